Source: an optimization exercise on an open RTL-to-GDS flow (aim: small area and a short achievable clock period). Production flows keep margins and buffers that such runs may drop.
At most, simulation tests tie the RTL to the original design; equivalence was not proved.
Order is by start time. A run may have started before the one above it ended, and the first run may already hold edits.
Some runs may be left out. An edit can pass the tests and still lose a function that they never use.
Only the layout flow was run in runs 2 to 8, 13 to 15, 20, 22 and 24 to 28; the RTL was not checked for function there.
No activity file was given, so power comes from the tool's default toggle rates.

<file path="design/flow/run.sh">
#!/bin/bash
# synth_recipe.tcl (not shown) runs the flow's synth.tcl, then flattens the netlist and writes it again
# the make line also repeats each setting of config.mk as NAME=value (left out here)
make -C /OpenROAD-flow-scripts/flow DESIGN_CONFIG=/design/flow/config.mk WORK_HOME=/design/flow/orfs CLKGATE_MAP_FILE= SYNTH_SCRIPT=/design/flow/synth_recipe.tcl finish
</file>
<file path="design/flow/config.mk">
export PLATFORM = sky130hd
export DESIGN_NAME = ce_dalu
export DESIGN_NICKNAME = ce_dalu
export VERILOG_FILES = /design/flow/design.v
export SDC_FILE = /design/flow/constraint.sdc
export NUM_CORES = 8
export LEC_CHECK = 0
export CAP_MARGIN = 20
export CORE_MARGIN = 2
export CORE_UTILIZATION = 55
export CTS_CLUSTER_DIAMETER = 50
export CTS_CLUSTER_SIZE = 10
export SLEW_MARGIN = 20
</file>
<file path="design/flow/constraint.sdc">
create_clock -name core_clock -period 20.0 [get_ports {clk}]
set_input_delay 4.0000 -clock core_clock [delete_from_list [all_inputs] [get_ports {clk}]]
set_output_delay 4.0000 -clock core_clock [all_outputs]
set_load 0.01 [all_outputs]
</file>
<file path="design/flow/design.v">
module ce_dalu (
    input  wire        clk,
    input  wire        rst,          
    input  wire        ins_valid,    
    input  wire [31:0] ins,          
    input  wire [2:0]  rd_sel,       
    output wire [15:0] rd_data,
    output wire [39:0] acc,          
    output wire [4:0]  flags         
);
    localparam [5:0] OP_LDI  = 6'h07, OP_MOV  = 6'h08, OP_MTS  = 6'h09;
    localparam [5:0] OP_MPY  = 6'h10, OP_MAC  = 6'h11, OP_MSU  = 6'h12;
    localparam [5:0] OP_MPYI = 6'h13, OP_MACI = 6'h14, OP_CLRA = 6'h15;
    localparam [5:0] OP_LDA  = 6'h16, OP_ADDA = 6'h17, OP_SUBA = 6'h18;
    localparam [5:0] OP_RND  = 6'h19, OP_SHRA = 6'h1A, OP_SHLA = 6'h1B;
    localparam [5:0] OP_ADD  = 6'h20, OP_SUB  = 6'h21, OP_ADDI = 6'h22;
    localparam [5:0] OP_AND  = 6'h23, OP_OR   = 6'h24, OP_XOR  = 6'h25;
    localparam [5:0] OP_SHL  = 6'h26, OP_SHR  = 6'h27, OP_CMP  = 6'h28;
    localparam [5:0] OP_CMPI = 6'h29, OP_MIN  = 6'h2A, OP_MAX  = 6'h2B;
    localparam [5:0] OP_LIM  = 6'h2C, OP_NEG  = 6'h2D, OP_ABS  = 6'h2E;
    localparam F_N = 0, F_Z = 1, F_V = 2, F_C = 3, F_SAT = 4;
    reg [15:0] d [0:7];
    reg [39:0] acc_r;
    reg [4:0]  sr;
    assign rd_data = d[rd_sel];
    assign acc     = acc_r;
    assign flags   = sr;
    wire [5:0]  op   = ins[31:26];
    wire [2:0]  fd   = ins[25:23];
    wire [2:0]  fa   = ins[22:20];
    wire [2:0]  fb   = ins[19:17];
    wire        s_r  = ins[16];       
    wire        s_i  = ins[19];       
    wire [15:0] imm  = ins[15:0];
    wire [5:0]  sel  = ins[22:17];    
    wire [15:0] da = d[fa];
    wire [15:0] db = d[fb];
    wire [15:0] dd = d[fd];
    wire signed [41:0] acc_s   = {{2{acc_r[39]}}, acc_r};
    wire signed [31:0] prod    = $signed(da) * $signed(db);
    wire signed [41:0] p_frac  = {{9{prod[31]}}, prod, 1'b0};
    wire signed [41:0] p_int   = {{10{prod[31]}}, prod};
    wire signed [41:0] da_hi   = {{10{da[15]}}, da, 16'd0};
    wire signed [41:0] r_mpy   = p_frac;
    wire signed [41:0] r_mac   = acc_s + p_frac;
    wire signed [41:0] r_msu   = acc_s - p_frac;
    wire signed [41:0] r_mpyi  = p_int;
    wire signed [41:0] r_maci  = acc_s + p_int;
    wire signed [41:0] r_lda   = da_hi;
    wire signed [41:0] r_adda  = acc_s + da_hi;
    wire signed [41:0] r_suba  = acc_s - da_hi;
    wire signed [41:0] rnd_t   = acc_s + 42'sd32768;
    wire signed [25:0] rnd_v   = rnd_t[41:16];
    wire               rnd_hi  = rnd_v > 26'sd32767;
    wire               rnd_lo  = rnd_v < -26'sd32768;
    wire               rnd_sat = s_r && (rnd_hi || rnd_lo);
    wire [15:0]        rnd_out = (s_r && rnd_hi) ? 16'h7FFF :
                                 (s_r && rnd_lo) ? 16'h8000 : rnd_v[15:0];
    wire [5:0]  sh_acc  = (imm[5:0] > 6'd39) ? 6'd39 : imm[5:0];
    wire [39:0] r_shra  = $signed(acc_r) >>> sh_acc;
    wire [39:0] r_shla  = acc_r << sh_acc;
    wire [79:0] shla_w  = {40'd0, acc_r} << sh_acc;
    wire [39:0] shla_out = shla_w[79:40];
    wire [39:0] shla_ext = (40'hFF_FFFF_FFFF >> (6'd40 - {1'b0, sh_acc}));
    wire        shla_v  = (sh_acc != 6'd0) &&
                          (shla_out != (r_shla[39] ? shla_ext : 40'd0));
    wire signed [17:0] da_s = {{2{da[15]}}, da};
    wire signed [17:0] db_s = {{2{db[15]}}, db};
    wire signed [17:0] im_s = {{2{imm[15]}}, imm};
    wire signed [17:0] x_add  = da_s + db_s;
    wire signed [17:0] x_sub  = da_s - db_s;
    wire signed [17:0] x_addi = da_s + im_s;
    wire signed [17:0] x_cmpi = da_s - im_s;
    wire signed [17:0] x_neg  = -da_s;
    wire signed [17:0] x_abs  = da[15] ? -da_s : da_s;
    wire        c_add   = ({1'b0, da} + {1'b0, db})  > 17'h0FFFF;
    wire        c_addi  = ({1'b0, da} + {1'b0, imm}) > 17'h0FFFF;
    wire        c_sub   = da < db;
    wire        c_cmpi  = da < imm;
    wire signed [31:0] x_shl  = $signed({{16{da[15]}}, da}) <<< imm[3:0];
    wire        shl_ovf = (x_shl > 32'sd32767) || (x_shl < -32'sd32768);
    wire [15:0] r_shl   = (shl_ovf && s_i) ? (x_shl[31] ? 16'h8000 : 16'h7FFF) : x_shl[15:0];
    wire [15:0] shr_log = da >> imm[3:0];
    wire [15:0] shr_ari = $signed(da) >>> imm[3:0];
    wire [15:0] r_shr   = imm[4] ? shr_log : shr_ari;
    wire [15:0] r_min   = ($signed(da) < $signed(db)) ? da : db;
    wire [15:0] r_max   = ($signed(da) > $signed(db)) ? da : db;
    wire [15:0] lim_lo  = ($signed(dd) > $signed(da)) ? dd : da;
    wire [15:0] r_lim   = ($signed(da) > $signed(db)) ? db :
                          (($signed(lim_lo) < $signed(db)) ? lim_lo : db);
    function [16:0] sat16;       
        input signed [17:0] x;
        input               s;
        reg                 ovf;
        begin
            ovf = (x > 18'sd32767) || (x < -18'sd32768);
            if (ovf && s)
                sat16 = {1'b1, x[17] ? 16'h8000 : 16'h7FFF};
            else
                sat16 = {ovf, x[15:0]};
        end
    endfunction
    wire [16:0] q_add  = sat16(x_add,  s_r);
    wire [16:0] q_sub  = sat16(x_sub,  s_r);
    wire [16:0] q_addi = sat16(x_addi, s_i);
    wire [16:0] q_neg  = sat16(x_neg,  s_r);
    wire [16:0] q_abs  = sat16(x_abs,  s_r);
    reg        wr_d;
    reg [15:0] d_val;
    reg        wr_acc;
    reg [41:0] acc_x;        
    reg [4:0]  sr_next;
    task flags16;
        input [15:0] r;
        input        c;
        input        v_upd;
        input        v;
        input        sat;
        begin
            sr_next[F_N] = r[15];
            sr_next[F_Z] = (r == 16'd0);
            sr_next[F_C] = c;
            if (v_upd)
                sr_next[F_V] = v;
            if (sat)
                sr_next[F_SAT] = 1'b1;
        end
    endtask
    task flags40;
        input [41:0] x;
        begin
            sr_next[F_N] = x[39];
            sr_next[F_Z] = (x[39:0] == 40'd0);
            sr_next[F_C] = 1'b0;
            sr_next[F_V] = ($signed(x) > 42'sh7F_FFFF_FFFF) ||
                           ($signed(x) < -42'sh80_0000_0000);
        end
    endtask
    always @(*) begin
        wr_d    = 1'b0;
        d_val   = 16'd0;
        wr_acc  = 1'b0;
        acc_x   = acc_s;
        sr_next = sr;
        if (ins_valid) begin
            case (op)
                OP_LDI: begin wr_d = 1'b1; d_val = imm; end
                OP_MOV: begin wr_d = 1'b1; d_val = da; end
                OP_MTS: if (sel == 6'd24) sr_next = dd[4:0];
                OP_MPY:  begin wr_acc = 1'b1; acc_x = r_mpy;  flags40(r_mpy);  end
                OP_MAC:  begin wr_acc = 1'b1; acc_x = r_mac;  flags40(r_mac);  end
                OP_MSU:  begin wr_acc = 1'b1; acc_x = r_msu;  flags40(r_msu);  end
                OP_MPYI: begin wr_acc = 1'b1; acc_x = r_mpyi; flags40(r_mpyi); end
                OP_MACI: begin wr_acc = 1'b1; acc_x = r_maci; flags40(r_maci); end
                OP_CLRA: begin wr_acc = 1'b1; acc_x = 42'd0;  flags40(42'd0);  end
                OP_LDA:  begin wr_acc = 1'b1; acc_x = r_lda;  flags40(r_lda);  end
                OP_ADDA: begin wr_acc = 1'b1; acc_x = r_adda; flags40(r_adda); end
                OP_SUBA: begin wr_acc = 1'b1; acc_x = r_suba; flags40(r_suba); end
                OP_RND: begin
                    wr_d = 1'b1; d_val = rnd_out;
                    flags16(rnd_out, 1'b0, 1'b0, 1'b0, rnd_sat);
                end
                OP_SHRA: begin
                    wr_acc = 1'b1; acc_x = {2'b00, r_shra};
                    sr_next[F_N] = r_shra[39];
                    sr_next[F_Z] = (r_shra == 40'd0);
                    sr_next[F_C] = 1'b0;
                    sr_next[F_V] = 1'b0;
                end
                OP_SHLA: begin
                    wr_acc = 1'b1; acc_x = {2'b00, r_shla};
                    sr_next[F_N] = r_shla[39];
                    sr_next[F_Z] = (r_shla == 40'd0);
                    sr_next[F_C] = 1'b0;
                    sr_next[F_V] = shla_v;
                end
                OP_ADD: begin
                    wr_d = 1'b1; d_val = q_add[15:0];
                    flags16(q_add[15:0], c_add, 1'b1, q_add[16], q_add[16] && s_r);
                end
                OP_SUB: begin
                    wr_d = 1'b1; d_val = q_sub[15:0];
                    flags16(q_sub[15:0], c_sub, 1'b1, q_sub[16], q_sub[16] && s_r);
                end
                OP_ADDI: begin
                    wr_d = 1'b1; d_val = q_addi[15:0];
                    flags16(q_addi[15:0], c_addi, 1'b1, q_addi[16], q_addi[16] && s_i);
                end
                OP_AND: begin
                    wr_d = 1'b1; d_val = da & db;
                    flags16(da & db, 1'b0, 1'b1, 1'b0, 1'b0);
                end
                OP_OR: begin
                    wr_d = 1'b1; d_val = da | db;
                    flags16(da | db, 1'b0, 1'b1, 1'b0, 1'b0);
                end
                OP_XOR: begin
                    wr_d = 1'b1; d_val = da ^ db;
                    flags16(da ^ db, 1'b0, 1'b1, 1'b0, 1'b0);
                end
                OP_SHL: begin
                    wr_d = 1'b1; d_val = r_shl;
                    flags16(r_shl, 1'b0, 1'b1, shl_ovf, shl_ovf && s_i);
                end
                OP_SHR: begin
                    wr_d = 1'b1; d_val = r_shr;
                    flags16(r_shr, 1'b0, 1'b1, 1'b0, 1'b0);
                end
                OP_CMP:
                    flags16(x_sub[15:0], c_sub, 1'b1, q_sub[16], 1'b0);
                OP_CMPI:
                    flags16(x_cmpi[15:0], c_cmpi, 1'b1,
                            (x_cmpi > 18'sd32767) || (x_cmpi < -18'sd32768), 1'b0);
                OP_MIN: begin
                    wr_d = 1'b1; d_val = r_min;
                    flags16(r_min, 1'b0, 1'b0, 1'b0, 1'b0);
                end
                OP_MAX: begin
                    wr_d = 1'b1; d_val = r_max;
                    flags16(r_max, 1'b0, 1'b0, 1'b0, 1'b0);
                end
                OP_LIM: begin
                    wr_d = 1'b1; d_val = r_lim;
                    flags16(r_lim, 1'b0, 1'b0, 1'b0, 1'b0);
                end
                OP_NEG: begin
                    wr_d = 1'b1; d_val = q_neg[15:0];
                    flags16(q_neg[15:0], 1'b0, 1'b1, q_neg[16], q_neg[16] && s_r);
                end
                OP_ABS: begin
                    wr_d = 1'b1; d_val = q_abs[15:0];
                    flags16(q_abs[15:0], 1'b0, 1'b1, q_abs[16], q_abs[16] && s_r);
                end
                default: ;
            endcase
        end
    end
    integer i;
    always @(posedge clk) begin
        if (rst) begin
            for (i = 0; i < 8; i = i + 1)
                d[i] <= 16'd0;
            acc_r <= 40'd0;
            sr    <= 5'd0;
        end else begin
            if (wr_d)
                d[fd] <= d_val;
            if (wr_acc)
                acc_r <= acc_x[39:0];
            sr <= sr_next;
        end
    end
endmodule
</file>
==> results.sh, run 1 <==
export IMPL_post_cts_buffers=0
export IMPL_numCtsBuffers=17
export IMPL_path_clk_slew_ns=0.13
export IMPL_ant_nets=0
export IMPL_cp_end_kind="flip-flop"
export IMPL_drc=0
export IMPL_route_met3_wl_um=44800
export IMPL_fp_dieW_um=310
export IMPL_drt_iter0_drc=11300
export IMPL_clk_path_buf_depth=2
export IMPL_skew_ns=0.0453
export IMPL_slew_headroom=0.0856
export IMPL_async_flop_share=0
export IMPL_synthCells=6855
export IMPL_critPathSlowestCell="xor2_1"
export IMPL_ios=99
export IMPL_synth_warnings=1
export IMPL_met2WireLength_um=103000
export IMPL_rsz0062_at_grt="no"
export IMPL_grt_antenna_before_repair=18
export IMPL_slowest_delay_ns=0.92
export IMPL_finalSetupTns_ns=0
export IMPL_max_freq_mhz=59.1
export IMPL_grt_start_max_net_pins=79
export IMPL_grt_usage=0.542
export IMPL_path_class="input port to flip-flop"
export IMPL_h_tree_depth=4
export IMPL_critPathRequiredTime_ns=20.39
export IMPL_met1_length_um=92400
export IMPL_cts_tree="done"
export IMPL_gr_total_overflow=0
export IMPL_core_area_um2=93200
export IMPL_cts_num_sinks=173
export IMPL_fp_dieArea_um2=96200
export IMPL_rows=112
export IMPL_crit_path_start_kind="input port"
export IMPL_synth_edf_count=128
export IMPL_slew_viol_final=0
export IMPL_synth_avg_cell_area_um2=7.52
export IMPL_dp_hpwl_um=197000
export IMPL_hold_path_class="flip-flop to flip-flop"
export IMPL_drt_first_pass_iters=17
export IMPL_highest_layer="met5"
export IMPL_synth_seq_cells=173
export IMPL_outcome="timing/DRC/antenna clean"
export IMPL_period_share=0.846
export IMPL_grt_pass1_vias=56274
export IMPL_syn_nets=7531
export IMPL_critPathMostFrequentCell="inv_1"
export IMPL_place_gp_congestion=1.15
export IMPL_io_buffers=98
export IMPL_tightest_slew_ns=1.36
export IMPL_worstPathMaxFanout=33
export IMPL_start_util=0.553
export IMPL_via_per_inst=7.61
export IMPL_routed_wl_um=267000
export IMPL_final_nets=7352
export IMPL_setup_viol=0
export IMPL_synth_cell_types=113
export IMPL_avgRoutedWirePerCell_um=33.5
export IMPL_ctsResizeCount=0
export IMPL_drive_gt1_frac=0.0922
export IMPL_drv_cap=0
export IMPL_cp_arrival_ns=17.32
export IMPL_fp_dieH_um=310
export IMPL_vias=60564
export IMPL_root_buffer="clkbuf_16"
export IMPL_finalCriticalPeriod_ns=16.93
export IMPL_ys_flop_type="edfxtp_1"
export IMPL_area_growth_pct=5.45
export IMPL_grt_pass1_wl_um=384000
export IMPL_ys_seq_area_frac=0.0920
export IMPL_holdBufCountCts=0
export IMPL_worstSkewPairLatency_ns=0.56
export IMPL_syn_area_um2=51600
export IMPL_hold_viol=0
-- state kept, by name, summed over array words and instances, names as in the netlist --
signal and flops:
d 128, acc_r 40, sr 5
-- logic make-up (layout without fill, tap and decap cells) --
group | Yosys count | count (layout) | share of synthesized area
flip-flops | 173 | 173 | 0.0920
AO/OA/AOI/OAI | 2044 | 2044 | 0.263
XOR/XNOR | 266 | 266 | 0.0452
AND/OR/NAND/NOR | 2270 | 2270 | 0.204
multiplexers | 408 | 408 | 0.121
other | 0 | 15 | 0
adder cells (fa/ha/maj) | 638 | 638 | 0.194
buffers and inverters | 1056 | 890 | 0.0805
-- synthesized netlist by cell type, types with 36 or more instances --
library cell	n	area, µm²
a211oi_1	88	661
a21o_1	62	465
a21oi_1	494	2470
a221oi_1	107	937
a22oi_1	63	473
a31oi_1	79	494
and2_1	45	282
and3_1	36	225
buf_1	51	191
buf_2	63	315
clkbuf_1	370	1390
dfxtp_1	45	901
edfxtp_1	128	3840
fa_1	271	5430
ha_1	367	4590
inv_1	529	1990
mux2_2	73	822
mux2i_1	168	1680
mux4_2	164	3690
nand2_1	665	2500
nand2b_1	84	526
nand3_1	118	591
nand4_1	76	475
nor2_1	792	2970
nor2b_1	66	413
nor3_1	153	766
nor4_1	59	369
o211ai_1	152	1140
o21a_1	38	285
o21ai_0	430	2150
o21bai_1	42	315
o221ai_1	56	490
o22ai_1	83	519
or3_1	38	238
xnor2_1	197	1730
xor2_1	69	604
-- placed cells by master (no fill, tap or decap), types with 26 or more instances in the layout --
cell type / instances
nor2_1: 787
nand2_1: 663
inv_1: 528
a21oi_1: 492
o21ai_0: 428
ha_1: 367
fa_1: 271
buf_4: 212
xnor2_1: 197
mux4_2: 164
mux2i_1: 154
o211ai_1: 152
nor3_1: 152
edfxtp_1: 128
nand3_1: 118
a221oi_1: 107
a211oi_1: 88
nand2b_1: 84
o22ai_1: 83
clkdlybuf4s50_1: 82
a31oi_1: 79
nand4_1: 76
mux2_2: 73
xor2_1: 69
nor2b_1: 65
a22oi_1: 63
a21o_1: 62
nor4_1: 59
o221ai_1: 55
and2_1: 45
dfxtp_1: 45
o21bai_1: 42
or3_1: 38
o21a_1: 37
and3_1: 36
o2111ai_1: 35
a211o_1: 29
o31ai_1: 26
-- worst max-delay path: cells and delay by family --
| family | cells | cell delay [ns] |
|---|---|---|
| AOI/OAI and AO/OA | 14 | 4.32 |
| xor gates and xnor gates | 2 | 1.14 |
| adders and majority gates | 9 | 3.99 |
| buffers and inverters | 9 | 2.00 |
| muxes | 1 | 0.39 |
| and+or+nand+nor | 6 | 1.41 |
-- final cells by class --
type                    count  area (µm²)
multi-input cells        5626       42900
fillers                  8864       38800
flip-flops and latches    173        4740
repair buffers            306        2470
inverters                 552        2070
well taps                1254        1570
clock buffers              17         425
clock inverters            15         184
diodes                     15        37.5
-- metal layers --
metal | up-vias | track usage
met2 | 5786 | 0.749
li1 | 24692 | -
met3 | 1687 | 0.228
met4 | 20 | 0.386
met1 | 28379 | 0.675
met5 | - | 0
-- path summary, 6_finish.rpt --
| check | startpoint | endpoint | slack [ns] | cells past startpoint |
|---|---|---|---|---|
| worst max-delay path | ins[18] | acc_r[39]$_SDFFE_PP0P_ | 3.07 | 41 |
| worst min-delay path | sr[3]$_SDFFE_PP0P_ | sr[3]$_SDFFE_PP0P_ | 0.56 | 3 |
| worst max register to register | d[4][7]$_SDFFCE_PN0P_ | acc_r[39]$_SDFFE_PP0P_ | 6.85 | 39 |
| worst min register to register | sr[3]$_SDFFE_PP0P_ | sr[3]$_SDFFE_PP0P_ | 0.56 | 3 |
-- stage by stage --
step           setup slack [ns]  instances  hold WS (ns)  area, µm²  utilization
6_report                   3.07       7958         0.556      54400        0.584
3_3_place_gp               3.43       7908         0.531      53700        0.576
4_1_cts                    3.60       7941         0.557      54300        0.583
3_5_place_dp               3.08       7909         0.533      53700        0.576
2_1_floorplan              4.59       6855         0.518      51600            -
5_1_grt                    2.63       7943         0.595      54300        0.583
Power of run 1 is not shown: default switching activity piles up to over one toggle a cycle in this logic, so the estimate is an artifact.
==> run 2: changes to the inputs <==
==> design/flow/design.v (replaced) <==
module ce_dalu (
    input  wire        clk,
    input  wire        rst,          
    input  wire        ins_valid,    
    input  wire [31:0] ins,          
    input  wire [2:0]  rd_sel,       
    output wire [15:0] rd_data,
    output wire [39:0] acc,          
    output wire [4:0]  flags         
);
    localparam [5:0] OP_LDI  = 6'h07, OP_MOV  = 6'h08, OP_MTS  = 6'h09;
    localparam [5:0] OP_MPY  = 6'h10, OP_MAC  = 6'h11, OP_MSU  = 6'h12;
    localparam [5:0] OP_MPYI = 6'h13, OP_MACI = 6'h14, OP_CLRA = 6'h15;
    localparam [5:0] OP_LDA  = 6'h16, OP_ADDA = 6'h17, OP_SUBA = 6'h18;
    localparam [5:0] OP_RND  = 6'h19, OP_SHRA = 6'h1A, OP_SHLA = 6'h1B;
    localparam [5:0] OP_ADD  = 6'h20, OP_SUB  = 6'h21, OP_ADDI = 6'h22;
    localparam [5:0] OP_AND  = 6'h23, OP_OR   = 6'h24, OP_XOR  = 6'h25;
    localparam [5:0] OP_SHL  = 6'h26, OP_SHR  = 6'h27, OP_CMP  = 6'h28;
    localparam [5:0] OP_CMPI = 6'h29, OP_MIN  = 6'h2A, OP_MAX  = 6'h2B;
    localparam [5:0] OP_LIM  = 6'h2C, OP_NEG  = 6'h2D, OP_ABS  = 6'h2E;
    reg [15:0] d0, d1, d2, d3, d4, d5, d6, d7;
    reg [39:0] acc_r;
    reg        f_n, f_zr, f_za, f_v, f_c, f_sat;    
    function [15:0] rdmux;
        input [2:0] s;
        input [15:0] r0, r1, r2, r3, r4, r5, r6, r7;
        begin
            rdmux = ({16{s == 3'd0}} & r0) | ({16{s == 3'd1}} & r1) |
                    ({16{s == 3'd2}} & r2) | ({16{s == 3'd3}} & r3) |
                    ({16{s == 3'd4}} & r4) | ({16{s == 3'd5}} & r5) |
                    ({16{s == 3'd6}} & r6) | ({16{s == 3'd7}} & r7);
        end
    endfunction
    wire [5:0]  op   = ins[31:26];
    wire [2:0]  fd   = ins[25:23];
    wire [2:0]  fa   = ins[22:20];
    wire [2:0]  fb   = ins[19:17];
    wire        s_r  = ins[16];
    wire        s_i  = ins[19];
    wire [15:0] imm  = ins[15:0];
    wire [15:0] da = rdmux(fa, d0, d1, d2, d3, d4, d5, d6, d7);
    wire [15:0] db = rdmux(fb, d0, d1, d2, d3, d4, d5, d6, d7);
    wire [15:0] dd = rdmux(fd, d0, d1, d2, d3, d4, d5, d6, d7);
    assign rd_data = rdmux(rd_sel, d0, d1, d2, d3, d4, d5, d6, d7);
    assign acc     = acc_r;
    assign flags   = {f_sat, f_c, f_v, f_za ? (acc_r == 40'd0) : f_zr, f_n};
    wire ex = ins_valid & ~rst;
    wire i_ldi  = (op == OP_LDI);
    wire i_mov  = (op == OP_MOV);
    wire i_mts  = (op == OP_MTS) & (ins[22:17] == 6'd24);
    wire i_mpy  = (op == OP_MPY);
    wire i_mac  = (op == OP_MAC);
    wire i_msu  = (op == OP_MSU);
    wire i_mpyi = (op == OP_MPYI);
    wire i_maci = (op == OP_MACI);
    wire i_clra = (op == OP_CLRA);
    wire i_lda  = (op == OP_LDA);
    wire i_adda = (op == OP_ADDA);
    wire i_suba = (op == OP_SUBA);
    wire i_rnd  = (op == OP_RND);
    wire i_shra = (op == OP_SHRA);
    wire i_shla = (op == OP_SHLA);
    wire i_add  = (op == OP_ADD);
    wire i_sub  = (op == OP_SUB);
    wire i_addi = (op == OP_ADDI);
    wire i_and  = (op == OP_AND);
    wire i_or   = (op == OP_OR);
    wire i_xor  = (op == OP_XOR);
    wire i_shl  = (op == OP_SHL);
    wire i_shr  = (op == OP_SHR);
    wire i_cmp  = (op == OP_CMP);
    wire i_cmpi = (op == OP_CMPI);
    wire i_min  = (op == OP_MIN);
    wire i_max  = (op == OP_MAX);
    wire i_lim  = (op == OP_LIM);
    wire i_neg  = (op == OP_NEG);
    wire i_abs  = (op == OP_ABS);
    wire g_mul = i_mpy | i_mac | i_msu | i_mpyi | i_maci;
    wire g_hi  = i_lda | i_adda | i_suba;
    wire g_acc = g_mul | g_hi | i_clra;
    wire u_acc = i_mac | i_msu | i_maci | i_adda | i_suba;
    wire m_sub = i_msu | i_suba;
    wire m_x2  = i_mpy | i_mac | i_msu | g_hi;
    wire [16:0] mx = m_x2 ? {da, 1'b0} : {da[15], da};
    reg [7:0] b_one, b_two, b_neg;
    integer k;
    reg     b2, b1, b0;
    always @(*) begin
        for (k = 0; k < 8; k = k + 1) begin
            b2 = db[2*k+1];
            b1 = db[2*k];
            b0 = (k == 0) ? 1'b0 : db[2*k-1];
            b_one[k] = g_mul & (b1 ^ b0);
            b_two[k] = (g_mul & ((b2 & ~b1 & ~b0) | (~b2 & b1 & b0))) | (g_hi & (k == 7));
            b_neg[k] = (g_mul & (b2 ^ m_sub)) | (g_hi & (k == 7) & m_sub);
        end
    end
    wire [7:0]  a_hi_m = {acc_r[39], acc_r[39:33]} - 8'd1;
    wire [40:0] a_op   = {u_acc ? a_hi_m : 8'hFF, acc_r[32:0] & {33{u_acc}}};
    wire [40:0] s_mac;
    ce_dalu_mac u_mac (.x(mx), .one(b_one), .two(b_two), .neg(b_neg),
                       .a(a_op), .s(s_mac));
    wire        v_mac = s_mac[40] ^ s_mac[39];
    function [39:0] rev40;
        input [39:0] x;
        integer j;
        begin
            for (j = 0; j < 40; j = j + 1) rev40[j] = x[39-j];
        end
    endfunction
    function [15:0] rev16;
        input [15:0] x;
        integer j;
        begin
            for (j = 0; j < 16; j = j + 1) rev16[j] = x[15-j];
        end
    endfunction
    wire        over39 = imm[5] & (imm[4] | imm[3]);
    wire [5:0]  amt_a  = over39 ? 6'd39 : imm[5:0];
    wire        sh_acc = i_shra | i_shla;
    wire [5:0]  sh_amt = sh_acc ? amt_a : {2'b00, imm[3:0]};
    wire [39:0] acc_rv = rev40(acc_r);
    wire [39:0] sh_in;
    assign sh_in[23:0]  = i_shla ? acc_rv[23:0] : acc_r[23:0];
    assign sh_in[39:24] = i_shla ? acc_rv[39:24] :
                          i_shr  ? da :
                          i_shl  ? rev16(da) : acc_r[39:24];
    wire        sh_fill = i_shra ? acc_r[39] : (i_shr & ~imm[4] & da[15]);
    wire [39:0] sh_1   = sh_amt[0] ? {sh_fill, sh_in[39:1]} : sh_in;
    wire [39:0] sh_2   = sh_amt[1] ? {{2{sh_fill}}, sh_1[39:2]} : sh_1;
    wire [39:0] sh_3   = sh_amt[2] ? {{4{sh_fill}}, sh_2[39:4]} : sh_2;
    wire [39:0] sh_4   = sh_amt[3] ? {{8{sh_fill}}, sh_3[39:8]} : sh_3;
    wire [39:0] sh_5   = sh_amt[4] ? {{16{sh_fill}}, sh_4[39:16]} : sh_4;
    wire [39:0] sh_out = sh_amt[5] ? {{32{sh_fill}}, sh_5[39:32]} : sh_5;
    wire [39:0] acc_shf = i_shla ? rev40(sh_out) : sh_out;
    reg  [39:0] ga;
    integer q;
    always @(*) begin
        ga[39] = 1'b0;
        for (q = 38; q >= 0; q = q - 1)
            ga[q] = ga[q+1] | (acc_r[q] ^ acc_r[39]);
    end
    wire shla_v = ga[6'd39 - amt_a];
    reg  [15:0] gd;
    always @(*) begin
        gd[15] = 1'b0;
        for (q = 14; q >= 0; q = q - 1)
            gd[q] = gd[q+1] | (da[q] ^ da[15]);
    end
    wire        shl_ovf = gd[4'd15 - imm[3:0]];
    wire [15:0] shl_raw = rev16(sh_out[39:24]);
    wire [15:0] r_shl   = (shl_ovf & s_i) ? {da[15], {15{~da[15]}}} : shl_raw;
    wire [15:0] r_shr   = sh_out[39:24];
    wire [24:0] rnd_v   = {acc_r[39], acc_r[39:16]} + {24'd0, acc_r[15]};
    wire        rnd_hi  = ~rnd_v[24] & (rnd_v[23:15] != 9'h000);
    wire        rnd_lo  =  rnd_v[24] & (rnd_v[23:15] != 9'h1FF);
    wire        rnd_sat = s_r & (rnd_hi | rnd_lo);
    wire [15:0] r_rnd   = rnd_sat ? {rnd_v[24], {15{~rnd_v[24]}}} : rnd_v[15:0];
    wire a_zero = i_neg | i_abs;
    wire a_imm  = i_addi | i_cmpi;
    wire a_da   = i_neg | i_abs;
    wire a_inv  = i_sub | i_cmp | i_cmpi | i_neg | (i_abs & da[15]) |
                  i_min | i_max | i_lim;
    wire [15:0] al  = a_zero ? 16'd0 : da;
    wire [15:0] ar0 = a_imm ? imm : a_da ? da : db;
    wire [15:0] ar  = ar0 ^ {16{a_inv}};
    wire [16:0] asum = {1'b0, al} + {1'b0, ar} + {16'd0, a_inv};
    wire        a_c16 = asum[16];
    wire        a_x16 = al[15] ^ ar[15] ^ a_c16;           
    wire        a_ovf = a_x16 ^ asum[15];
    wire        a_s   = (i_addi ? s_i : s_r) & ~(i_cmp | i_cmpi);
    wire [15:0] r_add = (a_ovf & a_s) ? {a_x16, {15{~a_x16}}} : asum[15:0];
    wire        c_alu = (i_add | i_addi) ? a_c16 : ~a_c16;
    wire lt_ab = a_x16;                                     
    wire lt_da = $signed(dd) < $signed(da);
    wire gt_db = $signed(dd) > $signed(db);
    wire gt_ab = ~lt_ab & (asum[15:0] != 16'd0);            
    wire sel_a = i_mov | (i_min & lt_ab) | (i_max & ~lt_ab) | (i_lim & ~gt_ab & lt_da);
    wire sel_b = (i_min & ~lt_ab) | (i_max & lt_ab) | (i_lim & (gt_ab | (~lt_da & gt_db)));
    wire sel_d = i_lim & ~gt_ab & ~lt_da & ~gt_db;
    wire g_add = i_add | i_sub | i_addi | i_cmp | i_cmpi | i_neg | i_abs;
    wire [15:0] wd = ({16{i_ldi}} & imm) |
                     ({16{sel_a}} & da) | ({16{sel_b}} & db) | ({16{sel_d}} & dd) |
                     ({16{i_rnd}} & r_rnd) |
                     ({16{g_add}} & r_add) |
                     ({16{i_and}} & (da & db)) |
                     ({16{i_or}}  & (da | db)) |
                     ({16{i_xor}} & (da ^ db)) |
                     ({16{i_shl}} & r_shl) |
                     ({16{i_shr}} & r_shr);
    wire wd_z = (wd == 16'd0);
    wire wr_d = i_ldi | i_mov | i_rnd | i_add | i_sub | i_addi | i_and | i_or |
                i_xor | i_shl | i_shr | i_min | i_max | i_lim | i_neg | i_abs;
    wire [15:0] wdat = wd & {16{~rst}};
    wire        we   = ex & wr_d;
    always @(posedge clk) begin
        if (rst | (we & (fd == 3'd0))) d0 <= wdat;
        if (rst | (we & (fd == 3'd1))) d1 <= wdat;
        if (rst | (we & (fd == 3'd2))) d2 <= wdat;
        if (rst | (we & (fd == 3'd3))) d3 <= wdat;
        if (rst | (we & (fd == 3'd4))) d4 <= wdat;
        if (rst | (we & (fd == 3'd5))) d5 <= wdat;
        if (rst | (we & (fd == 3'd6))) d6 <= wdat;
        if (rst | (we & (fd == 3'd7))) d7 <= wdat;
    end
    always @(posedge clk) begin
        if (rst)
            acc_r <= 40'd0;
        else if (ex & g_acc)
            acc_r <= s_mac[39:0];
        else if (ex & sh_acc)
            acc_r <= acc_shf;
    end
    wire g_nz16 = i_rnd | g_add | i_and | i_or | i_xor | i_shl | i_shr |
                  i_min | i_max | i_lim;
    wire v_upd16 = g_add | i_and | i_or | i_xor | i_shl | i_shr;
    wire v16 = (g_add & a_ovf) | (i_shl & shl_ovf);
    wire sat16 = (g_add & a_ovf & a_s) | (i_shl & shl_ovf & s_i) | (i_rnd & rnd_sat);
    wire c16 = (i_add | i_addi | i_sub | i_cmp | i_cmpi) & c_alu;
    always @(posedge clk) begin
        if (rst) begin
            f_n <= 1'b0; f_zr <= 1'b0; f_za <= 1'b0;
            f_v <= 1'b0; f_c <= 1'b0; f_sat <= 1'b0;
        end else if (ex) begin
            if (i_mts) begin
                f_n <= dd[0]; f_zr <= dd[1]; f_za <= 1'b0;
                f_v <= dd[2]; f_c <= dd[3]; f_sat <= dd[4];
            end else if (g_acc) begin
                f_n <= s_mac[39]; f_za <= 1'b1; f_v <= v_mac; f_c <= 1'b0;
            end else if (sh_acc) begin
                f_n <= acc_shf[39]; f_za <= 1'b1; f_v <= i_shla & shla_v; f_c <= 1'b0;
            end else if (g_nz16) begin
                f_n <= wd[15]; f_zr <= wd_z; f_za <= 1'b0; f_c <= c16;
                if (v_upd16) f_v <= v16;
                if (sat16) f_sat <= 1'b1;
            end
        end
    end
endmodule
module ce_dalu_mac (
    input  wire [16:0] x,       
    input  wire [7:0]  one,     
    input  wire [7:0]  two,     
    input  wire [7:0]  neg,     
    input  wire [40:0] a,       
    output wire [40:0] s        
);
    wire p0_0;
    wire p0_1;
    wire p0_2;
    wire p0_3;
    wire p0_4;
    wire p0_5;
    wire p0_6;
    wire p0_7;
    wire p0_8;
    wire p0_9;
    wire p0_10;
    wire p0_11;
    wire p0_12;
    wire p0_13;
    wire p0_14;
    wire p0_15;
    wire p0_16;
    wire p0_17;
    wire p1_0;
    wire p1_1;
    wire p1_2;
    wire p1_3;
    wire p1_4;
    wire p1_5;
    wire p1_6;
    wire p1_7;
    wire p1_8;
    wire p1_9;
    wire p1_10;
    wire p1_11;
    wire p1_12;
    wire p1_13;
    wire p1_14;
    wire p1_15;
    wire p1_16;
    wire p1_17;
    wire p2_0;
    wire p2_1;
    wire p2_2;
    wire p2_3;
    wire p2_4;
    wire p2_5;
    wire p2_6;
    wire p2_7;
    wire p2_8;
    wire p2_9;
    wire p2_10;
    wire p2_11;
    wire p2_12;
    wire p2_13;
    wire p2_14;
    wire p2_15;
    wire p2_16;
    wire p2_17;
    wire p3_0;
    wire p3_1;
    wire p3_2;
    wire p3_3;
    wire p3_4;
    wire p3_5;
    wire p3_6;
    wire p3_7;
    wire p3_8;
    wire p3_9;
    wire p3_10;
    wire p3_11;
    wire p3_12;
    wire p3_13;
    wire p3_14;
    wire p3_15;
    wire p3_16;
    wire p3_17;
    wire p4_0;
    wire p4_1;
    wire p4_2;
    wire p4_3;
    wire p4_4;
    wire p4_5;
    wire p4_6;
    wire p4_7;
    wire p4_8;
    wire p4_9;
    wire p4_10;
    wire p4_11;
    wire p4_12;
    wire p4_13;
    wire p4_14;
    wire p4_15;
    wire p4_16;
    wire p4_17;
    wire p5_0;
    wire p5_1;
    wire p5_2;
    wire p5_3;
    wire p5_4;
    wire p5_5;
    wire p5_6;
    wire p5_7;
    wire p5_8;
    wire p5_9;
    wire p5_10;
    wire p5_11;
    wire p5_12;
    wire p5_13;
    wire p5_14;
    wire p5_15;
    wire p5_16;
    wire p5_17;
    wire p6_0;
    wire p6_1;
    wire p6_2;
    wire p6_3;
    wire p6_4;
    wire p6_5;
    wire p6_6;
    wire p6_7;
    wire p6_8;
    wire p6_9;
    wire p6_10;
    wire p6_11;
    wire p6_12;
    wire p6_13;
    wire p6_14;
    wire p6_15;
    wire p6_16;
    wire p6_17;
    wire p7_0;
    wire p7_1;
    wire p7_2;
    wire p7_3;
    wire p7_4;
    wire p7_5;
    wire p7_6;
    wire p7_7;
    wire p7_8;
    wire p7_9;
    wire p7_10;
    wire p7_11;
    wire p7_12;
    wire p7_13;
    wire p7_14;
    wire p7_15;
    wire p7_16;
    wire p7_17;
    wire hs0;
    wire hc0;
    wire hs1;
    wire hc1;
    wire hs2;
    wire hc2;
    wire fs0;
    wire fc0;
    wire hs3;
    wire hc3;
    wire hs4;
    wire hc4;
    wire hs5;
    wire hc5;
    wire fs1;
    wire fc1;
    wire hs6;
    wire hc6;
    wire fs2;
    wire fc2;
    wire hs7;
    wire hc7;
    wire fs3;
    wire fc3;
    wire fs4;
    wire fc4;
    wire hs8;
    wire hc8;
    wire fs5;
    wire fc5;
    wire fs6;
    wire fc6;
    wire hs9;
    wire hc9;
    wire fs7;
    wire fc7;
    wire fs8;
    wire fc8;
    wire fs9;
    wire fc9;
    wire fs10;
    wire fc10;
    wire fs11;
    wire fc11;
    wire fs12;
    wire fc12;
    wire fs13;
    wire fc13;
    wire fs14;
    wire fc14;
    wire fs15;
    wire fc15;
    wire fs16;
    wire fc16;
    wire fs17;
    wire fc17;
    wire fs18;
    wire fc18;
    wire fs19;
    wire fc19;
    wire fs20;
    wire fc20;
    wire fs21;
    wire fc21;
    wire fs22;
    wire fc22;
    wire fs23;
    wire fc23;
    wire fs24;
    wire fc24;
    wire fs25;
    wire fc25;
    wire fs26;
    wire fc26;
    wire hs10;
    wire hc10;
    wire fs27;
    wire fc27;
    wire fs28;
    wire fc28;
    wire fs29;
    wire fc29;
    wire hs11;
    wire hc11;
    wire fs30;
    wire fc30;
    wire hs12;
    wire hc12;
    wire hs13;
    wire hc13;
    wire hs14;
    wire hc14;
    wire fs31;
    wire fc31;
    wire hs15;
    wire hc15;
    wire fs32;
    wire fc32;
    wire hs16;
    wire hc16;
    wire fs33;
    wire fc33;
    wire fs34;
    wire fc34;
    wire fs35;
    wire fc35;
    wire fs36;
    wire fc36;
    wire fs37;
    wire fc37;
    wire fs38;
    wire fc38;
    wire fs39;
    wire fc39;
    wire fs40;
    wire fc40;
    wire fs41;
    wire fc41;
    wire fs42;
    wire fc42;
    wire fs43;
    wire fc43;
    wire fs44;
    wire fc44;
    wire fs45;
    wire fc45;
    wire fs46;
    wire fc46;
    wire fs47;
    wire fc47;
    wire fs48;
    wire fc48;
    wire fs49;
    wire fc49;
    wire fs50;
    wire fc50;
    wire fs51;
    wire fc51;
    wire fs52;
    wire fc52;
    wire fs53;
    wire fc53;
    wire fs54;
    wire fc54;
    wire fs55;
    wire fc55;
    wire fs56;
    wire fc56;
    wire fs57;
    wire fc57;
    wire fs58;
    wire fc58;
    wire fs59;
    wire fc59;
    wire fs60;
    wire fc60;
    wire fs61;
    wire fc61;
    wire fs62;
    wire fc62;
    wire fs63;
    wire fc63;
    wire fs64;
    wire fc64;
    wire fs65;
    wire fc65;
    wire fs66;
    wire fc66;
    wire fs67;
    wire fc67;
    wire fs68;
    wire fc68;
    wire fs69;
    wire fc69;
    wire hs17;
    wire hc17;
    wire fs70;
    wire fc70;
    wire hs18;
    wire hc18;
    wire hs19;
    wire hc19;
    wire hs20;
    wire hc20;
    wire fs71;
    wire fc71;
    wire fs72;
    wire fc72;
    wire fs73;
    wire fc73;
    wire fs74;
    wire fc74;
    wire fs75;
    wire fc75;
    wire fs76;
    wire fc76;
    wire fs77;
    wire fc77;
    wire fs78;
    wire fc78;
    wire fs79;
    wire fc79;
    wire fs80;
    wire fc80;
    wire fs81;
    wire fc81;
    wire fs82;
    wire fc82;
    wire fs83;
    wire fc83;
    wire fs84;
    wire fc84;
    wire fs85;
    wire fc85;
    wire fs86;
    wire fc86;
    wire fs87;
    wire fc87;
    wire fs88;
    wire fc88;
    wire fs89;
    wire fc89;
    wire fs90;
    wire fc90;
    wire fs91;
    wire fc91;
    wire fs92;
    wire fc92;
    wire fs93;
    wire fc93;
    wire fs94;
    wire fc94;
    wire fs95;
    wire fc95;
    wire fs96;
    wire fc96;
    wire hs21;
    wire hc21;
    wire hs22;
    wire hc22;
    wire hs23;
    wire hc23;
    wire fs97;
    wire fc97;
    wire fs98;
    wire fc98;
    wire fs99;
    wire fc99;
    wire fs100;
    wire fc100;
    wire fs101;
    wire fc101;
    wire fs102;
    wire fc102;
    wire fs103;
    wire fc103;
    wire fs104;
    wire fc104;
    wire fs105;
    wire fc105;
    wire fs106;
    wire fc106;
    wire fs107;
    wire fc107;
    wire fs108;
    wire fc108;
    wire fs109;
    wire fc109;
    wire fs110;
    wire fc110;
    wire fs111;
    wire fc111;
    wire fs112;
    wire fc112;
    wire fs113;
    wire fc113;
    wire fs114;
    wire fc114;
    wire fs115;
    wire fc115;
    wire fs116;
    wire fc116;
    wire fs117;
    wire fc117;
    wire fs118;
    wire fc118;
    wire fs119;
    wire fc119;
    wire fs120;
    wire fc120;
    wire fs121;
    wire fc121;
    wire fs122;
    wire fc122;
    wire fs123;
    wire fc123;
    wire fs124;
    wire fc124;
    wire fs125;
    wire fc125;
    wire fs126;
    wire fc126;
    wire hs24;
    wire hc24;
    assign p0_0 = (one[0] & x[0]) ^ neg[0];
    assign p0_1 = ((one[0] & x[1]) | (two[0] & x[0])) ^ neg[0];
    assign p0_2 = ((one[0] & x[2]) | (two[0] & x[1])) ^ neg[0];
    assign p0_3 = ((one[0] & x[3]) | (two[0] & x[2])) ^ neg[0];
    assign p0_4 = ((one[0] & x[4]) | (two[0] & x[3])) ^ neg[0];
    assign p0_5 = ((one[0] & x[5]) | (two[0] & x[4])) ^ neg[0];
    assign p0_6 = ((one[0] & x[6]) | (two[0] & x[5])) ^ neg[0];
    assign p0_7 = ((one[0] & x[7]) | (two[0] & x[6])) ^ neg[0];
    assign p0_8 = ((one[0] & x[8]) | (two[0] & x[7])) ^ neg[0];
    assign p0_9 = ((one[0] & x[9]) | (two[0] & x[8])) ^ neg[0];
    assign p0_10 = ((one[0] & x[10]) | (two[0] & x[9])) ^ neg[0];
    assign p0_11 = ((one[0] & x[11]) | (two[0] & x[10])) ^ neg[0];
    assign p0_12 = ((one[0] & x[12]) | (two[0] & x[11])) ^ neg[0];
    assign p0_13 = ((one[0] & x[13]) | (two[0] & x[12])) ^ neg[0];
    assign p0_14 = ((one[0] & x[14]) | (two[0] & x[13])) ^ neg[0];
    assign p0_15 = ((one[0] & x[15]) | (two[0] & x[14])) ^ neg[0];
    assign p0_16 = ((one[0] & x[16]) | (two[0] & x[15])) ^ neg[0];
    assign p0_17 = ~((((one[0] & x[16]) | (two[0] & x[16])) ^ neg[0]));
    assign p1_0 = (one[1] & x[0]) ^ neg[1];
    assign p1_1 = ((one[1] & x[1]) | (two[1] & x[0])) ^ neg[1];
    assign p1_2 = ((one[1] & x[2]) | (two[1] & x[1])) ^ neg[1];
    assign p1_3 = ((one[1] & x[3]) | (two[1] & x[2])) ^ neg[1];
    assign p1_4 = ((one[1] & x[4]) | (two[1] & x[3])) ^ neg[1];
    assign p1_5 = ((one[1] & x[5]) | (two[1] & x[4])) ^ neg[1];
    assign p1_6 = ((one[1] & x[6]) | (two[1] & x[5])) ^ neg[1];
    assign p1_7 = ((one[1] & x[7]) | (two[1] & x[6])) ^ neg[1];
    assign p1_8 = ((one[1] & x[8]) | (two[1] & x[7])) ^ neg[1];
    assign p1_9 = ((one[1] & x[9]) | (two[1] & x[8])) ^ neg[1];
    assign p1_10 = ((one[1] & x[10]) | (two[1] & x[9])) ^ neg[1];
    assign p1_11 = ((one[1] & x[11]) | (two[1] & x[10])) ^ neg[1];
    assign p1_12 = ((one[1] & x[12]) | (two[1] & x[11])) ^ neg[1];
    assign p1_13 = ((one[1] & x[13]) | (two[1] & x[12])) ^ neg[1];
    assign p1_14 = ((one[1] & x[14]) | (two[1] & x[13])) ^ neg[1];
    assign p1_15 = ((one[1] & x[15]) | (two[1] & x[14])) ^ neg[1];
    assign p1_16 = ((one[1] & x[16]) | (two[1] & x[15])) ^ neg[1];
    assign p1_17 = ~((((one[1] & x[16]) | (two[1] & x[16])) ^ neg[1]));
    assign p2_0 = (one[2] & x[0]) ^ neg[2];
    assign p2_1 = ((one[2] & x[1]) | (two[2] & x[0])) ^ neg[2];
    assign p2_2 = ((one[2] & x[2]) | (two[2] & x[1])) ^ neg[2];
    assign p2_3 = ((one[2] & x[3]) | (two[2] & x[2])) ^ neg[2];
    assign p2_4 = ((one[2] & x[4]) | (two[2] & x[3])) ^ neg[2];
    assign p2_5 = ((one[2] & x[5]) | (two[2] & x[4])) ^ neg[2];
    assign p2_6 = ((one[2] & x[6]) | (two[2] & x[5])) ^ neg[2];
    assign p2_7 = ((one[2] & x[7]) | (two[2] & x[6])) ^ neg[2];
    assign p2_8 = ((one[2] & x[8]) | (two[2] & x[7])) ^ neg[2];
    assign p2_9 = ((one[2] & x[9]) | (two[2] & x[8])) ^ neg[2];
    assign p2_10 = ((one[2] & x[10]) | (two[2] & x[9])) ^ neg[2];
    assign p2_11 = ((one[2] & x[11]) | (two[2] & x[10])) ^ neg[2];
    assign p2_12 = ((one[2] & x[12]) | (two[2] & x[11])) ^ neg[2];
    assign p2_13 = ((one[2] & x[13]) | (two[2] & x[12])) ^ neg[2];
    assign p2_14 = ((one[2] & x[14]) | (two[2] & x[13])) ^ neg[2];
    assign p2_15 = ((one[2] & x[15]) | (two[2] & x[14])) ^ neg[2];
    assign p2_16 = ((one[2] & x[16]) | (two[2] & x[15])) ^ neg[2];
    assign p2_17 = ~((((one[2] & x[16]) | (two[2] & x[16])) ^ neg[2]));
    assign p3_0 = (one[3] & x[0]) ^ neg[3];
    assign p3_1 = ((one[3] & x[1]) | (two[3] & x[0])) ^ neg[3];
    assign p3_2 = ((one[3] & x[2]) | (two[3] & x[1])) ^ neg[3];
    assign p3_3 = ((one[3] & x[3]) | (two[3] & x[2])) ^ neg[3];
    assign p3_4 = ((one[3] & x[4]) | (two[3] & x[3])) ^ neg[3];
    assign p3_5 = ((one[3] & x[5]) | (two[3] & x[4])) ^ neg[3];
    assign p3_6 = ((one[3] & x[6]) | (two[3] & x[5])) ^ neg[3];
    assign p3_7 = ((one[3] & x[7]) | (two[3] & x[6])) ^ neg[3];
    assign p3_8 = ((one[3] & x[8]) | (two[3] & x[7])) ^ neg[3];
    assign p3_9 = ((one[3] & x[9]) | (two[3] & x[8])) ^ neg[3];
    assign p3_10 = ((one[3] & x[10]) | (two[3] & x[9])) ^ neg[3];
    assign p3_11 = ((one[3] & x[11]) | (two[3] & x[10])) ^ neg[3];
    assign p3_12 = ((one[3] & x[12]) | (two[3] & x[11])) ^ neg[3];
    assign p3_13 = ((one[3] & x[13]) | (two[3] & x[12])) ^ neg[3];
    assign p3_14 = ((one[3] & x[14]) | (two[3] & x[13])) ^ neg[3];
    assign p3_15 = ((one[3] & x[15]) | (two[3] & x[14])) ^ neg[3];
    assign p3_16 = ((one[3] & x[16]) | (two[3] & x[15])) ^ neg[3];
    assign p3_17 = ~((((one[3] & x[16]) | (two[3] & x[16])) ^ neg[3]));
    assign p4_0 = (one[4] & x[0]) ^ neg[4];
    assign p4_1 = ((one[4] & x[1]) | (two[4] & x[0])) ^ neg[4];
    assign p4_2 = ((one[4] & x[2]) | (two[4] & x[1])) ^ neg[4];
    assign p4_3 = ((one[4] & x[3]) | (two[4] & x[2])) ^ neg[4];
    assign p4_4 = ((one[4] & x[4]) | (two[4] & x[3])) ^ neg[4];
    assign p4_5 = ((one[4] & x[5]) | (two[4] & x[4])) ^ neg[4];
    assign p4_6 = ((one[4] & x[6]) | (two[4] & x[5])) ^ neg[4];
    assign p4_7 = ((one[4] & x[7]) | (two[4] & x[6])) ^ neg[4];
    assign p4_8 = ((one[4] & x[8]) | (two[4] & x[7])) ^ neg[4];
    assign p4_9 = ((one[4] & x[9]) | (two[4] & x[8])) ^ neg[4];
    assign p4_10 = ((one[4] & x[10]) | (two[4] & x[9])) ^ neg[4];
    assign p4_11 = ((one[4] & x[11]) | (two[4] & x[10])) ^ neg[4];
    assign p4_12 = ((one[4] & x[12]) | (two[4] & x[11])) ^ neg[4];
    assign p4_13 = ((one[4] & x[13]) | (two[4] & x[12])) ^ neg[4];
    assign p4_14 = ((one[4] & x[14]) | (two[4] & x[13])) ^ neg[4];
    assign p4_15 = ((one[4] & x[15]) | (two[4] & x[14])) ^ neg[4];
    assign p4_16 = ((one[4] & x[16]) | (two[4] & x[15])) ^ neg[4];
    assign p4_17 = ~((((one[4] & x[16]) | (two[4] & x[16])) ^ neg[4]));
    assign p5_0 = (one[5] & x[0]) ^ neg[5];
    assign p5_1 = ((one[5] & x[1]) | (two[5] & x[0])) ^ neg[5];
    assign p5_2 = ((one[5] & x[2]) | (two[5] & x[1])) ^ neg[5];
    assign p5_3 = ((one[5] & x[3]) | (two[5] & x[2])) ^ neg[5];
    assign p5_4 = ((one[5] & x[4]) | (two[5] & x[3])) ^ neg[5];
    assign p5_5 = ((one[5] & x[5]) | (two[5] & x[4])) ^ neg[5];
    assign p5_6 = ((one[5] & x[6]) | (two[5] & x[5])) ^ neg[5];
    assign p5_7 = ((one[5] & x[7]) | (two[5] & x[6])) ^ neg[5];
    assign p5_8 = ((one[5] & x[8]) | (two[5] & x[7])) ^ neg[5];
    assign p5_9 = ((one[5] & x[9]) | (two[5] & x[8])) ^ neg[5];
    assign p5_10 = ((one[5] & x[10]) | (two[5] & x[9])) ^ neg[5];
    assign p5_11 = ((one[5] & x[11]) | (two[5] & x[10])) ^ neg[5];
    assign p5_12 = ((one[5] & x[12]) | (two[5] & x[11])) ^ neg[5];
    assign p5_13 = ((one[5] & x[13]) | (two[5] & x[12])) ^ neg[5];
    assign p5_14 = ((one[5] & x[14]) | (two[5] & x[13])) ^ neg[5];
    assign p5_15 = ((one[5] & x[15]) | (two[5] & x[14])) ^ neg[5];
    assign p5_16 = ((one[5] & x[16]) | (two[5] & x[15])) ^ neg[5];
    assign p5_17 = ~((((one[5] & x[16]) | (two[5] & x[16])) ^ neg[5]));
    assign p6_0 = (one[6] & x[0]) ^ neg[6];
    assign p6_1 = ((one[6] & x[1]) | (two[6] & x[0])) ^ neg[6];
    assign p6_2 = ((one[6] & x[2]) | (two[6] & x[1])) ^ neg[6];
    assign p6_3 = ((one[6] & x[3]) | (two[6] & x[2])) ^ neg[6];
    assign p6_4 = ((one[6] & x[4]) | (two[6] & x[3])) ^ neg[6];
    assign p6_5 = ((one[6] & x[5]) | (two[6] & x[4])) ^ neg[6];
    assign p6_6 = ((one[6] & x[6]) | (two[6] & x[5])) ^ neg[6];
    assign p6_7 = ((one[6] & x[7]) | (two[6] & x[6])) ^ neg[6];
    assign p6_8 = ((one[6] & x[8]) | (two[6] & x[7])) ^ neg[6];
    assign p6_9 = ((one[6] & x[9]) | (two[6] & x[8])) ^ neg[6];
    assign p6_10 = ((one[6] & x[10]) | (two[6] & x[9])) ^ neg[6];
    assign p6_11 = ((one[6] & x[11]) | (two[6] & x[10])) ^ neg[6];
    assign p6_12 = ((one[6] & x[12]) | (two[6] & x[11])) ^ neg[6];
    assign p6_13 = ((one[6] & x[13]) | (two[6] & x[12])) ^ neg[6];
    assign p6_14 = ((one[6] & x[14]) | (two[6] & x[13])) ^ neg[6];
    assign p6_15 = ((one[6] & x[15]) | (two[6] & x[14])) ^ neg[6];
    assign p6_16 = ((one[6] & x[16]) | (two[6] & x[15])) ^ neg[6];
    assign p6_17 = ~((((one[6] & x[16]) | (two[6] & x[16])) ^ neg[6]));
    assign p7_0 = (one[7] & x[0]) ^ neg[7];
    assign p7_1 = ((one[7] & x[1]) | (two[7] & x[0])) ^ neg[7];
    assign p7_2 = ((one[7] & x[2]) | (two[7] & x[1])) ^ neg[7];
    assign p7_3 = ((one[7] & x[3]) | (two[7] & x[2])) ^ neg[7];
    assign p7_4 = ((one[7] & x[4]) | (two[7] & x[3])) ^ neg[7];
    assign p7_5 = ((one[7] & x[5]) | (two[7] & x[4])) ^ neg[7];
    assign p7_6 = ((one[7] & x[6]) | (two[7] & x[5])) ^ neg[7];
    assign p7_7 = ((one[7] & x[7]) | (two[7] & x[6])) ^ neg[7];
    assign p7_8 = ((one[7] & x[8]) | (two[7] & x[7])) ^ neg[7];
    assign p7_9 = ((one[7] & x[9]) | (two[7] & x[8])) ^ neg[7];
    assign p7_10 = ((one[7] & x[10]) | (two[7] & x[9])) ^ neg[7];
    assign p7_11 = ((one[7] & x[11]) | (two[7] & x[10])) ^ neg[7];
    assign p7_12 = ((one[7] & x[12]) | (two[7] & x[11])) ^ neg[7];
    assign p7_13 = ((one[7] & x[13]) | (two[7] & x[12])) ^ neg[7];
    assign p7_14 = ((one[7] & x[14]) | (two[7] & x[13])) ^ neg[7];
    assign p7_15 = ((one[7] & x[15]) | (two[7] & x[14])) ^ neg[7];
    assign p7_16 = ((one[7] & x[16]) | (two[7] & x[15])) ^ neg[7];
    assign p7_17 = ~((((one[7] & x[16]) | (two[7] & x[16])) ^ neg[7]));
    assign hs0 = a[14] ^ neg[7];
    assign hc0 = a[14] & neg[7];
    assign hs1 = a[15] ^ p0_15;
    assign hc1 = a[15] & p0_15;
    assign hs2 = a[16] ^ p0_16;
    assign hc2 = a[16] & p0_16;
    assign fs0 = 1'b1 ^ a[17] ^ p0_17;
    assign fc0 = (1'b1 & a[17]) | (1'b1 & p0_17) | (a[17] & p0_17);
    assign hs3 = 1'b1 ^ a[18];
    assign hc3 = 1'b1 & a[18];
    assign hs4 = a[8] ^ neg[4];
    assign hc4 = a[8] & neg[4];
    assign hs5 = a[9] ^ p0_9;
    assign hc5 = a[9] & p0_9;
    assign fs1 = a[10] ^ neg[5] ^ p0_10;
    assign fc1 = (a[10] & neg[5]) | (a[10] & p0_10) | (neg[5] & p0_10);
    assign hs6 = p1_8 ^ p2_6;
    assign hc6 = p1_8 & p2_6;
    assign fs2 = a[11] ^ p0_11 ^ p1_9;
    assign fc2 = (a[11] & p0_11) | (a[11] & p1_9) | (p0_11 & p1_9);
    assign hs7 = p2_7 ^ p3_5;
    assign hc7 = p2_7 & p3_5;
    assign fs3 = a[12] ^ neg[6] ^ p0_12;
    assign fc3 = (a[12] & neg[6]) | (a[12] & p0_12) | (neg[6] & p0_12);
    assign fs4 = p1_10 ^ p2_8 ^ p3_6;
    assign fc4 = (p1_10 & p2_8) | (p1_10 & p3_6) | (p2_8 & p3_6);
    assign hs8 = p4_4 ^ p5_2;
    assign hc8 = p4_4 & p5_2;
    assign fs5 = a[13] ^ p0_13 ^ p1_11;
    assign fc5 = (a[13] & p0_13) | (a[13] & p1_11) | (p0_13 & p1_11);
    assign fs6 = p2_9 ^ p3_7 ^ p4_5;
    assign fc6 = (p2_9 & p3_7) | (p2_9 & p4_5) | (p3_7 & p4_5);
    assign hs9 = p5_3 ^ p6_1;
    assign hc9 = p5_3 & p6_1;
    assign fs7 = hs0 ^ p0_14 ^ p1_12;
    assign fc7 = (hs0 & p0_14) | (hs0 & p1_12) | (p0_14 & p1_12);
    assign fs8 = p2_10 ^ p3_8 ^ p4_6;
    assign fc8 = (p2_10 & p3_8) | (p2_10 & p4_6) | (p3_8 & p4_6);
    assign fs9 = p5_4 ^ p6_2 ^ p7_0;
    assign fc9 = (p5_4 & p6_2) | (p5_4 & p7_0) | (p6_2 & p7_0);
    assign fs10 = hc0 ^ p1_13 ^ p2_11;
    assign fc10 = (hc0 & p1_13) | (hc0 & p2_11) | (p1_13 & p2_11);
    assign fs11 = p3_9 ^ p4_7 ^ p5_5;
    assign fc11 = (p3_9 & p4_7) | (p3_9 & p5_5) | (p4_7 & p5_5);
    assign fs12 = p6_3 ^ p7_1 ^ hs1;
    assign fc12 = (p6_3 & p7_1) | (p6_3 & hs1) | (p7_1 & hs1);
    assign fs13 = p1_14 ^ p2_12 ^ p3_10;
    assign fc13 = (p1_14 & p2_12) | (p1_14 & p3_10) | (p2_12 & p3_10);
    assign fs14 = p4_8 ^ p5_6 ^ p6_4;
    assign fc14 = (p4_8 & p5_6) | (p4_8 & p6_4) | (p5_6 & p6_4);
    assign fs15 = p7_2 ^ hc1 ^ hs2;
    assign fc15 = (p7_2 & hc1) | (p7_2 & hs2) | (hc1 & hs2);
    assign fs16 = p1_15 ^ p2_13 ^ p3_11;
    assign fc16 = (p1_15 & p2_13) | (p1_15 & p3_11) | (p2_13 & p3_11);
    assign fs17 = p4_9 ^ p5_7 ^ p6_5;
    assign fc17 = (p4_9 & p5_7) | (p4_9 & p6_5) | (p5_7 & p6_5);
    assign fs18 = p7_3 ^ hc2 ^ fs0;
    assign fc18 = (p7_3 & hc2) | (p7_3 & fs0) | (hc2 & fs0);
    assign fs19 = hs3 ^ p1_16 ^ p2_14;
    assign fc19 = (hs3 & p1_16) | (hs3 & p2_14) | (p1_16 & p2_14);
    assign fs20 = p3_12 ^ p4_10 ^ p5_8;
    assign fc20 = (p3_12 & p4_10) | (p3_12 & p5_8) | (p4_10 & p5_8);
    assign fs21 = p6_6 ^ p7_4 ^ fc0;
    assign fc21 = (p6_6 & p7_4) | (p6_6 & fc0) | (p7_4 & fc0);
    assign fs22 = a[19] ^ hc3 ^ p1_17;
    assign fc22 = (a[19] & hc3) | (a[19] & p1_17) | (hc3 & p1_17);
    assign fs23 = p2_15 ^ p3_13 ^ p4_11;
    assign fc23 = (p2_15 & p3_13) | (p2_15 & p4_11) | (p3_13 & p4_11);
    assign fs24 = p5_9 ^ p6_7 ^ p7_5;
    assign fc24 = (p5_9 & p6_7) | (p5_9 & p7_5) | (p6_7 & p7_5);
    assign fs25 = 1'b1 ^ a[20] ^ p2_16;
    assign fc25 = (1'b1 & a[20]) | (1'b1 & p2_16) | (a[20] & p2_16);
    assign fs26 = p3_14 ^ p4_12 ^ p5_10;
    assign fc26 = (p3_14 & p4_12) | (p3_14 & p5_10) | (p4_12 & p5_10);
    assign hs10 = p6_8 ^ p7_6;
    assign hc10 = p6_8 & p7_6;
    assign fs27 = a[21] ^ p2_17 ^ p3_15;
    assign fc27 = (a[21] & p2_17) | (a[21] & p3_15) | (p2_17 & p3_15);
    assign fs28 = p4_13 ^ p5_11 ^ p6_9;
    assign fc28 = (p4_13 & p5_11) | (p4_13 & p6_9) | (p5_11 & p6_9);
    assign fs29 = 1'b1 ^ a[22] ^ p3_16;
    assign fc29 = (1'b1 & a[22]) | (1'b1 & p3_16) | (a[22] & p3_16);
    assign hs11 = p4_14 ^ p5_12;
    assign hc11 = p4_14 & p5_12;
    assign fs30 = a[23] ^ p3_17 ^ p4_15;
    assign fc30 = (a[23] & p3_17) | (a[23] & p4_15) | (p3_17 & p4_15);
    assign hs12 = 1'b1 ^ a[24];
    assign hc12 = 1'b1 & a[24];
    assign hs13 = a[4] ^ neg[2];
    assign hc13 = a[4] & neg[2];
    assign hs14 = a[5] ^ p0_5;
    assign hc14 = a[5] & p0_5;
    assign fs31 = a[6] ^ neg[3] ^ p0_6;
    assign fc31 = (a[6] & neg[3]) | (a[6] & p0_6) | (neg[3] & p0_6);
    assign hs15 = p1_4 ^ p2_2;
    assign hc15 = p1_4 & p2_2;
    assign fs32 = a[7] ^ p0_7 ^ p1_5;
    assign fc32 = (a[7] & p0_7) | (a[7] & p1_5) | (p0_7 & p1_5);
    assign hs16 = p2_3 ^ p3_1;
    assign hc16 = p2_3 & p3_1;
    assign fs33 = hs4 ^ p0_8 ^ p1_6;
    assign fc33 = (hs4 & p0_8) | (hs4 & p1_6) | (p0_8 & p1_6);
    assign fs34 = p2_4 ^ p3_2 ^ p4_0;
    assign fc34 = (p2_4 & p3_2) | (p2_4 & p4_0) | (p3_2 & p4_0);
    assign fs35 = hc4 ^ p1_7 ^ p2_5;
    assign fc35 = (hc4 & p1_7) | (hc4 & p2_5) | (p1_7 & p2_5);
    assign fs36 = p3_3 ^ p4_1 ^ hs5;
    assign fc36 = (p3_3 & p4_1) | (p3_3 & hs5) | (p4_1 & hs5);
    assign fs37 = p3_4 ^ p4_2 ^ p5_0;
    assign fc37 = (p3_4 & p4_2) | (p3_4 & p5_0) | (p4_2 & p5_0);
    assign fs38 = hc5 ^ fs1 ^ hs6;
    assign fc38 = (hc5 & fs1) | (hc5 & hs6) | (fs1 & hs6);
    assign fs39 = p4_3 ^ p5_1 ^ fc1;
    assign fc39 = (p4_3 & p5_1) | (p4_3 & fc1) | (p5_1 & fc1);
    assign fs40 = hc6 ^ fs2 ^ hs7;
    assign fc40 = (hc6 & fs2) | (hc6 & hs7) | (fs2 & hs7);
    assign fs41 = p6_0 ^ fc2 ^ hc7;
    assign fc41 = (p6_0 & fc2) | (p6_0 & hc7) | (fc2 & hc7);
    assign fs42 = fs3 ^ fs4 ^ hs8;
    assign fc42 = (fs3 & fs4) | (fs3 & hs8) | (fs4 & hs8);
    assign fs43 = fc3 ^ fc4 ^ hc8;
    assign fc43 = (fc3 & fc4) | (fc3 & hc8) | (fc4 & hc8);
    assign fs44 = fs5 ^ fs6 ^ hs9;
    assign fc44 = (fs5 & fs6) | (fs5 & hs9) | (fs6 & hs9);
    assign fs45 = fc5 ^ fc6 ^ hc9;
    assign fc45 = (fc5 & fc6) | (fc5 & hc9) | (fc6 & hc9);
    assign fs46 = fs7 ^ fs8 ^ fs9;
    assign fc46 = (fs7 & fs8) | (fs7 & fs9) | (fs8 & fs9);
    assign fs47 = fc7 ^ fc8 ^ fc9;
    assign fc47 = (fc7 & fc8) | (fc7 & fc9) | (fc8 & fc9);
    assign fs48 = fs10 ^ fs11 ^ fs12;
    assign fc48 = (fs10 & fs11) | (fs10 & fs12) | (fs11 & fs12);
    assign fs49 = fc10 ^ fc11 ^ fs13;
    assign fc49 = (fc10 & fc11) | (fc10 & fs13) | (fc11 & fs13);
    assign fs50 = fs14 ^ fc12 ^ fs15;
    assign fc50 = (fs14 & fc12) | (fs14 & fs15) | (fc12 & fs15);
    assign fs51 = fc13 ^ fc14 ^ fs16;
    assign fc51 = (fc13 & fc14) | (fc13 & fs16) | (fc14 & fs16);
    assign fs52 = fs17 ^ fc15 ^ fs18;
    assign fc52 = (fs17 & fc15) | (fs17 & fs18) | (fc15 & fs18);
    assign fs53 = fc16 ^ fc17 ^ fs19;
    assign fc53 = (fc16 & fc17) | (fc16 & fs19) | (fc17 & fs19);
    assign fs54 = fs20 ^ fc18 ^ fs21;
    assign fc54 = (fs20 & fc18) | (fs20 & fs21) | (fc18 & fs21);
    assign fs55 = fc19 ^ fc20 ^ fs22;
    assign fc55 = (fc19 & fc20) | (fc19 & fs22) | (fc20 & fs22);
    assign fs56 = fs23 ^ fs24 ^ fc21;
    assign fc56 = (fs23 & fs24) | (fs23 & fc21) | (fs24 & fc21);
    assign fs57 = fc22 ^ fc23 ^ fc24;
    assign fc57 = (fc22 & fc23) | (fc22 & fc24) | (fc23 & fc24);
    assign fs58 = fs25 ^ fs26 ^ hs10;
    assign fc58 = (fs25 & fs26) | (fs25 & hs10) | (fs26 & hs10);
    assign fs59 = p7_7 ^ fc25 ^ fc26;
    assign fc59 = (p7_7 & fc25) | (p7_7 & fc26) | (fc25 & fc26);
    assign fs60 = hc10 ^ fs27 ^ fs28;
    assign fc60 = (hc10 & fs27) | (hc10 & fs28) | (fs27 & fs28);
    assign fs61 = p6_10 ^ p7_8 ^ fc27;
    assign fc61 = (p6_10 & p7_8) | (p6_10 & fc27) | (p7_8 & fc27);
    assign fs62 = fc28 ^ fs29 ^ hs11;
    assign fc62 = (fc28 & fs29) | (fc28 & hs11) | (fs29 & hs11);
    assign fs63 = p5_13 ^ p6_11 ^ p7_9;
    assign fc63 = (p5_13 & p6_11) | (p5_13 & p7_9) | (p6_11 & p7_9);
    assign fs64 = fc29 ^ hc11 ^ fs30;
    assign fc64 = (fc29 & hc11) | (fc29 & fs30) | (hc11 & fs30);
    assign fs65 = hs12 ^ p4_16 ^ p5_14;
    assign fc65 = (hs12 & p4_16) | (hs12 & p5_14) | (p4_16 & p5_14);
    assign fs66 = p6_12 ^ p7_10 ^ fc30;
    assign fc66 = (p6_12 & p7_10) | (p6_12 & fc30) | (p7_10 & fc30);
    assign fs67 = a[25] ^ hc12 ^ p4_17;
    assign fc67 = (a[25] & hc12) | (a[25] & p4_17) | (hc12 & p4_17);
    assign fs68 = p5_15 ^ p6_13 ^ p7_11;
    assign fc68 = (p5_15 & p6_13) | (p5_15 & p7_11) | (p6_13 & p7_11);
    assign fs69 = 1'b1 ^ a[26] ^ p5_16;
    assign fc69 = (1'b1 & a[26]) | (1'b1 & p5_16) | (a[26] & p5_16);
    assign hs17 = p6_14 ^ p7_12;
    assign hc17 = p6_14 & p7_12;
    assign fs70 = a[27] ^ p5_17 ^ p6_15;
    assign fc70 = (a[27] & p5_17) | (a[27] & p6_15) | (p5_17 & p6_15);
    assign hs18 = 1'b1 ^ a[28];
    assign hc18 = 1'b1 & a[28];
    assign hs19 = a[2] ^ neg[1];
    assign hc19 = a[2] & neg[1];
    assign hs20 = a[3] ^ p0_3;
    assign hc20 = a[3] & p0_3;
    assign fs71 = hs13 ^ p0_4 ^ p1_2;
    assign fc71 = (hs13 & p0_4) | (hs13 & p1_2) | (p0_4 & p1_2);
    assign fs72 = hc13 ^ p1_3 ^ p2_1;
    assign fc72 = (hc13 & p1_3) | (hc13 & p2_1) | (p1_3 & p2_1);
    assign fs73 = p3_0 ^ hc14 ^ fs31;
    assign fc73 = (p3_0 & hc14) | (p3_0 & fs31) | (hc14 & fs31);
    assign fs74 = fc31 ^ hc15 ^ fs32;
    assign fc74 = (fc31 & hc15) | (fc31 & fs32) | (hc15 & fs32);
    assign fs75 = fc32 ^ hc16 ^ fs33;
    assign fc75 = (fc32 & hc16) | (fc32 & fs33) | (hc16 & fs33);
    assign fs76 = fc33 ^ fc34 ^ fs35;
    assign fc76 = (fc33 & fc34) | (fc33 & fs35) | (fc34 & fs35);
    assign fs77 = fc35 ^ fs37 ^ fc36;
    assign fc77 = (fc35 & fs37) | (fc35 & fc36) | (fs37 & fc36);
    assign fs78 = fc37 ^ fc38 ^ fs39;
    assign fc78 = (fc37 & fc38) | (fc37 & fs39) | (fc38 & fs39);
    assign fs79 = fc39 ^ fc40 ^ fs41;
    assign fc79 = (fc39 & fc40) | (fc39 & fs41) | (fc40 & fs41);
    assign fs80 = fc41 ^ fc42 ^ fs43;
    assign fc80 = (fc41 & fc42) | (fc41 & fs43) | (fc42 & fs43);
    assign fs81 = fc43 ^ fc44 ^ fs45;
    assign fc81 = (fc43 & fc44) | (fc43 & fs45) | (fc44 & fs45);
    assign fs82 = fc45 ^ fc46 ^ fs47;
    assign fc82 = (fc45 & fc46) | (fc45 & fs47) | (fc46 & fs47);
    assign fs83 = fc47 ^ fs49 ^ fc48;
    assign fc83 = (fc47 & fs49) | (fc47 & fc48) | (fs49 & fc48);
    assign fs84 = fc49 ^ fs51 ^ fc50;
    assign fc84 = (fc49 & fs51) | (fc49 & fc50) | (fs51 & fc50);
    assign fs85 = fc51 ^ fs53 ^ fc52;
    assign fc85 = (fc51 & fs53) | (fc51 & fc52) | (fs53 & fc52);
    assign fs86 = fc53 ^ fs55 ^ fc54;
    assign fc86 = (fc53 & fs55) | (fc53 & fc54) | (fs55 & fc54);
    assign fs87 = fc55 ^ fs57 ^ fs58;
    assign fc87 = (fc55 & fs57) | (fc55 & fs58) | (fs57 & fs58);
    assign fs88 = fc57 ^ fc58 ^ fs59;
    assign fc88 = (fc57 & fc58) | (fc57 & fs59) | (fc58 & fs59);
    assign fs89 = fc59 ^ fc60 ^ fs61;
    assign fc89 = (fc59 & fc60) | (fc59 & fs61) | (fc60 & fs61);
    assign fs90 = fs63 ^ fc61 ^ fc62;
    assign fc90 = (fs63 & fc61) | (fs63 & fc62) | (fc61 & fc62);
    assign fs91 = fc63 ^ fs65 ^ fc64;
    assign fc91 = (fc63 & fs65) | (fc63 & fc64) | (fs65 & fc64);
    assign fs92 = fc65 ^ fs67 ^ fs68;
    assign fc92 = (fc65 & fs67) | (fc65 & fs68) | (fs67 & fs68);
    assign fs93 = fc67 ^ fc68 ^ fs69;
    assign fc93 = (fc67 & fc68) | (fc67 & fs69) | (fc68 & fs69);
    assign fs94 = p7_13 ^ fc69 ^ hc17;
    assign fc94 = (p7_13 & fc69) | (p7_13 & hc17) | (fc69 & hc17);
    assign fs95 = hs18 ^ p6_16 ^ p7_14;
    assign fc95 = (hs18 & p6_16) | (hs18 & p7_14) | (p6_16 & p7_14);
    assign fs96 = a[29] ^ hc18 ^ p6_17;
    assign fc96 = (a[29] & hc18) | (a[29] & p6_17) | (hc18 & p6_17);
    assign hs21 = 1'b1 ^ a[30];
    assign hc21 = 1'b1 & a[30];
    assign hs22 = a[0] ^ neg[0];
    assign hc22 = a[0] & neg[0];
    assign hs23 = a[1] ^ p0_1;
    assign hc23 = a[1] & p0_1;
    assign fs97 = hs19 ^ p0_2 ^ p1_0;
    assign fc97 = (hs19 & p0_2) | (hs19 & p1_0) | (p0_2 & p1_0);
    assign fs98 = hc19 ^ p1_1 ^ hs20;
    assign fc98 = (hc19 & p1_1) | (hc19 & hs20) | (p1_1 & hs20);
    assign fs99 = p2_0 ^ hc20 ^ fs71;
    assign fc99 = (p2_0 & hc20) | (p2_0 & fs71) | (hc20 & fs71);
    assign fs100 = fc71 ^ fs72 ^ hs14;
    assign fc100 = (fc71 & fs72) | (fc71 & hs14) | (fs72 & hs14);
    assign fs101 = fc72 ^ hs15 ^ fs73;
    assign fc101 = (fc72 & hs15) | (fc72 & fs73) | (hs15 & fs73);
    assign fs102 = hs16 ^ fc73 ^ fs74;
    assign fc102 = (hs16 & fc73) | (hs16 & fs74) | (fc73 & fs74);
    assign fs103 = fs34 ^ fc74 ^ fs75;
    assign fc103 = (fs34 & fc74) | (fs34 & fs75) | (fc74 & fs75);
    assign fs104 = fc75 ^ fs36 ^ fs76;
    assign fc104 = (fc75 & fs36) | (fc75 & fs76) | (fs36 & fs76);
    assign fs105 = fc76 ^ fs38 ^ fs77;
    assign fc105 = (fc76 & fs38) | (fc76 & fs77) | (fs38 & fs77);
    assign fs106 = fs40 ^ fc77 ^ fs78;
    assign fc106 = (fs40 & fc77) | (fs40 & fs78) | (fc77 & fs78);
    assign fs107 = fs42 ^ fc78 ^ fs79;
    assign fc107 = (fs42 & fc78) | (fs42 & fs79) | (fc78 & fs79);
    assign fs108 = fs44 ^ fc79 ^ fs80;
    assign fc108 = (fs44 & fc79) | (fs44 & fs80) | (fc79 & fs80);
    assign fs109 = fs46 ^ fc80 ^ fs81;
    assign fc109 = (fs46 & fc80) | (fs46 & fs81) | (fc80 & fs81);
    assign fs110 = fc81 ^ fs82 ^ fs48;
    assign fc110 = (fc81 & fs82) | (fc81 & fs48) | (fs82 & fs48);
    assign fs111 = fc82 ^ fs50 ^ fs83;
    assign fc111 = (fc82 & fs50) | (fc82 & fs83) | (fs50 & fs83);
    assign fs112 = fs52 ^ fc83 ^ fs84;
    assign fc112 = (fs52 & fc83) | (fs52 & fs84) | (fc83 & fs84);
    assign fs113 = fs54 ^ fc84 ^ fs85;
    assign fc113 = (fs54 & fc84) | (fs54 & fs85) | (fc84 & fs85);
    assign fs114 = fs56 ^ fc85 ^ fs86;
    assign fc114 = (fs56 & fc85) | (fs56 & fs86) | (fc85 & fs86);
    assign fs115 = fc56 ^ fs87 ^ fc86;
    assign fc115 = (fc56 & fs87) | (fc56 & fc86) | (fs87 & fc86);
    assign fs116 = fs60 ^ fc87 ^ fs88;
    assign fc116 = (fs60 & fc87) | (fs60 & fs88) | (fc87 & fs88);
    assign fs117 = fs62 ^ fc88 ^ fs89;
    assign fc117 = (fs62 & fc88) | (fs62 & fs89) | (fc88 & fs89);
    assign fs118 = fs64 ^ fc89 ^ fs90;
    assign fc118 = (fs64 & fc89) | (fs64 & fs90) | (fc89 & fs90);
    assign fs119 = fs66 ^ fc90 ^ fs91;
    assign fc119 = (fs66 & fc90) | (fs66 & fs91) | (fc90 & fs91);
    assign fs120 = fc66 ^ fs92 ^ fc91;
    assign fc120 = (fc66 & fs92) | (fc66 & fc91) | (fs92 & fc91);
    assign fs121 = hs17 ^ fc92 ^ fs93;
    assign fc121 = (hs17 & fc92) | (hs17 & fs93) | (fc92 & fs93);
    assign fs122 = fs70 ^ fc93 ^ fs94;
    assign fc122 = (fs70 & fc93) | (fs70 & fs94) | (fc93 & fs94);
    assign fs123 = fc70 ^ fs95 ^ fc94;
    assign fc123 = (fc70 & fs95) | (fc70 & fc94) | (fs95 & fc94);
    assign fs124 = p7_15 ^ fc95 ^ fs96;
    assign fc124 = (p7_15 & fc95) | (p7_15 & fs96) | (fc95 & fs96);
    assign fs125 = hs21 ^ p7_16 ^ fc96;
    assign fc125 = (hs21 & p7_16) | (hs21 & fc96) | (p7_16 & fc96);
    assign fs126 = a[31] ^ hc21 ^ p7_17;
    assign fc126 = (a[31] & hc21) | (a[31] & p7_17) | (hc21 & p7_17);
    assign hs24 = 1'b1 ^ a[32];
    assign hc24 = 1'b1 & a[32];
    wire [40:0] r0 = {a[40], a[39], a[38], a[37], a[36], a[35], a[34], a[33], hs24, fs126, fc124, fs124, fc122, fc121, fs121, fc119, fc118, fc117, fc116, fs116, fc114, fc113, fc112, fc111, fc110, fc109, fc108, fc107, fc106, fc105, fc104, fc103, fc102, fc101, fc100, fc99, fc98, fc97, hc23, hc22, hs22};
    wire [40:0] r1 = {1'b0, 1'b0, 1'b0, 1'b0, 1'b0, 1'b0, 1'b0, hc24, fc126, fc125, fs125, fc123, fs123, fs122, fc120, fs120, fs119, fs118, fs117, fc115, fs115, fs114, fs113, fs112, fs111, fs110, fs109, fs108, fs107, fs106, fs105, fs104, fs103, fs102, fs101, fs100, fs99, fs98, fs97, hs23, p0_0};
    assign s = r0 + r1;
endmodule
--- a/design/flow/config.mk
+++ b/design/flow/config.mk
@@ -5,6 +5,7 @@
 export SDC_FILE = /design/flow/constraint.sdc
 export NUM_CORES = 8
 export LEC_CHECK = 0
+export ABC_AREA = 1
 export CAP_MARGIN = 20
 export CORE_MARGIN = 2
 export CORE_UTILIZATION = 55
==> results.sh, run 2 <==
export IMPL_h_tree_depth=4
export IMPL_place_gp_congestion=1.11
export IMPL_holdBufCountCts=0
export IMPL_min_from="acc_r[9]$_SDFFE_PP0P_"
export IMPL_path_class="input port to flip-flop"
export IMPL_power_density_nw_per_um2=69.7
export IMPL_ys_top_cells_by_count="nand2_1 (827), inv_1 (574), nor2_1 (381), nand3_1 (314), a21oi_1 (307)"
export IMPL_min_delay_path_depth=2
export IMPL_ios=99
export IMPL_slew_viol_final=0
export IMPL_placed_cells=4971
export IMPL_area_growth_pct=8.06
export IMPL_async_flop_share=0
export IMPL_synth_seq_cells=174
export IMPL_synth_cell_types=67
export IMPL_leakage_uw=0.0141
export IMPL_ys_top_cells_by_area="edfxtp_1 (14%), nand2_1 (11%), fa_1 (8.9%), inv_1 (7.6%), ha_1 (6.4%)"
export IMPL_reg2reg_from="d1[12]$_DFFE_PP_"
export IMPL_period_share=0.666
export IMPL_regMostFlops="acc_r"
export IMPL_swShare=0.527
export IMPL_max_freq_mhz=75.0
export IMPL_numCtsBuffers=17
export IMPL_post_cts_buffers=0
export IMPL_syn_area_um2=28200
export IMPL_final_common_cell="nand2_1"
export IMPL_fp_dieArea_um2=53100
export IMPL_fp_dieH_um=231
export IMPL_drive_gt1_frac=0.0571
export IMPL_setup_viol=0
export IMPL_synth_most_common_cell="nand2_1"
export IMPL_synth_edf_count=128
export IMPL_core_area_um2=51000
export IMPL_drt_iter0_drc=6128
export IMPL_critPathRequiredTime_ns=20.41
export IMPL_synth_top_area_frac=0.136
export IMPL_worstSkewPairLatency_ns=0.50
export IMPL_routed_wl_um=138000
export IMPL_power_switching_uw=1120
export IMPL_grt_start_max_net_pins=71
export IMPL_avgRoutedWirePerCell_um=27.7
export IMPL_cts_tree="done"
export IMPL_vias=33949
export IMPL_drc=0
export IMPL_worstPathMaxFanout=16
export IMPL_hold_path_class="flip-flop to flip-flop"
export IMPL_final_cell_mix="nand2_1 (827), inv_1 (574), nor2_1 (375)"
export IMPL_sequentialPowerShare=0.229
export IMPL_slew_headroom=0.153
export IMPL_ir_drop_mv=0.107
export IMPL_rr_worst_depth=34
export IMPL_rows=83
export IMPL_whs_endpoint="acc_r[9]$_SDFFE_PP0P_"
export IMPL_ys_flop_type="edfxtp_1"
export IMPL_gr_total_overflow=0
export IMPL_ys_seq_area_frac=0.169
export IMPL_dp_hpwl_um=103000
export IMPL_grt_antenna_before_repair=2
export IMPL_grt_usage=0.506
export IMPL_cts_num_sinks=174
export IMPL_grt_pass1_wl_um=200000
export IMPL_tightest_slew_ns=1.27
export IMPL_final_design_area_no_fill_um2=30500
export IMPL_grt_pass1_vias=30688
export IMPL_rsz0062_at_grt="no"
export IMPL_final_nets=4618
export IMPL_start_util=0.553
export IMPL_p_comb_frac=0.599
export IMPL_p_int_uw=1010
export IMPL_crit_path_start_kind="input port"
export IMPL_root_buffer="clkbuf_16"
export IMPL_critPathSlowestCell="clkdlybuf4s50_1"
export IMPL_rrSetupSlack_ns=11.60
export IMPL_syn_nets=4626
export IMPL_power_share_clock=0.172
export IMPL_ant_nets=0
export IMPL_critPathMostFrequentCell="inv_1"
export IMPL_skew_ns=0.0223
export IMPL_cp_arrival_ns=13.74
export IMPL_cp_end_kind="flip-flop"
export IMPL_drv_cap=0
export IMPL_largest_reg_flops=40
export IMPL_ctsResizeCount=0
export IMPL_finalNonFillerCells=5005
export IMPL_outcome="timing/DRC/antenna clean"
export IMPL_io_buffers=98
export IMPL_synthCells=4318
export IMPL_drt_first_pass_iters=11
export IMPL_via_per_inst=6.78
export IMPL_synth_warnings=1
export IMPL_hold_viol=0
export IMPL_reg2reg_to="f_v$_SDFFE_PP0P_"
export IMPL_path_clk_slew_ns=0.08
export IMPL_clk_path_buf_depth=2
export IMPL_finalCriticalPeriod_ns=13.33
export IMPL_synth_largest_area_cell="edfxtp_1"
export IMPL_slowest_delay_ns=0.86
export IMPL_synth_avg_cell_area_um2=6.54
export IMPL_place_area_um2=29900
export IMPL_fp_dieW_um=231
export IMPL_finalSetupTns_ns=0
## run 2: power by group through the flow
stage               combinational (µW)  sequential, µW  clock [µW]
floorplan                          797             474           0
global placement                  1190             489           0
detailed placement                1200             489           0
CTS                               1200             481         366
global route                      1360             487         379
finish                            1270             486         366
## run 2: logic make-up (layout without fill, tap and decap cells)
group	count (synthesis)	in the layout	synth area share
muxes	4	4	0.00142
and+or+nand+nor	1743	1743	0.267
other	0	2	0
AOI/OAI and AO/OA	1074	1074	0.226
xor gates and xnor gates	208	208	0.0646
DFF	174	174	0.169
buffers and inverters	845	850	0.119
adders and majority gates	270	270	0.153
## run 2: metal layers
| layer | vias to the layer above | part of all wire | GRT usage |
|---|---|---|---|
| met5 | - | 0.00030 | 0.00551 |
| met2 | 3044 | 0.40 | 0.708 |
| met4 | 2 | 0.067 | 0.272 |
| met1 | 15563 | 0.37 | 0.665 |
| li1 | 14700 | - | - |
| met3 | 640 | 0.17 | 0.200 |
## run 2: cell type report
cell class	count	area [µm²]
antenna	2	5.00
clock buffer	17	425
clock inverter	15	203
fill	5074	20500
inverter	624	2350
multi-input combinational	3299	20200
sequential	174	4760
tap	680	851
timing repair buffer	194	1700
## run 2: stage by stage
stage | power [µW] | utilization | hold slack [ns] | setup slack, ns
6_report | 2120 | 0.598 | 0.542 | 6.67
5_1_grt | 2220 | 0.598 | 0.571 | 6.28
4_1_cts | 2050 | 0.598 | 0.539 | 7.11
3_5_place_dp | 1690 | 0.586 | 0.526 | 6.63
3_3_place_gp | 1680 | 0.586 | 0.518 | 7.00
2_1_floorplan | 1270 | - | 0.444 | 9.12
## run 2: worst max-delay path by stage
stage / slack, ns / to / start
after CTS: 7.11 / f_v$_SDFFE_PP0P_ / ins[19]
after global routing: 6.28 / f_v$_SDFFE_PP0P_ / ins[19]
after detailed placement: 6.63 / f_v$_SDFFE_PP0P_ / ins[19]
after global placement: 7.00 / f_v$_SDFFE_PP0P_ / ins[19]
after floorplan: 9.12 / acc_r[38]$_SDFFE_PP0P_ / ins[18]
final: 6.67 / f_v$_SDFFE_PP0P_ / ins[19]
## run 2: worst max-delay path: cells and delay by family
kind / cells / cell delay, ns
adders and majority gates: 4 / 1.97
xor gates and xnor gates: 2 / 0.44
AOI/OAI and AO/OA: 10 / 2.54
buffers and inverters: 8 / 2.71
and+or+nand+nor: 9 / 2.02
==> run 3: changes to the inputs <==
--- a/design/flow/design.v
+++ b/design/flow/design.v
@@ -19,8 +19,11 @@
     localparam [5:0] OP_CMPI = 6'h29, OP_MIN  = 6'h2A, OP_MAX  = 6'h2B;
     localparam [5:0] OP_LIM  = 6'h2C, OP_NEG  = 6'h2D, OP_ABS  = 6'h2E;
     reg [15:0] d0, d1, d2, d3, d4, d5, d6, d7;
-    reg [39:0] acc_r;
-    reg        f_n, f_zr, f_za, f_v, f_c, f_sat;    
+    reg [40:0] cs_s, cs_c;                         
+    reg        f_n, f_z, f_v, f_c, f_sat;
+    reg        f_na, f_za, f_va;                   
+    wire [40:0] acc_x = cs_s + cs_c;               
+    wire [39:0] acc_r = acc_x[39:0];
     function [15:0] rdmux;
         input [2:0] s;
         input [15:0] r0, r1, r2, r3, r4, r5, r6, r7;
@@ -43,7 +46,10 @@
     wire [15:0] dd = rdmux(fd, d0, d1, d2, d3, d4, d5, d6, d7);
     assign rd_data = rdmux(rd_sel, d0, d1, d2, d3, d4, d5, d6, d7);
     assign acc     = acc_r;
-    assign flags   = {f_sat, f_c, f_v, f_za ? (acc_r == 40'd0) : f_zr, f_n};
+    assign flags   = {f_sat, f_c,
+                      f_va ? (acc_x[40] ^ acc_x[39]) : f_v,
+                      f_za ? (acc_r == 40'd0) : f_z,
+                      f_na ? acc_r[39] : f_n};
     wire ex = ins_valid & ~rst;
     wire i_ldi  = (op == OP_LDI);
     wire i_mov  = (op == OP_MOV);
@@ -97,10 +103,9 @@
     end
     wire [7:0]  a_hi_m = {acc_r[39], acc_r[39:33]} - 8'd1;
     wire [40:0] a_op   = {u_acc ? a_hi_m : 8'hFF, acc_r[32:0] & {33{u_acc}}};
-    wire [40:0] s_mac;
+    wire [40:0] t_s, t_c;
     ce_dalu_mac u_mac (.x(mx), .one(b_one), .two(b_two), .neg(b_neg),
-                       .a(a_op), .s(s_mac));
-    wire        v_mac = s_mac[40] ^ s_mac[39];
+                       .a(a_op), .s0(t_s), .s1(t_c));
     function [39:0] rev40;
         input [39:0] x;
         integer j;
@@ -204,12 +209,16 @@
         if (rst | (we & (fd == 3'd7))) d7 <= wdat;
     end
     always @(posedge clk) begin
-        if (rst)
-            acc_r <= 40'd0;
-        else if (ex & g_acc)
-            acc_r <= s_mac[39:0];
-        else if (ex & sh_acc)
-            acc_r <= acc_shf;
+        if (rst) begin
+            cs_s <= 41'd0;
+            cs_c <= 41'd0;
+        end else if (ex & g_acc) begin
+            cs_s <= t_s;
+            cs_c <= t_c;
+        end else if (ex & sh_acc) begin
+            cs_s <= {1'b0, acc_shf};
+            cs_c <= 41'd0;
+        end
     end
     wire g_nz16 = i_rnd | g_add | i_and | i_or | i_xor | i_shl | i_shr |
                   i_min | i_max | i_lim;
@@ -219,19 +228,23 @@
     wire c16 = (i_add | i_addi | i_sub | i_cmp | i_cmpi) & c_alu;
     always @(posedge clk) begin
         if (rst) begin
-            f_n <= 1'b0; f_zr <= 1'b0; f_za <= 1'b0;
-            f_v <= 1'b0; f_c <= 1'b0; f_sat <= 1'b0;
+            f_n <= 1'b0; f_z <= 1'b0; f_v <= 1'b0; f_c <= 1'b0; f_sat <= 1'b0;
+            f_na <= 1'b0; f_za <= 1'b0; f_va <= 1'b0;
         end else if (ex) begin
             if (i_mts) begin
-                f_n <= dd[0]; f_zr <= dd[1]; f_za <= 1'b0;
-                f_v <= dd[2]; f_c <= dd[3]; f_sat <= dd[4];
+                f_n <= dd[0]; f_z <= dd[1]; f_v <= dd[2]; f_c <= dd[3]; f_sat <= dd[4];
+                f_na <= 1'b0; f_za <= 1'b0; f_va <= 1'b0;
             end else if (g_acc) begin
-                f_n <= s_mac[39]; f_za <= 1'b1; f_v <= v_mac; f_c <= 1'b0;
+                f_na <= 1'b1; f_za <= 1'b1; f_va <= 1'b1; f_c <= 1'b0;
             end else if (sh_acc) begin
-                f_n <= acc_shf[39]; f_za <= 1'b1; f_v <= i_shla & shla_v; f_c <= 1'b0;
+                f_na <= 1'b1; f_za <= 1'b1; f_va <= 1'b0; f_c <= 1'b0;
+                f_v <= i_shla & shla_v;
             end else if (g_nz16) begin
-                f_n <= wd[15]; f_zr <= wd_z; f_za <= 1'b0; f_c <= c16;
-                if (v_upd16) f_v <= v16;
+                f_n <= wd[15]; f_z <= wd_z; f_c <= c16;
+                f_na <= 1'b0; f_za <= 1'b0;
+                if (v_upd16) begin
+                    f_v <= v16; f_va <= 1'b0;
+                end
                 if (sat16) f_sat <= 1'b1;
             end
         end
@@ -243,7 +256,8 @@
     input  wire [7:0]  two,     
     input  wire [7:0]  neg,     
     input  wire [40:0] a,       
-    output wire [40:0] s        
+    output wire [40:0] s0,      
+    output wire [40:0] s1
 );
     wire p0_0;
     wire p0_1;
@@ -1143,5 +1157,6 @@
     assign hc24 = 1'b1 & a[32];
     wire [40:0] r0 = {a[40], a[39], a[38], a[37], a[36], a[35], a[34], a[33], hs24, fs126, fc124, fs124, fc122, fc121, fs121, fc119, fc118, fc117, fc116, fs116, fc114, fc113, fc112, fc111, fc110, fc109, fc108, fc107, fc106, fc105, fc104, fc103, fc102, fc101, fc100, fc99, fc98, fc97, hc23, hc22, hs22};
     wire [40:0] r1 = {1'b0, 1'b0, 1'b0, 1'b0, 1'b0, 1'b0, 1'b0, hc24, fc126, fc125, fs125, fc123, fs123, fs122, fc120, fs120, fs119, fs118, fs117, fc115, fs115, fs114, fs113, fs112, fs111, fs110, fs109, fs108, fs107, fs106, fs105, fs104, fs103, fs102, fs101, fs100, fs99, fs98, fs97, hs23, p0_0};
-    assign s = r0 + r1;
+    assign s0 = r0;
+    assign s1 = r1;
 endmodule
--- a/design/flow/config.mk
+++ b/design/flow/config.mk
@@ -8,7 +8,7 @@
 export ABC_AREA = 1
 export CAP_MARGIN = 20
 export CORE_MARGIN = 2
-export CORE_UTILIZATION = 55
+export CORE_UTILIZATION = 45
 export CTS_CLUSTER_DIAMETER = 50
 export CTS_CLUSTER_SIZE = 10
 export SLEW_MARGIN = 20
==> results.sh, run 3 <==
export IMPL_dp_hpwl_um=115000
export IMPL_yosys_area_share_xor_xnor=0.0609
export IMPL_synth_warnings=1
export IMPL_synth_edf_count=128
export IMPL_setup_viol=0
export IMPL_place_gp_congestion=1.07
export IMPL_skew_ns=0.0777
export IMPL_hold_viol=0
export IMPL_grt_antenna_before_repair=3
export IMPL_utilization=0.501
export IMPL_finalCriticalPeriod_ns=11.77
export IMPL_avgRoutedWirePerCell_um=27.3
export IMPL_final_seq_area_um2=5490
export IMPL_start_util=0.453
export IMPL_rsz0062_at_grt="no"
export IMPL_slew_headroom=0.191
export IMPL_final_common_cell="nand2_1"
export IMPL_core_area_um2=67000
export IMPL_power_density_nw_per_um2=67.1
export IMPL_largest_reg_flops=41
export IMPL_drt_iter0_drc=5295
export IMPL_ant_nets=0
export IMPL_fp_dieH_um=264
export IMPL_routed_wl_um=155000
export IMPL_tightest_slew_ns=1.21
export IMPL_synth_most_common_cell="nand2_1"
export IMPL_cp_arrival_ns=12.07
export IMPL_fp_dieW_um=264
export IMPL_area_growth_pct=10.6
export IMPL_synth_top_area_frac=0.143
export IMPL_grt_usage=0.430
export IMPL_ios=99
export IMPL_ys_top_cells_by_count="nand2_1 (1155), inv_1 (639), nor2_1 (394), a21oi_1 (332), nand3_1 (328)"
export IMPL_vias=36116
export IMPL_cp_end_kind="flip-flop"
export IMPL_slew_viol_final=0
export IMPL_path_buf_inv=7
export IMPL_finalSetupTns_ns=0
export IMPL_final_nets=5067
export IMPL_num_fill_cells=7138
export IMPL_rows=95
export IMPL_drc=0
export IMPL_grt_pass1_wl_um=222000
export IMPL_hold_path_class="flip-flop to flip-flop"
export IMPL_period_share=0.589
export IMPL_yosys_area_share_simple=0.295
export IMPL_ctsResizeCount=0
export IMPL_synth_seq_cells=210
export IMPL_final_cell_mix="nand2_1 (1155), inv_1 (638), nor2_1 (388)"
export IMPL_ys_flop_type="edfxtp_1"
export IMPL_fp_dieArea_um2=69600
export IMPL_crit_path_start_kind="input port"
export IMPL_cp_top_family="buffers and inverters"
export IMPL_grt_start_max_net_pins=84
export IMPL_synth_mux_area_fraction=0.00132
export IMPL_syn_nets=5059
export IMPL_h_tree_depth=2
export IMPL_synthAdderAreaFrac=0.141
export IMPL_cts_tree="done"
export IMPL_synthCells=4753
export IMPL_ys_seq_area_frac=0.181
export IMPL_critPathMostFrequentCell="o21ai_0"
export IMPL_clk_path_buf_depth=3
export IMPL_ys_top_cells_by_area="nand2_1 (14%), edfxtp_1 (13%), fa_1 (8.2%), inv_1 (7.9%), ha_1 (5.9%)"
export IMPL_holdBufCountCts=0
export IMPL_syn_area_um2=30400
export IMPL_critPathSlowestCell="nor3_2"
export IMPL_regMostFlops="cs_s"
export IMPL_multi_input_area_um2=21500
export IMPL_synth_comb_area_leader="simple AND/OR/NAND/NOR gates"
export IMPL_post_cts_buffers=0
export IMPL_worstPathMaxFanout=16
export IMPL_path_clk_slew_ns=0.06
export IMPL_slowest_delay_ns=0.88
export IMPL_cts_num_sinks=210
export IMPL_leakage_uw=0.0153
export IMPL_max_freq_mhz=85.0
export IMPL_synth_compound_area_frac=0.206
export IMPL_synth_cell_types=65
export IMPL_path_class="input port to flip-flop"
export IMPL_drt_first_pass_iters=8
export IMPL_drv_cap=0
export IMPL_synth_largest_area_cell="nand2_1"
export IMPL_outcome="timing/DRC/antenna clean"
export IMPL_gr_total_overflow=0
export IMPL_synth_avg_cell_area_um2=6.39
export IMPL_numCtsBuffers=39
export IMPL_io_buffers=98
export IMPL_drive_gt1_frac=0.0604
export IMPL_async_flop_share=0
export IMPL_critPathRequiredTime_ns=20.30
export IMPL_grt_pass1_vias=32808
export IMPL_worstSkewPairLatency_ns=0.63
export IMPL_ir_drop_mv=0.0661
export IMPL_via_per_inst=6.38
export IMPL_root_buffer="clkbuf_16"
export IMPL_reg_largest_list="cs_s (41), cs_c (34)"
==> run 3: cell type report <==
cell class / instances / share of cell area
multi-input combinational: 3645 / 0.642
sequential: 210 / 0.163
inverter: 682 / 0.0763
timing repair buffer: 183 / 0.0481
tap: 873 / 0.0325
clock buffer: 44 / 0.0302
clock inverter: 23 / 0.00731
antenna: 2 / 0.000149
==> run 3: layer usage <==
| metal | wire length (µm) | part of all wire | track usage | vias up |
|---|---|---|---|---|
| met5 | 24 | 0.00016 | 0 | - |
| met4 | 9800 | 0.063 | 0.234 | 4 |
| met3 | 22100 | 0.14 | 0.130 | 560 |
| met2 | 61600 | 0.40 | 0.608 | 2729 |
| met1 | 61100 | 0.39 | 0.584 | 16869 |
| li1 | - | - | - | 15954 |
==> run 3: cells by family (layout without fill, tap and decap cells) <==
logic type	after synthesis	count (layout)
other	0	2
adder cells (fa/ha/maj)	268	268
buffers and inverters	898	932
AND/OR/NAND/NOR	2106	2106
flip-flops	210	210
multiplexers	4	4
XOR/XNOR	211	211
AO/OA/AOI/OAI	1056	1056
==> run 3: final timing paths <==
path                                       startpoint                    end  slack [ns]  cells after the start
worst max-delay path                          ins[19]        d1[2]$_DFFE_PP_        8.23                     28
worst min-delay path            cs_s[14]$_SDFFE_PP0P_  cs_s[14]$_SDFFE_PP0P_        0.47                      2
worst max register to register   cs_c[0]$_SDFFE_PP0P_        d1[2]$_DFFE_PP_       13.37                     25
worst min register to register  cs_s[14]$_SDFFE_PP0P_  cs_s[14]$_SDFFE_PP0P_        0.47                      2
==> run 3: where the power goes <==
part / total [µW] / switching (µW) / leakage (µW) / internal (µW)
combinational: 1050 / 758 / 0.0127 / 293
clock: 654 / 268 / 0.000601 / 386
sequential: 547 / 32.7 / 0.00198 / 514
==> run 3: through the flow <==
step / area [µm²] / instances / setup slack, ns / power, µW / hold slack [ns]
after detailed placement: 32300 / 5592 / 8.24 / 1550 / 0.464
after floorplan: 30400 / 4753 / 10.81 / 1160 / 0.445
after global routing: 33600 / 5660 / 8.04 / 2340 / 0.492
after CTS: 33600 / 5659 / 8.81 / 2200 / 0.473
after global placement: 32300 / 5591 / 8.38 / 1550 / 0.461
final: 33600 / 5662 / 8.23 / 2250 / 0.471
==> run 3: worst register-to-register path: stages, from the launching register on <==
cell and delay (ns):
dfxtp_1 0.36, ha_1 0.30, fa_1 0.49, nand3_1 0.11
nand3_1 0.19, nand2_1 0.11, nand2_1 0.15, nand2_1 0.09
nand2_1 0.13, xor2_1 0.76, ha_1 0.35, nand3_1 0.22
nor2_1 0.37, nand2_1 0.11, xor2_1 0.51, nor2_1 0.08
nand2_1 0.12, nor2_1 0.05, nand2_1 0.09, nand4_2 0.18
nand2_2 0.22, inv_1 0.11, nand2_1 0.18, nand3_1 0.15
o21ai_0 0.63, inv_1 0.31
==> run 4: changes to the inputs <==
==> design/flow/flow/run.sh (new file) <==
#!/bin/bash
# Standard layout, with plain buffers (not delay cells) on the ports.
set -euo pipefail
bash standard.sh BUFFER_PORTS_ARGS="-buffer_cell sky130_fd_sc_hd__buf_2" finish > make.log 2>&1
==> design/flow/standard.sh (new file) <==
#!/bin/bash
# synth_recipe.tcl (not shown) runs the flow's synth.tcl, then flattens the netlist and writes it again
# the make line also repeats each setting of config.mk as NAME=value (left out here)
make -C /OpenROAD-flow-scripts/flow DESIGN_CONFIG=/design/flow/config.mk WORK_HOME=/design/flow/orfs CLKGATE_MAP_FILE= SYNTH_SCRIPT=/design/flow/synth_recipe.tcl "${@:-finish}"
removed: design/flow/run.sh
==> results.sh, run 4 <==
export IMPL_final_design_area_no_fill_um2=33300
export IMPL_final_cell_mix="nand2_1 (1155), inv_1 (638), nor2_1 (387)"
export IMPL_ys_top_cells_by_count="nand2_1 (1155), inv_1 (639), nor2_1 (394), a21oi_1 (332), nand3_1 (328)"
export IMPL_rsz0062_at_grt="no"
export IMPL_worstSkewPairLatency_ns=0.66
export IMPL_power_uw=2340
export IMPL_core_area_um2=67000
export IMPL_root_buffer="clkbuf_16"
export IMPL_period_share=0.534
export IMPL_syn_area_um2=30400
export IMPL_drt_first_pass_iters=9
export IMPL_finalSetupTns_ns=0
export IMPL_synth_most_common_cell="nand2_1"
export IMPL_synth_seq_cells=210
export IMPL_regMostFlops="cs_s"
export IMPL_fp_dieW_um=264
export IMPL_ys_top_cells_by_area="nand2_1 (14%), edfxtp_1 (13%), fa_1 (8.2%), inv_1 (7.9%), ha_1 (5.9%)"
export IMPL_synth_warnings=1
export IMPL_cts_num_sinks=210
export IMPL_drive_gt1_frac=0.0824
export IMPL_routed_wl_um=157000
export IMPL_skew_ns=0.0864
export IMPL_via_per_inst=6.40
export IMPL_dp_hpwl_um=118000
export IMPL_syn_nets=5059
export IMPL_synthCells=4753
export IMPL_outcome="timing/DRC/antenna clean"
export IMPL_tightest_slew_ns=1.26
export IMPL_drt_iter0_drc=5860
export IMPL_rr_worst_depth=24
export IMPL_path_class="input port to flip-flop"
export IMPL_io_buffers=98
export IMPL_final_common_cell="nand2_1"
export IMPL_min_delay_path_depth=2
export IMPL_hold_path_class="flip-flop to flip-flop"
export IMPL_ir_drop_mv=0.0742
export IMPL_synth_cell_types=65
export IMPL_ctsResizeCount=0
export IMPL_post_cts_buffers=0
export IMPL_reg_largest_list="cs_s (41), cs_c (34)"
export IMPL_critPathSlowestCell="a21oi_1"
export IMPL_crit_path_start_kind="input port"
export IMPL_ant_nets=0
export IMPL_grt_antenna_before_repair=5
export IMPL_holdBufCountCts=0
export IMPL_ios=99
export IMPL_final_nets=5071
export IMPL_leakage_uw=0.0155
export IMPL_setup_viol=0
export IMPL_synth_avg_cell_area_um2=6.39
export IMPL_cp_end_kind="flip-flop"
export IMPL_slew_viol_final=0
export IMPL_worstPathMaxFanout=12
export IMPL_power_density_nw_per_um2=70.3
export IMPL_critPathRequiredTime_ns=20.31
export IMPL_place_gp_congestion=1.04
export IMPL_rrSetupSlack_ns=13.43
export IMPL_numCtsBuffers=41
export IMPL_async_flop_share=0
export IMPL_synth_top_area_frac=0.143
export IMPL_grt_pass1_wl_um=226000
export IMPL_ys_flop_type="edfxtp_1"
export IMPL_rows=95
export IMPL_synth_edf_count=128
export IMPL_reg2reg_from="cs_c[0]$_SDFFE_PP0P_"
export IMPL_synth_largest_area_cell="nand2_1"
export IMPL_hold_viol=0
export IMPL_place_area_um2=31800
export IMPL_grt_start_max_net_pins=86
export IMPL_whs_endpoint="cs_c[15]$_SDFFE_PP0P_"
export IMPL_path_clk_slew_ns=0.06
export IMPL_largest_reg_flops=41
export IMPL_max_freq_mhz=93.7
export IMPL_fp_dieH_um=264
export IMPL_clk_path_buf_depth=3
export IMPL_critPathMostFrequentCell="nand2_1"
export IMPL_gr_total_overflow=0
export IMPL_slew_headroom=0.154
export IMPL_reg2reg_to="d4[13]$_DFFE_PP_"
export IMPL_drv_cap=0
export IMPL_avgRoutedWirePerCell_um=27.7
export IMPL_cts_tree="done"
export IMPL_finalCriticalPeriod_ns=10.67
export IMPL_min_from="cs_c[15]$_SDFFE_PP0P_"
export IMPL_drc=0
export IMPL_slowest_delay_ns=0.83
export IMPL_grt_pass1_vias=33076
export IMPL_area_growth_pct=9.59
export IMPL_h_tree_depth=2
export IMPL_vias=36282
export IMPL_start_util=0.453
export IMPL_cp_arrival_ns=10.98
export IMPL_ys_seq_area_frac=0.181
export IMPL_fp_dieArea_um2=69600
export IMPL_grt_usage=0.438
-- run 4: cell counts after synthesis --
Identical to the previous run, type by type.
-- run 4: how the worst max path moves through the flow --
stage / start / endpoint / slack [ns] / cells past startpoint
5_1_grt: ins[17] / d4[13]$_DFFE_PP_ / 9.05 / 28
6_report: ins[19] / d4[13]$_DFFE_PP_ / 9.33 / 29
3_3_place_gp: ins[17] / d0[13]$_DFFE_PP_ / 9.15 / 28
2_1_floorplan: rd_sel[2] / rd_data[10] / 10.81 / 8
3_5_place_dp: ins[19] / cs_c[17]$_SDFFE_PP0P_ / 9.16 / 22
4_1_cts: rd_sel[2] / rd_data[3] / 9.72 / 9
-- run 4: where the power goes --
group	leakage, µW	internal, µW	switching, µW	total [µW]
Combinational	0.0128	278	771	1050
Sequential	0.00198	514	32.2	546
Clock	0.000691	451	292	743
-- run 4: worst max-delay path: cells and delay by family --
kind	cells	cell delay (ns)
AO/OA/AOI/OAI	8	2.28
AND/OR/NAND/NOR	14	2.30
buffers and inverters	4	1.45
XOR/XNOR	2	0.59
adder cells (fa/ha/maj)	1	0.33
-- run 4: kinds of logic (layout without fill, tap and decap cells) --
logic type	after synthesis	after routing	synth area share
AND/OR/NAND/NOR	2106	2106	0.295
AO/OA/AOI/OAI	1056	1056	0.206
buffers and inverters	898	941	0.114
adder cells (fa/ha/maj)	268	268	0.141
XOR/XNOR	211	211	0.0609
flip-flops	210	210	0.181
multiplexers	4	4	0.00132
other	0	2	0
-- run 4: layer usage --
| metal | vias to the layer above | routed length, µm | track usage |
|---|---|---|---|
| met4 | 8 | 8680 | 0.203 |
| met3 | 542 | 22700 | 0.133 |
| met2 | 2739 | 62200 | 0.622 |
| met5 | - | 57 | 0 |
| met1 | 17017 | 63200 | 0.605 |
| li1 | 15976 | - | - |
-- run 4: through the flow --
| step | utilization | instances | worst slack (ns) | hold WS, ns |
|---|---|---|---|---|
| finish | 0.496 | 5671 | 9.33 | 0.467 |
| global route | 0.496 | 5669 | 9.05 | 0.484 |
| CTS | 0.496 | 5669 | 9.72 | 0.469 |
| detailed placement | 0.475 | 5595 | 9.16 | 0.460 |
| global placement | 0.475 | 5595 | 9.15 | 0.458 |
| floorplan | - | 4753 | 10.81 | 0.445 |
-- run 4: area by class of cell --
cell class,instances,area (µm²)
tap,873,1090
fill,7170,33800
clock inverter,26,359
timing repair buffer,185,1140
sequential,210,5490
inverter,682,2560
clock buffer,48,1080
multi-input combinational,3645,21500
antenna,2,5.00
==> run 5: changes to the inputs <==
==> design/flow/run.sh (new file) <==
#!/bin/bash
# synth_recipe.tcl (not shown) runs the flow's synth.tcl, then flattens the netlist and writes it again
# the make line also repeats each setting of config.mk as NAME=value (left out here)
make -C /OpenROAD-flow-scripts/flow DESIGN_CONFIG=/design/flow/config.mk WORK_HOME=/design/flow/orfs CLKGATE_MAP_FILE= SYNTH_SCRIPT=/design/flow/synth_recipe.tcl finish
--- a/design/flow/config.mk
+++ b/design/flow/config.mk
@@ -6,9 +6,9 @@
 export NUM_CORES = 8
 export LEC_CHECK = 0
 export ABC_AREA = 1
-export CAP_MARGIN = 20
+export CAP_MARGIN = 60
 export CORE_MARGIN = 2
 export CORE_UTILIZATION = 45
 export CTS_CLUSTER_DIAMETER = 50
 export CTS_CLUSTER_SIZE = 10
-export SLEW_MARGIN = 20
+export SLEW_MARGIN = 60
removed: design/flow/flow/run.sh
removed: design/flow/standard.sh
==> results.sh, run 5 <==
export IMPL_fp_dieH_um=264
export IMPL_rr_worst_depth=24
export IMPL_synth_warnings=1
export IMPL_path_buf_inv=3
export IMPL_final_common_cell="nand2_1"
export IMPL_path_clk_slew_ns=0.05
export IMPL_synth_largest_area_cell="nand2_1"
export IMPL_cp_top_family="buffers and inverters"
export IMPL_reg2reg_from="cs_c[0]$_SDFFE_PP0P_"
export IMPL_rows=95
export IMPL_fp_dieArea_um2=69600
export IMPL_synthAdderAreaFrac=0.141
export IMPL_async_flop_share=0
export IMPL_slowest_delay_ns=0.76
export IMPL_yosys_area_share_simple=0.295
export IMPL_synth_mux_area_fraction=0.00132
export IMPL_holdBufCountCts=0
export IMPL_swShare=0.467
export IMPL_regMostFlops="cs_s"
export IMPL_tightest_slew_ns=0.674
export IMPL_grt_pass1_wl_um=224000
export IMPL_route_met3_wl_um=21400
export IMPL_yosys_area_share_xor_xnor=0.0609
export IMPL_dp_hpwl_um=116000
export IMPL_fin_hold_ws_ns=0.471
export IMPL_synth_edf_count=128
export IMPL_reg2reg_to="d4[3]$_DFFE_PP_"
export IMPL_p_int_uw=1230
export IMPL_place_gp_congestion=1.07
export IMPL_ant_nets=0
export IMPL_rrSetupSlack_ns=13.80
export IMPL_highest_layer="met5"
export IMPL_syn_area_um2=30400
export IMPL_cp_end_kind="primary output"
export IMPL_syn_nets=5059
export IMPL_fp_dieW_um=264
export IMPL_reg_largest_list="cs_s (41), cs_c (34)"
export IMPL_via_per_inst=6.41
export IMPL_num_fill_cells=7031
export IMPL_outcome="timing/DRC/antenna clean"
export IMPL_crit_path_start_kind="input port"
export IMPL_p_comb_frac=0.464
export IMPL_critPathMostFrequentCell="clkdlybuf4s50_1"
export IMPL_start_util=0.453
export IMPL_area_growth_pct=12.6
export IMPL_ir_drop_mv=0.0710
export IMPL_final_nets=5083
export IMPL_ys_flop_type="edfxtp_1"
export IMPL_post_cts_buffers=0
export IMPL_ys_top_cells_by_count="nand2_1 (1155), inv_1 (639), nor2_1 (394), a21oi_1 (332), nand3_1 (328)"
export IMPL_power_uw=2310
export IMPL_power_switching_uw=1080
export IMPL_grt_usage=0.432
export IMPL_ctsResizeCount=0
export IMPL_whs_endpoint="cs_s[14]$_SDFFE_PP0P_"
export IMPL_grt_antenna_before_repair=3
export IMPL_synth_compound_area_frac=0.206
export IMPL_min_delay_path_depth=2
export IMPL_hold_viol=0
export IMPL_drive_gt1_frac=0.0833
export IMPL_numCtsBuffers=40
export IMPL_multi_input_area_um2=21900
export IMPL_power_share_clock=0.298
export IMPL_routed_wl_um=155000
export IMPL_synth_avg_cell_area_um2=6.39
export IMPL_crit_chain="clkdlybuf4s50_1 > inv_1 > nand2_2 > o22ai_1 > a221oi_1 > o21ai_0 > a21oi_1 > o221ai_1 > clkdlybuf4s50_1"
export IMPL_ios=99
export IMPL_ys_top_cells_by_area="nand2_1 (14%), edfxtp_1 (13%), fa_1 (8.2%), inv_1 (7.9%), ha_1 (5.9%)"
export IMPL_synth_most_common_cell="nand2_1"
export IMPL_synthCells=4753
export IMPL_synth_top_area_frac=0.143
export IMPL_h_tree_depth=2
export IMPL_slew_headroom=0.550
export IMPL_finalCriticalPeriod_ns=11.01
export IMPL_clk_path_buf_depth=3
export IMPL_skew_ns=0.0594
export IMPL_root_buffer="clkbuf_16"
export IMPL_critPathSlowestCell="clkdlybuf4s50_1"
export IMPL_critPathRequiredTime_ns=16.00
export IMPL_grt_pass1_vias=33104
export IMPL_setup_viol=0
export IMPL_min_from="cs_s[14]$_SDFFE_PP0P_"
export IMPL_worstPathMaxFanout=14
export IMPL_avgRoutedWirePerCell_um=27.3
export IMPL_drt_iter0_drc=5379
export IMPL_cts_tree="done"
export IMPL_hold_path_class="flip-flop to flip-flop"
export IMPL_path_class="input port to primary output"
export IMPL_worstSkewPairLatency_ns=0.61
export IMPL_largest_reg_flops=41
export IMPL_met1_length_um=61600
export IMPL_drv_cap=0
export IMPL_drc=0
export IMPL_crit_start="rd_sel[2]"
export IMPL_io_buffers=98
export IMPL_period_share=0.551
export IMPL_synth_comb_area_leader="simple AND/OR/NAND/NOR gates"
export IMPL_grt_start_max_net_pins=84
export IMPL_final_cell_mix="nand2_1 (1143), inv_1 (611), nor2_1 (382)"
export IMPL_cp_arrival_ns=7.01
export IMPL_rsz0062_at_grt="no"
export IMPL_drt_first_pass_iters=6
export IMPL_leakage_uw=0.0155
export IMPL_met2WireLength_um=61600
export IMPL_max_freq_mhz=90.8
export IMPL_final_seq_area_um2=5490
export IMPL_core_area_um2=67000
export IMPL_finalSetupTns_ns=0
export IMPL_power_density_nw_per_um2=67.4
export IMPL_synth_cell_types=65
export IMPL_sequentialPowerShare=0.238
export IMPL_slew_viol_final=0
export IMPL_vias=36411
export IMPL_cts_num_sinks=210
export IMPL_gr_total_overflow=0
export IMPL_ys_seq_area_frac=0.181
export IMPL_synth_seq_cells=210
-- run 5: metal layers --
metal	vias to the layer above	global-route usage
met5	-	0
met4	6	0.232
met3	635	0.126
met2	2755	0.616
met1	17040	0.586
li1	15975	-
-- run 5: stage by stage --
stage / instances / utilization / worst slack (ns) / instance area, µm²
2_1_floorplan: 4753 / - / 10.81 / 30400
3_3_place_gp: 5591 / 0.482 / 8.38 / 32300
3_5_place_dp: 5601 / 0.488 / 8.77 / 32700
4_1_cts: 5670 / 0.508 / 9.11 / 34100
5_1_grt: 5677 / 0.510 / 8.72 / 34200
6_report: 5678 / 0.510 / 8.99 / 34200
-- run 5: cell families (layout without fill, tap and decap cells) --
| logic type | count (synthesis) | in the layout |
|---|---|---|
| mux | 4 | 4 |
| fa+ha+maj | 268 | 268 |
| flops | 210 | 210 |
| compound gates | 1056 | 1056 |
| xor+xnor | 211 | 211 |
| other cells | 0 | 1 |
| simple gates | 2106 | 2106 |
| buf+inv | 898 | 949 |
-- run 5: worst max-delay path by stage --
stage                             endpoint  slack, ns  cells after the start
after floorplan                rd_data[10]      10.81                      8
after global placement     d3[2]$_DFFE_PP_       8.38                     27
after detailed placement   d1[3]$_DFFE_PP_       8.77                     35
after CTS                      rd_data[12]       9.11                      9
after global routing      f_z$_SDFFE_PP0P_       8.72                     35
final                          rd_data[12]       8.99                      9
-- run 5: power by group through the flow --
stage / sequential [µW] / combinational (µW) / clock (µW)
3_5_place_dp: 553 / 1010 / 0
5_1_grt: 550 / 1130 / 709
6_report: 548 / 1070 / 687
2_1_floorplan: 540 / 619 / 0
3_3_place_gp: 554 / 993 / 0
4_1_cts: 545 / 1010 / 690
-- run 5: final cells by class --
| class | count | area share |
|---|---|---|
| Sequential cell | 210 | 0.160 |
| Multi-Input combinational cell | 3645 | 0.642 |
| Clock inverter | 23 | 0.00911 |
| Inverter | 682 | 0.0752 |
| Antenna cell | 1 | 0.0000732 |
| Timing Repair Buffer | 198 | 0.0516 |
| Tap cell | 873 | 0.0319 |
| Clock buffer | 46 | 0.0299 |
-- run 5: worst register-to-register path, delay by kind of cell (launching register included) --
kind            cells  cell delay, ns
simple gates       16            2.92
fa+ha+maj           3            1.09
xor+xnor            2            1.00
flops               1            0.37
compound gates      1            0.29
buf+inv             2            0.24
## Run 6: large edit since run 5, in outline
design/flow/design.v: 1162 -> 1488 lines; modules unchanged: 0
  ce_dalu: edited, 252 -> 266 lines
  ce_dalu_mac: edited, 910 -> 940 lines, shown in part
  ce_dalu_add41: new, 121 lines
  ce_dalu_add16: new, 53 lines
  ce_dalu_inc16: new, 54 lines
  ce_dalu_cmp16: new, 54 lines
==> module ce_dalu, changes in run 6 <==
@@ -22,7 +22,10 @@
     reg [40:0] cs_s, cs_c;                         
     reg        f_n, f_z, f_v, f_c, f_sat;
     reg        f_na, f_za, f_va;                   
-    wire [40:0] acc_x = cs_s + cs_c;               
+    wire [40:0] acc_x;                             
+    wire        acc_co;
+    wire [40:0] acc_p, acc_g;
+    ce_dalu_add41 u_accadd (.a(cs_s), .b(cs_c), .s(acc_x), .p(acc_p), .g(acc_g), .co(acc_co));
     wire [39:0] acc_r = acc_x[39:0];
     function [15:0] rdmux;
         input [2:0] s;
@@ -101,8 +104,7 @@
             b_neg[k] = (g_mul & (b2 ^ m_sub)) | (g_hi & (k == 7) & m_sub);
         end
     end
-    wire [7:0]  a_hi_m = {acc_r[39], acc_r[39:33]} - 8'd1;
-    wire [40:0] a_op   = {u_acc ? a_hi_m : 8'hFF, acc_r[32:0] & {33{u_acc}}};
+    wire [40:0] a_op = {acc_r[39], acc_r} & {41{u_acc}};
     wire [40:0] t_s, t_c;
     ce_dalu_mac u_mac (.x(mx), .one(b_one), .two(b_two), .neg(b_neg),
                        .a(a_op), .s0(t_s), .s1(t_c));
@@ -156,11 +158,17 @@
     wire [15:0] shl_raw = rev16(sh_out[39:24]);
     wire [15:0] r_shl   = (shl_ovf & s_i) ? {da[15], {15{~da[15]}}} : shl_raw;
     wire [15:0] r_shr   = sh_out[39:24];
-    wire [24:0] rnd_v   = {acc_r[39], acc_r[39:16]} + {24'd0, acc_r[15]};
-    wire        rnd_hi  = ~rnd_v[24] & (rnd_v[23:15] != 9'h000);
-    wire        rnd_lo  =  rnd_v[24] & (rnd_v[23:15] != 9'h1FF);
+    wire [15:0] rnd_v;
+    wire [15:0] rnd_p, rnd_g;
+    wire        rnd_co;
+    ce_dalu_inc16 u_rnd (.a(acc_r[31:16]), .b(16'd0), .ci(acc_r[15]),
+                         .s(rnd_v), .p(rnd_p), .g(rnd_g), .co(rnd_co));
+    wire        r_ones  = &acc_r[30:15];
+    wire        rnd_hi  = ~acc_r[39] & ((|acc_r[38:31]) | r_ones);
+    wire        rnd_lo  =  acc_r[39] & ~(&acc_r[38:31]) &
+                          ~((&acc_r[38:32]) & ~acc_r[31] & r_ones);
     wire        rnd_sat = s_r & (rnd_hi | rnd_lo);
-    wire [15:0] r_rnd   = rnd_sat ? {rnd_v[24], {15{~rnd_v[24]}}} : rnd_v[15:0];
+    wire [15:0] r_rnd   = rnd_sat ? {rnd_lo, {15{rnd_hi}}} : rnd_v;
     wire a_zero = i_neg | i_abs;
     wire a_imm  = i_addi | i_cmpi;
     wire a_da   = i_neg | i_abs;
@@ -169,17 +177,24 @@
     wire [15:0] al  = a_zero ? 16'd0 : da;
     wire [15:0] ar0 = a_imm ? imm : a_da ? da : db;
     wire [15:0] ar  = ar0 ^ {16{a_inv}};
-    wire [16:0] asum = {1'b0, al} + {1'b0, ar} + {16'd0, a_inv};
-    wire        a_c16 = asum[16];
+    wire [15:0] asum, a_p, a_g;
+    wire        a_c16;
+    ce_dalu_add16 u_alu (.a(al), .b(ar), .ci(a_inv), .s(asum), .p(a_p), .g(a_g), .co(a_c16));
     wire        a_x16 = al[15] ^ ar[15] ^ a_c16;           
     wire        a_ovf = a_x16 ^ asum[15];
     wire        a_s   = (i_addi ? s_i : s_r) & ~(i_cmp | i_cmpi);
-    wire [15:0] r_add = (a_ovf & a_s) ? {a_x16, {15{~a_x16}}} : asum[15:0];
+    wire [15:0] r_add = (a_ovf & a_s) ? {a_x16, {15{~a_x16}}} : asum;
     wire        c_alu = (i_add | i_addi) ? a_c16 : ~a_c16;
+    wire [15:0] c1_s, c1_p, c1_g, c2_s, c2_p, c2_g;
+    wire        c1_co, c2_co;
+    ce_dalu_cmp16 u_cmp1 (.a({~dd[15], dd[14:0]}), .b({da[15], ~da[14:0]}), .ci(1'b1),
+                          .s(c1_s), .p(c1_p), .g(c1_g), .co(c1_co));
+    ce_dalu_cmp16 u_cmp2 (.a({~db[15], db[14:0]}), .b({dd[15], ~dd[14:0]}), .ci(1'b1),
+                          .s(c2_s), .p(c2_p), .g(c2_g), .co(c2_co));
     wire lt_ab = a_x16;                                     
-    wire lt_da = $signed(dd) < $signed(da);
-    wire gt_db = $signed(dd) > $signed(db);
-    wire gt_ab = ~lt_ab & (asum[15:0] != 16'd0);            
+    wire lt_da = ~c1_co;                                    
+    wire gt_db = ~c2_co;                                    
+    wire gt_ab = ~lt_ab & (asum != 16'd0);                  
     wire sel_a = i_mov | (i_min & lt_ab) | (i_max & ~lt_ab) | (i_lim & ~gt_ab & lt_da);
     wire sel_b = (i_min & ~lt_ab) | (i_max & lt_ab) | (i_lim & (gt_ab | (~lt_da & gt_db)));
     wire sel_d = i_lim & ~gt_ab & ~lt_da & ~gt_db;
@@ -188,9 +203,8 @@
                      ({16{sel_a}} & da) | ({16{sel_b}} & db) | ({16{sel_d}} & dd) |
                      ({16{i_rnd}} & r_rnd) |
                      ({16{g_add}} & r_add) |
-                     ({16{i_and}} & (da & db)) |
-                     ({16{i_or}}  & (da | db)) |
-                     ({16{i_xor}} & (da ^ db)) |
+                     ({16{i_and | i_or}} & a_g) |
+                     ({16{i_or | i_xor}} & a_p) |
                      ({16{i_shl}} & r_shl) |
                      ({16{i_shr}} & r_shr);
     wire wd_z = (wd == 16'd0);
==> module ce_dalu_mac, changes in run 6, first 44 of 669 lines <==
@@ -455,6 +455,22 @@
     wire fc126;
     wire hs24;
     wire hc24;
+    wire hs25;
+    wire hc25;
+    wire hs26;
+    wire hc26;
+    wire hs27;
+    wire hc27;
+    wire hs28;
+    wire hc28;
+    wire hs29;
+    wire hc29;
+    wire hs30;
+    wire hc30;
+    wire hs31;
+    wire hc31;
+    wire hs32;
+    wire hc32;
     assign p0_0 = (one[0] & x[0]) ^ neg[0];
     assign p0_1 = ((one[0] & x[1]) | (two[0] & x[0])) ^ neg[0];
     assign p0_2 = ((one[0] & x[2]) | (two[0] & x[1])) ^ neg[0];
@@ -472,7 +488,7 @@
     assign p0_14 = ((one[0] & x[14]) | (two[0] & x[13])) ^ neg[0];
     assign p0_15 = ((one[0] & x[15]) | (two[0] & x[14])) ^ neg[0];
     assign p0_16 = ((one[0] & x[16]) | (two[0] & x[15])) ^ neg[0];
-    assign p0_17 = ~((((one[0] & x[16]) | (two[0] & x[16])) ^ neg[0]));
+    assign p0_17 = ~(((one[0] & x[16]) | (two[0] & x[16])) ^ neg[0]);
     assign p1_0 = (one[1] & x[0]) ^ neg[1];
     assign p1_1 = ((one[1] & x[1]) | (two[1] & x[0])) ^ neg[1];
     assign p1_2 = ((one[1] & x[2]) | (two[1] & x[1])) ^ neg[1];
@@ -490,7 +506,7 @@
     assign p1_14 = ((one[1] & x[14]) | (two[1] & x[13])) ^ neg[1];
     assign p1_15 = ((one[1] & x[15]) | (two[1] & x[14])) ^ neg[1];
     assign p1_16 = ((one[1] & x[16]) | (two[1] & x[15])) ^ neg[1];
-    assign p1_17 = ~((((one[1] & x[16]) | (two[1] & x[16])) ^ neg[1]));
+    assign p1_17 = ~(((one[1] & x[16]) | (two[1] & x[16])) ^ neg[1]);
     assign p2_0 = (one[2] & x[0]) ^ neg[2];
     assign p2_1 = ((one[2] & x[1]) | (two[2] & x[0])) ^ neg[2];
     assign p2_2 = ((one[2] & x[2]) | (two[2] & x[1])) ^ neg[2];
@@ -508,7 +524,7 @@
     assign p2_14 = ((one[2] & x[14]) | (two[2] & x[13])) ^ neg[2];
     assign p2_15 = ((one[2] & x[15]) | (two[2] & x[14])) ^ neg[2];
==> module ce_dalu_add41 as of run 6 <==
module ce_dalu_add41 (
    input  wire [40:0] a,
    input  wire [40:0] b,
    output wire [40:0] s,
    output wire [40:0] p,    
    output wire [40:0] g,    
    output wire        co
);
    assign p = a ^ b;
    assign g = a & b;
    wire G0 = g[1] | (p[1] & g[0]);
    wire G1 = g[2] | (p[2] & G0);
    wire G2 = g[4] | (p[4] & g[3]);
    wire P2 = p[4] & p[3];
    wire G3 = g[5] | (p[5] & G2);
    wire P3 = p[5] & P2;
    wire G4 = g[7] | (p[7] & g[6]);
    wire P4 = p[7] & p[6];
    wire G5 = g[8] | (p[8] & G4);
    wire P5 = p[8] & P4;
    wire G6 = g[10] | (p[10] & g[9]);
    wire P6 = p[10] & p[9];
    wire G7 = g[11] | (p[11] & G6);
    wire P7 = p[11] & P6;
    wire G8 = g[13] | (p[13] & g[12]);
    wire P8 = p[13] & p[12];
    wire G9 = g[14] | (p[14] & G8);
    wire P9 = p[14] & P8;
    wire G10 = g[16] | (p[16] & g[15]);
    wire P10 = p[16] & p[15];
    wire G11 = g[17] | (p[17] & G10);
    wire P11 = p[17] & P10;
    wire G12 = g[19] | (p[19] & g[18]);
    wire P12 = p[19] & p[18];
    wire G13 = g[20] | (p[20] & G12);
    wire P13 = p[20] & P12;
    wire G14 = g[22] | (p[22] & g[21]);
    wire P14 = p[22] & p[21];
    wire G15 = g[23] | (p[23] & G14);
    wire P15 = p[23] & P14;
    wire G16 = g[25] | (p[25] & g[24]);
    wire P16 = p[25] & p[24];
    wire G17 = g[26] | (p[26] & G16);
    wire P17 = p[26] & P16;
    wire G18 = g[28] | (p[28] & g[27]);
    wire P18 = p[28] & p[27];
    wire G19 = g[29] | (p[29] & G18);
    wire P19 = p[29] & P18;
    wire G20 = g[31] | (p[31] & g[30]);
    wire P20 = p[31] & p[30];
    wire G21 = g[32] | (p[32] & G20);
    wire P21 = p[32] & P20;
    wire G22 = g[34] | (p[34] & g[33]);
    wire P22 = p[34] & p[33];
    wire G23 = g[35] | (p[35] & G22);
    wire P23 = p[35] & P22;
    wire G24 = g[37] | (p[37] & g[36]);
    wire P24 = p[37] & p[36];
    wire G25 = g[38] | (p[38] & G24);
    wire P25 = p[38] & P24;
    wire G26 = g[40] | (p[40] & g[39]);
    wire P26 = p[40] & p[39];
    wire G27 = G3 | (P3 & G1);
    wire G28 = G7 | (P7 & G5);
    wire P28 = P7 & P5;
    wire G29 = G11 | (P11 & G9);
    wire P29 = P11 & P9;
    wire G30 = G15 | (P15 & G13);
    wire P30 = P15 & P13;
    wire G31 = G19 | (P19 & G17);
    wire P31 = P19 & P17;
    wire G32 = G23 | (P23 & G21);
    wire P32 = P23 & P21;
    wire G33 = G26 | (P26 & G25);
    wire P33 = P26 & P25;
    wire G34 = G28 | (P28 & G27);
    wire G35 = G30 | (P30 & G29);
    wire P35 = P30 & P29;
    wire G36 = G32 | (P32 & G31);
    wire P36 = P32 & P31;
    wire G37 = G35 | (P35 & G34);
    wire G38 = G36 | (P36 & G37);
    wire G39 = G29 | (P29 & G34);
    wire G40 = G31 | (P31 & G37);
    wire G41 = G33 | (P33 & G38);
    wire G42 = G5 | (P5 & G27);
    wire G43 = G9 | (P9 & G34);
    wire G44 = G13 | (P13 & G39);
    wire G45 = G17 | (P17 & G37);
    wire G46 = G21 | (P21 & G40);
    wire G47 = G25 | (P25 & G38);
    wire G48 = g[1] | (p[1] & g[0]);
    wire G49 = g[3] | (p[3] & G1);
    wire G50 = g[4] | (p[4] & G49);
    wire G51 = g[6] | (p[6] & G27);
    wire G52 = g[7] | (p[7] & G51);
    wire G53 = g[9] | (p[9] & G42);
    wire G54 = g[10] | (p[10] & G53);
    wire G55 = g[12] | (p[12] & G34);
    wire G56 = g[13] | (p[13] & G55);
    wire G57 = g[15] | (p[15] & G43);
    wire G58 = g[16] | (p[16] & G57);
    wire G59 = g[18] | (p[18] & G39);
    wire G60 = g[19] | (p[19] & G59);
    wire G61 = g[21] | (p[21] & G44);
    wire G62 = g[22] | (p[22] & G61);
    wire G63 = g[24] | (p[24] & G37);
    wire G64 = g[25] | (p[25] & G63);
    wire G65 = g[27] | (p[27] & G45);
    wire G66 = g[28] | (p[28] & G65);
    wire G67 = g[30] | (p[30] & G40);
    wire G68 = g[31] | (p[31] & G67);
    wire G69 = g[33] | (p[33] & G46);
    wire G70 = g[34] | (p[34] & G69);
    wire G71 = g[36] | (p[36] & G38);
    wire G72 = g[37] | (p[37] & G71);
    wire G73 = g[39] | (p[39] & G47);
    wire [40:0] c = {G73, G47, G72, G71, G38, G70, G69, G46, G68, G67, G40, G66, G65, G45, G64, G63, G37, G62, G61, G44, G60, G59, G39, G58, G57, G43, G56, G55, G34, G54, G53, G42, G52, G51, G27, G50, G49, G1, G48, g[0], 1'b0};
    assign s = p ^ c;
    assign co = G41;
endmodule
==> module ce_dalu_add16 as of run 6 <==
module ce_dalu_add16 (
    input  wire [15:0] a,
    input  wire [15:0] b,
    input  wire        ci,
    output wire [15:0] s,
    output wire [15:0] p,    
    output wire [15:0] g,    
    output wire        co
);
    assign p = a ^ b;
    assign g = a & b;
    wire gc0 = g[0] | (p[0] & ci);
    wire G0 = g[1] | (p[1] & gc0);
    wire G1 = g[3] | (p[3] & g[2]);
    wire P1 = p[3] & p[2];
    wire G2 = g[5] | (p[5] & g[4]);
    wire P2 = p[5] & p[4];
    wire G3 = g[7] | (p[7] & g[6]);
    wire P3 = p[7] & p[6];
    wire G4 = g[9] | (p[9] & g[8]);
    wire P4 = p[9] & p[8];
    wire G5 = g[11] | (p[11] & g[10]);
    wire P5 = p[11] & p[10];
    wire G6 = g[13] | (p[13] & g[12]);
    wire P6 = p[13] & p[12];
    wire G7 = g[15] | (p[15] & g[14]);
    wire P7 = p[15] & p[14];
    wire G8 = G1 | (P1 & G0);
    wire G9 = G3 | (P3 & G2);
    wire P9 = P3 & P2;
    wire G10 = G5 | (P5 & G4);
    wire P10 = P5 & P4;
    wire G11 = G7 | (P7 & G6);
    wire P11 = P7 & P6;
    wire G12 = G9 | (P9 & G8);
    wire G13 = G11 | (P11 & G10);
    wire P13 = P11 & P10;
    wire G14 = G13 | (P13 & G12);
    wire G15 = G10 | (P10 & G12);
    wire G16 = G2 | (P2 & G8);
    wire G17 = G4 | (P4 & G12);
    wire G18 = G6 | (P6 & G15);
    wire G19 = g[2] | (p[2] & G0);
    wire G20 = g[4] | (p[4] & G8);
    wire G21 = g[6] | (p[6] & G16);
    wire G22 = g[8] | (p[8] & G12);
    wire G23 = g[10] | (p[10] & G17);
    wire G24 = g[12] | (p[12] & G15);
    wire G25 = g[14] | (p[14] & G18);
    wire [15:0] c = {G25, G18, G24, G15, G23, G17, G22, G12, G21, G16, G20, G8, G19, G0, gc0, ci};
    assign s = p ^ c;
    assign co = G14;
endmodule
==> module ce_dalu_inc16 as of run 6 <==
module ce_dalu_inc16 (
    input  wire [15:0] a,
    input  wire [15:0] b,
    input  wire        ci,
    output wire [15:0] s,
    output wire [15:0] p,    
    output wire [15:0] g,    
    output wire        co
);
    assign p = a ^ b;
    assign g = a & b;
    wire gc0 = g[0] | (p[0] & ci);
    wire G0 = g[1] | (p[1] & gc0);
    wire G1 = g[2] | (p[2] & G0);
    wire G2 = g[3] | (p[3] & G1);
    wire G3 = g[5] | (p[5] & g[4]);
    wire P3 = p[5] & p[4];
    wire G4 = g[6] | (p[6] & G3);
    wire P4 = p[6] & P3;
    wire G5 = g[7] | (p[7] & G4);
    wire P5 = p[7] & P4;
    wire G6 = g[9] | (p[9] & g[8]);
    wire P6 = p[9] & p[8];
    wire G7 = g[10] | (p[10] & G6);
    wire P7 = p[10] & P6;
    wire G8 = g[11] | (p[11] & G7);
    wire P8 = p[11] & P7;
    wire G9 = g[13] | (p[13] & g[12]);
    wire P9 = p[13] & p[12];
    wire G10 = g[14] | (p[14] & G9);
    wire P10 = p[14] & P9;
    wire G11 = g[15] | (p[15] & G10);
    wire P11 = p[15] & P10;
    wire G12 = G5 | (P5 & G2);
    wire G13 = G11 | (P11 & G8);
    wire P13 = P11 & P8;
    wire G14 = G13 | (P13 & G12);
    wire G15 = G8 | (P8 & G12);
    wire G16 = g[1] | (p[1] & gc0);
    wire G17 = g[1] | (p[1] & gc0);
    wire G18 = g[2] | (p[2] & G17);
    wire G19 = g[4] | (p[4] & G2);
    wire G20 = g[5] | (p[5] & G19);
    wire G21 = g[6] | (p[6] & G20);
    wire G22 = g[8] | (p[8] & G12);
    wire G23 = g[9] | (p[9] & G22);
    wire G24 = g[10] | (p[10] & G23);
    wire G25 = g[12] | (p[12] & G15);
    wire G26 = g[13] | (p[13] & G25);
    wire G27 = g[14] | (p[14] & G26);
    wire [15:0] c = {G27, G26, G25, G15, G24, G23, G22, G12, G21, G20, G19, G2, G18, G16, gc0, ci};
    assign s = p ^ c;
    assign co = G14;
endmodule
==> module ce_dalu_cmp16 as of run 6 <==
module ce_dalu_cmp16 (
    input  wire [15:0] a,
    input  wire [15:0] b,
    input  wire        ci,
    output wire [15:0] s,
    output wire [15:0] p,    
    output wire [15:0] g,    
    output wire        co
);
    assign p = a ^ b;
    assign g = a & b;
    wire gc0 = g[0] | (p[0] & ci);
    wire G0 = g[1] | (p[1] & gc0);
    wire G1 = g[2] | (p[2] & G0);
    wire G2 = g[3] | (p[3] & G1);
    wire G3 = g[5] | (p[5] & g[4]);
    wire P3 = p[5] & p[4];
    wire G4 = g[6] | (p[6] & G3);
    wire P4 = p[6] & P3;
    wire G5 = g[7] | (p[7] & G4);
    wire P5 = p[7] & P4;
    wire G6 = g[9] | (p[9] & g[8]);
    wire P6 = p[9] & p[8];
    wire G7 = g[10] | (p[10] & G6);
    wire P7 = p[10] & P6;
    wire G8 = g[11] | (p[11] & G7);
    wire P8 = p[11] & P7;
    wire G9 = g[13] | (p[13] & g[12]);
    wire P9 = p[13] & p[12];
    wire G10 = g[14] | (p[14] & G9);
    wire P10 = p[14] & P9;
    wire G11 = g[15] | (p[15] & G10);
    wire P11 = p[15] & P10;
    wire G12 = G5 | (P5 & G2);
    wire G13 = G11 | (P11 & G8);
    wire P13 = P11 & P8;
    wire G14 = G13 | (P13 & G12);
    wire G15 = G8 | (P8 & G12);
    wire G16 = g[1] | (p[1] & gc0);
    wire G17 = g[1] | (p[1] & gc0);
    wire G18 = g[2] | (p[2] & G17);
    wire G19 = g[4] | (p[4] & G2);
    wire G20 = g[5] | (p[5] & G19);
    wire G21 = g[6] | (p[6] & G20);
    wire G22 = g[8] | (p[8] & G12);
    wire G23 = g[9] | (p[9] & G22);
    wire G24 = g[10] | (p[10] & G23);
    wire G25 = g[12] | (p[12] & G15);
    wire G26 = g[13] | (p[13] & G25);
    wire G27 = g[14] | (p[14] & G26);
    wire [15:0] c = {G27, G26, G25, G15, G24, G23, G22, G12, G21, G20, G19, G2, G18, G16, gc0, ci};
    assign s = p ^ c;
    assign co = G14;
endmodule
removed: design/flow/run.sh
==> design/flow/flow/run.sh (new file) <==
#!/bin/bash
# Standard layout, with plain buffers (not delay cells) on the ports.
set -euo pipefail
bash standard.sh BUFFER_PORTS_ARGS="-buffer_cell sky130_fd_sc_hd__buf_2" finish > make.log 2>&1
==> design/flow/standard.sh (new file) <==
#!/bin/bash
# synth_recipe.tcl (not shown) runs the flow's synth.tcl, then flattens the netlist and writes it again
# the make line also repeats each setting of config.mk as NAME=value (left out here)
make -C /OpenROAD-flow-scripts/flow DESIGN_CONFIG=/design/flow/config.mk WORK_HOME=/design/flow/orfs CLKGATE_MAP_FILE= SYNTH_SCRIPT=/design/flow/synth_recipe.tcl "${@:-finish}"
--- a/design/flow/config.mk
+++ b/design/flow/config.mk
@@ -6,9 +6,9 @@
 export NUM_CORES = 8
 export LEC_CHECK = 0
 export ABC_AREA = 1
-export CAP_MARGIN = 60
+export CAP_MARGIN = 20
 export CORE_MARGIN = 2
 export CORE_UTILIZATION = 45
 export CTS_CLUSTER_DIAMETER = 50
 export CTS_CLUSTER_SIZE = 10
-export SLEW_MARGIN = 60
+export SLEW_MARGIN = 20
==> results.sh, run 6 <==
export IMPL_outcome="timing/DRC/antenna clean"
export IMPL_numCtsBuffers=40
export IMPL_hold_path_class="flip-flop to flip-flop"
export IMPL_dp_hpwl_um=105000
export IMPL_grt_start_max_net_pins=83
export IMPL_cts_tree="done"
export IMPL_io_buffers=98
export IMPL_synth_edf_count=128
export IMPL_drc=0
export IMPL_slowest_delay_ns=0.80
export IMPL_slew_headroom=0.257
export IMPL_grt_pass1_vias=29131
export IMPL_grt_antenna_before_repair=5
export IMPL_ctsResizeCount=0
export IMPL_fp_dieArea_um2=64700
export IMPL_start_util=0.456
export IMPL_ys_flop_type="edfxtp_1"
export IMPL_regMostFlops="cs_s"
export IMPL_power_share_clock=0.305
export IMPL_final_common_cell="nand2_1"
export IMPL_skew_ns=0.0392
export IMPL_area_growth_pct=9.46
export IMPL_drt_first_pass_iters=8
export IMPL_power_switching_uw=1050
export IMPL_leakage_uw=0.0136
export IMPL_p_int_uw=1250
export IMPL_h_tree_depth=2
export IMPL_ios=99
export IMPL_place_area_um2=29500
export IMPL_holdBufCountCts=0
export IMPL_crit_path_start_kind="flip-flop"
export IMPL_fp_dieW_um=254
export IMPL_path_class="flip-flop to primary output"
export IMPL_setup_viol=0
export IMPL_final_seq_area_um2=5610
export IMPL_place_gp_congestion=1.06
export IMPL_ys_top_cells_by_count="nand2_1 (746), inv_1 (506), nor2_1 (341), nand3_1 (315), a21oi_1 (309)"
export IMPL_rows=91
export IMPL_grt_pass1_wl_um=201000
export IMPL_power_density_nw_per_um2=74.4
export IMPL_drt_iter0_drc=5120
export IMPL_synth_warnings=1
export IMPL_tightest_slew_ns=1.11
export IMPL_rsz0062_at_grt="no"
export IMPL_syn_nets=4419
export IMPL_largest_reg_flops=41
export IMPL_synth_cell_types=64
export IMPL_cp_arrival_ns=7.70
export IMPL_routed_wl_um=141000
export IMPL_critPathRequiredTime_ns=16.00
export IMPL_path_clk_slew_ns=0.05
export IMPL_synth_seq_cells=216
export IMPL_critPathMostFrequentCell="nor2_1"
export IMPL_ys_top_cells_by_area="edfxtp_1 (14%), fa_1 (11%), nand2_1 (9.9%), inv_1 (6.7%), dfxtp_1 (6.2%)"
export IMPL_synthCells=4105
export IMPL_core_area_um2=61800
export IMPL_worstPathMaxFanout=5
export IMPL_drv_cap=0
export IMPL_final_nets=4432
export IMPL_ant_nets=0
export IMPL_synth_largest_area_cell="edfxtp_1"
export IMPL_num_fill_cells=6514
export IMPL_fp_dieH_um=254
export IMPL_p_comb_frac=0.443
export IMPL_multi_input_area_um2=19500
export IMPL_reg_largest_list="cs_s (41), cs_c (40)"
export IMPL_gr_total_overflow=0
export IMPL_finalSetupTns_ns=0
export IMPL_post_cts_buffers=0
export IMPL_final_cell_mix="nand2_1 (746), inv_1 (506), nor2_1 (334)"
export IMPL_worstSkewPairLatency_ns=0.62
export IMPL_swShare=0.458
export IMPL_ir_drop_mv=0.0736
export IMPL_synth_top_area_frac=0.136
export IMPL_cts_num_sinks=216
export IMPL_cp_end_kind="primary output"
export IMPL_drive_gt1_frac=0.0990
export IMPL_max_freq_mhz=85.5
export IMPL_period_share=0.585
export IMPL_clk_path_buf_depth=3
export IMPL_async_flop_share=0
export IMPL_grt_usage=0.428
export IMPL_ys_seq_area_frac=0.199
export IMPL_critPathSlowestCell="o41ai_1"
export IMPL_syn_area_um2=28200
export IMPL_sequentialPowerShare=0.252
export IMPL_synth_most_common_cell="nand2_1"
export IMPL_via_per_inst=6.43
export IMPL_finalCriticalPeriod_ns=11.70
export IMPL_root_buffer="clkbuf_16"
export IMPL_synth_avg_cell_area_um2=6.87
export IMPL_final_design_area_no_fill_um2=30900
export IMPL_hold_viol=0
export IMPL_slew_viol_final=0
export IMPL_vias=32016
export IMPL_avgRoutedWirePerCell_um=28.3
[run 6: cell count changes after synthesis, moves of 21 or more]
cell / change
a21oi_1: -23
buf_2: +30
clkbuf_1: -28
fa_1: +29
ha_1: -21
inv_1: -133
nand2_1: -409
nand4_1: +40
nor2_1: -53
o21ai_0: -47
o21ai_1: +26
o22ai_1: -25
xnor2_1: +22
xor2_1: -47
[run 6: area by class of cell]
type / count / area share
diodes: 3 / 0.000243
clock buffers: 41 / 0.0329
clock inverters: 25 / 0.0105
inverters: 557 / 0.0679
multi-input cells: 3104 / 0.633
flip-flops and latches: 216 / 0.182
well taps: 837 / 0.0339
repair buffers: 199 / 0.0404
[run 6: logic make-up after synthesis]
logic type / count (synthesis) / synth area share
simple gates: 1660 / 0.259
flops: 216 / 0.199
mux: 5 / 0.00177
xor+xnor: 187 / 0.0583
fa+ha+maj: 276 / 0.163
compound gates: 976 / 0.205
buf+inv: 785 / 0.114
[run 6: final timing paths]
path / start / slack, ns / cells after the start / to
worst max-delay path: cs_s[0]$_SDFFE_PP0P_ / 8.30 / 28 / flags[1]
worst min register to register: cs_c[29]$_SDFFE_PP0P_ / 0.46 / 2 / cs_c[29]$_SDFFE_PP0P_
worst min-delay path: cs_c[29]$_SDFFE_PP0P_ / 0.46 / 2 / cs_c[29]$_SDFFE_PP0P_
worst max register to register: cs_s[0]$_SDFFE_PP0P_ / 10.79 / 41 / d6[6]$_DFFE_PP_
[run 6: power by group through the flow]
stage	Combinational [µW]	Sequential, µW	Clock, µW
2_1_floorplan	612	563	0
3_3_place_gp	978	586	0
3_5_place_dp	972	582	0
4_1_cts	978	575	707
5_1_grt	1090	581	726
6_report	1020	579	701
[run 6: critical path: cells and delay by family (launching register included)]
family | cells | cell delay [ns]
AO/OA/AOI/OAI | 4 | 1.76
buffers and inverters | 5 | 0.65
AND/OR/NAND/NOR | 12 | 1.75
adder cells (fa/ha/maj) | 6 | 2.03
flip-flops | 1 | 0.37
XOR/XNOR | 1 | 0.54
[run 6: per-stage QoR]
stage          utilization  std cells  hold slack (ns)  power, µW  setup WS, ns
2_1_floorplan            -       4105            0.441       1180         10.72
6_report             0.500       4982            0.464       2300          8.30
3_5_place_dp         0.478       4913            0.457       1550          8.34
5_1_grt              0.499       4979            0.473       2390          8.05
3_3_place_gp         0.478       4913            0.451       1560          8.40
4_1_cts              0.499       4979            0.464       2260          8.51
[run 6: layer usage]
metal | up-vias | global-route usage | part of all wire
li1 | 14060 | - | -
met1 | 15172 | 0.576 | 0.40
met2 | 2294 | 0.612 | 0.40
met3 | 478 | 0.136 | 0.14
met4 | 12 | 0.220 | 0.061
met5 | - | 0.0143 | 0.0013
==> run 7: changes to the inputs <==
==> design/flow/flow/run.sh (replaced) <==
#!/bin/bash
# Standard layout with plain buffers (not delay cells) on the ports, and the
# resizer's timing repair asked for more setup slack than the standard flow.
set -euo pipefail
bash standard.sh BUFFER_PORTS_ARGS="-buffer_cell sky130_fd_sc_hd__buf_2" \
    SETUP_SLACK_MARGIN=10 TNS_END_PERCENT=0 finish > make.log 2>&1
==> results.sh, run 7 <==
export IMPL_path_clk_slew_ns=0.05
export IMPL_power_density_nw_per_um2=74.3
export IMPL_reg_largest_list="cs_s (41), cs_c (40)"
export IMPL_synth_largest_area_cell="edfxtp_1"
export IMPL_synth_edf_count=128
export IMPL_slew_headroom=0.241
export IMPL_syn_nets=4419
export IMPL_cp_end_kind="primary output"
export IMPL_synth_cell_types=64
export IMPL_tightest_slew_ns=1.13
export IMPL_drive_gt1_frac=0.117
export IMPL_drt_iter0_drc=5170
export IMPL_num_fill_cells=6479
export IMPL_synth_avg_cell_area_um2=6.87
export IMPL_worstPathMaxFanout=13
export IMPL_synth_warnings=1
export IMPL_area_growth_pct=11.3
export IMPL_regMostFlops="cs_s"
export IMPL_critPathSlowestCell="clkinvlp_4"
export IMPL_crit_path_start_kind="input port"
export IMPL_final_nets=4444
export IMPL_clk_path_buf_depth=3
export IMPL_syn_area_um2=28200
export IMPL_grtUsageMet1=0.576
export IMPL_setup_viol=0
export IMPL_critPathMostFrequentCell="nand2_1"
export IMPL_fp_dieW_um=254
export IMPL_finalCriticalPeriod_ns=10.09
export IMPL_period_share=0.504
export IMPL_slew_viol_final=0
export IMPL_finalSetupTns_ns=0
export IMPL_fp_dieH_um=254
export IMPL_power_uw=2330
export IMPL_grt_antenna_before_repair=4
export IMPL_ys_top_cells_by_count="nand2_1 (746), inv_1 (506), nor2_1 (341), nand3_1 (315), a21oi_1 (309)"
export IMPL_synthCells=4105
export IMPL_fp_dieArea_um2=64700
export IMPL_drc=0
export IMPL_critPathRequiredTime_ns=16.00
export IMPL_vias=32143
export IMPL_largest_reg_flops=41
export IMPL_grt_busiest_layer="met2"
export IMPL_path_class="input port to primary output"
export IMPL_holdBufCountCts=0
export IMPL_worstSkewPairLatency_ns=0.62
export IMPL_grt_start_max_net_pins=83
export IMPL_place_area_um2=29500
export IMPL_rsz0062_at_grt="yes"
export IMPL_ys_top_cells_by_area="edfxtp_1 (14%), fa_1 (11%), nand2_1 (9.9%), inv_1 (6.7%), dfxtp_1 (6.2%)"
export IMPL_min_from="cs_c[29]$_SDFFE_PP0P_"
export IMPL_grt_usage=0.429
export IMPL_slowest_delay_ns=0.49
export IMPL_hold_path_class="flip-flop to flip-flop"
export IMPL_cts_num_sinks=216
export IMPL_avgRoutedWirePerCell_um=28.3
export IMPL_ys_flop_type="edfxtp_1"
export IMPL_max_freq_mhz=99.1
export IMPL_leakage_uw=0.0137
export IMPL_reg2reg_from="cs_s[0]$_SDFFE_PP0P_"
export IMPL_io_buffers=98
export IMPL_rows=91
export IMPL_core_area_um2=61800
export IMPL_ys_seq_area_frac=0.199
export IMPL_crit_chain="buf_2 > nor2_1 > nand2_1 > clkinvlp_4 > nand2_1 > nand2_1 > a21oi_1 > o221ai_1 > buf_2"
export IMPL_via_per_inst=6.44
export IMPL_ir_drop_mv=0.0735
export IMPL_ant_nets=0
export IMPL_crit_start="rd_sel[1]"
export IMPL_h_tree_depth=2
export IMPL_drv_cap=0
export IMPL_synth_seq_cells=216
export IMPL_synth_top_area_frac=0.136
export IMPL_hold_viol=0
export IMPL_start_util=0.456
export IMPL_dp_hpwl_um=105000
export IMPL_met2_usage=0.612
export IMPL_synth_most_common_cell="nand2_1"
export IMPL_grt_pass1_vias=29174
export IMPL_drt_first_pass_iters=10
export IMPL_final_common_cell="nand2_1"
export IMPL_cts_tree="done"
export IMPL_cp_top_family="buffers and inverters"
export IMPL_skew_ns=0.0364
export IMPL_final_cell_mix="nand2_1 (741), inv_1 (500), nor2_1 (324)"
export IMPL_numCtsBuffers=40
export IMPL_grt_use_met3=0.137
export IMPL_async_flop_share=0
export IMPL_final_design_area_no_fill_um2=31400
export IMPL_grt_pass1_wl_um=202000
export IMPL_root_buffer="clkbuf_16"
export IMPL_gr_total_overflow=0
export IMPL_path_buf_inv=3
export IMPL_outcome="timing/DRC/antenna clean"
export IMPL_routed_wl_um=141000
export IMPL_ios=99
export IMPL_cp_arrival_ns=6.09
export IMPL_place_gp_congestion=1.06
-- run 7: cell types whose count changed in the layout (fill, tap and decap cells not counted), moves of 5 or more --
cell | before | now
nor2_1 | 334 | 324
nor2_2 | 27 | 33
nor4_1 | 19 | 14
a21oi_1 | 309 | 294
a21oi_4 | 0 | 7
fa_1 | 154 | 149
buf_4 | 101 | 108
nand2_1 | 746 | 741
fa_2 | 0 | 5
a21oi_2 | 3 | 11
inv_1 | 506 | 500
clkinvlp_4 | 4 | 9
-- run 7: tightest hold or removal path, delay by kind of cell, from the launching register on --
| family | cells | cell delay, ns |
|---|---|---|
| DFF | 1 | 0.31 |
| and+or+nand+nor | 1 | 0.06 |
| AOI/OAI and AO/OA | 1 | 0.05 |
-- run 7: repair_timing --
item	in CTS	in global routing
setup endpoints to repair	145	172
pin swaps	4	11
setup buffers	2	10
resized for setup	39	69
-- run 7: report_power, final --
part / internal (µW) / switching (µW)
sequential: 532 / 46.2
combinational: 301 / 751
clock: 427 / 274
-- run 7: kinds of logic (layout without fill, tap and decap cells) --
| kind of cell | count (synthesis) | count (layout) | synth area share |
|---|---|---|---|
| other | 0 | 2 | 0 |
| buffers and inverters | 785 | 834 | 0.114 |
| AND/OR/NAND/NOR | 1660 | 1660 | 0.259 |
| AO/OA/AOI/OAI | 976 | 976 | 0.205 |
| adder cells (fa/ha/maj) | 276 | 276 | 0.163 |
| XOR/XNOR | 187 | 187 | 0.0583 |
| multiplexers | 5 | 5 | 0.00177 |
| flip-flops | 216 | 216 | 0.199 |
-- run 7: final cells by class --
type	count	area [µm²]	share of cell area
Antenna cell	2	5.00	0.000159
Sequential cell	216	5610	0.179
Clock buffer	41	1010	0.0323
Timing Repair Buffer	211	1360	0.0434
Inverter	557	2160	0.0687
Multi-Input combinational cell	3104	19900	0.633
Clock inverter	25	323	0.0103
Tap cell	837	1050	0.0334
-- run 7: path summary, 6_finish.rpt --
| path | to | slack [ns] | cells past startpoint |
|---|---|---|---|
| min reg2reg | cs_c[29]$_SDFFE_PP0P_ | 0.46 | 2 |
| min | cs_c[29]$_SDFFE_PP0P_ | 0.46 | 2 |
| max reg2reg | d0[6]$_DFFE_PP_ | 12.03 | 40 |
| max | rd_data[7] | 9.91 | 9 |
-- run 7: metal layers --
metal	wire, µm	part of all wire
met5	158	0.0011
met4	8880	0.063
met3	18800	0.13
met2	57300	0.41
met1	56100	0.40
-- run 7: per-stage QoR --
stage | std cells | util | worst slack, ns | hold WS (ns)
after floorplan | 4105 | - | 10.72 | 0.441
after global placement | 4913 | 0.478 | 8.40 | 0.451
after detailed placement | 4913 | 0.478 | 8.34 | 0.457
after CTS | 4981 | 0.502 | 9.85 | 0.464
after global routing | 4991 | 0.508 | 9.81 | 0.481
final | 4993 | 0.508 | 9.91 | 0.463
==> run 8: changes to the inputs <==
--- a/design/flow/design.v
+++ b/design/flow/design.v
@@ -184,6 +184,9 @@
     wire        a_ovf = a_x16 ^ asum[15];
     wire        a_s   = (i_addi ? s_i : s_r) & ~(i_cmp | i_cmpi);
     wire [15:0] r_add = (a_ovf & a_s) ? {a_x16, {15{~a_x16}}} : asum;
+    wire [15:0] a_k   = al | ar;
+    wire        a_z   = &(~(a_p ^ {a_k[14:0], a_inv}));
+    wire        z_add = a_z & ~(a_ovf & a_s);
     wire        c_alu = (i_add | i_addi) ? a_c16 : ~a_c16;
     wire [15:0] c1_s, c1_p, c1_g, c2_s, c2_p, c2_g;
     wire        c1_co, c2_co;
@@ -199,15 +202,15 @@
     wire sel_b = (i_min & ~lt_ab) | (i_max & lt_ab) | (i_lim & (gt_ab | (~lt_da & gt_db)));
     wire sel_d = i_lim & ~gt_ab & ~lt_da & ~gt_db;
     wire g_add = i_add | i_sub | i_addi | i_cmp | i_cmpi | i_neg | i_abs;
-    wire [15:0] wd = ({16{i_ldi}} & imm) |
+    wire [15:0] wd_o = ({16{i_ldi}} & imm) |
                      ({16{sel_a}} & da) | ({16{sel_b}} & db) | ({16{sel_d}} & dd) |
                      ({16{i_rnd}} & r_rnd) |
-                     ({16{g_add}} & r_add) |
                      ({16{i_and | i_or}} & a_g) |
                      ({16{i_or | i_xor}} & a_p) |
                      ({16{i_shl}} & r_shl) |
                      ({16{i_shr}} & r_shr);
-    wire wd_z = (wd == 16'd0);
+    wire [15:0] wd   = ({16{g_add}} & r_add) | wd_o;
+    wire        wd_z = g_add ? z_add : (wd_o == 16'd0);
     wire wr_d = i_ldi | i_mov | i_rnd | i_add | i_sub | i_addi | i_and | i_or |
                 i_xor | i_shl | i_shr | i_min | i_max | i_lim | i_neg | i_abs;
     wire [15:0] wdat = wd & {16{~rst}};
@@ -1215,115 +1218,114 @@
     assign p = a ^ b;
     assign g = a & b;
     wire G0 = g[1] | (p[1] & g[0]);
-    wire G1 = g[2] | (p[2] & G0);
-    wire G2 = g[4] | (p[4] & g[3]);
-    wire P2 = p[4] & p[3];
-    wire G3 = g[5] | (p[5] & G2);
-    wire P3 = p[5] & P2;
-    wire G4 = g[7] | (p[7] & g[6]);
-    wire P4 = p[7] & p[6];
-    wire G5 = g[8] | (p[8] & G4);
-    wire P5 = p[8] & P4;
-    wire G6 = g[10] | (p[10] & g[9]);
-    wire P6 = p[10] & p[9];
-    wire G7 = g[11] | (p[11] & G6);
-    wire P7 = p[11] & P6;
-    wire G8 = g[13] | (p[13] & g[12]);
-    wire P8 = p[13] & p[12];
-    wire G9 = g[14] | (p[14] & G8);
-    wire P9 = p[14] & P8;
-    wire G10 = g[16] | (p[16] & g[15]);
-    wire P10 = p[16] & p[15];
-    wire G11 = g[17] | (p[17] & G10);
-    wire P11 = p[17] & P10;
-    wire G12 = g[19] | (p[19] & g[18]);
-    wire P12 = p[19] & p[18];
-    wire G13 = g[20] | (p[20] & G12);
-    wire P13 = p[20] & P12;
-    wire G14 = g[22] | (p[22] & g[21]);
-    wire P14 = p[22] & p[21];
-    wire G15 = g[23] | (p[23] & G14);
-    wire P15 = p[23] & P14;
-    wire G16 = g[25] | (p[25] & g[24]);
-    wire P16 = p[25] & p[24];
-    wire G17 = g[26] | (p[26] & G16);
-    wire P17 = p[26] & P16;
-    wire G18 = g[28] | (p[28] & g[27]);
-    wire P18 = p[28] & p[27];
-    wire G19 = g[29] | (p[29] & G18);
-    wire P19 = p[29] & P18;
-    wire G20 = g[31] | (p[31] & g[30]);
-    wire P20 = p[31] & p[30];
-    wire G21 = g[32] | (p[32] & G20);
-    wire P21 = p[32] & P20;
-    wire G22 = g[34] | (p[34] & g[33]);
-    wire P22 = p[34] & p[33];
-    wire G23 = g[35] | (p[35] & G22);
-    wire P23 = p[35] & P22;
-    wire G24 = g[37] | (p[37] & g[36]);
-    wire P24 = p[37] & p[36];
-    wire G25 = g[38] | (p[38] & G24);
-    wire P25 = p[38] & P24;
-    wire G26 = g[40] | (p[40] & g[39]);
-    wire P26 = p[40] & p[39];
-    wire G27 = G3 | (P3 & G1);
-    wire G28 = G7 | (P7 & G5);
-    wire P28 = P7 & P5;
-    wire G29 = G11 | (P11 & G9);
-    wire P29 = P11 & P9;
-    wire G30 = G15 | (P15 & G13);
-    wire P30 = P15 & P13;
-    wire G31 = G19 | (P19 & G17);
-    wire P31 = P19 & P17;
-    wire G32 = G23 | (P23 & G21);
-    wire P32 = P23 & P21;
-    wire G33 = G26 | (P26 & G25);
-    wire P33 = P26 & P25;
-    wire G34 = G28 | (P28 & G27);
-    wire G35 = G30 | (P30 & G29);
-    wire P35 = P30 & P29;
-    wire G36 = G32 | (P32 & G31);
-    wire P36 = P32 & P31;
-    wire G37 = G35 | (P35 & G34);
-    wire G38 = G36 | (P36 & G37);
-    wire G39 = G29 | (P29 & G34);
-    wire G40 = G31 | (P31 & G37);
-    wire G41 = G33 | (P33 & G38);
-    wire G42 = G5 | (P5 & G27);
-    wire G43 = G9 | (P9 & G34);
-    wire G44 = G13 | (P13 & G39);
-    wire G45 = G17 | (P17 & G37);
-    wire G46 = G21 | (P21 & G40);
-    wire G47 = G25 | (P25 & G38);
-    wire G48 = g[1] | (p[1] & g[0]);
-    wire G49 = g[3] | (p[3] & G1);
-    wire G50 = g[4] | (p[4] & G49);
-    wire G51 = g[6] | (p[6] & G27);
-    wire G52 = g[7] | (p[7] & G51);
-    wire G53 = g[9] | (p[9] & G42);
-    wire G54 = g[10] | (p[10] & G53);
-    wire G55 = g[12] | (p[12] & G34);
-    wire G56 = g[13] | (p[13] & G55);
-    wire G57 = g[15] | (p[15] & G43);
-    wire G58 = g[16] | (p[16] & G57);
-    wire G59 = g[18] | (p[18] & G39);
-    wire G60 = g[19] | (p[19] & G59);
-    wire G61 = g[21] | (p[21] & G44);
-    wire G62 = g[22] | (p[22] & G61);
-    wire G63 = g[24] | (p[24] & G37);
-    wire G64 = g[25] | (p[25] & G63);
-    wire G65 = g[27] | (p[27] & G45);
-    wire G66 = g[28] | (p[28] & G65);
-    wire G67 = g[30] | (p[30] & G40);
-    wire G68 = g[31] | (p[31] & G67);
-    wire G69 = g[33] | (p[33] & G46);
-    wire G70 = g[34] | (p[34] & G69);
-    wire G71 = g[36] | (p[36] & G38);
-    wire G72 = g[37] | (p[37] & G71);
-    wire G73 = g[39] | (p[39] & G47);
-    wire [40:0] c = {G73, G47, G72, G71, G38, G70, G69, G46, G68, G67, G40, G66, G65, G45, G64, G63, G37, G62, G61, G44, G60, G59, G39, G58, G57, G43, G56, G55, G34, G54, G53, G42, G52, G51, G27, G50, G49, G1, G48, g[0], 1'b0};
+    wire G1 = g[3] | (p[3] & g[2]);
+    wire P1 = p[3] & p[2];
+    wire G2 = g[5] | (p[5] & g[4]);
+    wire P2 = p[5] & p[4];
+    wire G3 = g[7] | (p[7] & g[6]);
+    wire P3 = p[7] & p[6];
+    wire G4 = g[9] | (p[9] & g[8]);
+    wire P4 = p[9] & p[8];
+    wire G5 = g[11] | (p[11] & g[10]);
+    wire P5 = p[11] & p[10];
+    wire G6 = g[13] | (p[13] & g[12]);
+    wire P6 = p[13] & p[12];
+    wire G7 = g[15] | (p[15] & g[14]);
+    wire P7 = p[15] & p[14];
+    wire G8 = g[17] | (p[17] & g[16]);
+    wire P8 = p[17] & p[16];
+    wire G9 = g[19] | (p[19] & g[18]);
+    wire P9 = p[19] & p[18];
+    wire G10 = g[21] | (p[21] & g[20]);
+    wire P10 = p[21] & p[20];
+    wire G11 = g[23] | (p[23] & g[22]);
+    wire P11 = p[23] & p[22];
+    wire G12 = g[25] | (p[25] & g[24]);
+    wire P12 = p[25] & p[24];
+    wire G13 = g[27] | (p[27] & g[26]);
+    wire P13 = p[27] & p[26];
+    wire G14 = g[29] | (p[29] & g[28]);
+    wire P14 = p[29] & p[28];
+    wire G15 = g[31] | (p[31] & g[30]);
+    wire P15 = p[31] & p[30];
+    wire G16 = g[33] | (p[33] & g[32]);
+    wire P16 = p[33] & p[32];
+    wire G17 = g[35] | (p[35] & g[34]);
+    wire P17 = p[35] & p[34];
+    wire G18 = g[37] | (p[37] & g[36]);
+    wire P18 = p[37] & p[36];
+    wire G19 = g[39] | (p[39] & g[38]);
+    wire P19 = p[39] & p[38];
+    wire G20 = G1 | (P1 & G0);
+    wire G21 = G3 | (P3 & G2);
+    wire P21 = P3 & P2;
+    wire G22 = G5 | (P5 & G4);
+    wire P22 = P5 & P4;
+    wire G23 = G7 | (P7 & G6);
+    wire P23 = P7 & P6;
+    wire G24 = G9 | (P9 & G8);
+    wire P24 = P9 & P8;
+    wire G25 = G11 | (P11 & G10);
+    wire P25 = P11 & P10;
+    wire G26 = G13 | (P13 & G12);
+    wire P26 = P13 & P12;
+    wire G27 = G15 | (P15 & G14);
+    wire P27 = P15 & P14;
+    wire G28 = G17 | (P17 & G16);
+    wire P28 = P17 & P16;
+    wire G29 = G19 | (P19 & G18);
+    wire P29 = P19 & P18;
+    wire G30 = G21 | (P21 & G20);
+    wire G31 = G23 | (P23 & G22);
+    wire P31 = P23 & P22;
+    wire G32 = G25 | (P25 & G24);
+    wire P32 = P25 & P24;
+    wire G33 = G27 | (P27 & G26);
+    wire P33 = P27 & P26;
+    wire G34 = G29 | (P29 & G28);
+    wire P34 = P29 & P28;
+    wire G35 = G31 | (P31 & G30);
+    wire G36 = G33 | (P33 & G32);
+    wire P36 = P33 & P32;
+    wire G37 = G36 | (P36 & G35);
+    wire G38 = G32 | (P32 & G35);
+    wire G39 = G34 | (P34 & G37);
+    wire G40 = G22 | (P22 & G30);
+    wire G41 = G24 | (P24 & G35);
+    wire G42 = G26 | (P26 & G38);
+    wire G43 = G28 | (P28 & G37);
+    wire G44 = G2 | (P2 & G20);
+    wire G45 = G4 | (P4 & G30);
+    wire G46 = G6 | (P6 & G40);
+    wire G47 = G8 | (P8 & G35);
+    wire G48 = G10 | (P10 & G41);
+    wire G49 = G12 | (P12 & G38);
+    wire G50 = G14 | (P14 & G42);
+    wire G51 = G16 | (P16 & G37);
+    wire G52 = G18 | (P18 & G43);
+    wire G53 = g[2] | (p[2] & G0);
+    wire G54 = g[4] | (p[4] & G20);
+    wire G55 = g[6] | (p[6] & G44);
+    wire G56 = g[8] | (p[8] & G30);
+    wire G57 = g[10] | (p[10] & G45);
+    wire G58 = g[12] | (p[12] & G40);
+    wire G59 = g[14] | (p[14] & G46);
+    wire G60 = g[16] | (p[16] & G35);
+    wire G61 = g[18] | (p[18] & G47);
+    wire G62 = g[20] | (p[20] & G41);
+    wire G63 = g[22] | (p[22] & G48);
+    wire G64 = g[24] | (p[24] & G38);
+    wire G65 = g[26] | (p[26] & G49);
+    wire G66 = g[28] | (p[28] & G42);
+    wire G67 = g[30] | (p[30] & G50);
+    wire G68 = g[32] | (p[32] & G37);
+    wire G69 = g[34] | (p[34] & G51);
+    wire G70 = g[36] | (p[36] & G43);
+    wire G71 = g[38] | (p[38] & G52);
+    wire G72 = g[40] | (p[40] & G39);
+    wire [40:0] c = {G39, G71, G52, G70, G43, G69, G51, G68, G37, G67, G50, G66, G42, G65, G49, G64, G38, G63, G48, G62, G41, G61, G47, G60, G35, G59, G46, G58, G40, G57, G45, G56, G30, G55, G44, G54, G20, G53, G0, g[0], 1'b0};
     assign s = p ^ c;
-    assign co = G41;
+    assign co = G72;
 endmodule
 module ce_dalu_add16 (
     input  wire [15:0] a,
@@ -1338,45 +1340,91 @@
     assign g = a & b;
     wire gc0 = g[0] | (p[0] & ci);
     wire G0 = g[1] | (p[1] & gc0);
-    wire G1 = g[3] | (p[3] & g[2]);
-    wire P1 = p[3] & p[2];
-    wire G2 = g[5] | (p[5] & g[4]);
-    wire P2 = p[5] & p[4];
-    wire G3 = g[7] | (p[7] & g[6]);
-    wire P3 = p[7] & p[6];
-    wire G4 = g[9] | (p[9] & g[8]);
-    wire P4 = p[9] & p[8];
-    wire G5 = g[11] | (p[11] & g[10]);
-    wire P5 = p[11] & p[10];
-    wire G6 = g[13] | (p[13] & g[12]);
-    wire P6 = p[13] & p[12];
-    wire G7 = g[15] | (p[15] & g[14]);
-    wire P7 = p[15] & p[14];
-    wire G8 = G1 | (P1 & G0);
-    wire G9 = G3 | (P3 & G2);
-    wire P9 = P3 & P2;
-    wire G10 = G5 | (P5 & G4);
-    wire P10 = P5 & P4;
-    wire G11 = G7 | (P7 & G6);
-    wire P11 = P7 & P6;
-    wire G12 = G9 | (P9 & G8);
-    wire G13 = G11 | (P11 & G10);
-    wire P13 = P11 & P10;
-    wire G14 = G13 | (P13 & G12);
-    wire G15 = G10 | (P10 & G12);
-    wire G16 = G2 | (P2 & G8);
-    wire G17 = G4 | (P4 & G12);
-    wire G18 = G6 | (P6 & G15);
-    wire G19 = g[2] | (p[2] & G0);
-    wire G20 = g[4] | (p[4] & G8);
-    wire G21 = g[6] | (p[6] & G16);
-    wire G22 = g[8] | (p[8] & G12);
-    wire G23 = g[10] | (p[10] & G17);
-    wire G24 = g[12] | (p[12] & G15);
-    wire G25 = g[14] | (p[14] & G18);
-    wire [15:0] c = {G25, G18, G24, G15, G23, G17, G22, G12, G21, G16, G20, G8, G19, G0, gc0, ci};
+    wire G1 = g[2] | (p[2] & g[1]);
+    wire P1 = p[2] & p[1];
+    wire G2 = g[3] | (p[3] & g[2]);
+    wire P2 = p[3] & p[2];
+    wire G3 = g[4] | (p[4] & g[3]);
+    wire P3 = p[4] & p[3];
+    wire G4 = g[5] | (p[5] & g[4]);
+    wire P4 = p[5] & p[4];
+    wire G5 = g[6] | (p[6] & g[5]);
+    wire P5 = p[6] & p[5];
+    wire G6 = g[7] | (p[7] & g[6]);
+    wire P6 = p[7] & p[6];
+    wire G7 = g[8] | (p[8] & g[7]);
+    wire P7 = p[8] & p[7];
+    wire G8 = g[9] | (p[9] & g[8]);
+    wire P8 = p[9] & p[8];
+    wire G9 = g[10] | (p[10] & g[9]);
+    wire P9 = p[10] & p[9];
+    wire G10 = g[11] | (p[11] & g[10]);
+    wire P10 = p[11] & p[10];
+    wire G11 = g[12] | (p[12] & g[11]);
+    wire P11 = p[12] & p[11];
+    wire G12 = g[13] | (p[13] & g[12]);
+    wire P12 = p[13] & p[12];
+    wire G13 = g[14] | (p[14] & g[13]);
+    wire P13 = p[14] & p[13];
+    wire G14 = g[15] | (p[15] & g[14]);
+    wire P14 = p[15] & p[14];
+    wire G15 = G1 | (P1 & gc0);
+    wire G16 = G2 | (P2 & G0);
+    wire G17 = G3 | (P3 & G1);
+    wire P17 = P3 & P1;
+    wire G18 = G4 | (P4 & G2);
+    wire P18 = P4 & P2;
+    wire G19 = G5 | (P5 & G3);
+    wire P19 = P5 & P3;
+    wire G20 = G6 | (P6 & G4);
+    wire P20 = P6 & P4;
+    wire G21 = G7 | (P7 & G5);
+    wire P21 = P7 & P5;
+    wire G22 = G8 | (P8 & G6);
+    wire P22 = P8 & P6;
+    wire G23 = G9 | (P9 & G7);
+    wire P23 = P9 & P7;
+    wire G24 = G10 | (P10 & G8);
+    wire P24 = P10 & P8;
+    wire G25 = G11 | (P11 & G9);
+    wire P25 = P11 & P9;
+    wire G26 = G12 | (P12 & G10);
+    wire P26 = P12 & P10;
+    wire G27 = G13 | (P13 & G11);
+    wire P27 = P13 & P11;
+    wire G28 = G14 | (P14 & G12);
+    wire P28 = P14 & P12;
+    wire G29 = G17 | (P17 & gc0);
+    wire G30 = G18 | (P18 & G0);
+    wire G31 = G19 | (P19 & G15);
+    wire G32 = G20 | (P20 & G16);
+    wire G33 = G21 | (P21 & G17);
+    wire P33 = P21 & P17;
+    wire G34 = G22 | (P22 & G18);
+    wire P34 = P22 & P18;
+    wire G35 = G23 | (P23 & G19);
+    wire P35 = P23 & P19;
+    wire G36 = G24 | (P24 & G20);
+    wire P36 = P24 & P20;
+    wire G37 = G25 | (P25 & G21);
+    wire P37 = P25 & P21;
+    wire G38 = G26 | (P26 & G22);
+    wire P38 = P26 & P22;
+    wire G39 = G27 | (P27 & G23);
+    wire P39 = P27 & P23;
+    wire G40 = G28 | (P28 & G24);
+    wire P40 = P28 & P24;
+    wire G41 = G33 | (P33 & gc0);
+    wire G42 = G34 | (P34 & G0);
+    wire G43 = G35 | (P35 & G15);
+    wire G44 = G36 | (P36 & G16);
+    wire G45 = G37 | (P37 & G29);
+    wire G46 = G38 | (P38 & G30);
+    wire G47 = G39 | (P39 & G31);
+    wire G48 = G40 | (P40 & G32);
+    wire [15:0] c = {G47, G46, G45, G44, G43, G42, G41, G32, G31, G30, G29, G16, G15, G0, gc0, ci};
     assign s = p ^ c;
-    assign co = G14;
+    assign co = G48;
 endmodule
 module ce_dalu_inc16 (
     input  wire [15:0] a,
@@ -1445,44 +1493,43 @@
     assign g = a & b;
     wire gc0 = g[0] | (p[0] & ci);
     wire G0 = g[1] | (p[1] & gc0);
-    wire G1 = g[2] | (p[2] & G0);
-    wire G2 = g[3] | (p[3] & G1);
-    wire G3 = g[5] | (p[5] & g[4]);
-    wire P3 = p[5] & p[4];
-    wire G4 = g[6] | (p[6] & G3);
-    wire P4 = p[6] & P3;
-    wire G5 = g[7] | (p[7] & G4);
-    wire P5 = p[7] & P4;
-    wire G6 = g[9] | (p[9] & g[8]);
-    wire P6 = p[9] & p[8];
-    wire G7 = g[10] | (p[10] & G6);
-    wire P7 = p[10] & P6;
-    wire G8 = g[11] | (p[11] & G7);
-    wire P8 = p[11] & P7;
-    wire G9 = g[13] | (p[13] & g[12]);
-    wire P9 = p[13] & p[12];
-    wire G10 = g[14] | (p[14] & G9);
-    wire P10 = p[14] & P9;
-    wire G11 = g[15] | (p[15] & G10);
-    wire P11 = p[15] & P10;
-    wire G12 = G5 | (P5 & G2);
-    wire G13 = G11 | (P11 & G8);
-    wire P13 = P11 & P8;
+    wire G1 = g[3] | (p[3] & g[2]);
+    wire P1 = p[3] & p[2];
+    wire G2 = g[5] | (p[5] & g[4]);
+    wire P2 = p[5] & p[4];
+    wire G3 = g[7] | (p[7] & g[6]);
+    wire P3 = p[7] & p[6];
+    wire G4 = g[9] | (p[9] & g[8]);
+    wire P4 = p[9] & p[8];
+    wire G5 = g[11] | (p[11] & g[10]);
+    wire P5 = p[11] & p[10];
+    wire G6 = g[13] | (p[13] & g[12]);
+    wire P6 = p[13] & p[12];
+    wire G7 = g[15] | (p[15] & g[14]);
+    wire P7 = p[15] & p[14];
+    wire G8 = G1 | (P1 & G0);
+    wire G9 = G3 | (P3 & G2);
+    wire P9 = P3 & P2;
+    wire G10 = G5 | (P5 & G4);
+    wire P10 = P5 & P4;
+    wire G11 = G7 | (P7 & G6);
+    wire P11 = P7 & P6;
+    wire G12 = G9 | (P9 & G8);
+    wire G13 = G11 | (P11 & G10);
+    wire P13 = P11 & P10;
     wire G14 = G13 | (P13 & G12);
-    wire G15 = G8 | (P8 & G12);
-    wire G16 = g[1] | (p[1] & gc0);
-    wire G17 = g[1] | (p[1] & gc0);
-    wire G18 = g[2] | (p[2] & G17);
-    wire G19 = g[4] | (p[4] & G2);
-    wire G20 = g[5] | (p[5] & G19);
-    wire G21 = g[6] | (p[6] & G20);
+    wire G15 = G10 | (P10 & G12);
+    wire G16 = G2 | (P2 & G8);
+    wire G17 = G4 | (P4 & G12);
+    wire G18 = G6 | (P6 & G15);
+    wire G19 = g[2] | (p[2] & G0);
+    wire G20 = g[4] | (p[4] & G8);
+    wire G21 = g[6] | (p[6] & G16);
     wire G22 = g[8] | (p[8] & G12);
-    wire G23 = g[9] | (p[9] & G22);
-    wire G24 = g[10] | (p[10] & G23);
-    wire G25 = g[12] | (p[12] & G15);
-    wire G26 = g[13] | (p[13] & G25);
-    wire G27 = g[14] | (p[14] & G26);
-    wire [15:0] c = {G27, G26, G25, G15, G24, G23, G22, G12, G21, G20, G19, G2, G18, G16, gc0, ci};
+    wire G23 = g[10] | (p[10] & G17);
+    wire G24 = g[12] | (p[12] & G15);
+    wire G25 = g[14] | (p[14] & G18);
+    wire [15:0] c = {G25, G18, G24, G15, G23, G17, G22, G12, G21, G16, G20, G8, G19, G0, gc0, ci};
     assign s = p ^ c;
     assign co = G14;
 endmodule
==> results.sh, run 8 <==
export IMPL_ys_seq_area_frac=0.196
export IMPL_h_tree_depth=2
export IMPL_fp_dieH_um=256
export IMPL_reg2reg_to="f_z$_SDFFE_PP0P_"
export IMPL_synthCells=4240
export IMPL_final_nets=4551
export IMPL_grt_pass1_wl_um=206000
export IMPL_met2WireLength_um=58000
export IMPL_reg2reg_from="cs_s[0]$_SDFFE_PP0P_"
export IMPL_met1_length_um=55800
export IMPL_rr_worst_depth=42
export IMPL_synth_largest_area_cell="edfxtp_1"
export IMPL_drt_iter0_drc=5016
export IMPL_rsz0062_at_grt="yes"
export IMPL_routed_wl_um=144000
export IMPL_critPathRequiredTime_ns=16.00
export IMPL_start_util=0.454
export IMPL_cp_arrival_ns=6.08
export IMPL_synth_edf_count=128
export IMPL_ys_flop_type="edfxtp_1"
export IMPL_tightest_slew_ns=1.28
export IMPL_ys_top_cells_by_count="nand2_1 (845), inv_1 (578), nor2_1 (349), nand3_1 (298), a21oi_1 (281)"
export IMPL_min_from="cs_c[27]$_SDFFE_PP0P_"
export IMPL_grt_antenna_before_repair=4
export IMPL_rrSetupSlack_ns=11.24
export IMPL_period_share=0.504
export IMPL_outcome="timing/DRC/antenna clean"
export IMPL_worstSkewPairLatency_ns=0.58
export IMPL_core_area_um2=63000
export IMPL_setup_viol=0
export IMPL_drv_cap=0
export IMPL_cts_tree="done"
export IMPL_numCtsBuffers=36
export IMPL_synth_avg_cell_area_um2=6.74
export IMPL_drc=0
export IMPL_syn_area_um2=28600
export IMPL_min_delay_path_depth=2
export IMPL_drt_first_pass_iters=6
export IMPL_fp_dieW_um=256
export IMPL_cts_num_sinks=216
export IMPL_path_clk_slew_ns=0.05
export IMPL_clk_path_buf_depth=3
export IMPL_whs_endpoint="cs_c[27]$_SDFFE_PP0P_"
export IMPL_route_met3_wl_um=19300
export IMPL_worstPathMaxFanout=11
export IMPL_leakage_uw=0.0143
export IMPL_place_gp_congestion=1.04
export IMPL_num_fill_cells=6595
export IMPL_syn_nets=4557
export IMPL_avgRoutedWirePerCell_um=28.1
export IMPL_gr_total_overflow=0
export IMPL_power_density_nw_per_um2=74.1
export IMPL_reg_largest_list="cs_s (41), cs_c (40)"
export IMPL_utilization=0.498
export IMPL_crit_path_start_kind="input port"
export IMPL_regMostFlops="cs_s"
export IMPL_rows=92
export IMPL_ir_drop_mv=0.0718
export IMPL_cp_end_kind="primary output"
export IMPL_hold_viol=0
export IMPL_holdBufCountCts=0
export IMPL_grt_usage=0.425
export IMPL_highest_layer="met5"
export IMPL_async_flop_share=0
export IMPL_synth_most_common_cell="nand2_1"
export IMPL_largest_reg_flops=41
export IMPL_multi_input_area_um2=20000
export IMPL_final_common_cell="nand2_1"
export IMPL_path_class="input port to primary output"
export IMPL_final_cell_mix="nand2_1 (842), inv_1 (573), nor2_1 (344)"
export IMPL_ios=99
export IMPL_vias=32238
export IMPL_finalSetupTns_ns=0
export IMPL_power_uw=2320
export IMPL_drive_gt1_frac=0.0909
export IMPL_ant_nets=0
export IMPL_ys_top_cells_by_area="edfxtp_1 (13%), nand2_1 (11%), fa_1 (9.8%), inv_1 (7.6%), dfxtp_1 (6.2%)"
export IMPL_area_growth_pct=9.65
export IMPL_grt_start_max_net_pins=80
export IMPL_slew_headroom=0.144
export IMPL_skew_ns=0.0356
export IMPL_root_buffer="clkbuf_16"
export IMPL_max_freq_mhz=99.2
export IMPL_hold_path_class="flip-flop to flip-flop"
export IMPL_final_seq_area_um2=5610
export IMPL_slew_viol_final=0
export IMPL_via_per_inst=6.31
export IMPL_synth_top_area_frac=0.134
export IMPL_dp_hpwl_um=108000
export IMPL_finalCriticalPeriod_ns=10.08
export IMPL_grt_pass1_vias=29613
export IMPL_io_buffers=98
export IMPL_synth_warnings=1
export IMPL_fp_dieArea_um2=65600
export IMPL_synth_cell_types=64
export IMPL_synth_seq_cells=216
==> run 8: cell count changes after synthesis, sizes merged, moves of 14 or more <==
| cell | before | now |
|---|---|---|
| clkbuf | 124 | 141 |
| inv | 541 | 612 |
| ha | 122 | 139 |
| buf | 104 | 77 |
| nand4 | 117 | 55 |
| nand2 | 765 | 871 |
| o21a | 1 | 15 |
| fa | 154 | 140 |
| o22ai | 215 | 255 |
| xor2 | 142 | 164 |
| o211ai | 29 | 45 |
| a21oi | 312 | 285 |
==> run 8: through the flow <==
step / setup WS [ns] / area (µm²) / hold slack, ns / std cells
global route: 9.75 / 31300 / 0.484 / 5105
global placement: 8.83 / 29900 / 0.452 / 5035
detailed placement: 8.61 / 29900 / 0.459 / 5035
floorplan: 10.56 / 28600 / 0.441 / 4240
CTS: 10.0 / 31300 / 0.467 / 5101
finish: 9.92 / 31400 / 0.468 / 5108
==> run 8: per-layer routing <==
layer,vias to the layer above,GRT usage
met3,504,0.115
li1,14363,-
met4,4,0.269
met2,2313,0.600
met1,15054,0.572
met5,-,0
==> run 8: cell families after synthesis <==
kind of cell | after synthesis | share of synthesized area
AND/OR/NAND/NOR | 1665 | 0.250
AO/OA/AOI/OAI | 1033 | 0.217
buffers and inverters | 844 | 0.115
adder cells (fa/ha/maj) | 279 | 0.159
flip-flops | 216 | 0.196
XOR/XNOR | 199 | 0.0612
multiplexers | 4 | 0.00140
==> run 8: timing repair <==
action,4_1_cts,5_1_grt
setup buffers,3,4
resized for setup,25,14
pin swaps,1,1
endpoints found under the setup margin,157,134
gates cloned,0,0
==> run 8: worst max-delay path by stage <==
| stage | from | end | slack, ns | depth (start not counted) |
|---|---|---|---|---|
| after floorplan | cs_s[0]$_SDFFE_PP0P_ | flags[1] | 10.56 | 31 |
| after global placement | ins[19] | d3[4]$_DFFE_PP_ | 8.83 | 31 |
| after detailed placement | ins[19] | d0[4]$_DFFE_PP_ | 8.61 | 31 |
| after CTS | ins[18] | d0[4]$_DFFE_PP_ | 10.0 | 31 |
| after global routing | ins[19] | d0[15]$_DFFE_PP_ | 9.75 | 32 |
| final | rd_sel[1] | rd_data[3] | 9.92 | 7 |
==> run 8: power breakdown <==
group / total (µW) / switching, µW / internal (µW) / leakage (µW)
Combinational: 1110 / 798 / 309 / 0.0116
Sequential: 564 / 33.6 / 530 / 0.00203
Clock: 653 / 245 / 408 / 0.000597
==> run 8: critical path, cell delays in order <==
cell and delay (ns):
buf_2 0.14, nor2_1 0.16, nand2_1 0.31, inv_1 0.74, a21oi_1 0.16, o2111ai_1 0.30
buf_2 0.25
==> run 8: layout make-up <==
class	count	area share
Antenna cell	3	0.000239
Clock buffer	43	0.0302
Clock inverter	20	0.00978
Inverter	626	0.0754
Multi-Input combinational cell	3180	0.638
Sequential cell	216	0.179
Tap cell	846	0.0338
Timing Repair Buffer	174	0.0342
==> run 9: changes to the inputs <==
--- a/design/flow/design.v
+++ b/design/flow/design.v
@@ -84,10 +84,10 @@
     wire i_lim  = (op == OP_LIM);
     wire i_neg  = (op == OP_NEG);
     wire i_abs  = (op == OP_ABS);
-    wire g_mul = i_mpy | i_mac | i_msu | i_mpyi | i_maci;
-    wire g_hi  = i_lda | i_adda | i_suba;
-    wire g_acc = g_mul | g_hi | i_clra;
-    wire u_acc = i_mac | i_msu | i_maci | i_adda | i_suba;
+    wire g_mul = (i_mpy | i_mac | i_msu | i_mpyi | i_maci) & ~rst;
+    wire g_hi  = (i_lda | i_adda | i_suba) & ~rst;
+    wire g_acc = i_mpy | i_mac | i_msu | i_mpyi | i_maci | i_lda | i_adda | i_suba | i_clra;
+    wire u_acc = (i_mac | i_msu | i_maci | i_adda | i_suba) & ~rst;
     wire m_sub = i_msu | i_suba;
     wire m_x2  = i_mpy | i_mac | i_msu | g_hi;
     wire [16:0] mx = m_x2 ? {da, 1'b0} : {da[15], da};
@@ -225,16 +225,11 @@
         if (rst | (we & (fd == 3'd6))) d6 <= wdat;
         if (rst | (we & (fd == 3'd7))) d7 <= wdat;
     end
+    wire cs_tree = rst | g_acc;
     always @(posedge clk) begin
-        if (rst) begin
-            cs_s <= 41'd0;
-            cs_c <= 41'd0;
-        end else if (ex & g_acc) begin
-            cs_s <= t_s;
-            cs_c <= t_c;
-        end else if (ex & sh_acc) begin
-            cs_s <= {1'b0, acc_shf};
-            cs_c <= 41'd0;
+        if (rst | (ex & (g_acc | sh_acc))) begin
+            cs_s <= cs_tree ? t_s : {1'b0, acc_shf};
+            cs_c <= cs_tree ? t_c : 41'd0;
         end
     end
     wire g_nz16 = i_rnd | g_add | i_and | i_or | i_xor | i_shl | i_shr |
==> design/flow/flow/run.sh (replaced) <==
#!/bin/bash
# Standard layout, with: our own ABC script in an otherwise unchanged
# standard synthesis; plain buffers (not delay cells) on the ports; and the
# resizer's timing repair asked for more setup slack than the standard flow.
set -euo pipefail
W=$PWD
F=$W/flow
# synthesis script: the standard one, sourcing a copy of ORFS's synth.tcl
# whose only change is the ABC script
sed 's#^  log_cmd abc {\*}$abc_args$#  log_cmd abc -script '"$F"'/abc.script {*}[lrange $abc_args 2 end]#' \
    "$FLOW_HOME/scripts/synth.tcl" > "$W/synth_mine.tcl"
grep -q "abc.script" "$W/synth_mine.tcl"
sed 's#source $::env(SCRIPTS_DIR)/synth.tcl#source '"$W"'/synth_mine.tcl#' \
    "$W/synth_recipe.tcl" > "$W/synth_recipe_mine.tcl"
grep -q "synth_mine.tcl" "$W/synth_recipe_mine.tcl"
bash standard.sh SYNTH_SCRIPT="$W/synth_recipe_mine.tcl" \
    BUFFER_PORTS_ARGS="-buffer_cell sky130_fd_sc_hd__buf_2" \
    SETUP_SLACK_MARGIN=10 TNS_END_PERCENT=0 finish > make.log 2>&1
==> design/flow/flow/abc.script (new file) <==
strash
dch -f
map -a
topo
stime -c
buffer -c
upsize -c
dnsize -c
--- a/design/flow/config.mk
+++ b/design/flow/config.mk
@@ -9,6 +9,7 @@
 export CAP_MARGIN = 20
 export CORE_MARGIN = 2
 export CORE_UTILIZATION = 45
-export CTS_CLUSTER_DIAMETER = 50
-export CTS_CLUSTER_SIZE = 10
+export CTS_BUF_LIST = sky130_fd_sc_hd__clkbuf_8
+export CTS_CLUSTER_DIAMETER = 60
+export CTS_CLUSTER_SIZE = 15
 export SLEW_MARGIN = 20
==> results.sh, run 9 <==
export IMPL_crit_chain="buf_2 > inv_1 > nor3_2 > buf_4 > inv_1 > o221ai_1 > buf_2"
export IMPL_reg_largest_list="cs_s (41), cs_c (40)"
export IMPL_fp_dieArea_um2=63300
export IMPL_synth_avg_cell_area_um2=7.23
export IMPL_via_per_inst=6.35
export IMPL_power_share_clock=0.144
export IMPL_crit_path_start_kind="input port"
export IMPL_final_nets=4204
export IMPL_synth_most_common_cell="nand2_1"
export IMPL_grt_pass1_vias=27717
export IMPL_outcome="timing/DRC/antenna clean"
export IMPL_vias=29789
export IMPL_grt_start_max_net_pins=86
export IMPL_sequentialPowerShare=0.254
export IMPL_route_met3_wl_um=16100
export IMPL_skew_ns=0.0789
export IMPL_cts_num_sinks=216
export IMPL_grt_usage=0.394
export IMPL_ys_top_cells_by_area="edfxtp_1 (23%), fa_1 (10%), nand2_1 (8.1%), inv_1 (7.7%), ha_1 (6.3%)"
export IMPL_fin_hold_ws_ns=0.532
export IMPL_ys_seq_area_frac=0.233
export IMPL_dp_hpwl_um=96000
export IMPL_p_int_uw=1110
export IMPL_ant_nets=0
export IMPL_regMostFlops="cs_s"
export IMPL_whs_endpoint="f_sat$_SDFFE_PP0P_"
export IMPL_finalCriticalPeriod_ns=9.97
export IMPL_synth_cell_types=64
export IMPL_met1_length_um=49200
export IMPL_reg2reg_to="d1[3]$_DFFE_PP_"
export IMPL_highest_layer="met4"
export IMPL_rr_worst_depth=45
export IMPL_max_freq_mhz=100
export IMPL_utilization=0.505
export IMPL_slowest_delay_ns=0.51
export IMPL_fp_dieH_um=252
export IMPL_leakage_uw=0.0136
export IMPL_grt_pass1_wl_um=185000
export IMPL_worstPathMaxFanout=8
export IMPL_io_buffers=98
export IMPL_ios=99
export IMPL_final_common_cell="nand2_1"
export IMPL_p_comb_frac=0.602
export IMPL_syn_nets=4133
export IMPL_power_switching_uw=1230
export IMPL_syn_area_um2=27600
export IMPL_placed_cells=4612
export IMPL_place_gp_congestion=1.07
export IMPL_synth_warnings=1
export IMPL_power_density_nw_per_um2=76.6
export IMPL_synth_largest_area_cell="edfxtp_1"
export IMPL_ys_top_cells_by_count="nand2_1 (596), inv_1 (568), nor2_1 (411), o21ai_0 (328), a21oi_1 (231)"
export IMPL_tightest_slew_ns=1.20
export IMPL_period_share=0.498
export IMPL_rrSetupSlack_ns=11.53
export IMPL_reg2reg_from="cs_s[0]$_DFFE_PP_"
export IMPL_drc=0
export IMPL_synth_top_area_frac=0.228
export IMPL_min_delay_path_depth=2
export IMPL_cp_arrival_ns=5.97
export IMPL_h_tree_depth=1
export IMPL_synthCells=3816
export IMPL_async_flop_share=0
export IMPL_critPathRequiredTime_ns=16.00
export IMPL_ys_flop_type="edfxtp_1"
export IMPL_start_util=0.456
export IMPL_slew_viol_final=0
export IMPL_drt_iter0_drc=4397
export IMPL_grt_antenna_before_repair=1
export IMPL_ir_drop_mv=0.0572
export IMPL_path_class="input port to primary output"
export IMPL_largest_reg_flops=41
export IMPL_fp_dieW_um=252
export IMPL_core_area_um2=60500
export IMPL_worstSkewPairLatency_ns=0.68
export IMPL_finalNonFillerCells=4688
export IMPL_synth_seq_cells=216
export IMPL_cts_tree="done"
export IMPL_holdBufCountCts=0
export IMPL_path_buf_inv=5
export IMPL_final_cell_mix="nand2_1 (588), inv_1 (563), nor2_1 (386)"
export IMPL_swShare=0.524
export IMPL_setup_viol=0
export IMPL_numCtsBuffers=25
export IMPL_hold_path_class="flip-flop to flip-flop"
export IMPL_finalSetupTns_ns=0
export IMPL_area_growth_pct=10.8
export IMPL_drive_gt1_frac=0.112
export IMPL_routed_wl_um=128000
export IMPL_path_clk_slew_ns=0.10
export IMPL_critPathSlowestCell="nor3_2"
export IMPL_hold_viol=0
export IMPL_synth_edf_count=209
export IMPL_drv_cap=0
export IMPL_rows=90
export IMPL_clk_path_buf_depth=3
export IMPL_min_from="f_sat$_SDFFE_PP0P_"
export IMPL_cp_top_family="buffers and inverters"
export IMPL_met2WireLength_um=53400
export IMPL_root_buffer="clkbuf_8"
export IMPL_avgRoutedWirePerCell_um=27.2
export IMPL_slew_headroom=0.191
export IMPL_drt_first_pass_iters=8
export IMPL_rsz0062_at_grt="yes"
export IMPL_gr_total_overflow=0
export IMPL_cp_end_kind="primary output"
-- run 9: power by group through the flow --
stage	sequential [µW]	combinational (µW)	clock, µW
global placement	604	1300	0
floorplan	587	770	0
finish	595	1410	336
global route	599	1500	358
detailed placement	602	1290	0
CTS	592	1320	344
-- run 9: per-layer routing --
layer	vias to the layer above	track usage
li1	13250	-
met1	13973	0.514
met2	2094	0.589
met3	472	0.106
met4	0	0.227
met5	-	0
-- run 9: through the flow --
step	total power [µW]	cell area, µm²	setup WS [ns]
5_1_grt	2460	30600	9.83
6_report	2340	30600	10.03
3_3_place_gp	1900	29400	8.51
4_1_cts	2250	30100	9.96
3_5_place_dp	1900	29400	8.36
2_1_floorplan	1360	27600	10.52
-- run 9: layout make-up --
cell class / instances / area, µm²
clock buffer: 25 / 344
sequential: 216 / 6420
clock inverter: 19 / 181
multi-input combinational: 2807 / 18700
inverter: 593 / 2260
timing repair buffer: 244 / 1690
tap: 782 / 978
antenna: 2 / 5.00
fill: 6129 / 29900
-- run 9: how the worst max path moves through the flow --
stage               from  slack (ns)  depth (start not counted)               end
5_1_grt          ins[31]        9.83                         40  f_z$_SDFFE_PP0P_
3_3_place_gp     ins[20]        8.51                         35  d0[11]$_DFFE_PP_
6_report       rd_sel[2]       10.03                          7        rd_data[1]
3_5_place_dp     ins[20]        8.36                         35  d1[11]$_DFFE_PP_
4_1_cts        rd_sel[2]        9.96                          9       rd_data[12]
2_1_floorplan    ins[17]       10.52                         36  f_z$_SDFFE_PP0P_
-- run 9: what timing repair did --
action	4_1_cts	5_1_grt
cloned	0	2
setup buffers	7	20
endpoints found under the setup margin	138	136
gates resized for setup	42	62
pin swaps	4	10
-- run 9: worst register-to-register path, delay by kind of cell, from the launching register on --
family,cells,cell delay (ns)
AND/OR/NAND/NOR,16,1.98
flip-flops,1,0.33
buffers and inverters,9,0.98
AO/OA/AOI/OAI,17,4.09
adder cells (fa/ha/maj),3,0.88
-- run 9: logic make-up after synthesis --
logic type | count (synthesis) | synth area share
flops | 216 | 0.233
compound gates | 1113 | 0.250
buf+inv | 793 | 0.109
xor+xnor | 198 | 0.0629
fa+ha+maj | 279 | 0.165
simple gates | 1214 | 0.180
mux | 3 | 0.00109
==> run 10: changes to the inputs <==
--- a/design/flow/design.v
+++ b/design/flow/design.v
@@ -54,40 +54,40 @@
                       f_za ? (acc_r == 40'd0) : f_z,
                       f_na ? acc_r[39] : f_n};
     wire ex = ins_valid & ~rst;
-    wire i_ldi  = (op == OP_LDI);
-    wire i_mov  = (op == OP_MOV);
-    wire i_mts  = (op == OP_MTS) & (ins[22:17] == 6'd24);
-    wire i_mpy  = (op == OP_MPY);
-    wire i_mac  = (op == OP_MAC);
-    wire i_msu  = (op == OP_MSU);
-    wire i_mpyi = (op == OP_MPYI);
-    wire i_maci = (op == OP_MACI);
-    wire i_clra = (op == OP_CLRA);
-    wire i_lda  = (op == OP_LDA);
-    wire i_adda = (op == OP_ADDA);
-    wire i_suba = (op == OP_SUBA);
-    wire i_rnd  = (op == OP_RND);
-    wire i_shra = (op == OP_SHRA);
-    wire i_shla = (op == OP_SHLA);
-    wire i_add  = (op == OP_ADD);
-    wire i_sub  = (op == OP_SUB);
-    wire i_addi = (op == OP_ADDI);
-    wire i_and  = (op == OP_AND);
-    wire i_or   = (op == OP_OR);
-    wire i_xor  = (op == OP_XOR);
-    wire i_shl  = (op == OP_SHL);
-    wire i_shr  = (op == OP_SHR);
-    wire i_cmp  = (op == OP_CMP);
-    wire i_cmpi = (op == OP_CMPI);
-    wire i_min  = (op == OP_MIN);
-    wire i_max  = (op == OP_MAX);
-    wire i_lim  = (op == OP_LIM);
-    wire i_neg  = (op == OP_NEG);
-    wire i_abs  = (op == OP_ABS);
-    wire g_mul = (i_mpy | i_mac | i_msu | i_mpyi | i_maci) & ~rst;
-    wire g_hi  = (i_lda | i_adda | i_suba) & ~rst;
+    wire i_ldi  = (op == OP_LDI) & ~rst;
+    wire i_mov  = (op == OP_MOV) & ~rst;
+    wire i_mts  = (op == OP_MTS) & (ins[22:17] == 6'd24) & ~rst;
+    wire i_mpy  = (op == OP_MPY) & ~rst;
+    wire i_mac  = (op == OP_MAC) & ~rst;
+    wire i_msu  = (op == OP_MSU) & ~rst;
+    wire i_mpyi = (op == OP_MPYI) & ~rst;
+    wire i_maci = (op == OP_MACI) & ~rst;
+    wire i_clra = (op == OP_CLRA) & ~rst;
+    wire i_lda  = (op == OP_LDA) & ~rst;
+    wire i_adda = (op == OP_ADDA) & ~rst;
+    wire i_suba = (op == OP_SUBA) & ~rst;
+    wire i_rnd  = (op == OP_RND) & ~rst;
+    wire i_shra = (op == OP_SHRA) & ~rst;
+    wire i_shla = (op == OP_SHLA) & ~rst;
+    wire i_add  = (op == OP_ADD) & ~rst;
+    wire i_sub  = (op == OP_SUB) & ~rst;
+    wire i_addi = (op == OP_ADDI) & ~rst;
+    wire i_and  = (op == OP_AND) & ~rst;
+    wire i_or   = (op == OP_OR) & ~rst;
+    wire i_xor  = (op == OP_XOR) & ~rst;
+    wire i_shl  = (op == OP_SHL) & ~rst;
+    wire i_shr  = (op == OP_SHR) & ~rst;
+    wire i_cmp  = (op == OP_CMP) & ~rst;
+    wire i_cmpi = (op == OP_CMPI) & ~rst;
+    wire i_min  = (op == OP_MIN) & ~rst;
+    wire i_max  = (op == OP_MAX) & ~rst;
+    wire i_lim  = (op == OP_LIM) & ~rst;
+    wire i_neg  = (op == OP_NEG) & ~rst;
+    wire i_abs  = (op == OP_ABS) & ~rst;
+    wire g_mul = i_mpy | i_mac | i_msu | i_mpyi | i_maci;
+    wire g_hi  = i_lda | i_adda | i_suba;
     wire g_acc = i_mpy | i_mac | i_msu | i_mpyi | i_maci | i_lda | i_adda | i_suba | i_clra;
-    wire u_acc = (i_mac | i_msu | i_maci | i_adda | i_suba) & ~rst;
+    wire u_acc = i_mac | i_msu | i_maci | i_adda | i_suba;
     wire m_sub = i_msu | i_suba;
     wire m_x2  = i_mpy | i_mac | i_msu | g_hi;
     wire [16:0] mx = m_x2 ? {da, 1'b0} : {da[15], da};
@@ -213,7 +213,7 @@
     wire        wd_z = g_add ? z_add : (wd_o == 16'd0);
     wire wr_d = i_ldi | i_mov | i_rnd | i_add | i_sub | i_addi | i_and | i_or |
                 i_xor | i_shl | i_shr | i_min | i_max | i_lim | i_neg | i_abs;
-    wire [15:0] wdat = wd & {16{~rst}};
+    wire [15:0] wdat = wd;
     wire        we   = ex & wr_d;
     always @(posedge clk) begin
         if (rst | (we & (fd == 3'd0))) d0 <= wdat;
==> design/flow/flow/run.sh (replaced) <==
#!/bin/bash
# Standard layout, with these changes:
#  - synthesis: the standard synthesis script, sourcing a copy of ORFS's
#    synth.tcl whose only change is the ABC script (flow/abc.script);
#  - after synthesis, fapol.py removes inverters around full adders by
#    flipping adder polarities; the result is kept only if ABC proves it
#    equivalent to the synthesized netlist;
#  - plain buffers (not delay cells) on the ports;
#  - the resizer's timing repair asked for more setup slack than the
#    standard flow.
set -euo pipefail
W=$PWD
F=$W/flow
sed 's#^  log_cmd abc {\*}$abc_args$#  log_cmd abc -script '"$F"'/abc.script {*}[lrange $abc_args 2 end]#' \
    "$FLOW_HOME/scripts/synth.tcl" > "$W/synth_mine.tcl"
grep -q "abc.script" "$W/synth_mine.tcl"
sed 's#source $::env(SCRIPTS_DIR)/synth.tcl#source '"$W"'/synth_mine.tcl#' \
    "$W/synth_recipe.tcl" > "$W/synth_recipe_mine.tcl"
grep -q "synth_mine.tcl" "$W/synth_recipe_mine.tcl"
ARGS=(SYNTH_SCRIPT="$W/synth_recipe_mine.tcl"
      BUFFER_PORTS_ARGS="-buffer_cell sky130_fd_sc_hd__buf_2"
      SETUP_SLACK_MARGIN=10 TNS_END_PERCENT=0)
bash standard.sh "${ARGS[@]}" synth > make_synth.log 2>&1

# full-adder polarity clean-up, checked by ABC's combinational equivalence
R=$W/orfs/results/sky130hd/ce_dalu/base
LIB=$FLOW_HOME/platforms/sky130hd/lib/sky130_fd_sc_hd__tt_025C_1v80.lib
cp "$R/1_2_yosys.v" "$W/netlist_synth.v"
python3 "$F/fapol.py" "$W/netlist_synth.v" "$W/netlist_fapol.v" > fapol.log 2>&1
for n in synth fapol; do
  cat > "$W/blif_$n.ys" <<EOY
read_liberty -ignore_miss_func $LIB
read_verilog $W/netlist_$n.v
hierarchy -top ce_dalu
flatten
opt_clean
techmap
opt -fast
dfflegalize -cell \$_DFF_P_ x
write_blif $W/netlist_$n.blif
EOY
  yosys -q -s "$W/blif_$n.ys" > "yosys_blif_$n.log" 2>&1
done
yosys-abc -c "cec $W/netlist_synth.blif $W/netlist_fapol.blif" > cec.log 2>&1 || true
if grep -q "Networks are equivalent" cec.log; then
  cp "$W/netlist_fapol.v" "$R/1_2_yosys.v"
  echo "fapol netlist used" >> fapol.log
else
  echo "fapol netlist NOT used" >> fapol.log
fi
bash standard.sh "${ARGS[@]}" finish > make.log 2>&1
==> design/flow/flow/fapol.py (new file) <==
#!/usr/bin/env python3
"""Full-adder polarity clean-up of a synthesized netlist.

A full adder is self-dual: FA(~a, ~b, ~c) = (~cout, ~sum).  Synthesis leaves
inverters between full adders (and between full adders and other logic)
wherever the polarity it picked for an adder does not match its neighbours.
This pass flips an adder (connects its inputs to the complemented nets and
complements its outputs) whenever that removes more inverters than it adds,
until no flip helps.  The function of the netlist is unchanged; registers and
all other cells are left as they are.

Usage: fapol.py in.v out.v
"""
import re
import sys
from collections import defaultdict

FA = re.compile(r"sky130_fd_sc_hd__fa_\d+$")
INV = re.compile(r"sky130_fd_sc_hd__(inv|clkinv)_\d+$")
INV_CELL = "sky130_fd_sc_hd__inv_1"


def main(src, dst):
    text = open(src).read()
    m = re.search(r"^module\s+\w+\s*\(.*?\);\n", text, re.S | re.M)
    head_end = m.end()
    end = text.rindex("endmodule")
    body = text[head_end:end]

    # split body into declarations and cell instances
    cell_re = re.compile(r"^  (sky130_fd_sc_hd__\w+)\s+(\S+)\s*\((.*?)\n  \);\n", re.S | re.M)
    decl_parts = []
    cells = {}
    order = []
    pos = 0
    for cm in cell_re.finditer(body):
        decl_parts.append(body[pos:cm.start()])
        pos = cm.end()
        typ, name, pinstxt = cm.group(1), cm.group(2), cm.group(3)
        pins = {}
        for pm in re.finditer(r"\.(\w+)\(([^()]*)\)", pinstxt):
            pins[pm.group(1)] = pm.group(2).strip()
        cells[name] = [typ, pins]
        order.append(name)
    decl_parts.append(body[pos:])
    decls = "".join(decl_parts)
    if re.search(r"^\s*assign\b", decls, re.M):
        # aliased nets: leave the netlist alone
        open(dst, "w").write(text)
        print("fapol: netlist has assign statements, unchanged")
        return

    outputs = {"X", "Y", "Q", "Q_N", "SUM", "COUT", "HI", "LO"}
    ports_out = set()
    for pm in re.finditer(r"^\s*output\s+(\[\d+:\d+\]\s*)?(\S+);", text[:head_end] + decls, re.M):
        rng, nm = pm.group(1), pm.group(2)
        if rng:
            hi, lo = map(int, re.findall(r"\d+", rng))
            for i in range(min(hi, lo), max(hi, lo) + 1):
                ports_out.add(f"{nm}[{i}]")
        else:
            ports_out.add(nm)

    driver = {}
    loads = defaultdict(set)

    def rebuild():
        driver.clear()
        loads.clear()
        for name, (typ, pins) in cells.items():
            for p, n in pins.items():
                if not n:
                    continue
                if p in outputs:
                    driver[n] = (name, p)
                else:
                    loads[n].add((name, p))

    rebuild()

    def is_inv(name):
        return INV.match(cells[name][0]) is not None

    def inv_of(n):
        """An inverter whose input is net n, if any."""
        for (c, p) in loads[n]:
            if is_inv(c) and p == "A":
                return c
        return None

    newid = [0]

    def new_net():
        newid[0] += 1
        return f"fapol_n{newid[0]}"

    def new_inv(a):
        newid[0] += 1
        name = f"fapol_i{newid[0]}"
        y = new_net()
        cells[name] = [INV_CELL, {"A": a, "Y": y}]
        order.append(name)
        driver[y] = (name, "Y")
        loads[a].add((name, "A"))
        return y

    def remove_cell(name):
        typ, pins = cells.pop(name)
        for p, n in pins.items():
            if p in outputs:
                driver.pop(n, None)
            else:
                loads[n].discard((name, p))

    def connect(cell, pin, net):
        old = cells[cell][1][pin]
        loads[old].discard((cell, pin))
        cells[cell][1][pin] = net
        loads[net].add((cell, pin))

    def flip_gain(f):
        pins = cells[f][1]
        gain = 0
        for p in ("A", "B", "CIN"):
            n = pins[p]
            d = driver.get(n)
            if d and is_inv(d[0]):
                if len(loads[n]) == 1 and n not in ports_out:
                    gain += 1
            elif inv_of(n) is None:
                gain -= 1
        for q in ("COUT", "SUM"):
            o = pins[q]
            invs = [c for (c, p) in loads[o] if is_inv(c) and p == "A"]
            others = [x for x in loads[o] if not (is_inv(x[0]) and x[1] == "A")]
            if o in ports_out:
                others.append(("<port>", ""))
            gain += len(invs)
            if others:
                gain -= 1
        return gain

    def flip(f):
        pins = cells[f][1]
        # inputs
        for p in ("A", "B", "CIN"):
            n = pins[p]
            d = driver.get(n)
            if d and is_inv(d[0]):
                src = cells[d[0]][1]["A"]
                connect(f, p, src)
                if not loads[n] and n not in ports_out:
                    remove_cell(d[0])
            else:
                i = inv_of(n)
                y = cells[i][1]["Y"] if i else new_inv(n)
                connect(f, p, y)
        # outputs: the adder now drives the complement of o
        for q in ("COUT", "SUM"):
            o = pins[q]
            invs = [c for (c, p) in list(loads[o]) if is_inv(c) and p == "A"]
            others = [x for x in loads[o] if not (is_inv(x[0]) and x[1] == "A")]
            is_port = o in ports_out
            if not invs and not others and not is_port:
                continue
            nn = new_net()
            driver.pop(o, None)
            pins[q] = nn
            driver[nn] = (f, q)
            # loads that wanted ~o take the adder's output directly
            for c in invs:
                y = cells[c][1]["Y"]
                for (lc, lp) in list(loads[y]):
                    connect(lc, lp, nn)
                if y in ports_out:
                    # keep the port net: regenerate it from nn
                    loads[o].discard((c, "A"))
                    cells[c] = ["sky130_fd_sc_hd__buf_1", {"A": nn, "X": y}]
                    loads[nn].add((c, "A"))
                    driver[y] = (c, "X")
                    continue
                remove_cell(c)
            # loads that want o get an inverter of the adder's output
            if others or is_port:
                name = f"fapol_i{newid[0] + 1}"
                newid[0] += 1
                cells[name] = [INV_CELL, {"A": nn, "Y": o}]
                order.append(name)
                driver[o] = (name, "Y")
                loads[nn].add((name, "A"))

    fas = [c for c in order if FA.match(cells[c][0])]
    ninv0 = sum(1 for c in cells if is_inv(c))
    changed = True
    rounds = 0
    nflip = 0
    while changed and rounds < 50:
        changed = False
        rounds += 1
        for f in fas:
            if flip_gain(f) > 0:
                flip(f)
                nflip += 1
                changed = True
    ninv1 = sum(1 for c in cells if is_inv(c))

    # emit
    used = set()
    for name in order:
        if name in cells:
            for n in cells[name][1].values():
                used.add(n)

    def fmt(n):
        return n + " " if n.startswith("\\") else n

    out = [text[:head_end], decls.rstrip("\n") + "\n"]
    for i in range(1, newid[0] + 1):
        if f"fapol_n{i}" in used:
            out.append(f"  wire fapol_n{i};\n")
    for name in order:
        if name not in cells:
            continue
        typ, pins = cells[name]
        pl = ",\n".join(f"    .{p}({fmt(n)})" for p, n in pins.items())
        out.append(f"  {typ} {fmt(name)} (\n{pl}\n  );\n")
    out.append(text[end:])
    open(dst, "w").write("".join(out))
    print(f"fapol: {len(fas)} full adders, {nflip} flips, inverters {ninv0} -> {ninv1}")


if __name__ == "__main__":
    main(sys.argv[1], sys.argv[2])
==> results.sh, run 10 <==
export IMPL_outcome="timing/DRC/antenna clean"
export IMPL_drv_cap=0
export IMPL_avgRoutedWirePerCell_um=30.1
export IMPL_holdBufCountCts=0
export IMPL_routed_wl_um=136000
export IMPL_vias=29976
export IMPL_numCtsBuffers=30
export IMPL_leakage_uw=0.0131
export IMPL_area_growth_pct=11.0
export IMPL_grtUsageMet1=0.580
export IMPL_skew_ns=0.119
export IMPL_cts_tree="done"
export IMPL_max_freq_mhz=98.5
export IMPL_fin_hold_ws_ns=0.552
export IMPL_drt_iter0_drc=4415
export IMPL_slowest_delay_ns=0.65
export IMPL_place_gp_congestion=1.10
export IMPL_grt_pass1_vias=28081
export IMPL_cts_num_sinks=216
export IMPL_synthCells=3641
export IMPL_drt_first_pass_iters=9
export IMPL_slew_headroom=0.143
export IMPL_ir_drop_mv=0.0579
export IMPL_grt_pass1_wl_um=195000
export IMPL_ios=99
export IMPL_path_class="input port to primary output"
export IMPL_final_nets=4029
export IMPL_period_share=0.508
export IMPL_worstPathMaxFanout=11
export IMPL_fp_dieH_um=249
export IMPL_dp_hpwl_um=101000
export IMPL_cp_end_kind="primary output"
export IMPL_hold_path_class="flip-flop to flip-flop"
export IMPL_slew_viol_final=0
export IMPL_rows=89
export IMPL_worstSkewPairLatency_ns=0.73
export IMPL_grt_start_max_net_pins=66
export IMPL_tightest_slew_ns=1.27
export IMPL_root_buffer="clkbuf_8"
export IMPL_fp_dieArea_um2=62200
export IMPL_cp_arrival_ns=6.15
export IMPL_critPathMostFrequentCell="buf_2"
export IMPL_clk_path_buf_depth=3
export IMPL_final_common_cell="nand2_1"
export IMPL_rsz0062_at_grt="yes"
export IMPL_start_util=0.457
export IMPL_critPathSlowestCell="nand2_1"
export IMPL_met2_usage=0.602
export IMPL_hold_viol=0
export IMPL_gr_total_overflow=0
export IMPL_grt_use_met3=0.125
export IMPL_drc=0
export IMPL_h_tree_depth=1
export IMPL_io_buffers=98
export IMPL_grt_usage=0.425
export IMPL_final_cell_mix="nand2_1 (522), inv_1 (435), nor2_1 (355)"
export IMPL_syn_area_um2=27100
export IMPL_power_density_nw_per_um2=78.5
export IMPL_synth_avg_cell_area_um2=7.44
export IMPL_fp_dieW_um=249
export IMPL_grt_antenna_before_repair=10
export IMPL_crit_path_start_kind="input port"
export IMPL_crit_chain="buf_2 > nor2_1 > nand2_1 > inv_1 > a221oi_1 > o221ai_1 > buf_2"
export IMPL_largest_reg_flops=41
export IMPL_critPathRequiredTime_ns=16.00
export IMPL_finalSetupTns_ns=0
export IMPL_ant_nets=0
export IMPL_finalCriticalPeriod_ns=10.15
export IMPL_grt_busiest_layer="met2"
export IMPL_drive_gt1_frac=0.116
export IMPL_reg_largest_list="cs_s (41), cs_c (40)"
export IMPL_via_per_inst=6.64
export IMPL_synth_warnings=1
export IMPL_regMostFlops="cs_s"
export IMPL_core_area_um2=59200
export IMPL_setup_viol=0
export IMPL_syn_nets=3958
export IMPL_power_uw=2360
export IMPL_path_clk_slew_ns=0.08
run 10: where the power goes:
| group | switching [µW] | leakage (µW) | internal, µW | total [µW] |
|---|---|---|---|---|
| Sequential | 41.3 | 0.00220 | 556 | 597 |
| Clock | 223 | 0.000368 | 196 | 419 |
| Combinational | 974 | 0.0105 | 373 | 1350 |
| Total | 1240 | 0.0131 | 1120 | 2360 |
run 10: what timing repair did:
action | CTS | global route
gates resized for setup | 22 | 43
pin swaps | 9 | 16
setup endpoints to repair | 142 | 138
setup buffers | 6 | 30
gates cloned | 1 | 0
run 10: critical path, delay by kind of cell:
family / cells / cell delay, ns
AND/OR/NAND/NOR: 2 / 0.73
AO/OA/AOI/OAI: 2 / 0.60
buffers and inverters: 3 / 0.81
run 10: worst paths after layout:
check                    start           endpoint  slack, ns  cells past startpoint
max                  rd_sel[1]        rd_data[10]       9.85                      7
min          f_va$_SDFFE_PP0P_  f_va$_SDFFE_PP0P_       0.55                      2
max reg2reg  cs_s[0]$_DFFE_PP_   f_z$_SDFFE_PP0P_      10.68                     38
min reg2reg  f_va$_SDFFE_PP0P_  f_va$_SDFFE_PP0P_       0.55                      2
run 10: area by class of cell:
| cell class | count | area, µm² |
|---|---|---|
| inverter | 463 | 1770 |
| clock buffer | 30 | 413 |
| multi-input combinational | 2761 | 18500 |
| antenna | 4 | 10.0 |
| tap | 773 | 967 |
| sequential | 216 | 6420 |
| fill | 6045 | 29200 |
| timing repair buffer | 240 | 1650 |
| clock inverter | 26 | 317 |
run 10: through the flow:
step / worst slack [ns] / instance area, µm² / std cells / utilization
2_1_floorplan: 10.29 / 27100 / 3641 / -
3_3_place_gp: 8.52 / 28700 / 4415 / 0.485
3_5_place_dp: 8.48 / 28700 / 4415 / 0.485
4_1_cts: 9.78 / 29600 / 4478 / 0.500
5_1_grt: 9.80 / 30100 / 4510 / 0.508
6_report: 9.85 / 30100 / 4513 / 0.508
run 10: per-layer routing:
metal  part of all wire  vias up
met3               0.14      525
met4              0.066       12
met1               0.39    14183
met5            0.00065        -
li1                   -    12874
met2               0.40     2382
==> run 11: changes to the inputs <==
==> design/flow/flow/run.sh (replaced) <==
#!/bin/bash
# Standard layout, with: our own ABC script in an otherwise unchanged
# standard synthesis; plain buffers (not delay cells) on the ports; and the
# resizer's timing repair asked for more setup slack than the standard flow.
set -euo pipefail
W=$PWD
F=$W/flow
# synthesis script: the standard one, sourcing a copy of ORFS's synth.tcl
# whose only change is the ABC script
sed 's#^  log_cmd abc {\*}$abc_args$#  log_cmd abc -script '"$F"'/abc.script {*}[lrange $abc_args 2 end]#' \
    "$FLOW_HOME/scripts/synth.tcl" > "$W/synth_mine.tcl"
grep -q "abc.script" "$W/synth_mine.tcl"
sed 's#source $::env(SCRIPTS_DIR)/synth.tcl#source '"$W"'/synth_mine.tcl#' \
    "$W/synth_recipe.tcl" > "$W/synth_recipe_mine.tcl"
grep -q "synth_mine.tcl" "$W/synth_recipe_mine.tcl"
bash standard.sh SYNTH_SCRIPT="$W/synth_recipe_mine.tcl" \
    BUFFER_PORTS_ARGS="-buffer_cell sky130_fd_sc_hd__buf_2" \
    SETUP_SLACK_MARGIN=10 TNS_END_PERCENT=0 finish > make.log 2>&1
removed: design/flow/flow/fapol.py
==> results.sh, run 11 <==
export IMPL_slowest_delay_ns=0.59
export IMPL_finalSetupTns_ns=0
export IMPL_hold_path_class="flip-flop to flip-flop"
export IMPL_drt_iter0_drc=4615
export IMPL_ys_top_cells_by_area="edfxtp_1 (23%), fa_1 (10%), inv_1 (7.3%), nand2_1 (7.3%), ha_1 (6.4%)"
export IMPL_synth_seq_cells=216
export IMPL_multi_input_area_um2=18500
export IMPL_ios=99
export IMPL_drv_cap=0
export IMPL_via_per_inst=6.42
export IMPL_final_common_cell="inv_1"
export IMPL_gr_total_overflow=0
export IMPL_tightest_slew_ns=1.13
export IMPL_final_design_area_no_fill_um2=30000
export IMPL_fin_hold_ws_ns=0.513
export IMPL_path_clk_slew_ns=0.08
export IMPL_critPathSlowestCell="nand2_1"
export IMPL_ys_seq_area_frac=0.234
export IMPL_ys_top_cells_by_count="inv_1 (529), nand2_1 (529), nor2_1 (365), o21ai_0 (340), a21oi_1 (233)"
export IMPL_syn_area_um2=27400
export IMPL_reg2reg_from="cs_s[0]$_DFFE_PP_"
export IMPL_slew_viol_final=0
export IMPL_async_flop_share=0
export IMPL_drt_first_pass_iters=9
export IMPL_crit_path_start_kind="input port"
export IMPL_path_class="input port to primary output"
export IMPL_final_nets=4102
export IMPL_clk_path_buf_depth=3
export IMPL_fp_dieH_um=251
export IMPL_critPathMostFrequentCell="buf_2"
export IMPL_grt_pass1_wl_um=185000
export IMPL_rows=90
export IMPL_grt_start_max_net_pins=70
export IMPL_place_gp_congestion=1.05
export IMPL_grt_usage=0.394
export IMPL_crit_start="rd_sel[0]"
export IMPL_skew_ns=0.0900
export IMPL_drc=0
export IMPL_regMostFlops="cs_s"
export IMPL_period_share=0.507
export IMPL_final_seq_area_um2=6420
export IMPL_leakage_uw=0.0132
export IMPL_slew_headroom=0.243
export IMPL_power_density_nw_per_um2=72.9
export IMPL_synth_cell_types=69
export IMPL_vias=29444
export IMPL_synth_largest_area_cell="edfxtp_1"
export IMPL_area_growth_pct=9.65
export IMPL_h_tree_depth=1
export IMPL_num_fill_cells=6136
export IMPL_ant_nets=0
export IMPL_core_area_um2=60200
export IMPL_numCtsBuffers=25
export IMPL_ir_drop_mv=0.0601
export IMPL_grt_pass1_vias=27742
export IMPL_hold_viol=0
export IMPL_cp_end_kind="primary output"
export IMPL_synthCells=3720
export IMPL_outcome="timing/DRC/antenna clean"
export IMPL_holdBufCountCts=0
export IMPL_dp_hpwl_um=95400
export IMPL_avgRoutedWirePerCell_um=27.7
export IMPL_rsz0062_at_grt="yes"
export IMPL_rrSetupSlack_ns=11.18
export IMPL_fp_dieW_um=251
export IMPL_synth_edf_count=209
export IMPL_utilization=0.498
export IMPL_start_util=0.454
export IMPL_final_cell_mix="inv_1 (525), nand2_1 (523), nor2_1 (353)"
export IMPL_grt_antenna_before_repair=5
export IMPL_place_area_um2=29100
export IMPL_cts_tree="done"
export IMPL_setup_viol=0
export IMPL_cp_top_family="buffers and inverters"
export IMPL_path_buf_inv=3
export IMPL_root_buffer="clkbuf_8"
export IMPL_routed_wl_um=127000
export IMPL_ys_flop_type="edfxtp_1"
export IMPL_synth_avg_cell_area_um2=7.36
export IMPL_min_from="f_c$_SDFFE_PP0P_"
export IMPL_synth_warnings=1
export IMPL_max_freq_mhz=98.6
export IMPL_largest_reg_flops=41
export IMPL_critPathRequiredTime_ns=16.00
export IMPL_reg_largest_list="cs_s (41), cs_c (40)"
export IMPL_worstPathMaxFanout=11
export IMPL_cts_num_sinks=216
export IMPL_worstSkewPairLatency_ns=0.67
export IMPL_cp_arrival_ns=6.15
export IMPL_fp_dieArea_um2=62800
export IMPL_finalCriticalPeriod_ns=10.15
export IMPL_synth_top_area_frac=0.229
export IMPL_io_buffers=98
export IMPL_crit_chain="buf_2 > nor2_1 > nand2_1 > inv_1 > a221oi_1 > o221ai_1 > buf_2"
export IMPL_drive_gt1_frac=0.107
export IMPL_syn_nets=4037
## run 11: worst reg2reg max path, delay by kind of cell, from the launching register on
kind	cells	cell delay [ns]
adder cells (fa/ha/maj)	3	0.86
AO/OA/AOI/OAI	21	4.12
XOR/XNOR	1	0.17
AND/OR/NAND/NOR	15	2.22
flip-flops	1	0.37
buffers and inverters	6	1.01
## run 11: cell families (layout without fill, tap and decap cells)
| kind of cell | after synthesis | after routing | share of synthesized area |
|---|---|---|---|
| xor+xnor | 208 | 208 | 0.0668 |
| simple gates | 1136 | 1136 | 0.174 |
| mux | 9 | 9 | 0.00334 |
| other cells | 0 | 3 | 0 |
| compound gates | 1129 | 1130 | 0.252 |
| fa+ha+maj | 279 | 279 | 0.166 |
| flops | 216 | 216 | 0.234 |
| buf+inv | 743 | 824 | 0.103 |
## run 11: where the power goes
group          total, µW  internal, µW  switching (µW)
Combinational       1270           365             905
Sequential           593           556            37.4
Clock                326           130             196
## run 11: repair_timing
action | in CTS | in global routing
endpoints found under the hold margin | 0 | 0
pin swaps | 5 | 6
cloned | 0 | 1
resized for setup | 28 | 35
setup buffers | 7 | 15
setup endpoints to repair | 142 | 135
## run 11: metal layers
layer	GRT usage	share of wire	vias up
met5	0	0.000071	-
met4	0.246	0.078	2
met3	0.0979	0.13	498
met2	0.585	0.41	2184
met1	0.515	0.38	13748
li1	-	-	13012
## run 11: area by class of cell
cell class	instances	area share
Antenna cell	3	0.000250
Clock buffer	25	0.0115
Clock inverter	19	0.00546
Inverter	557	0.0707
Multi-Input combinational cell	2762	0.617
Sequential cell	216	0.214
Tap cell	782	0.0326
Timing Repair Buffer	223	0.0484
## run 11: worst paths after layout
check,endpoint,cells past startpoint
worst min register to register,f_c$_SDFFE_PP0P_,2
worst min-delay path,f_c$_SDFFE_PP0P_,2
worst max register to register,f_v$_SDFFE_PP0P_,46
worst max-delay path,rd_data[10],7
## run 11: per-stage QoR
stage / worst slack (ns) / cells / total power (µW)
3_5_place_dp: 8.60 / 4517 / 1790
6_report: 9.85 / 4587 / 2190
4_1_cts: 9.94 / 4568 / 2130
5_1_grt: 9.72 / 4586 / 2300
2_1_floorplan: 10.29 / 3720 / 1310
3_3_place_gp: 8.67 / 4517 / 1790
==> run 12: changes to the inputs <==
--- a/design/flow/design.v
+++ b/design/flow/design.v
@@ -104,10 +104,6 @@
             b_neg[k] = (g_mul & (b2 ^ m_sub)) | (g_hi & (k == 7) & m_sub);
         end
     end
-    wire [40:0] a_op = {acc_r[39], acc_r} & {41{u_acc}};
-    wire [40:0] t_s, t_c;
-    ce_dalu_mac u_mac (.x(mx), .one(b_one), .two(b_two), .neg(b_neg),
-                       .a(a_op), .s0(t_s), .s1(t_c));
     function [39:0] rev40;
         input [39:0] x;
         integer j;
@@ -128,7 +124,7 @@
     wire [5:0]  sh_amt = sh_acc ? amt_a : {2'b00, imm[3:0]};
     wire [39:0] acc_rv = rev40(acc_r);
     wire [39:0] sh_in;
-    assign sh_in[23:0]  = i_shla ? acc_rv[23:0] : acc_r[23:0];
+    assign sh_in[23:0]  = i_shla ? acc_rv[23:0] : i_shl ? {24{da[15]}} : acc_r[23:0];
     assign sh_in[39:24] = i_shla ? acc_rv[39:24] :
                           i_shr  ? da :
                           i_shl  ? rev16(da) : acc_r[39:24];
@@ -140,6 +136,11 @@
     wire [39:0] sh_5   = sh_amt[4] ? {{16{sh_fill}}, sh_4[39:16]} : sh_4;
     wire [39:0] sh_out = sh_amt[5] ? {{32{sh_fill}}, sh_5[39:32]} : sh_5;
     wire [39:0] acc_shf = i_shla ? rev40(sh_out) : sh_out;
+    wire [40:0] a_op = ({41{u_acc}} & {acc_r[39], acc_r}) |
+                       ({41{sh_acc}} & {acc_shf[39], acc_shf});
+    wire [40:0] t_s, t_c;
+    ce_dalu_mac u_mac (.x(mx), .one(b_one), .two(b_two), .neg(b_neg),
+                       .a(a_op), .s0(t_s), .s1(t_c));
     reg  [39:0] ga;
     integer q;
     always @(*) begin
@@ -148,13 +149,7 @@
             ga[q] = ga[q+1] | (acc_r[q] ^ acc_r[39]);
     end
     wire shla_v = ga[6'd39 - amt_a];
-    reg  [15:0] gd;
-    always @(*) begin
-        gd[15] = 1'b0;
-        for (q = 14; q >= 0; q = q - 1)
-            gd[q] = gd[q+1] | (da[q] ^ da[15]);
-    end
-    wire        shl_ovf = gd[4'd15 - imm[3:0]];
+    wire        shl_ovf = ~((&sh_out[24:9]) | ~(|sh_out[24:9]));
     wire [15:0] shl_raw = rev16(sh_out[39:24]);
     wire [15:0] r_shl   = (shl_ovf & s_i) ? {da[15], {15{~da[15]}}} : shl_raw;
     wire [15:0] r_shr   = sh_out[39:24];
@@ -169,8 +164,8 @@
                           ~((&acc_r[38:32]) & ~acc_r[31] & r_ones);
     wire        rnd_sat = s_r & (rnd_hi | rnd_lo);
     wire [15:0] r_rnd   = rnd_sat ? {rnd_lo, {15{rnd_hi}}} : rnd_v;
-    wire a_zero = i_neg | i_abs;
-    wire a_imm  = i_addi | i_cmpi;
+    wire a_zero = i_neg | i_abs | i_ldi;
+    wire a_imm  = i_addi | i_cmpi | i_ldi;
     wire a_da   = i_neg | i_abs;
     wire a_inv  = i_sub | i_cmp | i_cmpi | i_neg | (i_abs & da[15]) |
                   i_min | i_max | i_lim;
@@ -202,14 +197,13 @@
     wire sel_b = (i_min & ~lt_ab) | (i_max & lt_ab) | (i_lim & (gt_ab | (~lt_da & gt_db)));
     wire sel_d = i_lim & ~gt_ab & ~lt_da & ~gt_db;
     wire g_add = i_add | i_sub | i_addi | i_cmp | i_cmpi | i_neg | i_abs;
-    wire [15:0] wd_o = ({16{i_ldi}} & imm) |
-                     ({16{sel_a}} & da) | ({16{sel_b}} & db) | ({16{sel_d}} & dd) |
+    wire [15:0] wd_o = ({16{sel_a}} & da) | ({16{sel_b}} & db) | ({16{sel_d}} & dd) |
                      ({16{i_rnd}} & r_rnd) |
                      ({16{i_and | i_or}} & a_g) |
                      ({16{i_or | i_xor}} & a_p) |
                      ({16{i_shl}} & r_shl) |
                      ({16{i_shr}} & r_shr);
-    wire [15:0] wd   = ({16{g_add}} & r_add) | wd_o;
+    wire [15:0] wd   = ({16{g_add | i_ldi}} & r_add) | wd_o;
     wire        wd_z = g_add ? z_add : (wd_o == 16'd0);
     wire wr_d = i_ldi | i_mov | i_rnd | i_add | i_sub | i_addi | i_and | i_or |
                 i_xor | i_shl | i_shr | i_min | i_max | i_lim | i_neg | i_abs;
@@ -225,11 +219,10 @@
         if (rst | (we & (fd == 3'd6))) d6 <= wdat;
         if (rst | (we & (fd == 3'd7))) d7 <= wdat;
     end
-    wire cs_tree = rst | g_acc;
     always @(posedge clk) begin
         if (rst | (ex & (g_acc | sh_acc))) begin
-            cs_s <= cs_tree ? t_s : {1'b0, acc_shf};
-            cs_c <= cs_tree ? t_c : 41'd0;
+            cs_s <= t_s;
+            cs_c <= t_c;
         end
     end
     wire g_nz16 = i_rnd | g_add | i_and | i_or | i_xor | i_shl | i_shr |
@@ -415,6 +408,7 @@
     wire p7_15;
     wire p7_16;
     wire p7_17;
+    wire [7:0] ah;
     wire hs0;
     wire hc0;
     wire hs1;
@@ -719,22 +713,6 @@
     wire fc126;
     wire hs24;
     wire hc24;
-    wire hs25;
-    wire hc25;
-    wire hs26;
-    wire hc26;
-    wire hs27;
-    wire hc27;
-    wire hs28;
-    wire hc28;
-    wire hs29;
-    wire hc29;
-    wire hs30;
-    wire hc30;
-    wire hs31;
-    wire hc31;
-    wire hs32;
-    wire hc32;
     assign p0_0 = (one[0] & x[0]) ^ neg[0];
     assign p0_1 = ((one[0] & x[1]) | (two[0] & x[0])) ^ neg[0];
     assign p0_2 = ((one[0] & x[2]) | (two[0] & x[1])) ^ neg[0];
@@ -879,6 +857,7 @@
     assign p7_15 = ((one[7] & x[15]) | (two[7] & x[14])) ^ neg[7];
     assign p7_16 = ((one[7] & x[16]) | (two[7] & x[15])) ^ neg[7];
     assign p7_17 = ~(((one[7] & x[16]) | (two[7] & x[16])) ^ neg[7]);
+    assign ah = a[40:33] + 8'd255;
     assign hs0 = p0_14 ^ p1_12;
     assign hc0 = p0_14 & p1_12;
     assign hs1 = p0_15 ^ p1_13;
@@ -1183,24 +1162,8 @@
     assign fc126 = (hc21 & p7_17) | (hc21 & a[31]) | (p7_17 & a[31]);
     assign hs24 = 1'b1 ^ a[32];
     assign hc24 = 1'b1 & a[32];
-    assign hs25 = 1'b1 ^ a[33];
-    assign hc25 = 1'b1 & a[33];
-    assign hs26 = 1'b1 ^ a[34];
-    assign hc26 = 1'b1 & a[34];
-    assign hs27 = 1'b1 ^ a[35];
-    assign hc27 = 1'b1 & a[35];
-    assign hs28 = 1'b1 ^ a[36];
-    assign hc28 = 1'b1 & a[36];
-    assign hs29 = 1'b1 ^ a[37];
-    assign hc29 = 1'b1 & a[37];
-    assign hs30 = 1'b1 ^ a[38];
-    assign hc30 = 1'b1 & a[38];
-    assign hs31 = 1'b1 ^ a[39];
-    assign hc31 = 1'b1 & a[39];
-    assign hs32 = 1'b1 ^ a[40];
-    assign hc32 = 1'b1 & a[40];
-    assign s0 = {hc31, hc30, hc29, hc28, hc27, hc26, hc25, hc24, fc126, fc125, fc124, fc123, fc122, fc121, fc120, fc119, fc118, fc117, fc116, fc115, fc114, fc113, fc112, fc111, fc110, fc109, fc108, fc107, fc106, fc105, fc104, fc103, fc102, fc101, fc100, fc99, fc98, fc97, hc23, hc22, hs22};
-    assign s1 = {hs32, hs31, hs30, hs29, hs28, hs27, hs26, hs25, hs24, fs126, fs125, fs124, fs123, fs122, fs121, fs120, fs119, fs118, fs117, fs116, fs115, fs114, fs113, fs112, fs111, fs110, fs109, fs108, fs107, fs106, fs105, fs104, fs103, fs102, fs101, fs100, fs99, fs98, fs97, hs23, a[0]};
+    assign s0 = {ah[7], ah[6], ah[5], ah[4], ah[3], ah[2], ah[1], hc24, fc126, fc125, fc124, fc123, fc122, fc121, fc120, fc119, fc118, fc117, fc116, fc115, fc114, fc113, fc112, fc111, fc110, fc109, fc108, fc107, fc106, fc105, fc104, fc103, fc102, fc101, fc100, fc99, fc98, fc97, hc23, hc22, hs22};
+    assign s1 = {1'b0, 1'b0, 1'b0, 1'b0, 1'b0, 1'b0, 1'b0, ah[0], hs24, fs126, fs125, fs124, fs123, fs122, fs121, fs120, fs119, fs118, fs117, fs116, fs115, fs114, fs113, fs112, fs111, fs110, fs109, fs108, fs107, fs106, fs105, fs104, fs103, fs102, fs101, fs100, fs99, fs98, fs97, hs23, a[0]};
 endmodule
 module ce_dalu_add41 (
     input  wire [40:0] a,
==> design/flow/flow/run.sh (replaced) <==
#!/bin/bash
# Standard layout, with these changes:
#  - synthesis: the standard synthesis script, sourcing a copy of ORFS's
#    synth.tcl whose only change is the ABC script (flow/abc.script);
#  - after synthesis, fapol.py removes inverters around full adders by
#    flipping adder polarities; the result is kept only if ABC proves it
#    equivalent to the synthesized netlist;
#  - plain buffers (not delay cells) on the ports;
#  - the resizer's timing repair asked for more setup slack than the
#    standard flow.
set -euo pipefail
W=$PWD
F=$W/flow
sed 's#^  log_cmd abc {\*}$abc_args$#  log_cmd abc -script '"$F"'/abc.script {*}[lrange $abc_args 2 end]#' \
    "$FLOW_HOME/scripts/synth.tcl" > "$W/synth_mine.tcl"
grep -q "abc.script" "$W/synth_mine.tcl"
sed 's#source $::env(SCRIPTS_DIR)/synth.tcl#source '"$W"'/synth_mine.tcl#' \
    "$W/synth_recipe.tcl" > "$W/synth_recipe_mine.tcl"
grep -q "synth_mine.tcl" "$W/synth_recipe_mine.tcl"
ARGS=(SYNTH_SCRIPT="$W/synth_recipe_mine.tcl"
      BUFFER_PORTS_ARGS="-buffer_cell sky130_fd_sc_hd__buf_2"
      SETUP_SLACK_MARGIN=10 TNS_END_PERCENT=0)
bash standard.sh "${ARGS[@]}" synth > make_synth.log 2>&1

# full-adder polarity clean-up, checked by ABC's combinational equivalence
R=$W/orfs/results/sky130hd/ce_dalu/base
LIB=$FLOW_HOME/platforms/sky130hd/lib/sky130_fd_sc_hd__tt_025C_1v80.lib
cp "$R/1_2_yosys.v" "$W/netlist_synth.v"
python3 "$F/fapol.py" "$W/netlist_synth.v" "$W/netlist_fapol.v" > fapol.log 2>&1
for n in synth fapol; do
  cat > "$W/blif_$n.ys" <<EOY
read_liberty -ignore_miss_func $LIB
read_verilog $W/netlist_$n.v
hierarchy -top ce_dalu
flatten
opt_clean
techmap
opt -fast
dfflegalize -cell \$_DFF_P_ x
write_blif $W/netlist_$n.blif
EOY
  yosys -q -s "$W/blif_$n.ys" > "yosys_blif_$n.log" 2>&1
done
yosys-abc -c "cec $W/netlist_synth.blif $W/netlist_fapol.blif" > cec.log 2>&1 || true
if grep -q "Networks are equivalent" cec.log; then
  cp "$W/netlist_fapol.v" "$R/1_2_yosys.v"
  echo "fapol netlist used" >> fapol.log
else
  echo "fapol netlist NOT used" >> fapol.log
fi
bash standard.sh "${ARGS[@]}" finish > make.log 2>&1
==> design/flow/flow/abc.script (replaced) <==
strash
dch -f
map -D 3000
topo
stime -c
buffer -c
upsize -c -D 3000
dnsize -c -D 3000
==> design/flow/flow/fapol.py: back to that of run 10 <==
==> results.sh, run 12 <==
export IMPL_drt_iter0_drc=4236
export IMPL_cp_arrival_ns=10.37
export IMPL_drive_gt1_frac=0.119
export IMPL_drc=0
export IMPL_h_tree_depth=1
export IMPL_worstSkewPairLatency_ns=0.65
export IMPL_rsz0062_at_grt="yes"
export IMPL_gr_total_overflow=0
export IMPL_final_seq_area_um2=6240
export IMPL_area_growth_pct=10.4
export IMPL_drt_first_pass_iters=7
export IMPL_holdBufCountCts=0
export IMPL_synth_avg_cell_area_um2=7.70
export IMPL_power_share_clock=0.085
export IMPL_setup_viol=0
export IMPL_grt_antenna_before_repair=5
export IMPL_place_gp_congestion=1.06
export IMPL_clk_path_buf_depth=3
export IMPL_routed_wl_um=131000
export IMPL_p_int_uw=1750
export IMPL_multi_input_area_um2=18000
export IMPL_avgRoutedWirePerCell_um=30.7
export IMPL_hold_path_class="flip-flop to flip-flop"
export IMPL_fp_dieH_um=246
export IMPL_final_cell_mix="nand2_1 (525), inv_1 (411), nor2_1 (217)"
export IMPL_hold_viol=0
export IMPL_final_nets=3785
export IMPL_grt_use_met3=0.112
export IMPL_synth_warnings=1
export IMPL_ios=99
export IMPL_ir_drop_mv=0.0854
export IMPL_finalCriticalPeriod_ns=10.11
export IMPL_leakage_uw=0.0124
export IMPL_critPathRequiredTime_ns=20.26
export IMPL_period_share=0.505
export IMPL_power_switching_uw=2420
export IMPL_cp_top_family="compound AO/OA/AOI/OAI gates"
export IMPL_slowest_delay_ns=0.49
export IMPL_path_class="input port to flip-flop"
export IMPL_via_per_inst=6.70
export IMPL_slew_headroom=0.233
export IMPL_cp_end_kind="flip-flop"
export IMPL_worstPathMaxFanout=20
export IMPL_path_clk_slew_ns=0.09
export IMPL_max_freq_mhz=98.9
export IMPL_met2_usage=0.634
export IMPL_io_buffers=98
export IMPL_largest_reg_flops=41
export IMPL_rows=88
export IMPL_critPathSlowestCell="a2111oi_4"
export IMPL_final_common_cell="nand2_1"
export IMPL_finalNonFillerCells=4257
export IMPL_placed_cells=4168
export IMPL_synthCells=3415
export IMPL_grt_usage=0.423
export IMPL_root_buffer="clkbuf_8"
export IMPL_sequentialPowerShare=0.223
export IMPL_grtUsageMet1=0.566
export IMPL_vias=28510
export IMPL_grt_pass1_wl_um=186000
export IMPL_crit_path_start_kind="input port"
export IMPL_grt_busiest_layer="met2"
export IMPL_grt_start_max_net_pins=69
export IMPL_ant_nets=0
export IMPL_tightest_slew_ns=1.15
export IMPL_swShare=0.581
export IMPL_fp_dieW_um=246
export IMPL_power_density_nw_per_um2=144
export IMPL_fp_dieArea_um2=60400
export IMPL_reg_largest_list="cs_s (41), cs_c (34)"
export IMPL_cts_num_sinks=210
export IMPL_num_fill_cells=5687
export IMPL_finalSetupTns_ns=0
export IMPL_numCtsBuffers=23
export IMPL_syn_area_um2=26300
export IMPL_critPathMostFrequentCell="a21oi_1"
export IMPL_dp_hpwl_um=97800
export IMPL_skew_ns=0.0346
export IMPL_path_buf_inv=6
export IMPL_regMostFlops="cs_s"
export IMPL_grt_pass1_vias=26896
export IMPL_cts_tree="done"
export IMPL_p_comb_frac=0.693
export IMPL_slew_viol_final=0
export IMPL_start_util=0.456
export IMPL_drv_cap=0
export IMPL_syn_nets=3727
export IMPL_outcome="timing/DRC/antenna clean"
export IMPL_core_area_um2=57700
## run 12: metrics by stage
step | total power [µW] | hold slack (ns) | utilization | setup WS (ns) | cell area, µm²
6_report | 4170 | 0.490 | 0.503 | 9.89 | 29000
3_5_place_dp | 3570 | 0.472 | 0.482 | 8.06 | 27800
3_3_place_gp | 3560 | 0.477 | 0.482 | 7.87 | 27800
2_1_floorplan | 2440 | 0.439 | - | 10.48 | 26300
5_1_grt | 4340 | 0.510 | 0.503 | 9.73 | 29000
4_1_cts | 3970 | 0.485 | 0.496 | 9.82 | 28600
## run 12: worst paths after layout
kind                                        start  depth (start not counted)  slack (ns)                 end
worst max-delay path                      ins[20]                         32        9.89     d1[1]$_DFFE_PP_
worst min-delay path             f_n$_SDFFE_PP0P_                          2        0.49    f_n$_SDFFE_PP0P_
worst max register to register  cs_s[0]$_DFFE_PP_                         44       10.75  cs_c[16]$_DFFE_PP_
worst min register to register   f_n$_SDFFE_PP0P_                          2        0.49    f_n$_SDFFE_PP0P_
## run 12: cell type report
| type | count | area share |
|---|---|---|
| antenna | 4 | 0.000345 |
| clock buffer | 23 | 0.0109 |
| clock inverter | 17 | 0.00784 |
| inverter | 441 | 0.0579 |
| multi-input combinational | 2563 | 0.620 |
| sequential | 210 | 0.215 |
| tap | 765 | 0.0330 |
| timing repair buffer | 234 | 0.0550 |
## run 12: power by group through the flow
stage	clock, µW	combinational (µW)	sequential [µW]
6_report	353	2890	929
5_1_grt	372	3020	942
2_1_floorplan	0	1570	872
4_1_cts	357	2700	920
3_3_place_gp	0	2630	932
3_5_place_dp	0	2640	930
## run 12: what timing repair did
| item | CTS | global route |
|---|---|---|
| setup endpoints to repair | 164 | 177 |
| resized for setup | 26 | 43 |
| cloned | 0 | 1 |
| setup buffers | 16 | 28 |
| pin swaps | 10 | 10 |
## run 12: worst register-to-register path: cells and delay by family (launching register included)
kind	cells	cell delay, ns
adder cells (fa/ha/maj)	7	2.80
AND/OR/NAND/NOR	19	2.84
flip-flops	1	0.38
AO/OA/AOI/OAI	8	1.60
buffers and inverters	10	1.44
## run 12: per-layer routing
layer | wire (µm) | up-vias
li1 | - | 12236
met1 | 51200 | 13680
met2 | 55100 | 2093
met3 | 16500 | 499
met4 | 8020 | 2
met5 | 13 | -
==> run 13: changes to the inputs <==
--- a/design/flow/design.v
+++ b/design/flow/design.v
@@ -166,21 +166,22 @@
     wire [15:0] r_rnd   = rnd_sat ? {rnd_lo, {15{rnd_hi}}} : rnd_v;
     wire a_zero = i_neg | i_abs | i_ldi;
     wire a_imm  = i_addi | i_cmpi | i_ldi;
-    wire a_da   = i_neg | i_abs;
-    wire a_inv  = i_sub | i_cmp | i_cmpi | i_neg | (i_abs & da[15]) |
-                  i_min | i_max | i_lim;
+    wire a_inv  = i_sub | i_cmp | i_cmpi | i_neg | i_min | i_max | i_lim;
+    wire a_cin  = a_inv | (i_abs & da[15]);
     wire [15:0] al  = a_zero ? 16'd0 : da;
-    wire [15:0] ar0 = a_imm ? imm : a_da ? da : db;
+    wire [15:0] ar0 = a_imm ? imm :
+                      i_abs ? (da ^ {16{da[15]}}) :
+                      i_neg ? da : db;
     wire [15:0] ar  = ar0 ^ {16{a_inv}};
     wire [15:0] asum, a_p, a_g;
     wire        a_c16;
-    ce_dalu_add16 u_alu (.a(al), .b(ar), .ci(a_inv), .s(asum), .p(a_p), .g(a_g), .co(a_c16));
+    ce_dalu_add16 u_alu (.a(al), .b(ar), .ci(a_cin), .s(asum), .p(a_p), .g(a_g), .co(a_c16));
     wire        a_x16 = al[15] ^ ar[15] ^ a_c16;           
     wire        a_ovf = a_x16 ^ asum[15];
     wire        a_s   = (i_addi ? s_i : s_r) & ~(i_cmp | i_cmpi);
     wire [15:0] r_add = (a_ovf & a_s) ? {a_x16, {15{~a_x16}}} : asum;
     wire [15:0] a_k   = al | ar;
-    wire        a_z   = &(~(a_p ^ {a_k[14:0], a_inv}));
+    wire        a_z   = &(~(a_p ^ {a_k[14:0], a_cin}));
     wire        z_add = a_z & ~(a_ovf & a_s);
     wire        c_alu = (i_add | i_addi) ? a_c16 : ~a_c16;
     wire [15:0] c1_s, c1_p, c1_g, c2_s, c2_p, c2_g;
==> results.sh, run 13 <==
export IMPL_outcome="timing/DRC/antenna clean"
export IMPL_finalCriticalPeriod_ns=9.95
export IMPL_swShare=0.566
export IMPL_fp_dieW_um=247
export IMPL_grt_pass1_vias=27018
export IMPL_start_util=0.452
export IMPL_crit_chain="buf_2 > nor2_1 > nand2_1 > clkinv_2 > a221oi_1 > o2111ai_1 > buf_2"
export IMPL_routed_wl_um=134000
export IMPL_ant_nets=0
export IMPL_cp_arrival_ns=5.95
export IMPL_power_switching_uw=1890
export IMPL_synth_warnings=1
export IMPL_power_density_nw_per_um2=112
export IMPL_path_class="input port to primary output"
export IMPL_cp_end_kind="primary output"
export IMPL_finalSetupTns_ns=0
export IMPL_critPathRequiredTime_ns=16.00
export IMPL_hold_path_class="flip-flop to flip-flop"
export IMPL_io_buffers=98
export IMPL_worstPathMaxFanout=10
export IMPL_numCtsBuffers=29
export IMPL_grt_antenna_before_repair=4
export IMPL_largest_reg_flops=41
export IMPL_ios=99
export IMPL_rows=89
export IMPL_clk_path_buf_depth=3
export IMPL_path_clk_slew_ns=0.09
export IMPL_leakage_uw=0.0126
export IMPL_power_uw=3330
export IMPL_root_buffer="clkbuf_8"
export IMPL_core_area_um2=58700
export IMPL_drive_gt1_frac=0.148
export IMPL_skew_ns=0.0736
export IMPL_via_per_inst=6.79
export IMPL_grt_usage=0.429
export IMPL_h_tree_depth=1
export IMPL_rrSetupSlack_ns=10.82
export IMPL_final_common_cell="nand2_1"
export IMPL_max_freq_mhz=101
export IMPL_syn_area_um2=26600
export IMPL_ir_drop_mv=0.0817
export IMPL_crit_path_start_kind="input port"
export IMPL_cts_num_sinks=210
export IMPL_critPathSlowestCell="clkinv_2"
export IMPL_slew_headroom=0.176
export IMPL_fp_dieArea_um2=61000
export IMPL_regMostFlops="cs_s"
export IMPL_final_cell_mix="nand2_1 (489), inv_1 (395), nor2_1 (234)"
export IMPL_syn_nets=3715
export IMPL_slew_viol_final=0
export IMPL_period_share=0.497
export IMPL_dp_hpwl_um=100000
export IMPL_place_gp_congestion=1.10
export IMPL_holdBufCountCts=0
export IMPL_synthCells=3402
export IMPL_worstSkewPairLatency_ns=0.73
export IMPL_power_share_clock=0.115
export IMPL_drv_cap=0
export IMPL_drt_first_pass_iters=8
export IMPL_gr_total_overflow=0
export IMPL_avgRoutedWirePerCell_um=31.3
export IMPL_rsz0062_at_grt="yes"
export IMPL_hold_viol=0
export IMPL_final_nets=3802
export IMPL_sequentialPowerShare=0.228
export IMPL_tightest_slew_ns=1.23
export IMPL_p_comb_frac=0.657
export IMPL_reg_largest_list="cs_s (41), cs_c (34)"
export IMPL_grt_pass1_wl_um=189000
export IMPL_p_int_uw=1450
export IMPL_path_buf_inv=3
export IMPL_drt_iter0_drc=4775
export IMPL_vias=29095
export IMPL_cts_tree="done"
export IMPL_critPathMostFrequentCell="buf_2"
export IMPL_cp_top_family="buffers and inverters"
export IMPL_grt_start_max_net_pins=67
export IMPL_fp_dieH_um=247
export IMPL_area_growth_pct=11.7
export IMPL_setup_viol=0
export IMPL_drc=0
export IMPL_slowest_delay_ns=0.42
export IMPL_synth_avg_cell_area_um2=7.81
-- run 13: changes by cell type in the layout (fill, tap and decap cells not counted), moves of 11 or more --
cell | previous run | this run
a31oi_1 | 19 | 30
buf_4 | 127 | 145
inv_1 | 411 | 395
nand2_1 | 525 | 489
nand4_1 | 61 | 30
nor2_1 | 217 | 234
o2111ai_1 | 33 | 19
o211ai_1 | 75 | 61
o21ai_0 | 139 | 153
xor2_1 | 133 | 122
-- run 13: repair_timing --
action	4_1_cts	5_1_grt
setup buffers	11	30
cloned	1	2
endpoints found under the setup margin	140	145
resized for setup	34	94
pin swaps	10	29
-- run 13: cell type report --
type | count | area, µm²
diodes | 4 | 10.0
fillers | 5750 | 29000
inverters | 435 | 1660
repair inverters | 1 | 5.00
clock inverters | 21 | 248
repair buffers | 248 | 1690
well taps | 773 | 967
clock buffers | 29 | 399
multi-input cells | 2564 | 18400
flip-flops and latches | 210 | 6240
-- run 13: worst paths after layout --
check / from / endpoint / cells after the start
worst max-delay path: rd_sel[1] / rd_data[0] / 7
worst min-delay path: f_n$_SDFFE_PP0P_ / f_n$_SDFFE_PP0P_ / 2
worst max register to register: cs_c[0]$_DFFE_PP_ / cs_c[16]$_DFFE_PP_ / 41
worst min register to register: f_n$_SDFFE_PP0P_ / f_n$_SDFFE_PP0P_ / 2
-- run 13: power by group through the flow --
| stage | clock [µW] | sequential (µW) | combinational [µW] |
|---|---|---|---|
| final | 382 | 761 | 2190 |
| after global routing | 401 | 769 | 2290 |
| after CTS | 385 | 753 | 1990 |
| after detailed placement | 0 | 760 | 1950 |
| after global placement | 0 | 764 | 1940 |
| after floorplan | 0 | 717 | 1160 |
-- run 13: per-stage QoR --
stage | area (µm²) | utilization | setup WS (ns) | hold WS, ns | cells
after floorplan | 26600 | - | 9.99 | 0.445 | 3402
after global placement | 28100 | 0.479 | 8.15 | 0.465 | 4186
after detailed placement | 28100 | 0.479 | 8.07 | 0.468 | 4186
after CTS | 29000 | 0.494 | 9.89 | 0.482 | 4248
after global routing | 29600 | 0.505 | 9.90 | 0.505 | 4282
final | 29700 | 0.505 | 10.05 | 0.486 | 4285
-- run 13: metal layers --
layer / part of all wire / global-route usage / up-vias
li1: - / - / 12329
met1: 0.39 / 0.585 / 13991
met2: 0.41 / 0.627 / 2278
met3: 0.14 / 0.122 / 495
met4: 0.060 / 0.195 / 2
met5: 0.000067 / 0 / -
-- run 13: worst min-delay path, cell delays in order (launching register included) --
cell and delay [ns]:
dfxtp_1 0.33, nand2_1 0.06, a21oi_1 0.06
==> run 14: changes to the inputs <==
--- a/design/flow/design.v
+++ b/design/flow/design.v
@@ -414,38 +414,32 @@
     wire hc0;
     wire hs1;
     wire hc1;
-    wire hs2;
-    wire hc2;
     wire fs0;
     wire fc0;
-    wire hs3;
-    wire hc3;
-    wire hs4;
-    wire hc4;
-    wire hs5;
-    wire hc5;
+    wire hs2;
+    wire hc2;
     wire fs1;
     wire fc1;
-    wire hs6;
-    wire hc6;
+    wire hs3;
+    wire hc3;
     wire fs2;
     wire fc2;
-    wire hs7;
-    wire hc7;
     wire fs3;
     wire fc3;
+    wire hs4;
+    wire hc4;
     wire fs4;
     wire fc4;
-    wire hs8;
-    wire hc8;
     wire fs5;
     wire fc5;
+    wire hs5;
+    wire hc5;
     wire fs6;
     wire fc6;
-    wire hs9;
-    wire hc9;
     wire fs7;
     wire fc7;
+    wire hs6;
+    wire hc6;
     wire fs8;
     wire fc8;
     wire fs9;
@@ -456,18 +450,32 @@
     wire fc11;
     wire fs12;
     wire fc12;
+    wire hs7;
+    wire hc7;
     wire fs13;
     wire fc13;
     wire fs14;
     wire fc14;
     wire fs15;
     wire fc15;
+    wire hs8;
+    wire hc8;
     wire fs16;
     wire fc16;
+    wire hs9;
+    wire hc9;
+    wire hs10;
+    wire hc10;
+    wire hs11;
+    wire hc11;
     wire fs17;
     wire fc17;
+    wire hs12;
+    wire hc12;
     wire fs18;
     wire fc18;
+    wire hs13;
+    wire hc13;
     wire fs19;
     wire fc19;
     wire fs20;
@@ -484,32 +492,18 @@
     wire fc25;
     wire fs26;
     wire fc26;
-    wire hs10;
-    wire hc10;
     wire fs27;
     wire fc27;
     wire fs28;
     wire fc28;
     wire fs29;
     wire fc29;
-    wire hs11;
-    wire hc11;
     wire fs30;
     wire fc30;
-    wire hs12;
-    wire hc12;
-    wire hs13;
-    wire hc13;
-    wire hs14;
-    wire hc14;
     wire fs31;
     wire fc31;
-    wire hs15;
-    wire hc15;
     wire fs32;
     wire fc32;
-    wire hs16;
-    wire hc16;
     wire fs33;
     wire fc33;
     wire fs34;
@@ -540,8 +534,16 @@
     wire fc46;
     wire fs47;
     wire fc47;
+    wire hs14;
+    wire hc14;
     wire fs48;
     wire fc48;
+    wire hs15;
+    wire hc15;
+    wire hs16;
+    wire hc16;
+    wire hs17;
+    wire hc17;
     wire fs49;
     wire fc49;
     wire fs50;
@@ -584,8 +586,6 @@
     wire fc68;
     wire fs69;
     wire fc69;
-    wire hs17;
-    wire hc17;
     wire fs70;
     wire fc70;
     wire hs18;
@@ -859,238 +859,238 @@
     assign p7_16 = ((one[7] & x[16]) | (two[7] & x[15])) ^ neg[7];
     assign p7_17 = ~(((one[7] & x[16]) | (two[7] & x[16])) ^ neg[7]);
     assign ah = a[40:33] + 8'd255;
-    assign hs0 = p0_14 ^ p1_12;
-    assign hc0 = p0_14 & p1_12;
-    assign hs1 = p0_15 ^ p1_13;
-    assign hc1 = p0_15 & p1_13;
-    assign hs2 = p0_16 ^ p1_14;
-    assign hc2 = p0_16 & p1_14;
-    assign fs0 = 1'b1 ^ p0_17 ^ p1_15;
-    assign fc0 = (1'b1 & p0_17) | (1'b1 & p1_15) | (p0_17 & p1_15);
-    assign hs3 = 1'b1 ^ p1_16;
-    assign hc3 = 1'b1 & p1_16;
-    assign hs4 = p0_8 ^ p1_6;
-    assign hc4 = p0_8 & p1_6;
-    assign hs5 = p0_9 ^ p1_7;
-    assign hc5 = p0_9 & p1_7;
-    assign fs1 = p0_10 ^ p1_8 ^ p2_6;
-    assign fc1 = (p0_10 & p1_8) | (p0_10 & p2_6) | (p1_8 & p2_6);
-    assign hs6 = p3_4 ^ p4_2;
-    assign hc6 = p3_4 & p4_2;
-    assign fs2 = p0_11 ^ p1_9 ^ p2_7;
-    assign fc2 = (p0_11 & p1_9) | (p0_11 & p2_7) | (p1_9 & p2_7);
-    assign hs7 = p3_5 ^ p4_3;
-    assign hc7 = p3_5 & p4_3;
-    assign fs3 = p0_12 ^ p1_10 ^ p2_8;
-    assign fc3 = (p0_12 & p1_10) | (p0_12 & p2_8) | (p1_10 & p2_8);
-    assign fs4 = p3_6 ^ p4_4 ^ p5_2;
-    assign fc4 = (p3_6 & p4_4) | (p3_6 & p5_2) | (p4_4 & p5_2);
-    assign hs8 = p6_0 ^ neg[6];
-    assign hc8 = p6_0 & neg[6];
-    assign fs5 = p0_13 ^ p1_11 ^ p2_9;
-    assign fc5 = (p0_13 & p1_11) | (p0_13 & p2_9) | (p1_11 & p2_9);
-    assign fs6 = p3_7 ^ p4_5 ^ p5_3;
-    assign fc6 = (p3_7 & p4_5) | (p3_7 & p5_3) | (p4_5 & p5_3);
-    assign hs9 = p6_1 ^ a[13];
-    assign hc9 = p6_1 & a[13];
-    assign fs7 = hs0 ^ p2_10 ^ p3_8;
-    assign fc7 = (hs0 & p2_10) | (hs0 & p3_8) | (p2_10 & p3_8);
-    assign fs8 = p4_6 ^ p5_4 ^ p6_2;
-    assign fc8 = (p4_6 & p5_4) | (p4_6 & p6_2) | (p5_4 & p6_2);
-    assign fs9 = p7_0 ^ neg[7] ^ a[14];
-    assign fc9 = (p7_0 & neg[7]) | (p7_0 & a[14]) | (neg[7] & a[14]);
-    assign fs10 = hc0 ^ hs1 ^ p2_11;
-    assign fc10 = (hc0 & hs1) | (hc0 & p2_11) | (hs1 & p2_11);
-    assign fs11 = p3_9 ^ p4_7 ^ p5_5;
-    assign fc11 = (p3_9 & p4_7) | (p3_9 & p5_5) | (p4_7 & p5_5);
-    assign fs12 = p6_3 ^ p7_1 ^ a[15];
-    assign fc12 = (p6_3 & p7_1) | (p6_3 & a[15]) | (p7_1 & a[15]);
-    assign fs13 = hc1 ^ hs2 ^ p2_12;
-    assign fc13 = (hc1 & hs2) | (hc1 & p2_12) | (hs2 & p2_12);
-    assign fs14 = p3_10 ^ p4_8 ^ p5_6;
-    assign fc14 = (p3_10 & p4_8) | (p3_10 & p5_6) | (p4_8 & p5_6);
-    assign fs15 = p6_4 ^ p7_2 ^ a[16];
-    assign fc15 = (p6_4 & p7_2) | (p6_4 & a[16]) | (p7_2 & a[16]);
-    assign fs16 = hc2 ^ fs0 ^ p2_13;
-    assign fc16 = (hc2 & fs0) | (hc2 & p2_13) | (fs0 & p2_13);
-    assign fs17 = p3_11 ^ p4_9 ^ p5_7;
-    assign fc17 = (p3_11 & p4_9) | (p3_11 & p5_7) | (p4_9 & p5_7);
-    assign fs18 = p6_5 ^ p7_3 ^ a[17];
-    assign fc18 = (p6_5 & p7_3) | (p6_5 & a[17]) | (p7_3 & a[17]);
-    assign fs19 = fc0 ^ hs3 ^ p2_14;
-    assign fc19 = (fc0 & hs3) | (fc0 & p2_14) | (hs3 & p2_14);
-    assign fs20 = p3_12 ^ p4_10 ^ p5_8;
-    assign fc20 = (p3_12 & p4_10) | (p3_12 & p5_8) | (p4_10 & p5_8);
-    assign fs21 = p6_6 ^ p7_4 ^ a[18];
-    assign fc21 = (p6_6 & p7_4) | (p6_6 & a[18]) | (p7_4 & a[18]);
-    assign fs22 = hc3 ^ p1_17 ^ p2_15;
-    assign fc22 = (hc3 & p1_17) | (hc3 & p2_15) | (p1_17 & p2_15);
-    assign fs23 = p3_13 ^ p4_11 ^ p5_9;
-    assign fc23 = (p3_13 & p4_11) | (p3_13 & p5_9) | (p4_11 & p5_9);
-    assign fs24 = p6_7 ^ p7_5 ^ a[19];
-    assign fc24 = (p6_7 & p7_5) | (p6_7 & a[19]) | (p7_5 & a[19]);
-    assign fs25 = 1'b1 ^ p2_16 ^ p3_14;
-    assign fc25 = (1'b1 & p2_16) | (1'b1 & p3_14) | (p2_16 & p3_14);
-    assign fs26 = p4_12 ^ p5_10 ^ p6_8;
-    assign fc26 = (p4_12 & p5_10) | (p4_12 & p6_8) | (p5_10 & p6_8);
-    assign hs10 = p7_6 ^ a[20];
-    assign hc10 = p7_6 & a[20];
-    assign fs27 = p2_17 ^ p3_15 ^ p4_13;
-    assign fc27 = (p2_17 & p3_15) | (p2_17 & p4_13) | (p3_15 & p4_13);
-    assign fs28 = p5_11 ^ p6_9 ^ p7_7;
-    assign fc28 = (p5_11 & p6_9) | (p5_11 & p7_7) | (p6_9 & p7_7);
-    assign fs29 = 1'b1 ^ p3_16 ^ p4_14;
-    assign fc29 = (1'b1 & p3_16) | (1'b1 & p4_14) | (p3_16 & p4_14);
-    assign hs11 = p5_12 ^ p6_10;
-    assign hc11 = p5_12 & p6_10;
-    assign fs30 = p3_17 ^ p4_15 ^ p5_13;
-    assign fc30 = (p3_17 & p4_15) | (p3_17 & p5_13) | (p4_15 & p5_13);
-    assign hs12 = 1'b1 ^ p4_16;
-    assign hc12 = 1'b1 & p4_16;
-    assign hs13 = p0_4 ^ p1_2;
-    assign hc13 = p0_4 & p1_2;
-    assign hs14 = p0_5 ^ p1_3;
-    assign hc14 = p0_5 & p1_3;
-    assign fs31 = p0_6 ^ p1_4 ^ p2_2;
-    assign fc31 = (p0_6 & p1_4) | (p0_6 & p2_2) | (p1_4 & p2_2);
-    assign hs15 = p3_0 ^ neg[3];
-    assign hc15 = p3_0 & neg[3];
-    assign fs32 = p0_7 ^ p1_5 ^ p2_3;
-    assign fc32 = (p0_7 & p1_5) | (p0_7 & p2_3) | (p1_5 & p2_3);
-    assign hs16 = p3_1 ^ a[7];
-    assign hc16 = p3_1 & a[7];
-    assign fs33 = hs4 ^ p2_4 ^ p3_2;
-    assign fc33 = (hs4 & p2_4) | (hs4 & p3_2) | (p2_4 & p3_2);
-    assign fs34 = p4_0 ^ neg[4] ^ a[8];
-    assign fc34 = (p4_0 & neg[4]) | (p4_0 & a[8]) | (neg[4] & a[8]);
-    assign fs35 = hc4 ^ hs5 ^ p2_5;
-    assign fc35 = (hc4 & hs5) | (hc4 & p2_5) | (hs5 & p2_5);
-    assign fs36 = p3_3 ^ p4_1 ^ a[9];
-    assign fc36 = (p3_3 & p4_1) | (p3_3 & a[9]) | (p4_1 & a[9]);
-    assign fs37 = hc5 ^ fs1 ^ hs6;
-    assign fc37 = (hc5 & fs1) | (hc5 & hs6) | (fs1 & hs6);
-    assign fs38 = p5_0 ^ neg[5] ^ a[10];
-    assign fc38 = (p5_0 & neg[5]) | (p5_0 & a[10]) | (neg[5] & a[10]);
-    assign fs39 = fc1 ^ hc6 ^ fs2;
-    assign fc39 = (fc1 & hc6) | (fc1 & fs2) | (hc6 & fs2);
-    assign fs40 = hs7 ^ p5_1 ^ a[11];
-    assign fc40 = (hs7 & p5_1) | (hs7 & a[11]) | (p5_1 & a[11]);
-    assign fs41 = fc2 ^ hc7 ^ fs3;
-    assign fc41 = (fc2 & hc7) | (fc2 & fs3) | (hc7 & fs3);
-    assign fs42 = fs4 ^ hs8 ^ a[12];
-    assign fc42 = (fs4 & hs8) | (fs4 & a[12]) | (hs8 & a[12]);
-    assign fs43 = fc3 ^ fc4 ^ hc8;
-    assign fc43 = (fc3 & fc4) | (fc3 & hc8) | (fc4 & hc8);
-    assign fs44 = fs5 ^ fs6 ^ hs9;
-    assign fc44 = (fs5 & fs6) | (fs5 & hs9) | (fs6 & hs9);
-    assign fs45 = fc5 ^ fc6 ^ hc9;
-    assign fc45 = (fc5 & fc6) | (fc5 & hc9) | (fc6 & hc9);
-    assign fs46 = fs7 ^ fs8 ^ fs9;
-    assign fc46 = (fs7 & fs8) | (fs7 & fs9) | (fs8 & fs9);
-    assign fs47 = fc7 ^ fc8 ^ fc9;
-    assign fc47 = (fc7 & fc8) | (fc7 & fc9) | (fc8 & fc9);
-    assign fs48 = fs10 ^ fs11 ^ fs12;
-    assign fc48 = (fs10 & fs11) | (fs10 & fs12) | (fs11 & fs12);
-    assign fs49 = fc10 ^ fc11 ^ fc12;
-    assign fc49 = (fc10 & fc11) | (fc10 & fc12) | (fc11 & fc12);
-    assign fs50 = fs13 ^ fs14 ^ fs15;
-    assign fc50 = (fs13 & fs14) | (fs13 & fs15) | (fs14 & fs15);
-    assign fs51 = fc13 ^ fc14 ^ fc15;
-    assign fc51 = (fc13 & fc14) | (fc13 & fc15) | (fc14 & fc15);
-    assign fs52 = fs16 ^ fs17 ^ fs18;
-    assign fc52 = (fs16 & fs17) | (fs16 & fs18) | (fs17 & fs18);
-    assign fs53 = fc16 ^ fc17 ^ fc18;
-    assign fc53 = (fc16 & fc17) | (fc16 & fc18) | (fc17 & fc18);
-    assign fs54 = fs19 ^ fs20 ^ fs21;
-    assign fc54 = (fs19 & fs20) | (fs19 & fs21) | (fs20 & fs21);
-    assign fs55 = fc19 ^ fc20 ^ fc21;
-    assign fc55 = (fc19 & fc20) | (fc19 & fc21) | (fc20 & fc21);
-    assign fs56 = fs22 ^ fs23 ^ fs24;
-    assign fc56 = (fs22 & fs23) | (fs22 & fs24) | (fs23 & fs24);
-    assign fs57 = fc22 ^ fc23 ^ fc24;
-    assign fc57 = (fc22 & fc23) | (fc22 & fc24) | (fc23 & fc24);
-    assign fs58 = fs25 ^ fs26 ^ hs10;
-    assign fc58 = (fs25 & fs26) | (fs25 & hs10) | (fs26 & hs10);
-    assign fs59 = fc25 ^ fc26 ^ hc10;
-    assign fc59 = (fc25 & fc26) | (fc25 & hc10) | (fc26 & hc10);
-    assign fs60 = fs27 ^ fs28 ^ a[21];
-    assign fc60 = (fs27 & fs28) | (fs27 & a[21]) | (fs28 & a[21]);
-    assign fs61 = fc27 ^ fc28 ^ fs29;
-    assign fc61 = (fc27 & fc28) | (fc27 & fs29) | (fc28 & fs29);
-    assign fs62 = hs11 ^ p7_8 ^ a[22];
-    assign fc62 = (hs11 & p7_8) | (hs11 & a[22]) | (p7_8 & a[22]);
-    assign fs63 = fc29 ^ hc11 ^ fs30;
-    assign fc63 = (fc29 & hc11) | (fc29 & fs30) | (hc11 & fs30);
-    assign fs64 = p6_11 ^ p7_9 ^ a[23];
-    assign fc64 = (p6_11 & p7_9) | (p6_11 & a[23]) | (p7_9 & a[23]);
-    assign fs65 = fc30 ^ hs12 ^ p5_14;
-    assign fc65 = (fc30 & hs12) | (fc30 & p5_14) | (hs12 & p5_14);
-    assign fs66 = p6_12 ^ p7_10 ^ a[24];
-    assign fc66 = (p6_12 & p7_10) | (p6_12 & a[24]) | (p7_10 & a[24]);
-    assign fs67 = hc12 ^ p4_17 ^ p5_15;
-    assign fc67 = (hc12 & p4_17) | (hc12 & p5_15) | (p4_17 & p5_15);
-    assign fs68 = p6_13 ^ p7_11 ^ a[25];
-    assign fc68 = (p6_13 & p7_11) | (p6_13 & a[25]) | (p7_11 & a[25]);
-    assign fs69 = 1'b1 ^ p5_16 ^ p6_14;
-    assign fc69 = (1'b1 & p5_16) | (1'b1 & p6_14) | (p5_16 & p6_14);
-    assign hs17 = p7_12 ^ a[26];
-    assign hc17 = p7_12 & a[26];
-    assign fs70 = p5_17 ^ p6_15 ^ p7_13;
-    assign fc70 = (p5_17 & p6_15) | (p5_17 & p7_13) | (p6_15 & p7_13);
+    assign hs0 = p0_10 ^ p1_8;
+    assign hc0 = p0_10 & p1_8;
+    assign hs1 = p0_11 ^ p1_9;
+    assign hc1 = p0_11 & p1_9;
+    assign fs0 = p0_12 ^ p1_10 ^ p2_8;
+    assign fc0 = (p0_12 & p1_10) | (p0_12 & p2_8) | (p1_10 & p2_8);
+    assign hs2 = p3_6 ^ p4_4;
+    assign hc2 = p3_6 & p4_4;
+    assign fs1 = p0_13 ^ p1_11 ^ p2_9;
+    assign fc1 = (p0_13 & p1_11) | (p0_13 & p2_9) | (p1_11 & p2_9);
+    assign hs3 = p3_7 ^ p4_5;
+    assign hc3 = p3_7 & p4_5;
+    assign fs2 = p0_14 ^ p1_12 ^ p2_10;
+    assign fc2 = (p0_14 & p1_12) | (p0_14 & p2_10) | (p1_12 & p2_10);
+    assign fs3 = p3_8 ^ p4_6 ^ p5_4;
+    assign fc3 = (p3_8 & p4_6) | (p3_8 & p5_4) | (p4_6 & p5_4);
+    assign hs4 = p6_2 ^ p7_0;
+    assign hc4 = p6_2 & p7_0;
+    assign fs4 = p0_15 ^ p1_13 ^ p2_11;
+    assign fc4 = (p0_15 & p1_13) | (p0_15 & p2_11) | (p1_13 & p2_11);
+    assign fs5 = p3_9 ^ p4_7 ^ p5_5;
+    assign fc5 = (p3_9 & p4_7) | (p3_9 & p5_5) | (p4_7 & p5_5);
+    assign hs5 = p6_3 ^ p7_1;
+    assign hc5 = p6_3 & p7_1;
+    assign fs6 = p0_16 ^ p1_14 ^ p2_12;
+    assign fc6 = (p0_16 & p1_14) | (p0_16 & p2_12) | (p1_14 & p2_12);
+    assign fs7 = p3_10 ^ p4_8 ^ p5_6;
+    assign fc7 = (p3_10 & p4_8) | (p3_10 & p5_6) | (p4_8 & p5_6);
+    assign hs6 = p6_4 ^ p7_2;
+    assign hc6 = p6_4 & p7_2;
+    assign fs8 = 1'b1 ^ p0_17 ^ p1_15;
+    assign fc8 = (1'b1 & p0_17) | (1'b1 & p1_15) | (p0_17 & p1_15);
+    assign fs9 = p2_13 ^ p3_11 ^ p4_9;
+    assign fc9 = (p2_13 & p3_11) | (p2_13 & p4_9) | (p3_11 & p4_9);
+    assign fs10 = p5_7 ^ p6_5 ^ p7_3;
+    assign fc10 = (p5_7 & p6_5) | (p5_7 & p7_3) | (p6_5 & p7_3);
+    assign fs11 = 1'b1 ^ p1_16 ^ p2_14;
+    assign fc11 = (1'b1 & p1_16) | (1'b1 & p2_14) | (p1_16 & p2_14);
+    assign fs12 = p3_12 ^ p4_10 ^ p5_8;
+    assign fc12 = (p3_12 & p4_10) | (p3_12 & p5_8) | (p4_10 & p5_8);
+    assign hs7 = p6_6 ^ p7_4;
+    assign hc7 = p6_6 & p7_4;
+    assign fs13 = p1_17 ^ p2_15 ^ p3_13;
+    assign fc13 = (p1_17 & p2_15) | (p1_17 & p3_13) | (p2_15 & p3_13);
+    assign fs14 = p4_11 ^ p5_9 ^ p6_7;
+    assign fc14 = (p4_11 & p5_9) | (p4_11 & p6_7) | (p5_9 & p6_7);
+    assign fs15 = 1'b1 ^ p2_16 ^ p3_14;
+    assign fc15 = (1'b1 & p2_16) | (1'b1 & p3_14) | (p2_16 & p3_14);
+    assign hs8 = p4_12 ^ p5_10;
+    assign hc8 = p4_12 & p5_10;
+    assign fs16 = p2_17 ^ p3_15 ^ p4_13;
+    assign fc16 = (p2_17 & p3_15) | (p2_17 & p4_13) | (p3_15 & p4_13);
+    assign hs9 = 1'b1 ^ p3_16;
+    assign hc9 = 1'b1 & p3_16;
+    assign hs10 = p0_6 ^ p1_4;
+    assign hc10 = p0_6 & p1_4;
+    assign hs11 = p0_7 ^ p1_5;
+    assign hc11 = p0_7 & p1_5;
+    assign fs17 = p0_8 ^ p1_6 ^ p2_4;
+    assign fc17 = (p0_8 & p1_6) | (p0_8 & p2_4) | (p1_6 & p2_4);
+    assign hs12 = p3_2 ^ p4_0;
+    assign hc12 = p3_2 & p4_0;
+    assign fs18 = p0_9 ^ p1_7 ^ p2_5;
+    assign fc18 = (p0_9 & p1_7) | (p0_9 & p2_5) | (p1_7 & p2_5);
+    assign hs13 = p3_3 ^ p4_1;
+    assign hc13 = p3_3 & p4_1;
+    assign fs19 = hs0 ^ p2_6 ^ p3_4;
+    assign fc19 = (hs0 & p2_6) | (hs0 & p3_4) | (p2_6 & p3_4);
+    assign fs20 = p4_2 ^ p5_0 ^ neg[5];
+    assign fc20 = (p4_2 & p5_0) | (p4_2 & neg[5]) | (p5_0 & neg[5]);
+    assign fs21 = hc0 ^ hs1 ^ p2_7;
+    assign fc21 = (hc0 & hs1) | (hc0 & p2_7) | (hs1 & p2_7);
+    assign fs22 = p3_5 ^ p4_3 ^ p5_1;
+    assign fc22 = (p3_5 & p4_3) | (p3_5 & p5_1) | (p4_3 & p5_1);
+    assign fs23 = hc1 ^ fs0 ^ hs2;
+    assign fc23 = (hc1 & fs0) | (hc1 & hs2) | (fs0 & hs2);
+    assign fs24 = p5_2 ^ p6_0 ^ neg[6];
+    assign fc24 = (p5_2 & p6_0) | (p5_2 & neg[6]) | (p6_0 & neg[6]);
+    assign fs25 = fc0 ^ hc2 ^ fs1;
+    assign fc25 = (fc0 & hc2) | (fc0 & fs1) | (hc2 & fs1);
+    assign fs26 = hs3 ^ p5_3 ^ p6_1;
+    assign fc26 = (hs3 & p5_3) | (hs3 & p6_1) | (p5_3 & p6_1);
+    assign fs27 = fc1 ^ hc3 ^ fs2;
+    assign fc27 = (fc1 & hc3) | (fc1 & fs2) | (hc3 & fs2);
+    assign fs28 = fs3 ^ hs4 ^ neg[7];
+    assign fc28 = (fs3 & hs4) | (fs3 & neg[7]) | (hs4 & neg[7]);
+    assign fs29 = fc2 ^ fc3 ^ hc4;
+    assign fc29 = (fc2 & fc3) | (fc2 & hc4) | (fc3 & hc4);
+    assign fs30 = fs4 ^ fs5 ^ hs5;
+    assign fc30 = (fs4 & fs5) | (fs4 & hs5) | (fs5 & hs5);
+    assign fs31 = fc4 ^ fc5 ^ hc5;
+    assign fc31 = (fc4 & fc5) | (fc4 & hc5) | (fc5 & hc5);
+    assign fs32 = fs6 ^ fs7 ^ hs6;
+    assign fc32 = (fs6 & fs7) | (fs6 & hs6) | (fs7 & hs6);
+    assign fs33 = fc6 ^ fc7 ^ hc6;
+    assign fc33 = (fc6 & fc7) | (fc6 & hc6) | (fc7 & hc6);
+    assign fs34 = fs8 ^ fs9 ^ fs10;
+    assign fc34 = (fs8 & fs9) | (fs8 & fs10) | (fs9 & fs10);
+    assign fs35 = fc8 ^ fc9 ^ fc10;
+    assign fc35 = (fc8 & fc9) | (fc8 & fc10) | (fc9 & fc10);
+    assign fs36 = fs11 ^ fs12 ^ hs7;
+    assign fc36 = (fs11 & fs12) | (fs11 & hs7) | (fs12 & hs7);
+    assign fs37 = fc11 ^ fc12 ^ hc7;
+    assign fc37 = (fc11 & fc12) | (fc11 & hc7) | (fc12 & hc7);
+    assign fs38 = fs13 ^ fs14 ^ p7_5;
+    assign fc38 = (fs13 & fs14) | (fs13 & p7_5) | (fs14 & p7_5);
+    assign fs39 = fc13 ^ fc14 ^ fs15;
+    assign fc39 = (fc13 & fc14) | (fc13 & fs15) | (fc14 & fs15);
+    assign fs40 = hs8 ^ p6_8 ^ p7_6;
+    assign fc40 = (hs8 & p6_8) | (hs8 & p7_6) | (p6_8 & p7_6);
+    assign fs41 = fc15 ^ hc8 ^ fs16;
+    assign fc41 = (fc15 & hc8) | (fc15 & fs16) | (hc8 & fs16);
+    assign fs42 = p5_11 ^ p6_9 ^ p7_7;
+    assign fc42 = (p5_11 & p6_9) | (p5_11 & p7_7) | (p6_9 & p7_7);
+    assign fs43 = fc16 ^ hs9 ^ p4_14;
+    assign fc43 = (fc16 & hs9) | (fc16 & p4_14) | (hs9 & p4_14);
+    assign fs44 = p5_12 ^ p6_10 ^ p7_8;
+    assign fc44 = (p5_12 & p6_10) | (p5_12 & p7_8) | (p6_10 & p7_8);
+    assign fs45 = hc9 ^ p3_17 ^ p4_15;
+    assign fc45 = (hc9 & p3_17) | (hc9 & p4_15) | (p3_17 & p4_15);
+    assign fs46 = p5_13 ^ p6_11 ^ p7_9;
+    assign fc46 = (p5_13 & p6_11) | (p5_13 & p7_9) | (p6_11 & p7_9);
+    assign fs47 = 1'b1 ^ p4_16 ^ p5_14;
+    assign fc47 = (1'b1 & p4_16) | (1'b1 & p5_14) | (p4_16 & p5_14);
+    assign hs14 = p6_12 ^ p7_10;
+    assign hc14 = p6_12 & p7_10;
+    assign fs48 = p4_17 ^ p5_15 ^ p6_13;
+    assign fc48 = (p4_17 & p5_15) | (p4_17 & p6_13) | (p5_15 & p6_13);
+    assign hs15 = 1'b1 ^ p5_16;
+    assign hc15 = 1'b1 & p5_16;
+    assign hs16 = p0_4 ^ p1_2;
+    assign hc16 = p0_4 & p1_2;
+    assign hs17 = p0_5 ^ p1_3;
+    assign hc17 = p0_5 & p1_3;
+    assign fs49 = hs10 ^ p2_2 ^ p3_0;
+    assign fc49 = (hs10 & p2_2) | (hs10 & p3_0) | (p2_2 & p3_0);
+    assign fs50 = hc10 ^ hs11 ^ p2_3;
+    assign fc50 = (hc10 & hs11) | (hc10 & p2_3) | (hs11 & p2_3);
+    assign fs51 = hc11 ^ fs17 ^ hs12;
+    assign fc51 = (hc11 & fs17) | (hc11 & hs12) | (fs17 & hs12);
+    assign fs52 = fc17 ^ hc12 ^ fs18;
+    assign fc52 = (fc17 & hc12) | (fc17 & fs18) | (hc12 & fs18);
+    assign fs53 = fc18 ^ hc13 ^ fs19;
+    assign fc53 = (fc18 & hc13) | (fc18 & fs19) | (hc13 & fs19);
+    assign fs54 = fc19 ^ fc20 ^ fs21;
+    assign fc54 = (fc19 & fc20) | (fc19 & fs21) | (fc20 & fs21);
+    assign fs55 = fc21 ^ fc22 ^ fs23;
+    assign fc55 = (fc21 & fc22) | (fc21 & fs23) | (fc22 & fs23);
+    assign fs56 = fc23 ^ fc24 ^ fs25;
+    assign fc56 = (fc23 & fc24) | (fc23 & fs25) | (fc24 & fs25);
+    assign fs57 = fc25 ^ fc26 ^ fs27;
+    assign fc57 = (fc25 & fc26) | (fc25 & fs27) | (fc26 & fs27);
+    assign fs58 = fc27 ^ fc28 ^ fs29;
+    assign fc58 = (fc27 & fc28) | (fc27 & fs29) | (fc28 & fs29);
+    assign fs59 = fc29 ^ fc30 ^ fs31;
+    assign fc59 = (fc29 & fc30) | (fc29 & fs31) | (fc30 & fs31);
+    assign fs60 = fc31 ^ fc32 ^ fs33;
+    assign fc60 = (fc31 & fc32) | (fc31 & fs33) | (fc32 & fs33);
+    assign fs61 = fc33 ^ fc34 ^ fs35;
+    assign fc61 = (fc33 & fc34) | (fc33 & fs35) | (fc34 & fs35);
+    assign fs62 = fc35 ^ fc36 ^ fs37;
+    assign fc62 = (fc35 & fc36) | (fc35 & fs37) | (fc36 & fs37);
+    assign fs63 = fc37 ^ fc38 ^ fs39;
+    assign fc63 = (fc37 & fc38) | (fc37 & fs39) | (fc38 & fs39);
+    assign fs64 = fc39 ^ fc40 ^ fs41;
+    assign fc64 = (fc39 & fc40) | (fc39 & fs41) | (fc40 & fs41);
+    assign fs65 = fc41 ^ fc42 ^ fs43;
+    assign fc65 = (fc41 & fc42) | (fc41 & fs43) | (fc42 & fs43);
+    assign fs66 = fc43 ^ fc44 ^ fs45;
+    assign fc66 = (fc43 & fc44) | (fc43 & fs45) | (fc44 & fs45);
+    assign fs67 = fc45 ^ fc46 ^ fs47;
+    assign fc67 = (fc45 & fc46) | (fc45 & fs47) | (fc46 & fs47);
+    assign fs68 = fc47 ^ hc14 ^ fs48;
+    assign fc68 = (fc47 & hc14) | (fc47 & fs48) | (hc14 & fs48);
+    assign fs69 = fc48 ^ hs15 ^ p6_14;
+    assign fc69 = (fc48 & hs15) | (fc48 & p6_14) | (hs15 & p6_14);
+    assign fs70 = hc15 ^ p5_17 ^ p6_15;
+    assign fc70 = (hc15 & p5_17) | (hc15 & p6_15) | (p5_17 & p6_15);
     assign hs18 = 1'b1 ^ p6_16;
     assign hc18 = 1'b1 & p6_16;
     assign hs19 = p0_2 ^ p1_0;
     assign hc19 = p0_2 & p1_0;
     assign hs20 = p0_3 ^ p1_1;
     assign hc20 = p0_3 & p1_1;
-    assign fs71 = hs13 ^ p2_0 ^ neg[2];
-    assign fc71 = (hs13 & p2_0) | (hs13 & neg[2]) | (p2_0 & neg[2]);
-    assign fs72 = hc13 ^ hs14 ^ p2_1;
-    assign fc72 = (hc13 & hs14) | (hc13 & p2_1) | (hs14 & p2_1);
-    assign fs73 = hc14 ^ fs31 ^ hs15;
-    assign fc73 = (hc14 & fs31) | (hc14 & hs15) | (fs31 & hs15);
-    assign fs74 = fc31 ^ hc15 ^ fs32;
-    assign fc74 = (fc31 & hc15) | (fc31 & fs32) | (hc15 & fs32);
-    assign fs75 = fc32 ^ hc16 ^ fs33;
-    assign fc75 = (fc32 & hc16) | (fc32 & fs33) | (hc16 & fs33);
-    assign fs76 = fc33 ^ fc34 ^ fs35;
-    assign fc76 = (fc33 & fc34) | (fc33 & fs35) | (fc34 & fs35);
-    assign fs77 = fc35 ^ fc36 ^ fs37;
-    assign fc77 = (fc35 & fc36) | (fc35 & fs37) | (fc36 & fs37);
-    assign fs78 = fc37 ^ fc38 ^ fs39;
-    assign fc78 = (fc37 & fc38) | (fc37 & fs39) | (fc38 & fs39);
-    assign fs79 = fc39 ^ fc40 ^ fs41;
-    assign fc79 = (fc39 & fc40) | (fc39 & fs41) | (fc40 & fs41);
-    assign fs80 = fc41 ^ fc42 ^ fs43;
-    assign fc80 = (fc41 & fc42) | (fc41 & fs43) | (fc42 & fs43);
-    assign fs81 = fc43 ^ fc44 ^ fs45;
-    assign fc81 = (fc43 & fc44) | (fc43 & fs45) | (fc44 & fs45);
-    assign fs82 = fc45 ^ fc46 ^ fs47;
-    assign fc82 = (fc45 & fc46) | (fc45 & fs47) | (fc46 & fs47);
-    assign fs83 = fc47 ^ fc48 ^ fs49;
-    assign fc83 = (fc47 & fc48) | (fc47 & fs49) | (fc48 & fs49);
-    assign fs84 = fc49 ^ fc50 ^ fs51;
-    assign fc84 = (fc49 & fc50) | (fc49 & fs51) | (fc50 & fs51);
-    assign fs85 = fc51 ^ fc52 ^ fs53;
-    assign fc85 = (fc51 & fc52) | (fc51 & fs53) | (fc52 & fs53);
-    assign fs86 = fc53 ^ fc54 ^ fs55;
-    assign fc86 = (fc53 & fc54) | (fc53 & fs55) | (fc54 & fs55);
-    assign fs87 = fc55 ^ fc56 ^ fs57;
-    assign fc87 = (fc55 & fc56) | (fc55 & fs57) | (fc56 & fs57);
-    assign fs88 = fc57 ^ fc58 ^ fs59;
-    assign fc88 = (fc57 & fc58) | (fc57 & fs59) | (fc58 & fs59);
-    assign fs89 = fc59 ^ fc60 ^ fs61;
-    assign fc89 = (fc59 & fc60) | (fc59 & fs61) | (fc60 & fs61);
-    assign fs90 = fc61 ^ fc62 ^ fs63;
-    assign fc90 = (fc61 & fc62) | (fc61 & fs63) | (fc62 & fs63);
-    assign fs91 = fc63 ^ fc64 ^ fs65;
-    assign fc91 = (fc63 & fc64) | (fc63 & fs65) | (fc64 & fs65);
-    assign fs92 = fc65 ^ fc66 ^ fs67;
-    assign fc92 = (fc65 & fc66) | (fc65 & fs67) | (fc66 & fs67);
-    assign fs93 = fc67 ^ fc68 ^ fs69;
-    assign fc93 = (fc67 & fc68) | (fc67 & fs69) | (fc68 & fs69);
-    assign fs94 = fc69 ^ hc17 ^ fs70;
-    assign fc94 = (fc69 & hc17) | (fc69 & fs70) | (hc17 & fs70);
+    assign fs71 = hs16 ^ p2_0 ^ neg[2];
+    assign fc71 = (hs16 & p2_0) | (hs16 & neg[2]) | (p2_0 & neg[2]);
+    assign fs72 = hc16 ^ hs17 ^ p2_1;
+    assign fc72 = (hc16 & hs17) | (hc16 & p2_1) | (hs17 & p2_1);
+    assign fs73 = hc17 ^ fs49 ^ neg[3];
+    assign fc73 = (hc17 & fs49) | (hc17 & neg[3]) | (fs49 & neg[3]);
+    assign fs74 = fc49 ^ fs50 ^ p3_1;
+    assign fc74 = (fc49 & fs50) | (fc49 & p3_1) | (fs50 & p3_1);
+    assign fs75 = fc50 ^ fs51 ^ neg[4];
+    assign fc75 = (fc50 & fs51) | (fc50 & neg[4]) | (fs51 & neg[4]);
+    assign fs76 = fc51 ^ fs52 ^ hs13;
+    assign fc76 = (fc51 & fs52) | (fc51 & hs13) | (fs52 & hs13);
+    assign fs77 = fc52 ^ fs53 ^ fs20;
+    assign fc77 = (fc52 & fs53) | (fc52 & fs20) | (fs53 & fs20);
+    assign fs78 = fc53 ^ fs54 ^ fs22;
+    assign fc78 = (fc53 & fs54) | (fc53 & fs22) | (fs54 & fs22);
+    assign fs79 = fc54 ^ fs55 ^ fs24;
+    assign fc79 = (fc54 & fs55) | (fc54 & fs24) | (fs55 & fs24);
+    assign fs80 = fc55 ^ fs56 ^ fs26;
+    assign fc80 = (fc55 & fs56) | (fc55 & fs26) | (fs56 & fs26);
+    assign fs81 = fc56 ^ fs57 ^ fs28;
+    assign fc81 = (fc56 & fs57) | (fc56 & fs28) | (fs57 & fs28);
+    assign fs82 = fc57 ^ fs58 ^ fs30;
+    assign fc82 = (fc57 & fs58) | (fc57 & fs30) | (fs58 & fs30);
+    assign fs83 = fc58 ^ fs59 ^ fs32;
+    assign fc83 = (fc58 & fs59) | (fc58 & fs32) | (fs59 & fs32);
+    assign fs84 = fc59 ^ fs60 ^ fs34;
+    assign fc84 = (fc59 & fs60) | (fc59 & fs34) | (fs60 & fs34);
+    assign fs85 = fc60 ^ fs61 ^ fs36;
+    assign fc85 = (fc60 & fs61) | (fc60 & fs36) | (fs61 & fs36);
+    assign fs86 = fc61 ^ fs62 ^ fs38;
+    assign fc86 = (fc61 & fs62) | (fc61 & fs38) | (fs62 & fs38);
+    assign fs87 = fc62 ^ fs63 ^ fs40;
+    assign fc87 = (fc62 & fs63) | (fc62 & fs40) | (fs63 & fs40);
+    assign fs88 = fc63 ^ fs64 ^ fs42;
+    assign fc88 = (fc63 & fs64) | (fc63 & fs42) | (fs64 & fs42);
+    assign fs89 = fc64 ^ fs65 ^ fs44;
+    assign fc89 = (fc64 & fs65) | (fc64 & fs44) | (fs65 & fs44);
+    assign fs90 = fc65 ^ fs66 ^ fs46;
+    assign fc90 = (fc65 & fs66) | (fc65 & fs46) | (fs66 & fs46);
+    assign fs91 = fc66 ^ fs67 ^ hs14;
+    assign fc91 = (fc66 & fs67) | (fc66 & hs14) | (fs67 & hs14);
+    assign fs92 = fc67 ^ fs68 ^ p7_11;
+    assign fc92 = (fc67 & fs68) | (fc67 & p7_11) | (fs68 & p7_11);
+    assign fs93 = fc68 ^ fs69 ^ p7_12;
+    assign fc93 = (fc68 & fs69) | (fc68 & p7_12) | (fs69 & p7_12);
+    assign fs94 = fc69 ^ fs70 ^ p7_13;
+    assign fc94 = (fc69 & fs70) | (fc69 & p7_13) | (fs70 & p7_13);
     assign fs95 = fc70 ^ hs18 ^ p7_14;
     assign fc95 = (fc70 & hs18) | (fc70 & p7_14) | (hs18 & p7_14);
     assign fs96 = hc18 ^ p6_17 ^ p7_15;
@@ -1111,46 +1111,46 @@
     assign fc100 = (fc71 & fs72) | (fc71 & a[5]) | (fs72 & a[5]);
     assign fs101 = fc72 ^ fs73 ^ a[6];
     assign fc101 = (fc72 & fs73) | (fc72 & a[6]) | (fs73 & a[6]);
-    assign fs102 = fc73 ^ fs74 ^ hs16;
-    assign fc102 = (fc73 & fs74) | (fc73 & hs16) | (fs74 & hs16);
-    assign fs103 = fc74 ^ fs75 ^ fs34;
-    assign fc103 = (fc74 & fs75) | (fc74 & fs34) | (fs75 & fs34);
-    assign fs104 = fc75 ^ fs76 ^ fs36;
-    assign fc104 = (fc75 & fs76) | (fc75 & fs36) | (fs76 & fs36);
-    assign fs105 = fc76 ^ fs77 ^ fs38;
-    assign fc105 = (fc76 & fs77) | (fc76 & fs38) | (fs77 & fs38);
-    assign fs106 = fc77 ^ fs78 ^ fs40;
-    assign fc106 = (fc77 & fs78) | (fc77 & fs40) | (fs78 & fs40);
-    assign fs107 = fc78 ^ fs79 ^ fs42;
-    assign fc107 = (fc78 & fs79) | (fc78 & fs42) | (fs79 & fs42);
-    assign fs108 = fc79 ^ fs80 ^ fs44;
-    assign fc108 = (fc79 & fs80) | (fc79 & fs44) | (fs80 & fs44);
-    assign fs109 = fc80 ^ fs81 ^ fs46;
-    assign fc109 = (fc80 & fs81) | (fc80 & fs46) | (fs81 & fs46);
-    assign fs110 = fc81 ^ fs82 ^ fs48;
-    assign fc110 = (fc81 & fs82) | (fc81 & fs48) | (fs82 & fs48);
-    assign fs111 = fc82 ^ fs83 ^ fs50;
-    assign fc111 = (fc82 & fs83) | (fc82 & fs50) | (fs83 & fs50);
-    assign fs112 = fc83 ^ fs84 ^ fs52;
-    assign fc112 = (fc83 & fs84) | (fc83 & fs52) | (fs84 & fs52);
-    assign fs113 = fc84 ^ fs85 ^ fs54;
-    assign fc113 = (fc84 & fs85) | (fc84 & fs54) | (fs85 & fs54);
-    assign fs114 = fc85 ^ fs86 ^ fs56;
-    assign fc114 = (fc85 & fs86) | (fc85 & fs56) | (fs86 & fs56);
-    assign fs115 = fc86 ^ fs87 ^ fs58;
-    assign fc115 = (fc86 & fs87) | (fc86 & fs58) | (fs87 & fs58);
-    assign fs116 = fc87 ^ fs88 ^ fs60;
-    assign fc116 = (fc87 & fs88) | (fc87 & fs60) | (fs88 & fs60);
-    assign fs117 = fc88 ^ fs89 ^ fs62;
-    assign fc117 = (fc88 & fs89) | (fc88 & fs62) | (fs89 & fs62);
-    assign fs118 = fc89 ^ fs90 ^ fs64;
-    assign fc118 = (fc89 & fs90) | (fc89 & fs64) | (fs90 & fs64);
-    assign fs119 = fc90 ^ fs91 ^ fs66;
-    assign fc119 = (fc90 & fs91) | (fc90 & fs66) | (fs91 & fs66);
-    assign fs120 = fc91 ^ fs92 ^ fs68;
-    assign fc120 = (fc91 & fs92) | (fc91 & fs68) | (fs92 & fs68);
-    assign fs121 = fc92 ^ fs93 ^ hs17;
-    assign fc121 = (fc92 & fs93) | (fc92 & hs17) | (fs93 & hs17);
+    assign fs102 = fc73 ^ fs74 ^ a[7];
+    assign fc102 = (fc73 & fs74) | (fc73 & a[7]) | (fs74 & a[7]);
+    assign fs103 = fc74 ^ fs75 ^ a[8];
+    assign fc103 = (fc74 & fs75) | (fc74 & a[8]) | (fs75 & a[8]);
+    assign fs104 = fc75 ^ fs76 ^ a[9];
+    assign fc104 = (fc75 & fs76) | (fc75 & a[9]) | (fs76 & a[9]);
+    assign fs105 = fc76 ^ fs77 ^ a[10];
+    assign fc105 = (fc76 & fs77) | (fc76 & a[10]) | (fs77 & a[10]);
+    assign fs106 = fc77 ^ fs78 ^ a[11];
+    assign fc106 = (fc77 & fs78) | (fc77 & a[11]) | (fs78 & a[11]);
+    assign fs107 = fc78 ^ fs79 ^ a[12];
+    assign fc107 = (fc78 & fs79) | (fc78 & a[12]) | (fs79 & a[12]);
+    assign fs108 = fc79 ^ fs80 ^ a[13];
+    assign fc108 = (fc79 & fs80) | (fc79 & a[13]) | (fs80 & a[13]);
+    assign fs109 = fc80 ^ fs81 ^ a[14];
+    assign fc109 = (fc80 & fs81) | (fc80 & a[14]) | (fs81 & a[14]);
+    assign fs110 = fc81 ^ fs82 ^ a[15];
+    assign fc110 = (fc81 & fs82) | (fc81 & a[15]) | (fs82 & a[15]);
+    assign fs111 = fc82 ^ fs83 ^ a[16];
+    assign fc111 = (fc82 & fs83) | (fc82 & a[16]) | (fs83 & a[16]);
+    assign fs112 = fc83 ^ fs84 ^ a[17];
+    assign fc112 = (fc83 & fs84) | (fc83 & a[17]) | (fs84 & a[17]);
+    assign fs113 = fc84 ^ fs85 ^ a[18];
+    assign fc113 = (fc84 & fs85) | (fc84 & a[18]) | (fs85 & a[18]);
+    assign fs114 = fc85 ^ fs86 ^ a[19];
+    assign fc114 = (fc85 & fs86) | (fc85 & a[19]) | (fs86 & a[19]);
+    assign fs115 = fc86 ^ fs87 ^ a[20];
+    assign fc115 = (fc86 & fs87) | (fc86 & a[20]) | (fs87 & a[20]);
+    assign fs116 = fc87 ^ fs88 ^ a[21];
+    assign fc116 = (fc87 & fs88) | (fc87 & a[21]) | (fs88 & a[21]);
+    assign fs117 = fc88 ^ fs89 ^ a[22];
+    assign fc117 = (fc88 & fs89) | (fc88 & a[22]) | (fs89 & a[22]);
+    assign fs118 = fc89 ^ fs90 ^ a[23];
+    assign fc118 = (fc89 & fs90) | (fc89 & a[23]) | (fs90 & a[23]);
+    assign fs119 = fc90 ^ fs91 ^ a[24];
+    assign fc119 = (fc90 & fs91) | (fc90 & a[24]) | (fs91 & a[24]);
+    assign fs120 = fc91 ^ fs92 ^ a[25];
+    assign fc120 = (fc91 & fs92) | (fc91 & a[25]) | (fs92 & a[25]);
+    assign fs121 = fc92 ^ fs93 ^ a[26];
+    assign fc121 = (fc92 & fs93) | (fc92 & a[26]) | (fs93 & a[26]);
     assign fs122 = fc93 ^ fs94 ^ a[27];
     assign fc122 = (fc93 & fs94) | (fc93 & a[27]) | (fs94 & a[27]);
     assign fs123 = fc94 ^ fs95 ^ a[28];
==> results.sh, run 14 <==
export IMPL_leakage_uw=0.0127
export IMPL_path_class="input port to primary output"
export IMPL_reg2reg_from="cs_s[0]$_DFFE_PP_"
export IMPL_vias=29190
export IMPL_cp_arrival_ns=5.93
export IMPL_rows=89
export IMPL_grt_pass1_vias=27413
export IMPL_num_fill_cells=5656
export IMPL_grt_pass1_wl_um=191000
export IMPL_drt_iter0_drc=4613
export IMPL_cts_tree="done"
export IMPL_largest_reg_flops=41
export IMPL_synthCells=3406
export IMPL_max_freq_mhz=101
export IMPL_via_per_inst=6.85
export IMPL_numCtsBuffers=23
export IMPL_cp_end_kind="primary output"
export IMPL_path_clk_slew_ns=0.09
export IMPL_crit_start="rd_sel[1]"
export IMPL_syn_area_um2=26900
export IMPL_slew_viol_final=0
export IMPL_place_area_um2=28200
export IMPL_h_tree_depth=1
export IMPL_place_gp_congestion=1.09
export IMPL_drv_cap=0
export IMPL_min_delay_path_depth=2
export IMPL_min_from="f_n$_SDFFE_PP0P_"
export IMPL_clk_path_buf_depth=3
export IMPL_slew_headroom=0.193
export IMPL_fp_dieH_um=249
export IMPL_rr_worst_depth=54
export IMPL_fp_dieW_um=249
export IMPL_grtUsageMet1=0.559
export IMPL_drc=0
export IMPL_grt_antenna_before_repair=2
export IMPL_avgRoutedWirePerCell_um=31.4
export IMPL_reg_largest_list="cs_s (41), cs_c (34)"
export IMPL_tightest_slew_ns=1.20
export IMPL_io_buffers=98
export IMPL_setup_viol=0
export IMPL_area_growth_pct=10.6
export IMPL_met2_usage=0.608
export IMPL_routed_wl_um=134000
export IMPL_multi_input_area_um2=18700
export IMPL_core_area_um2=59000
export IMPL_final_design_area_no_fill_um2=29800
export IMPL_final_cell_mix="nand2_1 (458), inv_1 (427), nor2_1 (218)"
export IMPL_root_buffer="clkbuf_8"
export IMPL_rrSetupSlack_ns=10.74
export IMPL_grt_usage=0.415
export IMPL_rsz0062_at_grt="yes"
export IMPL_drt_first_pass_iters=9
export IMPL_ant_nets=0
export IMPL_crit_path_start_kind="input port"
export IMPL_regMostFlops="cs_s"
export IMPL_ir_drop_mv=0.0777
export IMPL_cts_num_sinks=210
export IMPL_grt_start_max_net_pins=76
export IMPL_fp_dieArea_um2=61800
export IMPL_dp_hpwl_um=100000
export IMPL_synth_warnings=1
export IMPL_skew_ns=0.0430
export IMPL_syn_nets=3720
export IMPL_critPathRequiredTime_ns=16.00
export IMPL_period_share=0.497
export IMPL_final_seq_area_um2=6240
export IMPL_finalCriticalPeriod_ns=9.93
export IMPL_grt_busiest_layer="met2"
export IMPL_gr_total_overflow=0
export IMPL_drive_gt1_frac=0.159
export IMPL_final_common_cell="nand2_1"
export IMPL_finalSetupTns_ns=0
export IMPL_hold_viol=0
export IMPL_hold_path_class="flip-flop to flip-flop"
export IMPL_worstSkewPairLatency_ns=0.65
export IMPL_final_nets=3787
export IMPL_ios=99
export IMPL_outcome="timing/DRC/antenna clean"
export IMPL_power_density_nw_per_um2=77.6
export IMPL_worstPathMaxFanout=10
export IMPL_synth_avg_cell_area_um2=7.90
export IMPL_grt_use_met3=0.115
export IMPL_start_util=0.456
## run 14: where the power goes
group	internal [µW]	switching, µW
sequential	543	37.9
clock	116	186
combinational	404	1020
total	1060	1250
## run 14: cell type report
| type | instances | area share |
|---|---|---|
| timing repair buffer | 231 | 0.0521 |
| tap | 773 | 0.0325 |
| clock inverter | 15 | 0.00454 |
| clock buffer | 23 | 0.0106 |
| inverter | 479 | 0.0625 |
| sequential | 210 | 0.209 |
| antenna | 4 | 0.000336 |
| multi-input combinational | 2528 | 0.628 |
## run 14: worst max-delay path, cell delays in order
cell and delay [ns]:
buf_2 0.15, inv_1 0.09, nor3_1 0.06, buf_4 0.21
inv_1 0.30, o22ai_1 0.11, a221oi_1 0.27, o21ai_0 0.15
a21oi_1 0.14, o221ai_1 0.22, buf_2 0.22
## run 14: layer usage
layer  vias up  wire length, µm
li1      12237                -
met1     14093            51600
met2      2360            55000
met3       500            18500
met4         0             8890
met5         -                0
## run 14: what timing repair did
action,in CTS,in global routing
hold buffers,0,0
setup endpoints to repair,159,137
setup buffers,26,23
cloned,1,1
pin swaps,10,23
gates resized for setup,57,111
## run 14: final timing paths
check                                   endpoint
worst min register to register  f_n$_SDFFE_PP0P_
worst max register to register  f_v$_SDFFE_PP0P_
worst max-delay path                 rd_data[14]
worst min-delay path            f_n$_SDFFE_PP0P_
## run 14: per-stage QoR
stage	utilization	cells	power [µW]	worst slack, ns	hold WS, ns
2_1_floorplan	-	3406	1360	10.07	0.445
3_3_place_gp	0.478	4170	1870	7.26	0.467
3_5_place_dp	0.478	4170	1880	7.21	0.466
4_1_cts	0.494	4235	2200	9.87	0.479
5_1_grt	0.504	4260	2390	9.93	0.504
6_report	0.504	4263	2310	10.07	0.482
==> run 15: changes to the inputs <==
--- a/design/flow/design.v
+++ b/design/flow/design.v
@@ -182,7 +182,7 @@
     wire [15:0] r_add = (a_ovf & a_s) ? {a_x16, {15{~a_x16}}} : asum;
     wire [15:0] a_k   = al | ar;
     wire        a_z   = &(~(a_p ^ {a_k[14:0], a_cin}));
-    wire        z_add = a_z & ~(a_ovf & a_s);
+    wire        z_add = a_z & ~(a_s & al[15] & ar[15]);
     wire        c_alu = (i_add | i_addi) ? a_c16 : ~a_c16;
     wire [15:0] c1_s, c1_p, c1_g, c2_s, c2_p, c2_g;
     wire        c1_co, c2_co;
==> results.sh, run 15 <==
export IMPL_grt_start_max_net_pins=72
export IMPL_ios=99
export IMPL_ant_nets=0
export IMPL_rsz0062_at_grt="yes"
export IMPL_synthCells=3430
export IMPL_via_per_inst=6.75
export IMPL_crit_path_start_kind="input port"
export IMPL_place_gp_congestion=1.04
export IMPL_slowest_delay_ns=0.31
export IMPL_cts_num_sinks=210
export IMPL_cp_arrival_ns=5.86
export IMPL_reg_largest_list="cs_s (41), cs_c (34)"
export IMPL_grt_antenna_before_repair=3
export IMPL_numCtsBuffers=27
export IMPL_period_share=0.493
export IMPL_root_buffer="clkbuf_8"
export IMPL_routed_wl_um=134000
export IMPL_ir_drop_mv=0.102
export IMPL_crit_chain="buf_2 > inv_1 > nand2_1 > clkinvlp_4 > a22oi_1 > o2111ai_1 > a221oi_1 > o21ai_0 > buf_2"
export IMPL_sequentialPowerShare=0.232
export IMPL_setup_viol=0
export IMPL_rows=89
export IMPL_fp_dieH_um=248
export IMPL_slew_viol_final=0
export IMPL_cp_end_kind="primary output"
export IMPL_final_common_cell="nand2_1"
export IMPL_drive_gt1_frac=0.161
export IMPL_largest_reg_flops=41
export IMPL_dp_hpwl_um=101000
export IMPL_outcome="timing/DRC/antenna clean"
export IMPL_grt_usage=0.426
export IMPL_drt_iter0_drc=4403
export IMPL_core_area_um2=59000
export IMPL_holdBufCountCts=0
export IMPL_final_design_area_no_fill_um2=30100
export IMPL_leakage_uw=0.0129
export IMPL_path_buf_inv=4
export IMPL_worstSkewPairLatency_ns=0.67
export IMPL_drt_first_pass_iters=7
export IMPL_hold_path_class="flip-flop to flip-flop"
export IMPL_skew_ns=0.0265
export IMPL_worst_slack_ns=10.14
export IMPL_worstPathMaxFanout=8
export IMPL_critPathSlowestCell="clkinvlp_4"
export IMPL_cp_top_family="buffers and inverters"
export IMPL_path_clk_slew_ns=0.09
export IMPL_cts_tree="done"
export IMPL_gr_total_overflow=0
export IMPL_syn_nets=3744
export IMPL_syn_area_um2=26900
export IMPL_pre_cts_ws_ns=7.53
export IMPL_max_freq_mhz=101
export IMPL_h_tree_depth=1
export IMPL_power_density_nw_per_um2=101
export IMPL_finalCriticalPeriod_ns=9.86
export IMPL_final_nets=3834
export IMPL_synth_avg_cell_area_um2=7.83
export IMPL_finalSetupTns_ns=0
export IMPL_tightest_slew_ns=1.13
export IMPL_hold_viol=0
export IMPL_drc=0
export IMPL_swShare=0.562
export IMPL_critPathRequiredTime_ns=16.00
export IMPL_regMostFlops="cs_s"
export IMPL_power_share_clock=0.116
export IMPL_slew_headroom=0.243
export IMPL_grt_pass1_vias=27281
export IMPL_io_buffers=98
export IMPL_power_switching_uw=1700
export IMPL_avgRoutedWirePerCell_um=31.2
export IMPL_drv_cap=0
export IMPL_p_int_uw=1320
export IMPL_vias=29105
export IMPL_place_area_um2=28500
export IMPL_fp_dieArea_um2=61700
export IMPL_p_comb_frac=0.651
export IMPL_path_class="input port to primary output"
export IMPL_grt_pass1_wl_um=190000
export IMPL_area_growth_pct=11.9
export IMPL_fp_dieW_um=248
export IMPL_final_cell_mix="nand2_1 (533), inv_1 (400), nor2_1 (231)"
export IMPL_synth_warnings=1
export IMPL_critPathMostFrequentCell="buf_2"
export IMPL_clk_path_buf_depth=3
export IMPL_start_util=0.455
run 15: cell types whose count changed in the layout (fill, tap and decap cells not counted), moves of 12 or more:
cell / previous run / this run
a22oi_1: 108 / 157
inv_1: 427 / 400
nand2_1: 458 / 533
nand2_2: 17 / 5
nor2_1: 218 / 231
nor4_1: 26 / 13
o211ai_1: 46 / 34
o211ai_2: 7 / 21
o21ai_0: 115 / 132
o221ai_1: 88 / 58
xnor2_1: 47 / 69
xor2_1: 155 / 137
run 15: through the flow:
step | instances | util | hold WS [ns] | total power [µW]
floorplan | 3430 | - | 0.445 | 1730
CTS | 4271 | 0.498 | 0.477 | 2870
finish | 4312 | 0.509 | 0.479 | 3020
global route | 4310 | 0.509 | 0.504 | 3130
detailed placement | 4213 | 0.482 | 0.466 | 2490
global placement | 4213 | 0.482 | 0.464 | 2480
run 15: repair_timing:
| item | CTS | global route |
|---|---|---|
| resized for setup | 59 | 86 |
| setup buffers | 12 | 34 |
| cloned | 1 | 4 |
| endpoints found under the hold margin | 0 | 0 |
| pin swaps | 7 | 23 |
| setup endpoints to repair | 144 | 162 |
run 15: layout make-up:
type / count / area, µm²
antenna: 3 / 7.51
clock buffer: 27 / 372
clock inverter: 18 / 214
fill: 5774 / 29000
inverter: 441 / 1690
multi-input combinational: 2587 / 18700
sequential: 210 / 6240
tap: 773 / 967
timing repair buffer: 252 / 1830
timing repair inverter: 1 / 5.00
run 15: power groups by stage:
stage | clock network (µW) | logic (µW) | registers [µW]
after floorplan | 0 | 1070 | 664
after global placement | 0 | 1780 | 705
after CTS | 354 | 1830 | 694
after global routing | 367 | 2060 | 707
final | 351 | 1970 | 703
after detailed placement | 0 | 1790 | 701
run 15: path summary, 6_finish.rpt:
path,startpoint,end,slack (ns),depth (start not counted)
worst max register to register,cs_s[0]$_DFFE_PP_,f_v$_SDFFE_PP0P_,10.82,50
worst min register to register,f_n$_SDFFE_PP0P_,f_n$_SDFFE_PP0P_,0.48,2
worst max-delay path,rd_sel[2],rd_data[2],10.14,9
worst min-delay path,f_n$_SDFFE_PP0P_,f_n$_SDFFE_PP0P_,0.48,2
run 15: worst min-delay path, stage by stage, from the launching register on:
cell,delay [ns]
dfxtp_1,0.32
nand2_1,0.06
a21oi_1,0.06
run 15: routing by layer:
layer / global-route usage / up-vias / share of wire
met5: 0 / - / 0.000052
met4: 0.205 / 2 / 0.064
met3: 0.0961 / 449 / 0.13
met2: 0.634 / 2172 / 0.42
met1: 0.585 / 14152 / 0.39
li1: - / 12330 / -
==> run 16: changes to the inputs <==
--- a/design/flow/design.v
+++ b/design/flow/design.v
@@ -198,14 +198,17 @@
     wire sel_b = (i_min & ~lt_ab) | (i_max & lt_ab) | (i_lim & (gt_ab | (~lt_da & gt_db)));
     wire sel_d = i_lim & ~gt_ab & ~lt_da & ~gt_db;
     wire g_add = i_add | i_sub | i_addi | i_cmp | i_cmpi | i_neg | i_abs;
-    wire [15:0] wd_o = ({16{sel_a}} & da) | ({16{sel_b}} & db) | ({16{sel_d}} & dd) |
-                     ({16{i_rnd}} & r_rnd) |
-                     ({16{i_and | i_or}} & a_g) |
-                     ({16{i_or | i_xor}} & a_p) |
-                     ({16{i_shl}} & r_shl) |
-                     ({16{i_shr}} & r_shr);
-    wire [15:0] wd   = ({16{g_add | i_ldi}} & r_add) | wd_o;
-    wire        wd_z = g_add ? z_add : (wd_o == 16'd0);
+    wire [15:0] wd_m = ({16{sel_a}} & da) | ({16{sel_b}} & db) | ({16{sel_d}} & dd);
+    wire [15:0] wd_x = ({16{i_rnd}} & r_rnd) |
+                       ({16{i_and | i_or}} & a_g) |
+                       ({16{i_or | i_xor}} & a_p) |
+                       ({16{i_shl}} & r_shl) |
+                       ({16{i_shr}} & r_shr);
+    wire [15:0] wd   = ({16{g_add | i_ldi}} & r_add) | wd_m | wd_x;
+    wire        z_m  = (sel_a & (da == 16'd0)) | (sel_b & (db == 16'd0)) |
+                       (sel_d & (dd == 16'd0));
+    wire        wd_z = (g_add & z_add) | ((i_min | i_max | i_lim) & z_m) |
+                       ((i_rnd | i_and | i_or | i_xor | i_shl | i_shr) & (wd_x == 16'd0));
     wire wr_d = i_ldi | i_mov | i_rnd | i_add | i_sub | i_addi | i_and | i_or |
                 i_xor | i_shl | i_shr | i_min | i_max | i_lim | i_neg | i_abs;
     wire [15:0] wdat = wd;
==> results.sh, run 16 <==
export IMPL_outcome="timing/DRC/antenna clean"
export IMPL_slew_headroom=0.204
export IMPL_final_nets=3888
export IMPL_synth_avg_cell_area_um2=7.76
export IMPL_cts_num_sinks=210
export IMPL_grt_start_max_net_pins=75
export IMPL_period_share=0.499
export IMPL_syn_nets=3779
export IMPL_path_class="input port to primary output"
export IMPL_setup_viol=0
export IMPL_grt_antenna_before_repair=2
export IMPL_avgRoutedWirePerCell_um=31.9
export IMPL_h_tree_depth=1
export IMPL_dp_hpwl_um=107000
export IMPL_worstSkewPairLatency_ns=0.66
export IMPL_final_cell_mix="nand2_1 (477), inv_1 (418), nor2_1 (236)"
export IMPL_numCtsBuffers=24
export IMPL_drv_cap=0
export IMPL_grt_pass1_wl_um=195000
export IMPL_vias=29674
export IMPL_syn_area_um2=26900
export IMPL_reg_largest_list="cs_s (41), cs_c (34)"
export IMPL_clk_path_buf_depth=3
export IMPL_ios=99
export IMPL_place_gp_congestion=1.05
export IMPL_fp_dieArea_um2=61700
export IMPL_core_area_um2=59000
export IMPL_drt_first_pass_iters=9
export IMPL_via_per_inst=6.81
export IMPL_drive_gt1_frac=0.155
export IMPL_area_growth_pct=11.7
export IMPL_drc=0
export IMPL_path_clk_slew_ns=0.07
export IMPL_worstPathMaxFanout=11
export IMPL_drt_iter0_drc=4543
export IMPL_hold_viol=0
export IMPL_root_buffer="clkbuf_8"
export IMPL_finalSetupTns_ns=0
export IMPL_largest_reg_flops=41
export IMPL_final_common_cell="nand2_1"
export IMPL_fin_hold_ws_ns=0.495
export IMPL_skew_ns=0.0583
export IMPL_grt_usage=0.429
export IMPL_tightest_slew_ns=1.18
export IMPL_ant_nets=0
export IMPL_finalCriticalPeriod_ns=9.97
export IMPL_rows=89
export IMPL_cts_tree="done"
export IMPL_crit_path_start_kind="input port"
export IMPL_max_freq_mhz=100
export IMPL_synthCells=3464
export IMPL_hold_path_class="flip-flop to flip-flop"
export IMPL_critPathRequiredTime_ns=16.00
export IMPL_num_fill_cells=5810
export IMPL_routed_wl_um=139000
export IMPL_cp_end_kind="primary output"
export IMPL_io_buffers=98
export IMPL_rsz0062_at_grt="yes"
export IMPL_regMostFlops="cs_s"
export IMPL_power_density_nw_per_um2=114
export IMPL_slew_viol_final=0
export IMPL_leakage_uw=0.0129
export IMPL_cp_arrival_ns=5.97
export IMPL_synth_warnings=1
export IMPL_grt_pass1_vias=27757
export IMPL_fp_dieW_um=248
export IMPL_fp_dieH_um=248
export IMPL_gr_total_overflow=0
export IMPL_ir_drop_mv=0.109
export IMPL_start_util=0.456
## run 16: changes by cell type in the layout (fill, tap and decap cells not counted), moves of 12 or more
cell and delta:
o221ai_1 +21, buf_4 +29, inv_1 +18, nand4_1 +12
nand2_1 -56, inv_2 +14, o21ai_0 +36, o21ai_2 -30
o22ai_1 +15, o211ai_2 -20, a22oi_1 -44, nand3_1 -22
o21ai_1 +27
## run 16: final cells by class
type,count,area (µm²),share of cell area
Tap cell,773,967,0.0322
Multi-Input combinational cell,2591,18700,0.621
Clock inverter,15,155,0.00517
Inverter,477,1850,0.0615
Timing Repair inverter,1,5.00,0.000167
Antenna cell,1,2.50,0.0000833
Sequential cell,210,6240,0.208
Clock buffer,24,330,0.0110
Timing Repair Buffer,268,1830,0.0609
## run 16: routing by layer
layer / global-route usage / wire length (µm) / vias up
met4: 0.222 / 9520 / 2
li1: - / - / 12520
met3: 0.103 / 17900 / 524
met1: 0.568 / 52400 / 14226
met5: 0 / 14 / -
met2: 0.652 / 59100 / 2402
## run 16: power by group
| part | internal [µW] | switching (µW) | total [µW] |
|---|---|---|---|
| clock network | 123 | 189 | 312 |
| registers | 653 | 102 | 754 |
| logic | 684 | 1670 | 2350 |
| total | 1460 | 1960 | 3420 |
## run 16: worst paths after layout
path / depth (start not counted) / to / slack [ns] / from
worst max register to register: 52 / f_z$_SDFFE_PP0P_ / 10.92 / cs_c[0]$_DFFE_PP_
worst max-delay path: 7 / rd_data[4] / 10.03 / rd_sel[1]
worst min register to register: 2 / f_n$_SDFFE_PP0P_ / 0.50 / f_n$_SDFFE_PP0P_
worst min-delay path: 2 / f_n$_SDFFE_PP0P_ / 0.50 / f_n$_SDFFE_PP0P_
## run 16: repair_timing
item | CTS | global route
gates resized for setup | 48 | 96
gates cloned | 0 | 2
hold buffers | 0 | 0
setup endpoints to repair | 161 | 159
setup buffers | 28 | 44
pin swaps | 11 | 22
## run 16: critical path, stage by stage
cell and delay [ns]:
buf_2 0.15, nor2_1 0.09, nand2_1 0.38, inv_1 0.46, a211oi_1 0.38, o2111ai_1 0.28
buf_2 0.23
## run 16: metrics by stage
| step | util | total power, µW | cells | setup WS [ns] | cell area, µm² |
|---|---|---|---|---|---|
| 2_1_floorplan | - | 1960 | 3464 | 10.03 | 26900 |
| 3_3_place_gp | 0.481 | 2860 | 4246 | 7.98 | 28400 |
| 3_5_place_dp | 0.481 | 2870 | 4246 | 7.95 | 28400 |
| 4_1_cts | 0.496 | 3230 | 4313 | 9.86 | 29300 |
| 5_1_grt | 0.509 | 3550 | 4360 | 9.80 | 30000 |
| 6_report | 0.509 | 3420 | 4360 | 10.03 | 30000 |
==> run 17: changes to the inputs <==
--- a/design/flow/flow/run.sh
+++ b/design/flow/flow/run.sh
@@ -1,7 +1,7 @@
 #!/bin/bash
 # Standard layout, with these changes:
 #  - synthesis: the standard synthesis script, sourcing a copy of ORFS's
-#    synth.tcl whose only change is the ABC script (flow/abc.script);
+#    synth.tcl whose only change is the ABC step (see below);
 #  - after synthesis, fapol.py removes inverters around full adders by
 #    flipping adder polarities; the result is kept only if ABC proves it
 #    equivalent to the synthesized netlist;
@@ -11,15 +11,21 @@
 set -euo pipefail
 W=$PWD
 F=$W/flow
-sed 's#^  log_cmd abc {\*}$abc_args$#  log_cmd abc -script '"$F"'/abc.script {*}[lrange $abc_args 2 end]#' \
+# the ALU adder is kept apart until the end of synthesis (as
+# SYNTH_KEEP_MODULES does), left out of full-adder extraction and mapped
+# for delay (flow/abc_fast.script); the rest is mapped with flow/abc.script
+FAST="ce_dalu_add16"
+sed 's#^  log_cmd abc {\*}$abc_args$#  log_cmd abc -script '"$F"'/abc.script {*}[lrange $abc_args 2 end] '"$FAST"' %% %n\n  log_cmd abc -script '"$F"'/abc_fast.script {*}[lrange $abc_args 2 end] '"$FAST"'#' \
     "$FLOW_HOME/scripts/synth.tcl" > "$W/synth_mine.tcl"
-grep -q "abc.script" "$W/synth_mine.tcl"
+sed -i 's#^  extract_fa {\*}\[dont_use_extract_fa_args\]$#  extract_fa {*}[dont_use_extract_fa_args] '"$FAST"' %% %n#' "$W/synth_mine.tcl"
+grep -q "abc_fast.script" "$W/synth_mine.tcl"
+grep -q "extract_fa .*%n" "$W/synth_mine.tcl"
 sed 's#source $::env(SCRIPTS_DIR)/synth.tcl#source '"$W"'/synth_mine.tcl#' \
     "$W/synth_recipe.tcl" > "$W/synth_recipe_mine.tcl"
 grep -q "synth_mine.tcl" "$W/synth_recipe_mine.tcl"
-ARGS=(SYNTH_SCRIPT="$W/synth_recipe_mine.tcl"
+ARGS=(SYNTH_SCRIPT="$W/synth_recipe_mine.tcl" SYNTH_KEEP_MODULES="$FAST"
       BUFFER_PORTS_ARGS="-buffer_cell sky130_fd_sc_hd__buf_2"
-      SETUP_SLACK_MARGIN=10 TNS_END_PERCENT=0)
+      SETUP_SLACK_MARGIN=10 TNS_END_PERCENT=100)
 bash standard.sh "${ARGS[@]}" synth > make_synth.log 2>&1
 
 # full-adder polarity clean-up, checked by ABC's combinational equivalence
==> design/flow/flow/abc_fast.script (new file) <==
strash
dch -f
map -D 500
topo
stime -c
buffer -c
upsize -c -D 500
dnsize -c -D 500
==> results.sh, run 17 <==
export IMPL_io_buffers=98
export IMPL_holdBufCountCts=0
export IMPL_synth_warnings=1
export IMPL_grt_antenna_before_repair=3
export IMPL_hold_viol=0
export IMPL_setup_viol=0
export IMPL_drv_cap=0
export IMPL_finalSetupTns_ns=0
export IMPL_skew_ns=0.103
export IMPL_ant_nets=0
export IMPL_numCtsBuffers=26
export IMPL_synth_avg_cell_area_um2=7.63
export IMPL_rsz0062_at_grt="no"
export IMPL_cts_num_sinks=210
export IMPL_reg_largest_list="cs_s (41), cs_c (34)"
export IMPL_syn_nets=3888
export IMPL_grt_usage=0.392
export IMPL_fp_dieArea_um2=63200
export IMPL_met2WireLength_um=53300
export IMPL_multi_input_area_um2=19400
export IMPL_ir_drop_mv=0.0601
export IMPL_tightest_slew_ns=1.16
export IMPL_num_fill_cells=6016
export IMPL_fp_dieW_um=251
export IMPL_highest_layer="met5"
export IMPL_final_nets=3931
export IMPL_h_tree_depth=1
export IMPL_route_met3_wl_um=15800
export IMPL_slew_viol_final=0
export IMPL_syn_area_um2=27500
export IMPL_final_common_cell="nand2_1"
export IMPL_via_per_inst=6.62
export IMPL_leakage_uw=0.0130
export IMPL_routed_wl_um=127000
export IMPL_dp_hpwl_um=94200
export IMPL_path_clk_slew_ns=0.09
export IMPL_largest_reg_flops=41
export IMPL_core_area_um2=60500
export IMPL_root_buffer="clkbuf_8"
export IMPL_fin_hold_ws_ns=0.501
export IMPL_power_density_nw_per_um2=76.9
export IMPL_regMostFlops="cs_s"
export IMPL_crit_path_start_kind="input port"
export IMPL_gr_total_overflow=0
export IMPL_cts_tree="done"
export IMPL_ios=99
export IMPL_slew_headroom=0.221
export IMPL_outcome="timing/DRC/antenna clean"
export IMPL_drive_gt1_frac=0.148
export IMPL_worstPathMaxFanout=16
export IMPL_place_gp_congestion=1.07
export IMPL_finalCriticalPeriod_ns=9.91
export IMPL_drt_first_pass_iters=9
export IMPL_rrSetupSlack_ns=11.26
export IMPL_drc=0
export IMPL_max_freq_mhz=101
export IMPL_clk_path_buf_depth=3
export IMPL_path_class="input port to primary output"
export IMPL_rr_worst_depth=51
export IMPL_rows=90
export IMPL_critPathRequiredTime_ns=16.00
export IMPL_period_share=0.495
export IMPL_drt_iter0_drc=4251
export IMPL_fp_dieH_um=251
export IMPL_cp_end_kind="primary output"
export IMPL_final_cell_mix="nand2_1 (546), inv_1 (393), nor2_1 (272)"
export IMPL_cp_arrival_ns=5.91
export IMPL_final_seq_area_um2=6240
export IMPL_grt_pass1_wl_um=184000
export IMPL_vias=29496
export IMPL_grt_pass1_vias=27294
export IMPL_worstSkewPairLatency_ns=0.70
export IMPL_area_growth_pct=10.3
export IMPL_synthCells=3606
export IMPL_met1_length_um=49600
export IMPL_hold_path_class="flip-flop to flip-flop"
export IMPL_start_util=0.455
export IMPL_grt_start_max_net_pins=86
export IMPL_min_delay_path_depth=2
export IMPL_avgRoutedWirePerCell_um=28.5
## run 17: per-stage QoR
| step | cells | worst slack (ns) | total power [µW] | cell area [µm²] | utilization |
|---|---|---|---|---|---|
| 2_1_floorplan | 3606 | 10.58 | 1370 | 27500 | - |
| 3_3_place_gp | 4374 | 8.79 | 1870 | 29100 | 0.481 |
| 3_5_place_dp | 4374 | 8.81 | 1870 | 29100 | 0.481 |
| 4_1_cts | 4426 | 9.81 | 2240 | 29800 | 0.493 |
| 5_1_grt | 4453 | 9.95 | 2430 | 30400 | 0.502 |
| 6_report | 4454 | 10.09 | 2330 | 30400 | 0.502 |
## run 17: repair_timing
action / 4_1_cts / 5_1_grt
setup buffers: 4 / 23
gates cloned: 0 / 2
pin swaps: 2 / 9
endpoints found under the setup margin: 136 / 155
resized for setup: 20 / 60
## run 17: layout make-up
| type | count | area share |
|---|---|---|
| inverters | 425 | 0.0541 |
| repair buffers | 224 | 0.0502 |
| flip-flops and latches | 210 | 0.205 |
| clock inverters | 20 | 0.00750 |
| well taps | 782 | 0.0322 |
| multi-input cells | 2762 | 0.638 |
| clock buffers | 28 | 0.0127 |
| diodes | 3 | 0.000247 |
## run 17: power breakdown
group | switching (µW) | leakage, µW | internal, µW
clock | 200 | 0.000319 | 168
sequential | 37.0 | 0.00211 | 539
combinational | 986 | 0.0106 | 403
total | 1220 | 0.0130 | 1110
## run 17: worst paths after layout
check,from,end
setup / recovery,rd_sel[2],rd_data[9]
hold / removal,f_n$_SDFFE_PP0P_,f_n$_SDFFE_PP0P_
setup reg to reg,cs_s[0]$_DFFE_PP_,f_v$_SDFFE_PP0P_
hold reg to reg,f_n$_SDFFE_PP0P_,f_n$_SDFFE_PP0P_
## run 17: worst max-delay path, stage by stage
cell and delay (ns):
buf_2 0.19, inv_1 0.17, nor3_4 0.87, a221oi_1 0.23, nand3_1 0.27, buf_2 0.18
## run 17: per-layer routing
metal,vias up,track usage
met4,2,0.206
met3,511,0.0836
met1,13911,0.533
li1,12892,-
met5,-,0
met2,2180,0.584
==> run 18: changes to the inputs <==
--- a/design/flow/flow/run.sh
+++ b/design/flow/flow/run.sh
@@ -1,7 +1,7 @@
 #!/bin/bash
 # Standard layout, with these changes:
 #  - synthesis: the standard synthesis script, sourcing a copy of ORFS's
-#    synth.tcl whose only change is the ABC step (see below);
+#    synth.tcl whose only change is the ABC script (flow/abc.script);
 #  - after synthesis, fapol.py removes inverters around full adders by
 #    flipping adder polarities; the result is kept only if ABC proves it
 #    equivalent to the synthesized netlist;
@@ -11,19 +11,13 @@
 set -euo pipefail
 W=$PWD
 F=$W/flow
-# the ALU adder is kept apart until the end of synthesis (as
-# SYNTH_KEEP_MODULES does), left out of full-adder extraction and mapped
-# for delay (flow/abc_fast.script); the rest is mapped with flow/abc.script
-FAST="ce_dalu_add16"
-sed 's#^  log_cmd abc {\*}$abc_args$#  log_cmd abc -script '"$F"'/abc.script {*}[lrange $abc_args 2 end] '"$FAST"' %% %n\n  log_cmd abc -script '"$F"'/abc_fast.script {*}[lrange $abc_args 2 end] '"$FAST"'#' \
+sed 's#^  log_cmd abc {\*}$abc_args$#  log_cmd abc -script '"$F"'/abc.script {*}[lrange $abc_args 2 end]#' \
     "$FLOW_HOME/scripts/synth.tcl" > "$W/synth_mine.tcl"
-sed -i 's#^  extract_fa {\*}\[dont_use_extract_fa_args\]$#  extract_fa {*}[dont_use_extract_fa_args] '"$FAST"' %% %n#' "$W/synth_mine.tcl"
-grep -q "abc_fast.script" "$W/synth_mine.tcl"
-grep -q "extract_fa .*%n" "$W/synth_mine.tcl"
+grep -q "abc.script" "$W/synth_mine.tcl"
 sed 's#source $::env(SCRIPTS_DIR)/synth.tcl#source '"$W"'/synth_mine.tcl#' \
     "$W/synth_recipe.tcl" > "$W/synth_recipe_mine.tcl"
 grep -q "synth_mine.tcl" "$W/synth_recipe_mine.tcl"
-ARGS=(SYNTH_SCRIPT="$W/synth_recipe_mine.tcl" SYNTH_KEEP_MODULES="$FAST"
+ARGS=(SYNTH_SCRIPT="$W/synth_recipe_mine.tcl"
       BUFFER_PORTS_ARGS="-buffer_cell sky130_fd_sc_hd__buf_2"
       SETUP_SLACK_MARGIN=10 TNS_END_PERCENT=100)
 bash standard.sh "${ARGS[@]}" synth > make_synth.log 2>&1
removed: design/flow/flow/abc_fast.script
==> results.sh, run 18 <==
export IMPL_core_area_um2=59000
export IMPL_grt_antenna_before_repair=3
export IMPL_drv_cap=0
export IMPL_io_buffers=98
export IMPL_period_share=0.497
export IMPL_rows=89
export IMPL_cts_tree="done"
export IMPL_grtUsageMet1=0.574
export IMPL_finalSetupTns_ns=0
export IMPL_regMostFlops="cs_s"
export IMPL_utilization=0.514
export IMPL_grt_pass1_vias=27850
export IMPL_syn_nets=3779
export IMPL_finalCriticalPeriod_ns=9.94
export IMPL_fp_dieH_um=248
export IMPL_worstSkewPairLatency_ns=0.66
export IMPL_fp_dieW_um=248
export IMPL_final_nets=3912
export IMPL_final_design_area_no_fill_um2=30400
export IMPL_hold_path_class="flip-flop to flip-flop"
export IMPL_ir_drop_mv=0.114
export IMPL_synth_warnings=1
export IMPL_outcome="timing/DRC/antenna clean"
export IMPL_h_tree_depth=1
export IMPL_ant_nets=0
export IMPL_grt_busiest_layer="met2"
export IMPL_drt_first_pass_iters=9
export IMPL_power_density_nw_per_um2=114
export IMPL_reg_largest_list="cs_s (41), cs_c (34)"
export IMPL_crit_chain="buf_2 > inv_1 > nand2_2 > inv_1 > buf_4 > a221oi_1 > o21ai_0 > a21oi_1 > o221ai_1 > buf_2"
export IMPL_slew_headroom=0.208
export IMPL_cp_arrival_ns=5.94
export IMPL_tightest_slew_ns=1.18
export IMPL_synth_avg_cell_area_um2=7.76
export IMPL_crit_path_start_kind="input port"
export IMPL_multi_input_area_um2=18700
export IMPL_avgRoutedWirePerCell_um=31.8
export IMPL_max_freq_mhz=101
export IMPL_place_area_um2=28400
export IMPL_start_util=0.456
export IMPL_crit_start="rd_sel[2]"
export IMPL_drc=0
export IMPL_skew_ns=0.0471
export IMPL_gr_total_overflow=0
export IMPL_met2_usage=0.657
export IMPL_synthCells=3464
export IMPL_reg2reg_from="cs_c[0]$_DFFE_PP_"
export IMPL_hold_viol=0
export IMPL_area_growth_pct=12.9
export IMPL_drive_gt1_frac=0.165
export IMPL_numCtsBuffers=24
export IMPL_cp_end_kind="primary output"
export IMPL_syn_area_um2=26900
export IMPL_drt_iter0_drc=4423
export IMPL_slowest_delay_ns=0.30
export IMPL_grt_pass1_wl_um=196000
export IMPL_largest_reg_flops=41
export IMPL_final_seq_area_um2=6240
export IMPL_final_common_cell="nand2_1"
export IMPL_critPathSlowestCell="a221oi_1"
export IMPL_path_clk_slew_ns=0.07
export IMPL_worstPathMaxFanout=10
export IMPL_path_class="input port to primary output"
export IMPL_fp_dieArea_um2=61700
export IMPL_leakage_uw=0.0130
export IMPL_critPathRequiredTime_ns=16.00
export IMPL_min_from="f_z$_SDFFE_PP0P_"
export IMPL_place_gp_congestion=1.05
export IMPL_power_uw=3450
export IMPL_dp_hpwl_um=107000
export IMPL_grt_usage=0.431
export IMPL_cts_num_sinks=210
export IMPL_root_buffer="clkbuf_8"
export IMPL_final_cell_mix="nand2_1 (475), inv_1 (414), nor2_1 (234)"
export IMPL_routed_wl_um=139000
export IMPL_grt_start_max_net_pins=75
export IMPL_slew_viol_final=0
export IMPL_vias=29809
export IMPL_ios=99
export IMPL_clk_path_buf_depth=3
export IMPL_num_fill_cells=5779
export IMPL_setup_viol=0
export IMPL_via_per_inst=6.80
export IMPL_grt_use_met3=0.0949
export IMPL_rsz0062_at_grt="no"
[run 18: power by group]
group	internal (µW)	leakage, µW	switching [µW]
registers	653	0.00211	102
clock network	123	0.000244	191
logic	702	0.0107	1680
[run 18: area by class of cell]
class / instances / area share
inverter: 477 / 0.0612
clock buffer: 24 / 0.0109
clock inverter: 15 / 0.00511
timing repair inverter: 1 / 0.000165
timing repair buffer: 292 / 0.0680
tap: 773 / 0.0319
antenna: 2 / 0.000165
multi-input combinational: 2591 / 0.617
sequential: 210 / 0.205
[run 18: worst paths after layout]
path | to | slack [ns] | cells past startpoint
max | rd_data[13] | 10.06 | 10
min | f_z$_SDFFE_PP0P_ | 0.49 | 2
max reg2reg | f_n$_SDFFE_PP0P_ | 11.04 | 51
min reg2reg | f_z$_SDFFE_PP0P_ | 0.49 | 2
[run 18: worst max-delay path: cells and delay by family]
family	cells	cell delay (ns)
buffers and inverters	5	0.92
AND/OR/NAND/NOR	1	0.18
AO/OA/AOI/OAI	4	0.82
[run 18: per-layer routing]
layer	vias to the layer above	wire [µm]
li1	12559	-
met5	-	13
met2	2416	59300
met1	14288	53000
met4	2	9600
met3	544	17500
[run 18: through the flow]
step,worst slack (ns),hold WS [ns],instances
2_1_floorplan,10.03,0.445,3464
3_3_place_gp,7.98,0.468,4246
3_5_place_dp,7.95,0.480,4246
4_1_cts,10.01,0.491,4326
5_1_grt,9.90,0.516,4384
6_report,10.06,0.493,4385
[run 18: repair_timing]
item,4_1_cts,5_1_grt
setup buffers,40,55
endpoints found under the setup margin,161,159
pin swaps,18,27
cloned,1,2
hold buffers,0,0
hold endpoints to repair,0,0
gates resized for setup,69,103
==> run 19: changes to the inputs <==
--- a/design/flow/flow/run.sh
+++ b/design/flow/flow/run.sh
@@ -19,7 +19,7 @@
 grep -q "synth_mine.tcl" "$W/synth_recipe_mine.tcl"
 ARGS=(SYNTH_SCRIPT="$W/synth_recipe_mine.tcl"
       BUFFER_PORTS_ARGS="-buffer_cell sky130_fd_sc_hd__buf_2"
-      SETUP_SLACK_MARGIN=10 TNS_END_PERCENT=100)
+      SETUP_SLACK_MARGIN=10 TNS_END_PERCENT=0)
 bash standard.sh "${ARGS[@]}" synth > make_synth.log 2>&1
 
 # full-adder polarity clean-up, checked by ABC's combinational equivalence
==> design/flow/flow/abc.script (replaced) <==
&get -n
&st
&dch -f
&nf -a -K 6 -R 1000
&put
topo
stime -c
buffer -c
upsize -c
dnsize -c
==> results.sh, run 19 <==
export IMPL_gr_total_overflow=0
export IMPL_final_cell_mix="nand2_1 (334), a21oi_1 (223), nor2_1 (220)"
export IMPL_io_buffers=98
export IMPL_cp_top_family="simple AND/OR/NAND/NOR gates"
export IMPL_final_common_cell="nand2_1"
export IMPL_drc=0
export IMPL_power_density_nw_per_um2=82.2
export IMPL_rsz0062_at_grt="yes"
export IMPL_ir_drop_mv=0.0681
export IMPL_ant_nets=0
export IMPL_syn_area_um2=26100
export IMPL_hold_path_class="flip-flop to flip-flop"
export IMPL_drive_gt1_frac=0.158
export IMPL_numCtsBuffers=22
export IMPL_rows=88
export IMPL_grt_pass1_vias=26072
export IMPL_synth_warnings=1
export IMPL_syn_nets=3436
export IMPL_avgRoutedWirePerCell_um=31.5
export IMPL_path_class="input port to primary output"
export IMPL_ios=99
export IMPL_core_area_um2=57500
export IMPL_dp_hpwl_um=90500
export IMPL_drt_first_pass_iters=12
export IMPL_vias=27811
export IMPL_skew_ns=0.0841
export IMPL_h_tree_depth=1
export IMPL_holdBufCountCts=0
export IMPL_grt_usage=0.404
export IMPL_final_nets=3503
export IMPL_drv_cap=0
export IMPL_max_freq_mhz=101
export IMPL_finalCriticalPeriod_ns=9.94
export IMPL_place_gp_congestion=1.05
export IMPL_finalSetupTns_ns=0
export IMPL_cp_end_kind="primary output"
export IMPL_cts_tree="done"
export IMPL_hold_viol=0
export IMPL_slowest_delay_ns=0.94
export IMPL_fp_dieArea_um2=59900
export IMPL_clk_path_buf_depth=3
export IMPL_period_share=0.497
export IMPL_rrSetupSlack_ns=10.60
export IMPL_cts_num_sinks=210
export IMPL_final_design_area_no_fill_um2=29300
export IMPL_worstSkewPairLatency_ns=0.64
export IMPL_slew_headroom=0.192
export IMPL_routed_wl_um=125000
export IMPL_critPathRequiredTime_ns=16.00
export IMPL_outcome="timing/DRC/antenna clean"
export IMPL_critPathMostFrequentCell="buf_2"
export IMPL_critPathSlowestCell="and3b_1"
export IMPL_worstPathMaxFanout=16
export IMPL_fp_dieW_um=245
export IMPL_path_buf_inv=3
export IMPL_crit_chain="buf_2 > and3b_1 > a222oi_1 > inv_1 > a221oi_1 > nand2_1 > buf_2"
export IMPL_grt_pass1_wl_um=179000
export IMPL_path_clk_slew_ns=0.08
export IMPL_regMostFlops="cs_s"
export IMPL_largest_reg_flops=41
export IMPL_synthCells=3121
export IMPL_place_area_um2=27600
export IMPL_synth_avg_cell_area_um2=8.36
export IMPL_leakage_uw=0.0115
export IMPL_cp_arrival_ns=5.94
export IMPL_crit_path_start_kind="input port"
export IMPL_start_util=0.454
export IMPL_grt_start_max_net_pins=76
export IMPL_setup_viol=0
export IMPL_slew_viol_final=0
export IMPL_reg_largest_list="cs_s (41), cs_c (34)"
export IMPL_root_buffer="clkbuf_8"
export IMPL_via_per_inst=7.00
export IMPL_fp_dieH_um=245
export IMPL_area_growth_pct=12.4
export IMPL_drt_iter0_drc=4894
export IMPL_tightest_slew_ns=1.20
export IMPL_grt_antenna_before_repair=8
## run 19: final timing paths
| kind | start | endpoint | cells after the start |
|---|---|---|---|
| worst max-delay path | rd_sel[0] | rd_data[1] | 7 |
| worst min-delay path | f_va$_SDFFE_PP0P_ | f_va$_SDFFE_PP0P_ | 2 |
| worst max register to register | cs_c[0]$_DFFE_PP_ | f_v$_SDFFE_PP0P_ | 48 |
| worst min register to register | f_va$_SDFFE_PP0P_ | f_va$_SDFFE_PP0P_ | 2 |
## run 19: power breakdown
part / switching, µW / total (µW) / internal, µW / leakage (µW)
sequential: 43.2 / 588 / 545 / 0.00211
clock: 171 / 320 / 149 / 0.000243
combinational: 1030 / 1500 / 469 / 0.00917
total: 1250 / 2410 / 1160 / 0.0115
## run 19: repair_timing
item / CTS / global route
gates resized for setup: 57 / 112
setup endpoints to repair: 141 / 134
gates cloned: 2 / 3
pin swaps: 20 / 38
setup buffers: 22 / 47
endpoints found under the hold margin: 0 / 0
## run 19: routing by layer
layer  GRT usage  up-vias  routed length [µm]
met1       0.521    13319               46900
met3       0.105      519               15900
met4       0.259        6                9480
met2       0.598     2272               52800
li1            -    11695                   -
met5           0        -                  79
## run 19: tightest hold or removal path: stages, from the launching register on
cell and delay, ns:
dfxtp_1 0.36, nand2_1 0.07, a21oi_1 0.05
## run 19: layout make-up
cell class / count / area (µm²)
Fill cell: 5547 / 28100
Multi-Input combinational cell: 2481 / 19000
Sequential cell: 210 / 6240
Timing Repair Buffer: 264 / 1870
Tap cell: 765 / 957
Inverter: 208 / 792
Clock buffer: 22 / 303
Clock inverter: 14 / 193
Antenna cell: 8 / 20.0
Timing Repair inverter: 1 / 5.00
## run 19: metrics by stage
stage	util	total power, µW	cells	setup slack, ns	hold WS, ns
2_1_floorplan	-	1370	3121	9.95	0.432
3_3_place_gp	0.479	1910	3854	7.68	0.481
3_5_place_dp	0.479	1920	3855	7.54	0.498
4_1_cts	0.496	2280	3915	9.90	0.512
5_1_grt	0.510	2490	3966	9.87	0.556
6_report	0.511	2410	3973	10.06	0.524
==> run 20: changes to the inputs <==
--- a/design/flow/design.v
+++ b/design/flow/design.v
@@ -205,10 +205,17 @@
                        ({16{i_shl}} & r_shl) |
                        ({16{i_shr}} & r_shr);
     wire [15:0] wd   = ({16{g_add | i_ldi}} & r_add) | wd_m | wd_x;
-    wire        z_m  = (sel_a & (da == 16'd0)) | (sel_b & (db == 16'd0)) |
-                       (sel_d & (dd == 16'd0));
-    wire        wd_z = (g_add & z_add) | ((i_min | i_max | i_lim) & z_m) |
+    wire za = (da == 16'd0), zb = (db == 16'd0), zd = (dd == 16'd0);
+    wire sa = da[15], sb = db[15], sd = dd[15];
+    wire z_min = (za & ~sb) | (zb & ~sa);
+    wire z_max = (za & (sb | zb)) | (zb & (sa | za));
+    wire z_clp = (sa | za) & ~sb & (zd | (za & sd) | (zb & ~sd & ~zd));
+    wire z_lim = gt_ab ? zb : z_clp;
+    wire n_lim = sb | (~gt_ab & sa & sd);
+    wire        wd_z = (g_add & z_add) | (i_min & z_min) | (i_max & z_max) | (i_lim & z_lim) |
                        ((i_rnd | i_and | i_or | i_xor | i_shl | i_shr) & (wd_x == 16'd0));
+    wire        wd_n = (i_min & (sa | sb)) | (i_max & (sa & sb)) | (i_lim & n_lim) |
+                       (~(i_min | i_max | i_lim) & wd[15]);
     wire wr_d = i_ldi | i_mov | i_rnd | i_add | i_sub | i_addi | i_and | i_or |
                 i_xor | i_shl | i_shr | i_min | i_max | i_lim | i_neg | i_abs;
     wire [15:0] wdat = wd;
@@ -249,7 +256,7 @@
                 f_na <= 1'b1; f_za <= 1'b1; f_va <= 1'b0; f_c <= 1'b0;
                 f_v <= i_shla & shla_v;
             end else if (g_nz16) begin
-                f_n <= wd[15]; f_z <= wd_z; f_c <= c16;
+                f_n <= wd_n; f_z <= wd_z; f_c <= c16;
                 f_na <= 1'b0; f_za <= 1'b0;
                 if (v_upd16) begin
                     f_v <= v16; f_va <= 1'b0;
==> results.sh, run 20 <==
export IMPL_p_int_uw=1560
export IMPL_rrSetupSlack_ns=9.86
export IMPL_via_per_inst=6.99
export IMPL_grt_pass1_wl_um=185000
export IMPL_finalNonFillerCells=3975
export IMPL_finalCriticalPeriod_ns=10.27
export IMPL_area_growth_pct=12.8
export IMPL_synth_warnings=1
export IMPL_ir_drop_mv=0.0907
export IMPL_crit_path_start_kind="input port"
export IMPL_cp_top_family="compound AO/OA/AOI/OAI gates"
export IMPL_fp_dieW_um=244
export IMPL_place_gp_congestion=1.10
export IMPL_tightest_slew_ns=1.19
export IMPL_core_area_um2=57500
export IMPL_grt_antenna_before_repair=2
export IMPL_outcome="timing/DRC/antenna clean"
export IMPL_utilization=0.511
export IMPL_power_share_clock=0.082
export IMPL_syn_nets=3437
export IMPL_cts_num_sinks=210
export IMPL_cts_tree="done"
export IMPL_ios=99
export IMPL_grt_start_max_net_pins=76
export IMPL_drt_first_pass_iters=13
export IMPL_fp_dieArea_um2=59800
export IMPL_drv_cap=0
export IMPL_ant_nets=0
export IMPL_rsz0062_at_grt="yes"
export IMPL_drive_gt1_frac=0.156
export IMPL_leakage_uw=0.0115
export IMPL_setup_viol=0
export IMPL_h_tree_depth=1
export IMPL_vias=27775
export IMPL_placed_cells=3858
export IMPL_cp_arrival_ns=10.81
export IMPL_path_class="input port to flip-flop"
export IMPL_power_uw=3580
export IMPL_critPathRequiredTime_ns=20.54
export IMPL_swShare=0.565
export IMPL_io_buffers=98
export IMPL_period_share=0.514
export IMPL_rows=88
export IMPL_worstPathMaxFanout=16
export IMPL_dp_hpwl_um=95500
export IMPL_slew_viol_final=0
export IMPL_slowest_delay_ns=0.42
export IMPL_power_density_nw_per_um2=122
export IMPL_reg_largest_list="cs_s (41), cs_c (34)"
export IMPL_synth_avg_cell_area_um2=8.34
export IMPL_hold_viol=0
export IMPL_gr_total_overflow=0
export IMPL_sequentialPowerShare=0.220
export IMPL_regMostFlops="cs_s"
export IMPL_path_buf_inv=3
export IMPL_final_cell_mix="nand2_1 (332), a21oi_1 (239), nor2_1 (215)"
export IMPL_avgRoutedWirePerCell_um=32.8
export IMPL_routed_wl_um=130000
export IMPL_finalSetupTns_ns=0
export IMPL_drt_iter0_drc=4343
export IMPL_root_buffer="clkbuf_8"
export IMPL_clk_path_buf_depth=3
export IMPL_fp_dieH_um=244
export IMPL_syn_area_um2=26000
export IMPL_start_util=0.453
export IMPL_final_nets=3508
export IMPL_drc=0
export IMPL_path_clk_slew_ns=0.10
export IMPL_hold_path_class="flip-flop to flip-flop"
export IMPL_max_freq_mhz=97.4
export IMPL_grt_pass1_vias=26309
export IMPL_grt_usage=0.422
export IMPL_power_switching_uw=2020
export IMPL_worstSkewPairLatency_ns=0.61
export IMPL_slew_headroom=0.196
export IMPL_largest_reg_flops=41
export IMPL_critPathSlowestCell="a222oi_1"
export IMPL_cp_end_kind="flip-flop"
export IMPL_p_comb_frac=0.698
export IMPL_synthCells=3122
export IMPL_final_common_cell="nand2_1"
export IMPL_skew_ns=0.0343
export IMPL_numCtsBuffers=22
run 20: area by class of cell:
type	count	area, µm²
Inverter	213	800
Clock buffer	24	330
Clock inverter	13	109
Fill cell	5544	28100
Antenna cell	4	10.0
Sequential cell	210	6240
Tap cell	765	957
Multi-Input combinational cell	2479	19000
Timing Repair Buffer	267	1920
run 20: what timing repair did:
action | CTS | global route
pin swaps | 41 | 37
setup buffers | 52 | 16
hold buffers | 0 | 0
endpoints found under the setup margin | 149 | 135
gates resized for setup | 109 | 57
gates cloned | 4 | 2
run 20: worst paths after layout:
kind	from	to	cells past startpoint
hold / removal	f_n$_SDFFE_PP0P_	f_n$_SDFFE_PP0P_	2
hold reg to reg	f_n$_SDFFE_PP0P_	f_n$_SDFFE_PP0P_	2
setup / recovery	ins[20]	f_z$_SDFFE_PP0P_	35
setup reg to reg	cs_s[0]$_DFFE_PP_	f_z$_SDFFE_PP0P_	52
run 20: worst min-delay path, stage by stage, from the launching register on:
cell     delay [ns]
dfxtp_1        0.34
a21oi_1        0.06
nor2_1         0.07
run 20: power by group through the flow:
stage               Clock (µW)  Sequential (µW)  Combinational, µW
global route               312              796               2590
finish                     294              787               2500
floorplan                    0              737               1240
CTS                        298              777               2310
global placement             0              788               2130
detailed placement           0              786               2150
run 20: routing by layer:
metal  wire, µm  up-vias  part of all wire  GRT usage
li1           -    11751                 -          -
met1      48000    13361              0.37      0.528
met2      55700     2075              0.43      0.647
met3      14700      588              0.11     0.0936
met4      11800        0             0.091      0.297
met5          0        -                 0          0
run 20: metrics by stage:
step / instance area (µm²) / setup slack (ns) / hold WS [ns]
floorplan: 26100 / 9.95 / 0.442
detailed placement: 27500 / 7.14 / 0.485
global route: 29300 / 9.61 / 0.542
finish: 29400 / 9.73 / 0.509
global placement: 27500 / 7.43 / 0.489
CTS: 28900 / 9.95 / 0.510
==> run 21: changes to the inputs <==
--- a/design/flow/design.v
+++ b/design/flow/design.v
@@ -205,17 +205,10 @@
                        ({16{i_shl}} & r_shl) |
                        ({16{i_shr}} & r_shr);
     wire [15:0] wd   = ({16{g_add | i_ldi}} & r_add) | wd_m | wd_x;
-    wire za = (da == 16'd0), zb = (db == 16'd0), zd = (dd == 16'd0);
-    wire sa = da[15], sb = db[15], sd = dd[15];
-    wire z_min = (za & ~sb) | (zb & ~sa);
-    wire z_max = (za & (sb | zb)) | (zb & (sa | za));
-    wire z_clp = (sa | za) & ~sb & (zd | (za & sd) | (zb & ~sd & ~zd));
-    wire z_lim = gt_ab ? zb : z_clp;
-    wire n_lim = sb | (~gt_ab & sa & sd);
-    wire        wd_z = (g_add & z_add) | (i_min & z_min) | (i_max & z_max) | (i_lim & z_lim) |
+    wire        z_m  = (sel_a & (da == 16'd0)) | (sel_b & (db == 16'd0)) |
+                       (sel_d & (dd == 16'd0));
+    wire        wd_z = (g_add & z_add) | ((i_min | i_max | i_lim) & z_m) |
                        ((i_rnd | i_and | i_or | i_xor | i_shl | i_shr) & (wd_x == 16'd0));
-    wire        wd_n = (i_min & (sa | sb)) | (i_max & (sa & sb)) | (i_lim & n_lim) |
-                       (~(i_min | i_max | i_lim) & wd[15]);
     wire wr_d = i_ldi | i_mov | i_rnd | i_add | i_sub | i_addi | i_and | i_or |
                 i_xor | i_shl | i_shr | i_min | i_max | i_lim | i_neg | i_abs;
     wire [15:0] wdat = wd;
@@ -256,7 +249,7 @@
                 f_na <= 1'b1; f_za <= 1'b1; f_va <= 1'b0; f_c <= 1'b0;
                 f_v <= i_shla & shla_v;
             end else if (g_nz16) begin
-                f_n <= wd_n; f_z <= wd_z; f_c <= c16;
+                f_n <= wd[15]; f_z <= wd_z; f_c <= c16;
                 f_na <= 1'b0; f_za <= 1'b0;
                 if (v_upd16) begin
                     f_v <= v16; f_va <= 1'b0;
==> design/flow/flow/abc.script (replaced) <==
&get -n
&st
&dch -f
&nf -a -K 6 -R 1000
&put
topo
dnsize -c
==> results.sh, run 21 <==
export IMPL_io_buffers=98
export IMPL_grt_pass1_vias=26425
export IMPL_holdBufCountCts=0
export IMPL_drv_cap=0
export IMPL_leakage_uw=0.0111
export IMPL_skew_ns=0.0702
export IMPL_crit_path_start_kind="input port"
export IMPL_ir_drop_mv=0.0779
export IMPL_drive_gt1_frac=0.169
export IMPL_tightest_slew_ns=1.23
export IMPL_utilization=0.543
export IMPL_placed_cells=3854
export IMPL_syn_area_um2=25000
export IMPL_finalNonFillerCells=3982
export IMPL_vias=28331
export IMPL_synthCells=2903
export IMPL_root_buffer="clkbuf_8"
export IMPL_final_common_cell="nand2_1"
export IMPL_worstPathMaxFanout=16
export IMPL_routed_wl_um=128000
export IMPL_grt_antenna_before_repair=3
export IMPL_slew_headroom=0.173
export IMPL_cp_arrival_ns=5.98
export IMPL_power_density_nw_per_um2=82.4
export IMPL_drt_first_pass_iters=14
export IMPL_clk_path_buf_depth=3
export IMPL_dp_hpwl_um=90800
export IMPL_cts_num_sinks=210
export IMPL_final_nets=3531
export IMPL_start_util=0.455
export IMPL_period_share=0.499
export IMPL_path_clk_slew_ns=0.08
export IMPL_power_uw=2470
export IMPL_ios=99
export IMPL_finalCriticalPeriod_ns=9.98
export IMPL_grt_pass1_wl_um=182000
export IMPL_path_class="input port to primary output"
export IMPL_setup_viol=0
export IMPL_reg_largest_list="cs_s (41), cs_c (34)"
export IMPL_worst_slack_ns=10.02
export IMPL_place_gp_congestion=1.08
export IMPL_grt_start_max_net_pins=76
export IMPL_hold_path_class="flip-flop to flip-flop"
export IMPL_rsz0062_at_grt="yes"
export IMPL_rows=86
export IMPL_finalSetupTns_ns=0
export IMPL_hold_viol=0
export IMPL_grt_usage=0.435
export IMPL_gr_total_overflow=0
export IMPL_area_growth_pct=19.5
export IMPL_ant_nets=0
export IMPL_fp_dieArea_um2=57600
export IMPL_cp_end_kind="primary output"
export IMPL_synth_avg_cell_area_um2=8.63
export IMPL_numCtsBuffers=26
export IMPL_fp_dieW_um=240
export IMPL_regMostFlops="cs_s"
export IMPL_critPathRequiredTime_ns=16.00
export IMPL_via_per_inst=7.11
export IMPL_drt_iter0_drc=5482
export IMPL_fp_dieH_um=240
export IMPL_syn_nets=3218
export IMPL_avgRoutedWirePerCell_um=32.2
export IMPL_worstSkewPairLatency_ns=0.66
export IMPL_outcome="timing/DRC/antenna clean"
export IMPL_core_area_um2=55100
export IMPL_final_cell_mix="nand2_1 (335), nor2_1 (223), a21oi_1 (213)"
export IMPL_drc=0
export IMPL_synth_warnings=1
export IMPL_max_freq_mhz=100
export IMPL_slew_viol_final=0
export IMPL_cts_tree="done"
export IMPL_h_tree_depth=1
export IMPL_largest_reg_flops=41
export IMPL_pre_cts_ws_ns=7.40
==> run 21: path summary, 6_finish.rpt <==
path	end	slack, ns	startpoint	depth (start not counted)
worst min-delay path	f_va$_SDFFE_PP0P_	0.48	f_va$_SDFFE_PP0P_	2
worst max-delay path	rd_data[15]	10.02	rd_sel[0]	6
worst max register to register	f_v$_SDFFE_PP0P_	10.38	cs_s[0]$_DFFE_PP_	45
worst min register to register	f_va$_SDFFE_PP0P_	0.48	f_va$_SDFFE_PP0P_	2
==> run 21: final cells by class <==
class	count	area [µm²]
timing repair inverter	2	17.5
antenna	2	5.00
clock buffer	26	358
timing repair buffer	290	2100
inverter	205	807
multi-input combinational	2481	19300
fill	5224	25200
clock inverter	18	216
tap	748	936
sequential	210	6240
==> run 21: what timing repair did <==
item                       in CTS  in global routing
gates resized for setup       129                116
pin swaps                      28                 47
setup buffers                  38                 38
setup endpoints to repair     145                137
hold endpoints to repair        0                  0
gates cloned                    3                  2
==> run 21: report_power, final <==
| part | switching [µW] | total (µW) | leakage [µW] | internal, µW |
|---|---|---|---|---|
| registers | 43.5 | 588 | 0.00211 | 545 |
| logic | 1060 | 1530 | 0.00874 | 476 |
| clock network | 198 | 346 | 0.000288 | 148 |
==> run 21: worst max-delay path, cell delays in order <==
cell and delay, ns:
buf_2 0.22, nor3b_4 0.96, a222oi_1 0.23, a21boi_0 0.20, nand3_1 0.20, buf_2 0.16
==> run 21: through the flow <==
step / hold slack, ns / area (µm²)
6_report: 0.475 / 29900
5_1_grt: 0.496 / 29900
2_1_floorplan: 0.426 / 25200
3_3_place_gp: 0.463 / 27600
3_5_place_dp: 0.465 / 27600
4_1_cts: 0.478 / 29100
==> run 21: per-layer routing <==
metal | wire length, µm | up-vias | global-route usage
li1 | - | 11762 | -
met1 | 49100 | 13580 | 0.593
met2 | 51300 | 2420 | 0.618
met3 | 18800 | 567 | 0.130
met4 | 8980 | 2 | 0.231
met5 | 13 | - | 0.00173
==> run 22: changes to the inputs <==
--- a/design/flow/design.v
+++ b/design/flow/design.v
@@ -205,10 +205,17 @@
                        ({16{i_shl}} & r_shl) |
                        ({16{i_shr}} & r_shr);
     wire [15:0] wd   = ({16{g_add | i_ldi}} & r_add) | wd_m | wd_x;
-    wire        z_m  = (sel_a & (da == 16'd0)) | (sel_b & (db == 16'd0)) |
-                       (sel_d & (dd == 16'd0));
-    wire        wd_z = (g_add & z_add) | ((i_min | i_max | i_lim) & z_m) |
+    wire za = (da == 16'd0), zb = (db == 16'd0), zd = (dd == 16'd0);
+    wire sa = da[15], sb = db[15], sd = dd[15];
+    wire z_min = (za & ~sb) | (zb & ~sa);
+    wire z_max = (za & (sb | zb)) | (zb & (sa | za));
+    wire z_clp = (sa | za) & ~sb & (zd | (za & sd) | (zb & ~sd & ~zd));
+    wire z_lim = gt_ab ? zb : z_clp;
+    wire n_lim = sb | (~gt_ab & sa & sd);
+    wire        wd_z = (g_add & z_add) | (i_min & z_min) | (i_max & z_max) | (i_lim & z_lim) |
                        ((i_rnd | i_and | i_or | i_xor | i_shl | i_shr) & (wd_x == 16'd0));
+    wire        wd_n = (i_min & (sa | sb)) | (i_max & (sa & sb)) | (i_lim & n_lim) |
+                       (~(i_min | i_max | i_lim) & wd[15]);
     wire wr_d = i_ldi | i_mov | i_rnd | i_add | i_sub | i_addi | i_and | i_or |
                 i_xor | i_shl | i_shr | i_min | i_max | i_lim | i_neg | i_abs;
     wire [15:0] wdat = wd;
@@ -249,7 +256,7 @@
                 f_na <= 1'b1; f_za <= 1'b1; f_va <= 1'b0; f_c <= 1'b0;
                 f_v <= i_shla & shla_v;
             end else if (g_nz16) begin
-                f_n <= wd[15]; f_z <= wd_z; f_c <= c16;
+                f_n <= wd_n; f_z <= wd_z; f_c <= c16;
                 f_na <= 1'b0; f_za <= 1'b0;
                 if (v_upd16) begin
                     f_v <= v16; f_va <= 1'b0;
--- a/design/flow/flow/run.sh
+++ b/design/flow/flow/run.sh
@@ -2,9 +2,9 @@
 # Standard layout, with these changes:
 #  - synthesis: the standard synthesis script, sourcing a copy of ORFS's
 #    synth.tcl whose only change is the ABC script (flow/abc.script);
-#  - after synthesis, fapol.py removes inverters around full adders by
-#    flipping adder polarities; the result is kept only if ABC proves it
-#    equivalent to the synthesized netlist;
+#  - after synthesis, fapol2.py picks a polarity for every full adder so
+#    that the netlist needs fewer inverters; the result is kept only if ABC
+#    proves it equivalent to the synthesized netlist;
 #  - plain buffers (not delay cells) on the ports;
 #  - the resizer's timing repair asked for more setup slack than the
 #    standard flow.
@@ -26,7 +26,7 @@
 R=$W/orfs/results/sky130hd/ce_dalu/base
 LIB=$FLOW_HOME/platforms/sky130hd/lib/sky130_fd_sc_hd__tt_025C_1v80.lib
 cp "$R/1_2_yosys.v" "$W/netlist_synth.v"
-python3 "$F/fapol.py" "$W/netlist_synth.v" "$W/netlist_fapol.v" > fapol.log 2>&1
+python3 "$F/fapol2.py" "$W/netlist_synth.v" "$W/netlist_fapol.v" > fapol.log 2>&1
 for n in synth fapol; do
   cat > "$W/blif_$n.ys" <<EOY
 read_liberty -ignore_miss_func $LIB
==> design/flow/flow/abc.script (replaced) <==
&get -n
&st
&dch -f
&nf -a -K 6 -R 1000
&put
topo
stime -c
buffer -c
upsize -c
dnsize -c
==> design/flow/flow/fapol2.py (new file) <==
#!/usr/bin/env python3
"""Full-adder polarity optimisation of a synthesized netlist.

A full adder is self-dual: FA(~a, ~b, ~c) = (~cout, ~sum).  Each full adder
may therefore work in true or in complemented polarity.  This pass picks a
polarity for every adder so that as few inverters as possible are needed
(one inverter per signal that some reader needs in the polarity opposite to
the one it is produced in), then rebuilds the inverters of the netlist
accordingly.  The function of the netlist is unchanged; registers and all
cells other than inverters and full adders' connections are left as they are.

Usage: fapol2.py in.v out.v [seed]
"""
import random
import re
import sys
from collections import defaultdict

FA = re.compile(r"sky130_fd_sc_hd__fa_\d+$")
INV = re.compile(r"sky130_fd_sc_hd__(inv|clkinv)_\d+$")
INV_CELL = "sky130_fd_sc_hd__inv_1"
OUTPUTS = {"X", "Y", "Q", "Q_N", "SUM", "COUT", "HI", "LO"}


def main(src, dst, seed=1):
    text = open(src).read()
    m = re.search(r"^module\s+\w+\s*\(.*?\);\n", text, re.S | re.M)
    head_end = m.end()
    end = text.rindex("endmodule")
    body = text[head_end:end]
    cell_re = re.compile(r"^  (sky130_fd_sc_hd__\w+)\s+(\S+)\s*\((.*?)\n  \);\n", re.S | re.M)
    decl_parts, cells, order = [], {}, []
    pos = 0
    for cm in cell_re.finditer(body):
        decl_parts.append(body[pos:cm.start()])
        pos = cm.end()
        pins = {pm.group(1): pm.group(2).strip()
                for pm in re.finditer(r"\.(\w+)\(([^()]*)\)", cm.group(3))}
        cells[cm.group(2)] = [cm.group(1), pins]
        order.append(cm.group(2))
    decl_parts.append(body[pos:])
    decls = "".join(decl_parts)
    if re.search(r"^\s*assign\b", decls, re.M):
        open(dst, "w").write(text)
        print("fapol2: netlist has assign statements, unchanged")
        return

    ports_out = set()
    for pm in re.finditer(r"^\s*output\s+(\[\d+:\d+\]\s*)?(\S+);", text[:head_end] + decls, re.M):
        rng, nm = pm.group(1), pm.group(2)
        if rng:
            hi, lo = map(int, re.findall(r"\d+", rng))
            ports_out.update(f"{nm}[{i}]" for i in range(min(hi, lo), max(hi, lo) + 1))
        else:
            ports_out.add(nm)

    driver = {}
    for name, (typ, pins) in cells.items():
        for p, n in pins.items():
            if p in OUTPUTS:
                driver[n] = (name, p)

    # inverters that can be rebuilt: not driving a port
    def rebuildable(c):
        typ, pins = cells[c]
        return INV.match(typ) is not None and pins["Y"] not in ports_out

    invs = {c for c in cells if rebuildable(c)}
    inv_in = {c: cells[c][1]["A"] for c in invs}
    ninv0 = sum(1 for c in cells if INV.match(cells[c][0]))

    def root(n):
        par = 0
        seen = 0
        while True:
            d = driver.get(n)
            if d is None or d[0] not in invs:
                return n, par
            n = inv_in[d[0]]
            par ^= 1
            seen += 1
            if seen > 1000:
                raise RuntimeError("inverter loop")

    fas = [c for c in order if FA.match(cells[c][0])]
    fa_idx = {f: i for i, f in enumerate(fas)}
    # producer of each root: FA index or None
    prod = {}
    for f in fas:
        for q in ("COUT", "SUM"):
            prod[cells[f][1][q]] = fa_idx[f]
    # demands: root -> list of (pol, fa index or None)
    dem = defaultdict(list)
    for name, (typ, pins) in cells.items():
        if name in invs:
            continue
        for p, n in pins.items():
            if p in OUTPUTS or not n:
                continue
            r, par = root(n)
            dem[r].append((par, fa_idx.get(name) if FA.match(typ) else None))
    for n in ports_out:
        if n in driver:
            r, par = root(n)
            dem[r].append((par, None))

    fixed = set()
    for f in fas:
        pins = cells[f][1]
        for q in ("COUT", "SUM"):
            if pins[q] in ports_out:
                fixed.add(fa_idx[f])
        for p in ("A", "B", "CIN"):
            if "'" in pins[p]:
                fixed.add(fa_idx[f])

    roots_of_fa = [set() for _ in fas]
    for r, lst in dem.items():
        if r in prod:
            roots_of_fa[prod[r]].add(r)
        for pol, fi in lst:
            if fi is not None:
                roots_of_fa[fi].add(r)
    for f in fas:
        for q in ("COUT", "SUM"):
            roots_of_fa[fa_idx[f]].add(cells[f][1][q])

    x = [0] * len(fas)

    def cost(r):
        P = x[prod[r]] if r in prod else 0
        for pol, fi in dem.get(r, ()):
            d = pol ^ (x[fi] if fi is not None else 0)
            if d != P:
                return 1
        return 0

    total = sum(cost(r) for r in dem)
    cost0 = total
    best, bestx = total, list(x)
    rnd = random.Random(seed)
    free = [i for i in range(len(fas)) if i not in fixed]
    T = 0.6
    for it in range(400):
        rnd.shuffle(free)
        for i in free:
            rs = roots_of_fa[i]
            before = sum(cost(r) for r in rs)
            x[i] ^= 1
            after = sum(cost(r) for r in rs)
            delta = after - before
            if delta <= 0 or rnd.random() < T ** delta * 0.05:
                total += delta
                if total < best:
                    best, bestx = total, list(x)
            else:
                x[i] ^= 1
        T *= 0.99
    x = bestx

    # rebuild: drop the rebuildable inverters, flip the chosen adders, and
    # add one inverter per root needed in the opposite polarity
    for c in invs:
        del cells[c]
    order = [c for c in order if c in cells]
    newid = [0]
    inv_net = {}

    def P_of(r):
        return x[prod[r]] if r in prod else 0

    def net_for(r, d):
        if d == P_of(r):
            return r
        if r not in inv_net:
            newid[0] += 1
            nm = f"fapol_n{newid[0]}"
            cells[f"fapol_i{newid[0]}"] = [INV_CELL, {"A": r, "Y": nm}]
            order.append(f"fapol_i{newid[0]}")
            inv_net[r] = nm
        return inv_net[r]

    for name in list(order):
        typ, pins = cells[name]
        if name.startswith("fapol_i"):
            continue
        fi = fa_idx.get(name) if FA.match(typ) else None
        for p, n in list(pins.items()):
            if p in OUTPUTS or not n:
                continue
            r, par = root(n)
            d = par ^ (x[fi] if fi is not None else 0)
            pins[p] = net_for(r, d)
    # ports driven through rebuilt inverters need a driver of their own
    for n in sorted(ports_out):
        d0 = driver.get(n)
        if d0 is None or d0[0] in cells:
            continue
        r, par = root(n)
        src = net_for(r, par)
        newid[0] += 1
        cells[f"fapol_b{newid[0]}"] = ["sky130_fd_sc_hd__buf_1", {"A": src, "X": n}]
        order.append(f"fapol_b{newid[0]}")

    ninv1 = sum(1 for c in cells if INV.match(cells[c][0]))

    used = set()
    for name in order:
        for n in cells[name][1].values():
            used.add(n)

    def fmt(n):
        return n + " " if n.startswith("\\") else n

    out = [text[:head_end], decls.rstrip("\n") + "\n"]
    for i in range(1, newid[0] + 1):
        if f"fapol_n{i}" in used:
            out.append(f"  wire fapol_n{i};\n")
    for name in order:
        typ, pins = cells[name]
        pl = ",\n".join(f"    .{p}({fmt(n)})" for p, n in pins.items())
        out.append(f"  {typ} {fmt(name)} (\n{pl}\n  );\n")
    out.append(text[end:])
    open(dst, "w").write("".join(out))
    print(f"fapol2: {len(fas)} full adders, {sum(x)} flipped, "
          f"inverters {ninv0} -> {ninv1} (model cost {cost0} -> {best})")


if __name__ == "__main__":
    main(sys.argv[1], sys.argv[2], int(sys.argv[3]) if len(sys.argv) > 3 else 1)
removed: design/flow/flow/fapol.py
==> results.sh, run 22 <==
export IMPL_drv_cap=0
export IMPL_whs_endpoint="f_v$_SDFFE_PP0P_"
export IMPL_critPathMostFrequentCell="nor2_1"
export IMPL_grt_pass1_wl_um=180000
export IMPL_num_fill_cells=5461
export IMPL_leakage_uw=0.0115
export IMPL_path_buf_inv=3
export IMPL_worstPathMaxFanout=16
export IMPL_drc=0
export IMPL_finalCriticalPeriod_ns=10.42
export IMPL_min_from="f_v$_SDFFE_PP0P_"
export IMPL_core_area_um2=57400
export IMPL_skew_ns=0.0437
export IMPL_synth_avg_cell_area_um2=8.37
export IMPL_slowest_delay_ns=0.39
export IMPL_reg2reg_to="f_z$_SDFFE_PP0P_"
export IMPL_slew_headroom=0.176
export IMPL_avgRoutedWirePerCell_um=31.8
export IMPL_final_nets=3462
export IMPL_max_freq_mhz=96.0
export IMPL_via_per_inst=7.00
export IMPL_vias=27501
export IMPL_fp_dieArea_um2=59600
export IMPL_grt_pass1_vias=25866
export IMPL_reg_largest_list="cs_s (41), cs_c (34)"
export IMPL_reg2reg_from="cs_s[0]$_DFFE_PP_"
export IMPL_crit_path_start_kind="input port"
export IMPL_h_tree_depth=1
export IMPL_drt_iter0_drc=4753
export IMPL_grt_start_max_net_pins=76
export IMPL_critPathRequiredTime_ns=20.55
export IMPL_synth_warnings=1
export IMPL_gr_total_overflow=0
export IMPL_clk_path_buf_depth=3
export IMPL_slew_viol_final=0
export IMPL_final_common_cell="nand2_1"
export IMPL_period_share=0.521
export IMPL_cp_end_kind="flip-flop"
export IMPL_setup_viol=0
export IMPL_finalNonFillerCells=3928
export IMPL_rr_worst_depth=52
export IMPL_worstSkewPairLatency_ns=0.64
export IMPL_path_class="input port to flip-flop"
export IMPL_numCtsBuffers=23
export IMPL_root_buffer="clkbuf_8"
export IMPL_grt_antenna_before_repair=6
export IMPL_rows=88
export IMPL_tightest_slew_ns=1.22
export IMPL_cp_arrival_ns=10.97
export IMPL_start_util=0.452
export IMPL_min_delay_path_depth=2
export IMPL_finalSetupTns_ns=0
export IMPL_fp_dieH_um=244
export IMPL_hold_path_class="flip-flop to flip-flop"
export IMPL_fp_dieW_um=244
export IMPL_cts_tree="done"
export IMPL_outcome="timing/DRC/antenna clean"
export IMPL_synthCells=3101
export IMPL_ios=99
export IMPL_rsz0062_at_grt="yes"
export IMPL_syn_area_um2=25900
export IMPL_syn_nets=3416
export IMPL_path_clk_slew_ns=0.09
export IMPL_rrSetupSlack_ns=9.98
export IMPL_routed_wl_um=125000
export IMPL_cp_top_family="compound AO/OA/AOI/OAI gates"
export IMPL_io_buffers=98
export IMPL_dp_hpwl_um=92100
export IMPL_placed_cells=3842
export IMPL_area_growth_pct=11.1
export IMPL_drt_first_pass_iters=14
export IMPL_cts_num_sinks=210
export IMPL_power_density_nw_per_um2=118
export IMPL_ir_drop_mv=0.0718
export IMPL_holdBufCountCts=0
export IMPL_largest_reg_flops=41
export IMPL_grt_usage=0.409
export IMPL_drive_gt1_frac=0.136
export IMPL_critPathSlowestCell="nor4_1"
export IMPL_place_gp_congestion=1.04
export IMPL_regMostFlops="cs_s"
export IMPL_hold_viol=0
export IMPL_final_cell_mix="nand2_1 (337), a21oi_1 (241), nor2_1 (220)"
export IMPL_ant_nets=0
run 22: metal layers:
| layer | track usage | routed length [µm] |
|---|---|---|
| met1 | 0.524 | 46500 |
| met3 | 0.0995 | 15400 |
| met4 | 0.236 | 9170 |
| met5 | 0 | 41 |
| met2 | 0.629 | 53900 |
run 22: worst max path at each step:
| stage | slack [ns] | cells past startpoint | from | endpoint |
|---|---|---|---|---|
| final | 9.58 | 36 | ins[20] | f_z$_SDFFE_PP0P_ |
| after global routing | 9.41 | 34 | cs_c[0]$_DFFE_PP_ | flags[1] |
| after CTS | 9.68 | 34 | cs_c[0]$_DFFE_PP_ | flags[1] |
| after detailed placement | 7.85 | 29 | rst | d5[1]$_DFFE_PP_ |
| after global placement | 8.02 | 29 | rst | d0[4]$_DFFE_PP_ |
| after floorplan | 9.97 | 37 | ins[21] | f_n$_SDFFE_PP0P_ |
run 22: worst reg2reg max path: cells and delay by family, from the launching register on:
family	cells	cell delay, ns
adders and majority gates	3	0.72
buffers and inverters	4	0.51
and+or+nand+nor	21	3.51
xor gates and xnor gates	1	0.19
DFF	1	0.38
AOI/OAI and AO/OA	21	4.23
muxes	2	0.39
run 22: metrics by stage:
stage          hold WS (ns)  total power [µW]  instance area [µm²]  setup WS [ns]  utilization
6_report              0.496              3400                28800           9.58        0.502
5_1_grt               0.520              3530                28800           9.41        0.502
4_1_cts               0.493              3270                28600           9.68        0.499
3_3_place_gp          0.470              2830                27400           8.02        0.478
3_5_place_dp          0.482              2850                27400           7.85        0.478
2_1_floorplan         0.442              1980                26000           9.97            -
run 22: what timing repair did:
item	4_1_cts	5_1_grt
pin swaps	36	19
setup buffers	35	6
gates cloned	4	0
resized for setup	74	36
endpoints found under the setup margin	147	139
run 22: power by group:
group | internal [µW] | switching, µW
Sequential | 656 | 131
Clock | 130 | 185
Combinational | 716 | 1580
Total | 1500 | 1900
run 22: layout make-up:
| type | instances | area, µm² | share of cell area |
|---|---|---|---|
| tap | 765 | 957 | 0.0332 |
| timing repair buffer | 237 | 1660 | 0.0577 |
| inverter | 198 | 751 | 0.0260 |
| sequential | 210 | 6240 | 0.216 |
| antenna | 4 | 10.0 | 0.000347 |
| multi-input combinational | 2477 | 18700 | 0.650 |
| clock buffer | 23 | 317 | 0.0110 |
| clock inverter | 14 | 159 | 0.00551 |
==> run 23: changes to the inputs <==
--- a/design/flow/design.v
+++ b/design/flow/design.v
@@ -205,17 +205,10 @@
                        ({16{i_shl}} & r_shl) |
                        ({16{i_shr}} & r_shr);
     wire [15:0] wd   = ({16{g_add | i_ldi}} & r_add) | wd_m | wd_x;
-    wire za = (da == 16'd0), zb = (db == 16'd0), zd = (dd == 16'd0);
-    wire sa = da[15], sb = db[15], sd = dd[15];
-    wire z_min = (za & ~sb) | (zb & ~sa);
-    wire z_max = (za & (sb | zb)) | (zb & (sa | za));
-    wire z_clp = (sa | za) & ~sb & (zd | (za & sd) | (zb & ~sd & ~zd));
-    wire z_lim = gt_ab ? zb : z_clp;
-    wire n_lim = sb | (~gt_ab & sa & sd);
-    wire        wd_z = (g_add & z_add) | (i_min & z_min) | (i_max & z_max) | (i_lim & z_lim) |
+    wire        z_m  = (sel_a & (da == 16'd0)) | (sel_b & (db == 16'd0)) |
+                       (sel_d & (dd == 16'd0));
+    wire        wd_z = (g_add & z_add) | ((i_min | i_max | i_lim) & z_m) |
                        ((i_rnd | i_and | i_or | i_xor | i_shl | i_shr) & (wd_x == 16'd0));
-    wire        wd_n = (i_min & (sa | sb)) | (i_max & (sa & sb)) | (i_lim & n_lim) |
-                       (~(i_min | i_max | i_lim) & wd[15]);
     wire wr_d = i_ldi | i_mov | i_rnd | i_add | i_sub | i_addi | i_and | i_or |
                 i_xor | i_shl | i_shr | i_min | i_max | i_lim | i_neg | i_abs;
     wire [15:0] wdat = wd;
@@ -256,7 +249,7 @@
                 f_na <= 1'b1; f_za <= 1'b1; f_va <= 1'b0; f_c <= 1'b0;
                 f_v <= i_shla & shla_v;
             end else if (g_nz16) begin
-                f_n <= wd_n; f_z <= wd_z; f_c <= c16;
+                f_n <= wd[15]; f_z <= wd_z; f_c <= c16;
                 f_na <= 1'b0; f_za <= 1'b0;
                 if (v_upd16) begin
                     f_v <= v16; f_va <= 1'b0;
==> results.sh, run 23 <==
export IMPL_crit_path_start_kind="input port"
export IMPL_cp_arrival_ns=5.97
export IMPL_drt_iter0_drc=4364
export IMPL_h_tree_depth=1
export IMPL_vias=27253
export IMPL_hold_viol=0
export IMPL_power_share_clock=0.134
export IMPL_critPathSlowestCell="and3b_1"
export IMPL_swShare=0.520
export IMPL_drive_gt1_frac=0.154
export IMPL_core_area_um2=57500
export IMPL_rsz0062_at_grt="yes"
export IMPL_reg2reg_to="f_v$_SDFFE_PP0P_"
export IMPL_holdBufCountCts=0
export IMPL_reg_largest_list="cs_s (41), cs_c (34)"
export IMPL_fp_dieW_um=244
export IMPL_grt_usage=0.398
export IMPL_grtUsageMet1=0.519
export IMPL_fp_dieH_um=244
export IMPL_syn_area_um2=26000
export IMPL_reg2reg_from="cs_s[0]$_DFFE_PP_"
export IMPL_met2_usage=0.592
export IMPL_dp_hpwl_um=89400
export IMPL_cp_end_kind="primary output"
export IMPL_cts_tree="done"
export IMPL_pre_cts_ws_ns=7.80
export IMPL_power_density_nw_per_um2=81.8
export IMPL_grt_busiest_layer="met2"
export IMPL_final_common_cell="nand2_1"
export IMPL_crit_end="rd_data[7]"
export IMPL_gr_total_overflow=0
export IMPL_numCtsBuffers=23
export IMPL_rows=88
export IMPL_cts_num_sinks=210
export IMPL_critPathMostFrequentCell="buf_2"
export IMPL_drv_cap=0
export IMPL_slew_viol_final=0
export IMPL_synthCells=3100
export IMPL_leakage_uw=0.0116
export IMPL_slowest_delay_ns=0.94
export IMPL_ios=99
export IMPL_area_growth_pct=11.9
export IMPL_via_per_inst=6.93
export IMPL_p_int_uw=1140
export IMPL_final_cell_mix="nand2_1 (341), nor2_1 (222), a21oi_1 (218)"
export IMPL_crit_start="rd_sel[2]"
export IMPL_worstPathMaxFanout=16
export IMPL_drc=0
export IMPL_period_share=0.499
export IMPL_path_depth=7
export IMPL_worstSkewPairLatency_ns=0.60
export IMPL_regMostFlops="cs_s"
export IMPL_synth_avg_cell_area_um2=8.39
export IMPL_root_buffer="clkbuf_8"
export IMPL_ir_drop_mv=0.0673
export IMPL_grt_start_max_net_pins=76
export IMPL_drt_first_pass_iters=12
export IMPL_io_buffers=98
export IMPL_slew_headroom=0.131
export IMPL_p_comb_frac=0.619
export IMPL_worst_slack_ns=10.03
export IMPL_ant_nets=0
export IMPL_rrSetupSlack_ns=10.74
export IMPL_synth_warnings=1
export IMPL_crit_chain="buf_2 > and3b_1 > a222oi_1 > inv_1 > a221oi_1 > nand2_1 > buf_2"
export IMPL_power_switching_uw=1240
export IMPL_sequentialPowerShare=0.246
export IMPL_min_delay_path_depth=2
export IMPL_critPathRequiredTime_ns=16.00
export IMPL_setup_viol=0
export IMPL_routed_wl_um=122000
export IMPL_grt_pass1_vias=25536
export IMPL_outcome="timing/DRC/antenna clean"
export IMPL_skew_ns=0.0258
export IMPL_path_class="input port to primary output"
export IMPL_largest_reg_flops=41
export IMPL_finalCriticalPeriod_ns=9.97
export IMPL_grt_use_met3=0.106
export IMPL_tightest_slew_ns=1.29
export IMPL_avgRoutedWirePerCell_um=31.1
export IMPL_hold_path_class="flip-flop to flip-flop"
export IMPL_final_nets=3465
export IMPL_path_clk_slew_ns=0.09
export IMPL_path_buf_inv=3
export IMPL_clk_path_buf_depth=3
export IMPL_grt_antenna_before_repair=9
export IMPL_fp_dieArea_um2=59800
export IMPL_finalSetupTns_ns=0
export IMPL_syn_nets=3415
export IMPL_rr_worst_depth=45
export IMPL_cp_top_family="simple AND/OR/NAND/NOR gates"
export IMPL_max_freq_mhz=100
export IMPL_grt_pass1_wl_um=177000
export IMPL_start_util=0.453
export IMPL_place_gp_congestion=1.09
==> run 23: worst min-delay path by stage <==
| stage | start | endpoint | slack [ns] |
|---|---|---|---|
| after floorplan | f_z$_SDFFE_PP0P_ | f_z$_SDFFE_PP0P_ | 0.43 |
| after global placement | f_va$_SDFFE_PP0P_ | f_va$_SDFFE_PP0P_ | 0.46 |
| after detailed placement | f_va$_SDFFE_PP0P_ | f_va$_SDFFE_PP0P_ | 0.46 |
| after CTS | f_va$_SDFFE_PP0P_ | f_va$_SDFFE_PP0P_ | 0.47 |
| after global routing | f_va$_SDFFE_PP0P_ | f_va$_SDFFE_PP0P_ | 0.50 |
| final | f_va$_SDFFE_PP0P_ | f_va$_SDFFE_PP0P_ | 0.47 |
==> run 23: area by class of cell <==
type	count	area, µm²
Antenna cell	5	12.5
Fill cell	5561	28400
Inverter	191	736
Sequential cell	210	6240
Tap cell	765	957
Clock buffer	23	317
Multi-Input combinational cell	2480	19000
Clock inverter	17	181
Timing Repair Buffer	244	1690
==> run 23: layer usage <==
metal | up-vias | wire length, µm | share of wire
li1 | 11599 | - | -
met1 | 13043 | 45900 | 0.38
met2 | 2063 | 51000 | 0.42
met3 | 538 | 15900 | 0.13
met4 | 10 | 9430 | 0.077
met5 | - | 65 | 0.00053
==> run 23: metrics by stage <==
step / hold WS (ns) / total power, µW / area [µm²] / instances / utilization
2_1_floorplan: 0.432 / 1360 / 26100 / 3100 / -
3_3_place_gp: 0.458 / 1910 / 27500 / 3839 / 0.479
3_5_place_dp: 0.463 / 1920 / 27500 / 3839 / 0.479
4_1_cts: 0.474 / 2260 / 28400 / 3897 / 0.493
5_1_grt: 0.498 / 2470 / 29100 / 3931 / 0.506
6_report: 0.475 / 2380 / 29100 / 3935 / 0.506
==> run 23: timing repair <==
item                       in CTS  in global routing
gates cloned                    0                  2
hold endpoints to repair        0                  0
setup buffers                  18                 31
pin swaps                      11                 34
setup endpoints to repair     138                137
gates resized for setup        54                113
==> run 23: power groups by stage <==
| stage | clock (µW) | sequential [µW] | combinational [µW] |
|---|---|---|---|
| finish | 320 | 586 | 1470 |
| global route | 341 | 591 | 1540 |
| CTS | 326 | 584 | 1350 |
| detailed placement | 0 | 593 | 1320 |
| global placement | 0 | 592 | 1320 |
| floorplan | 0 | 579 | 786 |
==> run 23: worst register-to-register path: cells and delay by family (launching register included) <==
| kind | cells | cell delay (ns) |
|---|---|---|
| buffers and inverters | 3 | 0.56 |
| AOI/OAI and AO/OA | 27 | 5.71 |
| adders and majority gates | 3 | 0.73 |
| and+or+nand+nor | 11 | 1.59 |
| xor gates and xnor gates | 1 | 0.16 |
| DFF | 1 | 0.38 |
==> run 24: changes to the inputs <==
--- a/design/flow/design.v
+++ b/design/flow/design.v
@@ -84,10 +84,10 @@
     wire i_lim  = (op == OP_LIM) & ~rst;
     wire i_neg  = (op == OP_NEG) & ~rst;
     wire i_abs  = (op == OP_ABS) & ~rst;
-    wire g_mul = i_mpy | i_mac | i_msu | i_mpyi | i_maci;
-    wire g_hi  = i_lda | i_adda | i_suba;
+    wire g_mul = (i_mpy | i_mac | i_msu | i_mpyi | i_maci) & ins_valid;
+    wire g_hi  = (i_lda | i_adda | i_suba) & ins_valid;
     wire g_acc = i_mpy | i_mac | i_msu | i_mpyi | i_maci | i_lda | i_adda | i_suba | i_clra;
-    wire u_acc = i_mac | i_msu | i_maci | i_adda | i_suba;
+    wire u_acc = (i_mac | i_msu | i_maci | i_adda | i_suba) & ins_valid;
     wire m_sub = i_msu | i_suba;
     wire m_x2  = i_mpy | i_mac | i_msu | g_hi;
     wire [16:0] mx = m_x2 ? {da, 1'b0} : {da[15], da};
@@ -136,8 +136,11 @@
     wire [39:0] sh_5   = sh_amt[4] ? {{16{sh_fill}}, sh_4[39:16]} : sh_4;
     wire [39:0] sh_out = sh_amt[5] ? {{32{sh_fill}}, sh_5[39:32]} : sh_5;
     wire [39:0] acc_shf = i_shla ? rev40(sh_out) : sh_out;
+    wire        a_sh   = sh_acc & ins_valid;
+    wire        a_keep = ~rst & ~(ins_valid & (g_acc | sh_acc));
     wire [40:0] a_op = ({41{u_acc}} & {acc_r[39], acc_r}) |
-                       ({41{sh_acc}} & {acc_shf[39], acc_shf});
+                       ({41{a_sh}} & {acc_shf[39], acc_shf}) |
+                       ({41{a_keep}} & acc_x);
     wire [40:0] t_s, t_c;
     ce_dalu_mac u_mac (.x(mx), .one(b_one), .two(b_two), .neg(b_neg),
                        .a(a_op), .s0(t_s), .s1(t_c));
@@ -224,10 +227,8 @@
         if (rst | (we & (fd == 3'd7))) d7 <= wdat;
     end
     always @(posedge clk) begin
-        if (rst | (ex & (g_acc | sh_acc))) begin
-            cs_s <= t_s;
-            cs_c <= t_c;
-        end
+        cs_s <= t_s;
+        cs_c <= t_c;
     end
     wire g_nz16 = i_rnd | g_add | i_and | i_or | i_xor | i_shl | i_shr |
                   i_min | i_max | i_lim;
==> results.sh, run 24 <==
export IMPL_outcome="timing/DRC/antenna clean"
export IMPL_grt_start_max_net_pins=85
export IMPL_drt_iter0_drc=5066
export IMPL_path_clk_slew_ns=0.09
export IMPL_io_buffers=98
export IMPL_area_growth_pct=13.9
export IMPL_via_per_inst=7.03
export IMPL_root_buffer="clkbuf_8"
export IMPL_fp_dieH_um=240
export IMPL_grt_pass1_wl_um=177000
export IMPL_cp_end_kind="primary output"
export IMPL_rsz0062_at_grt="yes"
export IMPL_leakage_uw=0.0117
export IMPL_gr_total_overflow=0
export IMPL_final_nets=3487
export IMPL_reg_largest_list="cs_s (41), cs_c (34)"
export IMPL_num_fill_cells=5282
export IMPL_hold_path_class="flip-flop to flip-flop"
export IMPL_syn_area_um2=25100
export IMPL_largest_reg_flops=41
export IMPL_synth_avg_cell_area_um2=8.06
export IMPL_power_density_nw_per_um2=143
export IMPL_fp_dieArea_um2=57600
export IMPL_place_area_um2=26700
export IMPL_dp_hpwl_um=90300
export IMPL_cp_arrival_ns=6.14
export IMPL_finalSetupTns_ns=0
export IMPL_pre_cts_ws_ns=7.65
export IMPL_drv_cap=0
export IMPL_drt_first_pass_iters=10
export IMPL_crit_path_start_kind="flip-flop"
export IMPL_clk_path_buf_depth=3
export IMPL_grt_antenna_before_repair=1
export IMPL_grt_pass1_vias=25958
export IMPL_max_freq_mhz=98.6
export IMPL_rows=86
export IMPL_cts_num_sinks=210
export IMPL_worstPathMaxFanout=7
export IMPL_synthCells=3109
export IMPL_critPathRequiredTime_ns=16.00
export IMPL_final_common_cell="nand2_1"
export IMPL_period_share=0.507
export IMPL_holdBufCountCts=0
export IMPL_utilization=0.519
export IMPL_setup_viol=0
export IMPL_core_area_um2=55100
export IMPL_syn_nets=3424
export IMPL_slew_viol_final=0
export IMPL_tightest_slew_ns=1.22
export IMPL_worst_slack_ns=9.86
export IMPL_slew_headroom=0.188
export IMPL_synth_warnings=1
export IMPL_ir_drop_mv=0.0975
export IMPL_rrSetupSlack_ns=10.32
export IMPL_h_tree_depth=1
export IMPL_final_design_area_no_fill_um2=28600
export IMPL_regMostFlops="cs_s"
export IMPL_grt_usage=0.421
export IMPL_drive_gt1_frac=0.156
export IMPL_avgRoutedWirePerCell_um=31.7
export IMPL_path_class="flip-flop to primary output"
export IMPL_routed_wl_um=125000
export IMPL_start_util=0.455
export IMPL_power_uw=4090
export IMPL_finalCriticalPeriod_ns=10.14
export IMPL_cts_tree="done"
export IMPL_place_gp_congestion=1.08
export IMPL_fp_dieW_um=240
export IMPL_hold_viol=0
export IMPL_numCtsBuffers=23
export IMPL_worstSkewPairLatency_ns=0.66
export IMPL_drc=0
export IMPL_skew_ns=0.0618
export IMPL_final_cell_mix="nand2_1 (314), nor2_1 (225), a21oi_1 (218)"
export IMPL_vias=27663
export IMPL_ant_nets=0
export IMPL_ios=99
==> run 24: changes by cell type in the layout (fill, tap and decap cells not counted), moves of 17 or more <==
cell / change
a211oi_1: -17
o22ai_1: +68
xor2_1: +19
xnor2_1: -28
o21ai_0: +65
a22oi_1: -22
nand2_1: -27
edfxtp_1: -75
dfxtp_1: +72
o221ai_1: -26
buf_4: +19
==> run 24: area by class of cell <==
cell class                 instances  area (µm²)  share of cell area
inverter                         194         757              0.0265
antenna                            1        2.50           0.0000876
clock buffer                      23         317              0.0111
clock inverter                    18         195             0.00683
tap                              748         936              0.0328
sequential                       210        5490               0.192
multi-input combinational       2474       18900               0.663
timing repair buffer             269        1930              0.0675
==> run 24: final timing paths <==
kind / startpoint / endpoint / cells past startpoint
max: cs_s[0]$_DFF_P_ / flags[1] / 27
min: f_z$_SDFFE_PP0P_ / f_z$_SDFFE_PP0P_ / 2
max reg2reg: cs_s[0]$_DFF_P_ / f_z$_SDFFE_PP0P_ / 47
min reg2reg: f_z$_SDFFE_PP0P_ / f_z$_SDFFE_PP0P_ / 2
==> run 24: repair_timing <==
action,4_1_cts,5_1_grt
setup endpoints to repair,149,136
setup buffers,42,16
gates cloned,3,1
gates resized for setup,96,83
pin swaps,26,35
==> run 24: routing by layer <==
metal  vias up  track usage  wire, µm
li1      11640            -         -
met1     13235        0.558     48000
met2      2283        0.623     51800
met3       503        0.112     16700
met4         2        0.230      8440
met5         -            0        12
==> run 24: stage by stage <==
| stage | instances | hold slack, ns |
|---|---|---|
| floorplan | 3109 | 0.432 |
| CTS | 3918 | 0.469 |
| global placement | 3831 | 0.462 |
| detailed placement | 3832 | 0.458 |
| global route | 3936 | 0.502 |
| finish | 3937 | 0.471 |
==> run 24: critical path, stage by stage, from the launching register on <==
cell and delay, ns:
dfxtp_2 0.34, ha_4 0.16, fa_2 0.35, inv_2 0.07
o21ai_2 0.06, a21o_1 0.20, a21oi_2 0.15, o21bai_1 0.09
a21oi_2 0.16, nor2_1 0.07, a211oi_2 0.27, o21ai_2 0.09
and3_4 0.18, a31o_4 0.25, and3_4 0.19, a31oi_4 0.23
nor2_4 0.07, a31oi_4 0.31, o21a_1 0.21, fa_1 0.29
xor2_4 0.38, inv_1 0.24, nor3_2 0.15, nand4_1 0.12
nor4_2 0.27, nand4_1 0.21, o21ai_1 0.17, buf_2 0.17
==> run 24: power breakdown <==
group	internal [µW]	switching (µW)	total [µW]
clock	143	186	329
combinational	939	2030	2970
sequential	645	140	785
==> run 25: changes to the inputs <==
--- a/design/flow/design.v
+++ b/design/flow/design.v
@@ -210,8 +210,19 @@
     wire [15:0] wd   = ({16{g_add | i_ldi}} & r_add) | wd_m | wd_x;
     wire        z_m  = (sel_a & (da == 16'd0)) | (sel_b & (db == 16'd0)) |
                        (sel_d & (dd == 16'd0));
+    reg  [15:0] m_ge, m_le;                     
+    integer mj;
+    always @(*) begin
+        for (mj = 0; mj < 16; mj = mj + 1) begin
+            m_ge[mj] = (mj >= imm[3:0]);
+            m_le[mj] = (mj + imm[3:0] <= 15);
+        end
+    end
+    wire        z_shr = ((da & m_ge) == 16'd0);
+    wire        z_shl = ((da & m_le) == 16'd0) & (~s_i | (da == 16'd0));
     wire        wd_z = (g_add & z_add) | ((i_min | i_max | i_lim) & z_m) |
-                       ((i_rnd | i_and | i_or | i_xor | i_shl | i_shr) & (wd_x == 16'd0));
+                       (i_shr & z_shr) | (i_shl & z_shl) |
+                       ((i_rnd | i_and | i_or | i_xor) & (wd_x == 16'd0));
     wire wr_d = i_ldi | i_mov | i_rnd | i_add | i_sub | i_addi | i_and | i_or |
                 i_xor | i_shl | i_shr | i_min | i_max | i_lim | i_neg | i_abs;
     wire [15:0] wdat = wd;
--- a/design/flow/flow/run.sh
+++ b/design/flow/flow/run.sh
@@ -1,7 +1,7 @@
 #!/bin/bash
 # Standard layout, with these changes:
 #  - synthesis: the standard synthesis script, sourcing a copy of ORFS's
-#    synth.tcl whose only change is the ABC script (flow/abc.script);
+#    synth.tcl whose only change is the ABC step (see below);
 #  - after synthesis, fapol2.py picks a polarity for every full adder so
 #    that the netlist needs fewer inverters; the result is kept only if ABC
 #    proves it equivalent to the synthesized netlist;
@@ -11,13 +11,19 @@
 set -euo pipefail
 W=$PWD
 F=$W/flow
-sed 's#^  log_cmd abc {\*}$abc_args$#  log_cmd abc -script '"$F"'/abc.script {*}[lrange $abc_args 2 end]#' \
+# the ALU adder module is kept apart until the end of synthesis (as
+# SYNTH_KEEP_MODULES does), left out of full-adder extraction and mapped for
+# delay (flow/abc_fast.script); the rest is mapped with flow/abc.script
+FAST="ce_dalu_add16"
+sed 's#^  log_cmd abc {\*}$abc_args$#  log_cmd abc -script '"$F"'/abc.script {*}[lrange $abc_args 2 end] '"$FAST"' %% %n\n  log_cmd abc -script '"$F"'/abc_fast.script {*}[lrange $abc_args 2 end] '"$FAST"'#' \
     "$FLOW_HOME/scripts/synth.tcl" > "$W/synth_mine.tcl"
-grep -q "abc.script" "$W/synth_mine.tcl"
+sed -i 's#^  extract_fa {\*}\[dont_use_extract_fa_args\]$#  extract_fa {*}[dont_use_extract_fa_args] '"$FAST"' %% %n#' "$W/synth_mine.tcl"
+grep -q "abc_fast.script" "$W/synth_mine.tcl"
+grep -q "extract_fa .*%n" "$W/synth_mine.tcl"
 sed 's#source $::env(SCRIPTS_DIR)/synth.tcl#source '"$W"'/synth_mine.tcl#' \
     "$W/synth_recipe.tcl" > "$W/synth_recipe_mine.tcl"
 grep -q "synth_mine.tcl" "$W/synth_recipe_mine.tcl"
-ARGS=(SYNTH_SCRIPT="$W/synth_recipe_mine.tcl"
+ARGS=(SYNTH_SCRIPT="$W/synth_recipe_mine.tcl" SYNTH_KEEP_MODULES="$FAST"
       BUFFER_PORTS_ARGS="-buffer_cell sky130_fd_sc_hd__buf_2"
       SETUP_SLACK_MARGIN=10 TNS_END_PERCENT=0)
 bash standard.sh "${ARGS[@]}" synth > make_synth.log 2>&1
==> design/flow/flow/abc_fast.script (new file) <==
strash
dch -f
map -D 500
topo
stime -c
buffer -c
upsize -c -D 500
dnsize -c -D 500
==> results.sh, run 25 <==
export IMPL_outcome="timing/DRC/antenna clean"
export IMPL_numCtsBuffers=25
export IMPL_grt_use_met3=0.105
export IMPL_synthCells=3352
export IMPL_holdBufCountCts=0
export IMPL_grt_antenna_before_repair=6
export IMPL_area_growth_pct=10.9
export IMPL_grt_start_max_net_pins=87
export IMPL_cts_tree="done"
export IMPL_drive_gt1_frac=0.155
export IMPL_cts_num_sinks=210
export IMPL_h_tree_depth=1
export IMPL_slew_viol_final=0
export IMPL_grt_pass1_vias=27489
export IMPL_critPathSlowestCell="or4_1"
export IMPL_place_area_um2=28300
export IMPL_rsz0062_at_grt="yes"
export IMPL_syn_area_um2=26800
export IMPL_utilization=0.505
export IMPL_syn_nets=3646
export IMPL_final_design_area_no_fill_um2=29700
export IMPL_ios=99
export IMPL_place_gp_congestion=1.08
export IMPL_drt_iter0_drc=4920
export IMPL_cp_arrival_ns=10.47
export IMPL_power_density_nw_per_um2=138
export IMPL_cp_end_kind="flip-flop"
export IMPL_regMostFlops="cs_s"
export IMPL_path_clk_slew_ns=0.08
export IMPL_finalSetupTns_ns=0
export IMPL_min_delay_path_depth=2
export IMPL_path_class="input port to flip-flop"
export IMPL_tightest_slew_ns=1.33
export IMPL_drt_first_pass_iters=13
export IMPL_grtUsageMet1=0.552
export IMPL_worstSkewPairLatency_ns=0.65
export IMPL_synth_warnings=1
export IMPL_grt_busiest_layer="met2"
export IMPL_rr_worst_depth=48
export IMPL_start_util=0.455
export IMPL_largest_reg_flops=41
export IMPL_whs_endpoint="f_n$_SDFFE_PP0P_"
export IMPL_fp_dieW_um=248
export IMPL_setup_viol=0
export IMPL_io_buffers=98
export IMPL_rows=89
export IMPL_critPathMostFrequentCell="a21oi_1"
export IMPL_fp_dieArea_um2=61500
export IMPL_avgRoutedWirePerCell_um=30.8
export IMPL_skew_ns=0.0667
export IMPL_period_share=0.495
export IMPL_grt_usage=0.410
export IMPL_ant_nets=0
export IMPL_hold_path_class="flip-flop to flip-flop"
export IMPL_reg_largest_list="cs_s (41), cs_c (34)"
export IMPL_placed_cells=4104
export IMPL_final_common_cell="nand2_1"
export IMPL_num_fill_cells=5704
export IMPL_met2_usage=0.602
export IMPL_reg2reg_from="cs_s[0]$_DFF_P_"
export IMPL_drc=0
export IMPL_ir_drop_mv=0.118
export IMPL_min_from="f_n$_SDFFE_PP0P_"
export IMPL_max_freq_mhz=101
export IMPL_core_area_um2=58900
export IMPL_final_cell_mix="nand2_1 (375), a21oi_1 (277), nor2_1 (259)"
export IMPL_via_per_inst=6.94
export IMPL_finalCriticalPeriod_ns=9.90
export IMPL_crit_path_start_kind="input port"
export IMPL_rrSetupSlack_ns=10.40
export IMPL_finalNonFillerCells=4190
export IMPL_routed_wl_um=129000
export IMPL_final_nets=3693
export IMPL_fp_dieH_um=248
export IMPL_slew_headroom=0.114
export IMPL_clk_path_buf_depth=3
export IMPL_vias=29086
export IMPL_critPathRequiredTime_ns=20.57
export IMPL_leakage_uw=0.0119
export IMPL_worstPathMaxFanout=18
export IMPL_root_buffer="clkbuf_8"
export IMPL_dp_hpwl_um=94600
export IMPL_gr_total_overflow=0
export IMPL_synth_avg_cell_area_um2=8.00
export IMPL_fin_hold_ws_ns=0.486
export IMPL_hold_viol=0
export IMPL_grt_pass1_wl_um=185000
export IMPL_slowest_delay_ns=0.56
export IMPL_drv_cap=0
export IMPL_reg2reg_to="f_v$_SDFFE_PP0P_"
[run 25: area by class of cell]
type | count | area (µm²) | area share
clock inverter | 18 | 219 | 0.00737
antenna | 2 | 5.00 | 0.000168
inverter | 208 | 796 | 0.0268
tap | 773 | 967 | 0.0325
clock buffer | 25 | 344 | 0.0116
sequential | 210 | 5490 | 0.185
multi-input combinational | 2711 | 20200 | 0.679
timing repair buffer | 243 | 1710 | 0.0576
[run 25: worst max path at each step]
stage	start	endpoint	slack [ns]	depth (start not counted)
floorplan	cs_s[0]$_DFF_P_	flags[2]	10.19	29
global placement	rst	f_z$_SDFFE_PP0P_	8.83	28
detailed placement	rst	f_z$_SDFFE_PP0P_	8.82	30
CTS	ins[20]	d5[14]$_DFFE_PP_	9.72	22
global route	ins[20]	d4[12]$_DFFE_PP_	9.84	29
finish	ins[20]	f_z$_SDFFE_PP0P_	10.10	31
[run 25: power breakdown]
group | internal [µW] | switching, µW | leakage (µW) | total, µW
logic | 949 | 2040 | 0.00967 | 2990
registers | 639 | 124 | 0.00199 | 763
clock network | 155 | 196 | 0.000281 | 350
[run 25: worst max-delay path, delay by kind of cell]
kind / cells / cell delay (ns)
AO/OA/AOI/OAI: 13 / 3.12
AND/OR/NAND/NOR: 10 / 1.72
buffers and inverters: 4 / 0.90
multiplexers: 4 / 0.67
[run 25: timing repair]
item	CTS	global route
cloned	2	2
endpoints found under the setup margin	143	138
gates resized for setup	24	73
pin swaps	6	21
setup buffers	6	30
[run 25: layer usage]
metal  vias to the layer above  share of wire
li1                      12440              -
met1                     14037           0.40
met2                      2136           0.42
met3                       469           0.12
met4                         4          0.061
met5                         -        0.00020
[run 25: through the flow]
| step | power (µW) | worst slack (ns) |
|---|---|---|
| finish | 4100 | 10.10 |
| global route | 4300 | 9.84 |
| CTS | 3910 | 9.72 |
| detailed placement | 3490 | 8.82 |
| global placement | 3460 | 8.83 |
| floorplan | 2390 | 10.19 |
==> run 26: changes to the inputs <==
--- a/design/flow/flow/run.sh
+++ b/design/flow/flow/run.sh
@@ -25,7 +25,7 @@
 grep -q "synth_mine.tcl" "$W/synth_recipe_mine.tcl"
 ARGS=(SYNTH_SCRIPT="$W/synth_recipe_mine.tcl" SYNTH_KEEP_MODULES="$FAST"
       BUFFER_PORTS_ARGS="-buffer_cell sky130_fd_sc_hd__buf_2"
-      SETUP_SLACK_MARGIN=10 TNS_END_PERCENT=0)
+      SETUP_SLACK_MARGIN=10 TNS_END_PERCENT=100)
 bash standard.sh "${ARGS[@]}" synth > make_synth.log 2>&1
 
 # full-adder polarity clean-up, checked by ABC's combinational equivalence
==> results.sh, run 26 <==
export IMPL_synth_avg_cell_area_um2=8.00
export IMPL_root_buffer="clkbuf_8"
export IMPL_slew_headroom=0.109
export IMPL_drt_iter0_drc=4911
export IMPL_num_fill_cells=5718
export IMPL_fp_dieW_um=248
export IMPL_cp_end_kind="primary output"
export IMPL_final_nets=3698
export IMPL_avgRoutedWirePerCell_um=30.9
export IMPL_finalCriticalPeriod_ns=9.90
export IMPL_final_design_area_no_fill_um2=29900
export IMPL_place_area_um2=28300
export IMPL_outcome="timing/DRC/antenna clean"
export IMPL_crit_chain="buf_2 > and3b_1 > a222oi_1 > inv_1 > a221oi_1 > nand2_1 > buf_2"
export IMPL_syn_area_um2=26800
export IMPL_hold_viol=0
export IMPL_crit_path_start_kind="input port"
export IMPL_slew_viol_final=0
export IMPL_numCtsBuffers=25
export IMPL_vias=28996
export IMPL_grt_pass1_vias=27537
export IMPL_grt_start_max_net_pins=87
export IMPL_synth_warnings=1
export IMPL_final_common_cell="nand2_1"
export IMPL_pre_cts_ws_ns=8.82
export IMPL_area_growth_pct=11.5
export IMPL_critPathSlowestCell="and3b_1"
export IMPL_dp_hpwl_um=94600
export IMPL_via_per_inst=6.91
export IMPL_grt_pass1_wl_um=186000
export IMPL_leakage_uw=0.0120
export IMPL_synthCells=3352
export IMPL_routed_wl_um=130000
export IMPL_largest_reg_flops=41
export IMPL_power_uw=4130
export IMPL_path_class="input port to primary output"
export IMPL_core_area_um2=58900
export IMPL_gr_total_overflow=0
export IMPL_path_clk_slew_ns=0.08
export IMPL_power_density_nw_per_um2=138
export IMPL_h_tree_depth=1
export IMPL_critPathMostFrequentCell="buf_2"
export IMPL_grt_usage=0.411
export IMPL_grt_antenna_before_repair=4
export IMPL_ant_nets=0
export IMPL_final_cell_mix="nand2_1 (375), a21oi_1 (274), nor2_1 (258)"
export IMPL_drc=0
export IMPL_reg_largest_list="cs_s (41), cs_c (34)"
export IMPL_syn_nets=3646
export IMPL_io_buffers=98
export IMPL_rows=89
export IMPL_fp_dieH_um=248
export IMPL_start_util=0.455
export IMPL_path_buf_inv=3
export IMPL_clk_path_buf_depth=3
export IMPL_place_gp_congestion=1.08
export IMPL_cts_tree="done"
export IMPL_drive_gt1_frac=0.159
export IMPL_cp_arrival_ns=5.90
export IMPL_drv_cap=0
export IMPL_worstSkewPairLatency_ns=0.65
export IMPL_finalSetupTns_ns=0
export IMPL_skew_ns=0.0676
export IMPL_cp_top_family="simple AND/OR/NAND/NOR gates"
export IMPL_rsz0062_at_grt="yes"
export IMPL_worstPathMaxFanout=16
export IMPL_holdBufCountCts=0
export IMPL_cts_num_sinks=210
export IMPL_worst_slack_ns=10.10
export IMPL_regMostFlops="cs_s"
export IMPL_slowest_delay_ns=0.93
export IMPL_ios=99
export IMPL_hold_path_class="flip-flop to flip-flop"
export IMPL_ir_drop_mv=0.118
export IMPL_tightest_slew_ns=1.32
export IMPL_setup_viol=0
export IMPL_max_freq_mhz=101
export IMPL_period_share=0.495
export IMPL_fp_dieArea_um2=61500
export IMPL_critPathRequiredTime_ns=16.00
export IMPL_drt_first_pass_iters=14
==> run 26: timing repair <==
action / CTS / global route
gates cloned: 2 / 2
setup buffers: 17 / 24
endpoints found under the setup margin: 143 / 135
gates resized for setup: 47 / 77
pin swaps: 10 / 27
==> run 26: power by group <==
| group | leakage [µW] | switching (µW) | internal (µW) |
|---|---|---|---|
| logic | 0.00971 | 2060 | 958 |
| clock network | 0.000281 | 196 | 155 |
| registers | 0.00199 | 124 | 639 |
| total | 0.0120 | 2380 | 1750 |
==> run 26: final timing paths <==
check	from	end	slack (ns)	cells after the start
max reg2reg	cs_s[0]$_DFF_P_	f_v$_SDFFE_PP0P_	10.40	48
max	rd_sel[1]	rd_data[11]	10.10	7
min	f_n$_SDFFE_PP0P_	f_n$_SDFFE_PP0P_	0.48	2
min reg2reg	f_n$_SDFFE_PP0P_	f_n$_SDFFE_PP0P_	0.48	2
==> run 26: cell type report <==
type / count / area (µm²) / share of cell area
Clock buffer: 25 / 344 / 0.0115
Inverter: 208 / 796 / 0.0266
Antenna cell: 3 / 7.51 / 0.000251
Multi-Input combinational cell: 2711 / 20300 / 0.680
Clock inverter: 18 / 219 / 0.00733
Tap cell: 773 / 967 / 0.0324
Timing Repair Buffer: 248 / 1750 / 0.0584
Sequential cell: 210 / 5490 / 0.184
==> run 26: metal layers <==
layer / GRT usage / vias to the layer above / routed length (µm)
met4: 0.220 / 4 / 8410
met5: 0 / - / 25
met3: 0.106 / 476 / 16800
li1: - / 12466 / -
met1: 0.553 / 13855 / 50700
met2: 0.606 / 2195 / 53700
==> run 26: per-stage QoR <==
step / util / std cells / hold slack, ns
2_1_floorplan: - / 3352 / 0.432
3_3_place_gp: 0.480 / 4104 / 0.467
3_5_place_dp: 0.480 / 4104 / 0.462
4_1_cts: 0.496 / 4166 / 0.474
5_1_grt: 0.507 / 4194 / 0.508
6_report: 0.507 / 4196 / 0.484
==> run 26: worst register-to-register path: cells and delay by family (launching register included) <==
kind	cells	cell delay, ns
fa+ha+maj	4	1.16
simple gates	14	2.60
buf+inv	2	0.18
compound gates	28	5.20
flops	1	0.34
==> run 27: changes to the inputs <==
--- a/design/flow/flow/run.sh
+++ b/design/flow/flow/run.sh
@@ -1,7 +1,7 @@
 #!/bin/bash
 # Standard layout, with these changes:
 #  - synthesis: the standard synthesis script, sourcing a copy of ORFS's
-#    synth.tcl whose only change is the ABC step (see below);
+#    synth.tcl whose only change is the ABC script (flow/abc.script);
 #  - after synthesis, fapol2.py picks a polarity for every full adder so
 #    that the netlist needs fewer inverters; the result is kept only if ABC
 #    proves it equivalent to the synthesized netlist;
@@ -11,21 +11,15 @@
 set -euo pipefail
 W=$PWD
 F=$W/flow
-# the ALU adder module is kept apart until the end of synthesis (as
-# SYNTH_KEEP_MODULES does), left out of full-adder extraction and mapped for
-# delay (flow/abc_fast.script); the rest is mapped with flow/abc.script
-FAST="ce_dalu_add16"
-sed 's#^  log_cmd abc {\*}$abc_args$#  log_cmd abc -script '"$F"'/abc.script {*}[lrange $abc_args 2 end] '"$FAST"' %% %n\n  log_cmd abc -script '"$F"'/abc_fast.script {*}[lrange $abc_args 2 end] '"$FAST"'#' \
+sed 's#^  log_cmd abc {\*}$abc_args$#  log_cmd abc -script '"$F"'/abc.script {*}[lrange $abc_args 2 end]#' \
     "$FLOW_HOME/scripts/synth.tcl" > "$W/synth_mine.tcl"
-sed -i 's#^  extract_fa {\*}\[dont_use_extract_fa_args\]$#  extract_fa {*}[dont_use_extract_fa_args] '"$FAST"' %% %n#' "$W/synth_mine.tcl"
-grep -q "abc_fast.script" "$W/synth_mine.tcl"
-grep -q "extract_fa .*%n" "$W/synth_mine.tcl"
+grep -q "abc.script" "$W/synth_mine.tcl"
 sed 's#source $::env(SCRIPTS_DIR)/synth.tcl#source '"$W"'/synth_mine.tcl#' \
     "$W/synth_recipe.tcl" > "$W/synth_recipe_mine.tcl"
 grep -q "synth_mine.tcl" "$W/synth_recipe_mine.tcl"
-ARGS=(SYNTH_SCRIPT="$W/synth_recipe_mine.tcl" SYNTH_KEEP_MODULES="$FAST"
+ARGS=(SYNTH_SCRIPT="$W/synth_recipe_mine.tcl"
       BUFFER_PORTS_ARGS="-buffer_cell sky130_fd_sc_hd__buf_2"
-      SETUP_SLACK_MARGIN=10 TNS_END_PERCENT=100)
+      SETUP_SLACK_MARGIN=10 TNS_END_PERCENT=0)
 bash standard.sh "${ARGS[@]}" synth > make_synth.log 2>&1
 
 # full-adder polarity clean-up, checked by ABC's combinational equivalence
removed: design/flow/flow/abc_fast.script
==> results.sh, run 27 <==
export IMPL_routed_wl_um=125000
export IMPL_slew_headroom=0.122
export IMPL_path_class="input port to flip-flop"
export IMPL_finalSetupTns_ns=0
export IMPL_pre_cts_ws_ns=8.10
export IMPL_rsz0062_at_grt="yes"
export IMPL_ant_nets=0
export IMPL_slew_viol_final=0
export IMPL_p_comb_frac=0.714
export IMPL_final_seq_area_um2=5490
export IMPL_cts_num_sinks=210
export IMPL_grt_pass1_vias=27023
export IMPL_reg_largest_list="cs_s (41), cs_c (34)"
export IMPL_finalCriticalPeriod_ns=9.95
export IMPL_regMostFlops="cs_s"
export IMPL_vias=28482
export IMPL_final_cell_mix="nand2_1 (354), nor2_1 (263), a21oi_1 (247)"
export IMPL_worstSkewPairLatency_ns=0.67
export IMPL_max_freq_mhz=100
export IMPL_drv_cap=0
export IMPL_reg2reg_to="f_v$_SDFFE_PP0P_"
export IMPL_holdBufCountCts=0
export IMPL_final_common_cell="nand2_1"
export IMPL_drt_first_pass_iters=15
export IMPL_path_clk_slew_ns=0.08
export IMPL_drc=0
export IMPL_whs_endpoint="f_va$_SDFFE_PP0P_"
export IMPL_grt_pass1_wl_um=180000
export IMPL_cp_end_kind="flip-flop"
export IMPL_ios=99
export IMPL_fp_dieH_um=245
export IMPL_sequentialPowerShare=0.182
export IMPL_fp_dieW_um=245
export IMPL_rows=88
export IMPL_worst_slack_ns=10.05
export IMPL_drt_iter0_drc=4921
export IMPL_core_area_um2=57600
export IMPL_setup_viol=0
export IMPL_hold_path_class="flip-flop to flip-flop"
export IMPL_power_density_nw_per_um2=112
export IMPL_io_buffers=98
export IMPL_tightest_slew_ns=1.32
export IMPL_critPathRequiredTime_ns=20.34
export IMPL_syn_area_um2=26100
export IMPL_grt_antenna_before_repair=3
export IMPL_area_growth_pct=12.8
export IMPL_grt_start_max_net_pins=87
export IMPL_root_buffer="clkbuf_8"
export IMPL_critPathSlowestCell="a222oi_1"
export IMPL_numCtsBuffers=26
export IMPL_p_int_uw=1430
export IMPL_drive_gt1_frac=0.154
export IMPL_cp_arrival_ns=10.29
export IMPL_rrSetupSlack_ns=10.39
export IMPL_rr_worst_depth=51
export IMPL_fp_dieArea_um2=60000
export IMPL_syn_nets=3610
export IMPL_final_nets=3681
export IMPL_clk_path_buf_depth=3
export IMPL_critPathMostFrequentCell="nor2_1"
export IMPL_gr_total_overflow=0
export IMPL_multi_input_area_um2=19700
export IMPL_num_fill_cells=5570
export IMPL_hold_viol=0
export IMPL_worstPathMaxFanout=15
export IMPL_period_share=0.498
export IMPL_dp_hpwl_um=89200
export IMPL_avgRoutedWirePerCell_um=30.2
export IMPL_min_delay_path_depth=2
export IMPL_slowest_delay_ns=0.46
export IMPL_swShare=0.567
export IMPL_largest_reg_flops=41
export IMPL_synth_avg_cell_area_um2=7.97
export IMPL_min_from="f_va$_SDFFE_PP0P_"
export IMPL_via_per_inst=6.89
export IMPL_cts_tree="done"
export IMPL_grt_usage=0.403
export IMPL_start_util=0.454
export IMPL_power_switching_uw=1870
export IMPL_synth_warnings=1
export IMPL_place_gp_congestion=1.05
export IMPL_h_tree_depth=1
export IMPL_outcome="timing/DRC/antenna clean"
export IMPL_synthCells=3277
export IMPL_skew_ns=0.0355
export IMPL_leakage_uw=0.0121
export IMPL_reg2reg_from="cs_s[0]$_DFF_P_"
export IMPL_crit_path_start_kind="input port"
export IMPL_power_share_clock=0.104
export IMPL_ir_drop_mv=0.109
-- run 27: through the flow --
| step | utilization | instance area, µm² | hold WS (ns) | cells | power [µW] |
|---|---|---|---|---|---|
| after floorplan | - | 26200 | 0.432 | 3277 | 1840 |
| after global placement | 0.481 | 27700 | 0.487 | 4014 | 2720 |
| after detailed placement | 0.481 | 27700 | 0.489 | 4014 | 2730 |
| after CTS | 0.503 | 29000 | 0.501 | 4102 | 3150 |
| after global routing | 0.512 | 29500 | 0.529 | 4133 | 3420 |
| final | 0.512 | 29500 | 0.507 | 4133 | 3290 |
-- run 27: worst max-delay path by stage --
stage	start	end	slack (ns)	cells after the start
5_1_grt	ins[20]	f_z$_SDFFE_PP0P_	9.82	35
3_3_place_gp	ins[20]	d0[12]$_DFFE_PP_	8.36	33
3_5_place_dp	ins[20]	f_n$_SDFFE_PP0P_	8.10	34
2_1_floorplan	ins[20]	f_z$_SDFFE_PP0P_	9.97	39
4_1_cts	ins[20]	d4[7]$_DFFE_PP_	9.99	33
6_report	ins[20]	d6[8]$_DFFE_PP_	10.05	32
-- run 27: repair_timing --
action,in CTS,in global routing
pin swaps,25,22
setup endpoints to repair,141,132
setup buffers,39,29
gates resized for setup,84,51
cloned,2,0
-- run 27: layer usage --
layer  wire [µm]  track usage
met1       48300        0.537
met5           0            0
met4        8130        0.213
met2       52000        0.597
met3       16600        0.104
-- run 27: final cells by class --
class,instances,area share
multi-input combinational,2625,0.667
sequential,210,0.186
timing repair buffer,288,0.0694
tap,765,0.0325
inverter,197,0.0257
clock buffer,26,0.0121
clock inverter,21,0.00684
antenna,1,0.0000849
-- run 27: power groups by stage --
stage	registers (µW)	logic, µW	clock network, µW
after floorplan	584	1260	0
after global placement	601	2120	0
after detailed placement	604	2130	0
after CTS	595	2210	347
after global routing	605	2450	363
final	598	2350	344
-- run 27: critical path, delay by kind of cell --
family                   cells  cell delay, ns
AND/OR/NAND/NOR             10            1.26
buffers and inverters        5            1.29
AO/OA/AOI/OAI               12            2.36
adder cells (fa/ha/maj)      1            0.42
multiplexers                 1            0.17
XOR/XNOR                     3            0.76
==> run 28: changes to the inputs <==
--- a/design/flow/design.v
+++ b/design/flow/design.v
@@ -210,19 +210,9 @@
     wire [15:0] wd   = ({16{g_add | i_ldi}} & r_add) | wd_m | wd_x;
     wire        z_m  = (sel_a & (da == 16'd0)) | (sel_b & (db == 16'd0)) |
                        (sel_d & (dd == 16'd0));
-    reg  [15:0] m_ge, m_le;                     
-    integer mj;
-    always @(*) begin
-        for (mj = 0; mj < 16; mj = mj + 1) begin
-            m_ge[mj] = (mj >= imm[3:0]);
-            m_le[mj] = (mj + imm[3:0] <= 15);
-        end
-    end
-    wire        z_shr = ((da & m_ge) == 16'd0);
-    wire        z_shl = ((da & m_le) == 16'd0) & (~s_i | (da == 16'd0));
     wire        wd_z = (g_add & z_add) | ((i_min | i_max | i_lim) & z_m) |
-                       (i_shr & z_shr) | (i_shl & z_shl) |
-                       ((i_rnd | i_and | i_or | i_xor) & (wd_x == 16'd0));
+                       (i_shl & (shl_raw == 16'd0) & (~s_i | (da == 16'd0))) |
+                       ((i_rnd | i_and | i_or | i_xor | i_shr) & (wd_x == 16'd0));
     wire wr_d = i_ldi | i_mov | i_rnd | i_add | i_sub | i_addi | i_and | i_or |
                 i_xor | i_shl | i_shr | i_min | i_max | i_lim | i_neg | i_abs;
     wire [15:0] wdat = wd;
==> results.sh, run 28 <==
export IMPL_outcome="timing/DRC/antenna clean"
export IMPL_clk_path_buf_depth=3
export IMPL_critPathMostFrequentCell="a21oi_2"
export IMPL_avgRoutedWirePerCell_um=30.6
export IMPL_critPathRequiredTime_ns=20.28
export IMPL_drv_cap=0
export IMPL_grt_pass1_vias=26597
export IMPL_io_buffers=98
export IMPL_reg2reg_from="cs_c[0]$_DFF_P_"
export IMPL_grt_usage=0.407
export IMPL_routed_wl_um=123000
export IMPL_hold_viol=0
export IMPL_slew_headroom=0.163
export IMPL_slew_viol_final=0
export IMPL_grt_start_max_net_pins=88
export IMPL_setup_viol=0
export IMPL_vias=27874
export IMPL_leakage_uw=0.0121
export IMPL_regMostFlops="cs_s"
export IMPL_ios=99
export IMPL_ant_nets=0
export IMPL_via_per_inst=6.91
export IMPL_path_clk_slew_ns=0.08
export IMPL_worst_slack_ns=9.90
export IMPL_cp_end_kind="flip-flop"
export IMPL_synth_warnings=1
export IMPL_dp_hpwl_um=90500
export IMPL_finalCriticalPeriod_ns=10.10
export IMPL_cp_arrival_ns=10.38
export IMPL_hold_path_class="flip-flop to flip-flop"
export IMPL_crit_start="ins[20]"
export IMPL_cts_num_sinks=210
export IMPL_core_area_um2=56100
export IMPL_crit_path_start_kind="input port"
export IMPL_drt_iter0_drc=4699
export IMPL_power_density_nw_per_um2=145
export IMPL_drc=0
export IMPL_reg2reg_to="f_v$_SDFFE_PP0P_"
export IMPL_worstPathMaxFanout=8
export IMPL_drt_first_pass_iters=13
export IMPL_rr_worst_depth=51
export IMPL_worstSkewPairLatency_ns=0.68
export IMPL_reg_largest_list="cs_s (41), cs_c (34)"
export IMPL_h_tree_depth=1
export IMPL_critPathSlowestCell="or4_4"
export IMPL_start_util=0.453
export IMPL_final_cell_mix="nand2_1 (330), a21oi_1 (242), nor2_1 (236)"
export IMPL_syn_nets=3460
export IMPL_numCtsBuffers=25
export IMPL_ir_drop_mv=0.0973
export IMPL_root_buffer="clkbuf_8"
export IMPL_skew_ns=0.0935
export IMPL_path_depth=35
export IMPL_rrSetupSlack_ns=10.30
export IMPL_finalSetupTns_ns=0
export IMPL_tightest_slew_ns=1.25
export IMPL_cts_tree="done"
export IMPL_cp_top_family="compound AO/OA/AOI/OAI gates"
export IMPL_largest_reg_flops=41
export IMPL_num_fill_cells=5393
export IMPL_drive_gt1_frac=0.161
export IMPL_grt_pass1_wl_um=180000
export IMPL_period_share=0.505
export IMPL_syn_area_um2=25400
export IMPL_place_gp_congestion=1.06
export IMPL_rows=87
export IMPL_slowest_delay_ns=0.45
export IMPL_fp_dieArea_um2=58400
export IMPL_utilization=0.519
export IMPL_crit_end="d3[7]$_DFFE_PP_"
export IMPL_path_buf_inv=4
export IMPL_pre_cts_ws_ns=7.45
export IMPL_gr_total_overflow=0
export IMPL_grt_antenna_before_repair=9
export IMPL_path_class="input port to flip-flop"
export IMPL_synthCells=3145
export IMPL_final_design_area_no_fill_um2=29100
export IMPL_fp_dieH_um=242
export IMPL_final_nets=3567
export IMPL_holdBufCountCts=0
export IMPL_synth_avg_cell_area_um2=8.08
export IMPL_rsz0062_at_grt="yes"
export IMPL_fp_dieW_um=242
export IMPL_final_common_cell="nand2_1"
export IMPL_area_growth_pct=14.4
export IMPL_place_area_um2=27200
export IMPL_max_freq_mhz=99.0
run 28: through the flow:
stage	power [µW]	instances	hold slack (ns)
global route	4390	4028	0.541
floorplan	2350	3145	0.457
CTS	4010	4004	0.501
detailed placement	3500	3896	0.487
finish	4210	4034	0.502
global placement	3470	3896	0.486
run 28: per-layer routing:
metal / part of all wire / vias to the layer above / GRT usage
met3: 0.14 / 508 / 0.119
met5: 0.00089 / - / 0
met4: 0.057 / 10 / 0.183
li1: - / 11769 / -
met2: 0.42 / 2183 / 0.607
met1: 0.39 / 13404 / 0.544
run 28: layout make-up:
class | count | area [µm²] | area share
repair buffers | 314 | 2220 | 0.0762
clock inverters | 20 | 229 | 0.00788
repair inverters | 1 | 5.00 | 0.000172
diodes | 7 | 17.5 | 0.000603
well taps | 756 | 946 | 0.0325
inverters | 201 | 766 | 0.0263
clock buffers | 26 | 358 | 0.0123
multi-input cells | 2499 | 19000 | 0.655
flip-flops and latches | 210 | 5490 | 0.189
run 28: worst register-to-register path: cells and delay by family (launching register included):
| family | cells | cell delay [ns] |
|---|---|---|
| adder cells (fa/ha/maj) | 3 | 0.73 |
| buffers and inverters | 5 | 0.85 |
| flip-flops | 1 | 0.30 |
| XOR/XNOR | 2 | 0.47 |
| AO/OA/AOI/OAI | 22 | 4.46 |
| AND/OR/NAND/NOR | 19 | 2.81 |
run 28: power breakdown:
group | switching (µW) | total, µW | internal (µW)
sequential | 149 | 796 | 647
clock | 197 | 357 | 160
combinational | 2040 | 3060 | 1010
run 28: timing repair:
action,4_1_cts,5_1_grt
resized for setup,78,45
setup endpoints to repair,150,135
pin swaps,46,24
cloned,2,2
setup buffers,60,21
run 28: worst min path at each step:
stage                                 start                end  slack (ns)  cells after the start
after floorplan            f_z$_SDFFE_PP0P_   f_z$_SDFFE_PP0P_        0.46                      2
after global placement    f_va$_SDFFE_PP0P_  f_va$_SDFFE_PP0P_        0.49                      2
after detailed placement  f_va$_SDFFE_PP0P_  f_va$_SDFFE_PP0P_        0.49                      2
after CTS                 f_va$_SDFFE_PP0P_  f_va$_SDFFE_PP0P_        0.50                      2
after global routing       f_v$_SDFFE_PP0P_   f_v$_SDFFE_PP0P_        0.54                      2
final                     f_va$_SDFFE_PP0P_  f_va$_SDFFE_PP0P_        0.50                      2
==> run 29: changes to the inputs <==
--- a/design/flow/design.v
+++ b/design/flow/design.v
@@ -211,8 +211,7 @@
     wire        z_m  = (sel_a & (da == 16'd0)) | (sel_b & (db == 16'd0)) |
                        (sel_d & (dd == 16'd0));
     wire        wd_z = (g_add & z_add) | ((i_min | i_max | i_lim) & z_m) |
-                       (i_shl & (shl_raw == 16'd0) & (~s_i | (da == 16'd0))) |
-                       ((i_rnd | i_and | i_or | i_xor | i_shr) & (wd_x == 16'd0));
+                       ((i_rnd | i_and | i_or | i_xor | i_shl | i_shr) & (wd_x == 16'd0));
     wire wr_d = i_ldi | i_mov | i_rnd | i_add | i_sub | i_addi | i_and | i_or |
                 i_xor | i_shl | i_shr | i_min | i_max | i_lim | i_neg | i_abs;
     wire [15:0] wdat = wd;
@@ -1304,91 +1303,45 @@
     assign g = a & b;
     wire gc0 = g[0] | (p[0] & ci);
     wire G0 = g[1] | (p[1] & gc0);
-    wire G1 = g[2] | (p[2] & g[1]);
-    wire P1 = p[2] & p[1];
-    wire G2 = g[3] | (p[3] & g[2]);
-    wire P2 = p[3] & p[2];
-    wire G3 = g[4] | (p[4] & g[3]);
-    wire P3 = p[4] & p[3];
-    wire G4 = g[5] | (p[5] & g[4]);
-    wire P4 = p[5] & p[4];
-    wire G5 = g[6] | (p[6] & g[5]);
-    wire P5 = p[6] & p[5];
-    wire G6 = g[7] | (p[7] & g[6]);
-    wire P6 = p[7] & p[6];
-    wire G7 = g[8] | (p[8] & g[7]);
-    wire P7 = p[8] & p[7];
-    wire G8 = g[9] | (p[9] & g[8]);
-    wire P8 = p[9] & p[8];
-    wire G9 = g[10] | (p[10] & g[9]);
-    wire P9 = p[10] & p[9];
-    wire G10 = g[11] | (p[11] & g[10]);
-    wire P10 = p[11] & p[10];
-    wire G11 = g[12] | (p[12] & g[11]);
-    wire P11 = p[12] & p[11];
-    wire G12 = g[13] | (p[13] & g[12]);
-    wire P12 = p[13] & p[12];
-    wire G13 = g[14] | (p[14] & g[13]);
-    wire P13 = p[14] & p[13];
-    wire G14 = g[15] | (p[15] & g[14]);
-    wire P14 = p[15] & p[14];
-    wire G15 = G1 | (P1 & gc0);
-    wire G16 = G2 | (P2 & G0);
-    wire G17 = G3 | (P3 & G1);
-    wire P17 = P3 & P1;
-    wire G18 = G4 | (P4 & G2);
-    wire P18 = P4 & P2;
-    wire G19 = G5 | (P5 & G3);
-    wire P19 = P5 & P3;
-    wire G20 = G6 | (P6 & G4);
-    wire P20 = P6 & P4;
-    wire G21 = G7 | (P7 & G5);
-    wire P21 = P7 & P5;
-    wire G22 = G8 | (P8 & G6);
-    wire P22 = P8 & P6;
-    wire G23 = G9 | (P9 & G7);
-    wire P23 = P9 & P7;
-    wire G24 = G10 | (P10 & G8);
-    wire P24 = P10 & P8;
-    wire G25 = G11 | (P11 & G9);
-    wire P25 = P11 & P9;
-    wire G26 = G12 | (P12 & G10);
-    wire P26 = P12 & P10;
-    wire G27 = G13 | (P13 & G11);
-    wire P27 = P13 & P11;
-    wire G28 = G14 | (P14 & G12);
-    wire P28 = P14 & P12;
-    wire G29 = G17 | (P17 & gc0);
-    wire G30 = G18 | (P18 & G0);
-    wire G31 = G19 | (P19 & G15);
-    wire G32 = G20 | (P20 & G16);
-    wire G33 = G21 | (P21 & G17);
-    wire P33 = P21 & P17;
-    wire G34 = G22 | (P22 & G18);
-    wire P34 = P22 & P18;
-    wire G35 = G23 | (P23 & G19);
-    wire P35 = P23 & P19;
-    wire G36 = G24 | (P24 & G20);
-    wire P36 = P24 & P20;
-    wire G37 = G25 | (P25 & G21);
-    wire P37 = P25 & P21;
-    wire G38 = G26 | (P26 & G22);
-    wire P38 = P26 & P22;
-    wire G39 = G27 | (P27 & G23);
-    wire P39 = P27 & P23;
-    wire G40 = G28 | (P28 & G24);
-    wire P40 = P28 & P24;
-    wire G41 = G33 | (P33 & gc0);
-    wire G42 = G34 | (P34 & G0);
-    wire G43 = G35 | (P35 & G15);
-    wire G44 = G36 | (P36 & G16);
-    wire G45 = G37 | (P37 & G29);
-    wire G46 = G38 | (P38 & G30);
-    wire G47 = G39 | (P39 & G31);
-    wire G48 = G40 | (P40 & G32);
-    wire [15:0] c = {G47, G46, G45, G44, G43, G42, G41, G32, G31, G30, G29, G16, G15, G0, gc0, ci};
+    wire G1 = g[3] | (p[3] & g[2]);
+    wire P1 = p[3] & p[2];
+    wire G2 = g[5] | (p[5] & g[4]);
+    wire P2 = p[5] & p[4];
+    wire G3 = g[7] | (p[7] & g[6]);
+    wire P3 = p[7] & p[6];
+    wire G4 = g[9] | (p[9] & g[8]);
+    wire P4 = p[9] & p[8];
+    wire G5 = g[11] | (p[11] & g[10]);
+    wire P5 = p[11] & p[10];
+    wire G6 = g[13] | (p[13] & g[12]);
+    wire P6 = p[13] & p[12];
+    wire G7 = g[15] | (p[15] & g[14]);
+    wire P7 = p[15] & p[14];
+    wire G8 = G1 | (P1 & G0);
+    wire G9 = G3 | (P3 & G2);
+    wire P9 = P3 & P2;
+    wire G10 = G5 | (P5 & G4);
+    wire P10 = P5 & P4;
+    wire G11 = G7 | (P7 & G6);
+    wire P11 = P7 & P6;
+    wire G12 = G9 | (P9 & G8);
+    wire G13 = G11 | (P11 & G10);
+    wire P13 = P11 & P10;
+    wire G14 = G13 | (P13 & G12);
+    wire G15 = G10 | (P10 & G12);
+    wire G16 = G2 | (P2 & G8);
+    wire G17 = G4 | (P4 & G12);
+    wire G18 = G6 | (P6 & G15);
+    wire G19 = g[2] | (p[2] & G0);
+    wire G20 = g[4] | (p[4] & G8);
+    wire G21 = g[6] | (p[6] & G16);
+    wire G22 = g[8] | (p[8] & G12);
+    wire G23 = g[10] | (p[10] & G17);
+    wire G24 = g[12] | (p[12] & G15);
+    wire G25 = g[14] | (p[14] & G18);
+    wire [15:0] c = {G25, G18, G24, G15, G23, G17, G22, G12, G21, G16, G20, G8, G19, G0, gc0, ci};
     assign s = p ^ c;
-    assign co = G48;
+    assign co = G14;
 endmodule
 module ce_dalu_inc16 (
     input  wire [15:0] a,
--- a/design/flow/flow/run.sh
+++ b/design/flow/flow/run.sh
@@ -1,7 +1,7 @@
 #!/bin/bash
 # Standard layout, with these changes:
 #  - synthesis: the standard synthesis script, sourcing a copy of ORFS's
-#    synth.tcl whose only change is the ABC script (flow/abc.script);
+#    synth.tcl whose only change is the ABC step (see below);
 #  - after synthesis, fapol2.py picks a polarity for every full adder so
 #    that the netlist needs fewer inverters; the result is kept only if ABC
 #    proves it equivalent to the synthesized netlist;
@@ -11,13 +11,19 @@
 set -euo pipefail
 W=$PWD
 F=$W/flow
-sed 's#^  log_cmd abc {\*}$abc_args$#  log_cmd abc -script '"$F"'/abc.script {*}[lrange $abc_args 2 end]#' \
+# the ALU adder module is kept apart until the end of synthesis (as
+# SYNTH_KEEP_MODULES does), left out of full-adder extraction and mapped for
+# delay (flow/abc_fast.script); the rest is mapped with flow/abc.script
+FAST="ce_dalu_add16"
+sed 's#^  log_cmd abc {\*}$abc_args$#  log_cmd abc -script '"$F"'/abc.script {*}[lrange $abc_args 2 end] '"$FAST"' %% %n\n  log_cmd abc -script '"$F"'/abc_fast.script {*}[lrange $abc_args 2 end] '"$FAST"'#' \
     "$FLOW_HOME/scripts/synth.tcl" > "$W/synth_mine.tcl"
-grep -q "abc.script" "$W/synth_mine.tcl"
+sed -i 's#^  extract_fa {\*}\[dont_use_extract_fa_args\]$#  extract_fa {*}[dont_use_extract_fa_args] '"$FAST"' %% %n#' "$W/synth_mine.tcl"
+grep -q "abc_fast.script" "$W/synth_mine.tcl"
+grep -q "extract_fa .*%n" "$W/synth_mine.tcl"
 sed 's#source $::env(SCRIPTS_DIR)/synth.tcl#source '"$W"'/synth_mine.tcl#' \
     "$W/synth_recipe.tcl" > "$W/synth_recipe_mine.tcl"
 grep -q "synth_mine.tcl" "$W/synth_recipe_mine.tcl"
-ARGS=(SYNTH_SCRIPT="$W/synth_recipe_mine.tcl"
+ARGS=(SYNTH_SCRIPT="$W/synth_recipe_mine.tcl" SYNTH_KEEP_MODULES="$FAST"
       BUFFER_PORTS_ARGS="-buffer_cell sky130_fd_sc_hd__buf_2"
       SETUP_SLACK_MARGIN=10 TNS_END_PERCENT=0)
 bash standard.sh "${ARGS[@]}" synth > make_synth.log 2>&1
==> design/flow/flow/abc_fast.script (new file) <==
strash
dch -f
map -D 500
topo
stime -c
buffer -c
upsize -c -D 500
dnsize -c -D 500
==> results.sh, run 29 <==
export IMPL_outcome="timing/DRC/antenna clean"
export IMPL_fp_dieW_um=241
export IMPL_rrSetupSlack_ns=10.36
export IMPL_utilization=0.504
export IMPL_avgRoutedWirePerCell_um=29.4
export IMPL_holdBufCountCts=0
export IMPL_path_buf_inv=2
export IMPL_finalSetupTns_ns=0
export IMPL_synth_warnings=1
export IMPL_setup_viol=0
export IMPL_drt_iter0_drc=4614
export IMPL_io_buffers=98
export IMPL_synth_avg_cell_area_um2=7.85
export IMPL_syn_nets=3507
export IMPL_vias=27379
export IMPL_max_freq_mhz=98.6
export IMPL_cp_end_kind="primary output"
export IMPL_path_class="input port to primary output"
export IMPL_rsz0062_at_grt="yes"
export IMPL_ir_drop_mv=0.0986
export IMPL_grt_pass1_vias=25684
export IMPL_ios=99
export IMPL_grt_start_max_net_pins=88
export IMPL_slew_viol_final=0
export IMPL_cts_tree="done"
export IMPL_grt_usage=0.395
export IMPL_numCtsBuffers=24
export IMPL_path_clk_slew_ns=0.07
export IMPL_power_density_nw_per_um2=111
export IMPL_critPathSlowestCell="nor3b_4"
export IMPL_root_buffer="clkbuf_8"
export IMPL_fp_dieArea_um2=58200
export IMPL_crit_chain="buf_2 > nor3b_4 > a222oi_1 > a21boi_0 > nand3_1 > buf_2"
export IMPL_slew_headroom=0.136
export IMPL_final_nets=3528
export IMPL_start_util=0.457
export IMPL_slowest_delay_ns=1.08
export IMPL_via_per_inst=6.82
export IMPL_grt_antenna_before_repair=1
export IMPL_final_cell_mix="nand2_1 (354), nor2_1 (312), a21oi_1 (273)"
export IMPL_cp_arrival_ns=6.14
export IMPL_skew_ns=0.0915
export IMPL_worstSkewPairLatency_ns=0.66
export IMPL_grt_pass1_wl_um=170000
export IMPL_h_tree_depth=1
export IMPL_reg_largest_list="cs_s (41), cs_c (34)"
export IMPL_drv_cap=0
export IMPL_rows=86
export IMPL_cts_num_sinks=210
export IMPL_drive_gt1_frac=0.123
export IMPL_hold_viol=0
export IMPL_fp_dieH_um=241
export IMPL_core_area_um2=55400
export IMPL_power_uw=3110
export IMPL_place_gp_congestion=1.01
export IMPL_synthCells=3225
export IMPL_largest_reg_flops=41
export IMPL_clk_path_buf_depth=3
export IMPL_critPathMostFrequentCell="buf_2"
export IMPL_drc=0
export IMPL_hold_path_class="flip-flop to flip-flop"
export IMPL_ant_nets=0
export IMPL_final_common_cell="nand2_1"
export IMPL_crit_path_start_kind="input port"
export IMPL_syn_area_um2=25300
export IMPL_tightest_slew_ns=1.29
export IMPL_gr_total_overflow=0
export IMPL_cp_top_family="simple AND/OR/NAND/NOR gates"
export IMPL_worstPathMaxFanout=16
export IMPL_finalCriticalPeriod_ns=10.14
export IMPL_area_growth_pct=10.3
export IMPL_period_share=0.507
export IMPL_dp_hpwl_um=86200
export IMPL_drt_first_pass_iters=12
export IMPL_critPathRequiredTime_ns=16.00
export IMPL_regMostFlops="cs_s"
export IMPL_leakage_uw=0.0115
export IMPL_routed_wl_um=118000
==> run 29: power by group <==
group,switching [µW],internal [µW]
logic,1490,678
registers,55.0,539
clock network,188,162
==> run 29: worst register-to-register path, delay by kind of cell (launching register included) <==
family,cells,cell delay (ns)
xor+xnor,1,0.19
buf+inv,2,0.20
compound gates,30,6.00
fa+ha+maj,3,0.79
flops,1,0.32
simple gates,10,1.92
==> run 29: cell type report <==
class | instances | area [µm²]
repair buffers | 221 | 1490
clock inverters | 19 | 235
diodes | 1 | 2.50
flip-flops and latches | 210 | 5490
inverters | 208 | 785
multi-input cells | 2581 | 18700
fillers | 5480 | 27500
well taps | 748 | 936
clock buffers | 24 | 330
==> run 29: path summary, 6_finish.rpt <==
| check | from | endpoint | cells after the start |
|---|---|---|---|
| setup / recovery | rd_sel[1] | rd_data[15] | 6 |
| hold reg to reg | f_va$_SDFFE_PP0P_ | f_va$_SDFFE_PP0P_ | 2 |
| setup reg to reg | cs_s[3]$_DFF_P_ | f_v$_SDFFE_PP0P_ | 46 |
| hold / removal | f_va$_SDFFE_PP0P_ | f_va$_SDFFE_PP0P_ | 2 |
==> run 29: per-layer routing <==
metal / up-vias / global-route usage / wire [µm]
met3: 400 / 0.104 / 15800
met1: 13161 / 0.535 / 46000
met2: 2024 / 0.583 / 49400
li1: 11792 / - / -
met5: - / 0.00589 / 41
met4: 2 / 0.192 / 6690
==> run 29: per-stage QoR <==
| step | setup WS [ns] | hold slack [ns] | cells | cell area [µm²] |
|---|---|---|---|---|
| floorplan | 10.00 | 0.432 | 3225 | 25300 |
| global placement | 8.42 | 0.460 | 3939 | 26800 |
| detailed placement | 8.35 | 0.474 | 3939 | 26800 |
| CTS | 9.87 | 0.484 | 3994 | 27600 |
| global route | 9.77 | 0.522 | 4012 | 27900 |
| finish | 9.86 | 0.485 | 4012 | 27900 |
==> run 29: what timing repair did <==
action	4_1_cts	5_1_grt
pin swaps	12	24
setup endpoints to repair	145	137
gates cloned	1	1
setup buffers	11	13
resized for setup	30	37

## what the ideal ports hide
No port has a modelled driver above. Below, the same layouts with a new extraction and two added sets of constraints.
Step 1, drivers: a clkbuf_16 drives clk and a buf_2 each remaining input, both assumed.
Step 2 times the ports against the registers' clock, not the clock port: input delays grow and output delays shrink by t, the midpoint of the rising clock arrivals with the driver on.
Three values: no drivers, after step 1, after step 2; two values: the first two.
run | t, ns | setup slack, ns | clock arrival spread, ns | worst slew at a driven data input, ns
run 1 | 0.609 | 3.071 / 3.117 / 2.509 | 0.045 / 0.045 | 0.20
run 2 | 0.552 | 6.673 / 6.713 / 6.161 | 0.023 / 0.024 | 0.07
run 3 | 0.659 | 8.229 / 8.275 / 7.616 | 0.078 / 0.078 | 0.06
run 4 | 0.678 | 9.327 / 9.370 / 8.692 | 0.086 / 0.087 | 0.07
run 5 | 0.648 | 8.986 / 8.962 / 8.405 | 0.060 / 0.060 | 0.06
run 6 | 0.663 | 8.302 / 8.238 / 7.927 | 0.040 / 0.039 | 0.05
run 7 | 0.663 | 9.912 / 9.852 / 9.472 | 0.037 / 0.036 | 0.06
run 8 | 0.629 | 9.918 / 9.900 / 9.389 | 0.036 / 0.035 | 0.07
run 9 | 0.698 | 10.033 / 10.014 / 9.526 | 0.079 / 0.079 | 0.04
run 10 | 0.739 | 9.848 / 9.822 / 9.467 | 0.119 / 0.119 | 0.10
run 11 | 0.690 | 9.854 / 9.833 / 9.469 | 0.090 / 0.090 | 0.11
run 12 | 0.689 | 9.893 / 9.932 / 9.243 | 0.034 / 0.034 | 0.03
run 13 | 0.745 | 10.051 / 9.998 / 9.331 | 0.074 / 0.074 | 0.19
run 14 | 0.696 | 10.069 / 10.050 / 9.481 | 0.043 / 0.043 | 0.05
run 15 | 0.715 | 10.139 / 10.119 / 9.461 | 0.028 / 0.028 | 0.07
run 16 | 0.698 | 10.028 / 10.004 / 9.395 | 0.059 / 0.058 | 0.06
run 17 | 0.709 | 10.091 / 10.070 / 9.592 | 0.104 / 0.103 | 0.10
run 18 | 0.703 | 10.057 / 10.034 / 9.547 | 0.047 / 0.047 | 0.06
run 19 | 0.658 | 10.056 / 10.024 / 9.483 | 0.084 / 0.084 | 0.15
run 20 | 0.661 | 9.730 / 9.769 / 9.108 | 0.035 / 0.034 | 0.10
run 21 | 0.684 | 10.018 / 9.996 / 9.491 | 0.070 / 0.070 | 0.04
run 22 | 0.678 | 9.582 / 9.608 / 8.930 | 0.044 / 0.044 | 0.14
run 23 | 0.648 | 10.026 / 9.968 / 9.492 | 0.026 / 0.026 | 0.12
run 24 | 0.680 | 9.861 / 9.805 / 9.242 | 0.062 / 0.061 | 0.08
run 25 | 0.670 | 10.100 / 10.093 / 9.423 | 0.067 / 0.066 | 0.12
run 26 | 0.673 | 10.103 / 10.075 / 9.586 | 0.068 / 0.068 | 0.12
run 27 | 0.708 | 10.048 / 9.999 / 9.364 | 0.036 / 0.036 | 0.05
run 28 | 0.687 | 9.897 / 9.936 / 9.249 | 0.094 / 0.094 | 0.17
run 29 | 0.669 | 9.859 / 9.833 / 9.469 | 0.092 / 0.091 | 0.04
After both steps setup and hold are still met in every run listed. For run 13, which loses most, drivers alone change the setup slack by -0.053 ns; drivers and shift together by -0.720 ns.
